Source: an optimization exercise on an open RTL-to-GDS flow (aim: small area). Production flows keep margins and buffers that such runs may drop. In this exercise RTL edits were held to simulation tests only and were not proved equivalent to the original. The runs stand in the order in which they began. Some may have run side by side, so a run need not build on the results above it, and the first need not be the original design. The series may have gaps, and a smaller design here may also do less where the tests do not look. Power and IR drop assume default switching activity.

==> design.v <==
module dfu_unit (
    input  wire        clk,
    input  wire        rst,           
    input  wire [1:0]  mode,          
    input  wire [20:0] dec_d,         
    input  wire        sync,          
    input  wire        corr_we,
    input  wire [1:0]  corr_m,
    input  wire [15:0] corr_ofs,
    input  wire [15:0] corr_gain,
    input  wire        corr_commit,
    input  wire        in_valid,
    input  wire [11:0] in_code,
    input  wire [1:0]  in_member,
    input  wire [3:0]  in_flags,      
    output reg         o_valid,
    output reg  [31:0] o_index,
    output reg  [15:0] o_lo,
    output reg  [15:0] o_hi,
    output reg  [31:0] o_h32,
    output reg  [11:0] o_p12,
    output reg  [4:0]  o_flags,       
    output reg  [31:0] sat_count
);
    localparam M_SAMPLE = 2'd0, M_PEAK = 2'd1, M_ENV = 2'd2, M_HIRES = 2'd3;
    localparam [3:0] SETTLE = 4'd9;
    reg [15:0] sh_ofs  [0:3];
    reg [15:0] sh_gain [0:3];
    reg [15:0] ef_ofs  [0:3];
    reg [15:0] ef_gain [0:3];
    integer i;
    always @(posedge clk) begin
        if (rst) begin
            for (i = 0; i < 4; i = i + 1) begin
                sh_ofs[i]  <= 16'd0;
                sh_gain[i] <= 16'h8000;
                ef_ofs[i]  <= 16'd0;
                ef_gain[i] <= 16'h8000;
            end
        end else begin
            for (i = 0; i < 4; i = i + 1) begin
                if (corr_we && corr_m == i[1:0]) begin
                    sh_ofs[i]  <= corr_ofs;
                    sh_gain[i] <= corr_gain;
                end
                if (corr_commit) begin
                    if (corr_we && corr_m == i[1:0]) begin
                        ef_ofs[i]  <= corr_ofs;
                        ef_gain[i] <= corr_gain;
                    end else begin
                        ef_ofs[i]  <= sh_ofs[i];
                        ef_gain[i] <= sh_gain[i];
                    end
                end
            end
        end
    end
    wire signed [15:0] x16  = {in_code, 4'b0000};
    wire signed [15:0] ofs  = ef_ofs[in_member];
    wire        [15:0] gain = ef_gain[in_member];
    wire signed [16:0] y1   = x16 - ofs;
    wire signed [33:0] prod = y1 * $signed({1'b0, gain});
    wire signed [18:0] q    = prod[33:15];
    wire        [14:0] r    = prod[14:0];
    wire               up   = (r > 15'h4000) || (r == 15'h4000 && q[0]);
    wire signed [18:0] qr   = q + {18'd0, up};
    wire               clamp_hi = (qr > 19'sd32767);
    wire               clamp_lo = (qr < -19'sd32768);
    wire        [15:0] y2   = clamp_hi ? 16'h7fff : clamp_lo ? 16'h8000 : qr[15:0];
    wire               clamp = clamp_hi || clamp_lo;
    reg        s1_valid, s1_sync;
    reg [15:0] s1_y;
    reg [3:0]  s1_flags;
    always @(posedge clk) begin
        if (rst) begin
            s1_valid  <= 1'b0;
            s1_sync   <= 1'b0;
            s1_y      <= 16'd0;
            s1_flags  <= 4'd0;
            sat_count <= 32'd0;
        end else begin
            s1_valid <= in_valid;
            s1_sync  <= sync;
            s1_y     <= y2;
            s1_flags <= {in_flags[3] | clamp, in_flags[2:0]};
            if (in_valid && clamp)
                sat_count <= sat_count + 32'd1;
        end
    end
    reg [20:0] phase;
    reg [3:0]  settle;
    reg [15:0] pk;             
    reg [16:0] pk_mag;         
    reg [15:0] mn, mx;         
    reg [31:0] sum;            
    reg        f_valid, f_fill, f_susp, f_ovr, f_unset;
    reg [15:0] first;          
    reg [31:0] idx;            
    reg [31:0] done_idx;
    reg        done;
    wire        first_in = (phase == 21'd0) || s1_sync;
    wire        last_in  = first_in ? (dec_d == 21'd1) : (phase == dec_d - 21'd1);
    wire signed [15:0] ys = s1_y;
    wire [16:0] y_mag = ys[15] ? (17'd0 - {1'b1, ys}) : {1'b0, ys};
    wire        unset_in = (s1_sync ? 4'd0 : settle) < SETTLE;
    always @(posedge clk) begin
        if (rst) begin
            phase   <= 21'd0;
            settle  <= 4'd0;
            pk      <= 16'd0;
            pk_mag  <= 17'd0;
            mn      <= 16'd0;
            mx      <= 16'd0;
            sum     <= 32'd0;
            first   <= 16'd0;
            f_valid <= 1'b0;
            f_fill  <= 1'b0;
            f_susp  <= 1'b0;
            f_ovr   <= 1'b0;
            f_unset <= 1'b0;
            idx     <= 32'd0;
            done_idx <= 32'd0;
            done    <= 1'b0;
        end else begin
            done <= 1'b0;
            if (s1_sync) begin
                phase  <= 21'd0;
                settle <= 4'd0;
                idx    <= 32'd0;
            end
            if (s1_valid) begin
                if (first_in) begin
                    pk      <= s1_y;
                    pk_mag  <= y_mag;
                    mn      <= s1_y;
                    mx      <= s1_y;
                    sum     <= {{16{ys[15]}}, ys};
                    first   <= s1_y;
                    f_valid <= s1_flags[0];
                    f_fill  <= s1_flags[1];
                    f_susp  <= s1_flags[2];
                    f_ovr   <= s1_flags[3];
                    f_unset <= unset_in;
                end else begin
                    if (y_mag > pk_mag) begin
                        pk     <= s1_y;
                        pk_mag <= y_mag;
                    end
                    if ($signed(s1_y) < $signed(mn)) mn <= s1_y;
                    if ($signed(s1_y) > $signed(mx)) mx <= s1_y;
                    sum     <= sum + {{16{ys[15]}}, ys};
                    f_valid <= f_valid & s1_flags[0];
                    f_fill  <= f_fill  | s1_flags[1];
                    f_susp  <= f_susp  | s1_flags[2];
                    f_ovr   <= f_ovr   | s1_flags[3];
                    f_unset <= f_unset | unset_in;
                end
                phase <= last_in ? 21'd0 : (first_in ? 21'd1 : phase + 21'd1);
                if ((s1_sync ? 4'd0 : settle) < SETTLE)
                    settle <= (s1_sync ? 4'd0 : settle) + 4'd1;
                done <= last_in;
                if (last_in) begin
                    done_idx <= s1_sync ? 32'd0 : idx;
                    idx      <= (s1_sync ? 32'd0 : idx) + 32'd1;
                end
            end
        end
    end
    reg [4:0] k;
    always @(*) begin
        k = 5'd0;
        for (i = 0; i < 17; i = i + 1)
            if (dec_d[i]) k = i[4:0];
    end
    wire signed [31:0] sum_s   = sum;
    wire signed [31:0] hq      = sum_s >>> k;
    wire        [31:0] hmask   = (32'd1 << k) - 32'd1;
    wire        [31:0] hrem    = sum & hmask;
    wire        [31:0] hhalf   = (k == 5'd0) ? 32'd0 : (32'd1 << (k - 5'd1));
    wire               hup     = (k != 5'd0) && ((hrem > hhalf) || (hrem == hhalf && hq[0]));
    wire        [31:0] hmean   = hq + {31'd0, hup};
    wire        [31:0] h32     = sum << (5'd16 - k);
    reg [15:0] v_lo, v_hi;
    reg [31:0] v_h32;
    always @(*) begin
        case (mode)
            M_SAMPLE: begin v_lo = first; v_hi = first; end
            M_PEAK:   begin v_lo = pk;    v_hi = pk;    end
            M_ENV:    begin v_lo = mn;    v_hi = mx;    end
            default:  begin v_lo = hmean[15:0]; v_hi = hmean[15:0]; end
        endcase
        v_h32 = (mode == M_HIRES) ? h32 : {v_lo, 16'd0};
    end
    wire signed [15:0] plo  = v_lo;
    wire signed [11:0] pq   = plo[15:4];
    wire        [3:0]  pr   = plo[3:0];
    wire               pup  = (pr > 4'd8) || (pr == 4'd8 && pq[0]);
    wire               psat = pup && (pq == 12'sd2047);
    wire        [11:0] p12  = psat ? 12'h7ff : pq + {11'd0, pup};
    always @(posedge clk) begin
        if (rst) begin
            o_valid <= 1'b0;
            o_index <= 32'd0;
            o_lo    <= 16'd0;
            o_hi    <= 16'd0;
            o_h32   <= 32'd0;
            o_p12   <= 12'd0;
            o_flags <= 5'd0;
        end else begin
            o_valid <= done;
            if (done) begin
                o_index <= done_idx;
                o_lo    <= v_lo;
                o_hi    <= v_hi;
                o_h32   <= v_h32;
                o_p12   <= p12;
                o_flags <= {f_unset, f_ovr, f_susp, f_fill, f_valid};
            end
        end
    end
endmodule
==> run.sh <==
#!/bin/bash
# synth_recipe.tcl (not shown) runs the flow's synth.tcl, then flattens the netlist and writes it again
# the make line also repeats each setting of config.mk as NAME=value (left out here)
make -C /OpenROAD-flow-scripts/flow DESIGN_CONFIG=/design/flow/config.mk WORK_HOME=/design/flow/orfs CLKGATE_MAP_FILE= SYNTH_SCRIPT=/design/flow/synth_recipe.tcl finish
==> config.mk <==
export PLATFORM = sky130hd
export DESIGN_NAME = dfu_unit
export DESIGN_NICKNAME = dfu_unit
export VERILOG_FILES = /design/flow/design.v
export SDC_FILE = /design/flow/constraint.sdc
export NUM_CORES = 4
export LEC_CHECK = 0
export CAP_MARGIN = 20
export CORE_MARGIN = 2
export CORE_UTILIZATION = 40
export PLACE_DENSITY = 0.6
export SLEW_MARGIN = 20
==> constraint.sdc <==
create_clock -name core_clock -period 14.0 [get_ports {clk}]
set_input_delay 2.8000 -clock core_clock [delete_from_list [all_inputs] [get_ports {clk}]]
set_output_delay 2.8000 -clock core_clock [all_outputs]
set_load 0.01 [all_outputs]
==> results of run 1 <==
[worst max-delay path by stage]
stage                 startpoint                    endpoint  slack, ns  depth (start not counted)
floorplan           in_member[0]  sat_count[11]$_SDFFE_PP0P_      0.006                         45
global placement    in_member[0]  sat_count[10]$_SDFFE_PP0P_       0.05                         40
detailed placement  in_member[0]  sat_count[10]$_SDFFE_PP0P_      -0.12                         41
CTS                 in_member[0]  sat_count[10]$_SDFFE_PP0P_       0.56                         41
global route        in_member[0]  sat_count[10]$_SDFFE_PP0P_      0.005                         41
finish              in_member[0]  sat_count[15]$_SDFFE_PP0P_       0.63                         42
[area by class of cell]
class,count,area share [%]
multi-input cells,4000,57.80
flip-flops and latches,631,24.10
repair buffers,358,6.249
clock buffers,101,3.954
well taps,1512,3.608
inverters,481,3.448
clock inverters,30,0.8256
diodes,3,0.01432
[stage by stage]
| stage | cells | instance area, sq um | utilization (%) | worst slack (ns) |
|---|---|---|---|---|
| 6_report | 7116 | 52440 | 45.98 | 0.6314 |
| 5_1_grt | 7114 | 52430 | 45.98 | 0.004991 |
| 4_1_cts | 7110 | 52350 | 45.91 | 0.5588 |
| 3_5_place_dp | 6979 | 49840 | 43.71 | -0.1219 |
| 3_3_place_gp | 6978 | 49820 | 43.69 | 0.05049 |
| 2_1_floorplan | 5427 | 45870 | - | 0.006246 |
[synthesized netlist by cell type (18+ instances only)]
cell,count,area share [%]
mux2i_1,355,7.8
inv_1,473,3.9
a31oi_1,27,0.37
nand2_1,403,3.3
nand2b_1,50,0.68
a311oi_1,27,0.52
a21o_1,71,1.2
o21ai_0,164,1.8
and3_1,48,0.66
mux2_2,32,0.79
xnor2_1,149,2.8
mux4_2,26,1.3
a22oi_1,18,0.29
nor3_1,66,0.72
ha_1,236,6.4
clkbuf_1,256,2.1
or3_1,23,0.31
nor3b_1,25,0.41
nand3_1,107,1.2
fa_1,273,12
and2_1,42,0.57
o21a_1,39,0.64
nand3b_1,23,0.38
dfxtp_1,631,28
nand4_1,44,0.60
xor2_1,53,1.0
a21oi_1,255,2.8
nor4_1,22,0.30
o211ai_1,44,0.72
a211oi_1,208,3.4
nor2b_1,46,0.63
buf_1,38,0.31
nor2_1,845,6.9
[worst reg2reg max path: cells and delay by family (launching register included)]
family          cells  cell delay [ns]
buf+inv             7             0.74
simple gates       10             2.20
mux                 1             0.27
compound gates     16             3.70
xor+xnor            1             0.15
flops               1             0.38
fa+ha+maj           8             3.72
[sequential cells by signal, summed over array words and instances (netlist names), 64 cells and up]
signal / flops
ef_gain: 64
ef_ofs: 64
sh_gain: 64
sh_ofs: 64
[routing by layer]
metal / global-route usage [%] / vias to the layer above
met5: 0 / -
met4: 6.716 / 4
met3: 3.823 / 238
met2: 36.91 / 1183
met1: 33.30 / 19100
li1: - / 18836
[logic make-up (layout without fill, tap and decap cells)]
kind of cell	after synthesis	in the layout	synth area share [%]
AO/OA/AOI/OAI	1050	1050	15.59
other	2	10	0.01639
AND/OR/NAND/NOR	1815	1815	18.04
adder cells (fa/ha/maj)	512	512	18.44
multiplexers	413	413	9.819
buffers and inverters	796	970	6.630
flip-flops	631	631	27.57
XOR/XNOR	203	203	3.896
[what timing repair did]
item,4_1_cts,5_1_grt
gates resized for setup,0,8
setup buffers,0,2
endpoints found under the setup margin,0,31
==> results.txt, run 1 <==
area grow syn2layout 14.44%; worst hold margin roughly 0.45 ns; Syn Inst Count ~5,400; Max Freq about 0.075 GHz; wire per inst 19.51 microns; hold buffers post-CTS 0; Critical Path RT 14.58 ns; Hold EP first[15]$_SDFFE_PP0P_; Die Height about 340 microns; # setup viols final 0; flop2flop setup slack 2.76 ns; async set-or-reset flop fraction in the synthesized netlist 0%; Worst Hold Depth 2; max cap viols 0; synth warn 5; fillcell total roughly 11,000; DIE WIDTH around 340 microns; total number of vias approximately 39,000; insertion delay to the later sink of the worst-skew pair 0.66 ns; worst min path class flop to flop; Final Max Tran Viols 0; initial antenna violation count 5; All-Layer GR Usage between 20% and 30%; CTS H-tree lvls 3; Slowest cell on crit path fa_1; final WL ~140 mm; Worst path most repeated cell fa_1; Critical Path Sink Type flop; Fin Setup TNS 0 ns; I/O Buffers about 230; DRT iter0 DRCs 2,985; initial core utilization about two fifths; Worst Min Path Start first[15]$_SDFFE_PP0P_; commonest non-fill, non-tap cell in the layout nor2_1; status timing/DRC/antenna clean; Netlist cell types ~110; buffer and inverter count on the worst path 8; number of remaining DRC errors 0; r2r endpoint sat_count[15]$_SDFFE_PP0P_; Worst Skew between 0.04 and 0.05 ns; CP arrival 13.95 ns; Pre-antenna DRT Iters 6; io pins ~230; CTS Buf Count 74; cell family with most CP delay adder cells; Setup CP Type input pin to flop; Worst Reg2Reg Path Length in Cells 43; area of the multi-input gates slightly above 30,000 sq um; global-route wire length before repair about 220 mm; ys flop type dfxtp_1; vias in the first global route between 30,000 and 40,000; worst r2r src ef_ofs[2][1]$_SDFFE_PP0P_; TritonCTS clock tree done; Slew @ Worst Pin between 1 and 1.5 ns; commonest cells after routing, fill and taps aside nor2_1, dfxtp_1, inv_1; crit path time final about 13 ns; total grt overflow 0; GP Congestion a little under 1; sequential area share after synthesis roughly 28%; met2 routed WL roughly 60 mm; Die ar. around 120,000 sq um; CP Max Fanout 23; RSZ-0062 raised after global routing no; CTS root buf clkbuf_16; Worst Setup Start Kind input pin; M1 wire length 64.55 mm; period utilization 95.49%; Fin. Hold Viols 0; Syn Std Cell Area approximately 46,000 sq um; placed wire-length estimate 102.6 mm; Final nets 6,136; Core Region about 110,000 sq um; Sequential Area ~13,000 sq um; number of core rows 124; WL met3 8.762 mm; max incr delay on CP 0.61 ns; Sink Count around 630; Yosys reg bits roughly 630; worst rel slew slack between 20% and 30%; largest net degree at the start of global routing roughly 150; CTS clk-pin slew, worst paths 0.06 ns; Mean Syn Cell Area 8.451 sq um; vias per cell approximately 5.5; share of cells above drive strength 1 7.142%; number of flops mapped to enable cells by yosys 0; clock tree buffer depth 3; Post-DRT Antenna Nets 0; uppermost layer routed met5
Power of run 1 is not shown: default switching activity piles up to over one toggle a cycle in this logic, so the estimate is an artifact.
==> run 2, diff against run 1 <==
==> design.v (replaced) <==
module dfu_unit (
    input  wire        clk,
    input  wire        rst,           
    input  wire [1:0]  mode,          
    input  wire [20:0] dec_d,         
    input  wire        sync,          
    input  wire        corr_we,
    input  wire [1:0]  corr_m,
    input  wire [15:0] corr_ofs,
    input  wire [15:0] corr_gain,
    input  wire        corr_commit,
    input  wire        in_valid,
    input  wire [11:0] in_code,
    input  wire [1:0]  in_member,
    input  wire [3:0]  in_flags,      
    output wire        o_valid,
    output wire [31:0] o_index,
    output wire [15:0] o_lo,
    output wire [15:0] o_hi,
    output wire [31:0] o_h32,
    output wire [11:0] o_p12,
    output wire [4:0]  o_flags,       
    output reg  [31:0] sat_count
);
    localparam M_SAMPLE = 2'd0, M_PEAK = 2'd1, M_ENV = 2'd2, M_HIRES = 2'd3;
    reg [15:0] sh_ofs  [0:3];
    reg [15:0] sh_gain [0:3];
    reg [15:0] ef_ofs  [0:3];
    reg [15:0] ef_gain [0:3];
    reg [3:0]  sh_def, ef_def;
    integer i;
    always @(posedge clk) begin
        for (i = 0; i < 4; i = i + 1) begin
            if (corr_we && corr_m == i[1:0]) begin
                sh_ofs[i]  <= corr_ofs;
                sh_gain[i] <= corr_gain;
            end
            if (corr_commit) begin
                if (corr_we && corr_m == i[1:0]) begin
                    ef_ofs[i]  <= corr_ofs;
                    ef_gain[i] <= corr_gain;
                end else begin
                    ef_ofs[i]  <= sh_ofs[i];
                    ef_gain[i] <= sh_gain[i];
                end
            end
        end
    end
    always @(posedge clk) begin
        if (rst) begin
            sh_def <= 4'hf;
            ef_def <= 4'hf;
        end else begin
            for (i = 0; i < 4; i = i + 1) begin
                if (corr_we && corr_m == i[1:0])
                    sh_def[i] <= 1'b0;
                if (corr_commit)
                    ef_def[i] <= sh_def[i] & ~(corr_we && corr_m == i[1:0]);
            end
        end
    end
    wire               dflt = ef_def[in_member];
    wire signed [15:0] x16  = {in_code, 4'b0000};
    wire signed [15:0] ofs  = dflt ? 16'd0 : ef_ofs[in_member];
    wire        [15:0] gain = dflt ? 16'h8000 : ef_gain[in_member];
    wire signed [16:0] y1   = x16 - ofs;
    wire signed [33:0] prod = y1 * $signed({1'b0, gain});
    wire signed [18:0] q    = prod[33:15];
    wire               up   = prod[14] & ((|prod[13:0]) | q[0]);
    wire signed [18:0] qr   = q + {18'd0, up};
    wire               clamp_hi = ~qr[18] & (|qr[17:15]);
    wire               clamp_lo =  qr[18] & ~(&qr[17:15]);
    wire        [15:0] y    = clamp_hi ? 16'h7fff : clamp_lo ? 16'h8000 : qr[15:0];
    wire               clamp = clamp_hi | clamp_lo;
    always @(posedge clk) begin
        if (rst)
            sat_count <= 32'd0;
        else
            sat_count <= sat_count + {31'd0, in_valid & clamp};
    end
    reg        start;          
    reg [19:0] cnt;            
    reg [3:0]  settle;         
    reg        fresh;          
    reg [31:0] jdx;            
    reg        done;
    reg [31:0] acc;
    reg        f_valid, f_fill, f_susp, f_ovr, f_unset;
    wire        first_in = start | sync;
    wire [20:0] cnt_n    = (first_in ? 21'd0 : {1'b0, cnt}) + 21'd1;
    wire        last_in  = (cnt_n == dec_d);
    wire        complete = in_valid & last_in;
    wire [3:0]  settle_e = sync ? 4'd0 : settle;
    wire        unset_in = (settle_e != 4'd9);
    wire [3:0] km1;
    assign km1[0] = |{dec_d[2], dec_d[4], dec_d[6], dec_d[8], dec_d[10], dec_d[12], dec_d[14], dec_d[16]};
    assign km1[1] = |{dec_d[3], dec_d[4], dec_d[7], dec_d[8], dec_d[11], dec_d[12], dec_d[15], dec_d[16]};
    assign km1[2] = |{dec_d[5], dec_d[6], dec_d[7], dec_d[8], dec_d[13], dec_d[14], dec_d[15], dec_d[16]};
    assign km1[3] = |{dec_d[9], dec_d[10], dec_d[11], dec_d[12], dec_d[13], dec_d[14], dec_d[15], dec_d[16]};
    wire [3:0]  hsh  = ~km1;
    wire signed [31:0] ysx = {{16{y[15]}}, y};
    wire [31:0] ysh  = ysx << hsh;
    wire signed [15:0] ys  = y;
    wire signed [15:0] pk  = acc[31:16];
    wire signed [15:0] mn  = acc[31:16];
    wire signed [15:0] mx  = acc[15:0];
    wire [16:0] y_mag  = ys[15] ? (17'd0 - {1'b1, ys}) : {1'b0, ys};
    wire [16:0] pk_mag = pk[15] ? (17'd0 - {1'b1, pk}) : {1'b0, pk};
    always @(posedge clk) begin
        if (rst) begin
            start  <= 1'b1;
            settle <= 4'd0;
            fresh  <= 1'b1;
            done   <= 1'b0;
        end else begin
            done <= complete;
            if (sync) begin
                start  <= 1'b1;
                settle <= 4'd0;
                fresh  <= 1'b1;
            end
            if (in_valid) begin
                start <= last_in;
                if (unset_in)
                    settle <= settle_e + 4'd1;
                if (last_in)
                    fresh <= 1'b0;
            end
        end
    end
    always @(posedge clk) begin
        if (in_valid) begin
            cnt <= cnt_n[19:0];
            if (last_in)
                jdx <= (fresh | sync) ? 32'd0 : jdx + 32'd1;
            if (first_in) begin
                acc     <= (mode == M_HIRES) ? ysh : {y, y};
                f_valid <= in_flags[0];
                f_fill  <= in_flags[1];
                f_susp  <= in_flags[2];
                f_ovr   <= in_flags[3] | clamp;
                f_unset <= unset_in;
            end else begin
                case (mode)
                    M_SAMPLE: ;
                    M_PEAK:   if (y_mag > pk_mag) acc[31:16] <= y;
                    M_ENV: begin
                        if (ys < mn) acc[31:16] <= y;
                        if (ys > mx) acc[15:0]  <= y;
                    end
                    default:  acc <= acc + ysh;
                endcase
                f_valid <= f_valid & in_flags[0];
                f_fill  <= f_fill  | in_flags[1];
                f_susp  <= f_susp  | in_flags[2];
                f_ovr   <= f_ovr   | in_flags[3] | clamp;
            end
        end
    end
    wire        hires = (mode == M_HIRES);
    wire        hup   = hires & acc[15] & (acc[16] | (|acc[14:0]));
    wire [15:0] lo    = acc[31:16] + {15'd0, hup};
    wire signed [15:0] plo  = lo;
    wire signed [11:0] pq   = plo[15:4];
    wire               pup  = plo[3] & (plo[2] | plo[1] | plo[0] | pq[0]);
    wire               psat = pup && (pq == 12'sd2047);
    wire        [11:0] p12  = psat ? 12'h7ff : pq + {11'd0, pup};
    assign o_valid = done;
    assign o_index = jdx;
    assign o_lo    = lo;
    assign o_hi    = (mode == M_ENV) ? acc[15:0] : lo;
    assign o_h32   = {acc[31:16], hires ? acc[15:0] : 16'd0};
    assign o_p12   = p12;
    assign o_flags = {f_unset, f_ovr, f_susp, f_fill, f_valid};
endmodule
==> run 2 against run 1 <==
Effect of this change: now fails the layout checks on negative setup slack; via count down 30%; die area down 27%; final cell count down 25%; flip-flop and latch count down 239; critical endpoint is now acc[31]$_DFFE_PP_; largest cell class unchanged.
==> results.txt, run 2 <==
Critical Path RT 14.31 ns; final WL 97.71 mm; area grow syn2layout 31.56%; DIE WIDTH 292.2 microns; final instance area 43,710 sq um; All-Layer GR Usage 22.85%; status failed layout checks; insertion delay to the later sink of the worst-skew pair 0.61 ns; Final WS setup -1.576 ns; Synth top area share about a fifth; crit path time final approximately 16 ns; Final nets between 4,000 and 5,000; TritonCTS clock tree done; clock tree buffer depth 3; CTS clk-pin slew, worst paths roughly 0.06 ns; Slew @ Worst Pin ~1.1 ns; Syn Std Cell Area between 30,000 and 40,000 sq um; Max Freq between 0.06 and 0.07 GHz; Fin. Hold Viols 0; Synth area leaders edfxtp_1, fa_1, dfxtp_1; async set-or-reset flop fraction in the synthesized netlist 0%; # setup viols final 60; worst min path class flop to flop; period utilization 111.3%; Worst Setup Start Kind input pin; global-route wire length before repair 155.3 mm; number of flops mapped to enable cells by yosys 217; CP arrival 15.89 ns; post-synthesis adder-cell area fraction between 20% and 30%; DRT iter0 DRCs roughly 1,700; Netlist cell types about 110; max incr delay on CP roughly 0.57 ns; DP Area 41,050 sq um; Worst path most repeated cell fa_1; largest net degree at the start of global routing 74; Mean Syn Cell Area approximately 9.6 sq um; sequential area share after synthesis 30.16%; cell family with most CP delay compound AO/OA/AOI/OAI gates; Setup CP Type input pin to flop; Final Max Tran Viols 0; commonest non-fill, non-tap cell in the layout buf_4; total number of vias about 28,000; Post-DRT Antenna Nets 0; SO Viols negative setup slack; Fin Setup TNS -55.18 ns; Yosys reg bits slightly below 400; commonest cells after routing, fill and taps aside buf_4, inv_1, nor2_1; initial antenna violation count 2; placed wire-length estimate 77.22 mm; hold buffers post-CTS 0; Syn Inst Count roughly 3,500; number of remaining DRC errors 0; Simple-Gate Fraction of Synth Area 14.84%; Critical Path Sink Type flop; Die Height approximately 290 microns; ys flop type edfxtp_1; Commonest cells post-synth inv_1, nor2_1, nand2_1; Pre-antenna DRT Iters 5; vias per cell just over 5; RSZ-0062 raised after global routing yes; synth warn 5; Sink Count between 300 and 400; Worst Skew a little under 0.06 ns; share of cells above drive strength 1 between 20% and 30%; dominant cell by count in the synthesized netlist inv_1; largest family of logic cells by synthesized area adder cells; post-synthesis compound-gate area fraction between 10% and 20%; CTS Buf Count 42; initial core utilization about two fifths; largest area contributor in the netlist edfxtp_1; post-synthesis mux area share between 7 and 8%; Die ar. approximately 85,000 sq um; worst rel slew slack 26.21%; total grt overflow 0; io pins between 200 and 250; wire per inst approximately 18 microns; buffer and inverter count on the worst path 11; number of core rows between 100 and 150; CTS root buf clkbuf_16; CTS H-tree lvls 2; post-synthesis xor/xnor area fraction around 5.5%; GP Congestion around 0.92; max cap viols 0; I/O Buffers around 230; Core Region around 82,000 sq um; vias in the first global route about 28,000; CP Max Fanout 7; Slowest cell on crit path or4_4
==> run 2: cell types whose count changed after synthesis, moves of 123 or more <==
cell and delta:
mux2i_1 -326, a211oi_1 -163, clkbuf_1 -148, edfxtp_1 +217, nor2_1 -481, dfxtp_1 -456, nand2_1 -123
==> run 2: final timing paths <==
check	from	endpoint	slack, ns	cells after the start
setup / recovery	in_member[0]	acc[31]$_DFFE_PP_	-1.58	64
hold / removal	sh_def[1]$_SDFFE_PP1P_	sh_def[1]$_SDFFE_PP1P_	0.46	1
setup reg to reg	ef_ofs[2][4]$_DFFE_PP_	acc[31]$_DFFE_PP_	0.48	62
hold reg to reg	sh_def[1]$_SDFFE_PP1P_	sh_def[1]$_SDFFE_PP1P_	0.46	1
==> run 2: what timing repair did <==
| action | 4_1_cts | 5_1_grt |
|---|---|---|
| hold endpoints to repair | 0 | 0 |
| gates cloned | 1 | 0 |
| pin swaps | 85 | 49 |
| gates resized for setup | 123 | 35 |
| setup endpoints to repair | 60 | 66 |
| setup buffers | 54 | 11 |
==> run 2: layer usage <==
metal	up-vias	global-route usage (%)	wire length, microns
met5	-	0	0
met4	0	5.607	2346
met3	154	3.395	5090
met2	664	39.04	46700
met1	13573	30.41	43580
li1	13237	-	-
==> run 2: worst register-to-register path, delay by kind of cell, from the launching register on <==
kind | cells | cell delay [ns]
AO/OA/AOI/OAI | 28 | 5.20
adder cells (fa/ha/maj) | 9 | 3.71
AND/OR/NAND/NOR | 12 | 2.10
buffers and inverters | 9 | 0.86
multiplexers | 2 | 0.59
XOR/XNOR | 2 | 0.41
flip-flops | 1 | 0.37
==> run 2: cell families after synthesis <==
family,Yosys count
AO/OA/AOI/OAI,539
buffers and inverters,586
multiplexers,204
AND/OR/NAND/NOR,1051
XOR/XNOR,210
other,2
adder cells (fa/ha/maj),475
flip-flops,392
==> run 2: area by class of cell <==
| cell class | count | area (sq um) |
|---|---|---|
| Fill cell | 7393 | 38400 |
| Multi-Input combinational cell | 2482 | 21980 |
| Sequential cell | 392 | 10020 |
| Timing Repair Buffer | 868 | 7327 |
| Inverter | 433 | 1638 |
| Tap cell | 1070 | 1339 |
| Clock buffer | 59 | 1155 |
| Clock inverter | 17 | 249.0 |
| Antenna cell | 2 | 5.005 |
==> run 2: through the flow <==
stage                     hold WS (ns)  instances  util (%)  worst slack (ns)
after floorplan                 0.4266       3459         -            -2.023
after global placement          0.4344       5180     50.00            -2.382
after detailed placement        0.4440       5180     50.00            -2.578
after CTS                       0.4598       5310     52.94            -1.396
after global routing            0.4764       5322     53.23            -2.214
final                           0.4588       5323     53.23            -1.576
Power of run 2 is left out for the same reason.
==> run 3, diff against run 2 <==
==> design.v (replaced) <==
module dfu_unit (
    input  wire        clk,
    input  wire        rst,           
    input  wire [1:0]  mode,          
    input  wire [20:0] dec_d,         
    input  wire        sync,          
    input  wire        corr_we,
    input  wire [1:0]  corr_m,
    input  wire [15:0] corr_ofs,
    input  wire [15:0] corr_gain,
    input  wire        corr_commit,
    input  wire        in_valid,
    input  wire [11:0] in_code,
    input  wire [1:0]  in_member,
    input  wire [3:0]  in_flags,      
    output wire        o_valid,
    output wire [31:0] o_index,
    output wire [15:0] o_lo,
    output wire [15:0] o_hi,
    output wire [31:0] o_h32,
    output wire [11:0] o_p12,
    output wire [4:0]  o_flags,       
    output reg  [31:0] sat_count
);
    localparam M_SAMPLE = 2'd0, M_PEAK = 2'd1, M_ENV = 2'd2, M_HIRES = 2'd3;
    genvar gi;
    integer i;
    reg [15:0] sh_ofs  [0:3];
    reg [15:0] ef_ofs  [0:3];
    reg [15:0] sh_gain [0:3];
    reg [15:0] ef_gain [0:3];
    reg [3:0]  sh_def, ef_def;
    reg        commit_d;
    wire [3:0] wr;
    generate for (gi = 0; gi < 4; gi = gi + 1) begin : g_corr
        assign wr[gi] = corr_we & (corr_m == gi);
        wire [15:0] sh_ofs_n = sh_ofs[gi] ^ ({16{wr[gi]}} & (sh_ofs[gi] ^ corr_ofs));
        always @(posedge clk) begin
            sh_ofs[gi] <= sh_ofs_n;
            if (corr_commit) ef_ofs[gi] <= sh_ofs_n;
            if (wr[gi]) sh_gain[gi] <= corr_gain;
            if (commit_d) ef_gain[gi] <= sh_gain[gi];
        end
    end endgenerate
    always @(posedge clk) begin
        commit_d <= corr_commit;
        if (rst) begin
            sh_def <= 4'hf;
            ef_def <= 4'hf;
        end else begin
            sh_def <= sh_def & ~wr;
            if (corr_commit) ef_def <= sh_def & ~wr;
        end
    end
    wire        dflt = ef_def[in_member];
    wire [15:0] ofs  = dflt ? 16'd0 : ef_ofs[in_member];
    wire [16:0] y1;
    dfu_add #(.W(17)) u_sub (
        .a({in_code[11], in_code, 4'b0000}), .b(~{ofs[15], ofs}), .ci(1'b1), .s(y1), .co());
    reg [16:0] p_y1;
    reg [1:0]  p_m;
    reg        p_dflt;
    reg [3:0]  p_flags;
    reg        p_valid, p_sync;
    always @(posedge clk) begin
        p_y1    <= y1;
        p_m     <= in_member;
        p_dflt  <= dflt;
        p_flags <= in_flags;
        if (rst) begin
            p_valid <= 1'b0;
            p_sync  <= 1'b0;
        end else begin
            p_valid <= in_valid;
            p_sync  <= sync;
        end
    end
    wire [15:0] gain = p_dflt ? 16'h8000 : ef_gain[p_m];
    wire [15:0] y;
    wire        clamp;
    dfu_mul u_mul (.y1(p_y1), .g(gain), .y(y), .clamp(clamp));
    reg [15:0] q_y;
    reg        q_clamp;
    reg [3:0]  q_flags;
    reg        q_valid, q_sync;
    always @(posedge clk) begin
        q_y     <= y;
        q_clamp <= clamp;
        q_flags <= p_flags;
        if (rst) begin
            q_valid <= 1'b0;
            q_sync  <= 1'b0;
        end else begin
            q_valid <= p_valid;
            q_sync  <= p_sync;
        end
    end
    wire [31:0] sat_n;
    dfu_inc #(.W(32)) u_satc (.a(sat_count), .ci(q_valid & q_clamp), .s(sat_n));
    always @(posedge clk) begin
        if (rst) sat_count <= 32'd0;
        else     sat_count <= sat_n;
    end
    reg        start;          
    reg [19:0] cnt;            
    reg [3:0]  settle;         
    reg        fresh;          
    reg [31:0] jdx;            
    reg        done;
    reg [31:0] acc;
    reg        f_valid, f_fill, f_susp, f_ovr, f_unset;
    wire        first_in = start | q_sync;
    wire [20:0] cnt_n;
    dfu_inc #(.W(21)) u_cnt (.a({1'b0, cnt & {20{~(first_in & q_valid)}}}), .ci(q_valid), .s(cnt_n));
    wire        last_in  = (cnt_n == dec_d);
    wire [3:0]  settle_e = q_sync ? 4'd0 : settle;
    wire        unset_in = (settle_e != 4'd9);
    wire        jclr = fresh | q_sync;
    wire        jend = q_valid & last_in;
    wire [31:0] jdx_n;
    dfu_inc #(.W(32)) u_jdx (.a(jdx & {32{~(jend & jclr)}}), .ci(jend & ~jclr), .s(jdx_n));
    wire [31:0] sum_n;
    dfu_add_cs #(.W(32), .L(22)) u_acc (.a(acc), .b({{16{q_y[15]}}, q_y}), .s(sum_n));
    wire        sy = q_y[15];
    wire        sp = acc[31];
    wire [15:0] my = q_y ^ {16{sy}};
    wire [15:0] mp = acc[31:16] ^ {16{sp}};
    wire [15:0] px;
    wire        pc;
    dfu_add #(.W(16)) u_pk (.a(my), .b(~mp), .ci(sy), .s(px), .co(pc));
    wire        pk_gt = pc & (~sp | (|px));
    wire        env_ge_mn, env_ge_mx;
    dfu_carry #(.W(16)) u_lt (.a(q_y ^ 16'h8000), .b(~(acc[31:16] ^ 16'h8000)), .ci(1'b1), .co(env_ge_mn));
    dfu_carry #(.W(16)) u_gt (.a(acc[15:0] ^ 16'h8000), .b(~(q_y ^ 16'h8000)), .ci(1'b1), .co(env_ge_mx));
    always @(posedge clk) begin
        if (rst) begin
            start  <= 1'b1;
            settle <= 4'd0;
            fresh  <= 1'b1;
            done   <= 1'b0;
        end else begin
            done <= q_valid & last_in;
            if (q_sync) begin
                start  <= 1'b1;
                settle <= 4'd0;
                fresh  <= 1'b1;
            end
            if (q_valid) begin
                start <= last_in;
                if (unset_in)
                    settle <= settle_e + 4'd1;
                if (last_in)
                    fresh <= 1'b0;
            end
        end
    end
    always @(posedge clk) begin
        cnt <= cnt_n[19:0];
        jdx <= jdx_n;
        if (q_valid) begin
            if (first_in) begin
                acc     <= (mode == M_HIRES) ? {{16{q_y[15]}}, q_y} : {q_y, q_y};
                f_valid <= q_flags[0];
                f_fill  <= q_flags[1];
                f_susp  <= q_flags[2];
                f_ovr   <= q_flags[3] | q_clamp;
                f_unset <= unset_in;
            end else begin
                case (mode)
                    M_SAMPLE: ;
                    M_PEAK:   if (pk_gt) acc[31:16] <= q_y;
                    M_ENV: begin
                        if (~env_ge_mn) acc[31:16] <= q_y;
                        if (~env_ge_mx) acc[15:0]  <= q_y;
                    end
                    default:  acc <= sum_n;
                endcase
                f_valid <= f_valid & q_flags[0];
                f_fill  <= f_fill  | q_flags[1];
                f_susp  <= f_susp  | q_flags[2];
                f_ovr   <= f_ovr   | q_flags[3] | q_clamp;
            end
        end
    end
    wire        hires = (mode == M_HIRES);
    wire [3:0] km1;
    assign km1[0] = |{dec_d[2], dec_d[4], dec_d[6], dec_d[8], dec_d[10], dec_d[12], dec_d[14], dec_d[16]};
    assign km1[1] = |{dec_d[3], dec_d[4], dec_d[7], dec_d[8], dec_d[11], dec_d[12], dec_d[15], dec_d[16]};
    assign km1[2] = |{dec_d[5], dec_d[6], dec_d[7], dec_d[8], dec_d[13], dec_d[14], dec_d[15], dec_d[16]};
    assign km1[3] = |{dec_d[9], dec_d[10], dec_d[11], dec_d[12], dec_d[13], dec_d[14], dec_d[15], dec_d[16]};
    wire [3:0]  hsh = hires ? ~km1 : 4'd0;
    wire [31:0] h32 = acc << hsh;
    wire        hup = hires & h32[15] & (h32[16] | (|h32[14:0]));
    wire [15:0] lo;
    dfu_inc #(.W(16)) u_lo (.a(h32[31:16]), .ci(hup), .s(lo));
    wire        pup  = lo[3] & (lo[2] | lo[1] | lo[0] | lo[4]);
    wire        psat = pup & (lo[15:4] == 12'h7ff);
    wire [11:0] pq;
    dfu_inc #(.W(12)) u_p12 (.a(lo[15:4]), .ci(pup & ~psat), .s(pq));
    assign o_valid = done;
    assign o_index = jdx;
    assign o_lo    = lo;
    assign o_hi    = (mode == M_ENV) ? acc[15:0] : lo;
    assign o_h32   = {h32[31:16], hires ? h32[15:0] : 16'd0};
    assign o_p12   = pq;
    assign o_flags = {f_unset, f_ovr, f_susp, f_fill, f_valid};
endmodule
module dfu_add #(parameter W = 16) (
    input  wire [W-1:0] a, b,
    input  wire         ci,
    output wire [W-1:0] s,
    output wire         co
);
    wire [W:0] c;
    assign c[0] = ci;
    genvar i;
    generate for (i = 0; i < W; i = i + 1) begin : g_bit
        assign s[i]   = a[i] ^ b[i] ^ c[i];
        assign c[i+1] = (a[i] & b[i]) | (a[i] & c[i]) | (b[i] & c[i]);
    end endgenerate
    assign co = c[W];
endmodule
module dfu_add_cs #(parameter W = 32, parameter L = 22) (
    input  wire [W-1:0] a, b,
    output wire [W-1:0] s
);
    wire         cl;
    wire [W-L-1:0] s0, s1;
    dfu_add #(.W(L))   u_lo (.a(a[L-1:0]), .b(b[L-1:0]), .ci(1'b0), .s(s[L-1:0]), .co(cl));
    dfu_add #(.W(W-L)) u_h0 (.a(a[W-1:L]), .b(b[W-1:L]), .ci(1'b0), .s(s0), .co());
    dfu_add #(.W(W-L)) u_h1 (.a(a[W-1:L]), .b(b[W-1:L]), .ci(1'b1), .s(s1), .co());
    assign s[W-1:L] = cl ? s1 : s0;
endmodule
module dfu_carry #(parameter W = 16) (
    input  wire [W-1:0] a, b,
    input  wire         ci,
    output wire         co
);
    wire [W:0] c;
    assign c[0] = ci;
    genvar i;
    generate for (i = 0; i < W; i = i + 1) begin : g_bit
        assign c[i+1] = (a[i] & b[i]) | (a[i] & c[i]) | (b[i] & c[i]);
    end endgenerate
    assign co = c[W];
endmodule
module dfu_inc #(parameter W = 16) (
    input  wire [W-1:0] a,
    input  wire         ci,
    output wire [W-1:0] s
);
    wire [W:0] c;
    assign c[0] = ci;
    genvar i;
    generate for (i = 0; i < W; i = i + 1) begin : g_bit
        assign s[i]   = a[i] ^ c[i];
        assign c[i+1] = a[i] & c[i];
    end endgenerate
endmodule
module dfu_mul (
    input  wire [16:0] y1,    
    input  wire [15:0] g,     
    output wire [15:0] y,     
    output wire        clamp
);
    wire pp1;
    wire pp2;
    wire pp3;
    wire pp4;
    wire pp5;
    wire pp6;
    wire pp7;
    wire pp8;
    wire pp9;
    wire pp10;
    wire pp11;
    wire pp12;
    wire pp13;
    wire pp14;
    wire pp15;
    wire pp16;
    wire pp17;
    wire pp18;
    wire pp19;
    wire pp20;
    wire pp21;
    wire pp22;
    wire pp23;
    wire pp24;
    wire pp25;
    wire pp26;
    wire pp27;
    wire pp28;
    wire pp29;
    wire pp30;
    wire pp31;
    wire pp32;
    wire pp33;
    wire pp34;
    wire pp35;
    wire pp36;
    wire pp37;
    wire pp38;
    wire pp39;
    wire pp40;
    wire pp41;
    wire pp42;
    wire pp43;
    wire pp44;
    wire pp45;
    wire pp46;
    wire pp47;
    wire pp48;
    wire pp49;
    wire pp50;
    wire pp51;
    wire pp52;
    wire pp53;
    wire pp54;
    wire pp55;
    wire pp56;
    wire pp57;
    wire pp58;
    wire pp59;
    wire pp60;
    wire pp61;
    wire pp62;
    wire pp63;
    wire pp64;
    wire pp65;
    wire pp66;
    wire pp67;
    wire pp68;
    wire pp69;
    wire pp70;
    wire pp71;
    wire pp72;
    wire pp73;
    wire pp74;
    wire pp75;
    wire pp76;
    wire pp77;
    wire pp78;
    wire pp79;
    wire pp80;
    wire pp81;
    wire pp82;
    wire pp83;
    wire pp84;
    wire pp85;
    wire pp86;
    wire pp87;
    wire pp88;
    wire pp89;
    wire pp90;
    wire pp91;
    wire pp92;
    wire pp93;
    wire pp94;
    wire pp95;
    wire pp96;
    wire pp97;
    wire pp98;
    wire pp99;
    wire pp100;
    wire pp101;
    wire pp102;
    wire pp103;
    wire pp104;
    wire pp105;
    wire pp106;
    wire pp107;
    wire pp108;
    wire pp109;
    wire pp110;
    wire pp111;
    wire pp112;
    wire pp113;
    wire pp114;
    wire pp115;
    wire pp116;
    wire pp117;
    wire pp118;
    wire pp119;
    wire pp120;
    wire pp121;
    wire pp122;
    wire pp123;
    wire pp124;
    wire pp125;
    wire pp126;
    wire pp127;
    wire pp128;
    wire pp129;
    wire pp130;
    wire pp131;
    wire pp132;
    wire pp133;
    wire pp134;
    wire pp135;
    wire pp136;
    wire pp137;
    wire pp138;
    wire pp139;
    wire pp140;
    wire pp141;
    wire pp142;
    wire pp143;
    wire pp144;
    wire pp145;
    wire pp146;
    wire pp147;
    wire pp148;
    wire pp149;
    wire pp150;
    wire pp151;
    wire pp152;
    wire pp153;
    wire pp154;
    wire pp155;
    wire pp156;
    wire pp157;
    wire pp158;
    wire pp159;
    wire pp160;
    wire pp161;
    wire pp162;
    wire pp163;
    wire pp164;
    wire pp165;
    wire pp166;
    wire pp167;
    wire pp168;
    wire pp169;
    wire pp170;
    wire pp171;
    wire pp172;
    wire pp173;
    wire pp174;
    wire pp175;
    wire pp176;
    wire pp177;
    wire pp178;
    wire pp179;
    wire pp180;
    wire pp181;
    wire pp182;
    wire pp183;
    wire pp184;
    wire pp185;
    wire pp186;
    wire pp187;
    wire pp188;
    wire pp189;
    wire pp190;
    wire pp191;
    wire pp192;
    wire pp193;
    wire pp194;
    wire pp195;
    wire pp196;
    wire pp197;
    wire pp198;
    wire pp199;
    wire pp200;
    wire pp201;
    wire pp202;
    wire pp203;
    wire pp204;
    wire pp205;
    wire pp206;
    wire pp207;
    wire pp208;
    wire pp209;
    wire pp210;
    wire pp211;
    wire pp212;
    wire pp213;
    wire pp214;
    wire pp215;
    wire pp216;
    wire pp217;
    wire pp218;
    wire pp219;
    wire pp220;
    wire pp221;
    wire pp222;
    wire pp223;
    wire pp224;
    wire pp225;
    wire pp226;
    wire pp227;
    wire pp228;
    wire pp229;
    wire pp230;
    wire pp231;
    wire pp232;
    wire pp233;
    wire pp234;
    wire pp235;
    wire pp236;
    wire pp237;
    wire pp238;
    wire pp239;
    wire pp240;
    wire pp241;
    wire pp242;
    wire pp243;
    wire pp244;
    wire pp245;
    wire pp246;
    wire pp247;
    wire pp248;
    wire pp249;
    wire pp250;
    wire pp251;
    wire pp252;
    wire pp253;
    wire pp254;
    wire pp255;
    wire pp256;
    wire pp257;
    wire pp258;
    wire pp259;
    wire pp260;
    wire pp261;
    wire pp262;
    wire pp263;
    wire pp264;
    wire pp265;
    wire pp266;
    wire pp267;
    wire pp268;
    wire pp269;
    wire pp270;
    wire pp271;
    wire pp272;
    wire s273;
    wire c274;
    wire s275;
    wire c276;
    wire s277;
    wire c278;
    wire s279;
    wire c280;
    wire s281;
    wire c282;
    wire s283;
    wire c284;
    wire s285;
    wire c286;
    wire s287;
    wire c288;
    wire s289;
    wire c290;
    wire s291;
    wire c292;
    wire s293;
    wire c294;
    wire s295;
    wire c296;
    wire s297;
    wire c298;
    wire s299;
    wire c300;
    wire s301;
    wire c302;
    wire s303;
    wire c304;
    wire s305;
    wire c306;
    wire s307;
    wire c308;
    wire s309;
    wire c310;
    wire s311;
    wire c312;
    wire s313;
    wire c314;
    wire s315;
    wire c316;
    wire s317;
    wire c318;
    wire s319;
    wire c320;
    wire s321;
    wire c322;
    wire s323;
    wire c324;
    wire s325;
    wire c326;
    wire s327;
    wire c328;
    wire s329;
    wire c330;
    wire s331;
    wire c332;
    wire s333;
    wire c334;
    wire s335;
    wire c336;
    wire s337;
    wire c338;
    wire s339;
    wire c340;
    wire s341;
    wire c342;
    wire s343;
    wire c344;
    wire s345;
    wire c346;
    wire s347;
    wire c348;
    wire s349;
    wire c350;
    wire s351;
    wire c352;
    wire s353;
    wire c354;
    wire s355;
    wire c356;
    wire s357;
    wire c358;
    wire s359;
    wire c360;
    wire s361;
    wire c362;
    wire s363;
    wire c364;
    wire s365;
    wire c366;
    wire s367;
    wire c368;
    wire s369;
    wire c370;
    wire s371;
    wire c372;
    wire s373;
    wire c374;
    wire s375;
    wire c376;
    wire s377;
    wire c378;
    wire s379;
    wire c380;
    wire s381;
    wire c382;
    wire s383;
    wire c384;
    wire s385;
    wire c386;
    wire s387;
    wire c388;
    wire s389;
    wire c390;
    wire s391;
    wire c392;
    wire s393;
    wire c394;
    wire s395;
    wire c396;
    wire s397;
    wire c398;
    wire s399;
    wire c400;
    wire s401;
    wire c402;
    wire s403;
    wire c404;
    wire s405;
    wire c406;
    wire s407;
    wire c408;
    wire s409;
    wire c410;
    wire s411;
    wire c412;
    wire s413;
    wire c414;
    wire s415;
    wire c416;
    wire s417;
    wire c418;
    wire s419;
    wire c420;
    wire s421;
    wire c422;
    wire s423;
    wire c424;
    wire s425;
    wire c426;
    wire s427;
    wire c428;
    wire s429;
    wire c430;
    wire s431;
    wire c432;
    wire s433;
    wire c434;
    wire s435;
    wire c436;
    wire s437;
    wire c438;
    wire s439;
    wire c440;
    wire s441;
    wire c442;
    wire s443;
    wire c444;
    wire s445;
    wire c446;
    wire s447;
    wire c448;
    wire s449;
    wire c450;
    wire s451;
    wire c452;
    wire s453;
    wire c454;
    wire s455;
    wire c456;
    wire s457;
    wire c458;
    wire s459;
    wire c460;
    wire s461;
    wire c462;
    wire s463;
    wire c464;
    wire s465;
    wire c466;
    wire s467;
    wire c468;
    wire s469;
    wire c470;
    wire s471;
    wire c472;
    wire s473;
    wire c474;
    wire s475;
    wire c476;
    wire s477;
    wire c478;
    wire s479;
    wire c480;
    wire s481;
    wire c482;
    wire s483;
    wire c484;
    wire s485;
    wire c486;
    wire s487;
    wire c488;
    wire s489;
    wire c490;
    wire s491;
    wire c492;
    wire s493;
    wire c494;
    wire s495;
    wire c496;
    wire s497;
    wire c498;
    wire s499;
    wire c500;
    wire s501;
    wire c502;
    wire s503;
    wire c504;
    wire s505;
    wire c506;
    wire s507;
    wire c508;
    wire s509;
    wire c510;
    wire s511;
    wire c512;
    wire s513;
    wire c514;
    wire s515;
    wire c516;
    wire s517;
    wire c518;
    wire s519;
    wire c520;
    wire s521;
    wire c522;
    wire s523;
    wire c524;
    wire s525;
    wire c526;
    wire s527;
    wire c528;
    wire s529;
    wire c530;
    wire s531;
    wire c532;
    wire s533;
    wire c534;
    wire s535;
    wire c536;
    wire s537;
    wire c538;
    wire s539;
    wire c540;
    wire s541;
    wire c542;
    wire s543;
    wire c544;
    wire s545;
    wire c546;
    wire s547;
    wire c548;
    wire s549;
    wire c550;
    wire s551;
    wire c552;
    wire s553;
    wire c554;
    wire s555;
    wire c556;
    wire s557;
    wire c558;
    wire s559;
    wire c560;
    wire s561;
    wire c562;
    wire s563;
    wire c564;
    wire s565;
    wire c566;
    wire s567;
    wire c568;
    wire s569;
    wire c570;
    wire s571;
    wire c572;
    wire s573;
    wire c574;
    wire s575;
    wire c576;
    wire s577;
    wire c578;
    wire s579;
    wire c580;
    wire s581;
    wire c582;
    wire s583;
    wire c584;
    wire s585;
    wire c586;
    wire s587;
    wire c588;
    wire s589;
    wire c590;
    wire s591;
    wire c592;
    wire s593;
    wire c594;
    wire s595;
    wire c596;
    wire s597;
    wire c598;
    wire s599;
    wire c600;
    wire s601;
    wire c602;
    wire s603;
    wire c604;
    wire s605;
    wire c606;
    wire s607;
    wire c608;
    wire s609;
    wire c610;
    wire s611;
    wire c612;
    wire s613;
    wire c614;
    wire s615;
    wire c616;
    wire s617;
    wire c618;
    wire s619;
    wire c620;
    wire s621;
    wire c622;
    wire s623;
    wire c624;
    wire s625;
    wire c626;
    wire s627;
    wire c628;
    wire s629;
    wire c630;
    wire s631;
    wire c632;
    wire s633;
    wire c634;
    wire s635;
    wire c636;
    wire s637;
    wire c638;
    wire s639;
    wire c640;
    wire s641;
    wire c642;
    wire s643;
    wire c644;
    wire s645;
    wire c646;
    wire s647;
    wire c648;
    wire s649;
    wire c650;
    wire s651;
    wire c652;
    wire s653;
    wire c654;
    wire s655;
    wire c656;
    wire s657;
    wire c658;
    wire s659;
    wire c660;
    wire s661;
    wire c662;
    wire s663;
    wire c664;
    wire s665;
    wire c666;
    wire s667;
    wire c668;
    wire s669;
    wire c670;
    wire s671;
    wire c672;
    wire s673;
    wire c674;
    wire s675;
    wire c676;
    wire s677;
    wire c678;
    wire s679;
    wire c680;
    wire s681;
    wire c682;
    wire s683;
    wire c684;
    wire s685;
    wire c686;
    wire s687;
    wire c688;
    wire s689;
    wire c690;
    wire s691;
    wire c692;
    wire s693;
    wire c694;
    wire s695;
    wire c696;
    wire s697;
    wire c698;
    wire s699;
    wire c700;
    wire s701;
    wire c702;
    wire s703;
    wire c704;
    wire s705;
    wire c706;
    wire s707;
    wire c708;
    wire s709;
    wire c710;
    wire s711;
    wire c712;
    wire s713;
    wire c714;
    wire s715;
    wire c716;
    wire s717;
    wire c718;
    wire s719;
    wire c720;
    wire s721;
    wire c722;
    wire [17:0] gx = {2'b00, g};
    wire [18:0] ge = {gx, 1'b0};    
    wire [18:0] ya = {y1[16], y1, 1'b0};    
    assign pp1 = y1[0] & g[0];
    assign pp2 = y1[0] & g[1];
    assign pp3 = y1[0] & g[2];
    assign pp4 = y1[0] & g[3];
    assign pp5 = y1[0] & g[4];
    assign pp6 = y1[0] & g[5];
    assign pp7 = y1[0] & g[6];
    assign pp8 = y1[0] & g[7];
    assign pp9 = y1[0] & g[8];
    assign pp10 = y1[0] & g[9];
    assign pp11 = y1[0] & g[10];
    assign pp12 = y1[0] & g[11];
    assign pp13 = y1[0] & g[12];
    assign pp14 = y1[0] & g[13];
    assign pp15 = y1[0] & g[14];
    assign pp16 = y1[0] & g[15];
    assign pp17 = y1[1] & g[0];
    assign pp18 = y1[1] & g[1];
    assign pp19 = y1[1] & g[2];
    assign pp20 = y1[1] & g[3];
    assign pp21 = y1[1] & g[4];
    assign pp22 = y1[1] & g[5];
    assign pp23 = y1[1] & g[6];
    assign pp24 = y1[1] & g[7];
    assign pp25 = y1[1] & g[8];
    assign pp26 = y1[1] & g[9];
    assign pp27 = y1[1] & g[10];
    assign pp28 = y1[1] & g[11];
    assign pp29 = y1[1] & g[12];
    assign pp30 = y1[1] & g[13];
    assign pp31 = y1[1] & g[14];
    assign pp32 = y1[1] & g[15];
    assign pp33 = y1[2] & g[0];
    assign pp34 = y1[2] & g[1];
    assign pp35 = y1[2] & g[2];
    assign pp36 = y1[2] & g[3];
    assign pp37 = y1[2] & g[4];
    assign pp38 = y1[2] & g[5];
    assign pp39 = y1[2] & g[6];
    assign pp40 = y1[2] & g[7];
    assign pp41 = y1[2] & g[8];
    assign pp42 = y1[2] & g[9];
    assign pp43 = y1[2] & g[10];
    assign pp44 = y1[2] & g[11];
    assign pp45 = y1[2] & g[12];
    assign pp46 = y1[2] & g[13];
    assign pp47 = y1[2] & g[14];
    assign pp48 = y1[2] & g[15];
    assign pp49 = y1[3] & g[0];
    assign pp50 = y1[3] & g[1];
    assign pp51 = y1[3] & g[2];
    assign pp52 = y1[3] & g[3];
    assign pp53 = y1[3] & g[4];
    assign pp54 = y1[3] & g[5];
    assign pp55 = y1[3] & g[6];
    assign pp56 = y1[3] & g[7];
    assign pp57 = y1[3] & g[8];
    assign pp58 = y1[3] & g[9];
    assign pp59 = y1[3] & g[10];
    assign pp60 = y1[3] & g[11];
    assign pp61 = y1[3] & g[12];
    assign pp62 = y1[3] & g[13];
    assign pp63 = y1[3] & g[14];
    assign pp64 = y1[3] & g[15];
    assign pp65 = y1[4] & g[0];
    assign pp66 = y1[4] & g[1];
    assign pp67 = y1[4] & g[2];
    assign pp68 = y1[4] & g[3];
    assign pp69 = y1[4] & g[4];
    assign pp70 = y1[4] & g[5];
    assign pp71 = y1[4] & g[6];
    assign pp72 = y1[4] & g[7];
    assign pp73 = y1[4] & g[8];
    assign pp74 = y1[4] & g[9];
    assign pp75 = y1[4] & g[10];
    assign pp76 = y1[4] & g[11];
    assign pp77 = y1[4] & g[12];
    assign pp78 = y1[4] & g[13];
    assign pp79 = y1[4] & g[14];
    assign pp80 = y1[4] & g[15];
    assign pp81 = y1[5] & g[0];
    assign pp82 = y1[5] & g[1];
    assign pp83 = y1[5] & g[2];
    assign pp84 = y1[5] & g[3];
    assign pp85 = y1[5] & g[4];
    assign pp86 = y1[5] & g[5];
    assign pp87 = y1[5] & g[6];
    assign pp88 = y1[5] & g[7];
    assign pp89 = y1[5] & g[8];
    assign pp90 = y1[5] & g[9];
    assign pp91 = y1[5] & g[10];
    assign pp92 = y1[5] & g[11];
    assign pp93 = y1[5] & g[12];
    assign pp94 = y1[5] & g[13];
    assign pp95 = y1[5] & g[14];
    assign pp96 = y1[5] & g[15];
    assign pp97 = y1[6] & g[0];
    assign pp98 = y1[6] & g[1];
    assign pp99 = y1[6] & g[2];
    assign pp100 = y1[6] & g[3];
    assign pp101 = y1[6] & g[4];
    assign pp102 = y1[6] & g[5];
    assign pp103 = y1[6] & g[6];
    assign pp104 = y1[6] & g[7];
    assign pp105 = y1[6] & g[8];
    assign pp106 = y1[6] & g[9];
    assign pp107 = y1[6] & g[10];
    assign pp108 = y1[6] & g[11];
    assign pp109 = y1[6] & g[12];
    assign pp110 = y1[6] & g[13];
    assign pp111 = y1[6] & g[14];
    assign pp112 = y1[6] & g[15];
    assign pp113 = y1[7] & g[0];
    assign pp114 = y1[7] & g[1];
    assign pp115 = y1[7] & g[2];
    assign pp116 = y1[7] & g[3];
    assign pp117 = y1[7] & g[4];
    assign pp118 = y1[7] & g[5];
    assign pp119 = y1[7] & g[6];
    assign pp120 = y1[7] & g[7];
    assign pp121 = y1[7] & g[8];
    assign pp122 = y1[7] & g[9];
    assign pp123 = y1[7] & g[10];
    assign pp124 = y1[7] & g[11];
    assign pp125 = y1[7] & g[12];
    assign pp126 = y1[7] & g[13];
    assign pp127 = y1[7] & g[14];
    assign pp128 = y1[7] & g[15];
    assign pp129 = y1[8] & g[0];
    assign pp130 = y1[8] & g[1];
    assign pp131 = y1[8] & g[2];
    assign pp132 = y1[8] & g[3];
    assign pp133 = y1[8] & g[4];
    assign pp134 = y1[8] & g[5];
    assign pp135 = y1[8] & g[6];
    assign pp136 = y1[8] & g[7];
    assign pp137 = y1[8] & g[8];
    assign pp138 = y1[8] & g[9];
    assign pp139 = y1[8] & g[10];
    assign pp140 = y1[8] & g[11];
    assign pp141 = y1[8] & g[12];
    assign pp142 = y1[8] & g[13];
    assign pp143 = y1[8] & g[14];
    assign pp144 = y1[8] & g[15];
    assign pp145 = y1[9] & g[0];
    assign pp146 = y1[9] & g[1];
    assign pp147 = y1[9] & g[2];
    assign pp148 = y1[9] & g[3];
    assign pp149 = y1[9] & g[4];
    assign pp150 = y1[9] & g[5];
    assign pp151 = y1[9] & g[6];
    assign pp152 = y1[9] & g[7];
    assign pp153 = y1[9] & g[8];
    assign pp154 = y1[9] & g[9];
    assign pp155 = y1[9] & g[10];
    assign pp156 = y1[9] & g[11];
    assign pp157 = y1[9] & g[12];
    assign pp158 = y1[9] & g[13];
    assign pp159 = y1[9] & g[14];
    assign pp160 = y1[9] & g[15];
    assign pp161 = y1[10] & g[0];
    assign pp162 = y1[10] & g[1];
    assign pp163 = y1[10] & g[2];
    assign pp164 = y1[10] & g[3];
    assign pp165 = y1[10] & g[4];
    assign pp166 = y1[10] & g[5];
    assign pp167 = y1[10] & g[6];
    assign pp168 = y1[10] & g[7];
    assign pp169 = y1[10] & g[8];
    assign pp170 = y1[10] & g[9];
    assign pp171 = y1[10] & g[10];
    assign pp172 = y1[10] & g[11];
    assign pp173 = y1[10] & g[12];
    assign pp174 = y1[10] & g[13];
    assign pp175 = y1[10] & g[14];
    assign pp176 = y1[10] & g[15];
    assign pp177 = y1[11] & g[0];
    assign pp178 = y1[11] & g[1];
    assign pp179 = y1[11] & g[2];
    assign pp180 = y1[11] & g[3];
    assign pp181 = y1[11] & g[4];
    assign pp182 = y1[11] & g[5];
    assign pp183 = y1[11] & g[6];
    assign pp184 = y1[11] & g[7];
    assign pp185 = y1[11] & g[8];
    assign pp186 = y1[11] & g[9];
    assign pp187 = y1[11] & g[10];
    assign pp188 = y1[11] & g[11];
    assign pp189 = y1[11] & g[12];
    assign pp190 = y1[11] & g[13];
    assign pp191 = y1[11] & g[14];
    assign pp192 = y1[11] & g[15];
    assign pp193 = y1[12] & g[0];
    assign pp194 = y1[12] & g[1];
    assign pp195 = y1[12] & g[2];
    assign pp196 = y1[12] & g[3];
    assign pp197 = y1[12] & g[4];
    assign pp198 = y1[12] & g[5];
    assign pp199 = y1[12] & g[6];
    assign pp200 = y1[12] & g[7];
    assign pp201 = y1[12] & g[8];
    assign pp202 = y1[12] & g[9];
    assign pp203 = y1[12] & g[10];
    assign pp204 = y1[12] & g[11];
    assign pp205 = y1[12] & g[12];
    assign pp206 = y1[12] & g[13];
    assign pp207 = y1[12] & g[14];
    assign pp208 = y1[12] & g[15];
    assign pp209 = y1[13] & g[0];
    assign pp210 = y1[13] & g[1];
    assign pp211 = y1[13] & g[2];
    assign pp212 = y1[13] & g[3];
    assign pp213 = y1[13] & g[4];
    assign pp214 = y1[13] & g[5];
    assign pp215 = y1[13] & g[6];
    assign pp216 = y1[13] & g[7];
    assign pp217 = y1[13] & g[8];
    assign pp218 = y1[13] & g[9];
    assign pp219 = y1[13] & g[10];
    assign pp220 = y1[13] & g[11];
    assign pp221 = y1[13] & g[12];
    assign pp222 = y1[13] & g[13];
    assign pp223 = y1[13] & g[14];
    assign pp224 = y1[13] & g[15];
    assign pp225 = y1[14] & g[0];
    assign pp226 = y1[14] & g[1];
    assign pp227 = y1[14] & g[2];
    assign pp228 = y1[14] & g[3];
    assign pp229 = y1[14] & g[4];
    assign pp230 = y1[14] & g[5];
    assign pp231 = y1[14] & g[6];
    assign pp232 = y1[14] & g[7];
    assign pp233 = y1[14] & g[8];
    assign pp234 = y1[14] & g[9];
    assign pp235 = y1[14] & g[10];
    assign pp236 = y1[14] & g[11];
    assign pp237 = y1[14] & g[12];
    assign pp238 = y1[14] & g[13];
    assign pp239 = y1[14] & g[14];
    assign pp240 = y1[14] & g[15];
    assign pp241 = y1[15] & g[0];
    assign pp242 = y1[15] & g[1];
    assign pp243 = y1[15] & g[2];
    assign pp244 = y1[15] & g[3];
    assign pp245 = y1[15] & g[4];
    assign pp246 = y1[15] & g[5];
    assign pp247 = y1[15] & g[6];
    assign pp248 = y1[15] & g[7];
    assign pp249 = y1[15] & g[8];
    assign pp250 = y1[15] & g[9];
    assign pp251 = y1[15] & g[10];
    assign pp252 = y1[15] & g[11];
    assign pp253 = y1[15] & g[12];
    assign pp254 = y1[15] & g[13];
    assign pp255 = y1[15] & g[14];
    assign pp256 = y1[15] & g[15];
    assign pp257 = ~(y1[16] & g[0]);
    assign pp258 = ~(y1[16] & g[1]);
    assign pp259 = ~(y1[16] & g[2]);
    assign pp260 = ~(y1[16] & g[3]);
    assign pp261 = ~(y1[16] & g[4]);
    assign pp262 = ~(y1[16] & g[5]);
    assign pp263 = ~(y1[16] & g[6]);
    assign pp264 = ~(y1[16] & g[7]);
    assign pp265 = ~(y1[16] & g[8]);
    assign pp266 = ~(y1[16] & g[9]);
    assign pp267 = ~(y1[16] & g[10]);
    assign pp268 = ~(y1[16] & g[11]);
    assign pp269 = ~(y1[16] & g[12]);
    assign pp270 = ~(y1[16] & g[13]);
    assign pp271 = ~(y1[16] & g[14]);
    assign pp272 = ~(y1[16] & g[15]);
    assign s273 = pp3 ^ pp18 ^ pp33;
    assign c274 = (pp3 & pp18) | (pp3 & pp33) | (pp18 & pp33);
    assign s275 = pp4 ^ pp19 ^ pp34;
    assign c276 = (pp4 & pp19) | (pp4 & pp34) | (pp19 & pp34);
    assign s277 = pp49 ^ c274 ^ s275;
    assign c278 = (pp49 & c274) | (pp49 & s275) | (c274 & s275);
    assign s279 = pp5 ^ pp20 ^ pp35;
    assign c280 = (pp5 & pp20) | (pp5 & pp35) | (pp20 & pp35);
    assign s281 = pp50 ^ pp65 ^ c276;
    assign c282 = (pp50 & pp65) | (pp50 & c276) | (pp65 & c276);
    assign s283 = s279 ^ c278 ^ s281;
    assign c284 = (s279 & c278) | (s279 & s281) | (c278 & s281);
    assign s285 = pp6 ^ pp21 ^ pp36;
    assign c286 = (pp6 & pp21) | (pp6 & pp36) | (pp21 & pp36);
    assign s287 = pp51 ^ pp66 ^ pp81;
    assign c288 = (pp51 & pp66) | (pp51 & pp81) | (pp66 & pp81);
    assign s289 = c280 ^ s285 ^ s287;
    assign c290 = (c280 & s285) | (c280 & s287) | (s285 & s287);
    assign s291 = c282 ^ s289 ^ c284;
    assign c292 = (c282 & s289) | (c282 & c284) | (s289 & c284);
    assign s293 = pp7 ^ pp22 ^ pp37;
    assign c294 = (pp7 & pp22) | (pp7 & pp37) | (pp22 & pp37);
    assign s295 = pp52 ^ pp67 ^ pp82;
    assign c296 = (pp52 & pp67) | (pp52 & pp82) | (pp67 & pp82);
    assign s297 = pp97 ^ c286 ^ c288;
    assign c298 = (pp97 & c286) | (pp97 & c288) | (c286 & c288);
    assign s299 = s293 ^ s295 ^ c290;
    assign c300 = (s293 & s295) | (s293 & c290) | (s295 & c290);
    assign s301 = s297 ^ s299 ^ c292;
    assign c302 = (s297 & s299) | (s297 & c292) | (s299 & c292);
    assign s303 = pp8 ^ pp23 ^ pp38;
    assign c304 = (pp8 & pp23) | (pp8 & pp38) | (pp23 & pp38);
    assign s305 = pp53 ^ pp68 ^ pp83;
    assign c306 = (pp53 & pp68) | (pp53 & pp83) | (pp68 & pp83);
    assign s307 = pp98 ^ pp113 ^ c294;
    assign c308 = (pp98 & pp113) | (pp98 & c294) | (pp113 & c294);
    assign s309 = c296 ^ s303 ^ s305;
    assign c310 = (c296 & s303) | (c296 & s305) | (s303 & s305);
    assign s311 = c298 ^ s307 ^ s309;
    assign c312 = (c298 & s307) | (c298 & s309) | (s307 & s309);
    assign s313 = c300 ^ s311 ^ c302;
    assign c314 = (c300 & s311) | (c300 & c302) | (s311 & c302);
    assign s315 = pp9 ^ pp24 ^ pp39;
    assign c316 = (pp9 & pp24) | (pp9 & pp39) | (pp24 & pp39);
    assign s317 = pp54 ^ pp69 ^ pp84;
    assign c318 = (pp54 & pp69) | (pp54 & pp84) | (pp69 & pp84);
    assign s319 = pp99 ^ pp114 ^ pp129;
    assign c320 = (pp99 & pp114) | (pp99 & pp129) | (pp114 & pp129);
    assign s321 = c304 ^ c306 ^ s315;
    assign c322 = (c304 & c306) | (c304 & s315) | (c306 & s315);
    assign s323 = s317 ^ s319 ^ c308;
    assign c324 = (s317 & s319) | (s317 & c308) | (s319 & c308);
    assign s325 = c310 ^ s321 ^ s323;
    assign c326 = (c310 & s321) | (c310 & s323) | (s321 & s323);
    assign s327 = c312 ^ s325 ^ c314;
    assign c328 = (c312 & s325) | (c312 & c314) | (s325 & c314);
    assign s329 = pp10 ^ pp25 ^ pp40;
    assign c330 = (pp10 & pp25) | (pp10 & pp40) | (pp25 & pp40);
    assign s331 = pp55 ^ pp70 ^ pp85;
    assign c332 = (pp55 & pp70) | (pp55 & pp85) | (pp70 & pp85);
    assign s333 = pp100 ^ pp115 ^ pp130;
    assign c334 = (pp100 & pp115) | (pp100 & pp130) | (pp115 & pp130);
    assign s335 = pp145 ^ c316 ^ c318;
    assign c336 = (pp145 & c316) | (pp145 & c318) | (c316 & c318);
    assign s337 = c320 ^ s329 ^ s331;
    assign c338 = (c320 & s329) | (c320 & s331) | (s329 & s331);
    assign s339 = s333 ^ c322 ^ s335;
    assign c340 = (s333 & c322) | (s333 & s335) | (c322 & s335);
    assign s341 = s337 ^ c324 ^ s339;
    assign c342 = (s337 & c324) | (s337 & s339) | (c324 & s339);
    assign s343 = c326 ^ s341 ^ c328;
    assign c344 = (c326 & s341) | (c326 & c328) | (s341 & c328);
    assign s345 = pp11 ^ pp26 ^ pp41;
    assign c346 = (pp11 & pp26) | (pp11 & pp41) | (pp26 & pp41);
    assign s347 = pp56 ^ pp71 ^ pp86;
    assign c348 = (pp56 & pp71) | (pp56 & pp86) | (pp71 & pp86);
    assign s349 = pp101 ^ pp116 ^ pp131;
    assign c350 = (pp101 & pp116) | (pp101 & pp131) | (pp116 & pp131);
    assign s351 = pp146 ^ pp161 ^ c330;
    assign c352 = (pp146 & pp161) | (pp146 & c330) | (pp161 & c330);
    assign s353 = c332 ^ c334 ^ s345;
    assign c354 = (c332 & c334) | (c332 & s345) | (c334 & s345);
    assign s355 = s347 ^ s349 ^ c336;
    assign c356 = (s347 & s349) | (s347 & c336) | (s349 & c336);
    assign s357 = c338 ^ s351 ^ s353;
    assign c358 = (c338 & s351) | (c338 & s353) | (s351 & s353);
    assign s359 = c340 ^ s355 ^ s357;
    assign c360 = (c340 & s355) | (c340 & s357) | (s355 & s357);
    assign s361 = c342 ^ s359 ^ c344;
    assign c362 = (c342 & s359) | (c342 & c344) | (s359 & c344);
    assign s363 = pp12 ^ pp27 ^ pp42;
    assign c364 = (pp12 & pp27) | (pp12 & pp42) | (pp27 & pp42);
    assign s365 = pp57 ^ pp72 ^ pp87;
    assign c366 = (pp57 & pp72) | (pp57 & pp87) | (pp72 & pp87);
    assign s367 = pp102 ^ pp117 ^ pp132;
    assign c368 = (pp102 & pp117) | (pp102 & pp132) | (pp117 & pp132);
    assign s369 = pp147 ^ pp162 ^ pp177;
    assign c370 = (pp147 & pp162) | (pp147 & pp177) | (pp162 & pp177);
    assign s371 = c346 ^ c348 ^ c350;
    assign c372 = (c346 & c348) | (c346 & c350) | (c348 & c350);
    assign s373 = s363 ^ s365 ^ s367;
    assign c374 = (s363 & s365) | (s363 & s367) | (s365 & s367);
    assign s375 = s369 ^ c352 ^ c354;
    assign c376 = (s369 & c352) | (s369 & c354) | (c352 & c354);
    assign s377 = s371 ^ s373 ^ c356;
    assign c378 = (s371 & s373) | (s371 & c356) | (s373 & c356);
    assign s379 = c358 ^ s375 ^ s377;
    assign c380 = (c358 & s375) | (c358 & s377) | (s375 & s377);
    assign s381 = c360 ^ s379 ^ c362;
    assign c382 = (c360 & s379) | (c360 & c362) | (s379 & c362);
    assign s383 = pp13 ^ pp28 ^ pp43;
    assign c384 = (pp13 & pp28) | (pp13 & pp43) | (pp28 & pp43);
    assign s385 = pp58 ^ pp73 ^ pp88;
    assign c386 = (pp58 & pp73) | (pp58 & pp88) | (pp73 & pp88);
    assign s387 = pp103 ^ pp118 ^ pp133;
    assign c388 = (pp103 & pp118) | (pp103 & pp133) | (pp118 & pp133);
    assign s389 = pp148 ^ pp163 ^ pp178;
    assign c390 = (pp148 & pp163) | (pp148 & pp178) | (pp163 & pp178);
    assign s391 = pp193 ^ c364 ^ c366;
    assign c392 = (pp193 & c364) | (pp193 & c366) | (c364 & c366);
    assign s393 = c368 ^ c370 ^ s383;
    assign c394 = (c368 & c370) | (c368 & s383) | (c370 & s383);
    assign s395 = s385 ^ s387 ^ s389;
    assign c396 = (s385 & s387) | (s385 & s389) | (s387 & s389);
    assign s397 = c372 ^ c374 ^ s391;
    assign c398 = (c372 & c374) | (c372 & s391) | (c374 & s391);
    assign s399 = s393 ^ s395 ^ c376;
    assign c400 = (s393 & s395) | (s393 & c376) | (s395 & c376);
    assign s401 = s397 ^ c378 ^ s399;
    assign c402 = (s397 & c378) | (s397 & s399) | (c378 & s399);
    assign s403 = c380 ^ s401 ^ c382;
    assign c404 = (c380 & s401) | (c380 & c382) | (s401 & c382);
    assign s405 = pp14 ^ pp29 ^ pp44;
    assign c406 = (pp14 & pp29) | (pp14 & pp44) | (pp29 & pp44);
    assign s407 = pp59 ^ pp74 ^ pp89;
    assign c408 = (pp59 & pp74) | (pp59 & pp89) | (pp74 & pp89);
    assign s409 = pp104 ^ pp119 ^ pp134;
    assign c410 = (pp104 & pp119) | (pp104 & pp134) | (pp119 & pp134);
    assign s411 = pp149 ^ pp164 ^ pp179;
    assign c412 = (pp149 & pp164) | (pp149 & pp179) | (pp164 & pp179);
    assign s413 = pp194 ^ pp209 ^ c384;
    assign c414 = (pp194 & pp209) | (pp194 & c384) | (pp209 & c384);
    assign s415 = c386 ^ c388 ^ c390;
    assign c416 = (c386 & c388) | (c386 & c390) | (c388 & c390);
    assign s417 = s405 ^ s407 ^ s409;
    assign c418 = (s405 & s407) | (s405 & s409) | (s407 & s409);
    assign s419 = s411 ^ c392 ^ c394;
    assign c420 = (s411 & c392) | (s411 & c394) | (c392 & c394);
    assign s421 = c396 ^ s413 ^ s415;
    assign c422 = (c396 & s413) | (c396 & s415) | (s413 & s415);
    assign s423 = s417 ^ c398 ^ s419;
    assign c424 = (s417 & c398) | (s417 & s419) | (c398 & s419);
    assign s425 = s421 ^ c400 ^ s423;
    assign c426 = (s421 & c400) | (s421 & s423) | (c400 & s423);
    assign s427 = c402 ^ s425 ^ c404;
    assign c428 = (c402 & s425) | (c402 & c404) | (s425 & c404);
    assign s429 = 1'b1 ^ pp15 ^ pp30;
    assign c430 = (1'b1 & pp15) | (1'b1 & pp30) | (pp15 & pp30);
    assign s431 = pp45 ^ pp60 ^ pp75;
    assign c432 = (pp45 & pp60) | (pp45 & pp75) | (pp60 & pp75);
    assign s433 = pp90 ^ pp105 ^ pp120;
    assign c434 = (pp90 & pp105) | (pp90 & pp120) | (pp105 & pp120);
    assign s435 = pp135 ^ pp150 ^ pp165;
    assign c436 = (pp135 & pp150) | (pp135 & pp165) | (pp150 & pp165);
    assign s437 = pp180 ^ pp195 ^ pp210;
    assign c438 = (pp180 & pp195) | (pp180 & pp210) | (pp195 & pp210);
    assign s439 = pp225 ^ c406 ^ c408;
    assign c440 = (pp225 & c406) | (pp225 & c408) | (c406 & c408);
    assign s441 = c410 ^ c412 ^ s429;
    assign c442 = (c410 & c412) | (c410 & s429) | (c412 & s429);
    assign s443 = s431 ^ s433 ^ s435;
    assign c444 = (s431 & s433) | (s431 & s435) | (s433 & s435);
    assign s445 = s437 ^ c414 ^ c416;
    assign c446 = (s437 & c414) | (s437 & c416) | (c414 & c416);
    assign s447 = c418 ^ s439 ^ s441;
    assign c448 = (c418 & s439) | (c418 & s441) | (s439 & s441);
    assign s449 = s443 ^ c420 ^ c422;
    assign c450 = (s443 & c420) | (s443 & c422) | (c420 & c422);
    assign s451 = s445 ^ s447 ^ c424;
    assign c452 = (s445 & s447) | (s445 & c424) | (s447 & c424);
    assign s453 = s449 ^ c426 ^ s451;
    assign c454 = (s449 & c426) | (s449 & s451) | (c426 & s451);
    assign s455 = pp16 ^ pp31 ^ pp46;
    assign c456 = (pp16 & pp31) | (pp16 & pp46) | (pp31 & pp46);
    assign s457 = pp61 ^ pp76 ^ pp91;
    assign c458 = (pp61 & pp76) | (pp61 & pp91) | (pp76 & pp91);
    assign s459 = pp106 ^ pp121 ^ pp136;
    assign c460 = (pp106 & pp121) | (pp106 & pp136) | (pp121 & pp136);
    assign s461 = pp151 ^ pp166 ^ pp181;
    assign c462 = (pp151 & pp166) | (pp151 & pp181) | (pp166 & pp181);
    assign s463 = pp196 ^ pp211 ^ pp226;
    assign c464 = (pp196 & pp211) | (pp196 & pp226) | (pp211 & pp226);
    assign s465 = pp241 ^ c430 ^ c432;
    assign c466 = (pp241 & c430) | (pp241 & c432) | (c430 & c432);
    assign s467 = c434 ^ c436 ^ c438;
    assign c468 = (c434 & c436) | (c434 & c438) | (c436 & c438);
    assign s469 = s455 ^ s457 ^ s459;
    assign c470 = (s455 & s457) | (s455 & s459) | (s457 & s459);
    assign s471 = s461 ^ s463 ^ c440;
    assign c472 = (s461 & s463) | (s461 & c440) | (s463 & c440);
    assign s473 = c442 ^ c444 ^ s465;
    assign c474 = (c442 & c444) | (c442 & s465) | (c444 & s465);
    assign s475 = s467 ^ s469 ^ c446;
    assign c476 = (s467 & s469) | (s467 & c446) | (s469 & c446);
    assign s477 = s471 ^ c448 ^ s473;
    assign c478 = (s471 & c448) | (s471 & s473) | (c448 & s473);
    assign s479 = c450 ^ s475 ^ s477;
    assign c480 = (c450 & s475) | (c450 & s477) | (s475 & s477);
    assign s481 = c452 ^ s479 ^ c454;
    assign c482 = (c452 & s479) | (c452 & c454) | (s479 & c454);
    assign s483 = 1'b1 ^ pp32 ^ pp47;
    assign c484 = (1'b1 & pp32) | (1'b1 & pp47) | (pp32 & pp47);
    assign s485 = pp62 ^ pp77 ^ pp92;
    assign c486 = (pp62 & pp77) | (pp62 & pp92) | (pp77 & pp92);
    assign s487 = pp107 ^ pp122 ^ pp137;
    assign c488 = (pp107 & pp122) | (pp107 & pp137) | (pp122 & pp137);
    assign s489 = pp152 ^ pp167 ^ pp182;
    assign c490 = (pp152 & pp167) | (pp152 & pp182) | (pp167 & pp182);
    assign s491 = pp197 ^ pp212 ^ pp227;
    assign c492 = (pp197 & pp212) | (pp197 & pp227) | (pp212 & pp227);
    assign s493 = pp242 ^ pp257 ^ c456;
    assign c494 = (pp242 & pp257) | (pp242 & c456) | (pp257 & c456);
    assign s495 = c458 ^ c460 ^ c462;
    assign c496 = (c458 & c460) | (c458 & c462) | (c460 & c462);
    assign s497 = c464 ^ s483 ^ s485;
    assign c498 = (c464 & s483) | (c464 & s485) | (s483 & s485);
    assign s499 = s487 ^ s489 ^ s491;
    assign c500 = (s487 & s489) | (s487 & s491) | (s489 & s491);
    assign s501 = c466 ^ c468 ^ c470;
    assign c502 = (c466 & c468) | (c466 & c470) | (c468 & c470);
    assign s503 = s493 ^ s495 ^ s497;
    assign c504 = (s493 & s495) | (s493 & s497) | (s495 & s497);
    assign s505 = s499 ^ c472 ^ c474;
    assign c506 = (s499 & c472) | (s499 & c474) | (c472 & c474);
    assign s507 = s501 ^ s503 ^ c476;
    assign c508 = (s501 & s503) | (s501 & c476) | (s503 & c476);
    assign s509 = c478 ^ s505 ^ s507;
    assign c510 = (c478 & s505) | (c478 & s507) | (s505 & s507);
    assign s511 = c480 ^ s509 ^ c482;
    assign c512 = (c480 & s509) | (c480 & c482) | (s509 & c482);
    assign s513 = pp48 ^ pp63 ^ pp78;
    assign c514 = (pp48 & pp63) | (pp48 & pp78) | (pp63 & pp78);
    assign s515 = pp93 ^ pp108 ^ pp123;
    assign c516 = (pp93 & pp108) | (pp93 & pp123) | (pp108 & pp123);
    assign s517 = pp138 ^ pp153 ^ pp168;
    assign c518 = (pp138 & pp153) | (pp138 & pp168) | (pp153 & pp168);
    assign s519 = pp183 ^ pp198 ^ pp213;
    assign c520 = (pp183 & pp198) | (pp183 & pp213) | (pp198 & pp213);
    assign s521 = pp228 ^ pp243 ^ pp258;
    assign c522 = (pp228 & pp243) | (pp228 & pp258) | (pp243 & pp258);
    assign s523 = c484 ^ c486 ^ c488;
    assign c524 = (c484 & c486) | (c484 & c488) | (c486 & c488);
    assign s525 = c490 ^ c492 ^ s513;
    assign c526 = (c490 & c492) | (c490 & s513) | (c492 & s513);
    assign s527 = s515 ^ s517 ^ s519;
    assign c528 = (s515 & s517) | (s515 & s519) | (s517 & s519);
    assign s529 = s521 ^ c494 ^ c496;
    assign c530 = (s521 & c494) | (s521 & c496) | (c494 & c496);
    assign s531 = c498 ^ c500 ^ s523;
    assign c532 = (c498 & c500) | (c498 & s523) | (c500 & s523);
    assign s533 = s525 ^ s527 ^ c502;
    assign c534 = (s525 & s527) | (s525 & c502) | (s527 & c502);
    assign s535 = s529 ^ c504 ^ s531;
    assign c536 = (s529 & c504) | (s529 & s531) | (c504 & s531);
    assign s537 = c506 ^ s533 ^ s535;
    assign c538 = (c506 & s533) | (c506 & s535) | (s533 & s535);
    assign s539 = c508 ^ s537 ^ c510;
    assign c540 = (c508 & s537) | (c508 & c510) | (s537 & c510);
    assign s541 = pp64 ^ pp79 ^ pp94;
    assign c542 = (pp64 & pp79) | (pp64 & pp94) | (pp79 & pp94);
    assign s543 = pp109 ^ pp124 ^ pp139;
    assign c544 = (pp109 & pp124) | (pp109 & pp139) | (pp124 & pp139);
    assign s545 = pp154 ^ pp169 ^ pp184;
    assign c546 = (pp154 & pp169) | (pp154 & pp184) | (pp169 & pp184);
    assign s547 = pp199 ^ pp214 ^ pp229;
    assign c548 = (pp199 & pp214) | (pp199 & pp229) | (pp214 & pp229);
    assign s549 = pp244 ^ pp259 ^ c514;
    assign c550 = (pp244 & pp259) | (pp244 & c514) | (pp259 & c514);
    assign s551 = c516 ^ c518 ^ c520;
    assign c552 = (c516 & c518) | (c516 & c520) | (c518 & c520);
    assign s553 = c522 ^ s541 ^ s543;
    assign c554 = (c522 & s541) | (c522 & s543) | (s541 & s543);
    assign s555 = s545 ^ s547 ^ c524;
    assign c556 = (s545 & s547) | (s545 & c524) | (s547 & c524);
    assign s557 = c526 ^ c528 ^ s549;
    assign c558 = (c526 & c528) | (c526 & s549) | (c528 & s549);
    assign s559 = s551 ^ s553 ^ c530;
    assign c560 = (s551 & s553) | (s551 & c530) | (s553 & c530);
    assign s561 = c532 ^ s555 ^ s557;
    assign c562 = (c532 & s555) | (c532 & s557) | (s555 & s557);
    assign s563 = c534 ^ s559 ^ c536;
    assign c564 = (c534 & s559) | (c534 & c536) | (s559 & c536);
    assign s565 = s561 ^ c538 ^ s563;
    assign c566 = (s561 & c538) | (s561 & s563) | (c538 & s563);
    assign s567 = pp80 ^ pp95 ^ pp110;
    assign c568 = (pp80 & pp95) | (pp80 & pp110) | (pp95 & pp110);
    assign s569 = pp125 ^ pp140 ^ pp155;
    assign c570 = (pp125 & pp140) | (pp125 & pp155) | (pp140 & pp155);
    assign s571 = pp170 ^ pp185 ^ pp200;
    assign c572 = (pp170 & pp185) | (pp170 & pp200) | (pp185 & pp200);
    assign s573 = pp215 ^ pp230 ^ pp245;
    assign c574 = (pp215 & pp230) | (pp215 & pp245) | (pp230 & pp245);
    assign s575 = pp260 ^ c542 ^ c544;
    assign c576 = (pp260 & c542) | (pp260 & c544) | (c542 & c544);
    assign s577 = c546 ^ c548 ^ s567;
    assign c578 = (c546 & c548) | (c546 & s567) | (c548 & s567);
    assign s579 = s569 ^ s571 ^ s573;
    assign c580 = (s569 & s571) | (s569 & s573) | (s571 & s573);
    assign s581 = c550 ^ c552 ^ c554;
    assign c582 = (c550 & c552) | (c550 & c554) | (c552 & c554);
    assign s583 = s575 ^ s577 ^ s579;
    assign c584 = (s575 & s577) | (s575 & s579) | (s577 & s579);
    assign s585 = c556 ^ c558 ^ s581;
    assign c586 = (c556 & c558) | (c556 & s581) | (c558 & s581);
    assign s587 = s583 ^ c560 ^ c562;
    assign c588 = (s583 & c560) | (s583 & c562) | (c560 & c562);
    assign s589 = s585 ^ c564 ^ s587;
    assign c590 = (s585 & c564) | (s585 & s587) | (c564 & s587);
    assign s591 = pp96 ^ pp111 ^ pp126;
    assign c592 = (pp96 & pp111) | (pp96 & pp126) | (pp111 & pp126);
    assign s593 = pp141 ^ pp156 ^ pp171;
    assign c594 = (pp141 & pp156) | (pp141 & pp171) | (pp156 & pp171);
    assign s595 = pp186 ^ pp201 ^ pp216;
    assign c596 = (pp186 & pp201) | (pp186 & pp216) | (pp201 & pp216);
    assign s597 = pp231 ^ pp246 ^ pp261;
    assign c598 = (pp231 & pp246) | (pp231 & pp261) | (pp246 & pp261);
    assign s599 = c568 ^ c570 ^ c572;
    assign c600 = (c568 & c570) | (c568 & c572) | (c570 & c572);
    assign s601 = c574 ^ s591 ^ s593;
    assign c602 = (c574 & s591) | (c574 & s593) | (s591 & s593);
    assign s603 = s595 ^ s597 ^ c576;
    assign c604 = (s595 & s597) | (s595 & c576) | (s597 & c576);
    assign s605 = c578 ^ c580 ^ s599;
    assign c606 = (c578 & c580) | (c578 & s599) | (c580 & s599);
    assign s607 = s601 ^ c582 ^ s603;
    assign c608 = (s601 & c582) | (s601 & s603) | (c582 & s603);
    assign s609 = c584 ^ s605 ^ c586;
    assign c610 = (c584 & s605) | (c584 & c586) | (s605 & c586);
    assign s611 = s607 ^ c588 ^ s609;
    assign c612 = (s607 & c588) | (s607 & s609) | (c588 & s609);
    assign s613 = pp112 ^ pp127 ^ pp142;
    assign c614 = (pp112 & pp127) | (pp112 & pp142) | (pp127 & pp142);
    assign s615 = pp157 ^ pp172 ^ pp187;
    assign c616 = (pp157 & pp172) | (pp157 & pp187) | (pp172 & pp187);
    assign s617 = pp202 ^ pp217 ^ pp232;
    assign c618 = (pp202 & pp217) | (pp202 & pp232) | (pp217 & pp232);
    assign s619 = pp247 ^ pp262 ^ c592;
    assign c620 = (pp247 & pp262) | (pp247 & c592) | (pp262 & c592);
    assign s621 = c594 ^ c596 ^ c598;
    assign c622 = (c594 & c596) | (c594 & c598) | (c596 & c598);
    assign s623 = s613 ^ s615 ^ s617;
    assign c624 = (s613 & s615) | (s613 & s617) | (s615 & s617);
    assign s625 = c600 ^ c602 ^ s619;
    assign c626 = (c600 & c602) | (c600 & s619) | (c602 & s619);
    assign s627 = s621 ^ s623 ^ c604;
    assign c628 = (s621 & s623) | (s621 & c604) | (s623 & c604);
    assign s629 = c606 ^ s625 ^ c608;
    assign c630 = (c606 & s625) | (c606 & c608) | (s625 & c608);
    assign s631 = s627 ^ c610 ^ s629;
    assign c632 = (s627 & c610) | (s627 & s629) | (c610 & s629);
    assign s633 = pp128 ^ pp143 ^ pp158;
    assign c634 = (pp128 & pp143) | (pp128 & pp158) | (pp143 & pp158);
    assign s635 = pp173 ^ pp188 ^ pp203;
    assign c636 = (pp173 & pp188) | (pp173 & pp203) | (pp188 & pp203);
    assign s637 = pp218 ^ pp233 ^ pp248;
    assign c638 = (pp218 & pp233) | (pp218 & pp248) | (pp233 & pp248);
    assign s639 = pp263 ^ c614 ^ c616;
    assign c640 = (pp263 & c614) | (pp263 & c616) | (c614 & c616);
    assign s641 = c618 ^ s633 ^ s635;
    assign c642 = (c618 & s633) | (c618 & s635) | (s633 & s635);
    assign s643 = s637 ^ c620 ^ c622;
    assign c644 = (s637 & c620) | (s637 & c622) | (c620 & c622);
    assign s645 = c624 ^ s639 ^ s641;
    assign c646 = (c624 & s639) | (c624 & s641) | (s639 & s641);
    assign s647 = c626 ^ s643 ^ s645;
    assign c648 = (c626 & s643) | (c626 & s645) | (s643 & s645);
    assign s649 = c628 ^ s647 ^ c630;
    assign c650 = (c628 & s647) | (c628 & c630) | (s647 & c630);
    assign s651 = pp144 ^ pp159 ^ pp174;
    assign c652 = (pp144 & pp159) | (pp144 & pp174) | (pp159 & pp174);
    assign s653 = pp189 ^ pp204 ^ pp219;
    assign c654 = (pp189 & pp204) | (pp189 & pp219) | (pp204 & pp219);
    assign s655 = pp234 ^ pp249 ^ pp264;
    assign c656 = (pp234 & pp249) | (pp234 & pp264) | (pp249 & pp264);
    assign s657 = c634 ^ c636 ^ c638;
    assign c658 = (c634 & c636) | (c634 & c638) | (c636 & c638);
    assign s659 = s651 ^ s653 ^ s655;
    assign c660 = (s651 & s653) | (s651 & s655) | (s653 & s655);
    assign s661 = c640 ^ c642 ^ s657;
    assign c662 = (c640 & c642) | (c640 & s657) | (c642 & s657);
    assign s663 = s659 ^ c644 ^ c646;
    assign c664 = (s659 & c644) | (s659 & c646) | (c644 & c646);
    assign s665 = s661 ^ c648 ^ s663;
    assign c666 = (s661 & c648) | (s661 & s663) | (c648 & s663);
    assign s667 = pp160 ^ pp175 ^ pp190;
    assign c668 = (pp160 & pp175) | (pp160 & pp190) | (pp175 & pp190);
    assign s669 = pp205 ^ pp220 ^ pp235;
    assign c670 = (pp205 & pp220) | (pp205 & pp235) | (pp220 & pp235);
    assign s671 = pp250 ^ pp265 ^ c652;
    assign c672 = (pp250 & pp265) | (pp250 & c652) | (pp265 & c652);
    assign s673 = c654 ^ c656 ^ s667;
    assign c674 = (c654 & c656) | (c654 & s667) | (c656 & s667);
    assign s675 = s669 ^ c658 ^ c660;
    assign c676 = (s669 & c658) | (s669 & c660) | (c658 & c660);
    assign s677 = s671 ^ s673 ^ c662;
    assign c678 = (s671 & s673) | (s671 & c662) | (s673 & c662);
    assign s679 = s675 ^ c664 ^ s677;
    assign c680 = (s675 & c664) | (s675 & s677) | (c664 & s677);
    assign s681 = pp176 ^ pp191 ^ pp206;
    assign c682 = (pp176 & pp191) | (pp176 & pp206) | (pp191 & pp206);
    assign s683 = pp221 ^ pp236 ^ pp251;
    assign c684 = (pp221 & pp236) | (pp221 & pp251) | (pp236 & pp251);
    assign s685 = pp266 ^ c668 ^ c670;
    assign c686 = (pp266 & c668) | (pp266 & c670) | (c668 & c670);
    assign s687 = s681 ^ s683 ^ c672;
    assign c688 = (s681 & s683) | (s681 & c672) | (s683 & c672);
    assign s689 = c674 ^ s685 ^ c676;
    assign c690 = (c674 & s685) | (c674 & c676) | (s685 & c676);
    assign s691 = s687 ^ c678 ^ s689;
    assign c692 = (s687 & c678) | (s687 & s689) | (c678 & s689);
    assign s693 = pp192 ^ pp207 ^ pp222;
    assign c694 = (pp192 & pp207) | (pp192 & pp222) | (pp207 & pp222);
    assign s695 = pp237 ^ pp252 ^ pp267;
    assign c696 = (pp237 & pp252) | (pp237 & pp267) | (pp252 & pp267);
    assign s697 = c682 ^ c684 ^ s693;
    assign c698 = (c682 & c684) | (c682 & s693) | (c684 & s693);
    assign s699 = s695 ^ c686 ^ s697;
    assign c700 = (s695 & c686) | (s695 & s697) | (c686 & s697);
    assign s701 = c688 ^ s699 ^ c690;
    assign c702 = (c688 & s699) | (c688 & c690) | (s699 & c690);
    assign s703 = pp208 ^ pp223 ^ pp238;
    assign c704 = (pp208 & pp223) | (pp208 & pp238) | (pp223 & pp238);
    assign s705 = pp253 ^ pp268 ^ c694;
    assign c706 = (pp253 & pp268) | (pp253 & c694) | (pp268 & c694);
    assign s707 = c696 ^ s703 ^ c698;
    assign c708 = (c696 & s703) | (c696 & c698) | (s703 & c698);
    assign s709 = s705 ^ c700 ^ s707;
    assign c710 = (s705 & c700) | (s705 & s707) | (c700 & s707);
    assign s711 = pp224 ^ pp239 ^ pp254;
    assign c712 = (pp224 & pp239) | (pp224 & pp254) | (pp239 & pp254);
    assign s713 = pp269 ^ c704 ^ s711;
    assign c714 = (pp269 & c704) | (pp269 & s711) | (c704 & s711);
    assign s715 = c706 ^ s713 ^ c708;
    assign c716 = (c706 & s713) | (c706 & c708) | (s713 & c708);
    assign s717 = pp240 ^ pp255 ^ pp270;
    assign c718 = (pp240 & pp255) | (pp240 & pp270) | (pp255 & pp270);
    assign s719 = c712 ^ s717 ^ c714;
    assign c720 = (c712 & s717) | (c712 & c714) | (s717 & c714);
    assign s721 = pp256 ^ pp271 ^ c718;
    assign c722 = (pp256 & pp271) | (pp256 & c718) | (pp271 & c718);
    wire [33:0] fa_a, fa_b;
    assign fa_a[0] = pp1;
    assign fa_b[0] = 1'b0;
    assign fa_a[1] = pp2;
    assign fa_b[1] = pp17;
    assign fa_a[2] = s273;
    assign fa_b[2] = 1'b0;
    assign fa_a[3] = s277;
    assign fa_b[3] = 1'b0;
    assign fa_a[4] = s283;
    assign fa_b[4] = 1'b0;
    assign fa_a[5] = s291;
    assign fa_b[5] = 1'b0;
    assign fa_a[6] = s301;
    assign fa_b[6] = 1'b0;
    assign fa_a[7] = s313;
    assign fa_b[7] = 1'b0;
    assign fa_a[8] = s327;
    assign fa_b[8] = 1'b0;
    assign fa_a[9] = s343;
    assign fa_b[9] = 1'b0;
    assign fa_a[10] = s361;
    assign fa_b[10] = 1'b0;
    assign fa_a[11] = s381;
    assign fa_b[11] = 1'b0;
    assign fa_a[12] = s403;
    assign fa_b[12] = 1'b0;
    assign fa_a[13] = s427;
    assign fa_b[13] = 1'b0;
    assign fa_a[14] = c428;
    assign fa_b[14] = s453;
    assign fa_a[15] = s481;
    assign fa_b[15] = 1'b0;
    assign fa_a[16] = s511;
    assign fa_b[16] = 1'b0;
    assign fa_a[17] = c512;
    assign fa_b[17] = s539;
    assign fa_a[18] = c540;
    assign fa_b[18] = s565;
    assign fa_a[19] = c566;
    assign fa_b[19] = s589;
    assign fa_a[20] = c590;
    assign fa_b[20] = s611;
    assign fa_a[21] = c612;
    assign fa_b[21] = s631;
    assign fa_a[22] = c632;
    assign fa_b[22] = s649;
    assign fa_a[23] = c650;
    assign fa_b[23] = s665;
    assign fa_a[24] = c666;
    assign fa_b[24] = s679;
    assign fa_a[25] = c680;
    assign fa_b[25] = s691;
    assign fa_a[26] = c692;
    assign fa_b[26] = s701;
    assign fa_a[27] = c702;
    assign fa_b[27] = s709;
    assign fa_a[28] = c710;
    assign fa_b[28] = s715;
    assign fa_a[29] = c716;
    assign fa_b[29] = s719;
    assign fa_a[30] = c720;
    assign fa_b[30] = s721;
    assign fa_a[31] = pp272;
    assign fa_b[31] = c722;
    assign fa_a[32] = 1'b1;
    assign fa_b[32] = 1'b0;
    assign fa_a[33] = 1'b1;
    assign fa_b[33] = 1'b0;
    wire [34:0] cy;
    wire [33:0] t;
    assign cy[0] = 1'b0;
    assign t[0] = fa_a[0] ^ fa_b[0] ^ cy[0];
    assign cy[1] = (fa_a[0] & fa_b[0]) | (fa_a[0] & cy[0]) | (fa_b[0] & cy[0]);
    assign t[1] = fa_a[1] ^ fa_b[1] ^ cy[1];
    assign cy[2] = (fa_a[1] & fa_b[1]) | (fa_a[1] & cy[1]) | (fa_b[1] & cy[1]);
    assign t[2] = fa_a[2] ^ fa_b[2] ^ cy[2];
    assign cy[3] = (fa_a[2] & fa_b[2]) | (fa_a[2] & cy[2]) | (fa_b[2] & cy[2]);
    assign t[3] = fa_a[3] ^ fa_b[3] ^ cy[3];
    assign cy[4] = (fa_a[3] & fa_b[3]) | (fa_a[3] & cy[3]) | (fa_b[3] & cy[3]);
    assign t[4] = fa_a[4] ^ fa_b[4] ^ cy[4];
    assign cy[5] = (fa_a[4] & fa_b[4]) | (fa_a[4] & cy[4]) | (fa_b[4] & cy[4]);
    assign t[5] = fa_a[5] ^ fa_b[5] ^ cy[5];
    assign cy[6] = (fa_a[5] & fa_b[5]) | (fa_a[5] & cy[5]) | (fa_b[5] & cy[5]);
    assign t[6] = fa_a[6] ^ fa_b[6] ^ cy[6];
    assign cy[7] = (fa_a[6] & fa_b[6]) | (fa_a[6] & cy[6]) | (fa_b[6] & cy[6]);
    assign t[7] = fa_a[7] ^ fa_b[7] ^ cy[7];
    assign cy[8] = (fa_a[7] & fa_b[7]) | (fa_a[7] & cy[7]) | (fa_b[7] & cy[7]);
    assign t[8] = fa_a[8] ^ fa_b[8] ^ cy[8];
    assign cy[9] = (fa_a[8] & fa_b[8]) | (fa_a[8] & cy[8]) | (fa_b[8] & cy[8]);
    assign t[9] = fa_a[9] ^ fa_b[9] ^ cy[9];
    assign cy[10] = (fa_a[9] & fa_b[9]) | (fa_a[9] & cy[9]) | (fa_b[9] & cy[9]);
    assign t[10] = fa_a[10] ^ fa_b[10] ^ cy[10];
    assign cy[11] = (fa_a[10] & fa_b[10]) | (fa_a[10] & cy[10]) | (fa_b[10] & cy[10]);
    assign t[11] = fa_a[11] ^ fa_b[11] ^ cy[11];
    assign cy[12] = (fa_a[11] & fa_b[11]) | (fa_a[11] & cy[11]) | (fa_b[11] & cy[11]);
    assign t[12] = fa_a[12] ^ fa_b[12] ^ cy[12];
    assign cy[13] = (fa_a[12] & fa_b[12]) | (fa_a[12] & cy[12]) | (fa_b[12] & cy[12]);
    assign t[13] = fa_a[13] ^ fa_b[13] ^ cy[13];
    assign cy[14] = (fa_a[13] & fa_b[13]) | (fa_a[13] & cy[13]) | (fa_b[13] & cy[13]);
    assign t[14] = fa_a[14] ^ fa_b[14] ^ cy[14];
    assign cy[15] = (fa_a[14] & fa_b[14]) | (fa_a[14] & cy[14]) | (fa_b[14] & cy[14]);
    assign t[15] = fa_a[15] ^ fa_b[15] ^ cy[15];
    assign cy[16] = (fa_a[15] & fa_b[15]) | (fa_a[15] & cy[15]) | (fa_b[15] & cy[15]);
    assign t[16] = fa_a[16] ^ fa_b[16] ^ cy[16];
    assign cy[17] = (fa_a[16] & fa_b[16]) | (fa_a[16] & cy[16]) | (fa_b[16] & cy[16]);
    assign t[17] = fa_a[17] ^ fa_b[17] ^ cy[17];
    assign cy[18] = (fa_a[17] & fa_b[17]) | (fa_a[17] & cy[17]) | (fa_b[17] & cy[17]);
    assign t[18] = fa_a[18] ^ fa_b[18] ^ cy[18];
    assign cy[19] = (fa_a[18] & fa_b[18]) | (fa_a[18] & cy[18]) | (fa_b[18] & cy[18]);
    assign t[19] = fa_a[19] ^ fa_b[19] ^ cy[19];
    assign cy[20] = (fa_a[19] & fa_b[19]) | (fa_a[19] & cy[19]) | (fa_b[19] & cy[19]);
    assign t[20] = fa_a[20] ^ fa_b[20] ^ cy[20];
    assign cy[21] = (fa_a[20] & fa_b[20]) | (fa_a[20] & cy[20]) | (fa_b[20] & cy[20]);
    assign t[21] = fa_a[21] ^ fa_b[21] ^ cy[21];
    assign cy[22] = (fa_a[21] & fa_b[21]) | (fa_a[21] & cy[21]) | (fa_b[21] & cy[21]);
    assign t[22] = fa_a[22] ^ fa_b[22] ^ cy[22];
    assign cy[23] = (fa_a[22] & fa_b[22]) | (fa_a[22] & cy[22]) | (fa_b[22] & cy[22]);
    assign t[23] = fa_a[23] ^ fa_b[23] ^ cy[23];
    assign cy[24] = (fa_a[23] & fa_b[23]) | (fa_a[23] & cy[23]) | (fa_b[23] & cy[23]);
    assign t[24] = fa_a[24] ^ fa_b[24] ^ cy[24];
    assign cy[25] = (fa_a[24] & fa_b[24]) | (fa_a[24] & cy[24]) | (fa_b[24] & cy[24]);
    assign t[25] = fa_a[25] ^ fa_b[25] ^ cy[25];
    assign cy[26] = (fa_a[25] & fa_b[25]) | (fa_a[25] & cy[25]) | (fa_b[25] & cy[25]);
    assign t[26] = fa_a[26] ^ fa_b[26] ^ cy[26];
    assign cy[27] = (fa_a[26] & fa_b[26]) | (fa_a[26] & cy[26]) | (fa_b[26] & cy[26]);
    assign t[27] = fa_a[27] ^ fa_b[27] ^ cy[27];
    assign cy[28] = (fa_a[27] & fa_b[27]) | (fa_a[27] & cy[27]) | (fa_b[27] & cy[27]);
    assign t[28] = fa_a[28] ^ fa_b[28] ^ cy[28];
    assign cy[29] = (fa_a[28] & fa_b[28]) | (fa_a[28] & cy[28]) | (fa_b[28] & cy[28]);
    assign t[29] = fa_a[29] ^ fa_b[29] ^ cy[29];
    assign cy[30] = (fa_a[29] & fa_b[29]) | (fa_a[29] & cy[29]) | (fa_b[29] & cy[29]);
    assign t[30] = fa_a[30] ^ fa_b[30] ^ cy[30];
    assign cy[31] = (fa_a[30] & fa_b[30]) | (fa_a[30] & cy[30]) | (fa_b[30] & cy[30]);
    assign t[31] = fa_a[31] ^ fa_b[31] ^ cy[31];
    assign cy[32] = (fa_a[31] & fa_b[31]) | (fa_a[31] & cy[31]) | (fa_b[31] & cy[31]);
    assign t[32] = fa_a[32] ^ fa_b[32] ^ cy[32];
    assign cy[33] = (fa_a[32] & fa_b[32]) | (fa_a[32] & cy[32]) | (fa_b[32] & cy[32]);
    assign t[33] = fa_a[33] ^ fa_b[33] ^ cy[33];
    assign cy[34] = (fa_a[33] & fa_b[33]) | (fa_a[33] & cy[33]) | (fa_b[33] & cy[33]);
    wire        tie = ~(|t[14:0]);
    wire [18:0] r   = {t[33:16], t[15] & ~tie};
    wire        clamp_hi = ~r[18] & (|r[17:15]);
    wire        clamp_lo =  r[18] & ~(&r[17:15]);
    assign y     = clamp_hi ? 16'h7fff : clamp_lo ? 16'h8000 : r[15:0];
    assign clamp = clamp_hi | clamp_lo;
endmodule
==> run 3 against run 2 <==
Effect of this change: now clean on timing, DRC and antenna; flip-flop and latch count rose by 50; synthesized area down 15%; highest routed layer is now met5; utilization shrank 5.1 points; non-clock buffer count is 535 lower; register-to-register slack better by 0.30 ns; critical path type is now input pin to primary output; worst setup slack gained 2.0 ns; critical path depth shrank 26; clock-buffer cell count increased by 13.
==> results.txt, run 3 <==
sequential area share after synthesis between 30% and 40%; ys flop type edfxtp_1; Setup CP Type input pin to primary output; Final WS setup 0.4386 ns; placed wire-length estimate around 52 mm; CTS Buf Count 47; Slowest cell on crit path or4b_1; Fin. Hold Viols 0; r2r endpoint q_y[1]$_SDFF_PP1_; Critical Path RT about 11 ns; flop2flop setup slack around 0.78 ns; total number of vias approximately 19,000; DIE WIDTH ~270 microns; share of cells above drive strength 1 10.68%; CTS clk-pin slew, worst paths 0.06 ns; vias per cell between 5 and 6; post-synthesis xor/xnor area fraction approximately 2.0%; insertion delay to the later sink of the worst-skew pair 0.60 ns; CP arrival roughly 11 ns; largest area contributor in the netlist edfxtp_1; worst setup path startpoint mode[0]; status timing/DRC/antenna clean; io pins ~230; number of remaining DRC errors 0; Commonest cells post-synth inv_1, fa_1, nand2_1; All-Layer GR Usage about a fifth; dominant cell by count in the synthesized netlist inv_1; max incr delay on CP around 0.56 ns; clock tree buffer depth 3; wire per inst ~19 microns; TritonCTS clock tree done; DRT iter0 DRCs 1,256; Fin Setup TNS 0 ns; period utilization 96.87%; Syn Inst Count 2,504; Worst Reg2Reg Path Length in Cells between 40 and 50; GP Congestion 0.9062; number of core rows 97; Final Max Tran Viols 0; dpl ws 0.04003 ns; # setup viols final 0; Worst Setup EP o_p12[11]; initial core utilization roughly two fifths; post-synthesis compound-gate area fraction approximately 5.6%; worst rel slew slack between 30% and 40%; Worst Setup Start Kind input pin; Pre-antenna DRT Iters 6; area grow syn2layout 19.11%; Yosys reg bits 442; Syn Std Cell Area 28,270 sq um; PD cells 141.7 nW/um^2; fillcell total 6,278; Sink Count between 400 and 500; CTS H-tree lvls 2; hold buffers post-CTS 0; Critical Path Sink Type primary output; final core utilization between 40% and 50%; vias in the first global route 20,527; Simple-Gate Fraction of Synth Area around 14%; largest family of logic cells by synthesized area adder cells; synth warn 5; CTS root buf clkbuf_16; CP Max Fanout 7; Worst path most repeated cell ha_1; worst min path class flop to flop; async set-or-reset flop fraction in the synthesized netlist 0%; Slew @ Worst Pin 1.025 ns; Pwr Total 4.771 mW; max cap viols 0; largest net degree at the start of global routing 74; Die Height around 270 microns; commonest cells after routing, fill and taps aside inv_1, fa_1, nand2_1; Worst Skew between 0.03 and 0.04 ns; Max Freq between 0.07 and 0.08 GHz; Leak Pwr 14.35 nW; total grt overflow 0; post-synthesis adder-cell area fraction ~28%; Core Region between 70,000 and 80,000 sq um; number of flops mapped to enable cells by yosys 229; initial antenna violation count 3; Synth top area share 24.32%; post-synthesis mux area share roughly 5.7%; peak supply drop 127.5 uV; Synth area leaders edfxtp_1, fa_1, dfxtp_1; final WL roughly 70 mm; Mean Syn Cell Area approximately 11 sq um; global-route wire length before repair approximately 110 mm; I/O Buffers between 200 and 250; commonest non-fill, non-tap cell in the layout inv_1; Die ar. 72,830 sq um; worst r2r src p_m[0]$_DFF_P_; Final nets between 3,000 and 4,000; crit path time final between 10 and 15 ns; Post-DRT Antenna Nets 0; Netlist cell types 74
-- run 3: changes by cell type in the layout (fill, tap and decap cells not counted), moves of 70 or more --
cell,delta
buf_4,-504
nor2_1,-283
and2_1,+201
inv_1,-113
mux2_2,-92
xor2_1,-71
xnor2_1,-70
-- run 3: through the flow --
step	hold WS [ns]	instance area (sq um)	cells
final	0.3263	33680	3751
after global routing	0.3459	33670	3750
after CTS	0.3267	33630	3749
after detailed placement	0.3128	32070	3661
after global placement	0.3116	32070	3661
after floorplan	0.3096	28270	2504
-- run 3: cell families (layout without fill, tap and decap cells) --
group                    Yosys count  after routing
AND/OR/NAND/NOR                  764            764
adder cells (fa/ha/maj)          454            454
flip-flops                       442            442
buffers and inverters            424            730
AO/OA/AOI/OAI                    243            243
multiplexers                     112            112
XOR/XNOR                          65             65
other                              0              1
-- run 3: how the worst min path moves through the flow --
stage | slack [ns] | cells past startpoint | to | from
floorplan | 0.31 | 0 | q_flags[0]$_DFF_P_ | p_flags[0]$_DFF_P_
global route | 0.35 | 0 | q_flags[0]$_DFF_P_ | p_flags[0]$_DFF_P_
detailed placement | 0.31 | 0 | q_flags[3]$_DFF_P_ | p_flags[3]$_DFF_P_
global placement | 0.31 | 0 | q_flags[0]$_DFF_P_ | p_flags[0]$_DFF_P_
finish | 0.33 | 0 | q_flags[3]$_DFF_P_ | p_flags[3]$_DFF_P_
CTS | 0.33 | 0 | q_flags[3]$_DFF_P_ | p_flags[3]$_DFF_P_
-- run 3: cell type report --
class	count	area (sq um)	share of cell area [%]
timing repair buffer	333	3088	9.169
clock inverter	16	170.2	0.5053
multi-input combinational	1638	15540	46.16
clock buffer	72	1393	4.135
tap	940	1176	3.492
antenna	1	2.502	0.007431
inverter	309	1160	3.444
sequential	442	11140	33.09
-- run 3: critical path, delay by kind of cell --
kind / cells / cell delay [ns]
adders and majority gates: 25 / 4.81
AOI/OAI and AO/OA: 5 / 1.04
and+or+nand+nor: 3 / 0.84
buffers and inverters: 3 / 0.77
muxes: 1 / 0.32
xor gates and xnor gates: 1 / 0.15
-- run 3: routing by layer --
metal  wire length [microns]  global-route usage [%]
met1                   30340                   25.01
met2                   34700                   34.07
met3                    3427                   3.245
met4                    1897                   5.746
met5                      38                       0
-- run 3: report_power, final --
group / leakage, nW / internal, mW / total (mW) / switching [mW]
sequential: 3.94 / 1.53 / 1.67 / 0.135
combinational: 9.64 / 0.824 / 1.88 / 1.05
clock: 0.767 / 0.712 / 1.23 / 0.514
-- run 3: what timing repair did --
action	4_1_cts	5_1_grt
setup buffers	0	1
gates resized for setup	1	14
pin swaps	0	1
endpoints found under the setup margin	1	6
==> run 4, diff against run 3 <==
--- a/config.mk
+++ b/config.mk
@@ -7,6 +7,7 @@
 export LEC_CHECK = 0
 export CAP_MARGIN = 20
 export CORE_MARGIN = 2
-export CORE_UTILIZATION = 40
-export PLACE_DENSITY = 0.6
+export CORE_UTILIZATION = 65
+export CTS_BUF_LIST = sky130_fd_sc_hd__clkbuf_4
+export PLACE_DENSITY = 0.75
 export SLEW_MARGIN = 20
==> run 4 against run 3 <==
Effect of this change: still clean on timing, DRC and antenna; clock-buffer cell count grew 99; synthesized area is the same; first-iteration DRC count grew 6.6%; flip-flop and latch count is the same; worst setup slack lost 0.079 ns; die area shrank 38%; clock power shrank 9%; routed wire length shrank 3.4%; design area shrank 1.2%; critical path type unchanged.
==> results.txt, run 4 <==
insertion delay to the later sink of the worst-skew pair between 0.8 and 0.9 ns; number of remaining DRC errors 0; Final Max Tran Viols 0; Worst Reg2Reg Path Length in Cells 43; Fin Setup TNS 0 ns; fillcell total 2,827; global-route wire length before repair around 110 mm; Slew @ Worst Pin 0.9818 ns; async set-or-reset flop fraction in the synthesized netlist 0%; initial antenna violation count 2; largest net degree at the start of global routing 74; GP Congestion roughly 0.94; placed wire-length estimate 49.75 mm; Setup CP Type input pin to primary output; crit path time final approximately 14 ns; Leak Pwr about 14 nW; clock tree buffer depth 3; dpl ws -0.1761 ns; Yosys reg bits 442; number of core rows 76; CP Max Fanout 9; RSZ-0062 raised after global routing no; # setup viols final 0; Mean Syn Cell Area between 10 and 15 sq um; Syn Inst Count between 2,000 and 3,000; synth warn 5; ys flop type edfxtp_1; Worst Min Path Start p_flags[2]$_DFF_P_; area of the multi-input gates ~16,000 sq um; period utilization a little over nine tenths; Netlist cell types 74; Fin. Hold Viols 0; CTS H-tree lvls 3; max incr delay on CP between 0.5 and 0.6 ns; initial core utilization about two thirds; DRT iter0 DRCs ~1,300; Die ar. between 40,000 and 50,000 sq um; PD cells roughly 140 nW/um^2; Post-DRT Antenna Nets 0; hold buffers post-CTS 0; r2r endpoint q_y[14]$_SDFF_PP1_; final instance area around 33,000 sq um; max cap viols 0; Core Region ~43,000 sq um; Final nets approximately 3,400; number of flops mapped to enable cells by yosys between 200 and 250; peak supply drop 151.1 uV; total grt overflow 0; Worst Skew ~0.061 ns; Sink Count between 400 and 500; dominant cell by count in the synthesized netlist inv_1; I/O Buffers around 230; status timing/DRC/antenna clean; flop2flop setup slack 0.52 ns; DIE WIDTH 212.6 microns; Critical Path Sink Type primary output; Die Height approximately 210 microns; Synth area leaders edfxtp_1, fa_1, dfxtp_1; CTS Buf Count between 100 and 150; Worst Hold Depth 0; share of cells above drive strength 1 approximately 14%; Commonest cells post-synth inv_1, fa_1, nand2_1; worst hold margin 0.3343 ns; worst min path class flop to flop; sequential area share after synthesis 39.40%; final WL roughly 70 mm; worst r2r src p_m[0]$_DFF_P_; CP arrival between 10 and 15 ns; Max Freq 0.07331 GHz; vias per cell roughly 5.6; Pre-antenna DRT Iters 8; DP Area 31,580 sq um; wire per inst about 19 microns; total number of vias about 20,000; Slowest cell on crit path clkdlybuf4s50_1; io pins 227; Hold EP q_flags[2]$_DFF_P_; worst rel slew slack 34.35%; vias in the first global route between 20,000 and 25,000; Sequential Area around 11,000 sq um; CTS root buf clkbuf_4; CTS clk-pin slew, worst paths 0.07 ns; Critical Path RT 11.20 ns; All-Layer GR Usage 31.63%; commonest cells after routing, fill and taps aside inv_1, fa_1, nand2_1; TritonCTS clock tree done; Worst Setup Start Kind input pin; Final WS setup 0.3593 ns; largest area contributor in the netlist edfxtp_1; Worst path most repeated cell ha_1; area grow syn2layout 17.67%; Synth top area share 24.32%; Syn Std Cell Area between 20,000 and 30,000 sq um; commonest non-fill, non-tap cell in the layout inv_1
==> run 4: cell counts after synthesis <==
Identical to the previous run, type by type.
==> run 4: cell families (layout without fill, tap and decap cells) <==
kind of cell,Yosys count,count (layout),synth area share [%]
flops,442,442,39.40
compound gates,243,243,5.593
mux,112,112,5.660
fa+ha+maj,454,454,27.67
buf+inv,424,844,5.766
xor+xnor,65,65,2.013
simple gates,764,764,13.90
other cells,0,2,0
==> run 4: worst max path at each step <==
stage / endpoint / slack, ns / cells past startpoint / start
after floorplan: o_p12[11] / 0.97 / 41 / mode[0]
after global placement: o_p12[11] / -0.03 / 39 / mode[0]
after detailed placement: o_p12[11] / -0.18 / 40 / mode[0]
after CTS: o_p12[11] / 0.003 / 37 / mode[0]
after global routing: o_p12[9] / 0.01 / 37 / mode[0]
final: o_p12[9] / 0.36 / 35 / mode[0]
==> run 4: power by group <==
part | internal (mW) | switching (mW) | total [mW]
combinational | 0.840 | 1.08 | 1.92
clock | 0.595 | 0.520 | 1.12
sequential | 1.53 | 0.136 | 1.67
==> run 4: layout make-up <==
| class | instances | area share, % |
|---|---|---|
| Tap cell | 585 | 2.200 |
| Sequential cell | 442 | 33.49 |
| Inverter | 309 | 3.486 |
| Clock buffer | 171 | 3.858 |
| Antenna cell | 2 | 0.01504 |
| Timing Repair Buffer | 334 | 9.300 |
| Clock inverter | 30 | 0.6092 |
| Multi-Input combinational cell | 1638 | 47.04 |
==> run 4: worst max-delay path, delay by kind of cell <==
kind	cells	cell delay, ns
AOI/OAI and AO/OA	2	0.33
muxes	3	0.81
and+or+nand+nor	4	1.13
adders and majority gates	23	4.53
buffers and inverters	3	1.24
==> run 4: metrics by stage <==
step	util [%]	power, mW	cells
floorplan	-	3.024	2504
finish	77.41	4.710	3511
global route	77.41	5.099	3511
global placement	73.47	3.505	3301
detailed placement	73.47	3.612	3301
CTS	77.03	4.736	3503
==> run 4: timing repair <==
item | 4_1_cts | 5_1_grt
resized for setup | 7 | 21
setup endpoints to repair | 2 | 4
setup buffers | 1 | 5
pin swaps | 1 | 3
==> run 4: routing by layer <==
| metal | part of all wire, % | GRT usage (%) | vias up | wire (microns) |
|---|---|---|---|---|
| met1 | 40 | 40.50 | 9694 | 27040 |
| met5 | 0 | 0 | - | 0 |
| li1 | - | - | 8972 | - |
| met4 | 3.5 | 14.52 | 0 | 2349 |
| met3 | 7.5 | 6.219 | 161 | 5111 |
| met2 | 49 | 52.43 | 792 | 33500 |
==> run 5, diff against run 4 <==
==> flow/run.sh (new file) <==
#!/bin/bash
# Layout flow: the standard ORFS flow (standard synthesis, floorplan, power grid,
# tap cells, placement, CTS, routing), with the port buffers that global placement
# inserts on every input and output made the smallest buffer cell, buf_1.
set -euo pipefail
export BUFFER_PORTS_ARGS="-buffer_cell sky130_fd_sc_hd__buf_1"
bash standard.sh finish > standard_flow.log 2>&1
==> standard.sh (new file) <==
#!/bin/bash
# synth_recipe.tcl (not shown) runs the flow's synth.tcl, then flattens the netlist and writes it again
# the make line also repeats each setting of config.mk as NAME=value (left out here)
make -C /OpenROAD-flow-scripts/flow DESIGN_CONFIG=/design/flow/config.mk WORK_HOME=/design/flow/orfs CLKGATE_MAP_FILE= SYNTH_SCRIPT=/design/flow/synth_recipe.tcl "${@:-finish}"
--- a/config.mk
+++ b/config.mk
@@ -7,7 +7,6 @@
 export LEC_CHECK = 0
 export CAP_MARGIN = 20
 export CORE_MARGIN = 2
-export CORE_UTILIZATION = 65
-export CTS_BUF_LIST = sky130_fd_sc_hd__clkbuf_4
-export PLACE_DENSITY = 0.75
+export CORE_UTILIZATION = 40
+export PLACE_DENSITY = 0.6
 export SLEW_MARGIN = 20
removed: run.sh
==> run 5 against run 4 <==
Effect of this change: final cell count rose by 5.5%; utilization fell by 32 points; register-to-register slack improved by 0.31 ns; die area rose by 61%; synthesized area did not move; non-clock buffer count fell by 51; power rose by 2.0%; synthesized cell count did not move; clock power rose by 17%; sequential power barely moved; critical path depth rose by 3; critical endpoint is now o_p12[11].
==> results.txt, run 5 <==
CTS clk-pin slew, worst paths roughly 0.060 ns; Synth area leaders edfxtp_1, fa_1, dfxtp_1; Max Freq roughly 0.074 GHz; Worst Setup Start Kind input pin; total number of vias between 15,000 and 20,000; number of core rows just under 100; Resize count post-CTS 0; dpl ws around 0.40 ns; Leak Pwr around 14 nW; area grow syn2layout 12.99%; fillcell total 6,488; area of the multi-input gates about 16,000 sq um; TritonCTS clock tree done; insertion delay to the later sink of the worst-skew pair approximately 0.6 ns; number of remaining DRC errors 0; Post-CTS Setup Inserts 0; CTS root buf clkbuf_16; dominant cell by count in the synthesized netlist inv_1; Final WS setup 0.5080 ns; All-Layer GR Usage about a fifth; initial core utilization 40.38%; Sequential Area 11,140 sq um; Worst path most repeated cell ha_1; worst min path class flop to flop; CP Max Fanout 5; share of cells above drive strength 1 between 8 and 9%; Post-DRT Antenna Nets 0; largest area contributor in the netlist edfxtp_1; M1 wire length between 20 and 30 mm; Worst Skew 0.02484 ns; clock tree buffer depth 3; Pre-antenna DRT Iters 5; Core Region around 70,000 sq um; sequential area share after synthesis 39.40%; synth warn 5; Final nets about 3,300; Slowest cell on crit path or4_1; total placed cells including tap cells between 3,000 and 4,000; Netlist cell types 74; Fin Setup TNS 0 ns; period utilization around 96%; CTS Buf Count 49; total grt overflow 0; worst rel slew slack between 20% and 30%; CP arrival 10.69 ns; commonest non-fill, non-tap cell in the layout inv_1; Setup CP Type input pin to primary output; async set-or-reset flop fraction in the synthesized netlist 0%; ys flop type edfxtp_1; Synth top area share between 20 and 25%; WL met3 3.710 mm; hold buffers post-CTS 0; DIE WIDTH about 270 microns; max cap viols 0; number of flops mapped to enable cells by yosys approximately 230; final WL approximately 69 mm; final std cells w/o fill ~3,700; Syn Std Cell Area 28,270 sq um; peak supply drop about 130 uV; PD cells approximately 150 nW/um^2; Yosys reg bits between 400 and 500; commonest cells after routing, fill and taps aside inv_1, fa_1, nand2_1; vias per cell between 5 and 6; Die ar. between 70,000 and 80,000 sq um; max incr delay on CP approximately 0.6 ns; Mean Syn Cell Area 11.29 sq um; Final Max Tran Viols 0; Die Height around 270 microns; Critical Path RT 11.20 ns; placed wire-length estimate between 50 and 60 mm; Commonest cells post-synth inv_1, fa_1, nand2_1; Critical Path Sink Type primary output; Syn Inst Count between 2,000 and 3,000; # setup viols final 0; CTS H-tree lvls 2; global-route wire length before repair 111.7 mm; Slew @ Worst Pin between 1 and 1.5 ns; Fin. Hold Viols 0; RSZ-0062 raised after global routing no; uppermost layer routed met5; crit path time final approximately 13 ns; met2 routed WL roughly 34 mm; DRT iter0 DRCs around 1,000; io pins around 230; largest net degree at the start of global routing 74; Sink Count approximately 440; initial antenna violation count 6; worst setup path startpoint dec_d[6]; GP Congestion 0.9161; vias in the first global route 20,583; worst r2r src p_m[1]$_DFF_P_; status timing/DRC/antenna clean; Worst Min Path Start p_flags[3]$_DFF_P_; I/O Buffers between 200 and 250; wire per inst around 19 microns
==> run 5: final timing paths <==
path / slack (ns) / to / depth (start not counted)
worst min-delay path: 0.33 / q_flags[3]$_DFF_P_ / 0
worst max-delay path: 0.51 / o_p12[11] / 38
worst min register to register: 0.33 / q_flags[3]$_DFF_P_ / 0
worst max register to register: 0.83 / q_y[14]$_SDFF_PP1_ / 45
==> run 5: layout make-up <==
type,instances,area share [%]
Clock inverter,23,1.034
Tap cell,940,3.681
Multi-Input combinational cell,1638,48.61
Antenna cell,1,0.007833
Timing Repair Buffer,283,4.003
Sequential cell,442,34.88
Inverter,309,3.630
Clock buffer,67,4.147
==> run 5: power breakdown <==
part,switching (mW),total [mW],internal (mW)
Sequential,0.156,1.69,1.53
Combinational,1.04,1.81,0.770
Clock,0.539,1.31,0.767
==> run 5: metrics by stage <==
step,hold slack [ns],cell area (sq um),utilization [%],power [mW]
floorplan,0.3096,28270,-,3.024
global placement,0.3144,30270,43.22,3.487
detailed placement,0.3151,30270,43.22,3.548
CTS,0.3262,31920,45.59,4.873
global route,0.3408,31950,45.62,5.239
finish,0.3255,31950,45.62,4.805
==> run 5: critical path: cells and delay by family <==
kind | cells | cell delay (ns)
AOI/OAI and AO/OA | 2 | 0.25
xor gates and xnor gates | 1 | 0.14
adders and majority gates | 25 | 4.90
buffers and inverters | 2 | 0.29
muxes | 2 | 0.80
and+or+nand+nor | 6 | 1.48
==> run 5: layer usage <==
metal  vias up  track usage, %
met3       135           3.218
met4         8           6.813
met1      9508           23.96
met2       545           33.45
li1       8672               -
met5         -               0
==> run 5: cells by family after synthesis <==
group	Yosys count	share of synthesized area (%)
compound gates	243	5.593
xor+xnor	65	2.013
fa+ha+maj	454	27.67
buf+inv	424	5.766
flops	442	39.40
mux	112	5.660
simple gates	764	13.90
==> run 6, diff against run 5 <==
--- a/config.mk
+++ b/config.mk
@@ -8,5 +8,7 @@
 export CAP_MARGIN = 20
 export CORE_MARGIN = 2
 export CORE_UTILIZATION = 40
+export CTS_CLUSTER_DIAMETER = 60
+export CTS_CLUSTER_SIZE = 40
 export PLACE_DENSITY = 0.6
 export SLEW_MARGIN = 20
==> run 6 against run 5 <==
Effect of this change: still clean on timing, DRC and antenna; first-iteration DRC count is 2.6% lower; clock-buffer cell count is 26 lower; maximum frequency is essentially flat; sequential share of layout area is 0.39 points higher; synthesized cell count unchanged; design area is 1.1% lower; power decreased by 4.4%; critical path type unchanged.
==> results.txt, run 6 <==
period utilization a little over nine tenths; CTS clk-pin slew, worst paths 0.08 ns; ys flop type edfxtp_1; Synth top area share around 24%; DP Area between 30,000 and 40,000 sq um; sequential area share after synthesis about two fifths; total number of vias 18,824; wire per inst 18.61 microns; worst rel slew slack 30.48%; Commonest cells post-synth inv_1, fa_1, nand2_1; CTS root buf clkbuf_16; Leak Pwr 13.37 nW; final instance area ~32,000 sq um; Mean Syn Cell Area around 11 sq um; PD cells between 100 and 150 nW/um^2; worst hold margin around 0.34 ns; Slew @ Worst Pin between 1 and 1.5 ns; RSZ-0062 raised after global routing no; commonest non-fill, non-tap cell in the layout inv_1; Worst path most repeated cell ha_1; async set-or-reset flop fraction in the synthesized netlist 0%; area grow syn2layout 11.72%; diode count 0; fillcell total 6,492; number of flops mapped to enable cells by yosys approximately 230; Slowest cell on crit path or4_1; initial core utilization between 40% and 50%; CTS H-tree lvls 2; Sink Count about 440; DRT iter0 DRCs between 900 and 1,000; Pre-antenna DRT Iters 7; Yosys reg bits 442; final WL just under 70 mm; Die ar. 72,830 sq um; Setup CP Type input pin to primary output; Final WS setup ~0.52 ns; number of core rows 97; dpl ws between 0.3 and 0.4 ns; Fin. Hold Viols 0; crit path time final between 10 and 15 ns; io pins 227; # setup viols final 0; synth warn 5; Critical Path Sink Type primary output; initial antenna violation count 6; dominant cell by count in the synthesized netlist inv_1; max cap viols 0; status timing/DRC/antenna clean; share of cells above drive strength 1 under 10%; Syn Std Cell Area about 28,000 sq um; global-route wire length before repair roughly 110 mm; max incr delay on CP around 0.61 ns; I/O Buffers roughly 230; Max Freq between 0.07 and 0.08 GHz; Die Height 269.9 microns; Core Region between 70,000 and 80,000 sq um; TritonCTS clock tree done; vias in the first global route 20,466; CP Max Fanout 5; Netlist cell types 74; placed wire-length estimate between 50 and 60 mm; GP Congestion 0.9161; Worst Setup Start Kind input pin; largest net degree at the start of global routing 74; flop2flop setup slack 0.69 ns; Post-DRT Antenna Nets 0; peak supply drop between 100 and 150 uV; Synth area leaders edfxtp_1, fa_1, dfxtp_1; Syn Inst Count 2,504; Fin Setup TNS 0 ns; vias per cell between 5 and 6; All-Layer GR Usage about a fifth; commonest cells after routing, fill and taps aside inv_1, fa_1, nand2_1; DIE WIDTH roughly 270 microns; total grt overflow 0; insertion delay to the later sink of the worst-skew pair just under 0.6 ns; Final nets about 3,200; final core utilization roughly 45%; clock tree buffer depth 3; Worst Skew between 0.04 and 0.05 ns; Critical Path RT between 10 and 15 ns; worst min path class flop to flop; CP arrival approximately 11 ns; number of remaining DRC errors 0; CTS Buf Count 37; Final Max Tran Viols 0; largest area contributor in the netlist edfxtp_1
## run 6: cell counts after synthesis
No cell type changed its count.
## run 6: critical path, delay by kind of cell
kind            cells  cell delay, ns
mux                 2            0.79
xor+xnor            1            0.14
simple gates        6            1.48
fa+ha+maj          25            4.91
buf+inv             2            0.29
compound gates      2            0.25
## run 6: per-layer routing
metal | part of all wire, % | wire (microns) | track usage, %
met1 | 41 | 28340 | 23.73
met2 | 50 | 34080 | 33.28
met3 | 5.5 | 3748 | 3.663
met4 | 3.3 | 2248 | 6.652
met5 | 0.093 | 64 | 0
## run 6: where the power goes
group | switching, mW | total, mW | internal (mW)
clock network | 0.547 | 1.10 | 0.550
registers | 0.156 | 1.69 | 1.53
logic | 1.04 | 1.81 | 0.770
total | 1.74 | 4.59 | 2.85
## run 6: area by class of cell
class | instances | area [sq um] | share of cell area, %
inverter | 309 | 1160 | 3.672
clock inverter | 26 | 347.8 | 1.101
clock buffer | 41 | 950.9 | 3.010
tap | 940 | 1176 | 3.723
sequential | 442 | 11140 | 35.28
timing repair buffer | 283 | 1279 | 4.048
multi-input combinational | 1638 | 15530 | 49.17
## run 6: through the flow
| step | cells | total power, mW |
|---|---|---|
| 2_1_floorplan | 2504 | 3.024 |
| 3_3_place_gp | 3612 | 3.487 |
| 3_5_place_dp | 3612 | 3.548 |
| 4_1_cts | 3679 | 4.658 |
| 5_1_grt | 3679 | 5.028 |
| 6_report | 3679 | 4.592 |
## run 6: cells by family (layout without fill, tap and decap cells)
group / after synthesis / after routing / synth area share (%)
multiplexers: 112 / 112 / 5.660
flip-flops: 442 / 442 / 39.40
AO/OA/AOI/OAI: 243 / 243 / 5.593
buffers and inverters: 424 / 659 / 5.766
AND/OR/NAND/NOR: 764 / 764 / 13.90
XOR/XNOR: 65 / 65 / 2.013
adder cells (fa/ha/maj): 454 / 454 / 27.67
## run 6: worst paths after layout
path                       from                 end  depth (start not counted)
max                    dec_d[6]           o_p12[11]                         38
min          p_flags[0]$_DFF_P_  q_flags[0]$_DFF_P_                          0
max reg2reg      p_m[0]$_DFF_P_  q_y[13]$_SDFF_PP1_                         44
min reg2reg  p_flags[0]$_DFF_P_  q_flags[0]$_DFF_P_                          0
## run 6: timing repair
action                     in CTS  in global routing
resized for setup               0                  4
hold buffers                    0                  0
setup buffers                   0                  0
hold endpoints to repair        0                  0
setup endpoints to repair       0                  2
==> run 7, diff against run 6 <==
--- a/config.mk
+++ b/config.mk
@@ -8,7 +8,7 @@
 export CAP_MARGIN = 20
 export CORE_MARGIN = 2
 export CORE_UTILIZATION = 40
-export CTS_CLUSTER_DIAMETER = 60
-export CTS_CLUSTER_SIZE = 40
+export CTS_CLUSTER_DIAMETER = 80
+export CTS_CLUSTER_SIZE = 30
 export PLACE_DENSITY = 0.6
 export SLEW_MARGIN = 20
==> run 7 against run 6 <==
Effect of this change: first-iteration DRC count down 2.0%; largest power group unchanged; synthesized cell count unchanged; still clean; power fell by 6.1%; critical endpoint unchanged; critical path depth unchanged; die area unchanged.
==> results.txt, run 7 <==
status timing/DRC/antenna clean; WL met3 3.407 mm; Setup CP Type input pin to primary output; Critical Path Sink Type primary output; largest area contributor in the netlist edfxtp_1; ys flop type edfxtp_1; TritonCTS clock tree done; io pins 227; Commonest cells post-synth inv_1, fa_1, nand2_1; hold buffers post-CTS 0; M1 wire length about 28 mm; Yosys reg bits 442; clock tree buffer depth 3; Slowest cell on crit path or4_1; flop2flop setup slack around 0.84 ns; global-route wire length before repair 110.0 mm; vias in the first global route roughly 20,000; diode count 0; period utilization 96.38%; worst setup path startpoint dec_d[6]; share of cells above drive strength 1 under 10%; wire per inst between 15 and 20 microns; largest net degree at the start of global routing 74; sequential area share after synthesis about two fifths; Worst path depth 38; Synth top area share around a quarter; Fin Setup TNS 0 ns; Worst Skew just over 0.05 ns; Slew @ Worst Pin a little over 1 ns; DIE WIDTH around 270 microns; synth warn 5; CTS Buf Count 24; Syn Std Cell Area approximately 28,000 sq um; buffer and inverter count on the worst path 2; CP arrival 10.69 ns; Core Region between 70,000 and 80,000 sq um; CTS H-tree lvls 1; CTS clk-pin slew, worst paths roughly 0.09 ns; Final Max Tran Viols 0; Die ar. ~73,000 sq um; DP Area 30,270 sq um; commonest non-fill, non-tap cell in the layout inv_1; RSZ-0062 raised after global routing no; worst r2r src p_m[1]$_DFF_P_; Mean Syn Cell Area about 11 sq um; Netlist cell types 74; Final nets between 3,000 and 4,000; initial antenna violation count 6; number of remaining DRC errors 0; uppermost layer routed met5; max cap viols 0; total grt overflow 0; async set-or-reset flop fraction in the synthesized netlist 0%; Max Freq between 0.07 and 0.08 GHz; CP Max Fanout 5; peak supply drop about 140 uV; total number of vias ~19,000; number of core rows slightly below 100; All-Layer GR Usage a little under a fifth; r2r endpoint q_y[13]$_SDFF_PP1_; insertion delay to the later sink of the worst-skew pair ~0.60 ns; met2 routed WL between 30 and 40 mm; commonest cells after routing, fill and taps aside inv_1, fa_1, nand2_1; DRT iter0 DRCs 960; Die Height approximately 270 microns; fillcell total 6,539; Resize count post-CTS 0; initial core utilization between 40% and 50%; Syn Inst Count between 2,000 and 3,000; final WL a little under 70 mm; placed wire-length estimate between 50 and 60 mm; Pre-antenna DRT Iters 8; # setup viols final 0; Worst Setup EP o_p12[11]; area grow syn2layout 10.15%; vias per cell 5.120; worst rel slew slack between 30 and 40%; Synth area leaders edfxtp_1, fa_1, dfxtp_1; crit path time final 13.49 ns; Fin. Hold Viols 0; max incr delay on CP 0.61 ns; PD cells between 100 and 150 nW/um^2; worst min path class flop to flop; final instance area 31,140 sq um; Critical Path RT between 10 and 15 ns; number of flops mapped to enable cells by yosys roughly 230; Worst path most repeated cell ha_1; GP Congestion 0.9161; dominant cell by count in the synthesized netlist inv_1; Post-CTS Setup Inserts 0; Worst Reg2Reg Path Length in Cells 45; CTS root buf clkbuf_16; Leak Pwr between 10 and 15 nW; I/O Buffers approximately 230; Post-DRT Antenna Nets 0; Sink Count approximately 440; cell family with most CP delay adder cells; Worst Setup Start Kind input pin
## run 7: worst min path at each step
| stage | to | startpoint | slack, ns | depth (start not counted) |
|---|---|---|---|---|
| global placement | q_flags[0]$_DFF_P_ | p_flags[0]$_DFF_P_ | 0.31 | 0 |
| global route | q_flags[3]$_DFF_P_ | p_flags[3]$_DFF_P_ | 0.35 | 0 |
| detailed placement | q_flags[3]$_DFF_P_ | p_flags[3]$_DFF_P_ | 0.32 | 0 |
| CTS | q_flags[3]$_DFF_P_ | p_flags[3]$_DFF_P_ | 0.34 | 0 |
| floorplan | q_flags[0]$_DFF_P_ | p_flags[0]$_DFF_P_ | 0.31 | 0 |
| finish | q_flags[3]$_DFF_P_ | p_flags[3]$_DFF_P_ | 0.34 | 0 |
## run 7: per-layer routing
metal / vias to the layer above / GRT usage, %
met5: - / 0
met3: 124 / 2.783
met1: 9449 / 23.68
li1: 8622 / -
met2: 513 / 33.01
met4: 10 / 6.257
## run 7: stage by stage
step           cells  hold WS, ns  utilization, %  setup WS, ns  total power [mW]
2_1_floorplan   2504       0.3096               -        0.9723             3.024
3_3_place_gp    3612       0.3144           43.22        0.5215             3.487
3_5_place_dp    3612       0.3151           43.22        0.3974             3.548
4_1_cts         3656       0.3383           44.44        0.3315             4.372
5_1_grt         3656       0.3508           44.47       0.04317             4.738
6_report        3656       0.3373           44.47        0.5071             4.310
## run 7: cell families after synthesis
family | count (synthesis) | synth area share [%]
buffers and inverters | 424 | 5.766
AO/OA/AOI/OAI | 243 | 5.593
AND/OR/NAND/NOR | 764 | 13.90
adder cells (fa/ha/maj) | 454 | 27.67
XOR/XNOR | 65 | 2.013
multiplexers | 112 | 5.660
flip-flops | 442 | 39.40
## run 7: cell type report
class	instances	area, sq um	area share (%)
clock buffer	29	619.3	1.989
clock inverter	15	235.2	0.7553
inverter	309	1160	3.724
multi-input combinational	1638	15530	49.87
sequential	442	11140	35.78
tap	940	1176	3.776
timing repair buffer	283	1279	4.106
## run 7: power by group
part,internal (mW),switching (mW),total [mW]
Sequential,1.53,0.156,1.69
Clock,0.351,0.466,0.817
Combinational,0.769,1.04,1.81
==> run 8, diff against run 7 <==
--- a/config.mk
+++ b/config.mk
@@ -5,6 +5,7 @@
 export SDC_FILE = /design/flow/constraint.sdc
 export NUM_CORES = 4
 export LEC_CHECK = 0
+export ABC_AREA = 1
 export CAP_MARGIN = 20
 export CORE_MARGIN = 2
 export CORE_UTILIZATION = 40
==> run 8 against run 7 <==
Effect of this change: final cell count grew 11%; critical path depth grew 6; via count grew 5.3%; flip-flop and latch count is the same; design area shrank 1.7%; non-clock buffer count shrank 12; clock skew shrank 0.015 ns; synthesized area shrank 1.8%; largest cell class unchanged.
==> results.txt, run 8 <==
final instance area 30,630 sq um; synth warn 5; Syn Inst Count slightly below 3,000; worst min path class flop to flop; crit path time final 13.33 ns; number of flops mapped to enable cells by yosys between 200 and 250; P_sw around 2.3 mW; vias per cell slightly below 5; commonest non-fill, non-tap cell in the layout inv_1; Commonest cells post-synth inv_1, nand2_1, nor2_1; CTS clk-pin slew, worst paths 0.10 ns; Sequential Area approximately 11,000 sq um; placed wire-length estimate 51.57 mm; commonest cells after routing, fill and taps aside inv_1, nand2_1, nor2_1; area grow syn2layout 10.33%; global-route wire length before repair between 100 and 150 mm; Post-DRT Antenna Nets 0; diode count 0; # setup viols final 0; final std cells w/o fill about 4,100; sw frac 43.11%; Fin Setup TNS 0 ns; uppermost layer routed met5; largest area contributor in the netlist edfxtp_1; Worst Skew about 0.036 ns; Clk pwr share approximately 16%; Fin. Hold Viols 0; peak supply drop 162.3 uV; initial core utilization between 40% and 50%; initial antenna violation count 2; dominant cell by count in the synthesized netlist inv_1; total placed cells including tap cells 4,010; CP Max Fanout 38; total grt overflow 0; Slowest cell on crit path ha_2; vias in the first global route a little under 20,000; hold buffers post-CTS 0; CP arrival between 10 and 15 ns; part of the power in registers about a third; Synth area leaders edfxtp_1, fa_1, dfxtp_1; DRT iter0 DRCs about 1,400; Syn Std Cell Area around 28,000 sq um; CTS Buf Count 25; final WL just under 70 mm; ys flop type edfxtp_1; Sink Count approximately 440; wire per inst around 17 microns; Yosys reg bits 442; max cap viols 0; sequential area share after synthesis 40.13%; CTS root buf clkbuf_16; All-Layer GR Usage between 10% and 20%; I/O Buffers around 230; Pwr Total approximately 5.4 mW; Die Height about 270 microns; cell family with most CP delay adder cells; area of the multi-input gates around 14,000 sq um; internal power about 3 mW; buffer and inverter count on the worst path 6; Mean Syn Cell Area 9.507 sq um; Final Max Tran Viols 0; worst rel slew slack 29.70%; WL met3 around 4.7 mm; Die ar. between 70,000 and 80,000 sq um; number of remaining DRC errors 0; Core Region about 69,000 sq um; Synth top area share 24.77%; Worst Setup Start Kind input pin; io pins between 200 and 250; status timing/DRC/antenna clean; TritonCTS clock tree done; CTS H-tree lvls 1; insertion delay to the later sink of the worst-skew pair roughly 0.59 ns; total number of vias slightly below 20,000; DIE WIDTH 267.4 microns; M1 wire length between 30 and 40 mm; Critical Path Sink Type primary output; combinational share of power 52.5%; Leak Pwr 13.80 nW; met2 routed WL approximately 32 mm; Pre-antenna DRT Iters 5; async set-or-reset flop fraction in the synthesized netlist 0%; Netlist cell types 56; GP Congestion between 0.9 and 1; period utilization a little over nine tenths; DP Area 29,650 sq um; fillcell total between 6,000 and 7,000; Final nets ~3,600; PD cells roughly 180 nW/um^2; Critical Path RT between 10 and 15 ns; number of core rows 96; Slew @ Worst Pin ~1.1 ns; share of cells above drive strength 1 around 4%; RSZ-0062 raised after global routing no; Post-CTS Setup Inserts 0; max incr delay on CP around 0.33 ns; Setup CP Type input pin to primary output; clock tree buffer depth 3; Worst path most repeated cell ha_1; largest net degree at the start of global routing 67; Max Freq between 0.07 and 0.08 GHz
==> run 8: cell types whose count changed after synthesis, sizes merged, moves of 13 or more <==
| cell | before | now |
|---|---|---|
| a211oi | 18 | 1 |
| a21oi | 57 | 90 |
| and2 | 227 | 1 |
| inv | 306 | 539 |
| mux2 | 53 | 0 |
| mux2i | 26 | 9 |
| mux4 | 33 | 0 |
| nand2 | 285 | 504 |
| nand2b | 13 | 0 |
| nor2 | 66 | 394 |
| nor2b | 76 | 0 |
| o21ai | 80 | 162 |
==> run 8: final timing paths <==
check | slack [ns] | from | cells past startpoint | to
worst max register to register | 0.86 | p_m[1]$_DFF_P_ | 48 | q_y[2]$_SDFF_PP1_
worst max-delay path | 0.67 | mode[1] | 44 | o_p12[11]
worst min-delay path | 0.33 | p_flags[2]$_DFF_P_ | 0 | q_flags[2]$_DFF_P_
worst min register to register | 0.33 | p_flags[2]$_DFF_P_ | 0 | q_flags[2]$_DFF_P_
==> run 8: final cells by class <==
type | count | area share [%]
timing repair buffer | 271 | 4.036
inverter | 552 | 6.770
tap | 931 | 3.804
multi-input combinational | 1817 | 46.05
clock inverter | 17 | 0.8620
clock buffer | 29 | 2.092
sequential | 442 | 36.39
==> run 8: power groups by stage <==
stage,registers [mW],clock network (mW),logic (mW)
floorplan,1.66,0,2.17
global placement,1.72,0,2.82
detailed placement,1.72,0,2.88
CTS,1.69,0.899,2.90
global route,1.71,0.945,3.41
finish,1.69,0.864,2.82
==> run 8: cell families after synthesis <==
group	after synthesis	synth area share, %
compound gates	333	6.995
xor+xnor	48	1.542
fa+ha+maj	449	28.00
buf+inv	661	9.168
flops	442	40.13
mux	9	0.3245
simple gates	978	13.84
==> run 8: layer usage <==
| layer | GRT usage, % | up-vias |
|---|---|---|
| li1 | - | 9480 |
| met1 | 26.23 | 9512 |
| met2 | 32.10 | 620 |
| met3 | 3.374 | 96 |
| met4 | 5.058 | 2 |
| met5 | 0 | - |
==> run 8: repair_timing <==
| item | CTS | global route |
|---|---|---|
| resized for setup | 0 | 1 |
| hold endpoints to repair | 0 | 0 |
| endpoints found under the setup margin | 0 | 1 |
==> run 8: per-stage QoR <==
step	setup WS (ns)	hold slack [ns]	util, %
2_1_floorplan	1.315	0.3096	-
3_3_place_gp	0.6080	0.3106	43.15
3_5_place_dp	0.4834	0.3132	43.15
4_1_cts	0.4618	0.3339	44.47
5_1_grt	0.05152	0.3368	44.57
6_report	0.6655	0.3306	44.57
==> run 9, diff against run 8 <==
==> flow/run.sh (replaced) <==
#!/bin/bash
# Layout flow: the standard ORFS flow, with two changes that leave the design's
# function and registers as the standard synthesis makes them:
#  - after the standard synthesis, flow/polar.py moves inverters out of the netlist
#    (full adders taken in complemented form, gates swapped for complemented twins);
#  - the buffers that global placement puts on every input and output port are the
#    smallest buffer cell, buf_1.
# Each step's output goes to a log file of its own in this folder.
set -euo pipefail
export BUFFER_PORTS_ARGS="-buffer_cell sky130_fd_sc_hd__buf_1"
R=orfs/results/sky130hd/dfu_unit/base
bash standard.sh synth > flow_synth.log 2>&1
cp "$R/1_2_yosys.v" synth_standard.v
python3 flow/polar.py synth_standard.v "$R/1_2_yosys.v" > flow_polar.log 2>&1
rm -f "$R/1_synth.odb" "$R/1_synth.sdc"
bash standard.sh finish > flow_layout.log 2>&1
==> flow/polar.py (new file) <==
#!/usr/bin/env python3
"""Choose signal polarities in a mapped sky130 netlist to save inverters.

Two identities let the polarity of a signal move without changing what the
netlist computes:
  - a full adder of complemented inputs gives complemented outputs:
    FA(~a, ~b, ~c) = (~sum, ~cout);
  - some gates have a complemented twin (and2/nand2, or2/nor2, xor2/xnor2, ...).
The pass removes the inverters between logic cells (not those on ports), then
picks for every full adder whether it works on complemented signals and for
every gate with a twin which of the two it is, minimising the area of the
inverters that must then be put back plus the area of the twins chosen; a net
whose loads need both polarities gets one inverter. Registers and every other
cell stay as they are.

usage: polar.py IN.v OUT.v
"""
import math
import random
import re
import sys
from collections import defaultdict

INV_RE = re.compile(r"^sky130_fd_sc_hd__(inv|clkinv)_\d+$")
FA_RE = re.compile(r"^sky130_fd_sc_hd__(fa|maj3)_\d+$")
INST_RE = re.compile(r"^(\s*)(sky130_fd_sc_hd__\w+)\s+(\S+)\s*\((.*?)\);\s*$", re.S)
PIN_RE = re.compile(r"\.(\w+)\(([^()]*)\)")
OUT_PINS = {"X", "Y", "Q", "Q_N", "SUM", "COUT", "HI", "LO"}
INV_AREA = 3.7536
# complemented twins (same pins, output X <-> Y), with areas
TWINS = {
    "and2_1": ("nand2_1", 6.2560, 3.7536),
    "or2_1": ("nor2_1", 6.2560, 3.7536),
    "xor2_1": ("xnor2_1", 8.7584, 8.7584),
    "and3_1": ("nand3_1", 6.2560, 5.0048),
    "or3_1": ("nor3_1", 6.2560, 5.0048),
}
TWIN_OF = {}
for a, (b, aa, ab) in TWINS.items():
    TWIN_OF["sky130_fd_sc_hd__" + a] = ("sky130_fd_sc_hd__" + b, aa, ab)
    TWIN_OF["sky130_fd_sc_hd__" + b] = ("sky130_fd_sc_hd__" + a, ab, aa)


def out_pin(typ):
    return "X" if typ.split("__")[1].startswith(("and", "or", "xor", "buf")) and not typ.split("__")[1].startswith(("nand", "nor", "xnor")) else "Y"


def main(src, dst, seed=1):
    text = open(src).read()
    m = re.search(r"^module\s+(\S+)\s*\((.*?)\);", text, re.S | re.M)
    end = text.index("endmodule", m.end())
    body = text[m.end():end]
    stmts = [s + ";" for s in body.split(";")]
    tail = stmts.pop()[:-1]

    ports = set()
    decls = []
    insts = {}
    order = []
    for s in stmts:
        mi = INST_RE.match(s)
        if mi:
            typ, name = mi.group(2), mi.group(3)
            insts[name] = [typ, {p: n.strip() for p, n in PIN_RE.findall(mi.group(4))}]
            order.append(name)
            continue
        st = s.strip()
        if st.startswith("assign"):
            raise SystemExit("assign statements not handled")
        md = re.match(r"^(input|output|inout)\s+(\[\d+:\d+\]\s*)?(\S+);$", st)
        if md:
            rng, nm = md.group(2), md.group(3)
            if rng:
                hi, lo = map(int, re.findall(r"\d+", rng))
                for b in range(min(hi, lo), max(hi, lo) + 1):
                    ports.add(f"{nm}[{b}]")
            else:
                ports.add(nm)
        decls.append(s)

    driver = {}
    loads = defaultdict(list)
    for name, (typ, pins) in insts.items():
        for p, n in pins.items():
            if p in OUT_PINS:
                driver[n] = (name, p)
            else:
                loads[n].append((name, p))

    # removable inverters: logic to logic, no port on either side
    removable = set()
    for name, (typ, pins) in insts.items():
        if INV_RE.match(typ) and pins["A"] not in ports and pins["Y"] not in ports \
                and pins["A"] in driver:
            removable.add(name)

    # roots: nets driven by a non-removable cell (or input ports)
    # for each root, the load pins reached through removable inverters with parity
    root_loads = {}   # root net -> list of (inst, pin, parity)

    def collect(net, par, acc, depth=0):
        for (li, lp) in loads.get(net, []):
            if li in removable:
                collect(insts[li][1]["Y"], par ^ 1, acc, depth + 1)
            else:
                acc.append((li, lp, par))

    all_nets = set(driver) | set(loads)
    for n in all_nets:
        d = driver.get(n)
        if d is None or d[0] not in removable:
            acc = []
            collect(n, 0, acc)
            if acc or n in ports:
                root_loads[n] = acc

    # variables: flippable cells (full adders and twin gates) whose outputs are not ports
    var_of = {}
    variables = []
    for name, (typ, pins) in insts.items():
        if FA_RE.match(typ) or typ in TWIN_OF:
            outs = [n for p, n in pins.items() if p in OUT_PINS]
            if any(o in ports for o in outs):
                continue
            var_of[name] = len(variables)
            variables.append(name)
    nv = len(variables)
    x = [0] * nv

    # root dependencies: root polarity toggles with its driver's variable;
    # a load pin's required polarity toggles with the load's variable if it is an FA
    # (a twin gate's inputs do not change polarity)
    roots = list(root_loads)
    root_drv_var = []
    root_items = []   # list of (parity, var or -1, fixed_needs_true)
    for r in roots:
        d = driver.get(r)
        dv = var_of.get(d[0], -1) if d else -1
        root_drv_var.append(dv)
        items = []
        for (li, lp, par) in root_loads[r]:
            lv = var_of.get(li, -1) if FA_RE.match(insts[li][0]) else -1
            items.append((par, lv))
        root_items.append(items)
    roots_of_var = defaultdict(set)
    for ri, r in enumerate(roots):
        if root_drv_var[ri] >= 0:
            roots_of_var[root_drv_var[ri]].add(ri)
        for (par, lv) in root_items[ri]:
            if lv >= 0:
                roots_of_var[lv].add(ri)

    def root_cost(ri):
        dv = root_drv_var[ri]
        base = x[dv] if dv >= 0 else 0
        need = False
        for (par, lv) in root_items[ri]:
            if par ^ base ^ (x[lv] if lv >= 0 else 0):
                need = True
                break
        return INV_AREA if need else 0.0

    def var_cost(v):
        typ = insts[variables[v]][0]
        if typ in TWIN_OF:
            _, a_self, a_twin = TWIN_OF[typ]
            return a_twin if x[v] else a_self
        return 0.0

    def total():
        return sum(root_cost(ri) for ri in range(len(roots))) + sum(var_cost(v) for v in range(nv))

    def delta(v):
        rs = roots_of_var[v]
        before = sum(root_cost(ri) for ri in rs) + var_cost(v)
        x[v] ^= 1
        after = sum(root_cost(ri) for ri in rs) + var_cost(v)
        x[v] ^= 1
        return after - before

    rng = random.Random(seed)
    cur = total()
    start = cur
    best = cur
    best_x = x[:]
    # greedy descent, then simulated annealing
    T0, T1 = 4.0, 0.05
    steps = 600 * max(1, nv)
    for k in range(steps):
        T = T0 * (T1 / T0) ** (k / steps)
        v = rng.randrange(nv)
        d = delta(v)
        if d <= 0 or rng.random() < math.exp(-d / T):
            x[v] ^= 1
            cur += d
            if cur < best - 1e-9:
                best = cur
                best_x = x[:]
    x[:] = best_x
    improved = True
    while improved:
        improved = False
        for v in range(nv):
            if delta(v) < -1e-9:
                x[v] ^= 1
                improved = True
    best = total()

    # rebuild: drop removable inverters, apply twins and flips, add one inverter per
    # root whose loads need the complement
    n_inv0 = sum(1 for t, _ in insts.values() if INV_RE.match(t))
    for name in removable:
        del insts[name]
    for v, name in enumerate(variables):
        if x[v] and insts[name][0] in TWIN_OF:
            typ, pins = insts[name]
            twin = TWIN_OF[typ][0]
            op, np_ = out_pin(typ), out_pin(twin)
            pins = {(np_ if p == op else p): n for p, n in pins.items()}
            insts[name] = [twin, pins]
    new_wires = []
    k = 0
    for ri, r in enumerate(roots):
        dv = root_drv_var[ri]
        base = x[dv] if dv >= 0 else 0
        inv_net = None
        for (li, lp, par) in root_loads[r]:
            lv = var_of.get(li, -1) if FA_RE.match(insts[li][0]) else -1
            want = par ^ base ^ (x[lv] if lv >= 0 else 0)
            if want:
                if inv_net is None:
                    k += 1
                    inv_net = f"_polar_n{k}_"
                    new_wires.append(inv_net)
                    iname = f"_polar_i{k}_"
                    insts[iname] = ["sky130_fd_sc_hd__inv_1", {"A": r, "Y": inv_net}]
                    order.append(iname)
                insts[li][1][lp] = inv_net
            else:
                insts[li][1][lp] = r
    n_inv1 = sum(1 for t, _ in insts.values() if INV_RE.match(t))

    out = [text[:m.end()]]
    out.extend(decls)
    for w in new_wires:
        out.append(f"\n  wire {w};")
    for name in order:
        if name not in insts:
            continue
        typ, pins = insts[name]
        conn = ",\n".join(f"    .{p}({n}{' ' if n.startswith(chr(92)) else ''})" for p, n in pins.items())
        out.append(f"\n  {typ} {name} (\n{conn}\n  );")
    out.append(tail)
    out.append("\n" + text[end:])
    open(dst, "w").write("".join(out))
    print(f"polar: {nv} cells free, cost {start:.1f} -> {best:.1f} um2, inverters {n_inv0} -> {n_inv1}")


if __name__ == "__main__":
    main(sys.argv[1], sys.argv[2])
--- a/config.mk
+++ b/config.mk
@@ -5,7 +5,6 @@
 export SDC_FILE = /design/flow/constraint.sdc
 export NUM_CORES = 4
 export LEC_CHECK = 0
-export ABC_AREA = 1
 export CAP_MARGIN = 20
 export CORE_MARGIN = 2
 export CORE_UTILIZATION = 40
==> run 9 against run 8 <==
Effect of this change: die area down 2.3%; highest routed layer unchanged; design area down 1.6%; clock skew down 0.0059 ns; worst setup slack worse by 0.20 ns; utilization up 0.32 points; final cell count down 16%; global-route usage down 0.17 points; worst hold slack better by 0.0062 ns; via count down 9.1%; clock-buffer cell count up 2; routed wire length down 3.5%; sequential share of layout area up 0.59 points; still clean.
==> results.txt, run 9 <==
cell family with most CP delay adder cells; flop2flop setup slack around 0.57 ns; Final nets about 3,000; worst rel slew slack a little over a third; fillcell total approximately 6,200; Post-DRT Antenna Nets 0; status timing/DRC/antenna clean; PD cells 147.4 nW/um^2; Slew @ Worst Pin 0.9729 ns; number of core rows 95; Worst Skew around 0.03 ns; Pre-antenna DRT Iters 5; Max Freq 0.07386 GHz; vias in the first global route approximately 19,000; insertion delay to the later sink of the worst-skew pair 0.59 ns; buffer and inverter count on the worst path 3; Critical Path RT approximately 11 ns; Worst Min Path Start p_flags[3]$_DFF_P_; crit path time final around 14 ns; DIE WIDTH ~260 microns; CTS root buf clkbuf_16; CTS clk-pin slew, worst paths 0.09 ns; Setup CP Type input pin to primary output; worst r2r src p_m[0]$_DFF_P_; RSZ-0062 raised after global routing no; initial antenna violation count 4; peak supply drop 131.7 uV; io pins approximately 230; total grt overflow 0; commonest cells after routing, fill and taps aside nand2_1, fa_1, edfxtp_1; DP Area approximately 29,000 sq um; Sequential Area roughly 11,000 sq um; dpl ws 0.1812 ns; Worst path most repeated cell ha_1; Leak Pwr about 11 nW; Hold EP q_flags[3]$_DFF_P_; GP Congestion ~0.90; diode count 0; DRT iter0 DRCs roughly 1,500; clock tree buffer depth 3; placed wire-length estimate between 40 and 50 mm; synth warn 5; area grow syn2layout 11.15%; period utilization ~97%; total number of vias around 18,000; max incr delay on CP 0.52 ns; # setup viols final 0; TritonCTS clock tree done; Worst Reg2Reg Path Length in Cells between 40 and 50; share of cells above drive strength 1 a little under a tenth; r2r endpoint q_y[12]$_SDFF_PP1_; I/O Buffers between 200 and 250; Mean Syn Cell Area roughly 12 sq um; Worst Setup Start Kind input pin; worst min path class flop to flop; vias per cell 5.275; Final WS setup ~0.46 ns; CTS H-tree lvls 1; All-Layer GR Usage a little under a fifth; wire per inst 19.48 microns; number of remaining DRC errors 0; Fin Setup TNS 0 ns; final core utilization between 40 and 50%; Worst Hold Depth 0; Final Max Tran Viols 0; area of the multi-input gates ~15,000 sq um; CTS Buf Count 25; final WL around 66 mm; Syn Inst Count about 2,300; Critical Path Sink Type primary output; largest net degree at the start of global routing 74; Slowest cell on crit path or4b_4; Die ar. 69,910 sq um; Core Region around 67,000 sq um; CP Max Fanout 12; worst hold margin 0.3367 ns; initial core utilization between 40% and 50%; CP arrival between 10 and 15 ns; Die Height approximately 260 microns; Sink Count 442; commonest non-fill, non-tap cell in the layout nand2_1; Fin. Hold Viols 0; max cap viols 0; Worst path depth 37; final instance area 30,150 sq um; Syn Std Cell Area about 27,000 sq um; hold buffers post-CTS 0; worst setup path startpoint mode[0]; global-route wire length before repair roughly 110 mm
[run 9: what timing repair did]
item	4_1_cts	5_1_grt
resized for setup	0	14
endpoints found under the setup margin	0	18
setup buffers	0	1
[run 9: worst register-to-register path: cells and delay by family, from the launching register on]
kind / cells / cell delay, ns
DFF: 1 / 0.42
muxes: 1 / 0.49
adders and majority gates: 31 / 11.44
buffers and inverters: 5 / 0.37
and+or+nand+nor: 6 / 0.64
[run 9: how the worst max path moves through the flow]
stage	slack [ns]	endpoint
after floorplan	0.42	q_y[13]$_SDFF_PP1_
after CTS	0.18	q_y[13]$_SDFF_PP1_
after global placement	0.29	q_y[14]$_SDFF_PP1_
after global routing	0.002	q_y[14]$_SDFF_PP1_
after detailed placement	0.18	q_y[13]$_SDFF_PP1_
final	0.46	o_p12[11]
[run 9: report_power, final]
part	leakage, nW	internal [mW]	total (mW)	switching, mW
combinational	6.71	0.803	1.87	1.07
sequential	3.94	1.53	1.67	0.134
clock	0.461	0.409	0.906	0.497
[run 9: metal layers]
| layer | routed length [microns] | GRT usage [%] | vias to the layer above |
|---|---|---|---|
| met1 | 28070 | 24.94 | 9049 |
| met4 | 1820 | 5.528 | 6 |
| met3 | 3485 | 2.620 | 107 |
| met2 | 32770 | 33.46 | 545 |
| li1 | - | - | 8216 |
| met5 | 44 | 0 | - |
[run 9: through the flow]
step	total power, mW	cells
after floorplan	3.041	2301
after global placement	3.505	3352
after detailed placement	3.579	3352
after CTS	4.489	3397
after global routing	4.867	3398
final	4.445	3398
[run 9: area by class of cell]
cell class              count  share of cell area [%]
multi-input cells        1638                   50.31
flip-flops and latches    442                   36.97
repair buffers            294                   4.532
well taps                 873                   3.623
clock buffers              31                   2.291
inverters                 106                   1.320
clock inverters            14                  0.9504
==> run 10, diff against run 9 <==
--- a/flow/polar.py
+++ b/flow/polar.py
@@ -27,22 +27,97 @@
 PIN_RE = re.compile(r"\.(\w+)\(([^()]*)\)")
 OUT_PINS = {"X", "Y", "Q", "Q_N", "SUM", "COUT", "HI", "LO"}
 INV_AREA = 3.7536
-# complemented twins (same pins, output X <-> Y), with areas
-TWINS = {
-    "and2_1": ("nand2_1", 6.2560, 3.7536),
-    "or2_1": ("nor2_1", 6.2560, 3.7536),
-    "xor2_1": ("xnor2_1", 8.7584, 8.7584),
-    "and3_1": ("nand3_1", 6.2560, 5.0048),
-    "or3_1": ("nor3_1", 6.2560, 5.0048),
-}
-TWIN_OF = {}
-for a, (b, aa, ab) in TWINS.items():
-    TWIN_OF["sky130_fd_sc_hd__" + a] = ("sky130_fd_sc_hd__" + b, aa, ab)
-    TWIN_OF["sky130_fd_sc_hd__" + b] = ("sky130_fd_sc_hd__" + a, ab, aa)
-
-
-def out_pin(typ):
-    return "X" if typ.split("__")[1].startswith(("and", "or", "xor", "buf")) and not typ.split("__")[1].startswith(("nand", "nor", "xnor")) else "Y"
+LIB = "/OpenROAD-flow-scripts/flow/platforms/sky130hd/lib/sky130_fd_sc_hd__tt_025C_1v80.lib"
+FAMILIES = [
+    ["and2", "nand2", "or2", "nor2"],
+    ["and3", "nand3", "or3", "nor3"],
+    ["and4", "nand4", "or4", "nor4"],
+    ["a21o", "a21oi", "o21a", "o21ai"],
+    ["a22o", "a22oi", "o22a", "o22ai"],
+    ["a211o", "a211oi", "o211a", "o211ai"],
+    ["a31o", "a31oi", "o31a", "o31ai"],
+    ["a32o", "a32oi", "o32a", "o32ai"],
+    ["a41o", "a41oi", "o41a", "o41ai"],
+    ["a221o", "a221oi", "o221a", "o221ai"],
+    ["a311o", "a311oi", "o311a", "o311ai"],
+    ["a2111o", "a2111oi", "o2111a", "o2111ai"],
+    ["xor2", "xnor2"],
+    ["mux2", "mux2i"],
+]
+# cells whose inputs and outputs all change polarity together (one variable)
+SELF_DUAL = re.compile(r"^sky130_fd_sc_hd__(fa|maj3)_\d+$")
+
+
+def read_lib(path):
+    """cell -> (area, {output pin: python expression}, [input pins])"""
+    text = open(path).read()
+    cells = {}
+    for m in re.finditer(r'cell \("(sky130_fd_sc_hd__\w+)"\)', text):
+        start = m.end()
+        nxt = text.find('cell ("', start)
+        chunk = text[start:nxt if nxt > 0 else len(text)]
+        area = re.search(r"area\s*:\s*([0-9.]+)", chunk)
+        funcs = {}
+        inputs = []
+        for pm in re.finditer(r'pin \("(\w+)"\)\s*\{', chunk):
+            body = chunk[pm.end():pm.end() + 4000]
+            d = re.search(r'direction\s*:\s*"?(\w+)"?', body)
+            f = re.search(r'\bfunction\s*:\s*"([^"]*)"', body)
+            if d and d.group(1) == "output" and f:
+                e = f.group(1).replace("!", " not ").replace("&", " and ").replace("|", " or ").replace("+", " or ").replace("^", " != ")
+                e = re.sub(r"\b([A-Z]\w*)\b", r"v['\1']", e)
+                funcs[pm.group(1)] = e
+            elif d and d.group(1) == "input" and pm.group(1) not in ("VPWR", "VGND", "VPB", "VNB"):
+                inputs.append(pm.group(1))
+        cells[m.group(1)] = (float(area.group(1)) if area else 0.0, funcs, inputs)
+    return cells
+
+
+def build_variants(lib):
+    """For each family cell T: {(vi, vo): (cell M, area)} such that, with the
+    toggled inputs complemented, M computes T's function complemented by vo."""
+    import itertools
+    variants = {}
+    toggles = {}
+    members = {}
+    for fam in FAMILIES:
+        cands = [c for c in lib if re.match(r"^sky130_fd_sc_hd__(%s)_\d+$" % "|".join(fam), c)]
+        for c in cands:
+            base = c.split("__")[1].rsplit("_", 1)[0]
+            members.setdefault(tuple(fam), []).append(c)
+    for fam, cells in members.items():
+        for T in cells:
+            aT, fT, inT = lib[T]
+            if len(fT) != 1:
+                continue
+            (oT, eT), = fT.items()
+            tog = [p for p in inT if not (fam == ("mux2", "mux2i") and p == "S")]
+            table = {}
+            for vi in (0, 1):
+                for vo in (0, 1):
+                    best = None
+                    for M in cells:
+                        aM, fM, inM = lib[M]
+                        if sorted(inM) != sorted(inT) or len(fM) != 1:
+                            continue
+                        (oM, eM), = fM.items()
+                        ok = True
+                        for bits in itertools.product((0, 1), repeat=len(inT)):
+                            v = dict(zip(inT, bits))
+                            w = {p: (b ^ vi if p in tog else b) for p, b in v.items()}
+                            if bool(eval(eM, {}, {"v": w})) != (bool(eval(eT, {}, {"v": v})) ^ bool(vo)):
+                                ok = False
+                                break
+                        if ok:
+                            key = (M.rsplit("_", 1)[1] != T.rsplit("_", 1)[1], aM)
+                            if best is None or key < best[0]:
+                                best = (key, M, aM, oM)
+                    if best:
+                        table[(vi, vo)] = (best[1], best[2], best[3])
+            if (0, 0) in table and table[(0, 0)][0] == T:
+                variants[T] = table
+                toggles[T] = set(tog)
+    return variants, toggles
 
 
 def main(src, dst, seed=1):
@@ -114,34 +189,45 @@
             if acc or n in ports:
                 root_loads[n] = acc
 
-    # variables: flippable cells (full adders and twin gates) whose outputs are not ports
-    var_of = {}
-    variables = []
+    # variables: for a full adder (or maj3) one, for a family cell two: inputs
+    # complemented (vi) and output complemented (vo). Cells driving ports stay.
+    lib = read_lib(LIB)
+    variants, toggles = build_variants(lib)
+    cell_vars = {}
+    var_owner = []
     for name, (typ, pins) in insts.items():
-        if FA_RE.match(typ) or typ in TWIN_OF:
-            outs = [n for p, n in pins.items() if p in OUT_PINS]
-            if any(o in ports for o in outs):
-                continue
-            var_of[name] = len(variables)
-            variables.append(name)
-    nv = len(variables)
+        flexible = SELF_DUAL.match(typ) or typ in variants
+        if not flexible:
+            continue
+        outs = [n for p, n in pins.items() if p in OUT_PINS]
+        if any(o in ports for o in outs):
+            continue
+        if SELF_DUAL.match(typ):
+            cell_vars[name] = (len(var_owner), len(var_owner))
+            var_owner.append(name)
+        else:
+            cell_vars[name] = (len(var_owner), len(var_owner) + 1)
+            var_owner.extend([name, name])
+    nv = len(var_owner)
     x = [0] * nv
 
-    # root dependencies: root polarity toggles with its driver's variable;
-    # a load pin's required polarity toggles with the load's variable if it is an FA
-    # (a twin gate's inputs do not change polarity)
+    def toggle_var(cell, pin):
+        cv = cell_vars.get(cell)
+        if cv is None:
+            return -1
+        typ = insts[cell][0]
+        if SELF_DUAL.match(typ):
+            return cv[0]
+        return cv[0] if pin in toggles[typ] else -1
+
     roots = list(root_loads)
     root_drv_var = []
-    root_items = []   # list of (parity, var or -1, fixed_needs_true)
+    root_items = []
     for r in roots:
         d = driver.get(r)
-        dv = var_of.get(d[0], -1) if d else -1
+        dv = cell_vars[d[0]][1] if (d and d[0] in cell_vars) else -1
         root_drv_var.append(dv)
-        items = []
-        for (li, lp, par) in root_loads[r]:
-            lv = var_of.get(li, -1) if FA_RE.match(insts[li][0]) else -1
-            items.append((par, lv))
-        root_items.append(items)
+        root_items.append([(par, toggle_var(li, lp)) for (li, lp, par) in root_loads[r]])
     roots_of_var = defaultdict(set)
     for ri, r in enumerate(roots):
         if root_drv_var[ri] >= 0:
@@ -153,28 +239,27 @@
     def root_cost(ri):
         dv = root_drv_var[ri]
         base = x[dv] if dv >= 0 else 0
-        need = False
         for (par, lv) in root_items[ri]:
             if par ^ base ^ (x[lv] if lv >= 0 else 0):
-                need = True
-                break
-        return INV_AREA if need else 0.0
-
-    def var_cost(v):
-        typ = insts[variables[v]][0]
-        if typ in TWIN_OF:
-            _, a_self, a_twin = TWIN_OF[typ]
-            return a_twin if x[v] else a_self
+                return INV_AREA
+        return 0.0
+
+    def cell_cost(name):
+        typ = insts[name][0]
+        if typ in variants:
+            vi, vo = cell_vars[name]
+            return variants[typ][(x[vi], x[vo])][1] if (x[vi], x[vo]) in variants[typ] else 1e6
         return 0.0
 
     def total():
-        return sum(root_cost(ri) for ri in range(len(roots))) + sum(var_cost(v) for v in range(nv))
+        return sum(root_cost(ri) for ri in range(len(roots))) + sum(cell_cost(c) for c in cell_vars)
 
     def delta(v):
         rs = roots_of_var[v]
-        before = sum(root_cost(ri) for ri in rs) + var_cost(v)
+        c = var_owner[v]
+        before = sum(root_cost(ri) for ri in rs) + cell_cost(c)
         x[v] ^= 1
-        after = sum(root_cost(ri) for ri in rs) + var_cost(v)
+        after = sum(root_cost(ri) for ri in rs) + cell_cost(c)
         x[v] ^= 1
         return after - before
 
@@ -211,13 +296,16 @@
     n_inv0 = sum(1 for t, _ in insts.values() if INV_RE.match(t))
     for name in removable:
         del insts[name]
-    for v, name in enumerate(variables):
-        if x[v] and insts[name][0] in TWIN_OF:
-            typ, pins = insts[name]
-            twin = TWIN_OF[typ][0]
-            op, np_ = out_pin(typ), out_pin(twin)
-            pins = {(np_ if p == op else p): n for p, n in pins.items()}
-            insts[name] = [twin, pins]
+    for name, (vi, vo) in cell_vars.items():
+        typ, pins = insts[name]
+        if typ in variants and (x[vi] or x[vo]):
+            M, _, oM = variants[typ][(x[vi], x[vo])]
+            oT = [p for p in pins if p in OUT_PINS][0]
+            insts[name] = [M, {(oM if p == oT else p): n for p, n in pins.items()}]
+    lvar = {}
+    for ri, r in enumerate(roots):
+        for (li, lp, par), (_, lv) in zip(root_loads[r], root_items[ri]):
+            lvar[(li, lp)] = lv
     new_wires = []
     k = 0
     for ri, r in enumerate(roots):
@@ -225,7 +313,7 @@
         base = x[dv] if dv >= 0 else 0
         inv_net = None
         for (li, lp, par) in root_loads[r]:
-            lv = var_of.get(li, -1) if FA_RE.match(insts[li][0]) else -1
+            lv = lvar[(li, lp)]
             want = par ^ base ^ (x[lv] if lv >= 0 else 0)
             if want:
                 if inv_net is None:
@@ -253,7 +341,7 @@
     out.append(tail)
     out.append("\n" + text[end:])
     open(dst, "w").write("".join(out))
-    print(f"polar: {nv} cells free, cost {start:.1f} -> {best:.1f} um2, inverters {n_inv0} -> {n_inv1}")
+    print(f"polar: {len(cell_vars)} cells free, cost {start:.1f} -> {best:.1f} um2, inverters {n_inv0} -> {n_inv1}")
 
 
 if __name__ == "__main__":
==> run 10 against run 9 <==
Effect of this change: synthesized cell count grew 2.3%; sequential power is essentially flat; sequential share of layout area is essentially flat; flip-flop and latch count is the same; global-route usage grew 1.0 points; critical path depth grew 1; non-clock buffer count shrank 13.
==> results.txt, run 10 <==
status timing/DRC/antenna clean; GP Congestion 0.9414; Final WS setup a little over 0.5 ns; TritonCTS clock tree done; Final nets roughly 3,100; io pins between 200 and 250; Worst Hold Depth 0; wire per inst between 20 and 25 microns; CTS root buf clkbuf_16; commonest non-fill, non-tap cell in the layout fa_1; largest net degree at the start of global routing 74; worst min path class flop to flop; clock tree buffer depth 3; placed wire-length estimate between 50 and 60 mm; Clk pwr share about a fifth; PD cells about 150 nW/um^2; P_sw roughly 1.7 mW; CTS Buf Count 24; Worst Min Path Start p_flags[3]$_DFF_P_; sw frac 38.10%; worst r2r src p_m[0]$_DFF_P_; CTS clk-pin slew, worst paths ~0.08 ns; Critical Path Sink Type primary output; Pre-antenna DRT Iters 7; Hold EP q_flags[3]$_DFF_P_; hold buffers post-CTS 0; Critical Path RT roughly 11 ns; Syn Std Cell Area about 27,000 sq um; Post-DRT Antenna Nets 0; DIE WIDTH around 270 microns; Worst Skew 0.03237 ns; synth warn 5; Syn Inst Count ~2,400; fillcell total 6,249; r2r endpoint q_y[12]$_SDFF_PP1_; Worst Reg2Reg Path Length in Cells roughly 40; DP Area roughly 30,000 sq um; number of core rows 95; worst hold margin about 0.33 ns; Worst Setup Start Kind input pin; total placed cells including tap cells about 3,400; Pwr Total roughly 4.4 mW; Max Freq 0.07413 GHz; Fin. Hold Viols 0; global-route wire length before repair about 110 mm; I/O Buffers ~230; commonest cells after routing, fill and taps aside fa_1, nor2_1, nand2_1; # setup viols final 0; final core utilization about 45%; number of remaining DRC errors 0; final WL 71.00 mm; insertion delay to the later sink of the worst-skew pair approximately 0.6 ns; Final Max Tran Viols 0; RSZ-0062 raised after global routing no; part of the power in registers between 30% and 40%; initial core utilization 40.48%; Die Height 265.2 microns; vias per cell 5.315; share of cells above drive strength 1 between 8 and 9%; Slowest cell on crit path mux4_2; Sink Count 442; Setup CP Type input pin to primary output; total number of vias ~18,000; max incr delay on CP 0.58 ns; combinational share of power 42.4%; Worst path most repeated cell ha_1; Die ar. around 70,000 sq um; Fin Setup TNS 0 ns; initial antenna violation count 3; flop2flop setup slack around 0.67 ns; CP Max Fanout 10; vias in the first global route between 15,000 and 20,000; final std cells w/o fill between 3,000 and 4,000; Slew @ Worst Pin around 0.94 ns; period utilization 96.36%; crit path time final about 13 ns; dpl ws about 0.42 ns; Mean Syn Cell Area between 10 and 15 sq um; CTS H-tree lvls 1; total grt overflow 0; peak supply drop between 100 and 150 uV; All-Layer GR Usage around 20%; Core Region ~67,000 sq um; area grow syn2layout 10.36%; max cap viols 0; CP arrival roughly 11 ns; final instance area 30,110 sq um; Leak Pwr 12.72 nW; internal power 2.705 mW; DRT iter0 DRCs about 1,300; worst rel slew slack between 30% and 40%
run 10: repair_timing:
action                     in CTS  in global routing
setup buffers                   0                  0
setup endpoints to repair       0                  1
gates resized for setup         0                  3
run 10: final cells by class:
class	instances	area [sq um]	share of cell area [%]
Antenna cell	1	2.502	0.008311
Clock buffer	31	669.4	2.223
Clock inverter	13	249.0	0.8269
Inverter	160	600.6	1.995
Multi-Input combinational cell	1638	15090	50.11
Sequential cell	442	11140	37.01
Tap cell	873	1092	3.628
Timing Repair Buffer	281	1265	4.201
run 10: worst max-delay path, delay by kind of cell:
family | cells | cell delay (ns)
multiplexers | 2 | 0.84
AND/OR/NAND/NOR | 6 | 1.43
buffers and inverters | 2 | 0.42
adder cells (fa/ha/maj) | 25 | 4.82
AO/OA/AOI/OAI | 2 | 0.27
XOR/XNOR | 1 | 0.15
run 10: power groups by stage:
stage          Combinational, mW  Clock (mW)  Sequential [mW]
6_report                    1.85       0.861             1.66
4_1_cts                     1.89       0.890             1.66
2_1_floorplan               1.37           0             1.63
5_1_grt                     2.15       0.935             1.67
3_3_place_gp                1.81           0             1.68
3_5_place_dp                1.88           0             1.69
run 10: worst max-delay path by stage:
stage / from / endpoint / slack [ns] / depth (start not counted)
2_1_floorplan: mode[0] / o_p12[11] / 0.99 / 41
3_3_place_gp: dec_d[14] / o_p12[11] / 0.55 / 38
3_5_place_dp: dec_d[14] / o_p12[11] / 0.42 / 38
4_1_cts: dec_d[14] / o_p12[11] / 0.41 / 38
5_1_grt: dec_d[14] / o_p12[11] / 0.04 / 38
6_report: dec_d[14] / o_p12[11] / 0.51 / 38
run 10: layer usage:
metal  up-vias  share of wire (%)  routed length (microns)  global-route usage, %
li1       8307                  -                        -                      -
met1      9207                 41                    28960                  25.62
met2       599                 50                    35460                  35.55
met3       162                5.2                     3723                  2.611
met4         4                4.0                     2827                  7.192
met5         -              0.042                       30                      0
==> run 11, diff against run 10 <==
--- a/config.mk
+++ b/config.mk
@@ -5,6 +5,7 @@
 export SDC_FILE = /design/flow/constraint.sdc
 export NUM_CORES = 4
 export LEC_CHECK = 0
+export ABC_AREA = 1
 export CAP_MARGIN = 20
 export CORE_MARGIN = 2
 export CORE_UTILIZATION = 40
==> run 11 against run 10 <==
Effect of this change: critical path type unchanged; still clean on timing, DRC and antenna; largest cell class unchanged; worst hold slack better by 0.0037 ns; combinational power up about 50%; flip-flop and latch count unchanged; highest routed layer is now met4.
==> results.txt, run 11 <==
final WL 67.16 mm; DIE WIDTH about 260 microns; Final Max Tran Viols 0; Syn Inst Count roughly 2,600; initial antenna violation count 0; insertion delay to the later sink of the worst-skew pair 0.60 ns; Sink Count 442; Post-DRT Antenna Nets 0; Final WS setup between 0.6 and 0.7 ns; Die Height about 260 microns; max cap viols 0; RSZ-0062 raised after global routing no; Hold EP q_flags[2]$_DFF_P_; Critical Path RT between 10 and 15 ns; CP Max Fanout 19; CTS Buf Count 26; clock tree buffer depth 3; worst hold margin between 0.3 and 0.4 ns; share of cells above drive strength 1 under 10%; status timing/DRC/antenna clean; Pre-antenna DRT Iters 5; vias in the first global route approximately 20,000; vias per cell 5.084; synth warn 5; number of remaining DRC errors 0; Mean Syn Cell Area slightly above 10 sq um; Core Region between 60,000 and 70,000 sq um; commonest cells after routing, fill and taps aside nor2_1, nand2_1, fa_1; worst min path class flop to flop; dpl ws approximately 0.15 ns; I/O Buffers about 230; PD cells between 150 and 200 nW/um^2; TritonCTS clock tree done; period utilization between 90 and 100%; worst rel slew slack 31.63%; Worst Min Path Start p_flags[2]$_DFF_P_; CTS root buf clkbuf_16; # setup viols final 0; io pins between 200 and 250; Worst Hold Depth 0; worst setup path startpoint mode[1]; Setup CP Type input pin to primary output; initial core utilization 40.60%; number of core rows 94; Worst Skew ~0.029 ns; All-Layer GR Usage around a fifth; hold buffers post-CTS 0; diode count 0; Syn Std Cell Area between 20,000 and 30,000 sq um; total number of vias ~19,000; commonest non-fill, non-tap cell in the layout nor2_1; CTS clk-pin slew, worst paths 0.09 ns; flop2flop setup slack about 0.73 ns; Die ar. between 60,000 and 70,000 sq um; CP arrival 10.60 ns; GP Congestion 0.8926; crit path time final 13.40 ns; Max Freq approximately 0.075 GHz; Leak Pwr roughly 13 nW; area grow syn2layout 11.62%; largest net degree at the start of global routing between 60 and 70; worst r2r src p_m[0]$_DFF_P_; peak supply drop approximately 200 uV; max incr delay on CP 0.51 ns; global-route wire length before repair 106.8 mm; Critical Path Sink Type primary output; buffer and inverter count on the worst path 6; wire per inst around 18 microns; Worst path most repeated cell ha_1; Final nets between 3,000 and 4,000; placed wire-length estimate 49.86 mm; Fin. Hold Viols 0; Pwr Total around 5.4 mW; Worst Reg2Reg Path Length in Cells 44; total grt overflow 0; cell family with most CP delay adder cells; DRT iter0 DRCs around 1,200; r2r endpoint q_y[0]$_SDFF_PP1_; Fin Setup TNS 0 ns; CTS H-tree lvls 1; Slew @ Worst Pin between 1 and 1.5 ns; Worst Setup Start Kind input pin; Slowest cell on crit path or3_2; fillcell total 6,198
## run 11: layout make-up
class                      count  area [sq um]  share of cell area [%]
timing repair buffer         297          1424                   4.762
inverter                     228         859.6                   2.875
multi-input combinational   1817         14380                   48.10
clock inverter                16         306.5                   1.025
sequential                   442         11140                   37.27
clock buffer                  32         704.4                   2.356
tap                          864          1081                   3.616
## run 11: timing repair
action / CTS / global route
gates resized for setup: 0 / 12
setup buffers: 0 / 4
setup endpoints to repair: 0 / 4
## run 11: how the worst max path moves through the flow
stage                              to  cells past startpoint
floorplan                   o_p12[11]                     41
global placement            o_p12[11]                     44
detailed placement          o_p12[11]                     44
CTS                         o_p12[11]                     46
global route        q_y[0]$_SDFF_PP1_                     44
finish                      o_p12[11]                     44
## run 11: where the power goes
group          leakage [nW]  switching [mW]  internal, mW
Clock                 0.480           0.493         0.424
Sequential             3.95           0.114          1.55
Combinational          8.76            1.58          1.20
Total                  13.2            2.19          3.17
## run 11: through the flow
step	utilization (%)	std cells	instance area, sq um
finish	45.32	3696	29900
global route	45.32	3696	29900
CTS	45.16	3690	29800
detailed placement	43.63	3642	28790
global placement	43.63	3642	28790
floorplan	-	2596	26790
## run 11: metal layers
layer / share of wire, % / global-route usage [%]
met5: 0 / 0
met4: 1.8 / 4.163
met3: 6.8 / 3.467
met2: 49 / 33.89
met1: 42 / 25.10
==> run 12, diff against run 11 <==
--- a/config.mk
+++ b/config.mk
@@ -6,10 +6,10 @@
 export NUM_CORES = 4
 export LEC_CHECK = 0
 export ABC_AREA = 1
-export CAP_MARGIN = 20
+export CAP_MARGIN = 5
 export CORE_MARGIN = 2
 export CORE_UTILIZATION = 40
 export CTS_CLUSTER_DIAMETER = 80
 export CTS_CLUSTER_SIZE = 30
 export PLACE_DENSITY = 0.6
-export SLEW_MARGIN = 20
+export SLEW_MARGIN = 5
==> run 12 against run 11 <==
Effect of this change: design area is essentially flat; first-iteration DRC count up 1.4%; clock skew is 0.0011 ns higher; non-clock buffer count is 2 higher; sequential power is essentially flat; power is 0.13% lower; maximum frequency is 1.2% lower; worst setup slack got worse by 0.17 ns; final cell count hardly changed; register-to-register slack gained 0.04 ns; global-route usage rose by 0.33 points; critical path depth is 2 lower; largest power group unchanged; critical endpoint unchanged.
==> results.txt, run 12 <==
Syn Inst Count between 2,000 and 3,000; CP Max Fanout 6; Syn Std Cell Area roughly 27,000 sq um; insertion delay to the later sink of the worst-skew pair 0.60 ns; Final nets ~3,300; DRT iter0 DRCs between 1,000 and 1,500; Critical Path RT between 10 and 15 ns; worst min path class flop to flop; Worst Setup Start Kind input pin; hold buffers post-CTS 0; Worst Hold Depth 0; crit path time final approximately 14 ns; DIE WIDTH around 260 microns; RSZ-0062 raised after global routing no; final WL roughly 68 mm; Fin Setup TNS 0 ns; commonest cells after routing, fill and taps aside nor2_1, nand2_1, fa_1; DP Area 28,780 sq um; worst hold margin ~0.33 ns; io pins around 230; largest net degree at the start of global routing 67; synth warn 5; r2r endpoint q_y[0]$_SDFF_PP1_; initial core utilization approximately two fifths; Pre-antenna DRT Iters 8; dpl ws roughly 0.11 ns; vias per cell between 5 and 6; Die Height 262.8 microns; vias in the first global route 19,807; total grt overflow 0; number of remaining DRC errors 0; wire per inst about 18 microns; final std cells w/o fill approximately 3,700; CTS root buf clkbuf_16; Final Max Tran Viols 0; CTS Buf Count 26; total number of vias 18,978; Max Freq approximately 0.074 GHz; P_sw roughly 2.2 mW; Final WS setup 0.4338 ns; placed wire-length estimate 50.17 mm; Pwr Total 5.353 mW; Worst Reg2Reg Path Length in Cells 42; peak supply drop 154.9 uV; PD cells approximately 180 nW/um^2; diode count 0; flop2flop setup slack 0.77 ns; final core utilization a little under half; Worst Skew slightly below 0.03 ns; status timing/DRC/antenna clean; part of the power in registers approximately 31%; CP arrival between 10 and 15 ns; Sink Count between 400 and 500; initial antenna violation count 1; share of cells above drive strength 1 5.681%; commonest non-fill, non-tap cell in the layout nor2_1; Slew @ Worst Pin roughly 1.1 ns; CTS clk-pin slew, worst paths around 0.090 ns; Hold EP q_flags[1]$_DFF_P_; I/O Buffers approximately 230; Worst Min Path Start p_flags[1]$_DFF_P_; Critical Path Sink Type primary output; Fin. Hold Viols 0; Clk pwr share between 10% and 20%; Die ar. approximately 70,000 sq um; max incr delay on CP between 0.5 and 0.6 ns; period utilization 96.90%; global-route wire length before repair between 100 and 150 mm; worst rel slew slack between 20% and 30%; Post-DRT Antenna Nets 0; All-Layer GR Usage 19.71%; final instance area 29,890 sq um; # setup viols final 0; sw frac ~41%; GP Congestion between 0.8 and 0.9; worst r2r src p_m[0]$_DFF_P_; CTS H-tree lvls 1; number of core rows between 90 and 100; internal power ~3.2 mW; area grow syn2layout 11.60%; TritonCTS clock tree done; Core Region about 66,000 sq um; total placed cells including tap cells ~3,600; max cap viols 0; Slowest cell on crit path or3_2; combinational share of power about 52%; Mean Syn Cell Area about 10 sq um; Leak Pwr ~13 nW; Worst path most repeated cell ha_1; fillcell total approximately 6,100; Setup CP Type input pin to primary output; clock tree buffer depth 3
==> run 12: worst max path at each step <==
stage | start | end | slack, ns | depth (start not counted)
finish | mode[1] | o_p12[11] | 0.43 | 42
detailed placement | mode[0] | o_p12[11] | 0.11 | 44
global route | mode[0] | o_p12[11] | 0.03 | 44
floorplan | mode[0] | o_p12[11] | 0.94 | 41
CTS | mode[0] | o_p12[11] | 0.09 | 44
global placement | mode[0] | o_p12[11] | 0.28 | 44
==> run 12: repair_timing <==
action,in CTS,in global routing
setup buffers,0,7
endpoints found under the setup margin,0,3
gates resized for setup,0,14
==> run 12: cell type report <==
cell class,instances,area (sq um),share of cell area (%)
Timing Repair Buffer,299,1424,4.763
Multi-Input combinational cell,1817,14390,48.13
Sequential cell,442,11140,37.27
Clock buffer,32,704.4,2.356
Inverter,228,859.6,2.875
Tap cell,864,1081,3.616
Clock inverter,16,295.3,0.9877
==> run 12: power by group through the flow <==
| stage | Clock (mW) | Sequential, mW | Combinational (mW) |
|---|---|---|---|
| 3_3_place_gp | 0 | 1.69 | 2.77 |
| 4_1_cts | 0.934 | 1.66 | 2.87 |
| 2_1_floorplan | 0 | 1.65 | 2.10 |
| 3_5_place_dp | 0 | 1.69 | 2.86 |
| 6_report | 0.905 | 1.66 | 2.79 |
| 5_1_grt | 0.979 | 1.68 | 3.32 |
==> run 12: worst max-delay path, delay by kind of cell <==
kind / cells / cell delay [ns]
and+or+nand+nor: 5 / 1.25
AOI/OAI and AO/OA: 1 / 0.10
buffers and inverters: 6 / 0.66
adders and majority gates: 26 / 5.08
xor gates and xnor gates: 1 / 0.17
muxes: 3 / 0.70
==> run 12: per-layer routing <==
layer	part of all wire (%)	GRT usage (%)
met2	48	33.82
met5	0.019	0
met4	2.5	5.281
met3	6.6	3.317
met1	43	25.80
==> run 13, diff against run 12 <==
--- a/config.mk
+++ b/config.mk
@@ -6,10 +6,11 @@
 export NUM_CORES = 4
 export LEC_CHECK = 0
 export ABC_AREA = 1
-export CAP_MARGIN = 5
+export CAP_MARGIN = 20
 export CORE_MARGIN = 2
 export CORE_UTILIZATION = 40
 export CTS_CLUSTER_DIAMETER = 80
 export CTS_CLUSTER_SIZE = 30
+export GPL_TIMING_DRIVEN = 0
 export PLACE_DENSITY = 0.6
-export SLEW_MARGIN = 5
+export SLEW_MARGIN = 20
==> run 13 against run 12 <==
Effect of this change: synthesized cell count stayed put; design area rose by 0.95%; largest cell class unchanged; die area stayed put; via count up 2.2%; combinational power up 3%; largest power group unchanged; non-clock buffer count rose by 59; maximum frequency shrank 0.12%.
==> results.txt, run 13 <==
Core Region roughly 66,000 sq um; status timing/DRC/antenna clean; period utilization 97.02%; clock tree buffer depth 3; vias in the first global route approximately 20,000; Worst Setup Start Kind input pin; Final Max Tran Viols 0; DP Area about 29,000 sq um; RSZ-0062 raised after global routing yes; Setup CP Type input pin to primary output; peak supply drop between 150 and 200 uV; Worst Min Path Start p_flags[1]$_DFF_P_; TritonCTS clock tree done; GP Congestion about 0.94; Critical Path RT 11.20 ns; total number of vias roughly 19,000; placed wire-length estimate between 50 and 60 mm; insertion delay to the later sink of the worst-skew pair a little under 0.6 ns; Final WS setup roughly 0.42 ns; combinational share of power between 50% and 60%; Post-DRT Antenna Nets 0; initial core utilization between 40 and 50%; crit path time final around 14 ns; Pwr Total roughly 5.5 mW; number of remaining DRC errors 0; max incr delay on CP roughly 0.43 ns; CP arrival 10.78 ns; Worst Setup EP o_p12[11]; Pre-antenna DRT Iters 5; Critical Path Sink Type primary output; Syn Inst Count between 2,000 and 3,000; Fin. Hold Viols 0; flop2flop setup slack ~0.50 ns; # setup viols final 0; CP Max Fanout 7; dpl ws -1.072 ns; initial antenna violation count 4; final WL 71.66 mm; worst rel slew slack roughly 45%; worst min path class flop to flop; CTS H-tree lvls 1; Max Freq roughly 0.074 GHz; cell family with most CP delay adder cells; vias per cell 5.163; Die Height between 200 and 300 microns; max cap viols 0; Mean Syn Cell Area ~10 sq um; sw frac approximately two fifths; worst r2r src p_m[1]$_DFF_P_; I/O Buffers 225; Worst path depth 43; CTS Buf Count 26; DRT iter0 DRCs about 1,300; wire per inst 19.07 microns; r2r endpoint q_clamp$_DFF_P_; Clk pwr share 16.9%; buffer and inverter count on the worst path 5; P_sw about 2.3 mW; Sink Count roughly 440; commonest non-fill, non-tap cell in the layout nor2_1; Worst Skew 0.03008 ns; Leak Pwr between 10 and 15 nW; Slowest cell on crit path or3_4; commonest cells after routing, fill and taps aside nor2_1, nand2_1, fa_1; area grow syn2layout 12.66%; hold buffers post-CTS 0; final core utilization a little under half; DIE WIDTH 262.8 microns; io pins 227; number of core rows between 90 and 100; Die ar. ~69,000 sq um; CTS root buf clkbuf_16; global-route wire length before repair 112.8 mm; Worst path most repeated cell ha_1; part of the power in registers 30.6%; synth warn 5; fillcell total around 6,300; internal power 3.198 mW; Syn Std Cell Area roughly 27,000 sq um; All-Layer GR Usage 20.66%; Worst Reg2Reg Path Length in Cells 42; share of cells above drive strength 1 between 5 and 6%; PD cells 181.2 nW/um^2; CTS clk-pin slew, worst paths roughly 0.10 ns; Final nets about 3,400; final instance area 30,180 sq um; total grt overflow 0; largest net degree at the start of global routing 65; Slew @ Worst Pin approximately 0.83 ns; worst setup path startpoint mode[1]
[run 13: cell type report]
cell class / count / area (sq um) / area share, %
multi-input cells: 1817 / 14470 / 47.95
clock buffers: 30 / 696.9 / 2.309
clock inverters: 18 / 336.6 / 1.115
repair buffers: 250 / 1075 / 3.562
flip-flops and latches: 442 / 11150 / 36.94
well taps: 864 / 1081 / 3.582
diodes: 1 / 2.502 / 0.008292
inverters: 228 / 863.3 / 2.861
plain buffers: 108 / 504.2 / 1.671
[run 13: metrics by stage]
step                      std cells  hold WS (ns)  setup TNS, ns
after floorplan                2596        0.3096              0
after global placement         3685        0.3114         -14.78
final                          3758        0.3367              0
after detailed placement       3696        0.3144         -17.05
after CTS                      3748        0.3401              0
after global routing           3757        0.3443       -0.04400
[run 13: repair_timing]
item                                   4_1_cts  5_1_grt
setup endpoints to repair                   22       21
endpoints found under the hold margin        0        0
pin swaps                                    5        8
setup buffers                                5        8
gates resized for setup                     30       42
[run 13: how the worst min path moves through the flow]
stage	depth (start not counted)	endpoint
after floorplan	0	q_flags[0]$_DFF_P_
after global placement	0	q_flags[3]$_DFF_P_
after detailed placement	0	q_flags[1]$_DFF_P_
after CTS	0	q_flags[1]$_DFF_P_
after global routing	0	q_flags[1]$_DFF_P_
final	0	q_flags[1]$_DFF_P_
[run 13: power groups by stage]
stage	Sequential [mW]	Clock [mW]	Combinational (mW)
finish	1.67	0.924	2.87
global route	1.69	0.998	3.37
CTS	1.67	0.952	2.90
detailed placement	1.70	0	2.88
global placement	1.70	0	2.80
floorplan	1.65	0	2.10
[run 13: worst reg2reg max path, delay by kind of cell (launching register included)]
| kind | cells | cell delay [ns] |
|---|---|---|
| compound gates | 2 | 0.59 |
| buf+inv | 5 | 1.02 |
| simple gates | 4 | 0.49 |
| fa+ha+maj | 31 | 10.97 |
| flops | 1 | 0.41 |
[run 13: per-layer routing]
| metal | share of wire (%) | GRT usage, % | up-vias |
|---|---|---|---|
| met5 | 0.056 | 0 | - |
| met4 | 2.7 | 5.949 | 6 |
| met3 | 6.3 | 3.177 | 149 |
| met2 | 49 | 35.82 | 709 |
| met1 | 42 | 26.76 | 9542 |
| li1 | - | - | 8996 |
==> run 14, diff against run 13 <==
--- a/design.v
+++ b/design.v
@@ -102,7 +102,7 @@
         else     sat_count <= sat_n;
     end
     reg        start;          
-    reg [19:0] cnt;            
+    reg [20:0] rem;            
     reg [3:0]  settle;         
     reg        fresh;          
     reg [31:0] jdx;            
@@ -110,17 +110,26 @@
     reg [31:0] acc;
     reg        f_valid, f_fill, f_susp, f_ovr, f_unset;
     wire        first_in = start | q_sync;
-    wire [20:0] cnt_n;
-    dfu_inc #(.W(21)) u_cnt (.a({1'b0, cnt & {20{~(first_in & q_valid)}}}), .ci(q_valid), .s(cnt_n));
-    wire        last_in  = (cnt_n == dec_d);
+    wire [20:0] rem_b    = first_in ? dec_d : rem;
+    wire [20:0] rem_n;
+    dfu_dec #(.W(21)) u_rem (.a(rem_b), .bi(q_valid), .s(rem_n));
+    wire        last_in  = (rem_b == 21'd1);
     wire [3:0]  settle_e = q_sync ? 4'd0 : settle;
     wire        unset_in = (settle_e != 4'd9);
     wire        jclr = fresh | q_sync;
     wire        jend = q_valid & last_in;
     wire [31:0] jdx_n;
     dfu_inc #(.W(32)) u_jdx (.a(jdx & {32{~(jend & jclr)}}), .ci(jend & ~jclr), .s(jdx_n));
+    wire [3:0] km1;
+    assign km1[0] = |{dec_d[2], dec_d[4], dec_d[6], dec_d[8], dec_d[10], dec_d[12], dec_d[14], dec_d[16]};
+    assign km1[1] = |{dec_d[3], dec_d[4], dec_d[7], dec_d[8], dec_d[11], dec_d[12], dec_d[15], dec_d[16]};
+    assign km1[2] = |{dec_d[5], dec_d[6], dec_d[7], dec_d[8], dec_d[13], dec_d[14], dec_d[15], dec_d[16]};
+    assign km1[3] = |{dec_d[9], dec_d[10], dec_d[11], dec_d[12], dec_d[13], dec_d[14], dec_d[15], dec_d[16]};
+    reg  [3:0] hsh;
+    always @(posedge clk) hsh <= ~km1;
+    wire [31:0] ysh = {{16{q_y[15]}}, q_y} << hsh;
     wire [31:0] sum_n;
-    dfu_add_cs #(.W(32), .L(22)) u_acc (.a(acc), .b({{16{q_y[15]}}, q_y}), .s(sum_n));
+    dfu_add_cs #(.W(32), .L(22)) u_acc (.a(acc), .b(ysh), .s(sum_n));
     wire        sy = q_y[15];
     wire        sp = acc[31];
     wire [15:0] my = q_y ^ {16{sy}};
@@ -155,11 +164,11 @@
         end
     end
     always @(posedge clk) begin
-        cnt <= cnt_n[19:0];
+        rem <= rem_n;
         jdx <= jdx_n;
         if (q_valid) begin
             if (first_in) begin
-                acc     <= (mode == M_HIRES) ? {{16{q_y[15]}}, q_y} : {q_y, q_y};
+                acc     <= (mode == M_HIRES) ? ysh : {q_y, q_y};
                 f_valid <= q_flags[0];
                 f_fill  <= q_flags[1];
                 f_susp  <= q_flags[2];
@@ -183,13 +192,7 @@
         end
     end
     wire        hires = (mode == M_HIRES);
-    wire [3:0] km1;
-    assign km1[0] = |{dec_d[2], dec_d[4], dec_d[6], dec_d[8], dec_d[10], dec_d[12], dec_d[14], dec_d[16]};
-    assign km1[1] = |{dec_d[3], dec_d[4], dec_d[7], dec_d[8], dec_d[11], dec_d[12], dec_d[15], dec_d[16]};
-    assign km1[2] = |{dec_d[5], dec_d[6], dec_d[7], dec_d[8], dec_d[13], dec_d[14], dec_d[15], dec_d[16]};
-    assign km1[3] = |{dec_d[9], dec_d[10], dec_d[11], dec_d[12], dec_d[13], dec_d[14], dec_d[15], dec_d[16]};
-    wire [3:0]  hsh = hires ? ~km1 : 4'd0;
-    wire [31:0] h32 = acc << hsh;
+    wire [31:0] h32 = acc;    
     wire        hup = hires & h32[15] & (h32[16] | (|h32[14:0]));
     wire [15:0] lo;
     dfu_inc #(.W(16)) u_lo (.a(h32[31:16]), .ci(hup), .s(lo));
@@ -244,6 +247,19 @@
     end endgenerate
     assign co = c[W];
 endmodule
+module dfu_dec #(parameter W = 16) (
+    input  wire [W-1:0] a,
+    input  wire         bi,
+    output wire [W-1:0] s
+);
+    wire [W:0] b;
+    assign b[0] = bi;
+    genvar i;
+    generate for (i = 0; i < W; i = i + 1) begin : g_bit
+        assign s[i]   = a[i] ^ b[i];
+        assign b[i+1] = ~a[i] & b[i];
+    end endgenerate
+endmodule
 module dfu_inc #(parameter W = 16) (
     input  wire [W-1:0] a,
     input  wire         ci,
@@ -985,9 +1001,6 @@
     wire c720;
     wire s721;
     wire c722;
-    wire [17:0] gx = {2'b00, g};
-    wire [18:0] ge = {gx, 1'b0};    
-    wire [18:0] ya = {y1[16], y1, 1'b0};    
     assign pp1 = y1[0] & g[0];
     assign pp2 = y1[0] & g[1];
     assign pp3 = y1[0] & g[2];
@@ -1618,8 +1631,8 @@
     assign c628 = (s621 & s623) | (s621 & c604) | (s623 & c604);
     assign s629 = c606 ^ s625 ^ c608;
     assign c630 = (c606 & s625) | (c606 & c608) | (s625 & c608);
-    assign s631 = s627 ^ c610 ^ s629;
-    assign c632 = (s627 & c610) | (s627 & s629) | (c610 & s629);
+    assign s631 = s627 ^ s629 ^ c610;
+    assign c632 = (s627 & s629) | (s627 & c610) | (s629 & c610);
     assign s633 = pp128 ^ pp143 ^ pp158;
     assign c634 = (pp128 & pp143) | (pp128 & pp158) | (pp143 & pp158);
     assign s635 = pp173 ^ pp188 ^ pp203;
@@ -1710,146 +1723,175 @@
     assign c720 = (c712 & s717) | (c712 & c714) | (s717 & c714);
     assign s721 = pp256 ^ pp271 ^ c718;
     assign c722 = (pp256 & pp271) | (pp256 & c718) | (pp271 & c718);
-    wire [33:0] fa_a, fa_b;
-    assign fa_a[0] = pp1;
-    assign fa_b[0] = 1'b0;
-    assign fa_a[1] = pp2;
-    assign fa_b[1] = pp17;
-    assign fa_a[2] = s273;
-    assign fa_b[2] = 1'b0;
-    assign fa_a[3] = s277;
-    assign fa_b[3] = 1'b0;
-    assign fa_a[4] = s283;
-    assign fa_b[4] = 1'b0;
-    assign fa_a[5] = s291;
-    assign fa_b[5] = 1'b0;
-    assign fa_a[6] = s301;
-    assign fa_b[6] = 1'b0;
-    assign fa_a[7] = s313;
-    assign fa_b[7] = 1'b0;
-    assign fa_a[8] = s327;
-    assign fa_b[8] = 1'b0;
-    assign fa_a[9] = s343;
-    assign fa_b[9] = 1'b0;
-    assign fa_a[10] = s361;
-    assign fa_b[10] = 1'b0;
-    assign fa_a[11] = s381;
-    assign fa_b[11] = 1'b0;
-    assign fa_a[12] = s403;
-    assign fa_b[12] = 1'b0;
-    assign fa_a[13] = s427;
-    assign fa_b[13] = 1'b0;
-    assign fa_a[14] = c428;
-    assign fa_b[14] = s453;
-    assign fa_a[15] = s481;
-    assign fa_b[15] = 1'b0;
-    assign fa_a[16] = s511;
-    assign fa_b[16] = 1'b0;
-    assign fa_a[17] = c512;
-    assign fa_b[17] = s539;
-    assign fa_a[18] = c540;
-    assign fa_b[18] = s565;
-    assign fa_a[19] = c566;
-    assign fa_b[19] = s589;
-    assign fa_a[20] = c590;
-    assign fa_b[20] = s611;
-    assign fa_a[21] = c612;
-    assign fa_b[21] = s631;
-    assign fa_a[22] = c632;
-    assign fa_b[22] = s649;
-    assign fa_a[23] = c650;
-    assign fa_b[23] = s665;
-    assign fa_a[24] = c666;
-    assign fa_b[24] = s679;
-    assign fa_a[25] = c680;
-    assign fa_b[25] = s691;
-    assign fa_a[26] = c692;
-    assign fa_b[26] = s701;
-    assign fa_a[27] = c702;
-    assign fa_b[27] = s709;
-    assign fa_a[28] = c710;
-    assign fa_b[28] = s715;
-    assign fa_a[29] = c716;
-    assign fa_b[29] = s719;
-    assign fa_a[30] = c720;
-    assign fa_b[30] = s721;
-    assign fa_a[31] = pp272;
-    assign fa_b[31] = c722;
-    assign fa_a[32] = 1'b1;
-    assign fa_b[32] = 1'b0;
-    assign fa_a[33] = 1'b1;
-    assign fa_b[33] = 1'b0;
+    wire [33:0] ra, rb;
+    assign ra[0] = pp1;
+    assign rb[0] = 1'b0;
+    assign ra[1] = pp2;
+    assign rb[1] = pp17;
+    assign ra[2] = s273;
+    assign rb[2] = 1'b0;
+    assign ra[3] = s277;
+    assign rb[3] = 1'b0;
+    assign ra[4] = s283;
+    assign rb[4] = 1'b0;
+    assign ra[5] = s291;
+    assign rb[5] = 1'b0;
+    assign ra[6] = s301;
+    assign rb[6] = 1'b0;
+    assign ra[7] = s313;
+    assign rb[7] = 1'b0;
+    assign ra[8] = s327;
+    assign rb[8] = 1'b0;
+    assign ra[9] = s343;
+    assign rb[9] = 1'b0;
+    assign ra[10] = s361;
+    assign rb[10] = 1'b0;
+    assign ra[11] = s381;
+    assign rb[11] = 1'b0;
+    assign ra[12] = s403;
+    assign rb[12] = 1'b0;
+    assign ra[13] = s427;
+    assign rb[13] = 1'b0;
+    assign ra[14] = c428;
+    assign rb[14] = s453;
+    assign ra[15] = s481;
+    assign rb[15] = 1'b0;
+    assign ra[16] = s511;
+    assign rb[16] = 1'b0;
+    assign ra[17] = c512;
+    assign rb[17] = s539;
+    assign ra[18] = c540;
+    assign rb[18] = s565;
+    assign ra[19] = c566;
+    assign rb[19] = s589;
+    assign ra[20] = c590;
+    assign rb[20] = s611;
+    assign ra[21] = c612;
+    assign rb[21] = s631;
+    assign ra[22] = c632;
+    assign rb[22] = s649;
+    assign ra[23] = c650;
+    assign rb[23] = s665;
+    assign ra[24] = c666;
+    assign rb[24] = s679;
+    assign ra[25] = c680;
+    assign rb[25] = s691;
+    assign ra[26] = c692;
+    assign rb[26] = s701;
+    assign ra[27] = c702;
+    assign rb[27] = s709;
+    assign ra[28] = c710;
+    assign rb[28] = s715;
+    assign ra[29] = c716;
+    assign rb[29] = s719;
+    assign ra[30] = c720;
+    assign rb[30] = s721;
+    assign ra[31] = pp272;
+    assign rb[31] = c722;
+    assign ra[32] = 1'b1;
+    assign rb[32] = 1'b0;
+    assign ra[33] = 1'b1;
+    assign rb[33] = 1'b0;
     wire [34:0] cy;
-    wire [33:0] t;
+    wire [33:0] tt;
     assign cy[0] = 1'b0;
-    assign t[0] = fa_a[0] ^ fa_b[0] ^ cy[0];
-    assign cy[1] = (fa_a[0] & fa_b[0]) | (fa_a[0] & cy[0]) | (fa_b[0] & cy[0]);
-    assign t[1] = fa_a[1] ^ fa_b[1] ^ cy[1];
-    assign cy[2] = (fa_a[1] & fa_b[1]) | (fa_a[1] & cy[1]) | (fa_b[1] & cy[1]);
-    assign t[2] = fa_a[2] ^ fa_b[2] ^ cy[2];
-    assign cy[3] = (fa_a[2] & fa_b[2]) | (fa_a[2] & cy[2]) | (fa_b[2] & cy[2]);
-    assign t[3] = fa_a[3] ^ fa_b[3] ^ cy[3];
-    assign cy[4] = (fa_a[3] & fa_b[3]) | (fa_a[3] & cy[3]) | (fa_b[3] & cy[3]);
-    assign t[4] = fa_a[4] ^ fa_b[4] ^ cy[4];
-    assign cy[5] = (fa_a[4] & fa_b[4]) | (fa_a[4] & cy[4]) | (fa_b[4] & cy[4]);
-    assign t[5] = fa_a[5] ^ fa_b[5] ^ cy[5];
-    assign cy[6] = (fa_a[5] & fa_b[5]) | (fa_a[5] & cy[5]) | (fa_b[5] & cy[5]);
-    assign t[6] = fa_a[6] ^ fa_b[6] ^ cy[6];
-    assign cy[7] = (fa_a[6] & fa_b[6]) | (fa_a[6] & cy[6]) | (fa_b[6] & cy[6]);
-    assign t[7] = fa_a[7] ^ fa_b[7] ^ cy[7];
-    assign cy[8] = (fa_a[7] & fa_b[7]) | (fa_a[7] & cy[7]) | (fa_b[7] & cy[7]);
-    assign t[8] = fa_a[8] ^ fa_b[8] ^ cy[8];
-    assign cy[9] = (fa_a[8] & fa_b[8]) | (fa_a[8] & cy[8]) | (fa_b[8] & cy[8]);
-    assign t[9] = fa_a[9] ^ fa_b[9] ^ cy[9];
-    assign cy[10] = (fa_a[9] & fa_b[9]) | (fa_a[9] & cy[9]) | (fa_b[9] & cy[9]);
-    assign t[10] = fa_a[10] ^ fa_b[10] ^ cy[10];
-    assign cy[11] = (fa_a[10] & fa_b[10]) | (fa_a[10] & cy[10]) | (fa_b[10] & cy[10]);
-    assign t[11] = fa_a[11] ^ fa_b[11] ^ cy[11];
-    assign cy[12] = (fa_a[11] & fa_b[11]) | (fa_a[11] & cy[11]) | (fa_b[11] & cy[11]);
-    assign t[12] = fa_a[12] ^ fa_b[12] ^ cy[12];
-    assign cy[13] = (fa_a[12] & fa_b[12]) | (fa_a[12] & cy[12]) | (fa_b[12] & cy[12]);
-    assign t[13] = fa_a[13] ^ fa_b[13] ^ cy[13];
-    assign cy[14] = (fa_a[13] & fa_b[13]) | (fa_a[13] & cy[13]) | (fa_b[13] & cy[13]);
-    assign t[14] = fa_a[14] ^ fa_b[14] ^ cy[14];
-    assign cy[15] = (fa_a[14] & fa_b[14]) | (fa_a[14] & cy[14]) | (fa_b[14] & cy[14]);
-    assign t[15] = fa_a[15] ^ fa_b[15] ^ cy[15];
-    assign cy[16] = (fa_a[15] & fa_b[15]) | (fa_a[15] & cy[15]) | (fa_b[15] & cy[15]);
-    assign t[16] = fa_a[16] ^ fa_b[16] ^ cy[16];
-    assign cy[17] = (fa_a[16] & fa_b[16]) | (fa_a[16] & cy[16]) | (fa_b[16] & cy[16]);
-    assign t[17] = fa_a[17] ^ fa_b[17] ^ cy[17];
-    assign cy[18] = (fa_a[17] & fa_b[17]) | (fa_a[17] & cy[17]) | (fa_b[17] & cy[17]);
-    assign t[18] = fa_a[18] ^ fa_b[18] ^ cy[18];
-    assign cy[19] = (fa_a[18] & fa_b[18]) | (fa_a[18] & cy[18]) | (fa_b[18] & cy[18]);
-    assign t[19] = fa_a[19] ^ fa_b[19] ^ cy[19];
-    assign cy[20] = (fa_a[19] & fa_b[19]) | (fa_a[19] & cy[19]) | (fa_b[19] & cy[19]);
-    assign t[20] = fa_a[20] ^ fa_b[20] ^ cy[20];
-    assign cy[21] = (fa_a[20] & fa_b[20]) | (fa_a[20] & cy[20]) | (fa_b[20] & cy[20]);
-    assign t[21] = fa_a[21] ^ fa_b[21] ^ cy[21];
-    assign cy[22] = (fa_a[21] & fa_b[21]) | (fa_a[21] & cy[21]) | (fa_b[21] & cy[21]);
-    assign t[22] = fa_a[22] ^ fa_b[22] ^ cy[22];
-    assign cy[23] = (fa_a[22] & fa_b[22]) | (fa_a[22] & cy[22]) | (fa_b[22] & cy[22]);
-    assign t[23] = fa_a[23] ^ fa_b[23] ^ cy[23];
-    assign cy[24] = (fa_a[23] & fa_b[23]) | (fa_a[23] & cy[23]) | (fa_b[23] & cy[23]);
-    assign t[24] = fa_a[24] ^ fa_b[24] ^ cy[24];
-    assign cy[25] = (fa_a[24] & fa_b[24]) | (fa_a[24] & cy[24]) | (fa_b[24] & cy[24]);
-    assign t[25] = fa_a[25] ^ fa_b[25] ^ cy[25];
-    assign cy[26] = (fa_a[25] & fa_b[25]) | (fa_a[25] & cy[25]) | (fa_b[25] & cy[25]);
-    assign t[26] = fa_a[26] ^ fa_b[26] ^ cy[26];
-    assign cy[27] = (fa_a[26] & fa_b[26]) | (fa_a[26] & cy[26]) | (fa_b[26] & cy[26]);
-    assign t[27] = fa_a[27] ^ fa_b[27] ^ cy[27];
-    assign cy[28] = (fa_a[27] & fa_b[27]) | (fa_a[27] & cy[27]) | (fa_b[27] & cy[27]);
-    assign t[28] = fa_a[28] ^ fa_b[28] ^ cy[28];
-    assign cy[29] = (fa_a[28] & fa_b[28]) | (fa_a[28] & cy[28]) | (fa_b[28] & cy[28]);
-    assign t[29] = fa_a[29] ^ fa_b[29] ^ cy[29];
-    assign cy[30] = (fa_a[29] & fa_b[29]) | (fa_a[29] & cy[29]) | (fa_b[29] & cy[29]);
-    assign t[30] = fa_a[30] ^ fa_b[30] ^ cy[30];
-    assign cy[31] = (fa_a[30] & fa_b[30]) | (fa_a[30] & cy[30]) | (fa_b[30] & cy[30]);
-    assign t[31] = fa_a[31] ^ fa_b[31] ^ cy[31];
-    assign cy[32] = (fa_a[31] & fa_b[31]) | (fa_a[31] & cy[31]) | (fa_b[31] & cy[31]);
-    assign t[32] = fa_a[32] ^ fa_b[32] ^ cy[32];
-    assign cy[33] = (fa_a[32] & fa_b[32]) | (fa_a[32] & cy[32]) | (fa_b[32] & cy[32]);
-    assign t[33] = fa_a[33] ^ fa_b[33] ^ cy[33];
-    assign cy[34] = (fa_a[33] & fa_b[33]) | (fa_a[33] & cy[33]) | (fa_b[33] & cy[33]);
+    assign tt[0] = ra[0] ^ rb[0] ^ cy[0];
+    assign cy[1] = (ra[0] & rb[0]) | (ra[0] & cy[0]) | (rb[0] & cy[0]);
+    assign tt[1] = ra[1] ^ rb[1] ^ cy[1];
+    assign cy[2] = (ra[1] & rb[1]) | (ra[1] & cy[1]) | (rb[1] & cy[1]);
+    assign tt[2] = ra[2] ^ rb[2] ^ cy[2];
+    assign cy[3] = (ra[2] & rb[2]) | (ra[2] & cy[2]) | (rb[2] & cy[2]);
+    assign tt[3] = ra[3] ^ rb[3] ^ cy[3];
+    assign cy[4] = (ra[3] & rb[3]) | (ra[3] & cy[3]) | (rb[3] & cy[3]);
+    assign tt[4] = ra[4] ^ rb[4] ^ cy[4];
+    assign cy[5] = (ra[4] & rb[4]) | (ra[4] & cy[4]) | (rb[4] & cy[4]);
+    assign tt[5] = ra[5] ^ rb[5] ^ cy[5];
+    assign cy[6] = (ra[5] & rb[5]) | (ra[5] & cy[5]) | (rb[5] & cy[5]);
+    assign tt[6] = ra[6] ^ rb[6] ^ cy[6];
+    assign cy[7] = (ra[6] & rb[6]) | (ra[6] & cy[6]) | (rb[6] & cy[6]);
+    assign tt[7] = ra[7] ^ rb[7] ^ cy[7];
+    assign cy[8] = (ra[7] & rb[7]) | (ra[7] & cy[7]) | (rb[7] & cy[7]);
+    assign tt[8] = ra[8] ^ rb[8] ^ cy[8];
+    assign cy[9] = (ra[8] & rb[8]) | (ra[8] & cy[8]) | (rb[8] & cy[8]);
+    assign tt[9] = ra[9] ^ rb[9] ^ cy[9];
+    assign cy[10] = (ra[9] & rb[9]) | (ra[9] & cy[9]) | (rb[9] & cy[9]);
+    assign tt[10] = ra[10] ^ rb[10] ^ cy[10];
+    assign cy[11] = (ra[10] & rb[10]) | (ra[10] & cy[10]) | (rb[10] & cy[10]);
+    assign tt[11] = ra[11] ^ rb[11] ^ cy[11];
+    assign cy[12] = (ra[11] & rb[11]) | (ra[11] & cy[11]) | (rb[11] & cy[11]);
+    assign tt[12] = ra[12] ^ rb[12] ^ cy[12];
+    assign cy[13] = (ra[12] & rb[12]) | (ra[12] & cy[12]) | (rb[12] & cy[12]);
+    assign tt[13] = ra[13] ^ rb[13] ^ cy[13];
+    assign cy[14] = (ra[13] & rb[13]) | (ra[13] & cy[13]) | (rb[13] & cy[13]);
+    assign tt[14] = ra[14] ^ rb[14] ^ cy[14];
+    assign cy[15] = (ra[14] & rb[14]) | (ra[14] & cy[14]) | (rb[14] & cy[14]);
+    assign tt[15] = ra[15] ^ rb[15] ^ cy[15];
+    assign cy[16] = (ra[15] & rb[15]) | (ra[15] & cy[15]) | (rb[15] & cy[15]);
+    assign tt[16] = ra[16] ^ rb[16] ^ cy[16];
+    assign cy[17] = (ra[16] & rb[16]) | (ra[16] & cy[16]) | (rb[16] & cy[16]);
+    assign tt[17] = ra[17] ^ rb[17] ^ cy[17];
+    assign cy[18] = (ra[17] & rb[17]) | (ra[17] & cy[17]) | (rb[17] & cy[17]);
+    assign tt[18] = ra[18] ^ rb[18] ^ cy[18];
+    assign cy[19] = (ra[18] & rb[18]) | (ra[18] & cy[18]) | (rb[18] & cy[18]);
+    assign tt[19] = ra[19] ^ rb[19] ^ cy[19];
+    assign cy[20] = (ra[19] & rb[19]) | (ra[19] & cy[19]) | (rb[19] & cy[19]);
+    assign tt[20] = ra[20] ^ rb[20] ^ cy[20];
+    assign cy[21] = (ra[20] & rb[20]) | (ra[20] & cy[20]) | (rb[20] & cy[20]);
+    assign tt[21] = ra[21] ^ rb[21] ^ cy[21];
+    assign cy[22] = (ra[21] & rb[21]) | (ra[21] & cy[21]) | (rb[21] & cy[21]);
+    assign tt[22] = ra[22] ^ rb[22] ^ cy[22];
+    assign cy[23] = (ra[22] & rb[22]) | (ra[22] & cy[22]) | (rb[22] & cy[22]);
+    assign tt[23] = ra[23] ^ rb[23] ^ cy[23];
+    assign cy[24] = (ra[23] & rb[23]) | (ra[23] & cy[23]) | (rb[23] & cy[23]);
+    wire [34:24] k1_0;
+    wire [33:24] t1_0;
+    assign k1_0[24] = 1'b0;
+    assign t1_0[24] = ra[24] ^ rb[24] ^ k1_0[24];
+    assign k1_0[25] = (ra[24] & rb[24]) | (ra[24] & k1_0[24]) | (rb[24] & k1_0[24]);
+    assign t1_0[25] = ra[25] ^ rb[25] ^ k1_0[25];
+    assign k1_0[26] = (ra[25] & rb[25]) | (ra[25] & k1_0[25]) | (rb[25] & k1_0[25]);
+    assign t1_0[26] = ra[26] ^ rb[26] ^ k1_0[26];
+    assign k1_0[27] = (ra[26] & rb[26]) | (ra[26] & k1_0[26]) | (rb[26] & k1_0[26]);
+    assign t1_0[27] = ra[27] ^ rb[27] ^ k1_0[27];
+    assign k1_0[28] = (ra[27] & rb[27]) | (ra[27] & k1_0[27]) | (rb[27] & k1_0[27]);
+    assign t1_0[28] = ra[28] ^ rb[28] ^ k1_0[28];
+    assign k1_0[29] = (ra[28] & rb[28]) | (ra[28] & k1_0[28]) | (rb[28] & k1_0[28]);
+    assign t1_0[29] = ra[29] ^ rb[29] ^ k1_0[29];
+    assign k1_0[30] = (ra[29] & rb[29]) | (ra[29] & k1_0[29]) | (rb[29] & k1_0[29]);
+    assign t1_0[30] = ra[30] ^ rb[30] ^ k1_0[30];
+    assign k1_0[31] = (ra[30] & rb[30]) | (ra[30] & k1_0[30]) | (rb[30] & k1_0[30]);
+    assign t1_0[31] = ra[31] ^ rb[31] ^ k1_0[31];
+    assign k1_0[32] = (ra[31] & rb[31]) | (ra[31] & k1_0[31]) | (rb[31] & k1_0[31]);
+    assign t1_0[32] = ra[32] ^ rb[32] ^ k1_0[32];
+    assign k1_0[33] = (ra[32] & rb[32]) | (ra[32] & k1_0[32]) | (rb[32] & k1_0[32]);
+    assign t1_0[33] = ra[33] ^ rb[33] ^ k1_0[33];
+    assign k1_0[34] = (ra[33] & rb[33]) | (ra[33] & k1_0[33]) | (rb[33] & k1_0[33]);
+    wire [34:24] k1_1;
+    wire [33:24] t1_1;
+    assign k1_1[24] = 1'b1;
+    assign t1_1[24] = ra[24] ^ rb[24] ^ k1_1[24];
+    assign k1_1[25] = (ra[24] & rb[24]) | (ra[24] & k1_1[24]) | (rb[24] & k1_1[24]);
+    assign t1_1[25] = ra[25] ^ rb[25] ^ k1_1[25];
+    assign k1_1[26] = (ra[25] & rb[25]) | (ra[25] & k1_1[25]) | (rb[25] & k1_1[25]);
+    assign t1_1[26] = ra[26] ^ rb[26] ^ k1_1[26];
+    assign k1_1[27] = (ra[26] & rb[26]) | (ra[26] & k1_1[26]) | (rb[26] & k1_1[26]);
+    assign t1_1[27] = ra[27] ^ rb[27] ^ k1_1[27];
+    assign k1_1[28] = (ra[27] & rb[27]) | (ra[27] & k1_1[27]) | (rb[27] & k1_1[27]);
+    assign t1_1[28] = ra[28] ^ rb[28] ^ k1_1[28];
+    assign k1_1[29] = (ra[28] & rb[28]) | (ra[28] & k1_1[28]) | (rb[28] & k1_1[28]);
+    assign t1_1[29] = ra[29] ^ rb[29] ^ k1_1[29];
+    assign k1_1[30] = (ra[29] & rb[29]) | (ra[29] & k1_1[29]) | (rb[29] & k1_1[29]);
+    assign t1_1[30] = ra[30] ^ rb[30] ^ k1_1[30];
+    assign k1_1[31] = (ra[30] & rb[30]) | (ra[30] & k1_1[30]) | (rb[30] & k1_1[30]);
+    assign t1_1[31] = ra[31] ^ rb[31] ^ k1_1[31];
+    assign k1_1[32] = (ra[31] & rb[31]) | (ra[31] & k1_1[31]) | (rb[31] & k1_1[31]);
+    assign t1_1[32] = ra[32] ^ rb[32] ^ k1_1[32];
+    assign k1_1[33] = (ra[32] & rb[32]) | (ra[32] & k1_1[32]) | (rb[32] & k1_1[32]);
+    assign t1_1[33] = ra[33] ^ rb[33] ^ k1_1[33];
+    assign k1_1[34] = (ra[33] & rb[33]) | (ra[33] & k1_1[33]) | (rb[33] & k1_1[33]);
+    assign tt[33:24] = cy[24] ? t1_1 : t1_0;
+    assign cy[34] = cy[24] ? k1_1[34] : k1_0[34];
+    wire [33:0] t = tt;
     wire        tie = ~(|t[14:0]);
     wire [18:0] r   = {t[33:16], t[15] & ~tie};
     wire        clamp_hi = ~r[18] & (|r[17:15]);
--- a/config.mk
+++ b/config.mk
@@ -11,6 +11,5 @@
 export CORE_UTILIZATION = 40
 export CTS_CLUSTER_DIAMETER = 80
 export CTS_CLUSTER_SIZE = 30
-export GPL_TIMING_DRIVEN = 0
 export PLACE_DENSITY = 0.6
 export SLEW_MARGIN = 20
==> run 14 against run 13 <==
Effect of this change: largest power group unchanged; worst hold slack got worse by 0.012 ns; routed wire length fell by 6.2%; largest cell class unchanged; critical path type is now flop to flop; utilization fell by 0.99 points; still clean on timing, DRC and antenna; synthesized cell count fell by 2.3%; power rose by 7.8%; sequential share of layout area rose by 1.2 points; flip-flop and latch count rose by 5.
==> results.txt, run 14 <==
status timing/DRC/antenna clean; Die ar. between 60,000 and 70,000 sq um; Die Height 262.1 microns; Pre-antenna DRT Iters 5; CTS clk-pin slew, worst paths ~0.11 ns; Max Freq between 0.07 and 0.08 GHz; number of remaining DRC errors 0; DIE WIDTH about 260 microns; vias per cell roughly 5.1; Setup CP Type flop to flop; period utilization a little over nine tenths; final WL approximately 67 mm; worst rel slew slack 30.36%; Final Max Tran Viols 0; diode count 0; Slew @ Worst Pin between 1 and 1.5 ns; GP Congestion ~0.9; Worst Setup Start Kind flop; TritonCTS clock tree done; io pins 227; area grow syn2layout 10.59%; max incr delay on CP between 0.4 and 0.5 ns; Final nets between 3,000 and 4,000; commonest cells after routing, fill and taps aside nand2_1, nor2_1, fa_1; All-Layer GR Usage 19.62%; peak supply drop about 270 uV; Post-CTS Setup Inserts 0; initial core utilization between 40 and 50%; placed wire-length estimate between 40 and 50 mm; CP Max Fanout 6; synth warn 5; initial antenna violation count 0; Mean Syn Cell Area about 11 sq um; total number of vias roughly 18,000; wire per inst between 15 and 20 microns; Critical Path Sink Type flop; Post-DRT Antenna Nets 0; total grt overflow 0; Slowest cell on crit path fa_1; clock tree buffer depth 3; Worst path most repeated cell fa_1; Leak Pwr ~13 nW; DRT iter0 DRCs between 1,000 and 1,500; Core Region 65,860 sq um; number of core rows 94; RSZ-0062 raised after global routing no; CTS root buf clkbuf_16; vias in the first global route around 19,000; Pwr Total 5.893 mW; PD cells 199.9 nW/um^2; Critical Path RT about 14 ns; largest net degree at the start of global routing 67; crit path time final 13.43 ns; global-route wire length before repair between 100 and 150 mm; Syn Inst Count 2,535; Sink Count between 400 and 500; CTS Buf Count 27; CP arrival between 10 and 15 ns; Fin Setup TNS 0 ns; max cap viols 0; commonest non-fill, non-tap cell in the layout nand2_1; Fin. Hold Viols 0; # setup viols final 0; Worst Skew between 0.03 and 0.04 ns; CTS H-tree lvls 1; Syn Std Cell Area ~27,000 sq um; I/O Buffers 226; share of cells above drive strength 1 between 5 and 6%; insertion delay to the later sink of the worst-skew pair slightly above 0.6 ns; worst min path class flop to flop
[run 14: power breakdown]
| part | switching (mW) | total (mW) | leakage [nW] | internal [mW] |
|---|---|---|---|---|
| sequential | 0.120 | 1.68 | 4.00 | 1.56 |
| combinational | 1.86 | 3.26 | 8.41 | 1.40 |
| clock | 0.527 | 0.950 | 0.496 | 0.423 |
| total | 2.51 | 5.89 | 12.9 | 3.38 |
[run 14: final cells by class]
cell class,instances,area (sq um)
timing repair buffer,277,1255
inverter,188,705.7
clock inverter,20,370.4
sequential,447,11240
fill,6279,36390
clock buffer,30,686.9
tap,864,1081
multi-input combinational,1768,14130
[run 14: what timing repair did]
item	CTS	global route
hold buffers	0	0
endpoints found under the hold margin	0	0
resized for setup	0	7
setup endpoints to repair	0	2
[run 14: path summary, 6_finish.rpt]
path / start / endpoint / slack, ns / cells past startpoint
max: q_y[0]$_SDFF_PP1_ / acc[31]$_DFFE_PP_ / 0.57 / 50
min: p_flags[3]$_DFF_P_ / q_flags[3]$_DFF_P_ / 0.32 / 0
max reg2reg: q_y[0]$_SDFF_PP1_ / acc[31]$_DFFE_PP_ / 0.57 / 50
min reg2reg: p_flags[3]$_DFF_P_ / q_flags[3]$_DFF_P_ / 0.32 / 0
[run 14: critical path: cells and delay by family (launching register included)]
kind	cells	cell delay [ns]
AOI/OAI and AO/OA	1	0.06
adders and majority gates	22	9.05
buffers and inverters	4	0.30
DFF	1	0.37
and+or+nand+nor	23	3.48
[run 14: per-layer routing]
metal / global-route usage (%) / part of all wire, %
met3: 2.739 / 5.8
met4: 5.320 / 2.2
met1: 25.39 / 42
met2: 34.42 / 50
met5: 0 / 0
[run 14: stage by stage]
stage	hold WS (ns)	area, sq um	setup slack [ns]	instances	utilization (%)
6_report	0.3249	29470	0.5746	3594	44.75
5_1_grt	0.3289	29470	0.01971	3594	44.75
4_1_cts	0.3320	29420	0.1257	3591	44.66
3_5_place_dp	0.3128	28360	0.2460	3541	43.06
3_3_place_gp	0.3115	28360	0.3530	3541	43.06
2_1_floorplan	0.3096	26650	0.5075	2535	-
==> run 15, diff against run 14 <==
==> flow/run.sh (replaced) <==
#!/bin/bash
# Layout flow: the standard ORFS flow with three changes that keep the design's
# registers exactly as the standard synthesis makes them:
#  - synthesis is the standard one (synth_recipe.tcl, ABC_AREA 1) except that ABC's
#    area script maps with "amap" and leaves buffering and sizing to the placer;
#  - after synthesis, flow/polar.py moves inverters out of the netlist (full adders
#    taken in complemented form, gates swapped for complemented twins);
#  - the buffers that global placement puts on every port are buf_1.
# Each step's output goes to a log file of its own in this folder.
set -euo pipefail
export BUFFER_PORTS_ARGS="-buffer_cell sky130_fd_sc_hd__buf_1"
R=orfs/results/sky130hd/dfu_unit/base
rm -rf scripts_synth
cp -r "$FLOW_HOME/scripts" scripts_synth
printf 'strash\ndch -f\namap\ntopo\nstime -c\n' > scripts_synth/abc_area.script
bash standard.sh SCRIPTS_DIR="$PWD/scripts_synth" synth > flow_synth.log 2>&1
cp "$R/1_2_yosys.v" synth_netlist.v
python3 flow/polar.py synth_netlist.v "$R/1_2_yosys.v" > flow_polar.log 2>&1
rm -f "$R/1_synth.odb" "$R/1_synth.sdc"
bash standard.sh finish > flow_layout.log 2>&1
==> run 15 against run 14 <==
Effect of this change: sequential power hardly changed; synthesized cell count is 13% lower; largest power group unchanged; critical path type unchanged; worst setup slack better by 0.23 ns; register-to-register slack better by 0.23 ns; routed wire length is 1.6% higher; clock-buffer cell count stayed put; largest cell class unchanged; critical path depth is 5 lower; first-iteration DRC count is 14% higher; synthesized area is 4.1% lower; power is 3.0% lower; clock skew is 0.0068 ns higher.
==> results.txt, run 15 <==
Worst path most repeated cell fa_1; wire per inst 20.33 microns; synth warn 5; Worst Setup EP acc[31]$_DFFE_PP_; vias in the first global route 18,922; Worst Reg2Reg Path Length in Cells between 40 and 50; number of core rows 92; largest net degree at the start of global routing 70; Die ar. 65,940 sq um; DIE WIDTH 256.8 microns; commonest cells after routing, fill and taps aside nor2_1, fa_1, edfxtp_1; Setup CP Type flop to flop; period utilization between 90 and 100%; initial antenna violation count 4; initial core utilization approximately 40%; Max Freq 0.07576 GHz; commonest non-fill, non-tap cell in the layout nor2_1; insertion delay to the later sink of the worst-skew pair 0.60 ns; CTS Buf Count 25; total number of vias around 18,000; Final nets ~3,000; worst min path class flop to flop; TritonCTS clock tree done; share of cells above drive strength 1 under 10%; Post-CTS Setup Inserts 0; Syn Inst Count 2,209; Sink Count 447; Final Max Tran Viols 0; Critical Path Sink Type flop; max cap viols 0; Core Region ~63,000 sq um; CTS H-tree lvls 1; placed wire-length estimate 49.99 mm; Mean Syn Cell Area roughly 12 sq um; GP Congestion 0.9131; Pre-antenna DRT Iters 7; status timing/DRC/antenna clean; io pins 227; CTS clk-pin slew, worst paths ~0.10 ns; Fin. Hold Viols 0; Post-DRT Antenna Nets 0; Worst Hold Depth 0; final WL 68.26 mm; number of remaining DRC errors 0; clock tree buffer depth 3; max incr delay on CP a little under 0.7 ns; Leak Pwr between 10 and 15 nW; worst r2r src hsh[1]$_DFF_P_; Syn Std Cell Area 25,560 sq um; I/O Buffers 226; total grt overflow 0; All-Layer GR Usage between 20% and 30%; peak supply drop 211.2 uV; Slew @ Worst Pin between 1 and 1.5 ns; flop2flop setup slack 0.80 ns; CP arrival 13.53 ns; CTS root buf clkbuf_16; Die Height around 260 microns; global-route wire length before repair 107.0 mm; Worst Setup Start Kind flop; area grow syn2layout 12.28%; # setup viols final 0; RSZ-0062 raised after global routing no; crit path time final ~13 ns; r2r endpoint acc[31]$_DFFE_PP_; Critical Path RT around 14 ns; DRT iter0 DRCs ~1,500; final core utilization 45.50%; worst rel slew slack 32.43%; vias per cell about 5.4; Slowest cell on crit path dfxtp_1; worst setup path startpoint hsh[1]$_DFF_P_; CP Max Fanout 18; PD cells about 200 nW/um^2; Fin Setup TNS 0 ns; Worst Skew ~0.038 ns
-- run 15: worst min-delay path by stage --
stage / slack, ns / end / startpoint
after floorplan: 0.31 / q_flags[0]$_DFF_P_ / p_flags[0]$_DFF_P_
after global placement: 0.31 / q_flags[1]$_DFF_P_ / p_flags[1]$_DFF_P_
after detailed placement: 0.32 / q_flags[0]$_DFF_P_ / p_flags[0]$_DFF_P_
after CTS: 0.34 / q_flags[0]$_DFF_P_ / p_flags[0]$_DFF_P_
after global routing: 0.35 / q_flags[0]$_DFF_P_ / p_flags[0]$_DFF_P_
final: 0.34 / q_flags[0]$_DFF_P_ / p_flags[0]$_DFF_P_
-- run 15: critical path, delay by kind of cell (launching register included) --
kind                     cells  cell delay, ns
XOR/XNOR                     1            0.08
buffers and inverters        2            0.29
AND/OR/NAND/NOR             17            1.85
flip-flops                   1            0.69
AO/OA/AOI/OAI                3            0.56
adder cells (fa/ha/maj)     22            9.46
-- run 15: where the power goes --
| group | internal, mW | switching (mW) |
|---|---|---|
| Clock | 0.389 | 0.495 |
| Sequential | 1.56 | 0.117 |
| Combinational | 1.29 | 1.86 |
-- run 15: cell type report --
cell class / instances / area [sq um]
inverter: 172 / 653.1
fill: 5973 / 34380
multi-input combinational: 1569 / 13580
antenna: 3 / 7.507
tap: 846 / 1059
clock buffer: 30 / 644.4
timing repair buffer: 276 / 1226
sequential: 447 / 11240
clock inverter: 15 / 286.5
-- run 15: metrics by stage --
stage               setup slack [ns]  cells  cell area, sq um  power, mW  hold slack, ns
floorplan                      1.562   2209             25560      3.853          0.3096
global placement              0.8362   3310             27740      4.807          0.3109
detailed placement            0.5304   3310             27740      4.875          0.3164
CTS                           0.5213   3355             28680      5.770          0.3408
global route                 0.05727   3356             28700      6.223          0.3534
finish                        0.8008   3358             28700      5.715          0.3375
-- run 15: repair_timing --
item / CTS / global route
hold buffers: 0 / 0
setup endpoints to repair: 0 / 16
gates resized for setup: 0 / 8
-- run 15: per-layer routing --
metal / vias up / routed length, microns / global-route usage [%]
li1: 8367 / - / -
met1: 9098 / 28530 / 26.80
met2: 629 / 33030 / 34.84
met3: 141 / 4195 / 3.144
met4: 2 / 2496 / 7.607
met5: - / 13 / 0
==> run 16, diff against run 15 <==
--- a/config.mk
+++ b/config.mk
@@ -9,7 +9,7 @@
 export CAP_MARGIN = 20
 export CORE_MARGIN = 2
 export CORE_UTILIZATION = 40
-export CTS_CLUSTER_DIAMETER = 80
+export CTS_CLUSTER_DIAMETER = 100
 export CTS_CLUSTER_SIZE = 30
 export PLACE_DENSITY = 0.6
 export SLEW_MARGIN = 20
==> run 16 against run 15 <==
Effect of this change: sequential share of layout area rose by 0.28 points; routed wire length rose by 0.91%; maximum frequency shrank 0.11%; global-route usage is 0.061 points higher; final cell count fell by 0.27%; first-iteration DRC count increased by 22%; register-to-register slack about the same; combinational power barely moved; critical path type unchanged; largest power group unchanged.
==> results.txt, run 16 <==
Setup CP Type flop to flop; vias per cell approximately 5.5; PD cells roughly 200 nW/um^2; initial core utilization roughly 41%; All-Layer GR Usage 20.66%; DP Area between 20,000 and 30,000 sq um; worst hold margin 0.3375 ns; Worst path most repeated cell fa_1; total grt overflow 0; share of cells above drive strength 1 between 3 and 4%; Final WS setup between 0.7 and 0.8 ns; TritonCTS clock tree done; CP Max Fanout 18; io pins approximately 230; largest net degree at the start of global routing 70; insertion delay to the later sink of the worst-skew pair a little under 0.6 ns; Leak Pwr about 12 nW; worst rel slew slack approximately a third; number of remaining DRC errors 0; total number of vias about 18,000; GP Congestion about 0.93; final WL 68.89 mm; dpl ws 0.5182 ns; Worst Skew around 0.03 ns; CP arrival about 14 ns; Fin Setup TNS 0 ns; final std cells w/o fill around 3,300; Fin. Hold Viols 0; commonest cells after routing, fill and taps aside nor2_1, fa_1, edfxtp_1; Final Max Tran Viols 0; hold buffers post-CTS 0; placed wire-length estimate 50.67 mm; Pre-antenna DRT Iters 8; total placed cells including tap cells between 3,000 and 4,000; clock tree buffer depth 3; DRT iter0 DRCs approximately 1,900; # setup viols final 0; Final nets between 2,000 and 3,000; max incr delay on CP about 0.47 ns; buffer and inverter count on the worst path 6; CTS Buf Count 22; period utilization 94.38%; max cap viols 0; Mean Syn Cell Area ~12 sq um; area of the multi-input gates about 14,000 sq um; Core Region 63,080 sq um; vias in the first global route roughly 19,000; area grow syn2layout 11.50%; cell family with most CP delay adder cells; fillcell total around 5,900; Post-DRT Antenna Nets 0; Pwr Total between 5 and 6 mW; Die Height ~260 microns; crit path time final ~13 ns; status timing/DRC/antenna clean; peak supply drop 225.2 uV; final core utilization 45.18%; CTS clk-pin slew, worst paths 0.11 ns; Syn Inst Count around 2,200; Slew @ Worst Pin 0.9935 ns; Die ar. roughly 66,000 sq um; Max Freq between 0.07 and 0.08 GHz; global-route wire length before repair 106.8 mm; worst min path class flop to flop; synth warn 5; RSZ-0062 raised after global routing no; Worst Setup Start Kind flop; commonest non-fill, non-tap cell in the layout nor2_1; I/O Buffers 226; wire per inst just over 20 microns; CTS H-tree lvls 1; Syn Std Cell Area around 26,000 sq um; CTS root buf clkbuf_16; Slowest cell on crit path fa_1; Critical Path Sink Type flop; initial antenna violation count 6; DIE WIDTH about 260 microns; Sink Count approximately 450; number of core rows between 90 and 100; Sequential Area approximately 11,000 sq um; Critical Path RT 14.50 ns; final instance area 28,500 sq um
## run 16: changes by cell type in the layout (fill, tap and decap cells not counted), sizes merged
cell      delta
buf          -4
inv          -4
clkbuf       +2
bufinv       -1
clkinv       -1
clkinvlp     -1
## run 16: what timing repair did
| item | in CTS | in global routing |
|---|---|---|
| setup endpoints to repair | 0 | 18 |
| setup buffers | 0 | 2 |
| resized for setup | 0 | 6 |
## run 16: power breakdown
group / switching [mW] / internal [mW] / total [mW]
clock: 0.452 / 0.341 / 0.793
sequential: 0.121 / 1.56 / 1.68
combinational: 1.88 / 1.30 / 3.18
total: 2.46 / 3.20 / 5.65
## run 16: area by class of cell
type,count,share of cell area [%]
clock buffer,32,2.217
inverter,172,2.278
timing repair buffer,272,4.197
tap,846,3.714
clock inverter,8,0.4961
multi-input combinational,1569,47.62
antenna,3,0.02634
sequential,447,39.45
## run 16: worst paths after layout
kind | startpoint | end | slack (ns) | cells after the start
max | p_m[1]$_DFF_P_ | q_y[9]$_SDFF_PP1_ | 0.79 | 48
min | p_flags[1]$_DFF_P_ | q_flags[1]$_DFF_P_ | 0.34 | 0
max reg2reg | p_m[1]$_DFF_P_ | q_y[9]$_SDFF_PP1_ | 0.79 | 48
min reg2reg | p_flags[1]$_DFF_P_ | q_flags[1]$_DFF_P_ | 0.34 | 0
## run 16: per-layer routing
layer	vias to the layer above	routed length (microns)	global-route usage, %
li1	8331	-	-
met4	2	2522	7.219
met1	9126	27940	26.78
met5	-	13	0
met3	148	4646	3.084
met2	736	33770	35.31
==> run 17, diff against run 16 <==
--- a/config.mk
+++ b/config.mk
@@ -9,7 +9,8 @@
 export CAP_MARGIN = 20
 export CORE_MARGIN = 2
 export CORE_UTILIZATION = 40
-export CTS_CLUSTER_DIAMETER = 100
-export CTS_CLUSTER_SIZE = 30
+export CTS_BUF_LIST = sky130_fd_sc_hd__clkbuf_8
+export CTS_CLUSTER_DIAMETER = 60
+export CTS_CLUSTER_SIZE = 16
 export PLACE_DENSITY = 0.6
 export SLEW_MARGIN = 20
==> run 17 against run 16 <==
Effect of this change: final cell count grew 1.1%; worst setup slack lost 0.022 ns; still clean on timing, DRC and antenna; clock skew grew 0.022 ns; non-clock buffer count up 6; flip-flop and latch count unchanged; sequential power barely moved; highest routed layer unchanged; design area increased by 0.46%; power about the same; die area did not move; largest cell class unchanged.
==> results.txt, run 17 <==
status timing/DRC/antenna clean; placed wire-length estimate a little over 50 mm; Worst path most repeated cell fa_1; Sink Count about 450; Worst Min Path Start p_flags[0]$_DFF_P_; total placed cells including tap cells roughly 3,300; DRT iter0 DRCs 1,557; Pre-antenna DRT Iters 7; max cap viols 0; largest net degree at the start of global routing 70; vias in the first global route 19,146; Hold EP q_flags[0]$_DFF_P_; Slowest cell on crit path fa_1; fillcell total between 5,000 and 6,000; insertion delay to the later sink of the worst-skew pair roughly 0.65 ns; I/O Buffers about 230; Die Height around 260 microns; commonest non-fill, non-tap cell in the layout nor2_1; initial antenna violation count 4; wire per inst slightly above 20 microns; vias per cell about 5.4; CP Max Fanout 18; GP Congestion between 0.9 and 1; Mean Syn Cell Area about 12 sq um; Worst Hold Depth 0; CTS H-tree lvls 2; Final nets 3,022; Fin. Hold Viols 0; max incr delay on CP between 0.4 and 0.5 ns; Die ar. 65,940 sq um; total grt overflow 0; worst min path class flop to flop; number of core rows roughly 90; total number of vias about 18,000; Post-DRT Antenna Nets 0; final instance area roughly 29,000 sq um; Worst Skew around 0.05 ns; buffer and inverter count on the worst path 6; peak supply drop approximately 270 uV; CTS root buf clkbuf_8; Sequential Area about 11,000 sq um; final std cells w/o fill 3,386; # setup viols final 0; synth warn 5; All-Layer GR Usage between 20% and 30%; r2r endpoint q_y[11]$_SDFF_PP1_; period utilization between 90% and 100%; global-route wire length before repair around 110 mm; Leak Pwr between 10 and 15 nW; Syn Std Cell Area approximately 26,000 sq um; area grow syn2layout 12.01%; CTS clk-pin slew, worst paths ~0.1 ns; io pins 227; Max Freq ~0.076 GHz; flop2flop setup slack 0.76 ns; initial core utilization 40.52%; hold buffers post-CTS 0; DIE WIDTH 256.8 microns; clock tree buffer depth 3; DP Area between 20,000 and 30,000 sq um; cell family with most CP delay adder cells; Setup CP Type flop to flop; Worst Setup Start Kind flop; CTS Buf Count 40; Slew @ Worst Pin slightly below 1 ns; commonest cells after routing, fill and taps aside nor2_1, fa_1, edfxtp_1; Final Max Tran Viols 0; crit path time final 13.24 ns; Syn Inst Count ~2,200; share of cells above drive strength 1 under 10%; Worst Reg2Reg Path Length in Cells between 40 and 50; worst rel slew slack 34.13%; Critical Path Sink Type flop; final WL 68.84 mm; PD cells between 150 and 200 nW/um^2; CP arrival about 14 ns; number of remaining DRC errors 0; Core Region ~63,000 sq um; TritonCTS clock tree done; area of the multi-input gates ~14,000 sq um; worst r2r src p_m[1]$_DFF_P_; Critical Path RT 14.52 ns
==> run 17: power by group <==
| group | internal [mW] | switching, mW | leakage [nW] |
|---|---|---|---|
| Clock | 0.334 | 0.468 | 0.478 |
| Combinational | 1.29 | 1.88 | 7.54 |
| Sequential | 1.56 | 0.119 | 3.96 |
==> run 17: timing repair <==
action,in CTS,in global routing
gates resized for setup,0,11
setup buffers,0,4
setup endpoints to repair,0,16
==> run 17: how the worst max path moves through the flow <==
stage / end / slack [ns] / cells after the start / startpoint
5_1_grt: q_y[14]$_SDFF_PP1_ / -0.0009 / 50 / p_m[1]$_DFF_P_
3_5_place_dp: q_y[11]$_SDFF_PP1_ / 0.37 / 47 / p_m[1]$_DFF_P_
2_1_floorplan: q_y[0]$_SDFF_PP1_ / 1.56 / 47 / p_m[0]$_DFF_P_
4_1_cts: q_y[11]$_SDFF_PP1_ / 0.34 / 47 / p_m[1]$_DFF_P_
3_3_place_gp: q_y[0]$_SDFF_PP1_ / 0.71 / 47 / p_m[1]$_DFF_P_
6_report: q_y[11]$_SDFF_PP1_ / 0.76 / 48 / p_m[1]$_DFF_P_
==> run 17: stage by stage <==
stage          hold WS [ns]  worst slack, ns  util (%)  power [mW]    TNS (ns)
2_1_floorplan        0.3096            1.562         -       3.853           0
3_5_place_dp         0.3207           0.3744     43.96       4.881           0
3_3_place_gp         0.3109           0.7079     43.96       4.786           0
5_1_grt              0.3452       -0.0008562     45.39       6.174  -0.0008562
4_1_cts              0.3432           0.3417     45.29       5.702           0
6_report             0.3390           0.7642     45.39       5.658           0
==> run 17: metal layers <==
layer	global-route usage, %	vias up	part of all wire (%)
met1	26.72	9265	42
met4	7.784	6	3.6
met5	0	-	0.060
li1	-	8392	-
met2	35.66	626	49
met3	3.282	138	5.6
==> run 17: cell type report <==
cell class,instances,area share [%]
timing repair buffer,278,4.335
sequential,447,39.26
multi-input combinational,1569,47.47
tap,846,3.697
clock inverter,31,0.9002
clock buffer,42,2.019
antenna,1,0.008740
inverter,172,2.307
==> run 18, diff against run 17 <==
==> design.v (replaced) <==
module dfu_unit (
    input  wire        clk,
    input  wire        rst,           
    input  wire [1:0]  mode,          
    input  wire [20:0] dec_d,         
    input  wire        sync,          
    input  wire        corr_we,
    input  wire [1:0]  corr_m,
    input  wire [15:0] corr_ofs,
    input  wire [15:0] corr_gain,
    input  wire        corr_commit,
    input  wire        in_valid,
    input  wire [11:0] in_code,
    input  wire [1:0]  in_member,
    input  wire [3:0]  in_flags,      
    output wire        o_valid,
    output wire [31:0] o_index,
    output wire [15:0] o_lo,
    output wire [15:0] o_hi,
    output wire [31:0] o_h32,
    output wire [11:0] o_p12,
    output wire [4:0]  o_flags,       
    output reg  [31:0] sat_count
);
    localparam M_SAMPLE = 2'd0, M_PEAK = 2'd1, M_ENV = 2'd2, M_HIRES = 2'd3;
    genvar gi;
    integer i;
    reg [15:0] sh_ofs  [0:3];
    reg [15:0] ef_ofs  [0:3];
    reg [15:0] sh_gain [0:3];
    reg [15:0] ef_gain [0:3];
    reg [3:0]  sh_def, ef_def;
    reg        commit_d;
    wire [3:0] wr;
    generate for (gi = 0; gi < 4; gi = gi + 1) begin : g_corr
        assign wr[gi] = corr_we & (corr_m == gi);
        wire [15:0] sh_ofs_n = sh_ofs[gi] ^ ({16{wr[gi]}} & (sh_ofs[gi] ^ corr_ofs));
        always @(posedge clk) begin
            sh_ofs[gi] <= sh_ofs_n;
            if (corr_commit) ef_ofs[gi] <= sh_ofs_n;
            if (wr[gi]) sh_gain[gi] <= corr_gain;
            if (commit_d) ef_gain[gi] <= sh_gain[gi];
        end
    end endgenerate
    always @(posedge clk) begin
        commit_d <= corr_commit;
        if (rst) begin
            sh_def <= 4'hf;
            ef_def <= 4'hf;
        end else begin
            sh_def <= sh_def & ~wr;
            if (corr_commit) ef_def <= sh_def & ~wr;
        end
    end
    wire        dflt = ef_def[in_member];
    wire [15:0] ofs  = dflt ? 16'd0 : ef_ofs[in_member];
    wire [16:0] y1;
    dfu_add #(.W(17)) u_sub (
        .a({in_code[11], in_code, 4'b0000}), .b(~{ofs[15], ofs}), .ci(1'b1), .s(y1), .co());
    reg [16:0] p_y1;
    reg [1:0]  p_m;
    reg        p_dflt;
    reg [3:0]  p_flags;
    reg        p_valid, p_sync;
    always @(posedge clk) begin
        p_y1    <= y1;
        p_m     <= in_member;
        p_dflt  <= dflt;
        p_flags <= in_flags;
        if (rst) begin
            p_valid <= 1'b0;
            p_sync  <= 1'b0;
        end else begin
            p_valid <= in_valid;
            p_sync  <= sync;
        end
    end
    wire [15:0] gain = p_dflt ? 16'h8000 : ef_gain[p_m];
    wire [15:0] y;
    wire        clamp;
    dfu_mul u_mul (.y1(p_y1), .g(gain), .y(y), .clamp(clamp));
    reg [15:0] q_y;
    reg        q_clamp;
    reg [3:0]  q_flags;
    reg        q_valid, q_sync;
    always @(posedge clk) begin
        q_y     <= y;
        q_clamp <= clamp;
        q_flags <= p_flags;
        if (rst) begin
            q_valid <= 1'b0;
            q_sync  <= 1'b0;
        end else begin
            q_valid <= p_valid;
            q_sync  <= p_sync;
        end
    end
    wire [31:0] sat_n;
    dfu_inc #(.W(32)) u_satc (.a(sat_count), .ci(q_valid & q_clamp), .s(sat_n));
    always @(posedge clk) begin
        if (rst) sat_count <= 32'd0;
        else     sat_count <= sat_n;
    end
    reg        start;          
    reg [20:0] rem;            
    reg [3:0]  settle;         
    reg        fresh;          
    reg [31:0] jdx;            
    reg        done;
    reg [31:0] acc;
    reg        f_valid, f_fill, f_susp, f_ovr, f_unset;
    wire        first_in = start | q_sync;
    wire [20:0] rem_b    = first_in ? dec_d : rem;
    wire [20:0] rem_n;
    dfu_dec #(.W(21)) u_rem (.a(rem_b), .bi(q_valid), .s(rem_n));
    wire        last_in  = (rem_b == 21'd1);
    wire [3:0]  settle_e = q_sync ? 4'd0 : settle;
    wire        unset_in = (settle_e != 4'd9);
    wire        jclr = fresh | q_sync;
    wire        jend = q_valid & last_in;
    wire [31:0] jdx_n;
    dfu_inc #(.W(32)) u_jdx (.a(jdx & {32{~(jend & jclr)}}), .ci(jend & ~jclr), .s(jdx_n));
    wire [3:0] km1;
    assign km1[0] = |{dec_d[2], dec_d[4], dec_d[6], dec_d[8], dec_d[10], dec_d[12], dec_d[14], dec_d[16]};
    assign km1[1] = |{dec_d[3], dec_d[4], dec_d[7], dec_d[8], dec_d[11], dec_d[12], dec_d[15], dec_d[16]};
    assign km1[2] = |{dec_d[5], dec_d[6], dec_d[7], dec_d[8], dec_d[13], dec_d[14], dec_d[15], dec_d[16]};
    assign km1[3] = |{dec_d[9], dec_d[10], dec_d[11], dec_d[12], dec_d[13], dec_d[14], dec_d[15], dec_d[16]};
    reg  [3:0] hsh;
    always @(posedge clk) hsh <= ~km1;
    wire [31:0] ysh = {{16{q_y[15]}}, q_y} << hsh;
    wire [31:0] sum_n;
    dfu_add_cs #(.W(32), .L(22)) u_acc (.a(acc), .b(ysh), .s(sum_n));
    wire        sy = q_y[15];
    wire        sp = acc[31];
    wire [15:0] my = q_y ^ {16{sy}};
    wire [15:0] mp = acc[31:16] ^ {16{sp}};
    wire [15:0] px;
    wire        pc;
    dfu_add #(.W(16)) u_pk (.a(my), .b(~mp), .ci(sy), .s(px), .co(pc));
    wire        pk_gt = pc & (~sp | (|px));
    wire        env_ge_mn, env_ge_mx;
    dfu_carry #(.W(16)) u_lt (.a(q_y ^ 16'h8000), .b(~(acc[31:16] ^ 16'h8000)), .ci(1'b1), .co(env_ge_mn));
    dfu_carry #(.W(16)) u_gt (.a(acc[15:0] ^ 16'h8000), .b(~(q_y ^ 16'h8000)), .ci(1'b1), .co(env_ge_mx));
    always @(posedge clk) begin
        if (rst) begin
            start  <= 1'b1;
            settle <= 4'd0;
            fresh  <= 1'b1;
            done   <= 1'b0;
        end else begin
            done <= q_valid & last_in;
            if (q_sync) begin
                start  <= 1'b1;
                settle <= 4'd0;
                fresh  <= 1'b1;
            end
            if (q_valid) begin
                start <= last_in;
                if (unset_in)
                    settle <= settle_e + 4'd1;
                if (last_in)
                    fresh <= 1'b0;
            end
        end
    end
    always @(posedge clk) begin
        rem <= rem_n;
        jdx <= jdx_n;
        if (q_valid) begin
            if (first_in) begin
                acc     <= (mode == M_HIRES) ? ysh : {q_y, q_y};
                f_valid <= q_flags[0];
                f_fill  <= q_flags[1];
                f_susp  <= q_flags[2];
                f_ovr   <= q_flags[3] | q_clamp;
                f_unset <= unset_in;
            end else begin
                case (mode)
                    M_SAMPLE: ;
                    M_PEAK:   if (pk_gt) acc[31:16] <= q_y;
                    M_ENV: begin
                        if (~env_ge_mn) acc[31:16] <= q_y;
                        if (~env_ge_mx) acc[15:0]  <= q_y;
                    end
                    default:  acc <= sum_n;
                endcase
                f_valid <= f_valid & q_flags[0];
                f_fill  <= f_fill  | q_flags[1];
                f_susp  <= f_susp  | q_flags[2];
                f_ovr   <= f_ovr   | q_flags[3] | q_clamp;
            end
        end
    end
    wire        hires = (mode == M_HIRES);
    wire [31:0] h32 = acc;    
    wire        hup = hires & h32[15] & (h32[16] | (|h32[14:0]));
    wire [15:0] lo;
    dfu_inc #(.W(16)) u_lo (.a(h32[31:16]), .ci(hup), .s(lo));
    wire        pup  = lo[3] & (lo[2] | lo[1] | lo[0] | lo[4]);
    wire        psat = pup & (lo[15:4] == 12'h7ff);
    wire [11:0] pq;
    dfu_inc #(.W(12)) u_p12 (.a(lo[15:4]), .ci(pup & ~psat), .s(pq));
    assign o_valid = done;
    assign o_index = jdx;
    assign o_lo    = lo;
    assign o_hi    = (mode == M_ENV) ? acc[15:0] : lo;
    assign o_h32   = {h32[31:16], hires ? h32[15:0] : 16'd0};
    assign o_p12   = pq;
    assign o_flags = {f_unset, f_ovr, f_susp, f_fill, f_valid};
endmodule
module dfu_add #(parameter W = 16) (
    input  wire [W-1:0] a, b,
    input  wire         ci,
    output wire [W-1:0] s,
    output wire         co
);
    wire [W:0] c;
    assign c[0] = ci;
    genvar i;
    generate for (i = 0; i < W; i = i + 1) begin : g_bit
        assign s[i]   = a[i] ^ b[i] ^ c[i];
        assign c[i+1] = (a[i] & b[i]) | (a[i] & c[i]) | (b[i] & c[i]);
    end endgenerate
    assign co = c[W];
endmodule
module dfu_add_cs #(parameter W = 32, parameter L = 22) (
    input  wire [W-1:0] a, b,
    output wire [W-1:0] s
);
    wire         cl;
    wire [W-L-1:0] s0, s1;
    dfu_add #(.W(L))   u_lo (.a(a[L-1:0]), .b(b[L-1:0]), .ci(1'b0), .s(s[L-1:0]), .co(cl));
    dfu_add #(.W(W-L)) u_h0 (.a(a[W-1:L]), .b(b[W-1:L]), .ci(1'b0), .s(s0), .co());
    dfu_add #(.W(W-L)) u_h1 (.a(a[W-1:L]), .b(b[W-1:L]), .ci(1'b1), .s(s1), .co());
    assign s[W-1:L] = cl ? s1 : s0;
endmodule
module dfu_carry #(parameter W = 16) (
    input  wire [W-1:0] a, b,
    input  wire         ci,
    output wire         co
);
    wire [W:0] c;
    assign c[0] = ci;
    genvar i;
    generate for (i = 0; i < W; i = i + 1) begin : g_bit
        assign c[i+1] = (a[i] & b[i]) | (a[i] & c[i]) | (b[i] & c[i]);
    end endgenerate
    assign co = c[W];
endmodule
module dfu_dec #(parameter W = 16) (
    input  wire [W-1:0] a,
    input  wire         bi,
    output wire [W-1:0] s
);
    wire [W:0] b;
    assign b[0] = bi;
    genvar i;
    generate for (i = 0; i < W; i = i + 1) begin : g_bit
        assign s[i]   = a[i] ^ b[i];
        assign b[i+1] = ~a[i] & b[i];
    end endgenerate
endmodule
module dfu_inc #(parameter W = 16) (
    input  wire [W-1:0] a,
    input  wire         ci,
    output wire [W-1:0] s
);
    wire [W:0] c;
    assign c[0] = ci;
    genvar i;
    generate for (i = 0; i < W; i = i + 1) begin : g_bit
        assign s[i]   = a[i] ^ c[i];
        assign c[i+1] = a[i] & c[i];
    end endgenerate
endmodule
module dfu_mul (
    input  wire [16:0] y1,    
    input  wire [15:0] g,     
    output wire [15:0] y,     
    output wire        clamp
);
    wire pp1;
    wire pp2;
    wire pp3;
    wire pp4;
    wire pp5;
    wire pp6;
    wire pp7;
    wire pp8;
    wire pp9;
    wire pp10;
    wire pp11;
    wire pp12;
    wire pp13;
    wire pp14;
    wire pp15;
    wire pp16;
    wire pp17;
    wire pp18;
    wire pn19;
    wire pp20;
    wire pp21;
    wire pp22;
    wire pp23;
    wire pp24;
    wire pp25;
    wire pp26;
    wire pp27;
    wire pp28;
    wire pp29;
    wire pp30;
    wire pp31;
    wire pp32;
    wire pp33;
    wire pp34;
    wire pp35;
    wire pp36;
    wire pp37;
    wire pn38;
    wire pp39;
    wire pp40;
    wire pp41;
    wire pp42;
    wire pp43;
    wire pp44;
    wire pp45;
    wire pp46;
    wire pp47;
    wire pp48;
    wire pp49;
    wire pp50;
    wire pp51;
    wire pp52;
    wire pp53;
    wire pp54;
    wire pp55;
    wire pp56;
    wire pn57;
    wire pp58;
    wire pp59;
    wire pp60;
    wire pp61;
    wire pp62;
    wire pp63;
    wire pp64;
    wire pp65;
    wire pp66;
    wire pp67;
    wire pp68;
    wire pp69;
    wire pp70;
    wire pp71;
    wire pp72;
    wire pp73;
    wire pp74;
    wire pp75;
    wire pn76;
    wire pp77;
    wire pp78;
    wire pp79;
    wire pp80;
    wire pp81;
    wire pp82;
    wire pp83;
    wire pp84;
    wire pp85;
    wire pp86;
    wire pp87;
    wire pp88;
    wire pp89;
    wire pp90;
    wire pp91;
    wire pp92;
    wire pp93;
    wire pp94;
    wire pn95;
    wire pp96;
    wire pp97;
    wire pp98;
    wire pp99;
    wire pp100;
    wire pp101;
    wire pp102;
    wire pp103;
    wire pp104;
    wire pp105;
    wire pp106;
    wire pp107;
    wire pp108;
    wire pp109;
    wire pp110;
    wire pp111;
    wire pp112;
    wire pp113;
    wire pn114;
    wire pp115;
    wire pp116;
    wire pp117;
    wire pp118;
    wire pp119;
    wire pp120;
    wire pp121;
    wire pp122;
    wire pp123;
    wire pp124;
    wire pp125;
    wire pp126;
    wire pp127;
    wire pp128;
    wire pp129;
    wire pp130;
    wire pp131;
    wire pp132;
    wire pn133;
    wire pp134;
    wire pp135;
    wire pp136;
    wire pp137;
    wire pp138;
    wire pp139;
    wire pp140;
    wire pp141;
    wire pp142;
    wire pp143;
    wire pp144;
    wire pp145;
    wire pp146;
    wire pp147;
    wire pp148;
    wire pp149;
    wire pp150;
    wire pp151;
    wire pn152;
    wire pp153;
    wire pp154;
    wire pp155;
    wire pp156;
    wire pp157;
    wire pp158;
    wire pp159;
    wire pp160;
    wire pp161;
    wire pp162;
    wire pp163;
    wire pp164;
    wire pp165;
    wire pp166;
    wire pp167;
    wire pp168;
    wire pp169;
    wire s170;
    wire c171;
    wire s172;
    wire c173;
    wire s174;
    wire c175;
    wire s176;
    wire c177;
    wire s178;
    wire c179;
    wire s180;
    wire c181;
    wire s182;
    wire c183;
    wire s184;
    wire c185;
    wire s186;
    wire c187;
    wire s188;
    wire c189;
    wire s190;
    wire c191;
    wire s192;
    wire c193;
    wire s194;
    wire c195;
    wire s196;
    wire c197;
    wire s198;
    wire c199;
    wire s200;
    wire c201;
    wire s202;
    wire c203;
    wire s204;
    wire c205;
    wire s206;
    wire c207;
    wire s208;
    wire c209;
    wire s210;
    wire c211;
    wire s212;
    wire c213;
    wire s214;
    wire c215;
    wire s216;
    wire c217;
    wire s218;
    wire c219;
    wire s220;
    wire c221;
    wire s222;
    wire c223;
    wire s224;
    wire c225;
    wire s226;
    wire c227;
    wire s228;
    wire c229;
    wire s230;
    wire c231;
    wire s232;
    wire c233;
    wire s234;
    wire c235;
    wire s236;
    wire c237;
    wire s238;
    wire c239;
    wire s240;
    wire c241;
    wire s242;
    wire c243;
    wire s244;
    wire c245;
    wire s246;
    wire c247;
    wire s248;
    wire c249;
    wire s250;
    wire c251;
    wire s252;
    wire c253;
    wire s254;
    wire c255;
    wire s256;
    wire c257;
    wire s258;
    wire c259;
    wire s260;
    wire c261;
    wire s262;
    wire c263;
    wire s264;
    wire c265;
    wire s266;
    wire c267;
    wire s268;
    wire c269;
    wire s270;
    wire c271;
    wire s272;
    wire c273;
    wire s274;
    wire c275;
    wire s276;
    wire c277;
    wire s278;
    wire c279;
    wire s280;
    wire c281;
    wire s282;
    wire c283;
    wire s284;
    wire c285;
    wire s286;
    wire c287;
    wire s288;
    wire c289;
    wire s290;
    wire c291;
    wire s292;
    wire c293;
    wire s294;
    wire c295;
    wire s296;
    wire c297;
    wire s298;
    wire c299;
    wire s300;
    wire c301;
    wire s302;
    wire c303;
    wire s304;
    wire c305;
    wire s306;
    wire c307;
    wire s308;
    wire c309;
    wire s310;
    wire c311;
    wire s312;
    wire c313;
    wire s314;
    wire c315;
    wire s316;
    wire c317;
    wire s318;
    wire c319;
    wire s320;
    wire c321;
    wire s322;
    wire c323;
    wire s324;
    wire c325;
    wire s326;
    wire c327;
    wire s328;
    wire c329;
    wire s330;
    wire c331;
    wire s332;
    wire c333;
    wire s334;
    wire c335;
    wire s336;
    wire c337;
    wire s338;
    wire c339;
    wire s340;
    wire c341;
    wire s342;
    wire c343;
    wire s344;
    wire c345;
    wire s346;
    wire c347;
    wire s348;
    wire c349;
    wire s350;
    wire c351;
    wire s352;
    wire c353;
    wire s354;
    wire c355;
    wire s356;
    wire c357;
    wire s358;
    wire c359;
    wire s360;
    wire c361;
    wire s362;
    wire c363;
    wire s364;
    wire c365;
    wire s366;
    wire c367;
    wire s368;
    wire c369;
    wire s370;
    wire c371;
    wire s372;
    wire c373;
    wire s374;
    wire c375;
    wire s376;
    wire c377;
    wire s378;
    wire c379;
    wire s380;
    wire c381;
    wire s382;
    wire c383;
    wire s384;
    wire c385;
    wire s386;
    wire c387;
    wire s388;
    wire c389;
    wire s390;
    wire c391;
    wire s392;
    wire c393;
    wire s394;
    wire c395;
    wire s396;
    wire c397;
    wire s398;
    wire c399;
    wire s400;
    wire c401;
    wire s402;
    wire c403;
    wire s404;
    wire c405;
    wire s406;
    wire c407;
    wire s408;
    wire c409;
    wire s410;
    wire c411;
    wire s412;
    wire c413;
    wire s414;
    wire c415;
    wire s416;
    wire c417;
    wire s418;
    wire c419;
    wire s420;
    wire c421;
    wire s422;
    wire c423;
    wire s424;
    wire c425;
    wire s426;
    wire c427;
    wire s428;
    wire c429;
    wire s430;
    wire c431;
    wire s432;
    wire c433;
    wire s434;
    wire c435;
    wire s436;
    wire c437;
    wire [17:0] gx = {2'b00, g};
    wire [18:0] ge = {gx, 1'b0};    
    wire b0_neg = ge[2];
    wire b0_one = ge[1] ^ ge[0];
    wire b0_two = (ge[2] & ~ge[1] & ~ge[0]) | (~ge[2] & ge[1] & ge[0]);
    wire b1_neg = ge[4];
    wire b1_one = ge[3] ^ ge[2];
    wire b1_two = (ge[4] & ~ge[3] & ~ge[2]) | (~ge[4] & ge[3] & ge[2]);
    wire b2_neg = ge[6];
    wire b2_one = ge[5] ^ ge[4];
    wire b2_two = (ge[6] & ~ge[5] & ~ge[4]) | (~ge[6] & ge[5] & ge[4]);
    wire b3_neg = ge[8];
    wire b3_one = ge[7] ^ ge[6];
    wire b3_two = (ge[8] & ~ge[7] & ~ge[6]) | (~ge[8] & ge[7] & ge[6]);
    wire b4_neg = ge[10];
    wire b4_one = ge[9] ^ ge[8];
    wire b4_two = (ge[10] & ~ge[9] & ~ge[8]) | (~ge[10] & ge[9] & ge[8]);
    wire b5_neg = ge[12];
    wire b5_one = ge[11] ^ ge[10];
    wire b5_two = (ge[12] & ~ge[11] & ~ge[10]) | (~ge[12] & ge[11] & ge[10]);
    wire b6_neg = ge[14];
    wire b6_one = ge[13] ^ ge[12];
    wire b6_two = (ge[14] & ~ge[13] & ~ge[12]) | (~ge[14] & ge[13] & ge[12]);
    wire b7_neg = ge[16];
    wire b7_one = ge[15] ^ ge[14];
    wire b7_two = (ge[16] & ~ge[15] & ~ge[14]) | (~ge[16] & ge[15] & ge[14]);
    wire [18:0] ya = {y1[16], y1, 1'b0};    
    assign pp1 = ((b0_one & ya[1]) | (b0_two & ya[0])) ^ b0_neg;
    assign pp2 = ((b0_one & ya[2]) | (b0_two & ya[1])) ^ b0_neg;
    assign pp3 = ((b0_one & ya[3]) | (b0_two & ya[2])) ^ b0_neg;
    assign pp4 = ((b0_one & ya[4]) | (b0_two & ya[3])) ^ b0_neg;
    assign pp5 = ((b0_one & ya[5]) | (b0_two & ya[4])) ^ b0_neg;
    assign pp6 = ((b0_one & ya[6]) | (b0_two & ya[5])) ^ b0_neg;
    assign pp7 = ((b0_one & ya[7]) | (b0_two & ya[6])) ^ b0_neg;
    assign pp8 = ((b0_one & ya[8]) | (b0_two & ya[7])) ^ b0_neg;
    assign pp9 = ((b0_one & ya[9]) | (b0_two & ya[8])) ^ b0_neg;
    assign pp10 = ((b0_one & ya[10]) | (b0_two & ya[9])) ^ b0_neg;
    assign pp11 = ((b0_one & ya[11]) | (b0_two & ya[10])) ^ b0_neg;
    assign pp12 = ((b0_one & ya[12]) | (b0_two & ya[11])) ^ b0_neg;
    assign pp13 = ((b0_one & ya[13]) | (b0_two & ya[12])) ^ b0_neg;
    assign pp14 = ((b0_one & ya[14]) | (b0_two & ya[13])) ^ b0_neg;
    assign pp15 = ((b0_one & ya[15]) | (b0_two & ya[14])) ^ b0_neg;
    assign pp16 = ((b0_one & ya[16]) | (b0_two & ya[15])) ^ b0_neg;
    assign pp17 = ((b0_one & ya[17]) | (b0_two & ya[16])) ^ b0_neg;
    assign pp18 = ((b0_one & ya[18]) | (b0_two & ya[17])) ^ b0_neg;
    assign pn19 = ~pp18;
    assign pp20 = ((b1_one & ya[1]) | (b1_two & ya[0])) ^ b1_neg;
    assign pp21 = ((b1_one & ya[2]) | (b1_two & ya[1])) ^ b1_neg;
    assign pp22 = ((b1_one & ya[3]) | (b1_two & ya[2])) ^ b1_neg;
    assign pp23 = ((b1_one & ya[4]) | (b1_two & ya[3])) ^ b1_neg;
    assign pp24 = ((b1_one & ya[5]) | (b1_two & ya[4])) ^ b1_neg;
    assign pp25 = ((b1_one & ya[6]) | (b1_two & ya[5])) ^ b1_neg;
    assign pp26 = ((b1_one & ya[7]) | (b1_two & ya[6])) ^ b1_neg;
    assign pp27 = ((b1_one & ya[8]) | (b1_two & ya[7])) ^ b1_neg;
    assign pp28 = ((b1_one & ya[9]) | (b1_two & ya[8])) ^ b1_neg;
    assign pp29 = ((b1_one & ya[10]) | (b1_two & ya[9])) ^ b1_neg;
    assign pp30 = ((b1_one & ya[11]) | (b1_two & ya[10])) ^ b1_neg;
    assign pp31 = ((b1_one & ya[12]) | (b1_two & ya[11])) ^ b1_neg;
    assign pp32 = ((b1_one & ya[13]) | (b1_two & ya[12])) ^ b1_neg;
    assign pp33 = ((b1_one & ya[14]) | (b1_two & ya[13])) ^ b1_neg;
    assign pp34 = ((b1_one & ya[15]) | (b1_two & ya[14])) ^ b1_neg;
    assign pp35 = ((b1_one & ya[16]) | (b1_two & ya[15])) ^ b1_neg;
    assign pp36 = ((b1_one & ya[17]) | (b1_two & ya[16])) ^ b1_neg;
    assign pp37 = ((b1_one & ya[18]) | (b1_two & ya[17])) ^ b1_neg;
    assign pn38 = ~pp37;
    assign pp39 = ((b2_one & ya[1]) | (b2_two & ya[0])) ^ b2_neg;
    assign pp40 = ((b2_one & ya[2]) | (b2_two & ya[1])) ^ b2_neg;
    assign pp41 = ((b2_one & ya[3]) | (b2_two & ya[2])) ^ b2_neg;
    assign pp42 = ((b2_one & ya[4]) | (b2_two & ya[3])) ^ b2_neg;
    assign pp43 = ((b2_one & ya[5]) | (b2_two & ya[4])) ^ b2_neg;
    assign pp44 = ((b2_one & ya[6]) | (b2_two & ya[5])) ^ b2_neg;
    assign pp45 = ((b2_one & ya[7]) | (b2_two & ya[6])) ^ b2_neg;
    assign pp46 = ((b2_one & ya[8]) | (b2_two & ya[7])) ^ b2_neg;
    assign pp47 = ((b2_one & ya[9]) | (b2_two & ya[8])) ^ b2_neg;
    assign pp48 = ((b2_one & ya[10]) | (b2_two & ya[9])) ^ b2_neg;
    assign pp49 = ((b2_one & ya[11]) | (b2_two & ya[10])) ^ b2_neg;
    assign pp50 = ((b2_one & ya[12]) | (b2_two & ya[11])) ^ b2_neg;
    assign pp51 = ((b2_one & ya[13]) | (b2_two & ya[12])) ^ b2_neg;
    assign pp52 = ((b2_one & ya[14]) | (b2_two & ya[13])) ^ b2_neg;
    assign pp53 = ((b2_one & ya[15]) | (b2_two & ya[14])) ^ b2_neg;
    assign pp54 = ((b2_one & ya[16]) | (b2_two & ya[15])) ^ b2_neg;
    assign pp55 = ((b2_one & ya[17]) | (b2_two & ya[16])) ^ b2_neg;
    assign pp56 = ((b2_one & ya[18]) | (b2_two & ya[17])) ^ b2_neg;
    assign pn57 = ~pp56;
    assign pp58 = ((b3_one & ya[1]) | (b3_two & ya[0])) ^ b3_neg;
    assign pp59 = ((b3_one & ya[2]) | (b3_two & ya[1])) ^ b3_neg;
    assign pp60 = ((b3_one & ya[3]) | (b3_two & ya[2])) ^ b3_neg;
    assign pp61 = ((b3_one & ya[4]) | (b3_two & ya[3])) ^ b3_neg;
    assign pp62 = ((b3_one & ya[5]) | (b3_two & ya[4])) ^ b3_neg;
    assign pp63 = ((b3_one & ya[6]) | (b3_two & ya[5])) ^ b3_neg;
    assign pp64 = ((b3_one & ya[7]) | (b3_two & ya[6])) ^ b3_neg;
    assign pp65 = ((b3_one & ya[8]) | (b3_two & ya[7])) ^ b3_neg;
    assign pp66 = ((b3_one & ya[9]) | (b3_two & ya[8])) ^ b3_neg;
    assign pp67 = ((b3_one & ya[10]) | (b3_two & ya[9])) ^ b3_neg;
    assign pp68 = ((b3_one & ya[11]) | (b3_two & ya[10])) ^ b3_neg;
    assign pp69 = ((b3_one & ya[12]) | (b3_two & ya[11])) ^ b3_neg;
    assign pp70 = ((b3_one & ya[13]) | (b3_two & ya[12])) ^ b3_neg;
    assign pp71 = ((b3_one & ya[14]) | (b3_two & ya[13])) ^ b3_neg;
    assign pp72 = ((b3_one & ya[15]) | (b3_two & ya[14])) ^ b3_neg;
    assign pp73 = ((b3_one & ya[16]) | (b3_two & ya[15])) ^ b3_neg;
    assign pp74 = ((b3_one & ya[17]) | (b3_two & ya[16])) ^ b3_neg;
    assign pp75 = ((b3_one & ya[18]) | (b3_two & ya[17])) ^ b3_neg;
    assign pn76 = ~pp75;
    assign pp77 = ((b4_one & ya[1]) | (b4_two & ya[0])) ^ b4_neg;
    assign pp78 = ((b4_one & ya[2]) | (b4_two & ya[1])) ^ b4_neg;
    assign pp79 = ((b4_one & ya[3]) | (b4_two & ya[2])) ^ b4_neg;
    assign pp80 = ((b4_one & ya[4]) | (b4_two & ya[3])) ^ b4_neg;
    assign pp81 = ((b4_one & ya[5]) | (b4_two & ya[4])) ^ b4_neg;
    assign pp82 = ((b4_one & ya[6]) | (b4_two & ya[5])) ^ b4_neg;
    assign pp83 = ((b4_one & ya[7]) | (b4_two & ya[6])) ^ b4_neg;
    assign pp84 = ((b4_one & ya[8]) | (b4_two & ya[7])) ^ b4_neg;
    assign pp85 = ((b4_one & ya[9]) | (b4_two & ya[8])) ^ b4_neg;
    assign pp86 = ((b4_one & ya[10]) | (b4_two & ya[9])) ^ b4_neg;
    assign pp87 = ((b4_one & ya[11]) | (b4_two & ya[10])) ^ b4_neg;
    assign pp88 = ((b4_one & ya[12]) | (b4_two & ya[11])) ^ b4_neg;
    assign pp89 = ((b4_one & ya[13]) | (b4_two & ya[12])) ^ b4_neg;
    assign pp90 = ((b4_one & ya[14]) | (b4_two & ya[13])) ^ b4_neg;
    assign pp91 = ((b4_one & ya[15]) | (b4_two & ya[14])) ^ b4_neg;
    assign pp92 = ((b4_one & ya[16]) | (b4_two & ya[15])) ^ b4_neg;
    assign pp93 = ((b4_one & ya[17]) | (b4_two & ya[16])) ^ b4_neg;
    assign pp94 = ((b4_one & ya[18]) | (b4_two & ya[17])) ^ b4_neg;
    assign pn95 = ~pp94;
    assign pp96 = ((b5_one & ya[1]) | (b5_two & ya[0])) ^ b5_neg;
    assign pp97 = ((b5_one & ya[2]) | (b5_two & ya[1])) ^ b5_neg;
    assign pp98 = ((b5_one & ya[3]) | (b5_two & ya[2])) ^ b5_neg;
    assign pp99 = ((b5_one & ya[4]) | (b5_two & ya[3])) ^ b5_neg;
    assign pp100 = ((b5_one & ya[5]) | (b5_two & ya[4])) ^ b5_neg;
    assign pp101 = ((b5_one & ya[6]) | (b5_two & ya[5])) ^ b5_neg;
    assign pp102 = ((b5_one & ya[7]) | (b5_two & ya[6])) ^ b5_neg;
    assign pp103 = ((b5_one & ya[8]) | (b5_two & ya[7])) ^ b5_neg;
    assign pp104 = ((b5_one & ya[9]) | (b5_two & ya[8])) ^ b5_neg;
    assign pp105 = ((b5_one & ya[10]) | (b5_two & ya[9])) ^ b5_neg;
    assign pp106 = ((b5_one & ya[11]) | (b5_two & ya[10])) ^ b5_neg;
    assign pp107 = ((b5_one & ya[12]) | (b5_two & ya[11])) ^ b5_neg;
    assign pp108 = ((b5_one & ya[13]) | (b5_two & ya[12])) ^ b5_neg;
    assign pp109 = ((b5_one & ya[14]) | (b5_two & ya[13])) ^ b5_neg;
    assign pp110 = ((b5_one & ya[15]) | (b5_two & ya[14])) ^ b5_neg;
    assign pp111 = ((b5_one & ya[16]) | (b5_two & ya[15])) ^ b5_neg;
    assign pp112 = ((b5_one & ya[17]) | (b5_two & ya[16])) ^ b5_neg;
    assign pp113 = ((b5_one & ya[18]) | (b5_two & ya[17])) ^ b5_neg;
    assign pn114 = ~pp113;
    assign pp115 = ((b6_one & ya[1]) | (b6_two & ya[0])) ^ b6_neg;
    assign pp116 = ((b6_one & ya[2]) | (b6_two & ya[1])) ^ b6_neg;
    assign pp117 = ((b6_one & ya[3]) | (b6_two & ya[2])) ^ b6_neg;
    assign pp118 = ((b6_one & ya[4]) | (b6_two & ya[3])) ^ b6_neg;
    assign pp119 = ((b6_one & ya[5]) | (b6_two & ya[4])) ^ b6_neg;
    assign pp120 = ((b6_one & ya[6]) | (b6_two & ya[5])) ^ b6_neg;
    assign pp121 = ((b6_one & ya[7]) | (b6_two & ya[6])) ^ b6_neg;
    assign pp122 = ((b6_one & ya[8]) | (b6_two & ya[7])) ^ b6_neg;
    assign pp123 = ((b6_one & ya[9]) | (b6_two & ya[8])) ^ b6_neg;
    assign pp124 = ((b6_one & ya[10]) | (b6_two & ya[9])) ^ b6_neg;
    assign pp125 = ((b6_one & ya[11]) | (b6_two & ya[10])) ^ b6_neg;
    assign pp126 = ((b6_one & ya[12]) | (b6_two & ya[11])) ^ b6_neg;
    assign pp127 = ((b6_one & ya[13]) | (b6_two & ya[12])) ^ b6_neg;
    assign pp128 = ((b6_one & ya[14]) | (b6_two & ya[13])) ^ b6_neg;
    assign pp129 = ((b6_one & ya[15]) | (b6_two & ya[14])) ^ b6_neg;
    assign pp130 = ((b6_one & ya[16]) | (b6_two & ya[15])) ^ b6_neg;
    assign pp131 = ((b6_one & ya[17]) | (b6_two & ya[16])) ^ b6_neg;
    assign pp132 = ((b6_one & ya[18]) | (b6_two & ya[17])) ^ b6_neg;
    assign pn133 = ~pp132;
    assign pp134 = ((b7_one & ya[1]) | (b7_two & ya[0])) ^ b7_neg;
    assign pp135 = ((b7_one & ya[2]) | (b7_two & ya[1])) ^ b7_neg;
    assign pp136 = ((b7_one & ya[3]) | (b7_two & ya[2])) ^ b7_neg;
    assign pp137 = ((b7_one & ya[4]) | (b7_two & ya[3])) ^ b7_neg;
    assign pp138 = ((b7_one & ya[5]) | (b7_two & ya[4])) ^ b7_neg;
    assign pp139 = ((b7_one & ya[6]) | (b7_two & ya[5])) ^ b7_neg;
    assign pp140 = ((b7_one & ya[7]) | (b7_two & ya[6])) ^ b7_neg;
    assign pp141 = ((b7_one & ya[8]) | (b7_two & ya[7])) ^ b7_neg;
    assign pp142 = ((b7_one & ya[9]) | (b7_two & ya[8])) ^ b7_neg;
    assign pp143 = ((b7_one & ya[10]) | (b7_two & ya[9])) ^ b7_neg;
    assign pp144 = ((b7_one & ya[11]) | (b7_two & ya[10])) ^ b7_neg;
    assign pp145 = ((b7_one & ya[12]) | (b7_two & ya[11])) ^ b7_neg;
    assign pp146 = ((b7_one & ya[13]) | (b7_two & ya[12])) ^ b7_neg;
    assign pp147 = ((b7_one & ya[14]) | (b7_two & ya[13])) ^ b7_neg;
    assign pp148 = ((b7_one & ya[15]) | (b7_two & ya[14])) ^ b7_neg;
    assign pp149 = ((b7_one & ya[16]) | (b7_two & ya[15])) ^ b7_neg;
    assign pp150 = ((b7_one & ya[17]) | (b7_two & ya[16])) ^ b7_neg;
    assign pp151 = ((b7_one & ya[18]) | (b7_two & ya[17])) ^ b7_neg;
    assign pn152 = ~pp151;
    assign pp153 = g[15] & y1[0];
    assign pp154 = g[15] & y1[1];
    assign pp155 = g[15] & y1[2];
    assign pp156 = g[15] & y1[3];
    assign pp157 = g[15] & y1[4];
    assign pp158 = g[15] & y1[5];
    assign pp159 = g[15] & y1[6];
    assign pp160 = g[15] & y1[7];
    assign pp161 = g[15] & y1[8];
    assign pp162 = g[15] & y1[9];
    assign pp163 = g[15] & y1[10];
    assign pp164 = g[15] & y1[11];
    assign pp165 = g[15] & y1[12];
    assign pp166 = g[15] & y1[13];
    assign pp167 = g[15] & y1[14];
    assign pp168 = g[15] & y1[15];
    assign pp169 = ~(g[15] & y1[16]);
    assign s170 = b1_neg ^ pp3 ^ pp20;
    assign c171 = (b1_neg & pp3) | (b1_neg & pp20) | (pp3 & pp20);
    assign s172 = pp4 ^ pp21 ^ c171;
    assign c173 = (pp4 & pp21) | (pp4 & c171) | (pp21 & c171);
    assign s174 = b2_neg ^ pp5 ^ pp22;
    assign c175 = (b2_neg & pp5) | (b2_neg & pp22) | (pp5 & pp22);
    assign s176 = pp39 ^ s174 ^ c173;
    assign c177 = (pp39 & s174) | (pp39 & c173) | (s174 & c173);
    assign s178 = pp6 ^ pp23 ^ pp40;
    assign c179 = (pp6 & pp23) | (pp6 & pp40) | (pp23 & pp40);
    assign s180 = c175 ^ s178 ^ c177;
    assign c181 = (c175 & s178) | (c175 & c177) | (s178 & c177);
    assign s182 = b3_neg ^ pp7 ^ pp24;
    assign c183 = (b3_neg & pp7) | (b3_neg & pp24) | (pp7 & pp24);
    assign s184 = pp41 ^ pp58 ^ c179;
    assign c185 = (pp41 & pp58) | (pp41 & c179) | (pp58 & c179);
    assign s186 = s182 ^ s184 ^ c181;
    assign c187 = (s182 & s184) | (s182 & c181) | (s184 & c181);
    assign s188 = pp8 ^ pp25 ^ pp42;
    assign c189 = (pp8 & pp25) | (pp8 & pp42) | (pp25 & pp42);
    assign s190 = pp59 ^ c183 ^ s188;
    assign c191 = (pp59 & c183) | (pp59 & s188) | (c183 & s188);
    assign s192 = c185 ^ s190 ^ c187;
    assign c193 = (c185 & s190) | (c185 & c187) | (s190 & c187);
    assign s194 = b4_neg ^ pp9 ^ pp26;
    assign c195 = (b4_neg & pp9) | (b4_neg & pp26) | (pp9 & pp26);
    assign s196 = pp43 ^ pp60 ^ pp77;
    assign c197 = (pp43 & pp60) | (pp43 & pp77) | (pp60 & pp77);
    assign s198 = c189 ^ s194 ^ s196;
    assign c199 = (c189 & s194) | (c189 & s196) | (s194 & s196);
    assign s200 = c191 ^ s198 ^ c193;
    assign c201 = (c191 & s198) | (c191 & c193) | (s198 & c193);
    assign s202 = pp10 ^ pp27 ^ pp44;
    assign c203 = (pp10 & pp27) | (pp10 & pp44) | (pp27 & pp44);
    assign s204 = pp61 ^ pp78 ^ c195;
    assign c205 = (pp61 & pp78) | (pp61 & c195) | (pp78 & c195);
    assign s206 = c197 ^ s202 ^ c199;
    assign c207 = (c197 & s202) | (c197 & c199) | (s202 & c199);
    assign s208 = s204 ^ s206 ^ c201;
    assign c209 = (s204 & s206) | (s204 & c201) | (s206 & c201);
    assign s210 = b5_neg ^ pp11 ^ pp28;
    assign c211 = (b5_neg & pp11) | (b5_neg & pp28) | (pp11 & pp28);
    assign s212 = pp45 ^ pp62 ^ pp79;
    assign c213 = (pp45 & pp62) | (pp45 & pp79) | (pp62 & pp79);
    assign s214 = pp96 ^ c203 ^ s210;
    assign c215 = (pp96 & c203) | (pp96 & s210) | (c203 & s210);
    assign s216 = s212 ^ c205 ^ s214;
    assign c217 = (s212 & c205) | (s212 & s214) | (c205 & s214);
    assign s218 = c207 ^ s216 ^ c209;
    assign c219 = (c207 & s216) | (c207 & c209) | (s216 & c209);
    assign s220 = pp12 ^ pp29 ^ pp46;
    assign c221 = (pp12 & pp29) | (pp12 & pp46) | (pp29 & pp46);
    assign s222 = pp63 ^ pp80 ^ pp97;
    assign c223 = (pp63 & pp80) | (pp63 & pp97) | (pp80 & pp97);
    assign s224 = c211 ^ c213 ^ s220;
    assign c225 = (c211 & c213) | (c211 & s220) | (c213 & s220);
    assign s226 = s222 ^ c215 ^ s224;
    assign c227 = (s222 & c215) | (s222 & s224) | (c215 & s224);
    assign s228 = c217 ^ s226 ^ c219;
    assign c229 = (c217 & s226) | (c217 & c219) | (s226 & c219);
    assign s230 = b6_neg ^ pp13 ^ pp30;
    assign c231 = (b6_neg & pp13) | (b6_neg & pp30) | (pp13 & pp30);
    assign s232 = pp47 ^ pp64 ^ pp81;
    assign c233 = (pp47 & pp64) | (pp47 & pp81) | (pp64 & pp81);
    assign s234 = pp98 ^ pp115 ^ c221;
    assign c235 = (pp98 & pp115) | (pp98 & c221) | (pp115 & c221);
    assign s236 = c223 ^ s230 ^ s232;
    assign c237 = (c223 & s230) | (c223 & s232) | (s230 & s232);
    assign s238 = c225 ^ s234 ^ s236;
    assign c239 = (c225 & s234) | (c225 & s236) | (s234 & s236);
    assign s240 = c227 ^ s238 ^ c229;
    assign c241 = (c227 & s238) | (c227 & c229) | (s238 & c229);
    assign s242 = pp14 ^ pp31 ^ pp48;
    assign c243 = (pp14 & pp31) | (pp14 & pp48) | (pp31 & pp48);
    assign s244 = pp65 ^ pp82 ^ pp99;
    assign c245 = (pp65 & pp82) | (pp65 & pp99) | (pp82 & pp99);
    assign s246 = pp116 ^ c231 ^ c233;
    assign c247 = (pp116 & c231) | (pp116 & c233) | (c231 & c233);
    assign s248 = s242 ^ s244 ^ c235;
    assign c249 = (s242 & s244) | (s242 & c235) | (s244 & c235);
    assign s250 = c237 ^ s246 ^ s248;
    assign c251 = (c237 & s246) | (c237 & s248) | (s246 & s248);
    assign s252 = c239 ^ s250 ^ c241;
    assign c253 = (c239 & s250) | (c239 & c241) | (s250 & c241);
    assign s254 = 1'b1 ^ b7_neg ^ pp15;
    assign c255 = (1'b1 & b7_neg) | (1'b1 & pp15) | (b7_neg & pp15);
    assign s256 = pp32 ^ pp49 ^ pp66;
    assign c257 = (pp32 & pp49) | (pp32 & pp66) | (pp49 & pp66);
    assign s258 = pp83 ^ pp100 ^ pp117;
    assign c259 = (pp83 & pp100) | (pp83 & pp117) | (pp100 & pp117);
    assign s260 = pp134 ^ c243 ^ c245;
    assign c261 = (pp134 & c243) | (pp134 & c245) | (c243 & c245);
    assign s262 = s254 ^ s256 ^ s258;
    assign c263 = (s254 & s256) | (s254 & s258) | (s256 & s258);
    assign s264 = c247 ^ s260 ^ s262;
    assign c265 = (c247 & s260) | (c247 & s262) | (s260 & s262);
    assign s266 = c249 ^ s264 ^ c251;
    assign c267 = (c249 & s264) | (c249 & c251) | (s264 & c251);
    assign s268 = pp16 ^ pp33 ^ pp50;
    assign c269 = (pp16 & pp33) | (pp16 & pp50) | (pp33 & pp50);
    assign s270 = pp67 ^ pp84 ^ pp101;
    assign c271 = (pp67 & pp84) | (pp67 & pp101) | (pp84 & pp101);
    assign s272 = pp118 ^ pp135 ^ c255;
    assign c273 = (pp118 & pp135) | (pp118 & c255) | (pp135 & c255);
    assign s274 = c257 ^ c259 ^ s268;
    assign c275 = (c257 & c259) | (c257 & s268) | (c259 & s268);
    assign s276 = s270 ^ c261 ^ c263;
    assign c277 = (s270 & c261) | (s270 & c263) | (c261 & c263);
    assign s278 = s272 ^ s274 ^ c265;
    assign c279 = (s272 & s274) | (s272 & c265) | (s274 & c265);
    assign s280 = s276 ^ s278 ^ c267;
    assign c281 = (s276 & s278) | (s276 & c267) | (s278 & c267);
    assign s282 = pp153 ^ pp17 ^ pp34;
    assign c283 = (pp153 & pp17) | (pp153 & pp34) | (pp17 & pp34);
    assign s284 = pp51 ^ pp68 ^ pp85;
    assign c285 = (pp51 & pp68) | (pp51 & pp85) | (pp68 & pp85);
    assign s286 = pp102 ^ pp119 ^ pp136;
    assign c287 = (pp102 & pp119) | (pp102 & pp136) | (pp119 & pp136);
    assign s288 = c269 ^ c271 ^ s282;
    assign c289 = (c269 & c271) | (c269 & s282) | (c271 & s282);
    assign s290 = s284 ^ s286 ^ c273;
    assign c291 = (s284 & s286) | (s284 & c273) | (s286 & c273);
    assign s292 = c275 ^ s288 ^ c277;
    assign c293 = (c275 & s288) | (c275 & c277) | (s288 & c277);
    assign s294 = s290 ^ c279 ^ s292;
    assign c295 = (s290 & c279) | (s290 & s292) | (c279 & s292);
    assign s296 = 1'b1 ^ pp154 ^ pp35;
    assign c297 = (1'b1 & pp154) | (1'b1 & pp35) | (pp154 & pp35);
    assign s298 = pp52 ^ pp69 ^ pp86;
    assign c299 = (pp52 & pp69) | (pp52 & pp86) | (pp69 & pp86);
    assign s300 = pp103 ^ pp120 ^ pp137;
    assign c301 = (pp103 & pp120) | (pp103 & pp137) | (pp120 & pp137);
    assign s302 = pn19 ^ c283 ^ c285;
    assign c303 = (pn19 & c283) | (pn19 & c285) | (c283 & c285);
    assign s304 = c287 ^ s296 ^ s298;
    assign c305 = (c287 & s296) | (c287 & s298) | (s296 & s298);
    assign s306 = s300 ^ c289 ^ s302;
    assign c307 = (s300 & c289) | (s300 & s302) | (c289 & s302);
    assign s308 = s304 ^ c291 ^ s306;
    assign c309 = (s304 & c291) | (s304 & s306) | (c291 & s306);
    assign s310 = c293 ^ s308 ^ c295;
    assign c311 = (c293 & s308) | (c293 & c295) | (s308 & c295);
    assign s312 = 1'b1 ^ pp155 ^ pp36;
    assign c313 = (1'b1 & pp155) | (1'b1 & pp36) | (pp155 & pp36);
    assign s314 = pp53 ^ pp70 ^ pp87;
    assign c315 = (pp53 & pp70) | (pp53 & pp87) | (pp70 & pp87);
    assign s316 = pp104 ^ pp121 ^ pp138;
    assign c317 = (pp104 & pp121) | (pp104 & pp138) | (pp121 & pp138);
    assign s318 = c297 ^ c299 ^ c301;
    assign c319 = (c297 & c299) | (c297 & c301) | (c299 & c301);
    assign s320 = s312 ^ s314 ^ s316;
    assign c321 = (s312 & s314) | (s312 & s316) | (s314 & s316);
    assign s322 = c303 ^ c305 ^ s318;
    assign c323 = (c303 & c305) | (c303 & s318) | (c305 & s318);
    assign s324 = s320 ^ c307 ^ s322;
    assign c325 = (s320 & c307) | (s320 & s322) | (c307 & s322);
    assign s326 = c309 ^ s324 ^ c311;
    assign c327 = (c309 & s324) | (c309 & c311) | (s324 & c311);
    assign s328 = pp156 ^ pp54 ^ pp71;
    assign c329 = (pp156 & pp54) | (pp156 & pp71) | (pp54 & pp71);
    assign s330 = pp88 ^ pp105 ^ pp122;
    assign c331 = (pp88 & pp105) | (pp88 & pp122) | (pp105 & pp122);
    assign s332 = pp139 ^ pn38 ^ c313;
    assign c333 = (pp139 & pn38) | (pp139 & c313) | (pn38 & c313);
    assign s334 = c315 ^ c317 ^ s328;
    assign c335 = (c315 & c317) | (c315 & s328) | (c317 & s328);
    assign s336 = s330 ^ c319 ^ c321;
    assign c337 = (s330 & c319) | (s330 & c321) | (c319 & c321);
    assign s338 = s332 ^ s334 ^ c323;
    assign c339 = (s332 & s334) | (s332 & c323) | (s334 & c323);
    assign s340 = s336 ^ c325 ^ s338;
    assign c341 = (s336 & c325) | (s336 & s338) | (c325 & s338);
    assign s342 = 1'b1 ^ pp157 ^ pp55;
    assign c343 = (1'b1 & pp157) | (1'b1 & pp55) | (pp157 & pp55);
    assign s344 = pp72 ^ pp89 ^ pp106;
    assign c345 = (pp72 & pp89) | (pp72 & pp106) | (pp89 & pp106);
    assign s346 = pp123 ^ pp140 ^ c329;
    assign c347 = (pp123 & pp140) | (pp123 & c329) | (pp140 & c329);
    assign s348 = c331 ^ s342 ^ s344;
    assign c349 = (c331 & s342) | (c331 & s344) | (s342 & s344);
    assign s350 = c333 ^ c335 ^ s346;
    assign c351 = (c333 & c335) | (c333 & s346) | (c335 & s346);
    assign s352 = s348 ^ c337 ^ s350;
    assign c353 = (s348 & c337) | (s348 & s350) | (c337 & s350);
    assign s354 = c339 ^ s352 ^ c341;
    assign c355 = (c339 & s352) | (c339 & c341) | (s352 & c341);
    assign s356 = pp158 ^ pp73 ^ pp90;
    assign c357 = (pp158 & pp73) | (pp158 & pp90) | (pp73 & pp90);
    assign s358 = pp107 ^ pp124 ^ pp141;
    assign c359 = (pp107 & pp124) | (pp107 & pp141) | (pp124 & pp141);
    assign s360 = pn57 ^ c343 ^ c345;
    assign c361 = (pn57 & c343) | (pn57 & c345) | (c343 & c345);
    assign s362 = s356 ^ s358 ^ c347;
    assign c363 = (s356 & s358) | (s356 & c347) | (s358 & c347);
    assign s364 = c349 ^ s360 ^ c351;
    assign c365 = (c349 & s360) | (c349 & c351) | (s360 & c351);
    assign s366 = s362 ^ c353 ^ s364;
    assign c367 = (s362 & c353) | (s362 & s364) | (c353 & s364);
    assign s368 = 1'b1 ^ pp159 ^ pp74;
    assign c369 = (1'b1 & pp159) | (1'b1 & pp74) | (pp159 & pp74);
    assign s370 = pp91 ^ pp108 ^ pp125;
    assign c371 = (pp91 & pp108) | (pp91 & pp125) | (pp108 & pp125);
    assign s372 = pp142 ^ c357 ^ c359;
    assign c373 = (pp142 & c357) | (pp142 & c359) | (c357 & c359);
    assign s374 = s368 ^ s370 ^ c361;
    assign c375 = (s368 & s370) | (s368 & c361) | (s370 & c361);
    assign s376 = s372 ^ c363 ^ s374;
    assign c377 = (s372 & c363) | (s372 & s374) | (c363 & s374);
    assign s378 = c365 ^ s376 ^ c367;
    assign c379 = (c365 & s376) | (c365 & c367) | (s376 & c367);
    assign s380 = pp160 ^ pp92 ^ pp109;
    assign c381 = (pp160 & pp92) | (pp160 & pp109) | (pp92 & pp109);
    assign s382 = pp126 ^ pp143 ^ pn76;
    assign c383 = (pp126 & pp143) | (pp126 & pn76) | (pp143 & pn76);
    assign s384 = c369 ^ c371 ^ s380;
    assign c385 = (c369 & c371) | (c369 & s380) | (c371 & s380);
    assign s386 = s382 ^ c373 ^ s384;
    assign c387 = (s382 & c373) | (s382 & s384) | (c373 & s384);
    assign s388 = c375 ^ s386 ^ c377;
    assign c389 = (c375 & s386) | (c375 & c377) | (s386 & c377);
    assign s390 = 1'b1 ^ pp161 ^ pp93;
    assign c391 = (1'b1 & pp161) | (1'b1 & pp93) | (pp161 & pp93);
    assign s392 = pp110 ^ pp127 ^ pp144;
    assign c393 = (pp110 & pp127) | (pp110 & pp144) | (pp127 & pp144);
    assign s394 = c381 ^ c383 ^ s390;
    assign c395 = (c381 & c383) | (c381 & s390) | (c383 & s390);
    assign s396 = s392 ^ c385 ^ s394;
    assign c397 = (s392 & c385) | (s392 & s394) | (c385 & s394);
    assign s398 = c387 ^ s396 ^ c389;
    assign c399 = (c387 & s396) | (c387 & c389) | (s396 & c389);
    assign s400 = pp162 ^ pp111 ^ pp128;
    assign c401 = (pp162 & pp111) | (pp162 & pp128) | (pp111 & pp128);
    assign s402 = pp145 ^ pn95 ^ c391;
    assign c403 = (pp145 & pn95) | (pp145 & c391) | (pn95 & c391);
    assign s404 = c393 ^ s400 ^ c395;
    assign c405 = (c393 & s400) | (c393 & c395) | (s400 & c395);
    assign s406 = s402 ^ c397 ^ s404;
    assign c407 = (s402 & c397) | (s402 & s404) | (c397 & s404);
    assign s408 = 1'b1 ^ pp163 ^ pp112;
    assign c409 = (1'b1 & pp163) | (1'b1 & pp112) | (pp163 & pp112);
    assign s410 = pp129 ^ pp146 ^ c401;
    assign c411 = (pp129 & pp146) | (pp129 & c401) | (pp146 & c401);
    assign s412 = s408 ^ c403 ^ s410;
    assign c413 = (s408 & c403) | (s408 & s410) | (c403 & s410);
    assign s414 = c405 ^ s412 ^ c407;
    assign c415 = (c405 & s412) | (c405 & c407) | (s412 & c407);
    assign s416 = pp164 ^ pp130 ^ pp147;
    assign c417 = (pp164 & pp130) | (pp164 & pp147) | (pp130 & pp147);
    assign s418 = pn114 ^ c409 ^ s416;
    assign c419 = (pn114 & c409) | (pn114 & s416) | (c409 & s416);
    assign s420 = c411 ^ s418 ^ c413;
    assign c421 = (c411 & s418) | (c411 & c413) | (s418 & c413);
    assign s422 = 1'b1 ^ pp165 ^ pp131;
    assign c423 = (1'b1 & pp165) | (1'b1 & pp131) | (pp165 & pp131);
    assign s424 = pp148 ^ c417 ^ s422;
    assign c425 = (pp148 & c417) | (pp148 & s422) | (c417 & s422);
    assign s426 = c419 ^ s424 ^ c421;
    assign c427 = (c419 & s424) | (c419 & c421) | (s424 & c421);
    assign s428 = pp166 ^ pp149 ^ pn133;
    assign c429 = (pp166 & pp149) | (pp166 & pn133) | (pp149 & pn133);
    assign s430 = c423 ^ s428 ^ c425;
    assign c431 = (c423 & s428) | (c423 & c425) | (s428 & c425);
    assign s432 = 1'b1 ^ pp167 ^ pp150;
    assign c433 = (1'b1 & pp167) | (1'b1 & pp150) | (pp167 & pp150);
    assign s434 = c429 ^ s432 ^ c431;
    assign c435 = (c429 & s432) | (c429 & c431) | (s432 & c431);
    assign s436 = pp168 ^ pn152 ^ c433;
    assign c437 = (pp168 & pn152) | (pp168 & c433) | (pn152 & c433);
    wire [33:0] fa_a, fa_b;
    assign fa_a[0] = pp1;
    assign fa_b[0] = b0_neg;
    assign fa_a[1] = pp2;
    assign fa_b[1] = 1'b0;
    assign fa_a[2] = s170;
    assign fa_b[2] = 1'b0;
    assign fa_a[3] = s172;
    assign fa_b[3] = 1'b0;
    assign fa_a[4] = s176;
    assign fa_b[4] = 1'b0;
    assign fa_a[5] = s180;
    assign fa_b[5] = 1'b0;
    assign fa_a[6] = s186;
    assign fa_b[6] = 1'b0;
    assign fa_a[7] = s192;
    assign fa_b[7] = 1'b0;
    assign fa_a[8] = s200;
    assign fa_b[8] = 1'b0;
    assign fa_a[9] = s208;
    assign fa_b[9] = 1'b0;
    assign fa_a[10] = s218;
    assign fa_b[10] = 1'b0;
    assign fa_a[11] = s228;
    assign fa_b[11] = 1'b0;
    assign fa_a[12] = s240;
    assign fa_b[12] = 1'b0;
    assign fa_a[13] = s252;
    assign fa_b[13] = 1'b0;
    assign fa_a[14] = c253;
    assign fa_b[14] = s266;
    assign fa_a[15] = s280;
    assign fa_b[15] = 1'b0;
    assign fa_a[16] = c281;
    assign fa_b[16] = s294;
    assign fa_a[17] = s310;
    assign fa_b[17] = 1'b0;
    assign fa_a[18] = s326;
    assign fa_b[18] = 1'b0;
    assign fa_a[19] = c327;
    assign fa_b[19] = s340;
    assign fa_a[20] = s354;
    assign fa_b[20] = 1'b0;
    assign fa_a[21] = c355;
    assign fa_b[21] = s366;
    assign fa_a[22] = s378;
    assign fa_b[22] = 1'b0;
    assign fa_a[23] = c379;
    assign fa_b[23] = s388;
    assign fa_a[24] = s398;
    assign fa_b[24] = 1'b0;
    assign fa_a[25] = c399;
    assign fa_b[25] = s406;
    assign fa_a[26] = s414;
    assign fa_b[26] = 1'b0;
    assign fa_a[27] = c415;
    assign fa_b[27] = s420;
    assign fa_a[28] = s426;
    assign fa_b[28] = 1'b0;
    assign fa_a[29] = c427;
    assign fa_b[29] = s430;
    assign fa_a[30] = s434;
    assign fa_b[30] = 1'b0;
    assign fa_a[31] = c435;
    assign fa_b[31] = s436;
    assign fa_a[32] = pp169;
    assign fa_b[32] = c437;
    assign fa_a[33] = 1'b1;
    assign fa_b[33] = 1'b0;
    wire [34:0] cy;
    wire [33:0] t;
    assign cy[0] = 1'b0;
    assign t[0] = fa_a[0] ^ fa_b[0] ^ cy[0];
    assign cy[1] = (fa_a[0] & fa_b[0]) | (fa_a[0] & cy[0]) | (fa_b[0] & cy[0]);
    assign t[1] = fa_a[1] ^ fa_b[1] ^ cy[1];
    assign cy[2] = (fa_a[1] & fa_b[1]) | (fa_a[1] & cy[1]) | (fa_b[1] & cy[1]);
    assign t[2] = fa_a[2] ^ fa_b[2] ^ cy[2];
    assign cy[3] = (fa_a[2] & fa_b[2]) | (fa_a[2] & cy[2]) | (fa_b[2] & cy[2]);
    assign t[3] = fa_a[3] ^ fa_b[3] ^ cy[3];
    assign cy[4] = (fa_a[3] & fa_b[3]) | (fa_a[3] & cy[3]) | (fa_b[3] & cy[3]);
    assign t[4] = fa_a[4] ^ fa_b[4] ^ cy[4];
    assign cy[5] = (fa_a[4] & fa_b[4]) | (fa_a[4] & cy[4]) | (fa_b[4] & cy[4]);
    assign t[5] = fa_a[5] ^ fa_b[5] ^ cy[5];
    assign cy[6] = (fa_a[5] & fa_b[5]) | (fa_a[5] & cy[5]) | (fa_b[5] & cy[5]);
    assign t[6] = fa_a[6] ^ fa_b[6] ^ cy[6];
    assign cy[7] = (fa_a[6] & fa_b[6]) | (fa_a[6] & cy[6]) | (fa_b[6] & cy[6]);
    assign t[7] = fa_a[7] ^ fa_b[7] ^ cy[7];
    assign cy[8] = (fa_a[7] & fa_b[7]) | (fa_a[7] & cy[7]) | (fa_b[7] & cy[7]);
    assign t[8] = fa_a[8] ^ fa_b[8] ^ cy[8];
    assign cy[9] = (fa_a[8] & fa_b[8]) | (fa_a[8] & cy[8]) | (fa_b[8] & cy[8]);
    assign t[9] = fa_a[9] ^ fa_b[9] ^ cy[9];
    assign cy[10] = (fa_a[9] & fa_b[9]) | (fa_a[9] & cy[9]) | (fa_b[9] & cy[9]);
    assign t[10] = fa_a[10] ^ fa_b[10] ^ cy[10];
    assign cy[11] = (fa_a[10] & fa_b[10]) | (fa_a[10] & cy[10]) | (fa_b[10] & cy[10]);
    assign t[11] = fa_a[11] ^ fa_b[11] ^ cy[11];
    assign cy[12] = (fa_a[11] & fa_b[11]) | (fa_a[11] & cy[11]) | (fa_b[11] & cy[11]);
    assign t[12] = fa_a[12] ^ fa_b[12] ^ cy[12];
    assign cy[13] = (fa_a[12] & fa_b[12]) | (fa_a[12] & cy[12]) | (fa_b[12] & cy[12]);
    assign t[13] = fa_a[13] ^ fa_b[13] ^ cy[13];
    assign cy[14] = (fa_a[13] & fa_b[13]) | (fa_a[13] & cy[13]) | (fa_b[13] & cy[13]);
    assign t[14] = fa_a[14] ^ fa_b[14] ^ cy[14];
    assign cy[15] = (fa_a[14] & fa_b[14]) | (fa_a[14] & cy[14]) | (fa_b[14] & cy[14]);
    assign t[15] = fa_a[15] ^ fa_b[15] ^ cy[15];
    assign cy[16] = (fa_a[15] & fa_b[15]) | (fa_a[15] & cy[15]) | (fa_b[15] & cy[15]);
    assign t[16] = fa_a[16] ^ fa_b[16] ^ cy[16];
    assign cy[17] = (fa_a[16] & fa_b[16]) | (fa_a[16] & cy[16]) | (fa_b[16] & cy[16]);
    assign t[17] = fa_a[17] ^ fa_b[17] ^ cy[17];
    assign cy[18] = (fa_a[17] & fa_b[17]) | (fa_a[17] & cy[17]) | (fa_b[17] & cy[17]);
    assign t[18] = fa_a[18] ^ fa_b[18] ^ cy[18];
    assign cy[19] = (fa_a[18] & fa_b[18]) | (fa_a[18] & cy[18]) | (fa_b[18] & cy[18]);
    assign t[19] = fa_a[19] ^ fa_b[19] ^ cy[19];
    assign cy[20] = (fa_a[19] & fa_b[19]) | (fa_a[19] & cy[19]) | (fa_b[19] & cy[19]);
    assign t[20] = fa_a[20] ^ fa_b[20] ^ cy[20];
    assign cy[21] = (fa_a[20] & fa_b[20]) | (fa_a[20] & cy[20]) | (fa_b[20] & cy[20]);
    assign t[21] = fa_a[21] ^ fa_b[21] ^ cy[21];
    assign cy[22] = (fa_a[21] & fa_b[21]) | (fa_a[21] & cy[21]) | (fa_b[21] & cy[21]);
    assign t[22] = fa_a[22] ^ fa_b[22] ^ cy[22];
    assign cy[23] = (fa_a[22] & fa_b[22]) | (fa_a[22] & cy[22]) | (fa_b[22] & cy[22]);
    assign t[23] = fa_a[23] ^ fa_b[23] ^ cy[23];
    assign cy[24] = (fa_a[23] & fa_b[23]) | (fa_a[23] & cy[23]) | (fa_b[23] & cy[23]);
    wire [34:24] k1_0;
    wire [33:24] t1_0;
    assign k1_0[24] = 1'b0;
    assign t1_0[24] = fa_a[24] ^ fa_b[24] ^ k1_0[24];
    assign k1_0[25] = (fa_a[24] & fa_b[24]) | (fa_a[24] & k1_0[24]) | (fa_b[24] & k1_0[24]);
    assign t1_0[25] = fa_a[25] ^ fa_b[25] ^ k1_0[25];
    assign k1_0[26] = (fa_a[25] & fa_b[25]) | (fa_a[25] & k1_0[25]) | (fa_b[25] & k1_0[25]);
    assign t1_0[26] = fa_a[26] ^ fa_b[26] ^ k1_0[26];
    assign k1_0[27] = (fa_a[26] & fa_b[26]) | (fa_a[26] & k1_0[26]) | (fa_b[26] & k1_0[26]);
    assign t1_0[27] = fa_a[27] ^ fa_b[27] ^ k1_0[27];
    assign k1_0[28] = (fa_a[27] & fa_b[27]) | (fa_a[27] & k1_0[27]) | (fa_b[27] & k1_0[27]);
    assign t1_0[28] = fa_a[28] ^ fa_b[28] ^ k1_0[28];
    assign k1_0[29] = (fa_a[28] & fa_b[28]) | (fa_a[28] & k1_0[28]) | (fa_b[28] & k1_0[28]);
    assign t1_0[29] = fa_a[29] ^ fa_b[29] ^ k1_0[29];
    assign k1_0[30] = (fa_a[29] & fa_b[29]) | (fa_a[29] & k1_0[29]) | (fa_b[29] & k1_0[29]);
    assign t1_0[30] = fa_a[30] ^ fa_b[30] ^ k1_0[30];
    assign k1_0[31] = (fa_a[30] & fa_b[30]) | (fa_a[30] & k1_0[30]) | (fa_b[30] & k1_0[30]);
    assign t1_0[31] = fa_a[31] ^ fa_b[31] ^ k1_0[31];
    assign k1_0[32] = (fa_a[31] & fa_b[31]) | (fa_a[31] & k1_0[31]) | (fa_b[31] & k1_0[31]);
    assign t1_0[32] = fa_a[32] ^ fa_b[32] ^ k1_0[32];
    assign k1_0[33] = (fa_a[32] & fa_b[32]) | (fa_a[32] & k1_0[32]) | (fa_b[32] & k1_0[32]);
    assign t1_0[33] = fa_a[33] ^ fa_b[33] ^ k1_0[33];
    assign k1_0[34] = (fa_a[33] & fa_b[33]) | (fa_a[33] & k1_0[33]) | (fa_b[33] & k1_0[33]);
    wire [34:24] k1_1;
    wire [33:24] t1_1;
    assign k1_1[24] = 1'b1;
    assign t1_1[24] = fa_a[24] ^ fa_b[24] ^ k1_1[24];
    assign k1_1[25] = (fa_a[24] & fa_b[24]) | (fa_a[24] & k1_1[24]) | (fa_b[24] & k1_1[24]);
    assign t1_1[25] = fa_a[25] ^ fa_b[25] ^ k1_1[25];
    assign k1_1[26] = (fa_a[25] & fa_b[25]) | (fa_a[25] & k1_1[25]) | (fa_b[25] & k1_1[25]);
    assign t1_1[26] = fa_a[26] ^ fa_b[26] ^ k1_1[26];
    assign k1_1[27] = (fa_a[26] & fa_b[26]) | (fa_a[26] & k1_1[26]) | (fa_b[26] & k1_1[26]);
    assign t1_1[27] = fa_a[27] ^ fa_b[27] ^ k1_1[27];
    assign k1_1[28] = (fa_a[27] & fa_b[27]) | (fa_a[27] & k1_1[27]) | (fa_b[27] & k1_1[27]);
    assign t1_1[28] = fa_a[28] ^ fa_b[28] ^ k1_1[28];
    assign k1_1[29] = (fa_a[28] & fa_b[28]) | (fa_a[28] & k1_1[28]) | (fa_b[28] & k1_1[28]);
    assign t1_1[29] = fa_a[29] ^ fa_b[29] ^ k1_1[29];
    assign k1_1[30] = (fa_a[29] & fa_b[29]) | (fa_a[29] & k1_1[29]) | (fa_b[29] & k1_1[29]);
    assign t1_1[30] = fa_a[30] ^ fa_b[30] ^ k1_1[30];
    assign k1_1[31] = (fa_a[30] & fa_b[30]) | (fa_a[30] & k1_1[30]) | (fa_b[30] & k1_1[30]);
    assign t1_1[31] = fa_a[31] ^ fa_b[31] ^ k1_1[31];
    assign k1_1[32] = (fa_a[31] & fa_b[31]) | (fa_a[31] & k1_1[31]) | (fa_b[31] & k1_1[31]);
    assign t1_1[32] = fa_a[32] ^ fa_b[32] ^ k1_1[32];
    assign k1_1[33] = (fa_a[32] & fa_b[32]) | (fa_a[32] & k1_1[32]) | (fa_b[32] & k1_1[32]);
    assign t1_1[33] = fa_a[33] ^ fa_b[33] ^ k1_1[33];
    assign k1_1[34] = (fa_a[33] & fa_b[33]) | (fa_a[33] & k1_1[33]) | (fa_b[33] & k1_1[33]);
    assign t[33:24] = cy[24] ? t1_1 : t1_0;
    assign cy[34] = cy[24] ? k1_1[34] : k1_0[34];
    wire        tie = ~(|t[14:0]);
    wire [18:0] r   = {t[33:16], t[15] & ~tie};
    wire        clamp_hi = ~r[18] & (|r[17:15]);
    wire        clamp_lo =  r[18] & ~(&r[17:15]);
    assign y     = clamp_hi ? 16'h7fff : clamp_lo ? 16'h8000 : r[15:0];
    assign clamp = clamp_hi | clamp_lo;
endmodule
--- a/config.mk
+++ b/config.mk
@@ -9,8 +9,7 @@
 export CAP_MARGIN = 20
 export CORE_MARGIN = 2
 export CORE_UTILIZATION = 40
-export CTS_BUF_LIST = sky130_fd_sc_hd__clkbuf_8
-export CTS_CLUSTER_DIAMETER = 60
-export CTS_CLUSTER_SIZE = 16
+export CTS_CLUSTER_DIAMETER = 100
+export CTS_CLUSTER_SIZE = 30
 export PLACE_DENSITY = 0.6
 export SLEW_MARGIN = 20
==> run 18 against run 17 <==
Effect of this change: still clean on timing, DRC and antenna; maximum frequency is 1.5% higher; sequential power increased by 2%; synthesized area fell by 1.2%; design area fell by 1.6%; register-to-register slack better by 0.20 ns; power increased by 21%; clock-buffer cell count shrank 11; clock power decreased by 3.2%; highest routed layer unchanged.
==> results.txt, run 18 <==
area grow syn2layout 11.50%; Critical Path RT between 10 and 15 ns; vias in the first global route just under 20,000; io pins 227; peak supply drop 435.3 uV; insertion delay to the later sink of the worst-skew pair slightly above 0.6 ns; RSZ-0062 raised after global routing no; CP arrival approximately 13 ns; Post-CTS Setup Inserts 0; worst r2r src p_m[0]$_DFF_P_; crit path time final 13.04 ns; flop2flop setup slack 0.96 ns; Max Freq ~0.077 GHz; DIE WIDTH approximately 260 microns; Syn Std Cell Area between 20,000 and 30,000 sq um; global-route wire length before repair around 110 mm; Core Region about 63,000 sq um; Final Max Tran Viols 0; GP Congestion 1.005; Pwr Total 6.859 mW; CTS Buf Count 22; placed wire-length estimate about 53 mm; commonest cells after routing, fill and taps aside nor2_1, edfxtp_1, buf_1; period utilization around 93%; Post-DRT Antenna Nets 0; Final nets around 3,000; max incr delay on CP approximately 0.5 ns; # setup viols final 0; Setup CP Type flop to flop; vias per cell 5.659; Pre-antenna DRT Iters 8; synth warn 5; number of core rows 92; final WL between 70 and 80 mm; total number of vias between 15,000 and 20,000; initial core utilization between 40% and 50%; PD cells 243.5 nW/um^2; Leak Pwr approximately 11 nW; Worst Hold Depth 0; Die Height between 200 and 300 microns; CTS H-tree lvls 1; share of cells above drive strength 1 3.471%; All-Layer GR Usage between 20% and 30%; CP Max Fanout 20; r2r endpoint q_y[0]$_SDFF_PP1_; Worst path most repeated cell fa_1; worst rel slew slack ~28%; Syn Inst Count between 2,000 and 2,500; Fin. Hold Viols 0; TritonCTS clock tree done; Worst Reg2Reg Path Length in Cells 45; initial antenna violation count 2; fillcell total a little under 6,000; Worst Min Path Start p_flags[1]$_DFF_P_; DRT iter0 DRCs about 1,700; CTS root buf clkbuf_16; number of remaining DRC errors 0; Slowest cell on crit path nor3_1; Slew @ Worst Pin 1.077 ns; largest net degree at the start of global routing 67; status timing/DRC/antenna clean; I/O Buffers between 200 and 250; CTS clk-pin slew, worst paths 0.11 ns; Hold EP q_flags[1]$_DFF_P_; total grt overflow 0; Mean Syn Cell Area 10.85 sq um; clock tree buffer depth 3; Critical Path Sink Type flop; Sink Count ~450; worst min path class flop to flop; Die ar. around 65,000 sq um; commonest non-fill, non-tap cell in the layout nor2_1; Worst Setup Start Kind flop; wire per inst approximately 21 microns; Worst Skew about 0.056 ns; Fin Setup TNS 0 ns; max cap viols 0
run 18: final cells by class:
type | instances | area [sq um] | share of cell area (%)
Multi-Input combinational cell | 1679 | 13220 | 46.93
Sequential cell | 447 | 11240 | 39.91
Timing Repair Buffer | 274 | 1211 | 4.300
Tap cell | 846 | 1059 | 3.758
Inverter | 182 | 683.2 | 2.425
Clock buffer | 31 | 584.3 | 2.074
Clock inverter | 9 | 167.7 | 0.5952
Antenna cell | 1 | 2.502 | 0.008884
run 18: what timing repair did:
item / in CTS / in global routing
setup endpoints to repair: 0 / 3
gates resized for setup: 0 / 1
hold buffers: 0 / 0
run 18: metrics by stage:
stage               worst slack (ns)  hold slack, ns  util, %  cells  area [sq um]
global route                  0.1310          0.3561    44.90   3469         28170
global placement               1.422          0.3103    43.69   3428         27410
CTS                           0.8539          0.3430    44.89   3468         28160
floorplan                      1.116          0.3096        -   2329         25260
detailed placement            0.9663          0.3146    43.69   3428         27410
finish                        0.9608          0.3410    44.90   3469         28170
run 18: worst max-delay path: cells and delay by family, from the launching register on:
kind / cells / cell delay, ns
adder cells (fa/ha/maj): 22 / 7.76
AND/OR/NAND/NOR: 9 / 2.25
AO/OA/AOI/OAI: 10 / 1.56
buffers and inverters: 4 / 0.93
flip-flops: 1 / 0.36
run 18: layer usage:
metal  vias up  track usage, %  wire length [microns]
met5         -               0                     13
met4         2           6.095                   2094
met3       125           3.780                   6293
met2       863           35.17                  33230
met1      9451           30.34                  30940
li1       9190               -                      -
run 18: worst max-delay path by stage:
| stage | start | end | slack, ns | cells past startpoint |
|---|---|---|---|---|
| 2_1_floorplan | p_m[0]$_DFF_P_ | q_y[0]$_SDFF_PP1_ | 1.12 | 41 |
| 3_3_place_gp | p_m[0]$_DFF_P_ | q_y[0]$_SDFF_PP1_ | 1.42 | 45 |
| 3_5_place_dp | p_m[1]$_DFF_P_ | q_y[0]$_SDFF_PP1_ | 0.97 | 44 |
| 4_1_cts | p_m[1]$_DFF_P_ | q_y[0]$_SDFF_PP1_ | 0.85 | 44 |
| 5_1_grt | p_m[0]$_DFF_P_ | q_y[9]$_SDFF_PP1_ | 0.13 | 46 |
| 6_report | p_m[0]$_DFF_P_ | q_y[0]$_SDFF_PP1_ | 0.96 | 45 |
run 18: power by group:
group          internal [mW]  switching (mW)
clock network          0.326           0.451
registers               1.57           0.150
logic                   1.88            2.48
==> run 19, diff against run 18 <==
--- a/config.mk
+++ b/config.mk
@@ -8,8 +8,8 @@
 export ABC_AREA = 1
 export CAP_MARGIN = 20
 export CORE_MARGIN = 2
-export CORE_UTILIZATION = 40
+export CORE_UTILIZATION = 55
 export CTS_CLUSTER_DIAMETER = 100
 export CTS_CLUSTER_SIZE = 30
-export PLACE_DENSITY = 0.6
+export PLACE_DENSITY = 0.7
 export SLEW_MARGIN = 20
==> run 19 against run 18 <==
Effect of this change: sequential power is essentially flat; utilization grew 16 points; flip-flop and latch count stayed put; register-to-register slack worse by 0.12 ns; largest power group unchanged; critical path type unchanged; design area decreased by 1.3%; routed wire length shrank 4.3%; maximum frequency decreased by 0.93%; critical endpoint unchanged; clock skew shrank 0.020 ns; non-clock buffer count grew 3.
==> results.txt, run 19 <==
status timing/DRC/antenna clean; vias per cell a little over 6; CTS Buf Count 21; PD cells 250.7 nW/um^2; Final Max Tran Viols 0; final std cells w/o fill between 3,000 and 4,000; Setup CP Type flop to flop; Pwr Total around 7.0 mW; hold buffers post-CTS 0; commonest non-fill, non-tap cell in the layout nor2_1; io pins about 230; diode count 0; Mean Syn Cell Area between 10 and 15 sq um; vias in the first global route approximately 19,000; dpl ws a little under 1 ns; share of cells above drive strength 1 between 3 and 4%; I/O Buffers 226; crit path time final 13.16 ns; Max Freq around 0.076 GHz; Worst Hold Depth 0; number of core rows between 70 and 80; number of remaining DRC errors 0; Die Height 218.3 microns; r2r endpoint q_y[0]$_SDFF_PP1_; initial core utilization between 50% and 60%; Worst path most repeated cell fa_1; DIE WIDTH 218.3 microns; Core Region about 45,000 sq um; CP arrival about 14 ns; Final WS setup ~0.84 ns; period utilization between 90% and 100%; total number of vias 19,846; # setup viols final 0; worst min path class flop to flop; wire per inst 21.55 microns; initial antenna violation count 2; final core utilization between 60% and 70%; Final nets 3,028; Critical Path Sink Type flop; clock tree buffer depth 3; area grow syn2layout 10.06%; max cap viols 0; CTS root buf clkbuf_16; Syn Std Cell Area around 25,000 sq um; Slowest cell on crit path nor3_1; Slew @ Worst Pin approximately 0.98 ns; Worst Min Path Start p_flags[3]$_DFF_P_; Worst Reg2Reg Path Length in Cells between 40 and 50; RSZ-0062 raised after global routing no; insertion delay to the later sink of the worst-skew pair a little under 0.6 ns; final WL between 60 and 70 mm; Fin. Hold Viols 0; Die ar. ~48,000 sq um; Worst Setup Start Kind flop; global-route wire length before repair 108.3 mm; Fin Setup TNS 0 ns; Post-DRT Antenna Nets 0; Sink Count roughly 450; flop2flop setup slack 0.84 ns; worst r2r src p_m[0]$_DFF_P_; Hold EP q_flags[3]$_DFF_P_; Post-CTS Setup Inserts 0; synth warn 5; All-Layer GR Usage 29.28%; Worst Skew approximately 0.036 ns; Syn Inst Count about 2,300; Critical Path RT 14.46 ns; largest net degree at the start of global routing 67; DRT iter0 DRCs around 2,000; GP Congestion between 0.9 and 1; worst rel slew slack between 30% and 40%; placed wire-length estimate about 51 mm; CP Max Fanout 23; CTS clk-pin slew, worst paths 0.12 ns; total grt overflow 0; peak supply drop 376.5 uV; total placed cells including tap cells around 3,200; commonest cells after routing, fill and taps aside nor2_1, edfxtp_1, buf_1; max incr delay on CP around 0.53 ns; Resize count post-CTS 0; CTS H-tree lvls 1; Leak Pwr 11.13 nW; Pre-antenna DRT Iters 6; TritonCTS clock tree done
-- run 19: per-stage QoR --
stage                     hold slack (ns)  cell area [sq um]
after floorplan                    0.3096              25260
final                              0.3354              27800
after CTS                          0.3407              27800
after global routing               0.3463              27800
after detailed placement           0.3151              27120
after global placement             0.3111              27120
-- run 19: critical path, delay by kind of cell, from the launching register on --
kind / cells / cell delay, ns
adders and majority gates: 22 / 7.84
AOI/OAI and AO/OA: 10 / 1.68
buffers and inverters: 3 / 0.67
and+or+nand+nor: 9 / 2.48
DFF: 1 / 0.37
-- run 19: layout make-up --
class | instances | area (sq um)
clock inverter | 7 | 117.6
sequential | 447 | 11240
tap | 600 | 750.7
fill | 3734 | 17580
inverter | 182 | 683.2
multi-input combinational | 1679 | 13210
timing repair buffer | 277 | 1234
clock buffer | 31 | 563.0
-- run 19: worst max path at each step --
| stage | from | endpoint | slack (ns) |
|---|---|---|---|
| finish | p_m[0]$_DFF_P_ | q_y[0]$_SDFF_PP1_ | 0.84 |
| global route | p_m[1]$_DFF_P_ | q_y[2]$_SDFF_PP1_ | 0.15 |
| CTS | p_m[0]$_DFF_P_ | q_y[0]$_SDFF_PP1_ | 0.90 |
| detailed placement | p_m[0]$_DFF_P_ | q_y[0]$_SDFF_PP1_ | 0.97 |
| global placement | p_m[0]$_DFF_P_ | q_y[0]$_SDFF_PP1_ | 1.42 |
| floorplan | p_m[0]$_DFF_P_ | q_y[0]$_SDFF_PP1_ | 1.12 |
-- run 19: layer usage --
layer	global-route usage (%)	part of all wire [%]	vias to the layer above	wire (microns)
li1	-	-	9182	-
met3	5.303	9.3	156	6467
met5	0	0.043	-	30
met2	46.31	46	947	31970
met4	7.868	2.9	4	1982
met1	41.69	42	9557	29020
-- run 19: power breakdown --
part | leakage [nW] | switching, mW | internal (mW)
sequential | 3.96 | 0.141 | 1.57
clock | 0.325 | 0.432 | 0.303
combinational | 6.84 | 2.59 | 1.93

==> static timing again, ports no longer ideal <==
The results above use ideal ports. As a check the final layouts listed here were re-extracted and re-timed, cells and wires unchanged.
Step 1: set_driving_cell puts a clkbuf_16 on clk and a buf_2 on each other input, an assumption about the parent block.
Step 2 adds t to the input delays and takes it off the output delays; t is the mean of the earliest and latest rising clock arrival at the registers after step 1. Input paths then give back, and output paths get back, about the clock's delay inside the block.
Three values: ideal, step 1, step 2; two values: the first two.
run | t (ns) | setup WS [ns] | clock arrival spread, ns | cell pins on the clock port's net
run 1 | 0.722 | 0.631 / 0.692 / -0.030 | 0.048 / 0.048 | 1
run 2 | 0.649 | -1.576 / -1.572 / -2.220 | 0.059 / 0.059 | 1
run 3 | 0.643 | 0.439 / 0.414 / 0.414 | 0.035 / 0.035 | 1
run 4 | 0.910 | 0.359 / 0.334 / 0.334 | 0.064 / 0.064 | 1
run 5 | 0.652 | 0.508 / 0.487 / 0.487 | 0.027 / 0.026 | 1
run 6 | 0.631 | 0.520 / 0.499 / 0.499 | 0.048 / 0.048 | 1
run 7 | 0.635 | 0.507 / 0.486 / 0.486 | 0.060 / 0.061 | 1
run 8 | 0.639 | 0.665 / 0.644 / 0.644 | 0.040 / 0.041 | 1
run 9 | 0.643 | 0.461 / 0.436 / 0.436 | 0.037 / 0.037 | 1
run 10 | 0.651 | 0.510 / 0.490 / 0.490 | 0.038 / 0.038 | 1
run 11 | 0.647 | 0.602 / 0.579 / 0.579 | 0.030 / 0.031 | 1
run 12 | 0.643 | 0.434 / 0.408 / 0.408 | 0.035 / 0.035 | 1
run 13 | 0.637 | 0.417 / 0.384 / 0.384 | 0.035 / 0.035 | 1
run 14 | 0.651 | 0.575 / 0.575 / 0.575 | 0.031 / 0.031 | 1
run 15 | 0.645 | 0.801 / 0.801 / 0.801 | 0.038 / 0.038 | 1
run 16 | 0.626 | 0.786 / 0.786 / 0.786 | 0.032 / 0.032 | 1
run 17 | 0.679 | 0.764 / 0.764 / 0.764 | 0.060 / 0.060 | 1
run 18 | 0.653 | 0.961 / 0.961 / 0.961 | 0.061 / 0.061 | 1
run 19 | 0.624 | 0.838 / 0.838 / 0.838 | 0.036 / 0.036 | 1
Met with ideal ports but missed after step 2: setup timing in run 1. The setup slack of run 1, which loses most, moves by +0.061 ns with the drivers and by -0.661 ns with both steps.
